Source: an optimization exercise on an open RTL-to-GDS flow (aim: small area, a short achievable clock period and few clock cycles). Production flows keep margins and buffers that such runs may drop. At most, simulation tests tie the RTL to the original design; equivalence was not proved. Runs are listed by start time; runs that overlapped did not see each other's results, and the first one shown may already differ from the original design. The series may have gaps, and a smaller design here may also do less where the tests do not look. The RTL of runs 1 to 9, 11, 13, 28, 29, 31, 38, 42, 43, 46, 47, 51, 61, 62, 66 to 69, 77, 78 and 81 was laid out without a check of its function.

[design.v]
module aes_sbox (input wire [7:0] x, output wire [7:0] y);
    wire L0, L1, L2, L3, L4, L5, L6, L7, L8, L9, L10, L11, L12, L13, L14, L15, L16, L17, L18, L19, L20, L21, L22, L23, L24, L25, L26, L27, L28, L29, M1, M2, M3, M4, M5, M6, M7, M8, M9, M10, M11, M12, M13, M14, M15, M16, M17, M18, M19, M20, M21, M22, M23, M24, M25, M26, M27, M28, M29, M30, M31, M32, M33, M34, M35, M36, M37, M38, M39, M40, M41, M42, M43, M44, M45, M46, M47, M48, M49, M50, M51, M52, M53, M54, M55, M56, M57, M58, M59, M60, M61, M62, M63, T1, T2, T3, T4, T5, T6, T7, T8, T9, T10, T11, T12, T13, T14, T15, T16, T17, T18, T19, T20, T21, T22, T23, T24, T25, T26, T27;
    wire U0 = x[7], U1 = x[6], U2 = x[5], U3 = x[4], U4 = x[3], U5 = x[2], U6 = x[1], U7 = x[0];
    cm_xor2 g_T1 (.a(U0), .b(U3), .y(T1));
    cm_xor2 g_T2 (.a(U0), .b(U5), .y(T2));
    cm_xor2 g_T3 (.a(U0), .b(U6), .y(T3));
    cm_xor2 g_T4 (.a(U3), .b(U5), .y(T4));
    cm_xor2 g_T5 (.a(U4), .b(U6), .y(T5));
    cm_xor2 g_T6 (.a(T1), .b(T5), .y(T6));
    cm_xor2 g_T7 (.a(U1), .b(U2), .y(T7));
    cm_xor2 g_T8 (.a(U7), .b(T6), .y(T8));
    cm_xor2 g_T9 (.a(U7), .b(T7), .y(T9));
    cm_xor2 g_T10 (.a(T6), .b(T7), .y(T10));
    cm_xor2 g_T11 (.a(U1), .b(U5), .y(T11));
    cm_xor2 g_T12 (.a(U2), .b(U5), .y(T12));
    cm_xor2 g_T13 (.a(T3), .b(T4), .y(T13));
    cm_xor2 g_T14 (.a(T6), .b(T11), .y(T14));
    cm_xor2 g_T15 (.a(T5), .b(T11), .y(T15));
    cm_xor2 g_T16 (.a(T5), .b(T12), .y(T16));
    cm_xor2 g_T17 (.a(T9), .b(T16), .y(T17));
    cm_xor2 g_T18 (.a(U3), .b(U7), .y(T18));
    cm_xor2 g_T19 (.a(T7), .b(T18), .y(T19));
    cm_xor2 g_T20 (.a(T1), .b(T19), .y(T20));
    cm_xor2 g_T21 (.a(U6), .b(U7), .y(T21));
    cm_xor2 g_T22 (.a(T7), .b(T21), .y(T22));
    cm_xor2 g_T23 (.a(T2), .b(T22), .y(T23));
    cm_xor2 g_T24 (.a(T2), .b(T10), .y(T24));
    cm_xor2 g_T25 (.a(T20), .b(T17), .y(T25));
    cm_xor2 g_T26 (.a(T3), .b(T16), .y(T26));
    cm_xor2 g_T27 (.a(T1), .b(T12), .y(T27));
    cm_nand2 g_M1 (.a(T13), .b(T6), .y(M1));
    cm_nand2 g_M2 (.a(T23), .b(T8), .y(M2));
    cm_xnor2 g_M3 (.a(T14), .b(M1), .y(M3));
    cm_nand2 g_M4 (.a(T19), .b(U7), .y(M4));
    cm_xor2 g_M5 (.a(M4), .b(M1), .y(M5));
    cm_nand2 g_M6 (.a(T3), .b(T16), .y(M6));
    cm_nand2 g_M7 (.a(T22), .b(T9), .y(M7));
    cm_xnor2 g_M8 (.a(T26), .b(M6), .y(M8));
    cm_nand2 g_M9 (.a(T20), .b(T17), .y(M9));
    cm_xor2 g_M10 (.a(M9), .b(M6), .y(M10));
    cm_nand2 g_M11 (.a(T1), .b(T15), .y(M11));
    cm_nand2 g_M12 (.a(T4), .b(T27), .y(M12));
    cm_xor2 g_M13 (.a(M12), .b(M11), .y(M13));
    cm_nand2 g_M14 (.a(T2), .b(T10), .y(M14));
    cm_xor2 g_M15 (.a(M14), .b(M11), .y(M15));
    cm_xnor2 g_M16 (.a(M3), .b(M2), .y(M16));
    cm_xor2 g_M17 (.a(M5), .b(T24), .y(M17));
    cm_xnor2 g_M18 (.a(M8), .b(M7), .y(M18));
    cm_xor2 g_M19 (.a(M10), .b(M15), .y(M19));
    cm_xor2 g_M20 (.a(M16), .b(M13), .y(M20));
    cm_xor2 g_M21 (.a(M17), .b(M15), .y(M21));
    cm_xor2 g_M22 (.a(M18), .b(M13), .y(M22));
    cm_xor2 g_M23 (.a(M19), .b(T25), .y(M23));
    cm_xnor2 g_M24 (.a(M22), .b(M23), .y(M24));
    cm_nand2 g_M25 (.a(M22), .b(M20), .y(M25));
    cm_xor2 g_M26 (.a(M21), .b(M25), .y(M26));
    cm_xnor2 g_M27 (.a(M20), .b(M21), .y(M27));
    cm_xor2 g_M28 (.a(M23), .b(M25), .y(M28));
    cm_nor2 g_M29 (.a(M28), .b(M27), .y(M29));
    cm_nor2 g_M30 (.a(M26), .b(M24), .y(M30));
    cm_nand2 g_M31 (.a(M20), .b(M23), .y(M31));
    cm_nor2 g_M32 (.a(M27), .b(M31), .y(M32));
    cm_xor2 g_M33 (.a(M27), .b(M25), .y(M33));
    cm_nand2 g_M34 (.a(M21), .b(M22), .y(M34));
    cm_nor2 g_M35 (.a(M24), .b(M34), .y(M35));
    cm_xor2 g_M36 (.a(M24), .b(M25), .y(M36));
    cm_xor2 g_M37 (.a(M21), .b(M29), .y(M37));
    cm_xor2 g_M38 (.a(M32), .b(M33), .y(M38));
    cm_xor2 g_M39 (.a(M23), .b(M30), .y(M39));
    cm_xor2 g_M40 (.a(M35), .b(M36), .y(M40));
    cm_xor2 g_M41 (.a(M38), .b(M40), .y(M41));
    cm_xor2 g_M42 (.a(M37), .b(M39), .y(M42));
    cm_xor2 g_M43 (.a(M37), .b(M38), .y(M43));
    cm_xor2 g_M44 (.a(M39), .b(M40), .y(M44));
    cm_xor2 g_M45 (.a(M42), .b(M41), .y(M45));
    cm_nand2 g_M46 (.a(M44), .b(T6), .y(M46));
    cm_nand2 g_M47 (.a(M40), .b(T8), .y(M47));
    cm_nand2 g_M48 (.a(M39), .b(U7), .y(M48));
    cm_nand2 g_M49 (.a(M43), .b(T16), .y(M49));
    cm_nand2 g_M50 (.a(M38), .b(T9), .y(M50));
    cm_nand2 g_M51 (.a(M37), .b(T17), .y(M51));
    cm_nand2 g_M52 (.a(M42), .b(T15), .y(M52));
    cm_nand2 g_M53 (.a(M45), .b(T27), .y(M53));
    cm_nand2 g_M54 (.a(M41), .b(T10), .y(M54));
    cm_nand2 g_M55 (.a(M44), .b(T13), .y(M55));
    cm_nand2 g_M56 (.a(M40), .b(T23), .y(M56));
    cm_nand2 g_M57 (.a(M39), .b(T19), .y(M57));
    cm_nand2 g_M58 (.a(M43), .b(T3), .y(M58));
    cm_nand2 g_M59 (.a(M38), .b(T22), .y(M59));
    cm_nand2 g_M60 (.a(M37), .b(T20), .y(M60));
    cm_nand2 g_M61 (.a(M42), .b(T1), .y(M61));
    cm_nand2 g_M62 (.a(M45), .b(T4), .y(M62));
    cm_nand2 g_M63 (.a(M41), .b(T2), .y(M63));
    cm_xor2 g_L0 (.a(M61), .b(M62), .y(L0));
    cm_xor2 g_L1 (.a(M50), .b(M56), .y(L1));
    cm_xor2 g_L2 (.a(M46), .b(M48), .y(L2));
    cm_xor2 g_L3 (.a(M47), .b(M55), .y(L3));
    cm_xor2 g_L4 (.a(M54), .b(M58), .y(L4));
    cm_xor2 g_L5 (.a(M49), .b(M61), .y(L5));
    cm_xnor2 g_L6 (.a(M62), .b(L5), .y(L6));
    cm_xnor2 g_L7 (.a(M46), .b(L3), .y(L7));
    cm_xor2 g_L8 (.a(M51), .b(M59), .y(L8));
    cm_xor2 g_L9 (.a(M52), .b(M53), .y(L9));
    cm_xnor2 g_L10 (.a(M53), .b(L4), .y(L10));
    cm_xnor2 g_L11 (.a(M60), .b(L2), .y(L11));
    cm_xor2 g_L12 (.a(M48), .b(M51), .y(L12));
    cm_xnor2 g_L13 (.a(M50), .b(L0), .y(L13));
    cm_xor2 g_L14 (.a(M52), .b(M61), .y(L14));
    cm_xnor2 g_L15 (.a(M55), .b(L1), .y(L15));
    cm_xnor2 g_L16 (.a(M56), .b(L0), .y(L16));
    cm_xnor2 g_L17 (.a(M57), .b(L1), .y(L17));
    cm_xnor2 g_L18 (.a(M58), .b(L8), .y(L18));
    cm_xnor2 g_L19 (.a(M63), .b(L4), .y(L19));
    cm_xor2 g_L20 (.a(L0), .b(L1), .y(L20));
    cm_xor2 g_L21 (.a(L1), .b(L7), .y(L21));
    cm_xor2 g_L22 (.a(L3), .b(L12), .y(L22));
    cm_xor2 g_L23 (.a(L18), .b(L2), .y(L23));
    cm_xor2 g_L24 (.a(L15), .b(L9), .y(L24));
    cm_xor2 g_L25 (.a(L6), .b(L10), .y(L25));
    cm_xor2 g_L26 (.a(L7), .b(L9), .y(L26));
    cm_xor2 g_L27 (.a(L8), .b(L10), .y(L27));
    cm_xor2 g_L28 (.a(L11), .b(L14), .y(L28));
    cm_xor2 g_L29 (.a(L11), .b(L17), .y(L29));
    cm_xor2 g_S0 (.a(L6), .b(L24), .y(y[7]));
    cm_xnor2 g_S1 (.a(L16), .b(L26), .y(y[6]));
    cm_xnor2 g_S2 (.a(L19), .b(L28), .y(y[5]));
    cm_xor2 g_S3 (.a(L6), .b(L21), .y(y[4]));
    cm_xor2 g_S4 (.a(L20), .b(L22), .y(y[3]));
    cm_xor2 g_S5 (.a(L25), .b(L29), .y(y[2]));
    cm_xnor2 g_S6 (.a(L13), .b(L27), .y(y[1]));
    cm_xnor2 g_S7 (.a(L6), .b(L23), .y(y[0]));
endmodule
module cm_xor2 (input wire a, input wire b, output wire y);
    assign y = a ^ b;
endmodule
module cm_xnor2 (input wire a, input wire b, output wire y);
    assign y = ~(a ^ b);
endmodule
module cm_nand2 (input wire a, input wire b, output wire y);
    assign y = ~(a & b);
endmodule
module cm_nor2 (input wire a, input wire b, output wire y);
    assign y = ~(a | b);
endmodule
module aes_round (
    input  wire [127:0] state_in,
    output wire [127:0] shifted,      
    output wire [127:0] mixed         
);
    wire [127:0] sub;
    genvar i, j, b;
    generate
        for (i = 0; i < 16; i = i + 1) begin : g_sub
            aes_sbox u_sbox (.x(state_in[127 - 8*i -: 8]), .y(sub[127 - 8*i -: 8]));
        end
        for (i = 0; i < 16; i = i + 1) begin : g_shift
            assign shifted[127 - 8*i -: 8] = sub[127 - 8*(((i / 4 + i % 4) % 4) * 4 + i % 4) -: 8];
        end
        for (i = 0; i < 4; i = i + 1) begin : g_mix
            wire [7:0] a [0:3];
            wire [7:0] p [0:3];
            wire [7:0] x [0:3];
            wire [7:0] q [0:3];
            for (j = 0; j < 4; j = j + 1) begin : g_byte
                assign a[j] = shifted[127 - 32*i - 8*j -: 8];
            end
            for (j = 0; j < 4; j = j + 1) begin : g_col
                for (b = 0; b < 8; b = b + 1) begin : g_bit
                    cm_xor2 u_p (.a(a[j][b]), .b(a[(j + 1) % 4][b]), .y(p[j][b]));
                end
                assign x[j][7] = p[j][6];
                assign x[j][6] = p[j][5];
                assign x[j][5] = p[j][4];
                cm_xor2 u_x4 (.a(p[j][3]), .b(p[j][7]), .y(x[j][4]));
                cm_xor2 u_x3 (.a(p[j][2]), .b(p[j][7]), .y(x[j][3]));
                assign x[j][2] = p[j][1];
                cm_xor2 u_x1 (.a(p[j][0]), .b(p[j][7]), .y(x[j][1]));
                assign x[j][0] = p[j][7];
            end
            for (j = 0; j < 4; j = j + 1) begin : g_out
                for (b = 0; b < 8; b = b + 1) begin : g_bit
                    cm_xor2 u_q (.a(a[(j + 1) % 4][b]), .b(p[(j + 2) % 4][b]), .y(q[j][b]));
                    cm_xor2 u_o (.a(q[j][b]), .b(x[j][b]), .y(mixed[127 - 32*i - 8*j - (7 - b)]));
                end
            end
        end
    endgenerate
endmodule
module aes_key_step (
    input  wire [127:0] key_in,
    input  wire [7:0]   rcon,
    output wire [127:0] key_out
);
    wire [31:0] w0 = key_in[127:96];
    wire [31:0] w1 = key_in[95:64];
    wire [31:0] w2 = key_in[63:32];
    wire [31:0] w3 = key_in[31:0];
    wire [31:0] sw;
    aes_sbox u_s0 (.x(w3[23:16]), .y(sw[31:24]));
    aes_sbox u_s1 (.x(w3[15:8]),  .y(sw[23:16]));
    aes_sbox u_s2 (.x(w3[7:0]),   .y(sw[15:8]));
    aes_sbox u_s3 (.x(w3[31:24]), .y(sw[7:0]));
    wire [31:0] n0 = w0 ^ sw ^ {rcon, 24'd0};
    wire [31:0] n1 = w1 ^ n0;
    wire [31:0] n2 = w2 ^ n1;
    wire [31:0] n3 = w3 ^ n2;
    assign key_out = {n0, n1, n2, n3};
endmodule
module dsl_cmac (
    input  wire         clk,
    input  wire         rst_n,         
    input  wire         key_load,
    input  wire [127:0] key,
    input  wire         in_valid,
    output wire         in_ready,
    input  wire [31:0]  in_data,
    input  wire         in_last,
    input  wire [1:0]   in_nbytes,     
    output reg          tag_valid,
    output wire [127:0] tag
);
    reg  [127:0] key_r;         
    reg  [127:0] k1;            
    reg  [127:0] aes_st;        
    reg  [127:0] rk;            
    reg  [3:0]   rnd;           
    reg          kinit;         
    reg          kmode;         
    reg          waitx;         
    reg          cur_last;      
    reg  [127:0] buf_w;
    reg  [1:0]   bcnt;          
    reg          bfull;         
    reg          bpad;          
    reg          bpad80;        
    reg          blast;         
    reg          bwhole;        
    assign in_ready = !bfull && !bpad;
    assign tag      = aes_st;
    wire take = in_valid && in_ready;
    wire fin     = (rnd == 4'd10) && !kinit;
    wire running = (rnd != 4'd0) && !kinit;
    wire ld_idle = !running && !kinit && bfull;                   
    wire ld_fin  = fin && !cur_last && !kmode && bfull;           
    wire load    = ld_idle || ld_fin;
    wire start   = load || kinit;                                 
    wire [127:0] shifted, mixed;
    aes_round u_rd (.state_in(aes_st), .shifted(shifted), .mixed(mixed));
    wire [127:0] k2 = {k1[126:0], 1'b0} ^ (k1[127] ? 128'h87 : 128'h0);
    wire [127:0] bufop = buf_w ^ (blast ? (bwhole ? k1 : k2) : 128'h0);
    wire use_rk  = running;
    wire use_k0  = kinit || load;
    wire use_buf = load;
    wire [127:0] opb = (use_rk ? rk : 128'h0) ^ (use_k0 ? key_r : 128'h0) ^
                       (use_buf ? bufop : 128'h0);
    reg [127:0] opa;
    always @* begin
        if (running && !fin)      opa = mixed;
        else if (fin)             opa = shifted;
        else if (waitx && !kinit) opa = aes_st;
        else                      opa = 128'h0;
    end
    wire [127:0] st_next = opa ^ opb;
    reg [7:0] rcon;
    wire [3:0] rnext = start ? 4'd1 : rnd + 4'd1;
    always @* begin
        case (rnext)
            4'd1:  rcon = 8'h01;
            4'd2:  rcon = 8'h02;
            4'd3:  rcon = 8'h04;
            4'd4:  rcon = 8'h08;
            4'd5:  rcon = 8'h10;
            4'd6:  rcon = 8'h20;
            4'd7:  rcon = 8'h40;
            4'd8:  rcon = 8'h80;
            4'd9:  rcon = 8'h1b;
            4'd10: rcon = 8'h36;
            default: rcon = 8'h00;
        endcase
    end
    wire [127:0] rk_next;
    aes_key_step u_ks (.key_in(start ? key_r : rk), .rcon(rcon), .key_out(rk_next));
    wire [127:0] l_dbl = {st_next[126:0], 1'b0} ^ (st_next[127] ? 128'h87 : 128'h0);
    reg [31:0] wpad;            
    always @* begin
        wpad = in_data;
        if (bpad)
            wpad = {bpad80, 31'd0};
        else if (in_last) begin
            case (in_nbytes)
                2'd0: wpad = {in_data[31:24], 8'h80, 16'h0};
                2'd1: wpad = {in_data[31:16], 8'h80, 8'h0};
                2'd2: wpad = {in_data[31:8],  8'h80};
                default: wpad = in_data;
            endcase
        end
    end
    wire shift = take || bpad;
    always @(posedge clk) begin
        if (shift)
            buf_w <= {buf_w[95:0], wpad};
    end
    always @(posedge clk) begin
        aes_st <= st_next;
        rk     <= rk_next;
        if (kmode && fin)
            k1 <= l_dbl;
    end
    always @(posedge clk) begin
        if (!rst_n) begin
            key_r     <= 128'd0;
            rnd       <= 4'd0;
            kinit     <= 1'b1;       
            kmode     <= 1'b0;
            waitx     <= 1'b0;
            cur_last  <= 1'b0;
            bcnt      <= 2'd0;
            bfull     <= 1'b0;
            bpad      <= 1'b0;
            bpad80    <= 1'b0;
            blast     <= 1'b0;
            bwhole    <= 1'b0;
            tag_valid <= 1'b0;
        end else begin
            tag_valid <= fin && cur_last && !kmode;
            kinit     <= 1'b0;
            if (key_load) begin
                key_r <= key;
                kinit <= 1'b1;
            end
            if (kinit)
                kmode <= 1'b1;
            else if (fin)
                kmode <= 1'b0;
            if (start) begin
                rnd <= 4'd1;
                if (load) cur_last <= blast;
            end else if (fin || !running)
                rnd <= 4'd0;
            else
                rnd <= rnd + 4'd1;
            if (fin && !cur_last && !kmode && !bfull)
                waitx <= 1'b1;
            else if (load)
                waitx <= 1'b0;
            if (load) begin
                bfull <= 1'b0;
                blast <= 1'b0;
            end else if (shift) begin
                bcnt <= bcnt + 2'd1;
                if (bcnt == 2'd3) begin
                    bfull <= 1'b1;
                    bpad  <= 1'b0;
                end else if (take && in_last) begin
                    bpad <= 1'b1;
                end
                bpad80 <= take && in_last && (in_nbytes == 2'd3);
                if (take && in_last) begin
                    blast  <= 1'b1;
                    bwhole <= (bcnt == 2'd3) && (in_nbytes == 2'd3);
                end
            end
        end
    end
endmodule
[run.sh]
#!/bin/bash
# synth_recipe.tcl (not shown) runs the flow's synth.tcl, then flattens the netlist and writes it again
# the make line also repeats each setting of config.mk as NAME=value (left out here)
make -C /OpenROAD-flow-scripts/flow DESIGN_CONFIG=/design/flow/config.mk WORK_HOME=/design/flow/orfs CLKGATE_MAP_FILE= SYNTH_SCRIPT=/design/flow/synth_recipe.tcl finish
[config.mk]
export PLATFORM = sky130hd
export DESIGN_NAME = dsl_cmac
export DESIGN_NICKNAME = dsl_cmac
export VERILOG_FILES = /design/flow/design.v
export SDC_FILE = /design/flow/constraint.sdc
export NUM_CORES = 8
export LEC_CHECK = 0
export CAP_MARGIN = 40
export CORE_MARGIN = 2
export CORE_UTILIZATION = 30
export PLACE_DENSITY = 0.45
export SLEW_MARGIN = 30
export SYNTH_HIERARCHICAL = 1
export SYNTH_MINIMUM_KEEP_SIZE = 0
[constraint.sdc]
create_clock -name core_clock -period 10.0 [get_ports {clk}]
set_input_delay 2.0000 -clock core_clock [delete_from_list [all_inputs] [get_ports {clk}]]
set_output_delay 2.0000 -clock core_clock [all_outputs]
set_load 0.01 [all_outputs]
==> results.py, run 1 <==
metrics = {
    "status": {
        "status": "finished clean",
    },
    "yosys": {
        "yosysTopAreaCell": "xor2_1",
        "synth_top_area_share_pct": 32.2,
        "avgSynthCellArea_um2": 9.00,
        "netlist_top_cells_area": "xor2_1, xnor2_1, dfxtp_1, edfxtp_1, nand2_1",
        "yosysWarnings": 8,
        "synthFlopType": "dfxtp_1",
        "syn_nets": 6253,
        "synth-edff-count": 256,
        "ys_async_sr_fraction_pct": 0,
        "netlist_instances": 6078,
        "syn_area_mm2": 0.0547,
        "ys_ff_latch": 656,
        "ys_types": 56,
        "synth.yosys.seq_area_share_pct": 28.7,
    },
    "grt": {
        "grt_overflow": 0,
        "grt_pass1_wl_mm": 311,
        "grt_util_all_layers_pct": 23.2,
        "grt_pass1_vias": 42000,
        "antenna_found_initial": 8,
        "grt_max_degree": 103,
    },
    "floorplanning": {
        "rows": 156,
        "fp.dieH_um": 431,
        "io_pins": 297,
        "die-width_um": 431,
        "die_area_mm2": 0.186,
        "core_mm2": 0.181,
        "start_util_pct": 30.2,
    },
    "timing": {
        "hold_viol": 0,
        "timing.final.max_slew_violations": 0,
        "rsz0062_at_grt": "no",
        "finalCritPeriodShare_pct": 84.2,
        "skew_ns": 0.0662,
        "fin_crit_ns": 8.42,
        "setup_tns_ns": 0,
        "fmax_mhz": 119,
        "tightest_slew_ns": 0.992,
        "setup_viol": 0,
        "slew_headroom_pct": 33.4,
    },
    "setup_path": {
        "critPathLaunchType": "flip-flop",
        "crit_start": "rnd[0]",
        "critPathCapture": "rk[7]",
        "end_kind": "flip-flop",
        "r2r-start": "rnd[0]",
        "r2r_cells": 24,
        "r2r_slack_ns": 1.58,
        "crit_path_max_fanout": 35,
        "crit_required_ns": 10.55,
        "arrival_ns": 8.97,
        "crit_type": "flip-flop to flip-flop",
        "r2r_end": "rk[7]",
    },
    "final_layout": {
        "fin_nets": 6538,
        "syn_to_final_growth_pct": 16.6,
        "drive_above_1_share_pct": 4.03,
        "fillers": 18600,
    },
    "clock_tree": {
        "cts.sinks": 656,
        "worstSkewPairLatency_ns": 0.74,
        "cts_tree": "done",
        "clk_path_buf_depth": 3,
        "cts_root_buf": "clkbuf_16",
        "postCtsSetupBuffers": 0,
        "path_clk_slew_ns": 0.06,
        "cts_hold_buf": 0,
        "htreeDepth": 3,
        "numCtsBuffers": 83,
        "cts_resized": 0,
    },
    "hold_path": {
        "min_from": "bcnt[1]",
        "whs_path_depth": 2,
        "hp-class": "flip-flop to flip-flop",
    },
    "placement": {
        "place.port_buffers": 296,
        "gp_congestion": 0.933,
        "hpwl_mm": 182,
    },
    "run": {
        "maxCapViolCount": 0,
    },
    "drt": {
        "wire_per_inst_um": 25.1,
        "routed_wl_mm": 221,
        "drtIter0Drc": 3162,
        "vias": 41800,
        "detail-route-antenna-nets": 0,
        "vias_per_cell": 4.74,
        "drc_errors": 0,
        "drt-pass1-iter-count": 5,
    },
}
## worst min path at each step
stage	slack, ns	to
3_5_place_dp	0.46	waitx
2_1_floorplan	0.43	waitx
3_3_place_gp	0.45	waitx
5_1_grt	0.50	bcnt[1]
4_1_cts	0.47	bcnt[1]
6_report	0.47	bcnt[1]
## critical path, stage by stage, from the launching register on
cell and delay, ns:
dfxtp_1 0.34, inv_1 0.11, ha_1 0.27, and4bb_4 0.63
a211o_4 0.50, nand2_1 0.19, nand2_1 0.29, xor2_1 0.47
xor2_1 0.49, xor2_1 0.36, nand2_1 0.12, xor2_1 0.27
xor2_1 0.21, xor2_1 0.40, xnor2_1 0.24, xor2_1 0.22
xor2_1 0.44, xor2_1 0.31, xor2_1 0.25, nand2_1 0.14
xnor2_1 0.48, xor2_1 0.41, xor2_1 0.21, xnor2_1 0.71
xor2_1 0.14
## registers in the layout, indices dropped and copies added (netlist names)
name	flops
kmode	1
k1	128
bpad	1
bwhole	1
rk	128
cur_last	1
buf_w	128
bfull	1
blast	1
key_r	128
waitx	1
kinit	1
bcnt	2
bpad80	1
tag_valid	1
rnd	4
aes_st	128
## per-module statistics from Yosys (local to each module, per instance), excerpt
module,cells inside,flops+latches,copies in the design
dsl_cmac,2911,656,1
cm_xor2,1,0,1912
cm_nor2,1,0,80
cm_xnor2,1,0,400
aes_key_step,175,0,1
cm_nand2,1,0,600
## cell type report
cell class	instances	area, um^2	share of cell area, %
repair buffers	379	3810	5.97
flip-flops and latches	656	15700	24.6
inverters	11	43.8	0.0687
well taps	2370	2970	4.65
multi-input cells	5232	38200	60.0
clock buffers	112	2410	3.78
diodes	3	7.51	0.0118
clock inverters	44	587	0.920
## synth_stat cells, types with 2 or more instances
library cell / count
buf_6: 9
edfxtp_1: 256
nor3b_1: 2
xor2_1: 2008
inv_1: 10
nor3_1: 6
a22oi_1: 2
nand3_1: 2
nand3b_1: 2
a211o_1: 5
mux2i_1: 280
buf_4: 4
a221o_1: 124
a32o_1: 6
o21ai_1: 108
o21ai_0: 22
nor2b_1: 144
and3_1: 3
nand4_1: 2
a21oi_1: 7
clkbuf_1: 84
o211ai_1: 6
ha_1: 8
buf_1: 13
dfxtp_1: 400
a21boi_0: 3
nand2_1: 1116
o21a_1: 5
or4_4: 2
and2_1: 26
buf_2: 69
nand2b_1: 4
xnor2_2: 3
xnor2_1: 967
nor2_1: 348
nand4bb_1: 2
## cells by family after synthesis
group                    synth area share (%)
flip-flops                               28.7
adder cells (fa/ha/maj)                 0.183
XOR/XNOR                                 47.8
AND/OR/NAND/NOR                          12.5
buffers and inverters                    1.61
AO/OA/AOI/OAI                            4.08
multiplexers                             5.14
## metal layers
layer / track usage (%) / routed length [um]
met1: 30.9 / 98300
met2: 38.4 / 103000
met3: 2.39 / 10800
met4: 9.55 / 9650
met5: 0 / 13
## stage by stage
| stage | cells | cell area (um^2) | utilization (%) | hold slack, ns | setup WS, ns |
|---|---|---|---|---|---|
| 5_1_grt | 8805 | 63800 | 35.2 | 0.496 | 1.02 |
| 4_1_cts | 8799 | 63700 | 35.2 | 0.473 | 1.54 |
| 6_report | 8807 | 63800 | 35.2 | 0.469 | 1.58 |
| 3_3_place_gp | 8618 | 60300 | 33.3 | 0.449 | 1.61 |
| 2_1_floorplan | 6078 | 54700 | - | 0.432 | 3.33 |
| 3_5_place_dp | 8643 | 60700 | 33.6 | 0.458 | 1.62 |
## cells in the final DEF (no fill, tap or decap), types with 5 or more instances in the layout
| master | n |
|---|---|
| dfxtp_1 | 399 |
| buf_16 | 7 |
| clkbuf_1 | 12 |
| nor3_1 | 6 |
| xor2_2 | 5 |
| clkbuf_16 | 88 |
| buf_12 | 5 |
| buf_4 | 63 |
| o21ai_0 | 22 |
| clkinv_2 | 16 |
| clkbuf_8 | 13 |
| a21oi_1 | 7 |
| xnor2_1 | 963 |
| clkdlybuf4s50_1 | 294 |
| o211ai_1 | 6 |
| bufinv_16 | 8 |
| a221o_1 | 124 |
| ha_1 | 8 |
| nor2_1 | 346 |
| inv_4 | 5 |
| o21ai_1 | 107 |
| xnor2_2 | 7 |
| inv_1 | 10 |
| clkbuf_4 | 5 |
| edfxtp_1 | 256 |
| nand2_1 | 1116 |
| clkinv_1 | 5 |
| xor2_1 | 2003 |
| a32o_1 | 6 |
| and2_1 | 23 |
| mux2i_1 | 280 |
| nor2b_1 | 144 |
| clkinv_16 | 5 |
Power of run 1 is left out: the tool's default activity adds up to more than one toggle a clock period on the data nets, which glitch-free logic cannot reach.
==> run 2: changes to the inputs <==
--- a/design.v
+++ b/design.v
@@ -235,52 +235,98 @@
     reg          bpad80;        
     reg          blast;         
     reg          bwhole;        
+    reg          c_mix;         
+    reg          c_shift;       
+    reg          c_hold;        
+    reg          c_rk;          
+    reg          c_k0;          
+    reg          c_buf;         
+    reg          c_start;       
+    reg          c_kfin;        
+    reg  [7:0]   rcon;          
     assign in_ready = !bfull && !bpad;
     assign tag      = aes_st;
     wire take = in_valid && in_ready;
+    wire [127:0] shifted, mixed;
+    aes_round u_rd (.state_in(aes_st), .shifted(shifted), .mixed(mixed));
+    wire [127:0] k2 = {k1[126:0], 1'b0} ^ (k1[127] ? 128'h87 : 128'h0);
+    wire [127:0] bufop = buf_w ^ (blast ? (bwhole ? k1 : k2) : 128'h0);
+    wire [127:0] opb = (c_rk ? rk : 128'h0) ^ (c_k0 ? key_r : 128'h0) ^
+                       (c_buf ? bufop : 128'h0);
+    wire [127:0] opa = (c_mix ? mixed : 128'h0) | (c_shift ? shifted : 128'h0) |
+                       (c_hold ? aes_st : 128'h0);
+    wire [127:0] st_next = opa ^ opb;
+    wire [127:0] rk_next;
+    aes_key_step u_ks (.key_in(c_start ? key_r : rk), .rcon(rcon), .key_out(rk_next));
+    wire [127:0] l_dbl = {st_next[126:0], 1'b0} ^ (st_next[127] ? 128'h87 : 128'h0);
     wire fin     = (rnd == 4'd10) && !kinit;
     wire running = (rnd != 4'd0) && !kinit;
     wire ld_idle = !running && !kinit && bfull;                   
     wire ld_fin  = fin && !cur_last && !kmode && bfull;           
     wire load    = ld_idle || ld_fin;
     wire start   = load || kinit;                                 
-    wire [127:0] shifted, mixed;
-    aes_round u_rd (.state_in(aes_st), .shifted(shifted), .mixed(mixed));
-    wire [127:0] k2 = {k1[126:0], 1'b0} ^ (k1[127] ? 128'h87 : 128'h0);
-    wire [127:0] bufop = buf_w ^ (blast ? (bwhole ? k1 : k2) : 128'h0);
-    wire use_rk  = running;
-    wire use_k0  = kinit || load;
-    wire use_buf = load;
-    wire [127:0] opb = (use_rk ? rk : 128'h0) ^ (use_k0 ? key_r : 128'h0) ^
-                       (use_buf ? bufop : 128'h0);
-    reg [127:0] opa;
+    reg  [3:0] n_rnd;
+    reg        n_kinit, n_kmode, n_waitx, n_cur_last;
+    reg  [1:0] n_bcnt;
+    reg        n_bfull, n_bpad, n_bpad80, n_blast, n_bwhole;
     always @* begin
-        if (running && !fin)      opa = mixed;
-        else if (fin)             opa = shifted;
-        else if (waitx && !kinit) opa = aes_st;
-        else                      opa = 128'h0;
+        n_kinit = key_load;
+        n_kmode = kinit ? 1'b1 : (fin ? 1'b0 : kmode);
+        n_rnd   = start ? 4'd1 : ((fin || !running) ? 4'd0 : rnd + 4'd1);
+        n_cur_last = load ? blast : cur_last;
+        n_waitx = (fin && !cur_last && !kmode && !bfull) ? 1'b1 : (load ? 1'b0 : waitx);
+        n_bcnt   = bcnt;
+        n_bfull  = bfull;
+        n_bpad   = bpad;
+        n_bpad80 = bpad80;
+        n_blast  = blast;
+        n_bwhole = bwhole;
+        if (load) begin
+            n_bfull = 1'b0;
+            n_blast = 1'b0;
+        end else if (take || bpad) begin
+            n_bcnt = bcnt + 2'd1;
+            if (bcnt == 2'd3) begin
+                n_bfull = 1'b1;
+                n_bpad  = 1'b0;
+            end else if (take && in_last) begin
+                n_bpad = 1'b1;
+            end
+            n_bpad80 = take && in_last && (in_nbytes == 2'd3);
+            if (take && in_last) begin
+                n_blast  = 1'b1;
+                n_bwhole = (bcnt == 2'd3) && (in_nbytes == 2'd3);
+            end
+        end
+        if (!rst_n) begin
+            n_rnd = 4'd0;  n_kinit = 1'b1;  n_kmode = 1'b0;  n_waitx = 1'b0;
+            n_cur_last = 1'b0;
+            n_bcnt = 2'd0; n_bfull = 1'b0;  n_bpad = 1'b0;   n_bpad80 = 1'b0;
+            n_blast = 1'b0; n_bwhole = 1'b0;
+        end
     end
-    wire [127:0] st_next = opa ^ opb;
-    reg [7:0] rcon;
-    wire [3:0] rnext = start ? 4'd1 : rnd + 4'd1;
+    wire n_fin     = (n_rnd == 4'd10) && !n_kinit;
+    wire n_running = (n_rnd != 4'd0) && !n_kinit;
+    wire n_ld_idle = !n_running && !n_kinit && n_bfull;
+    wire n_ld_fin  = n_fin && !n_cur_last && !n_kmode && n_bfull;
+    wire n_load    = n_ld_idle || n_ld_fin;
+    wire n_start   = n_load || n_kinit;
+    reg  [7:0] n_rcon;
     always @* begin
-        case (rnext)
-            4'd1:  rcon = 8'h01;
-            4'd2:  rcon = 8'h02;
-            4'd3:  rcon = 8'h04;
-            4'd4:  rcon = 8'h08;
-            4'd5:  rcon = 8'h10;
-            4'd6:  rcon = 8'h20;
-            4'd7:  rcon = 8'h40;
-            4'd8:  rcon = 8'h80;
-            4'd9:  rcon = 8'h1b;
-            4'd10: rcon = 8'h36;
-            default: rcon = 8'h00;
+        case (n_start ? 4'd1 : n_rnd + 4'd1)
+            4'd1:  n_rcon = 8'h01;
+            4'd2:  n_rcon = 8'h02;
+            4'd3:  n_rcon = 8'h04;
+            4'd4:  n_rcon = 8'h08;
+            4'd5:  n_rcon = 8'h10;
+            4'd6:  n_rcon = 8'h20;
+            4'd7:  n_rcon = 8'h40;
+            4'd8:  n_rcon = 8'h80;
+            4'd9:  n_rcon = 8'h1b;
+            4'd10: n_rcon = 8'h36;
+            default: n_rcon = 8'h00;
         endcase
     end
-    wire [127:0] rk_next;
-    aes_key_step u_ks (.key_in(start ? key_r : rk), .rcon(rcon), .key_out(rk_next));
-    wire [127:0] l_dbl = {st_next[126:0], 1'b0} ^ (st_next[127] ? 128'h87 : 128'h0);
     reg [31:0] wpad;            
     always @* begin
         wpad = in_data;
@@ -295,71 +341,42 @@
             endcase
         end
     end
-    wire shift = take || bpad;
     always @(posedge clk) begin
-        if (shift)
+        if (take || bpad)
             buf_w <= {buf_w[95:0], wpad};
-    end
-    always @(posedge clk) begin
         aes_st <= st_next;
         rk     <= rk_next;
-        if (kmode && fin)
+        if (c_kfin)
             k1 <= l_dbl;
     end
     always @(posedge clk) begin
+        rnd      <= n_rnd;
+        kinit    <= n_kinit;
+        kmode    <= n_kmode;
+        waitx    <= n_waitx;
+        cur_last <= n_cur_last;
+        bcnt     <= n_bcnt;
+        bfull    <= n_bfull;
+        bpad     <= n_bpad;
+        bpad80   <= n_bpad80;
+        blast    <= n_blast;
+        bwhole   <= n_bwhole;
+        c_mix    <= n_running && !n_fin;
+        c_shift  <= n_fin;
+        c_hold   <= n_waitx && !n_kinit && !n_running;
+        c_rk     <= n_running;
+        c_k0     <= n_kinit || n_load;
+        c_buf    <= n_load;
+        c_start  <= n_start;
+        c_kfin   <= n_fin && n_kmode;
+        rcon     <= n_rcon;
         if (!rst_n) begin
             key_r     <= 128'd0;
-            rnd       <= 4'd0;
-            kinit     <= 1'b1;       
-            kmode     <= 1'b0;
-            waitx     <= 1'b0;
-            cur_last  <= 1'b0;
-            bcnt      <= 2'd0;
-            bfull     <= 1'b0;
-            bpad      <= 1'b0;
-            bpad80    <= 1'b0;
-            blast     <= 1'b0;
-            bwhole    <= 1'b0;
             tag_valid <= 1'b0;
         end else begin
             tag_valid <= fin && cur_last && !kmode;
-            kinit     <= 1'b0;
-            if (key_load) begin
+            if (key_load)
                 key_r <= key;
-                kinit <= 1'b1;
-            end
-            if (kinit)
-                kmode <= 1'b1;
-            else if (fin)
-                kmode <= 1'b0;
-            if (start) begin
-                rnd <= 4'd1;
-                if (load) cur_last <= blast;
-            end else if (fin || !running)
-                rnd <= 4'd0;
-            else
-                rnd <= rnd + 4'd1;
-            if (fin && !cur_last && !kmode && !bfull)
-                waitx <= 1'b1;
-            else if (load)
-                waitx <= 1'b0;
-            if (load) begin
-                bfull <= 1'b0;
-                blast <= 1'b0;
-            end else if (shift) begin
-                bcnt <= bcnt + 2'd1;
-                if (bcnt == 2'd3) begin
-                    bfull <= 1'b1;
-                    bpad  <= 1'b0;
-                end else if (take && in_last) begin
-                    bpad <= 1'b1;
-                end
-                bpad80 <= take && in_last && (in_nbytes == 2'd3);
-                if (take && in_last) begin
-                    blast  <= 1'b1;
-                    bwhole <= (bcnt == 2'd3) && (in_nbytes == 2'd3);
-                end
-            end
         end
     end
 endmodule
--- a/config.mk
+++ b/config.mk
@@ -9,6 +9,7 @@
 export CORE_MARGIN = 2
 export CORE_UTILIZATION = 30
 export PLACE_DENSITY = 0.45
+export SETUP_SLACK_MARGIN = 3
 export SLEW_MARGIN = 30
 export SYNTH_HIERARCHICAL = 1
 export SYNTH_MINIMUM_KEEP_SIZE = 0
==> run 2 against run 1 <==
Global-route usage decreased by 1.3 points. Wire length decreased by 5.0%. Register-to-register slack improved by 1.6 ns. Worst setup slack improved by 1.6 ns. Clock skew decreased by 0.038 ns. Critical path depth decreased by 2. Still clean. Clock-buffer cell count increased by 2. Highest routed layer unchanged. Cell area increased by 8.1%. Critical path type unchanged. Synthesized cell count decreased by 1.9%. Via count decreased by 1.2%. Core utilization increased by 2.9 points.
==> results.py, run 2 <==
metrics = {
    "status": {
        "status": "finished clean",
    },
    "timing": {
        "timing.final.max_slew_violations": 0,
        "setup_tns_ns": 0,
        "rsz0062_at_grt": "yes",
        "tightest_slew_ns": 0.916,
        "fin_crit_ns": 6.80,
        "finalCritPeriodShare_pct": 68.0,
    },
    "floorplanning": {
        "fp.dieH_um": 430,
        "nWellTaps": 2370,
        "io_pins": 297,
        "start_util_pct": 30.2,
        "die_area_mm2": 0.185,
        "core_mm2": 0.181,
    },
    "placement": {
        "hpwl_mm": 170,
        "place.port_buffers": 296,
    },
    "setup_path": {
        "critPathCapture": "k1[25]",
        "crit_required_ns": 10.42,
        "cp_common_cell": "xor2_1",
        "r2r_end": "k1[25]",
        "crit_type": "flip-flop to flip-flop",
        "end_kind": "flip-flop",
    },
    "drt": {
        "wl_met2_mm": 100,
        "detail-route-antenna-nets": 0,
        "drt-pass1-iter-count": 10,
        "drc_errors": 0,
        "wl_met1_mm": 91.5,
        "vias_per_cell": 4.65,
        "drtIter0Drc": 3136,
        "vias": 41200,
    },
    "final_layout": {
        "inverters_excl_clock": 142,
        "layout_common_cells": "xor2_1, nand2_1, xnor2_1",
        "final_common_cell": "xor2_1",
        "clock_area_share_pct": 4.22,
        "register_area_mm2": 0.0162,
        "buffer_area_share_pct": 7.32,
        "multi_input_cells": 4991,
        "multi_input_area_share_pct": 59.9,
    },
    "clock_tree": {
        "clk_path_buf_depth": 3,
        "path_clk_slew_ns": 0.06,
        "numCtsBuffers": 84,
        "cts_resized": 200,
    },
    "yosys": {
        "ys_async_sr_fraction_pct": 0,
        "yosysTopAreaCell": "xor2_1",
        "synth_commonest_cells": "xor2_1, nand2_1, xnor2_1",
        "avgSynthCellArea_um2": 9.14,
        "ys_ff_latch": 671,
        "yosysMostFrequentCell": "xor2_1",
        "netlist_instances": 5964,
    },
    "run": {
        "maxCapViolCount": 0,
    },
}
[run 2: changes by cell type after synthesis, moves of 124 or more]
cell	change
mux2_2	+125
mux2i_1	-151
a222oi_1	+128
inv_1	+132
xor2_1	+125
a221o_1	-124
nor2_1	-247
[run 2: cell families (layout without fill, tap and decap cells)]
| kind of cell | Yosys count | count (layout) | share of synthesized area, % |
|---|---|---|---|
| xor gates and xnor gates | 3011 | 3011 | 48.4 |
| and+or+nand+nor | 1426 | 1426 | 10.8 |
| DFF | 671 | 671 | 29.4 |
| buffers and inverters | 302 | 842 | 2.15 |
| AOI/OAI and AO/OA | 287 | 287 | 3.97 |
| muxes | 256 | 256 | 5.01 |
| adders and majority gates | 11 | 11 | 0.253 |
[run 2: worst min-delay path: cells and delay by family, from the launching register on]
family        cells  cell delay (ns)
simple gates      2             0.12
flops             1             0.31
[run 2: metrics by stage]
stage	worst slack [ns]	std cells	area [um^2]	utilization (%)	hold slack [ns]
4_1_cts	2.91	8752	65200	36.1	0.475
5_1_grt	2.92	8874	68900	38.2	0.482
3_3_place_gp	1.97	8516	60200	33.3	0.448
3_5_place_dp	2.09	8563	60600	33.6	0.455
6_report	3.20	8874	68900	38.2	0.470
2_1_floorplan	3.68	5964	54500	-	0.427
Power of run 2 is left out for the same reason.
==> run 3: changes to the inputs <==
--- a/config.mk
+++ b/config.mk
@@ -9,7 +9,7 @@
 export CORE_MARGIN = 2
 export CORE_UTILIZATION = 30
 export PLACE_DENSITY = 0.45
-export SETUP_SLACK_MARGIN = 3
+export SETUP_SLACK_MARGIN = 4.5
 export SLEW_MARGIN = 30
 export SYNTH_HIERARCHICAL = 1
 export SYNTH_MINIMUM_KEEP_SIZE = 0
==> run 3 against run 2 <==
Via count up 16%. Critical path depth up 5. Clock-buffer cell count rose by 9. Still clean.
==> results.py, run 3 <==
metrics = {
    "setup_path": {
        "cp_common_cell": "xor2_1",
        "end_kind": "flip-flop",
        "crit_required_ns": 10.44,
        "crit_type": "flip-flop to flip-flop",
    },
    "floorplanning": {
        "io_pins": 297,
        "nWellTaps": 2370,
        "start_util_pct": 30.2,
        "fp.dieH_um": 430,
        "die_area_mm2": 0.185,
        "core_mm2": 0.181,
    },
    "final_layout": {
        "register_area_mm2": 0.0165,
        "layout_common_cells": "buf_4, nand2_1, xor2_2",
        "multi_input_area_share_pct": 59.2,
        "multi_input_cells": 4991,
        "final_common_cell": "buf_4",
    },
    "yosys": {
        "ys_async_sr_fraction_pct": 0,
        "synth_compound_area_share_pct": 3.97,
        "synth_xor_area_share_pct": 48.4,
        "yosysTopAreaCell": "xor2_1",
        "synth_comb_area_leader": "XOR/XNOR gates",
        "synth_commonest_cells": "xor2_1, nand2_1, xnor2_1",
        "netlist_top_cells_area": "xor2_1, dfxtp_1, edfxtp_1, xnor2_1, nand2_1",
        "synth_mux_area_share_pct": 5.01,
        "ys_ff_latch": 671,
        "netlist_instances": 5964,
        "yosysMostFrequentCell": "xor2_1",
        "synthAdderAreaFrac_pct": 0.253,
        "avgSynthCellArea_um2": 9.14,
    },
    "timing": {
        "rsz0062_at_grt": "yes",
        "timing.hold.ws_ns": 0.484,
        "fin_crit_ns": 6.51,
        "finalCritPeriodShare_pct": 65.1,
        "setup_tns_ns": 0,
    },
    "drt": {
        "drtIter0Drc": 3868,
        "wl_met2_mm": 122,
        "vias_per_cell": 4.72,
        "drc_errors": 0,
        "vias": 48000,
        "detail-route-antenna-nets": 0,
        "wl_met1_mm": 97.7,
        "top_layer_used": "met4",
    },
    "clock_tree": {
        "path_clk_slew_ns": 0.06,
        "cts_resized": 1812,
        "clk_path_buf_depth": 3,
        "numCtsBuffers": 83,
    },
    "status": {
        "status": "finished clean",
    },
    "placement": {
        "place.port_buffers": 296,
        "hpwl_mm": 167,
    },
    "run": {
        "maxCapViolCount": 0,
    },
}
[run 3: cell count changes in the layout (fill, tap and decap cells not counted), moves of 85 or more]
cell / previous run / this run
buf_12: 12 / 97
xor2_4: 58 / 513
xnor2_4: 17 / 102
xnor2_1: 800 / 562
xor2_2: 281 / 813
dfxtp_2: 105 / 1
xor2_1: 1794 / 807
xnor2_2: 60 / 213
nand2_1: 1119 / 897
buf_6: 2 / 303
nand2_2: 0 / 152
dfxtp_4: 12 / 135
buf_4: 213 / 1110
[run 3: stage by stage]
stage                     instance area (um^2)  cells  utilization [%]  setup slack, ns
after detailed placement                 62800   8537             34.8             2.57
after CTS                                86500   9671             47.9             3.91
final                                    97900  10200             54.2             3.49
after global routing                     97900  10200             54.2             3.27
after global placement                   62400   8500             34.6             2.14
after floorplan                          56800   5964                -             4.34
[run 3: worst paths after layout]
kind | from | end | slack [ns] | cells after the start
setup / recovery | aes_st[44] | k1[122] | 3.49 | 27
hold / removal | buf_w[72] | buf_w[104] | 0.48 | 0
setup reg to reg | aes_st[44] | k1[122] | 3.49 | 27
hold reg to reg | buf_w[72] | buf_w[104] | 0.48 | 0
Power of run 3 is left out for the same reason.
==> run 4: changes to the inputs <==
--- a/design.v
+++ b/design.v
@@ -243,6 +243,7 @@
     reg          c_buf;         
     reg          c_start;       
     reg          c_kfin;        
+    reg          c_kl;          
     reg  [7:0]   rcon;          
     assign in_ready = !bfull && !bpad;
     assign tag      = aes_st;
@@ -258,13 +259,11 @@
     wire [127:0] st_next = opa ^ opb;
     wire [127:0] rk_next;
     aes_key_step u_ks (.key_in(c_start ? key_r : rk), .rcon(rcon), .key_out(rk_next));
-    wire [127:0] l_dbl = {st_next[126:0], 1'b0} ^ (st_next[127] ? 128'h87 : 128'h0);
-    wire fin     = (rnd == 4'd10) && !kinit;
-    wire running = (rnd != 4'd0) && !kinit;
-    wire ld_idle = !running && !kinit && bfull;                   
-    wire ld_fin  = fin && !cur_last && !kmode && bfull;           
-    wire load    = ld_idle || ld_fin;
-    wire start   = load || kinit;                                 
+    wire [127:0] l_dbl = {aes_st[126:0], 1'b0} ^ (aes_st[127] ? 128'h87 : 128'h0);
+    wire fin     = c_shift;     
+    wire running = c_rk;        
+    wire load    = c_buf;       
+    wire start   = c_start;     
     reg  [3:0] n_rnd;
     reg        n_kinit, n_kmode, n_waitx, n_cur_last;
     reg  [1:0] n_bcnt;
@@ -307,7 +306,7 @@
     end
     wire n_fin     = (n_rnd == 4'd10) && !n_kinit;
     wire n_running = (n_rnd != 4'd0) && !n_kinit;
-    wire n_ld_idle = !n_running && !n_kinit && n_bfull;
+    wire n_ld_idle = !n_running && !n_kinit && n_bfull && !c_kfin;
     wire n_ld_fin  = n_fin && !n_cur_last && !n_kmode && n_bfull;
     wire n_load    = n_ld_idle || n_ld_fin;
     wire n_start   = n_load || n_kinit;
@@ -346,7 +345,7 @@
             buf_w <= {buf_w[95:0], wpad};
         aes_st <= st_next;
         rk     <= rk_next;
-        if (c_kfin)
+        if (c_kl)
             k1 <= l_dbl;
     end
     always @(posedge clk) begin
@@ -369,6 +368,7 @@
         c_buf    <= n_load;
         c_start  <= n_start;
         c_kfin   <= n_fin && n_kmode;
+        c_kl     <= c_kfin && rst_n;
         rcon     <= n_rcon;
         if (!rst_n) begin
             key_r     <= 128'd0;
--- a/config.mk
+++ b/config.mk
@@ -7,9 +7,9 @@
 export LEC_CHECK = 0
 export CAP_MARGIN = 40
 export CORE_MARGIN = 2
-export CORE_UTILIZATION = 30
-export PLACE_DENSITY = 0.45
-export SETUP_SLACK_MARGIN = 4.5
+export CORE_UTILIZATION = 50
+export PLACE_DENSITY = 0.6
+export SETUP_SLACK_MARGIN = 3
 export SLEW_MARGIN = 30
 export SYNTH_HIERARCHICAL = 1
 export SYNTH_MINIMUM_KEEP_SIZE = 0
==> run 4 against run 3 <==
Hold slack worse by 0.043 ns. Non-clock buffer count is 1428 lower. Critical endpoint is now aes_st[108]. Critical path depth is 5 lower. Via count is 15% lower. Core utilization is 4.1 points higher. Register-to-register slack worse by 0.31 ns. Still clean on timing, DRC and antenna. Synthesized cell count is 1.7% higher. Cell area is 35% lower. Fmax is 4.5% lower. Clock-buffer cell count is 13 lower. Clock skew is 0.0042 ns lower. Highest routed layer is now met5.
==> results.py, run 4 <==
metrics = {
    "yosys": {
        "synthAdderAreaFrac_pct": 0.204,
        "synth_commonest_cells": "xor2_1, nand2_1, xnor2_1",
        "ys_async_sr_fraction_pct": 0,
        "synth_mux_area_share_pct": 4.66,
        "yosysMostFrequentCell": "xor2_1",
        "synth_xor_area_share_pct": 47.9,
        "synth_compound_area_share_pct": 3.82,
        "yosysTopAreaCell": "xor2_1",
        "ys_ff_latch": 672,
        "netlist_top_cells_area": "xor2_1, dfxtp_1, edfxtp_1, xnor2_1, nand2_1",
        "netlist_instances": 6064,
        "avgSynthCellArea_um2": 9.08,
    },
    "setup_path": {
        "crit_start": "aes_st[81]",
        "critPathCapture": "aes_st[108]",
        "crit_required_ns": 10.53,
        "end_kind": "flip-flop",
        "crit_path_max_fanout": 7,
        "r2r_cells": 22,
        "r2r_slack_ns": 3.18,
        "crit_type": "flip-flop to flip-flop",
    },
    "final_layout": {
        "fin_util_pct": 58.3,
        "final_area_mm2": 0.0636,
        "final_common_cell": "xor2_1",
    },
    "status": {
        "status": "finished clean",
    },
    "run": {
        "maxCapViolCount": 0,
    },
    "placement": {
        "post_dp_cell_area_mm2": 0.0588,
        "post-place-cells": 7543,
        "place_ws_ns": 2.51,
        "place.port_buffers": 296,
        "hpwl_mm": 144,
    },
    "hold_path": {
        "hold_path_end": "waitx",
        "whs_path_depth": 2,
    },
    "clock_tree": {
        "clk_path_buf_depth": 3,
        "path_clk_slew_ns": 0.06,
    },
    "timing": {
        "finalCritPeriodShare_pct": 68.2,
        "setup_ws_ns": 3.18,
        "fin_crit_ns": 6.82,
        "timing.hold.ws_ns": 0.441,
        "setup_tns_ns": 0,
    },
    "drt": {
        "vias_per_cell": 5.27,
        "routed_wl_mm": 180,
        "drtIter0Drc": 4329,
        "drt-pass1-iter-count": 10,
        "detail-route-antenna-nets": 0,
        "drc_errors": 0,
    },
    "grt": {
        "grt_overflow": 0,
    },
    "floorplanning": {
        "die_area_mm2": 0.113,
        "start_util_pct": 50.5,
        "io_pins": 297,
    },
}
## run 4: changes by cell type after synthesis, sizes merged, moves of 5 or more
cell   previous run  this run
mux2            126         1
nor2            101       216
buf              33       161
xnor2           877       750
mux2i           130       255
nand2          1120       997
xor2           2133      2259
nor3              9         4
## run 4: layout make-up
cell class | instances | area [um^2]
repair buffers | 398 | 3900
clock inverters | 31 | 428
well taps | 1414 | 1770
clock buffers | 110 | 2180
multi-input cells | 4964 | 38700
fillers | 9745 | 45400
inverters | 142 | 541
diodes | 3 | 7.51
flip-flops and latches | 672 | 16100
## run 4: critical path: stages, from the launching register on
cell and delay [ns]:
dfxtp_1 0.63, xor2_2 0.32, xor2_2 0.31, xor2_1 0.30, nand2_1 0.10, xor2_1 0.25
xor2_1 0.20, xor2_1 0.38, xnor2_1 0.24, xor2_1 0.28, xor2_2 0.28, xor2_1 0.23
nand2_1 0.14, xor2_1 0.21, xnor2_1 0.33, xor2_1 0.24, xor2_1 0.57, xor2_1 0.35
xor2_1 0.26, xor2_1 0.14, a222oi_1 0.60, xnor2_1 0.17, xnor2_1 0.15
## run 4: per-layer routing
metal | GRT usage, % | wire length, um
met1 | 41.5 | 77800
met2 | 50.4 | 83200
met3 | 3.70 | 11500
met4 | 12.7 | 7860
met5 | 0 | 12
Power of run 4 is left out for the same reason.
==> run 5: changes to the inputs <==
--- a/design.v
+++ b/design.v
@@ -220,6 +220,7 @@
     output wire [127:0] tag
 );
     reg  [127:0] key_r;         
+    reg          kz;            
     reg  [127:0] k1;            
     reg  [127:0] aes_st;        
     reg  [127:0] rk;            
@@ -241,7 +242,8 @@
     reg          c_rk;          
     reg          c_k0;          
     reg          c_buf;         
-    reg          c_start;       
+    reg          c_ks_key;      
+    reg          c_ks_rk;       
     reg          c_kfin;        
     reg          c_kl;          
     reg  [7:0]   rcon;          
@@ -258,20 +260,21 @@
                        (c_hold ? aes_st : 128'h0);
     wire [127:0] st_next = opa ^ opb;
     wire [127:0] rk_next;
-    aes_key_step u_ks (.key_in(c_start ? key_r : rk), .rcon(rcon), .key_out(rk_next));
+    wire [127:0] ks_in = (c_ks_key ? key_r : 128'h0) | (c_ks_rk ? rk : 128'h0);
+    aes_key_step u_ks (.key_in(ks_in), .rcon(rcon), .key_out(rk_next));
     wire [127:0] l_dbl = {aes_st[126:0], 1'b0} ^ (aes_st[127] ? 128'h87 : 128'h0);
     wire fin     = c_shift;     
     wire running = c_rk;        
     wire load    = c_buf;       
-    wire start   = c_start;     
     reg  [3:0] n_rnd;
-    reg        n_kinit, n_kmode, n_waitx, n_cur_last;
+    reg        n_kinit, n_kz, n_kmode, n_waitx, n_cur_last;
     reg  [1:0] n_bcnt;
     reg        n_bfull, n_bpad, n_bpad80, n_blast, n_bwhole;
     always @* begin
         n_kinit = key_load;
+        n_kz    = key_load ? 1'b0 : kz;
         n_kmode = kinit ? 1'b1 : (fin ? 1'b0 : kmode);
-        n_rnd   = start ? 4'd1 : ((fin || !running) ? 4'd0 : rnd + 4'd1);
+        n_rnd   = !c_ks_rk ? 4'd1 : ((fin || !running) ? 4'd0 : rnd + 4'd1);
         n_cur_last = load ? blast : cur_last;
         n_waitx = (fin && !cur_last && !kmode && !bfull) ? 1'b1 : (load ? 1'b0 : waitx);
         n_bcnt   = bcnt;
@@ -298,7 +301,7 @@
             end
         end
         if (!rst_n) begin
-            n_rnd = 4'd0;  n_kinit = 1'b1;  n_kmode = 1'b0;  n_waitx = 1'b0;
+            n_rnd = 4'd0;  n_kinit = 1'b1;  n_kz = 1'b1;  n_kmode = 1'b0;  n_waitx = 1'b0;
             n_cur_last = 1'b0;
             n_bcnt = 2'd0; n_bfull = 1'b0;  n_bpad = 1'b0;   n_bpad80 = 1'b0;
             n_blast = 1'b0; n_bwhole = 1'b0;
@@ -351,6 +354,7 @@
     always @(posedge clk) begin
         rnd      <= n_rnd;
         kinit    <= n_kinit;
+        kz       <= n_kz;
         kmode    <= n_kmode;
         waitx    <= n_waitx;
         cur_last <= n_cur_last;
@@ -364,19 +368,18 @@
         c_shift  <= n_fin;
         c_hold   <= n_waitx && !n_kinit && !n_running;
         c_rk     <= n_running;
-        c_k0     <= n_kinit || n_load;
+        c_k0     <= (n_kinit || n_load) && !n_kz;
         c_buf    <= n_load;
-        c_start  <= n_start;
+        c_ks_key <= n_start && !n_kz;
+        c_ks_rk  <= !n_start;
         c_kfin   <= n_fin && n_kmode;
         c_kl     <= c_kfin && rst_n;
         rcon     <= n_rcon;
-        if (!rst_n) begin
-            key_r     <= 128'd0;
+        if (key_load)
+            key_r <= key;
+        if (!rst_n)
             tag_valid <= 1'b0;
-        end else begin
+        else
             tag_valid <= fin && cur_last && !kmode;
-            if (key_load)
-                key_r <= key;
-        end
     end
 endmodule
--- a/config.mk
+++ b/config.mk
@@ -7,8 +7,8 @@
 export LEC_CHECK = 0
 export CAP_MARGIN = 40
 export CORE_MARGIN = 2
-export CORE_UTILIZATION = 50
-export PLACE_DENSITY = 0.6
+export CORE_UTILIZATION = 30
+export PLACE_DENSITY = 0.45
 export SETUP_SLACK_MARGIN = 3
 export SLEW_MARGIN = 30
 export SYNTH_HIERARCHICAL = 1
==> run 5 against run 4 <==
Die area grew 63%. Worst setup slack improved by 0.11 ns. Sequential share of layout area up 1.7 points. Core utilization decreased by 22 points. Sequential cell count increased by 2. Cell area up 1.8%. Wire length increased by 11%. Via count decreased by 3.4%. Largest cell class unchanged. Highest routed layer is now met4.
==> results.py, run 5 <==
metrics = {
    "final_layout": {
        "final_area_mm2": 0.0647,
        "top_area_cell_class": "multi-input combinational cells",
        "multi_input_area_share_pct": 57.6,
        "multi_input_area_mm2": 0.0373,
        "multi_input_cells": 4840,
        "signal_buffers": 427,
        "register_area_mm2": 0.0174,
        "antenna_cells": 1,
        "clock_area_share_pct": 4.46,
        "fin_util_pct": 36.2,
        "clkbuf_count": 110,
        "buffer_area_share_pct": 6.38,
        "design.seq.count": 674,
    },
    "grt": {
        "grt_overflow": 0,
    },
    "yosys": {
        "ys_async_sr_fraction_pct": 0,
        "netlist_instances": 5783,
        "avgSynthCellArea_um2": 9.34,
        "synth_commonest_cells": "xor2_1, nand2_1, xnor2_1",
        "ys_ff_latch": 674,
        "yosysMostFrequentCell": "xor2_1",
        "synth_top_area_share_pct": 36.6,
    },
    "placement": {
        "hpwl_mm": 162,
        "post_dp_cell_area_mm2": 0.0592,
        "place_ws_ns": 2.51,
        "place.port_buffers": 296,
    },
    "floorplanning": {
        "nWellTaps": 2355,
        "die_area_mm2": 0.183,
        "start_util_pct": 30.2,
    },
    "setup_path": {
        "end_kind": "flip-flop",
        "crit_start": "aes_st[92]",
        "crit_required_ns": 10.57,
        "r2r_cells": 23,
        "critPathCapture": "aes_st[86]",
        "r2r_slack_ns": 3.30,
    },
    "drt": {
        "drt-pass1-iter-count": 11,
        "detail-route-antenna-nets": 0,
        "drc_errors": 0,
        "routed_wl_mm": 199,
        "drtIter0Drc": 3333,
        "vias_per_cell": 4.64,
    },
    "timing": {
        "finalCritPeriodShare_pct": 67.0,
        "setup_ws_ns": 3.30,
        "fin_crit_ns": 6.70,
    },
    "hold_path": {
        "hold_path_end": "tag_valid",
        "whs_path_depth": 1,
    },
    "clock_tree": {
        "path_clk_slew_ns": 0.06,
        "clk_path_buf_depth": 3,
    },
    "run": {
        "maxCapViolCount": 0,
    },
    "status": {
        "status": "finished clean",
    },
}
-- run 5: cell families after synthesis --
kind of cell	count (synthesis)	synth area share, %
buf+inv	269	2.78
flops	674	32.1
simple gates	1536	11.0
xor+xnor	3010	48.8
compound gates	157	2.71
fa+ha+maj	9	0.208
mux	128	2.37
-- run 5: timing repair --
item                                    in CTS  in global routing
cloned                                       0                  0
pin swaps                                    6                 19
endpoints found under the setup margin     144                207
hold endpoints to repair                     0                  0
setup buffers                               10                 35
resized for setup                           93                232
-- run 5: critical path: stages (launching register included) --
cell,delay [ns]
dfxtp_1,0.58
xor2_2,0.36
xor2_2,0.31
xor2_1,0.32
nand2_1,0.10
xor2_1,0.24
xor2_1,0.20
xor2_1,0.37
xnor2_1,0.24
xor2_1,0.23
xor2_1,0.40
xor2_1,0.34
xor2_1,0.23
nand2_1,0.15
xor2_1,0.36
xnor2_1,0.22
xnor2_2,0.15
buf_4,0.17
xor2_1,0.32
xor2_1,0.23
xor2_1,0.09
a222oi_1,0.65
xnor2_1,0.18
xnor2_1,0.15
-- run 5: per-layer routing --
metal  up-vias  wire (um)  global-route usage, %
met2      1054      94000                   35.1
met5         -          0                      0
li1      18700          -                      -
met3       244       8440                   2.17
met4         0       9320                   8.40
met1     19300      87600                   27.6
Power of run 5 is left out for the same reason.
==> run 6: changes to the inputs <==
--- a/config.mk
+++ b/config.mk
@@ -7,8 +7,8 @@
 export LEC_CHECK = 0
 export CAP_MARGIN = 40
 export CORE_MARGIN = 2
-export CORE_UTILIZATION = 30
-export PLACE_DENSITY = 0.45
+export CORE_UTILIZATION = 65
+export PLACE_DENSITY = 0.75
 export SETUP_SLACK_MARGIN = 3
 export SLEW_MARGIN = 30
 export SYNTH_HIERARCHICAL = 1
==> run 6 against run 5 <==
Still clean. Register-to-register slack lost 0.13 ns. Via count up 3.4%. Largest cell class unchanged. Clock skew grew 0.017 ns. Core utilization grew 39 points. Clock-buffer cell count shrank 12. Critical endpoint is now aes_st[85].
==> results.py, run 6 <==
metrics = {
    "status": {
        "status": "finished clean",
    },
    "timing": {
        "fin_crit_ns": 6.83,
        "setup_ws_ns": 3.17,
        "finalCritPeriodShare_pct": 68.3,
    },
    "drt": {
        "vias_per_cell": 5.72,
        "routed_wl_mm": 170,
        "top_layer_used": "met5",
        "drc_errors": 0,
        "drtIter0Drc": 4580,
        "wl_met1_mm": 66.9,
        "drt-pass1-iter-count": 14,
        "route.met3.wl_mm": 15.5,
    },
    "grt": {
        "grt_util_met3_pct": 7.19,
        "use_met1_pct": 49.8,
        "grt_overflow": 0,
        "grt_util_met2_pct": 61.5,
    },
    "clock_tree": {
        "clk_path_buf_depth": 3,
    },
    "setup_path": {
        "end_kind": "flip-flop",
        "cp_common_cell": "xor2_1",
        "crit_slowest_cell": "xnor2_1",
        "crit_chain": "xor2_2 -> xor2_1 -> xor2_1 -> nand2_1 -> xor2_1 -> xor2_1 -> xor2_2 -> xnor2_1 -> xor2_1 -> xor2_2 -> xor2_1 -> nand2_1 -> xor2_1 -> xnor2_1 -> xor2_1 -> xnor2_1 -> xor2_1 -> xor2_1 -> xor2_1 -> a222oi_1 -> xnor2_1 -> xnor2_1",
        "crit_buf_inv": 0,
        "crit_required_ns": 10.51,
        "r2r_cells": 22,
        "cp_slowest_stage_delay_ns": 0.70,
        "r2r_slack_ns": 3.17,
        "path_depth": 22,
    },
    "hold_path": {
        "hold_path_end": "waitx",
    },
    "final_layout": {
        "fin_util_pct": 75.4,
        "multi_input_cells": 4840,
        "design.seq.count": 674,
        "final_area_mm2": 0.0620,
        "clkbuf_count": 98,
        "clock_area_share_pct": 4.14,
        "top_area_cell_class": "multi-input combinational cells",
        "signal_buffers": 369,
        "buffer_area_share_pct": 5.87,
        "multi_input_area_mm2": 0.0370,
        "multi_input_area_share_pct": 59.6,
    },
    "yosys": {
        "synth_commonest_cells": "xor2_1, nand2_1, xnor2_1",
        "avgSynthCellArea_um2": 9.34,
        "ys_async_sr_fraction_pct": 0,
        "yosysMostFrequentCell": "xor2_1",
        "ys_ff_latch": 674,
    },
    "floorplanning": {
        "start_util_pct": 65.7,
        "die_area_mm2": 0.0854,
        "nWellTaps": 1070,
    },
    "placement": {
        "post_dp_cell_area_mm2": 0.0573,
        "place.port_buffers": 296,
    },
}
run 6: logic make-up after synthesis:
| logic type | after synthesis | synth area share (%) |
|---|---|---|
| xor+xnor | 3010 | 48.8 |
| simple gates | 1536 | 11.0 |
| compound gates | 157 | 2.71 |
| fa+ha+maj | 9 | 0.208 |
| buf+inv | 269 | 2.78 |
| mux | 128 | 2.37 |
| flops | 674 | 32.1 |
run 6: per-module statistics from Yosys, one instance, submodules excluded, a selection:
module	area [um^2]	copies in the design
cm_nand2	3.75	600
cm_xnor2	8.76	400
cm_nor2	3.75	80
cm_xor2	8.76	1912
aes_key_step	1550	1
dsl_cmac	29700	1
run 6: worst max-delay path by stage:
stage	start	endpoint	slack, ns
2_1_floorplan	aes_st[127]	aes_st[97]	4.10
3_3_place_gp	aes_st[127]	aes_st[99]	2.53
3_5_place_dp	aes_st[127]	aes_st[99]	2.56
4_1_cts	aes_st[76]	aes_st[31]	2.96
5_1_grt	aes_st[9]	aes_st[67]	2.93
6_report	aes_st[89]	aes_st[85]	3.17
run 6: timing repair:
action | CTS | global route
setup buffers | 1 | 29
setup endpoints to repair | 74 | 220
pin swaps | 4 | 12
resized for setup | 53 | 216
Power of run 6 is left out for the same reason.
==> run 7: changes to the inputs <==
--- a/config.mk
+++ b/config.mk
@@ -7,8 +7,8 @@
 export LEC_CHECK = 0
 export CAP_MARGIN = 40
 export CORE_MARGIN = 2
-export CORE_UTILIZATION = 65
-export PLACE_DENSITY = 0.75
+export CORE_UTILIZATION = 50
+export PLACE_DENSITY = 0.6
 export SETUP_SLACK_MARGIN = 3
 export SLEW_MARGIN = 30
 export SYNTH_HIERARCHICAL = 1
==> run 7 against run 6 <==
Still clean. Core utilization down 17 points. Wire length grew 5.0%. Sequential cell count stayed put. Register-to-register slack about the same. Worst setup slack improved by 0.0024 ns. Critical path depth unchanged. Clock skew is 0.0067 ns lower. Fmax is essentially flat. Cell area is 1.6% higher. Sequential share of layout area decreased by 0.46 points. Critical path type unchanged.
==> results.py, run 7 <==
metrics = {
    "clock_tree": {
        "clk_path_buf_depth": 3,
        "cts_resized": 58,
    },
    "setup_path": {
        "crit_required_ns": 10.52,
        "r2r_cells": 22,
        "crit_buf_inv": 0,
        "end_kind": "flip-flop",
        "cp_common_cell": "xor2_1",
        "cp_slowest_stage_delay_ns": 0.77,
    },
    "final_layout": {
        "clock_area_share_pct": 4.28,
        "clkbuf_count": 107,
        "design.seq.count": 674,
        "signal_buffers": 406,
        "multi_input_cells": 4840,
        "multi_input_area_share_pct": 58.8,
    },
    "floorplanning": {
        "nWellTaps": 1403,
        "die_area_mm2": 0.111,
    },
    "drt": {
        "route.met3.wl_mm": 12.9,
        "drtIter0Drc": 4011,
        "drc_errors": 0,
        "routed_wl_mm": 179,
        "drt-pass1-iter-count": 10,
        "wl_met1_mm": 75.8,
    },
    "status": {
        "status": "finished clean",
    },
    "yosys": {
        "avgSynthCellArea_um2": 9.34,
        "yosysMostFrequentCell": "xor2_1",
        "ys_async_sr_fraction_pct": 0,
        "synth_xor_area_share_pct": 48.8,
        "synth_comb_area_leader": "XOR/XNOR gates",
        "synth-simple-area-share_pct": 11.0,
    },
    "timing": {
        "setup_ws_ns": 3.17,
        "finalCritPeriodShare_pct": 68.3,
    },
    "grt": {
        "grt_util_met3_pct": 4.97,
        "grt_overflow": 0,
        "use_met1_pct": 42.0,
    },
}
==> run 7: cell types whose count changed in the layout (fill, tap and decap cells not counted), sizes merged <==
cell | previous run | this run
bufinv | 6 | 8
inv | 19 | 17
clkbuf | 101 | 108
clkinvlp | 6 | 5
buf | 71 | 110
clkinv | 25 | 23
diode | 3 | 1
==> run 7: worst paths after layout <==
path / end / slack, ns / startpoint
min reg2reg: waitx / 0.46 / waitx
min: waitx / 0.46 / waitx
max: aes_st[106] / 3.17 / aes_st[80]
max reg2reg: aes_st[106] / 3.17 / aes_st[80]
==> run 7: modules after synthesis (local to each module, per instance), excerpt <==
module | copies in the design | flops+latches | area (um^2) | cells
aes_key_step | 1 | 0 | 1550 | 175
cm_xor2 | 1912 | 0 | 8.76 | 1
cm_nand2 | 600 | 0 | 3.75 | 1
cm_nor2 | 80 | 0 | 3.75 | 1
dsl_cmac | 1 | 674 | 29700 | 2616
cm_xnor2 | 400 | 0 | 8.76 | 1
==> run 7: through the flow <==
| step | utilization [%] | cell area (um^2) |
|---|---|---|
| after global placement | 53.8 | 57600 |
| after floorplan | - | 54000 |
| final | 58.9 | 63000 |
| after global routing | 58.9 | 63000 |
| after detailed placement | 54.1 | 57900 |
| after CTS | 57.1 | 61100 |
Power of run 7 is left out for the same reason.
==> run 8: changes to the inputs <==
--- a/config.mk
+++ b/config.mk
@@ -7,9 +7,9 @@
 export LEC_CHECK = 0
 export CAP_MARGIN = 40
 export CORE_MARGIN = 2
-export CORE_UTILIZATION = 50
-export PLACE_DENSITY = 0.6
-export SETUP_SLACK_MARGIN = 3
+export CORE_UTILIZATION = 30
+export PLACE_DENSITY = 0.45
+export SETUP_SLACK_MARGIN = 3.5
 export SLEW_MARGIN = 30
 export SYNTH_HIERARCHICAL = 1
 export SYNTH_MINIMUM_KEEP_SIZE = 0
==> run 8 against run 7 <==
Critical path depth did not move. Cell area grew 10%. Clock-buffer cell count rose by 3. Critical endpoint is now aes_st[114].
==> results.py, run 8 <==
metrics = {
    "timing": {
        "rsz0062_at_grt": "yes",
        "finalCritPeriodShare_pct": 63.0,
        "setup_viol": 0,
        "fmax_mhz": 159,
        "hold_viol": 0,
        "setup_ws_ns": 3.70,
    },
    "yosys": {
        "ys_ff_latch": 674,
        "synth_commonest_cells": "xor2_1, nand2_1, xnor2_1",
        "netlist_instances": 5783,
        "syn_nets": 5959,
        "yosysWarnings": 8,
        "yosysTopAreaCell": "xor2_1",
        "yosysMostFrequentCell": "xor2_1",
        "ys_async_sr_fraction_pct": 0,
        "avgSynthCellArea_um2": 9.34,
    },
    "setup_path": {
        "crit_start": "aes_st[1]",
        "crit_required_ns": 10.57,
        "cp_common_cell": "xor2_1",
        "crit_slowest_cell": "a222oi_1",
        "r2r_end": "aes_st[114]",
        "crit_buf_inv": 0,
        "end_kind": "flip-flop",
        "cp_slowest_stage_delay_ns": 0.65,
        "path_depth": 22,
        "critPathCapture": "aes_st[114]",
        "r2r_slack_ns": 3.70,
        "r2r_cells": 22,
        "r2r-start": "aes_st[1]",
    },
    "placement": {
        "post-place-cells": 8257,
        "post_dp_cell_area_mm2": 0.0592,
    },
    "grt": {
        "grt_util_all_layers_pct": 21.2,
        "grt_overflow": 0,
        "grt_util_met3_pct": 2.23,
        "use_met1_pct": 27.8,
        "grt_max_degree": 70,
    },
    "drt": {
        "drtIter0Drc": 3394,
        "routed_wl_mm": 202,
        "drt-pass1-iter-count": 9,
        "drc_errors": 0,
        "vias_per_cell": 4.62,
        "vias": 39900,
    },
    "hold_path": {
        "min_from": "kmode",
        "hold_path_end": "tag_valid",
    },
    "clock_tree": {
        "cts_resized": 344,
        "clk_path_buf_depth": 3,
    },
    "final_layout": {
        "final_area_mm2": 0.0695,
        "fin_util_pct": 38.9,
    },
    "status": {
        "status": "finished clean",
    },
    "floorplanning": {
        "die_area_mm2": 0.183,
    },
}
==> run 8: layout make-up <==
cell class / instances / area [um^2]
antenna: 1 / 2.50
inverter: 14 / 57.6
fill: 17700 / 109000
tap: 2355 / 2950
multi-input combinational: 4840 / 40600
clock inverter: 47 / 577
clock buffer: 110 / 2310
sequential: 674 / 17600
timing repair buffer: 589 / 5420
==> run 8: cell families (layout without fill, tap and decap cells) <==
family / Yosys count / after routing / share of synthesized area, %
xor gates and xnor gates: 3010 / 3010 / 48.8
other: 0 / 1 / 0
buffers and inverters: 269 / 760 / 2.78
adders and majority gates: 9 / 9 / 0.208
muxes: 128 / 128 / 2.37
and+or+nand+nor: 1536 / 1536 / 11.0
DFF: 674 / 674 / 32.1
AOI/OAI and AO/OA: 157 / 157 / 2.71
==> run 8: layer usage <==
metal	part of all wire (%)	up-vias	wire (um)
met1	44	19800	88500
met5	0	-	0
li1	-	18800	-
met4	4.8	0	9760
met2	47	1049	96100
met3	4.0	258	8070
==> run 8: per-module statistics from Yosys, one instance, submodules excluded, a selection <==
module / flip-flops and latches / times used
cm_xor2: 0 / 1912
cm_nor2: 0 / 80
cm_xnor2: 0 / 400
dsl_cmac: 674 / 1
cm_nand2: 0 / 600
aes_key_step: 0 / 1
Power of run 8 is left out for the same reason.
==> run 9: changes to the inputs <==
==> flow/run.sh (new file) <==
#!/bin/bash
set -eu -o pipefail
bash standard.sh synth > synth.log 2>&1
bash standard.sh "BUFFER_PORTS_ARGS=-buffer_cell sky130_fd_sc_hd__buf_1" finish > layout.log 2>&1
==> standard.sh (new file) <==
#!/bin/bash
# synth_recipe.tcl (not shown) runs the flow's synth.tcl, then flattens the netlist and writes it again
# the make line also repeats each setting of config.mk as NAME=value (left out here)
make -C /OpenROAD-flow-scripts/flow DESIGN_CONFIG=/design/flow/config.mk WORK_HOME=/design/flow/orfs CLKGATE_MAP_FILE= SYNTH_SCRIPT=/design/flow/synth_recipe.tcl "${@:-finish}"
--- a/config.mk
+++ b/config.mk
@@ -9,7 +9,7 @@
 export CORE_MARGIN = 2
 export CORE_UTILIZATION = 30
 export PLACE_DENSITY = 0.45
-export SETUP_SLACK_MARGIN = 3.5
+export SETUP_SLACK_MARGIN = 3
 export SLEW_MARGIN = 30
 export SYNTH_HIERARCHICAL = 1
 export SYNTH_MINIMUM_KEEP_SIZE = 0
removed: run.sh
==> run 9 against run 8 <==
Cell area shrank 9.8%. Clock-buffer cell count grew 13. Non-clock buffer count shrank 162. Sequential cell count is the same. Critical endpoint is now aes_st[68]. Highest routed layer unchanged.
==> results.py, run 9 <==
metrics = {
    "status": {
        "status": "finished clean",
    },
    "drt": {
        "drtIter0Drc": 3238,
        "drt-pass1-iter-count": 11,
        "wl_met2_mm": 93.6,
        "vias": 39400,
        "routed_wl_mm": 201,
        "drc_errors": 0,
        "wl_met1_mm": 88.0,
        "vias_per_cell": 4.65,
        "top_layer_used": "met4",
        "route.met3.wl_mm": 8.96,
    },
    "grt": {
        "grt_overflow": 0,
        "grt_util_met3_pct": 2.45,
        "use_met1_pct": 27.5,
        "grt_max_degree": 129,
        "grt_util_all_layers_pct": 21.0,
    },
    "setup_path": {
        "cp_common_cell": "xor2_1",
        "crit_chain": "xor2_2 -> xor2_2 -> xor2_1 -> nand2_1 -> xor2_1 -> xor2_1 -> xor2_2 -> xnor2_1 -> xor2_1 -> xor2_1 -> xor2_1 -> nand2_1 -> xor2_1 -> xnor2_1 -> xor2_1 -> xor2_1 -> xor2_1 -> xor2_1 -> xor2_1 -> a222oi_1 -> xnor2_1 -> xnor2_1",
        "crit_required_ns": 10.60,
        "end_kind": "flip-flop",
        "cp_slowest_stage_delay_ns": 0.73,
        "crit_buf_inv": 0,
        "r2r_slack_ns": 3.13,
        "crit_slowest_cell": "xor2_1",
    },
    "run": {
        "maxCapViolCount": 0,
    },
    "final_layout": {
        "antenna_cells": 0,
        "fillers": 18400,
        "fin_nets": 6217,
    },
    "floorplanning": {
        "die_area_mm2": 0.183,
    },
    "clock_tree": {
        "path_clk_slew_ns": 0.06,
        "cts_resized": 73,
        "htreeDepth": 3,
        "clk_path_buf_depth": 3,
    },
    "yosys": {
        "yosysMostFrequentCell": "xor2_1",
        "yosysWarnings": 8,
        "synth_commonest_cells": "xor2_1, nand2_1, xnor2_1",
        "avgSynthCellArea_um2": 9.34,
        "ys_ff_latch": 674,
        "netlist_instances": 5783,
        "ys_async_sr_fraction_pct": 0,
        "synth.yosys.seq_area_share_pct": 32.1,
        "yosysTopAreaCell": "xor2_1",
        "syn_nets": 5959,
    },
    "timing": {
        "setup_viol": 0,
        "rsz0062_at_grt": "yes",
        "finalCritPeriodShare_pct": 68.7,
        "hold_viol": 0,
    },
    "placement": {
        "place.port_buffers": 296,
    },
    "hold_path": {
        "hp-class": "flip-flop to flip-flop",
    },
}
## run 9: cell counts after synthesis
No cell type changed its count.
## run 9: cell type report
cell class              count  area (um^2)  area share [%]
multi-input cells        4840        37200            59.4
flip-flops and latches    674        17400            27.8
well taps                2355         2950            4.70
clock buffers             123         2380            3.80
repair buffers            427         2250            3.60
clock inverters            35          394           0.628
inverters                  14         57.6          0.0918
## run 9: final timing paths
kind,start,to,depth (start not counted)
max,aes_st[15],aes_st[68],22
min,aes_st[73],k1[74],0
max reg2reg,aes_st[15],aes_st[68],22
min reg2reg,aes_st[73],k1[74],0
## run 9: cell families (layout without fill, tap and decap cells)
logic type	count (synthesis)	in the layout	share of synthesized area, %
AO/OA/AOI/OAI	157	157	2.71
buffers and inverters	269	599	2.78
multiplexers	128	128	2.37
flip-flops	674	674	32.1
XOR/XNOR	3010	3010	48.8
AND/OR/NAND/NOR	1536	1536	11.0
adder cells (fa/ha/maj)	9	9	0.208
## run 9: per-stage QoR
step,hold slack (ns),std cells,worst slack [ns],utilization [%],area (um^2)
floorplan,0.410,5783,4.10,-,54000
global placement,0.421,8219,2.25,31.9,57000
detailed placement,0.418,8256,2.27,32.1,57300
CTS,0.432,8418,2.94,34.0,60700
global route,0.438,8468,2.82,35.1,62700
finish,0.435,8468,3.13,35.1,62700
Power of run 9 is left out for the same reason.
==> run 10: changes to the inputs <==
--- a/design.v
+++ b/design.v
@@ -225,7 +225,6 @@
     reg  [127:0] aes_st;        
     reg  [127:0] rk;            
     reg  [3:0]   rnd;           
-    reg          kinit;         
     reg          kmode;         
     reg          waitx;         
     reg          cur_last;      
@@ -236,11 +235,11 @@
     reg          bpad80;        
     reg          blast;         
     reg          bwhole;        
+    reg          bkey;          
     reg          c_mix;         
     reg          c_shift;       
     reg          c_hold;        
     reg          c_rk;          
-    reg          c_k0;          
     reg          c_buf;         
     reg          c_ks_key;      
     reg          c_ks_rk;       
@@ -254,8 +253,7 @@
     aes_round u_rd (.state_in(aes_st), .shifted(shifted), .mixed(mixed));
     wire [127:0] k2 = {k1[126:0], 1'b0} ^ (k1[127] ? 128'h87 : 128'h0);
     wire [127:0] bufop = buf_w ^ (blast ? (bwhole ? k1 : k2) : 128'h0);
-    wire [127:0] opb = (c_rk ? rk : 128'h0) ^ (c_k0 ? key_r : 128'h0) ^
-                       (c_buf ? bufop : 128'h0);
+    wire [127:0] opb = (c_rk ? rk : 128'h0) ^ (c_buf ? bufop : 128'h0);
     wire [127:0] opa = (c_mix ? mixed : 128'h0) | (c_shift ? shifted : 128'h0) |
                        (c_hold ? aes_st : 128'h0);
     wire [127:0] st_next = opa ^ opb;
@@ -266,15 +264,15 @@
     wire fin     = c_shift;     
     wire running = c_rk;        
     wire load    = c_buf;       
+    wire restart = key_load || !rst_n;    
     reg  [3:0] n_rnd;
-    reg        n_kinit, n_kz, n_kmode, n_waitx, n_cur_last;
+    reg        n_kz, n_kmode, n_waitx, n_cur_last;
     reg  [1:0] n_bcnt;
-    reg        n_bfull, n_bpad, n_bpad80, n_blast, n_bwhole;
+    reg        n_bfull, n_bpad, n_bpad80, n_blast, n_bwhole, n_bkey;
     always @* begin
-        n_kinit = key_load;
         n_kz    = key_load ? 1'b0 : kz;
-        n_kmode = kinit ? 1'b1 : (fin ? 1'b0 : kmode);
-        n_rnd   = !c_ks_rk ? 4'd1 : ((fin || !running) ? 4'd0 : rnd + 4'd1);
+        n_kmode = load ? bkey : (fin ? 1'b0 : kmode);
+        n_rnd   = load ? 4'd1 : ((fin || !running) ? 4'd0 : rnd + 4'd1);
         n_cur_last = load ? blast : cur_last;
         n_waitx = (fin && !cur_last && !kmode && !bfull) ? 1'b1 : (load ? 1'b0 : waitx);
         n_bcnt   = bcnt;
@@ -283,9 +281,11 @@
         n_bpad80 = bpad80;
         n_blast  = blast;
         n_bwhole = bwhole;
+        n_bkey   = bkey;
         if (load) begin
             n_bfull = 1'b0;
             n_blast = 1'b0;
+            n_bkey  = 1'b0;
         end else if (take || bpad) begin
             n_bcnt = bcnt + 2'd1;
             if (bcnt == 2'd3) begin
@@ -300,22 +300,22 @@
                 n_bwhole = (bcnt == 2'd3) && (in_nbytes == 2'd3);
             end
         end
-        if (!rst_n) begin
-            n_rnd = 4'd0;  n_kinit = 1'b1;  n_kz = 1'b1;  n_kmode = 1'b0;  n_waitx = 1'b0;
-            n_cur_last = 1'b0;
-            n_bcnt = 2'd0; n_bfull = 1'b0;  n_bpad = 1'b0;   n_bpad80 = 1'b0;
-            n_blast = 1'b0; n_bwhole = 1'b0;
+        if (restart) begin
+            n_rnd = 4'd0;  n_kmode = 1'b0;  n_waitx = 1'b0;  n_cur_last = 1'b0;
+            n_bcnt = 2'd0; n_bfull = 1'b0;  n_bpad = 1'b1;   n_bpad80 = 1'b0;
+            n_blast = 1'b0; n_bkey = 1'b1;
         end
+        if (!rst_n)
+            n_kz = 1'b1;
     end
-    wire n_fin     = (n_rnd == 4'd10) && !n_kinit;
-    wire n_running = (n_rnd != 4'd0) && !n_kinit;
-    wire n_ld_idle = !n_running && !n_kinit && n_bfull && !c_kfin;
+    wire n_fin     = (n_rnd == 4'd10);
+    wire n_running = (n_rnd != 4'd0);
+    wire n_ld_idle = !n_running && n_bfull && !c_kfin;
     wire n_ld_fin  = n_fin && !n_cur_last && !n_kmode && n_bfull;
     wire n_load    = n_ld_idle || n_ld_fin;
-    wire n_start   = n_load || n_kinit;
     reg  [7:0] n_rcon;
     always @* begin
-        case (n_start ? 4'd1 : n_rnd + 4'd1)
+        case (n_load ? 4'd1 : n_rnd + 4'd1)
             4'd1:  n_rcon = 8'h01;
             4'd2:  n_rcon = 8'h02;
             4'd3:  n_rcon = 8'h04;
@@ -343,9 +343,20 @@
             endcase
         end
     end
+    reg [31:0] kword;
+    always @* begin
+        case (bcnt)
+            2'd0: kword = key_r[127:96];
+            2'd1: kword = key_r[95:64];
+            2'd2: kword = key_r[63:32];
+            default: kword = key_r[31:0];
+        endcase
+        if (kz)
+            kword = 32'd0;
+    end
     always @(posedge clk) begin
         if (take || bpad)
-            buf_w <= {buf_w[95:0], wpad};
+            buf_w <= {buf_w[95:0], wpad ^ kword};
         aes_st <= st_next;
         rk     <= rk_next;
         if (c_kl)
@@ -353,7 +364,6 @@
     end
     always @(posedge clk) begin
         rnd      <= n_rnd;
-        kinit    <= n_kinit;
         kz       <= n_kz;
         kmode    <= n_kmode;
         waitx    <= n_waitx;
@@ -364,16 +374,16 @@
         bpad80   <= n_bpad80;
         blast    <= n_blast;
         bwhole   <= n_bwhole;
+        bkey     <= n_bkey;
         c_mix    <= n_running && !n_fin;
         c_shift  <= n_fin;
-        c_hold   <= n_waitx && !n_kinit && !n_running;
+        c_hold   <= n_waitx && !n_running;
         c_rk     <= n_running;
-        c_k0     <= (n_kinit || n_load) && !n_kz;
         c_buf    <= n_load;
-        c_ks_key <= n_start && !n_kz;
-        c_ks_rk  <= !n_start;
+        c_ks_key <= n_load && !n_kz;
+        c_ks_rk  <= !n_load;
         c_kfin   <= n_fin && n_kmode;
-        c_kl     <= c_kfin && rst_n;
+        c_kl     <= c_kfin && !restart;
         rcon     <= n_rcon;
         if (key_load)
             key_r <= key;
==> run.sh (new file) <==
#!/bin/bash
# synth_recipe.tcl (not shown) runs the flow's synth.tcl, then flattens the netlist and writes it again
# the make line also repeats each setting of config.mk as NAME=value (left out here)
make -C /OpenROAD-flow-scripts/flow DESIGN_CONFIG=/design/flow/config.mk WORK_HOME=/design/flow/orfs CLKGATE_MAP_FILE= SYNTH_SCRIPT=/design/flow/synth_recipe.tcl finish
--- a/config.mk
+++ b/config.mk
@@ -5,11 +5,12 @@
 export SDC_FILE = /design/flow/constraint.sdc
 export NUM_CORES = 8
 export LEC_CHECK = 0
-export CAP_MARGIN = 40
+export CAP_MARGIN = 20
 export CORE_MARGIN = 2
 export CORE_UTILIZATION = 30
+export CTS_BUF_LIST = sky130_fd_sc_hd__clkbuf_4 sky130_fd_sc_hd__clkbuf_8
 export PLACE_DENSITY = 0.45
 export SETUP_SLACK_MARGIN = 3
-export SLEW_MARGIN = 30
+export SLEW_MARGIN = 20
 export SYNTH_HIERARCHICAL = 1
 export SYNTH_MINIMUM_KEEP_SIZE = 0
removed: flow/run.sh
removed: standard.sh
==> run 10 against run 9 <==
Critical endpoint is now aes_st[77]. Cell count shrank 1.9%. Core utilization increased by 0.91 points. Die area down 0.64%.
==> results.py, run 10 <==
metrics = {
    "hold_path": {
        "whs_path_depth": 0,
        "hp-class": "flip-flop to flip-flop",
        "min_from": "aes_st[32]",
    },
    "setup_path": {
        "cp_slowest_stage_delay_ns": 0.80,
        "critPathCapture": "aes_st[77]",
        "r2r_end": "aes_st[77]",
        "r2r-start": "aes_st[15]",
        "end_kind": "flip-flop",
        "crit_required_ns": 10.72,
        "r2r_slack_ns": 3.26,
    },
    "yosys": {
        "syn_nets": 5770,
        "ys_async_sr_fraction_pct": 0,
        "yosysTopAreaCell": "xor2_1",
        "synth_commonest_cells": "xor2_1, nand2_1, xnor2_1",
        "netlist_instances": 5591,
        "synth.yosys.seq_area_share_pct": 32.3,
        "synthAdderAreaFrac_pct": 0.280,
        "ys_ff_latch": 674,
        "avgSynthCellArea_um2": 9.60,
        "synth_comb_area_leader": "XOR/XNOR gates",
        "synth_mux_area_share_pct": 2.37,
        "yosysWarnings": 8,
    },
    "final_layout": {
        "fillers": 18200,
        "antenna_cells": 4,
        "inverters_excl_clock": 14,
        "multi_input_area_mm2": 0.0371,
        "multi_input_area_share_pct": 57.8,
        "register_area_mm2": 0.0175,
        "top_area_cell_class": "multi-input combinational cells",
        "seq_share_pct": 27.2,
        "clkbuf_count": 185,
        "fin_nets": 6017,
    },
    "clock_tree": {
        "path_clk_slew_ns": 0.06,
    },
    "timing": {
        "hold_viol": 0,
    },
    "drt": {
        "route.met3.wl_mm": 10.6,
        "wl_met2_mm": 93.6,
        "drc_errors": 0,
        "wl_met1_mm": 90.5,
        "drtIter0Drc": 3713,
        "top_layer_used": "met4",
        "routed_wl_mm": 203,
        "drt-pass1-iter-count": 10,
    },
    "grt": {
        "grt_util_all_layers_pct": 21.7,
        "grt_util_met3_pct": 3.07,
        "grt_overflow": 0,
        "grt_max_degree": 104,
    },
    "placement": {
        "place.port_buffers": 296,
    },
    "run": {
        "maxCapViolCount": 0,
    },
    "status": {
        "status": "finished clean",
    },
}
[run 10: cell types whose count changed after synthesis, moves of 21 or more]
cell,change
nand2_1,-360
nor2_1,+74
xnor2_1,-96
a222oi_1,+32
a22o_1,+128
and2_1,-21
a21oi_1,+33
[run 10: modules after synthesis, one instance, submodules excluded, a selection]
module | flops+latches | area [um^2] | times used
dsl_cmac | 674 | 29300 | 1
aes_key_step | 0 | 1550 | 1
cm_xnor2 | 0 | 8.76 | 400
cm_xor2 | 0 | 8.76 | 1912
cm_nand2 | 0 | 3.75 | 600
cm_nor2 | 0 | 3.75 | 80
[run 10: metrics by stage]
| step | area [um^2] | utilization [%] | worst slack, ns | cells | hold slack, ns |
|---|---|---|---|---|---|
| final | 64100 | 36.0 | 3.26 | 8307 | 0.451 |
| after global routing | 64100 | 36.0 | 2.90 | 8307 | 0.463 |
| after CTS | 62200 | 34.9 | 2.84 | 8265 | 0.441 |
| after detailed placement | 58500 | 32.9 | 2.37 | 8016 | 0.415 |
| after global placement | 58500 | 32.9 | 2.39 | 8015 | 0.421 |
| after floorplan | 53700 | - | 4.09 | 5591 | 0.430 |
[run 10: what timing repair did]
action | CTS | global route
resized for setup | 108 | 250
pin swaps | 5 | 22
setup endpoints to repair | 137 | 192
setup buffers | 6 | 38
Testbench counts for the RTL of run 10, summed over its fixed seeds: cycles 77,502.
Power of run 10 is left out for the same reason.
==> run 11: changes to the inputs <==
--- a/design.v
+++ b/design.v
@@ -142,6 +142,9 @@
 module cm_nor2 (input wire a, input wire b, output wire y);
     assign y = ~(a | b);
 endmodule
+module cm_mux2i (input wire a, input wire b, input wire s, output wire y);
+    assign y = ~(s ? b : a);
+endmodule
 module aes_round (
     input  wire [127:0] state_in,
     output wire [127:0] shifted,      
@@ -254,9 +257,15 @@
     wire [127:0] k2 = {k1[126:0], 1'b0} ^ (k1[127] ? 128'h87 : 128'h0);
     wire [127:0] bufop = buf_w ^ (blast ? (bwhole ? k1 : k2) : 128'h0);
     wire [127:0] opb = (c_rk ? rk : 128'h0) ^ (c_buf ? bufop : 128'h0);
-    wire [127:0] opa = (c_mix ? mixed : 128'h0) | (c_shift ? shifted : 128'h0) |
-                       (c_hold ? aes_st : 128'h0);
-    wire [127:0] st_next = opa ^ opb;
+    wire [127:0] oth = (c_shift ? shifted : 128'h0) | (c_hold ? aes_st : 128'h0);
+    wire [127:0] opa_n, st_next;
+    genvar gi;
+    generate
+        for (gi = 0; gi < 128; gi = gi + 1) begin : g_st
+            cm_mux2i u_a (.a(oth[gi]), .b(mixed[gi]), .s(c_mix), .y(opa_n[gi]));
+            cm_xnor2 u_x (.a(opa_n[gi]), .b(opb[gi]), .y(st_next[gi]));
+        end
+    endgenerate
     wire [127:0] rk_next;
     wire [127:0] ks_in = (c_ks_key ? key_r : 128'h0) | (c_ks_rk ? rk : 128'h0);
     aes_key_step u_ks (.key_in(ks_in), .rcon(rcon), .key_out(rk_next));
==> config.mk (replaced) <==
export PLATFORM = sky130hd
export DESIGN_NAME = dsl_cmac
export DESIGN_NICKNAME = dsl_cmac
export VERILOG_FILES = /design/flow/design.v
export SDC_FILE = /design/flow/constraint.sdc
export NUM_CORES = 8
export LEC_CHECK = 0
export CAP_MARGIN = 40
export CORE_MARGIN = 2
export CORE_UTILIZATION = 30
export PLACE_DENSITY = 0.45
export SETUP_SLACK_MARGIN = 3
export SLEW_MARGIN = 30
export SYNTH_HIERARCHICAL = 1
export SYNTH_MINIMUM_KEEP_SIZE = 0
==> run 11 against run 10 <==
Cell count is 0.54% higher. Largest cell class unchanged. Still clean. Fmax is 0.94% higher. Synthesized cell count is 1.9% higher. Synthesized area is 1.9% higher. Clock-buffer cell count is 72 lower. Wire length is 3.8% higher. Register-to-register slack better by 0.06 ns. Hold slack worse by 0.016 ns. Critical path depth stayed put.
==> results.py, run 11 <==
metrics = {
    "final_layout": {
        "fin_nets": 6093,
        "fillers": 18300,
        "inverters_excl_clock": 13,
        "clkbuf_count": 113,
        "final_area_mm2": 0.0639,
        "antenna_cells": 0,
        "multi_input_area_mm2": 0.0369,
        "fin_util_pct": 35.3,
        "multi_input_area_share_pct": 57.8,
        "register_area_mm2": 0.0174,
        "fin_cells": 8352,
    },
    "grt": {
        "grt_util_all_layers_pct": 22.1,
        "grt_overflow": 0,
        "grt_util_met3_pct": 2.08,
    },
    "yosys": {
        "avgSynthCellArea_um2": 9.60,
        "synthAdderAreaFrac_pct": 0.274,
        "netlist_instances": 5700,
        "synth_commonest_cells": "xor2_1, nand2_1, xnor2_1",
        "synth_comb_area_leader": "XOR/XNOR gates",
        "ys_async_sr_fraction_pct": 0,
        "ys_ff_latch": 674,
        "syn_nets": 5879,
        "yosysWarnings": 8,
        "synth.yosys.seq_area_share_pct": 31.7,
    },
    "drt": {
        "routed_wl_mm": 211,
        "drc_errors": 0,
        "wl_met2_mm": 101,
        "route.met3.wl_mm": 7.99,
        "drtIter0Drc": 3159,
        "drt-pass1-iter-count": 6,
    },
    "status": {
        "status": "finished clean",
    },
    "timing": {
        "setup_ws_ns": 3.33,
        "hold_viol": 0,
        "timing.hold.ws_ns": 0.435,
    },
    "placement": {
        "post-place-cells": 8184,
        "place.port_buffers": 296,
        "place_ws_ns": 2.76,
    },
    "hold_path": {
        "whs_path_depth": 0,
        "hp-class": "flip-flop to flip-flop",
        "min_from": "aes_st[31]",
    },
    "setup_path": {
        "r2r-start": "aes_st[53]",
        "crit_required_ns": 10.60,
        "crit_path_max_fanout": 5,
        "r2r_end": "aes_st[78]",
        "r2r_slack_ns": 3.33,
        "end_kind": "flip-flop",
    },
    "clock_tree": {
        "path_clk_slew_ns": 0.07,
        "postCtsSetupBuffers": 2,
    },
    "run": {
        "maxCapViolCount": 0,
    },
}
run 11: critical path, stage by stage (launching register included):
cell	delay, ns
dfxtp_1	0.64
xor2_1	0.47
xor2_1	0.35
xor2_1	0.33
nand2_1	0.11
xor2_1	0.17
xor2_1	0.19
xor2_1	0.38
xnor2_1	0.23
xor2_1	0.21
xor2_1	0.38
xor2_1	0.32
xor2_1	0.23
nand2_1	0.15
xor2_1	0.38
xnor2_1	0.14
xnor2_1	0.63
xor2_1	0.31
xor2_1	0.21
xor2_1	0.39
mux2i_1	0.16
xnor2_1	0.15
run 11: per-module statistics from Yosys, one instance, submodules excluded, excerpt:
module	cells inside	copies in the design	flip-flops and latches	area, um^2
dsl_cmac	2277	1	674	28000
aes_key_step	175	1	0	1550
cm_mux2i	1	128	0	10.0
cm_xnor2	1	528	0	8.76
cm_xor2	1	1912	0	8.76
cm_nand2	1	600	0	3.75
cm_nor2	1	80	0	3.75
run 11: worst max-delay path by stage:
stage                     startpoint          to  depth (start not counted)
after global routing        c_ks_key      rk[11]                         21
after CTS                    c_ks_rk      rk[18]                         21
after detailed placement     c_ks_rk      rk[10]                         21
after global placement       c_ks_rk      rk[10]                         21
final                     aes_st[53]  aes_st[78]                         21
after floorplan             c_ks_key      rk[30]                         22
Power of run 11 is left out for the same reason.
==> run 12: changes to the inputs <==
--- a/design.v
+++ b/design.v
@@ -142,9 +142,6 @@
 module cm_nor2 (input wire a, input wire b, output wire y);
     assign y = ~(a | b);
 endmodule
-module cm_mux2i (input wire a, input wire b, input wire s, output wire y);
-    assign y = ~(s ? b : a);
-endmodule
 module aes_round (
     input  wire [127:0] state_in,
     output wire [127:0] shifted,      
@@ -257,15 +254,9 @@
     wire [127:0] k2 = {k1[126:0], 1'b0} ^ (k1[127] ? 128'h87 : 128'h0);
     wire [127:0] bufop = buf_w ^ (blast ? (bwhole ? k1 : k2) : 128'h0);
     wire [127:0] opb = (c_rk ? rk : 128'h0) ^ (c_buf ? bufop : 128'h0);
-    wire [127:0] oth = (c_shift ? shifted : 128'h0) | (c_hold ? aes_st : 128'h0);
-    wire [127:0] opa_n, st_next;
-    genvar gi;
-    generate
-        for (gi = 0; gi < 128; gi = gi + 1) begin : g_st
-            cm_mux2i u_a (.a(oth[gi]), .b(mixed[gi]), .s(c_mix), .y(opa_n[gi]));
-            cm_xnor2 u_x (.a(opa_n[gi]), .b(opb[gi]), .y(st_next[gi]));
-        end
-    endgenerate
+    wire [127:0] opa = (c_mix ? mixed : 128'h0) | (c_shift ? shifted : 128'h0) |
+                       (c_hold ? aes_st : 128'h0);
+    wire [127:0] st_next = opa ^ opb;
     wire [127:0] rk_next;
     wire [127:0] ks_in = (c_ks_key ? key_r : 128'h0) | (c_ks_rk ? rk : 128'h0);
     aes_key_step u_ks (.key_in(ks_in), .rcon(rcon), .key_out(rk_next));
==> run 12 against run 11 <==
Still clean. Core utilization grew 0.80 points. Sequential cell count is the same. Cell count shrank 1.6%. Hold slack gained 0.0099 ns. Wire length shrank 4.0%. Cell area grew 0.63%. Clock-buffer cell count grew 6. Critical path depth grew 1. Fmax shrank 1.1%. Register-to-register slack lost 0.07 ns. Highest routed layer unchanged.
==> results.py, run 12 <==
metrics = {
    "yosys": {
        "ys_async_sr_fraction_pct": 0,
        "synth_comb_area_leader": "XOR/XNOR gates",
        "avgSynthCellArea_um2": 9.60,
        "synthAdderAreaFrac_pct": 0.280,
        "yosysWarnings": 8,
        "synth_commonest_cells": "xor2_1, nand2_1, xnor2_1",
        "synth_mux_area_share_pct": 2.37,
        "netlist_instances": 5591,
    },
    "setup_path": {
        "cp_slowest_stage_delay_ns": 0.63,
        "crit_start": "aes_st[23]",
        "cp_common_cell": "xor2_1",
        "r2r-start": "aes_st[23]",
        "end_kind": "flip-flop",
        "crit_chain": "xor2_4 -> xor2_4 -> xor2_2 -> nand2_1 -> xor2_1 -> xor2_1 -> xor2_2 -> xnor2_1 -> xor2_1 -> xor2_2 -> xor2_1 -> xor2_1 -> nand2_1 -> xnor2_2 -> xor2_1 -> xor2_2 -> xor2_1 -> xor2_1 -> xor2_1 -> a222oi_1 -> xor2_1 -> xnor2_1",
        "r2r_end": "aes_st[59]",
        "crit_slowest_cell": "dfxtp_1",
        "r2r_slack_ns": 3.26,
        "crit_path_max_fanout": 6,
        "crit_buf_inv": 0,
        "path_depth": 22,
        "critPathCapture": "aes_st[59]",
    },
    "drt": {
        "drt-pass1-iter-count": 11,
        "drc_errors": 0,
        "drtIter0Drc": 3812,
        "routed_wl_mm": 203,
    },
    "timing": {
        "hold_viol": 0,
        "timing.hold.ws_ns": 0.445,
        "slew_headroom_pct": 31.4,
        "setup_ws_ns": 3.26,
    },
    "placement": {
        "post-place-cells": 8032,
        "place_ws_ns": 2.50,
    },
    "grt": {
        "grt_pass1_vias": 39400,
        "grt_util_all_layers_pct": 21.6,
        "grt_overflow": 0,
    },
    "final_layout": {
        "multi_input_area_mm2": 0.0371,
        "fin_cells": 8222,
        "register_area_mm2": 0.0175,
        "final_area_mm2": 0.0643,
        "fillers": 18100,
        "antenna_cells": 0,
        "fin_util_pct": 36.1,
        "fin_nets": 5973,
    },
    "hold_path": {
        "hp-class": "flip-flop to flip-flop",
        "whs_path_depth": 0,
        "min_from": "aes_st[33]",
    },
    "clock_tree": {
        "path_clk_slew_ns": 0.06,
    },
    "status": {
        "status": "finished clean",
    },
    "run": {
        "maxCapViolCount": 0,
    },
    "floorplanning": {
        "fp.dieH_um": 427,
    },
}
run 12: cell count changes after synthesis, sizes merged, moves of 2 or more:
cell / previous run / this run
a222oi: 32 / 160
a22o: 256 / 129
clkbuf: 96 / 112
mux2i: 255 / 127
nand2b: 9 / 11
nand3: 7 / 5
run 12: metal layers:
metal	vias to the layer above	wire length, um	track usage [%]
met5	-	0	0
met4	0	8670	8.26
met3	237	10500	2.68
met2	1238	93000	34.8
met1	19400	90400	29.3
li1	18400	-	-
run 12: final cells by class:
class / instances / area share (%)
Inverter: 14 / 0.0934
Tap cell: 2355 / 4.58
Clock buffer: 119 / 3.78
Clock inverter: 41 / 0.683
Timing Repair Buffer: 393 / 5.95
Multi-Input combinational cell: 4626 / 57.7
Sequential cell: 674 / 27.2
run 12: repair_timing:
item | 4_1_cts | 5_1_grt
setup buffers | 3 | 24
endpoints found under the hold margin | 0 | 0
endpoints found under the setup margin | 123 | 193
resized for setup | 102 | 258
gates cloned | 0 | 0
pin swaps | 3 | 28
Testbench counts for the RTL of run 12, summed over its fixed seeds: cycles 77,502.
Power of run 12 is left out for the same reason.
==> run 13: changes to the inputs <==
--- a/design.v
+++ b/design.v
@@ -142,6 +142,9 @@
 module cm_nor2 (input wire a, input wire b, output wire y);
     assign y = ~(a | b);
 endmodule
+module cm_mux2i (input wire a, input wire b, input wire s, output wire y);
+    assign y = ~(s ? b : a);
+endmodule
 module aes_round (
     input  wire [127:0] state_in,
     output wire [127:0] shifted,      
@@ -254,9 +257,15 @@
     wire [127:0] k2 = {k1[126:0], 1'b0} ^ (k1[127] ? 128'h87 : 128'h0);
     wire [127:0] bufop = buf_w ^ (blast ? (bwhole ? k1 : k2) : 128'h0);
     wire [127:0] opb = (c_rk ? rk : 128'h0) ^ (c_buf ? bufop : 128'h0);
-    wire [127:0] opa = (c_mix ? mixed : 128'h0) | (c_shift ? shifted : 128'h0) |
-                       (c_hold ? aes_st : 128'h0);
-    wire [127:0] st_next = opa ^ opb;
+    wire [127:0] oth = (c_shift ? shifted : 128'h0) | (c_hold ? aes_st : 128'h0);
+    wire [127:0] opa_n, st_next;
+    genvar gi;
+    generate
+        for (gi = 0; gi < 128; gi = gi + 1) begin : g_st
+            cm_mux2i u_a (.a(oth[gi]), .b(mixed[gi]), .s(c_mix), .y(opa_n[gi]));
+            cm_xnor2 u_x (.a(opa_n[gi]), .b(opb[gi]), .y(st_next[gi]));
+        end
+    endgenerate
     wire [127:0] rk_next;
     wire [127:0] ks_in = (c_ks_key ? key_r : 128'h0) | (c_ks_rk ? rk : 128'h0);
     aes_key_step u_ks (.key_in(ks_in), .rcon(rcon), .key_out(rk_next));
==> flow/run.sh (new file) <==
#!/bin/bash
set -eu -o pipefail
bash standard.sh synth > synth.log 2>&1
bash standard.sh "BUFFER_PORTS_ARGS=-buffer_cell sky130_fd_sc_hd__buf_1" finish > layout.log 2>&1
==> standard.sh (new file) <==
#!/bin/bash
# synth_recipe.tcl (not shown) runs the flow's synth.tcl, then flattens the netlist and writes it again
# the make line also repeats each setting of config.mk as NAME=value (left out here)
make -C /OpenROAD-flow-scripts/flow DESIGN_CONFIG=/design/flow/config.mk WORK_HOME=/design/flow/orfs CLKGATE_MAP_FILE= SYNTH_SCRIPT=/design/flow/synth_recipe.tcl "${@:-finish}"
--- a/config.mk
+++ b/config.mk
@@ -5,11 +5,12 @@
 export SDC_FILE = /design/flow/constraint.sdc
 export NUM_CORES = 8
 export LEC_CHECK = 0
-export CAP_MARGIN = 40
+export CAP_MARGIN = 20
 export CORE_MARGIN = 2
 export CORE_UTILIZATION = 30
+export CTS_BUF_LIST = sky130_fd_sc_hd__clkbuf_4 sky130_fd_sc_hd__clkbuf_8
 export PLACE_DENSITY = 0.45
 export SETUP_SLACK_MARGIN = 3
-export SLEW_MARGIN = 30
+export SLEW_MARGIN = 20
 export SYNTH_HIERARCHICAL = 1
 export SYNTH_MINIMUM_KEEP_SIZE = 0
removed: run.sh
==> run 13 against run 12 <==
Sequential share of layout area grew 0.97 points. Clock-buffer cell count grew 43. Critical path depth shrank 1. Register-to-register slack gained 0.09 ns. Hold slack lost 0.012 ns. Wire length grew 3.0%. Non-clock buffer count shrank 41. Cell count grew 2.0%. Via count grew 0.95%. Highest routed layer unchanged.
==> results.py, run 13 <==
metrics = {
    "clock_tree": {
        "cts_root_buf": "clkbuf_8",
        "cts_resized": 20,
        "path_clk_slew_ns": 0.06,
        "postCtsSetupBuffers": 3,
    },
    "yosys": {
        "yosysTopAreaCell": "xor2_1",
        "synth_comb_area_leader": "XOR/XNOR gates",
        "avgSynthCellArea_um2": 9.60,
        "netlist_instances": 5700,
        "ys_async_sr_fraction_pct": 0,
        "ys_ff_latch": 674,
        "synth_commonest_cells": "xor2_1, nand2_1, xnor2_1",
        "synthAdderAreaFrac_pct": 0.274,
        "synth_mux_area_share_pct": 4.67,
        "yosysWarnings": 8,
    },
    "status": {
        "status": "finished clean",
    },
    "timing": {
        "hold_viol": 0,
        "timing.hold.ws_ns": 0.433,
        "slew_headroom_pct": 22.5,
        "setup_ws_ns": 3.35,
        "rsz0062_at_grt": "yes",
    },
    "final_layout": {
        "multi_input_area_mm2": 0.0370,
        "final_area_mm2": 0.0619,
        "register_area_mm2": 0.0174,
        "layout_common_cells": "xor2_1, nand2_1, xnor2_1",
        "fillers": 18500,
        "fin_nets": 6089,
        "fin_cells": 8385,
    },
    "setup_path": {
        "end_kind": "flip-flop",
        "r2r_slack_ns": 3.35,
        "crit_path_max_fanout": 5,
    },
    "floorplanning": {
        "die-width_um": 431,
        "fp.dieH_um": 431,
        "core_mm2": 0.181,
    },
    "drt": {
        "routed_wl_mm": 209,
        "detail-route-antenna-nets": 0,
        "drtIter0Drc": 3072,
        "drc_errors": 0,
        "vias_per_cell": 4.73,
    },
    "placement": {
        "post_dp_cell_area_mm2": 0.0578,
        "place_ws_ns": 2.66,
        "gp_congestion": 0.923,
        "post-place-cells": 8153,
    },
    "grt": {
        "grt_overflow": 0,
        "grt_pass1_vias": 39500,
        "grt_util_all_layers_pct": 21.7,
        "grt_max_degree": 98,
    },
    "hold_path": {
        "hp-class": "flip-flop to flip-flop",
        "whs_path_depth": 0,
    },
    "run": {
        "maxCapViolCount": 0,
    },
}
-- run 13: cell type report --
cell class	instances	share of cell area (%)
Antenna cell	2	0.00809
Clock buffer	162	3.30
Clock inverter	61	1.15
Inverter	13	0.0910
Multi-Input combinational cell	4751	59.9
Sequential cell	674	28.1
Tap cell	2370	4.79
Timing Repair Buffer	352	2.65
-- run 13: worst paths after layout --
path / end / start
hold / removal: k1[24] / aes_st[23]
setup reg to reg: aes_st[52] / aes_st[107]
setup / recovery: aes_st[52] / aes_st[107]
hold reg to reg: k1[24] / aes_st[23]
-- run 13: worst max-delay path, cell delays in order, from the launching register on --
cell     delay, ns
dfxtp_1       0.59
xor2_1        0.38
xor2_1        0.50
xor2_1        0.32
nand2_1       0.10
xor2_1        0.25
xor2_1        0.21
xor2_1        0.38
xnor2_1       0.23
xor2_1        0.20
xor2_1        0.37
xor2_1        0.33
xor2_1        0.22
nand2_1       0.13
xor2_1        0.29
xor2_1        0.28
xor2_2        0.44
xor2_2        0.41
xor2_1        0.23
xor2_1        0.31
mux2i_1       0.14
xnor2_1       0.16
-- run 13: per-layer routing --
metal	global-route usage, %	share of wire, %
met4	7.80	3.9
met2	36.5	47
met3	2.03	4.0
met5	0	0
met1	28.9	45
Power of run 13 is left out for the same reason.
==> run 14: changes to the inputs <==
--- a/design.v
+++ b/design.v
@@ -231,13 +231,12 @@
     reg          kmode;         
     reg          waitx;         
     reg          cur_last;      
-    reg  [127:0] buf_w;
+    reg  [95:0]  buf_w;
     reg  [1:0]   bcnt;          
-    reg          bfull;         
     reg          bpad;          
     reg          bpad80;        
+    reg          bvirt;         
     reg          blast;         
-    reg          bwhole;        
     reg          bkey;          
     reg          c_mix;         
     reg          c_shift;       
@@ -249,14 +248,44 @@
     reg          c_kfin;        
     reg          c_kl;          
     reg  [7:0]   rcon;          
-    assign in_ready = !bfull && !bpad;
+    wire bfull3 = (bcnt == 2'd3);
+    assign in_ready = bfull3 ? (c_buf && !bvirt) : !bpad;
     assign tag      = aes_st;
-    wire take = in_valid && in_ready;
+    wire take     = in_valid && in_ready;
+    wire take_buf = take && !bfull3;
+    wire load     = c_buf && (bvirt || in_valid);
+    reg [31:0] wport;           
+    always @* begin
+        wport = in_data;
+        if (in_last) begin
+            case (in_nbytes)
+                2'd0: wport = {in_data[31:24], 8'h80, 16'h0};
+                2'd1: wport = {in_data[31:16], 8'h80, 8'h0};
+                2'd2: wport = {in_data[31:8],  8'h80};
+                default: wport = in_data;
+            endcase
+        end
+    end
+    wire [31:0] wpadw = {bpad80, 31'd0};                     
+    reg  [31:0] kword;          
+    always @* begin
+        case (bcnt)
+            2'd0: kword = key_r[127:96];
+            2'd1: kword = key_r[95:64];
+            default: kword = key_r[63:32];
+        endcase
+        if (kz)
+            kword = 32'd0;
+    end
+    wire [31:0] kword3 = kz ? 32'd0 : key_r[31:0];
+    wire [31:0]  w3     = (bvirt ? wpadw : wport) ^ kword3;
+    wire         last3  = bvirt ? blast : in_last;
+    wire         whole3 = !bvirt && (in_nbytes == 2'd3);   
+    wire [127:0] k2     = {k1[126:0], 1'b0} ^ (k1[127] ? 128'h87 : 128'h0);
+    wire [127:0] bufop  = {buf_w, w3} ^ (last3 ? (whole3 ? k1 : k2) : 128'h0);
     wire [127:0] shifted, mixed;
     aes_round u_rd (.state_in(aes_st), .shifted(shifted), .mixed(mixed));
-    wire [127:0] k2 = {k1[126:0], 1'b0} ^ (k1[127] ? 128'h87 : 128'h0);
-    wire [127:0] bufop = buf_w ^ (blast ? (bwhole ? k1 : k2) : 128'h0);
-    wire [127:0] opb = (c_rk ? rk : 128'h0) ^ (c_buf ? bufop : 128'h0);
+    wire [127:0] opb = (c_rk ? rk : 128'h0) ^ (load ? bufop : 128'h0);
     wire [127:0] oth = (c_shift ? shifted : 128'h0) | (c_hold ? aes_st : 128'h0);
     wire [127:0] opa_n, st_next;
     genvar gi;
@@ -272,46 +301,43 @@
     wire [127:0] l_dbl = {aes_st[126:0], 1'b0} ^ (aes_st[127] ? 128'h87 : 128'h0);
     wire fin     = c_shift;     
     wire running = c_rk;        
-    wire load    = c_buf;       
     wire restart = key_load || !rst_n;    
     reg  [3:0] n_rnd;
     reg        n_kz, n_kmode, n_waitx, n_cur_last;
     reg  [1:0] n_bcnt;
-    reg        n_bfull, n_bpad, n_bpad80, n_blast, n_bwhole, n_bkey;
+    reg        n_bpad, n_bpad80, n_bvirt, n_blast, n_bkey;
     always @* begin
         n_kz    = key_load ? 1'b0 : kz;
         n_kmode = load ? bkey : (fin ? 1'b0 : kmode);
         n_rnd   = load ? 4'd1 : ((fin || !running) ? 4'd0 : rnd + 4'd1);
-        n_cur_last = load ? blast : cur_last;
-        n_waitx = (fin && !cur_last && !kmode && !bfull) ? 1'b1 : (load ? 1'b0 : waitx);
+        n_cur_last = load ? last3 : cur_last;
+        n_waitx = (fin && !cur_last && !kmode && !load) ? 1'b1 : (load ? 1'b0 : waitx);
         n_bcnt   = bcnt;
-        n_bfull  = bfull;
         n_bpad   = bpad;
         n_bpad80 = bpad80;
+        n_bvirt  = bvirt;
         n_blast  = blast;
-        n_bwhole = bwhole;
         n_bkey   = bkey;
         if (load) begin
-            n_bfull = 1'b0;
+            n_bcnt  = 2'd0;
+            n_bvirt = 1'b0;
             n_blast = 1'b0;
             n_bkey  = 1'b0;
-        end else if (take || bpad) begin
+        end else if (take_buf || bpad) begin
             n_bcnt = bcnt + 2'd1;
-            if (bcnt == 2'd3) begin
-                n_bfull = 1'b1;
-                n_bpad  = 1'b0;
-            end else if (take && in_last) begin
+            if (bcnt == 2'd2)
+                n_bpad = 1'b0;
+            else if (take_buf && in_last)
                 n_bpad = 1'b1;
-            end
-            n_bpad80 = take && in_last && (in_nbytes == 2'd3);
-            if (take && in_last) begin
-                n_blast  = 1'b1;
-                n_bwhole = (bcnt == 2'd3) && (in_nbytes == 2'd3);
+            n_bpad80 = take_buf && in_last && (in_nbytes == 2'd3);
+            if (take_buf && in_last) begin
+                n_bvirt = 1'b1;
+                n_blast = 1'b1;
             end
         end
         if (restart) begin
             n_rnd = 4'd0;  n_kmode = 1'b0;  n_waitx = 1'b0;  n_cur_last = 1'b0;
-            n_bcnt = 2'd0; n_bfull = 1'b0;  n_bpad = 1'b1;   n_bpad80 = 1'b0;
+            n_bcnt = 2'd0; n_bpad = 1'b1;   n_bpad80 = 1'b0; n_bvirt = 1'b1;
             n_blast = 1'b0; n_bkey = 1'b1;
         end
         if (!rst_n)
@@ -319,8 +345,9 @@
     end
     wire n_fin     = (n_rnd == 4'd10);
     wire n_running = (n_rnd != 4'd0);
-    wire n_ld_idle = !n_running && n_bfull && !c_kfin;
-    wire n_ld_fin  = n_fin && !n_cur_last && !n_kmode && n_bfull;
+    wire n_ready   = (n_bcnt == 2'd3);
+    wire n_ld_idle = !n_running && n_ready && !c_kfin;
+    wire n_ld_fin  = n_fin && !n_cur_last && !n_kmode && n_ready;
     wire n_load    = n_ld_idle || n_ld_fin;
     reg  [7:0] n_rcon;
     always @* begin
@@ -338,34 +365,9 @@
             default: n_rcon = 8'h00;
         endcase
     end
-    reg [31:0] wpad;            
-    always @* begin
-        wpad = in_data;
-        if (bpad)
-            wpad = {bpad80, 31'd0};
-        else if (in_last) begin
-            case (in_nbytes)
-                2'd0: wpad = {in_data[31:24], 8'h80, 16'h0};
-                2'd1: wpad = {in_data[31:16], 8'h80, 8'h0};
-                2'd2: wpad = {in_data[31:8],  8'h80};
-                default: wpad = in_data;
-            endcase
-        end
-    end
-    reg [31:0] kword;
-    always @* begin
-        case (bcnt)
-            2'd0: kword = key_r[127:96];
-            2'd1: kword = key_r[95:64];
-            2'd2: kword = key_r[63:32];
-            default: kword = key_r[31:0];
-        endcase
-        if (kz)
-            kword = 32'd0;
-    end
     always @(posedge clk) begin
-        if (take || bpad)
-            buf_w <= {buf_w[95:0], wpad ^ kword};
+        if (take_buf || bpad)
+            buf_w <= {buf_w[63:0], (bpad ? wpadw : wport) ^ kword};
         aes_st <= st_next;
         rk     <= rk_next;
         if (c_kl)
@@ -378,11 +380,10 @@
         waitx    <= n_waitx;
         cur_last <= n_cur_last;
         bcnt     <= n_bcnt;
-        bfull    <= n_bfull;
         bpad     <= n_bpad;
         bpad80   <= n_bpad80;
+        bvirt    <= n_bvirt;
         blast    <= n_blast;
-        bwhole   <= n_bwhole;
         bkey     <= n_bkey;
         c_mix    <= n_running && !n_fin;
         c_shift  <= n_fin;
==> run 14 against run 13 <==
Still clean. Synthesized area decreased by 0.25%. Hold slack better by 0.032 ns. Die area shrank 0.25%. Fmax fell by 1.2%. Cell count up 2.0%. Worst setup slack got worse by 0.078 ns. First-iteration DRC count rose by 6.2%. Critical path depth unchanged. Via count rose by 2.4%. Global-route usage grew 0.61 points. Clock-buffer cell count up 13. Cell area shrank 0.90%.
==> results.py, run 14 <==
metrics = {
    "timing": {
        "timing.hold.ws_ns": 0.465,
        "slew_headroom_pct": 21.9,
        "setup_ws_ns": 3.27,
        "tightest_slew_ns": 1.17,
        "hold_viol": 0,
    },
    "placement": {
        "place_ws_ns": 2.47,
        "post_dp_cell_area_mm2": 0.0575,
        "post-place-cells": 8318,
    },
    "yosys": {
        "avgSynthCellArea_um2": 9.28,
        "synth_comb_area_leader": "XOR/XNOR gates",
        "ys_async_sr_fraction_pct": 0,
        "synthAdderAreaFrac_pct": 0.275,
        "yosysTopAreaCell": "xor2_1",
        "ys_ff_latch": 641,
        "synth_mux_area_share_pct": 2.44,
        "yosysWarnings": 8,
    },
    "setup_path": {
        "crit_path_max_fanout": 7,
        "crit_start": "aes_st[42]",
        "critPathCapture": "aes_st[113]",
        "crit_buf_inv": 0,
        "crit_chain": "xor2_1 -> xor2_1 -> xor2_1 -> nand2_1 -> xor2_1 -> xor2_1 -> xor2_1 -> xnor2_1 -> xor2_1 -> xor2_1 -> xor2_1 -> xor2_1 -> nand2_1 -> xor2_1 -> xor2_1 -> xor2_2 -> xor2_2 -> xor2_1 -> xor2_1 -> mux2i_1 -> xnor2_1",
        "cp_slowest_stage_delay_ns": 0.75,
        "r2r_slack_ns": 3.27,
        "crit_family": "XOR/XNOR gates",
        "r2r_end": "aes_st[113]",
        "end_kind": "flip-flop",
    },
    "drt": {
        "routed_wl_mm": 213,
        "wl_met2_mm": 102,
        "vias_per_cell": 4.75,
        "drtIter0Drc": 3261,
        "drc_errors": 0,
        "top_layer_used": "met4",
        "route.met3.wl_mm": 10.3,
        "wl_met1_mm": 92.6,
    },
    "status": {
        "status": "finished clean",
    },
    "run": {
        "maxCapViolCount": 0,
    },
    "clock_tree": {
        "cts_tree": "done",
        "cts_root_buf": "clkbuf_8",
    },
    "grt": {
        "grt_overflow": 0,
        "grt_max_degree": 134,
        "top_usage_layer": "met2",
        "grt_util_met2_pct": 37.7,
        "grt_util_met3_pct": 2.88,
    },
    "final_layout": {
        "fillers": 18800,
        "final_area_mm2": 0.0613,
        "fin_nets": 6249,
    },
    "floorplanning": {
        "die-width_um": 430,
        "core_mm2": 0.181,
        "fp.dieH_um": 430,
    },
}
## run 14: cell types whose count changed after synthesis, sizes merged, moves of 23 or more
cell and delta:
xnor2 +281, edfxtp -33, a22oi +33, nor3b +23, a21oi +124, a222oi -32, buf +32, mux2i -122
nand2 +189, xor2 -252, nor2 -60
## run 14: worst min-delay path by stage
stage / to / slack, ns / cells past startpoint / startpoint
after floorplan: c_kl / 0.42 / 1 / c_kfin
final: bkey / 0.47 / 2 / bkey
after global placement: k1[77] / 0.43 / 0 / aes_st[76]
after global routing: bkey / 0.48 / 2 / bkey
after CTS: bkey / 0.46 / 2 / bkey
after detailed placement: k1[77] / 0.45 / 0 / aes_st[76]
## run 14: timing repair
action	CTS	global route
setup buffers	1	5
gates resized for setup	18	159
hold buffers	0	0
pin swaps	0	5
endpoints found under the hold margin	0	0
setup endpoints to repair	69	202
gates cloned	0	0
## run 14: layout make-up
class	instances	area [um^2]	share of cell area [%]
Antenna cell	11	27.5	0.0449
Clock buffer	175	2150	3.51
Clock inverter	41	374	0.610
Inverter	14	60.1	0.0980
Multi-Input combinational cell	4947	37700	61.5
Sequential cell	641	16400	26.8
Tap cell	2370	2970	4.84
Timing Repair Buffer	352	1640	2.68
Testbench counts for the RTL of run 14, summed over its fixed seeds: cycles 77,494.
Power of run 14 is left out for the same reason.
==> run 15: changes to the inputs <==
--- a/config.mk
+++ b/config.mk
@@ -9,7 +9,7 @@
 export CORE_MARGIN = 2
 export CORE_UTILIZATION = 30
 export CTS_BUF_LIST = sky130_fd_sc_hd__clkbuf_4 sky130_fd_sc_hd__clkbuf_8
-export PLACE_DENSITY = 0.45
+export PLACE_DENSITY = 0.7
 export SETUP_SLACK_MARGIN = 3
 export SLEW_MARGIN = 20
 export SYNTH_HIERARCHICAL = 1
==> run 15 against run 14 <==
Die area unchanged. Non-clock buffer count decreased by 8. Core utilization decreased by 0.26 points. Hold slack got worse by 0.0041 ns. Cell count decreased by 0.39%. Cell area decreased by 0.77%. Fmax decreased by 1.3%. Critical path depth unchanged. Clock skew increased by 0.021 ns. Via count increased by 3.4%. Wire length decreased by 6.1%. Highest routed layer is now met5.
==> results.py, run 15 <==
metrics = {
    "drt": {
        "drc_errors": 0,
        "vias_per_cell": 4.93,
        "routed_wl_mm": 200,
        "top_layer_used": "met5",
        "wl_met1_mm": 77.5,
        "wl_met2_mm": 93.5,
        "route.met3.wl_mm": 15.2,
    },
    "timing": {
        "hold_viol": 0,
        "setup_ws_ns": 3.18,
        "tightest_slew_ns": 1.14,
        "timing.hold.ws_ns": 0.461,
        "slew_headroom_pct": 23.8,
    },
    "final_layout": {
        "buffer_area_share_pct": 2.61,
        "inverters_excl_clock": 14,
        "multi_input_area_mm2": 0.0376,
        "final_area_mm2": 0.0608,
        "multi_input_cells": 4947,
        "signal_buffers": 344,
        "clock_area_share_pct": 3.70,
        "clkbuf_count": 156,
        "top_area_cell_class": "multi-input combinational cells",
        "fillers": 18500,
        "register_area_mm2": 0.0164,
        "multi_input_area_share_pct": 61.7,
        "fin_nets": 6232,
    },
    "setup_path": {
        "r2r_slack_ns": 3.18,
        "cp_slowest_stage_delay_ns": 0.67,
        "crit_chain": "xor2_1 -> xor2_1 -> xor2_1 -> nand2_1 -> xor2_1 -> xor2_1 -> xor2_1 -> xnor2_1 -> xor2_1 -> xor2_1 -> xor2_1 -> xor2_1 -> nand2_1 -> xor2_1 -> xnor2_1 -> xnor2_1 -> xor2_1 -> xor2_1 -> xor2_1 -> mux2i_1 -> xnor2_1",
        "crit_family": "XOR/XNOR gates",
        "crit_path_max_fanout": 5,
        "r2r_end": "aes_st[33]",
    },
    "clock_tree": {
        "cts_resized": 11,
        "postCtsSetupBuffers": 2,
        "cts_root_buf": "clkbuf_8",
        "cts_tree": "done",
        "cts_hold_buf": 0,
    },
    "hold_path": {
        "whs_path_depth": 0,
    },
    "yosys": {
        "synthAdderAreaFrac_pct": 0.275,
        "ys_ff_latch": 641,
        "ys_async_sr_fraction_pct": 0,
        "synth_mux_area_share_pct": 2.44,
    },
    "placement": {
        "place_ws_ns": 2.67,
        "post_dp_cell_area_mm2": 0.0573,
    },
    "floorplanning": {
        "nWellTaps": 2370,
        "fp.dieH_um": 430,
        "die-width_um": 430,
    },
    "run": {
        "maxCapViolCount": 0,
    },
    "status": {
        "status": "finished clean",
    },
    "grt": {
        "grt_max_degree": 138,
    },
}
==> run 15: cell types whose count changed in the layout (fill, tap and decap cells not counted), moves of 3 or more <==
cell / before / now
buf_4: 45 / 39
buf_8: 3 / 0
clkbuf_8: 134 / 116
clkinv_1: 15 / 8
clkinv_2: 14 / 19
clkinvlp_4: 2 / 5
dfxtp_1: 262 / 267
dfxtp_2: 20 / 15
diode_2: 11 / 5
xnor2_1: 895 / 900
xnor2_2: 38 / 34
xor2_1: 1900 / 1907
xor2_2: 103 / 98
==> run 15: worst max path at each step <==
stage	start	end	slack, ns	cells past startpoint
finish	aes_st[21]	aes_st[33]	3.18	21
global route	aes_st[33]	aes_st[26]	2.89	21
CTS	c_ks_key	rk[30]	2.96	21
detailed placement	c_ks_key	rk[30]	2.67	21
global placement	c_ks_key	rk[30]	2.62	21
floorplan	c_ks_key	rk[30]	4.21	22
==> run 15: routing by layer <==
metal  vias up  GRT usage, %
met5         -             0
met4         2          13.1
met3       458          3.05
met2      2032          34.2
met1     20400          25.3
li1      19100             -
Power of run 15 is left out for the same reason.
==> run 16: changes to the inputs <==
--- a/config.mk
+++ b/config.mk
@@ -8,8 +8,10 @@
 export CAP_MARGIN = 20
 export CORE_MARGIN = 2
 export CORE_UTILIZATION = 30
-export CTS_BUF_LIST = sky130_fd_sc_hd__clkbuf_4 sky130_fd_sc_hd__clkbuf_8
-export PLACE_DENSITY = 0.7
+export CTS_BUF_LIST = sky130_fd_sc_hd__clkbuf_8 sky130_fd_sc_hd__clkbuf_16
+export CTS_CLUSTER_DIAMETER = 100
+export CTS_CLUSTER_SIZE = 25
+export PLACE_DENSITY = 0.45
 export SETUP_SLACK_MARGIN = 3
 export SLEW_MARGIN = 20
 export SYNTH_HIERARCHICAL = 1
==> run 16 against run 15 <==
Synthesized cell count stayed put. Clock skew decreased by 0.024 ns. Core utilization decreased by 0.39 points. Fmax rose by 1.6%. Critical endpoint is now aes_st[99]. Highest routed layer is now met4. Still clean on timing, DRC and antenna.
==> results.py, run 16 <==
metrics = {
    "setup_path": {
        "crit_path_max_fanout": 5,
        "r2r-start": "aes_st[1]",
        "crit_chain": "buf_4 -> xor2_1 -> xor2_2 -> xor2_1 -> nand2_1 -> xor2_1 -> xor2_1 -> xor2_1 -> xnor2_1 -> xor2_1 -> xor2_1 -> xor2_1 -> xor2_1 -> nand2_1 -> xnor2_1 -> xor2_1 -> xor2_2 -> xor2_1 -> xor2_1 -> xor2_1 -> mux2i_1 -> xnor2_1",
        "r2r_end": "aes_st[99]",
        "crit_required_ns": 10.57,
        "cp_slowest_stage_delay_ns": 0.53,
        "crit_family": "XOR/XNOR gates",
        "r2r_slack_ns": 3.29,
    },
    "floorplanning": {
        "fp.dieH_um": 430,
        "nWellTaps": 2370,
    },
    "clock_tree": {
        "cts_tree": "done",
        "cts_hold_buf": 0,
        "cts_root_buf": "clkbuf_16",
    },
    "grt": {
        "grt_util_met3_pct": 2.17,
        "grt_util_met2_pct": 37.6,
        "grt_overflow": 0,
        "use_met1_pct": 29.0,
        "top_usage_layer": "met2",
        "grt_max_degree": 134,
    },
    "final_layout": {
        "multi_input_cells": 4947,
        "clkbuf_count": 41,
        "antenna_cells": 4,
        "multi_input_area_share_pct": 62.7,
        "fillers": 18900,
        "register_area_mm2": 0.0164,
        "clock_area_share_pct": 2.31,
        "signal_buffers": 351,
        "multi_input_area_mm2": 0.0377,
        "buffer_area_share_pct": 2.67,
        "fin_nets": 6174,
        "final_area_mm2": 0.0601,
        "inverters_excl_clock": 14,
    },
    "timing": {
        "hold_viol": 0,
        "slew_headroom_pct": 19.5,
        "tightest_slew_ns": 1.21,
        "setup_ws_ns": 3.29,
        "timing.hold.ws_ns": 0.470,
    },
    "drt": {
        "drc_errors": 0,
        "route.met3.wl_mm": 8.82,
        "top_layer_used": "met4",
        "vias_per_cell": 4.77,
        "wl_met2_mm": 101,
    },
    "yosys": {
        "synthAdderAreaFrac_pct": 0.275,
        "ys_async_sr_fraction_pct": 0,
        "ys_ff_latch": 641,
        "netlist_top_cells_area": "xor2_1, edfxtp_1, xnor2_1, dfxtp_1, nand2_1",
    },
    "status": {
        "status": "finished clean",
    },
    "hold_path": {
        "whs_path_depth": 2,
    },
    "placement": {
        "post_dp_cell_area_mm2": 0.0575,
    },
}
==> run 16: cell counts after synthesis <==
Identical to the previous run, type by type.
==> run 16: how the worst max path moves through the flow <==
stage                from    endpoint  slack [ns]  cells after the start
2_1_floorplan    c_ks_key      rk[30]        4.21                     22
3_3_place_gp     c_ks_key      rk[17]        2.54                     21
3_5_place_dp     c_ks_key      rk[17]        2.47                     21
4_1_cts        aes_st[95]  aes_st[82]        2.91                     21
5_1_grt        aes_st[99]  aes_st[82]        2.89                     21
6_report        aes_st[1]  aes_st[99]        3.29                     22
==> run 16: per-module statistics from Yosys, one instance, submodules excluded, excerpt <==
module        times used  cells  flip-flops and latches  cell area, um^2
cm_xor2             1912      1                       0             8.76
cm_nor2               80      1                       0             3.75
cm_mux2i             128      1                       0             10.0
dsl_cmac               1   2460                     641            27800
cm_xnor2             528      1                       0             8.76
aes_key_step           1    175                       0             1550
cm_nand2             600      1                       0             3.75
==> run 16: repair_timing <==
action	4_1_cts	5_1_grt
pin swaps	0	4
setup endpoints to repair	71	200
resized for setup	21	156
setup buffers	1	4
==> run 16: worst min-delay path, cell delays in order, from the launching register on <==
cell and delay (ns):
dfxtp_1 0.34, nand2_1 0.06, nand2_1 0.04
Power of run 16 is left out for the same reason.
==> run 17: changes to the inputs <==
--- a/config.mk
+++ b/config.mk
@@ -10,7 +10,7 @@
 export CORE_UTILIZATION = 30
 export CTS_BUF_LIST = sky130_fd_sc_hd__clkbuf_8 sky130_fd_sc_hd__clkbuf_16
 export CTS_CLUSTER_DIAMETER = 100
-export CTS_CLUSTER_SIZE = 25
+export CTS_CLUSTER_SIZE = 20
 export PLACE_DENSITY = 0.45
 export SETUP_SLACK_MARGIN = 3
 export SLEW_MARGIN = 20
==> run 17 against run 16 <==
Non-clock buffer count is the same. Cell count is essentially flat. Clock skew shrank 0.025 ns. Fmax grew 0.65%. Clock-buffer cell count grew 3. Sequential share of layout area is essentially flat. Hold slack lost 0.0035 ns. Critical path depth is the same. First-iteration DRC count grew 0.56%. Register-to-register slack gained 0.04 ns. Core utilization is essentially flat. Critical endpoint unchanged.
==> results.py, run 17 <==
metrics = {
    "grt": {
        "grt_util_met2_pct": 37.5,
        "top_usage_layer": "met2",
        "grt_max_degree": 134,
        "use_met1_pct": 29.1,
        "grt_util_met3_pct": 2.12,
        "antenna_found_initial": 1,
        "grt_overflow": 0,
    },
    "timing": {
        "slew_headroom_pct": 19.0,
        "hold_viol": 0,
        "setup_ws_ns": 3.33,
        "rsz0062_at_grt": "yes",
        "tightest_slew_ns": 1.21,
        "timing.hold.ws_ns": 0.467,
    },
    "setup_path": {
        "crit_path_max_fanout": 5,
        "cp_slowest_stage_delay_ns": 0.54,
        "crit_chain": "buf_4 -> xor2_1 -> xor2_2 -> xor2_1 -> nand2_1 -> xor2_1 -> xor2_1 -> xor2_1 -> xnor2_1 -> xor2_1 -> xor2_1 -> xor2_1 -> xor2_1 -> nand2_1 -> xnor2_1 -> xor2_1 -> xor2_2 -> xor2_1 -> xor2_1 -> xor2_1 -> mux2i_1 -> xnor2_1",
        "crit_slowest_cell": "xnor2_1",
        "crit_family": "XOR/XNOR gates",
        "crit_required_ns": 10.55,
    },
    "final_layout": {
        "final_area_mm2": 0.0601,
    },
    "drt": {
        "top_layer_used": "met4",
        "route.met3.wl_mm": 8.16,
        "vias_per_cell": 4.76,
        "drc_errors": 0,
        "wl_met2_mm": 101,
    },
    "floorplanning": {
        "fp.dieH_um": 430,
    },
    "clock_tree": {
        "cts_tree": "done",
        "cts_hold_buf": 0,
    },
    "yosys": {
        "netlist_instances": 5883,
        "ys_async_sr_fraction_pct": 0,
        "synthAdderAreaFrac_pct": 0.275,
        "netlist_top_cells_area": "xor2_1, edfxtp_1, xnor2_1, dfxtp_1, nand2_1",
    },
    "status": {
        "status": "finished clean",
    },
    "placement": {
        "post_dp_cell_area_mm2": 0.0575,
    },
}
[run 17: worst paths after layout]
path / startpoint / to / slack (ns) / cells after the start
setup reg to reg: aes_st[3] / aes_st[99] / 3.33 / 22
hold / removal: aes_st[76] / k1[77] / 0.47 / 0
hold reg to reg: aes_st[76] / k1[77] / 0.47 / 0
setup / recovery: aes_st[3] / aes_st[99] / 3.33 / 22
[run 17: what timing repair did]
| action | in CTS | in global routing |
|---|---|---|
| setup buffers | 1 | 4 |
| endpoints found under the setup margin | 72 | 199 |
| pin swaps | 0 | 3 |
| endpoints found under the hold margin | 0 | 0 |
| resized for setup | 22 | 164 |
| cloned | 0 | 0 |
[run 17: cell type report]
cell class	instances	area [um^2]
diodes	4	10.0
inverters	14	60.1
clock buffers	44	1100
clock inverters	36	274
multi-input cells	4947	37700
well taps	2370	2970
repair buffers	351	1610
fillers	18900	121000
flip-flops and latches	641	16400
[run 17: cell families (layout without fill, tap and decap cells)]
logic type                 count (synthesis)  count (layout)
DFF                                      641             641
adders and majority gates                 12              12
muxes                                    133             133
other                                      0               4
and+or+nand+nor                         1379            1379
AOI/OAI and AO/OA                        478             478
xor gates and xnor gates                2945            2945
buffers and inverters                    295             445
Power of run 17 is left out for the same reason.
==> run 18: changes to the inputs <==
--- a/config.mk
+++ b/config.mk
@@ -12,7 +12,7 @@
 export CTS_CLUSTER_DIAMETER = 100
 export CTS_CLUSTER_SIZE = 20
 export PLACE_DENSITY = 0.45
-export SETUP_SLACK_MARGIN = 3
+export SETUP_SLACK_MARGIN = 3.25
 export SLEW_MARGIN = 20
 export SYNTH_HIERARCHICAL = 1
 export SYNTH_MINIMUM_KEEP_SIZE = 0
==> run 18 against run 17 <==
Still clean. Critical path depth stayed put. Wire length is 0.21% higher. Sequential share of layout area is 0.40 points lower. Synthesized area stayed put. Clock skew is 0.0012 ns lower. First-iteration DRC count is 1.5% higher. Cell count is 0.23% higher. Largest cell class unchanged.
==> results.py, run 18 <==
metrics = {
    "status": {
        "status": "finished clean",
    },
    "drt": {
        "vias_per_cell": 4.76,
        "routed_wl_mm": 212,
        "route.met3.wl_mm": 9.29,
        "top_layer_used": "met4",
        "drc_errors": 0,
        "wl_met2_mm": 102,
        "wl_met1_mm": 92.1,
    },
    "final_layout": {
        "final_common_cell": "xor2_1",
    },
    "setup_path": {
        "r2r-start": "aes_st[3]",
        "crit_start": "aes_st[3]",
        "crit_chain": "buf_4 -> xor2_1 -> xor2_2 -> xor2_1 -> nand2_1 -> xor2_1 -> xor2_1 -> xor2_2 -> xnor2_1 -> xor2_1 -> xor2_1 -> xor2_1 -> xor2_1 -> nand2_1 -> xnor2_2 -> xor2_1 -> xor2_2 -> xor2_1 -> xor2_1 -> xor2_1 -> mux2i_1 -> xnor2_1",
        "path_depth": 22,
        "r2r_cells": 22,
        "critPathCapture": "aes_st[99]",
        "r2r_slack_ns": 3.53,
        "cp_slowest_stage_delay_ns": 0.42,
        "crit_path_max_fanout": 5,
        "r2r_end": "aes_st[99]",
        "crit_required_ns": 10.55,
        "crit_slowest_cell": "xor2_1",
        "crit_family": "XOR/XNOR gates",
    },
    "timing": {
        "rsz0062_at_grt": "yes",
        "slew_headroom_pct": 14.1,
        "fin_crit_ns": 6.47,
        "setup_ws_ns": 3.53,
        "setup_tns_ns": 0,
        "tightest_slew_ns": 1.29,
        "hold_viol": 0,
    },
    "clock_tree": {
        "cts_hold_buf": 0,
        "cts_tree": "done",
        "cts.sinks": 641,
        "htreeDepth": 2,
    },
    "yosys": {
        "netlist_instances": 5883,
        "netlist_top_cells_area": "xor2_1, edfxtp_1, xnor2_1, dfxtp_1, nand2_1",
        "yosysMostFrequentCell": "xor2_1",
        "synth_commonest_cells": "xor2_1, nand2_1, xnor2_1",
        "ys_async_sr_fraction_pct": 0,
    },
    "grt": {
        "grt_util_met2_pct": 37.7,
        "top_usage_layer": "met2",
        "grt_overflow": 0,
        "grt_max_degree": 134,
        "use_met1_pct": 29.0,
        "antenna_found_initial": 1,
    },
    "floorplanning": {
        "rows": 156,
        "fp.dieH_um": 430,
    },
    "hold_path": {
        "hold_path_end": "k1[77]",
        "min_from": "aes_st[76]",
        "whs_path_depth": 0,
    },
}
[run 18: cells by family after synthesis]
| family | count (synthesis) | share of synthesized area (%) |
|---|---|---|
| simple gates | 1379 | 10.0 |
| xor+xnor | 2945 | 47.4 |
| buf+inv | 295 | 3.15 |
| compound gates | 478 | 6.77 |
| fa+ha+maj | 12 | 0.275 |
| mux | 133 | 2.44 |
| flops | 641 | 30.0 |
[run 18: area by class of cell]
| class | count | area [um^2] |
|---|---|---|
| repair buffers | 370 | 1780 |
| well taps | 2370 | 2970 |
| flip-flops and latches | 641 | 16500 |
| fillers | 18800 | 120000 |
| diodes | 4 | 10.0 |
| inverters | 14 | 60.1 |
| multi-input cells | 4947 | 38500 |
| clock inverters | 36 | 274 |
| clock buffers | 44 | 1100 |
[run 18: timing repair]
item                                   4_1_cts  5_1_grt
setup endpoints to repair                  178      213
endpoints found under the hold margin        0        0
pin swaps                                    0       15
setup buffers                                1       23
resized for setup                           92      237
[run 18: through the flow]
stage               hold WS [ns]  utilization [%]  cell area [um^2]  instances
finish                     0.464             33.9             61200       8426
global route               0.465             33.9             61200       8422
CTS                        0.462             32.9             59500       8399
detailed placement         0.453             31.8             57500       8318
global placement           0.432             31.8             57500       8318
floorplan                  0.420                -             54600       5883
Power of run 18 is left out for the same reason.
==> run 19: changes to the inputs <==
--- a/config.mk
+++ b/config.mk
@@ -12,7 +12,7 @@
 export CTS_CLUSTER_DIAMETER = 100
 export CTS_CLUSTER_SIZE = 20
 export PLACE_DENSITY = 0.45
-export SETUP_SLACK_MARGIN = 3.25
+export SETUP_SLACK_MARGIN = 3.5
 export SLEW_MARGIN = 20
 export SYNTH_HIERARCHICAL = 1
 export SYNTH_MINIMUM_KEEP_SIZE = 0
==> run 19 against run 18 <==
Synthesized cell count stayed put. Via count is 1.2% higher. Sequential share of layout area is 0.72 points lower. Clock-buffer cell count stayed put. Critical path depth is 1 higher. Wire length is 0.81% higher. Synthesized area stayed put. Clock skew is 0.0011 ns higher. Non-clock buffer count is 63 higher. Cell count is 0.77% higher. Hold slack worse by 0.0022 ns. Fmax is 1.9% higher.
==> results.py, run 19 <==
metrics = {
    "timing": {
        "tightest_slew_ns": 1.33,
        "rsz0062_at_grt": "yes",
        "hold_viol": 0,
        "slew_headroom_pct": 11.7,
        "setup_tns_ns": 0,
    },
    "floorplanning": {
        "rows": 156,
        "fp.dieH_um": 430,
    },
    "drt": {
        "routed_wl_mm": 214,
        "wl_met2_mm": 103,
        "drc_errors": 0,
        "route.met3.wl_mm": 8.64,
        "vias_per_cell": 4.78,
        "top_layer_used": "met4",
    },
    "grt": {
        "grt_overflow": 0,
        "grt_max_degree": 134,
        "use_met1_pct": 29.1,
    },
    "setup_path": {
        "crit_path_max_fanout": 5,
        "r2r_slack_ns": 3.65,
        "cp_slowest_stage_delay_ns": 0.37,
        "crit_required_ns": 10.55,
    },
    "yosys": {
        "netlist_top_cells_area": "xor2_1, edfxtp_1, xnor2_1, dfxtp_1, nand2_1",
        "netlist_instances": 5883,
        "synth_commonest_cells": "xor2_1, nand2_1, xnor2_1",
        "yosysMostFrequentCell": "xor2_1",
    },
    "status": {
        "status": "finished clean",
    },
    "clock_tree": {
        "cts.sinks": 641,
        "postCtsSetupBuffers": 8,
        "cts_resized": 179,
    },
    "final_layout": {
        "multi_input_area_mm2": 0.0399,
        "final_area_mm2": 0.0631,
        "register_area_mm2": 0.0165,
        "fillers": 18600,
        "final_common_cell": "xor2_1",
    },
    "placement": {
        "post_dp_cell_area_mm2": 0.0575,
    },
}
## run 19: cell count changes in the layout (fill, tap and decap cells not counted), sizes merged
| cell | delta |
|---|---|
| diode | +2 |
| buf | +63 |
## run 19: cell type report
| type | count | share of cell area [%] |
|---|---|---|
| clock inverters | 36 | 0.434 |
| inverters | 14 | 0.0952 |
| flip-flops and latches | 641 | 26.2 |
| repair buffers | 433 | 3.65 |
| clock buffers | 44 | 1.74 |
| multi-input cells | 4947 | 63.2 |
| well taps | 2370 | 4.70 |
| diodes | 6 | 0.0238 |
## run 19: cell families after synthesis
group,share of synthesized area [%]
compound gates,6.77
xor+xnor,47.4
fa+ha+maj,0.275
buf+inv,3.15
flops,30.0
mux,2.44
simple gates,10.0
## run 19: path summary, 6_finish.rpt
check                                 from         end  depth (start not counted)
worst min-delay path            aes_st[76]      k1[77]                          0
worst min register to register  aes_st[76]      k1[77]                          0
worst max register to register   aes_st[4]  aes_st[99]                         23
worst max-delay path             aes_st[4]  aes_st[99]                         23
## run 19: stage by stage
| stage | hold WS (ns) | std cells |
|---|---|---|
| floorplan | 0.420 | 5883 |
| detailed placement | 0.453 | 8318 |
| global placement | 0.432 | 8318 |
| finish | 0.462 | 8491 |
| global route | 0.465 | 8485 |
| CTS | 0.462 | 8406 |
Power of run 19 is left out for the same reason.
==> run 20: changes to the inputs <==
--- a/config.mk
+++ b/config.mk
@@ -7,12 +7,12 @@
 export LEC_CHECK = 0
 export CAP_MARGIN = 20
 export CORE_MARGIN = 2
-export CORE_UTILIZATION = 30
+export CORE_UTILIZATION = 40
 export CTS_BUF_LIST = sky130_fd_sc_hd__clkbuf_8 sky130_fd_sc_hd__clkbuf_16
 export CTS_CLUSTER_DIAMETER = 100
 export CTS_CLUSTER_SIZE = 20
-export PLACE_DENSITY = 0.45
-export SETUP_SLACK_MARGIN = 3.5
+export PLACE_DENSITY = 0.55
+export SETUP_SLACK_MARGIN = 3.25
 export SLEW_MARGIN = 20
 export SYNTH_HIERARCHICAL = 1
 export SYNTH_MINIMUM_KEEP_SIZE = 0
==> run 20 against run 19 <==
Clock skew grew 0.033 ns. Critical path depth shrank 2. Worst setup slack lost 0.14 ns. Die area shrank 25%. Cell area shrank 5.2%. Cell count shrank 7.9%. Sequential share of layout area grew 1.3 points. Highest routed layer is now met5.
==> results.py, run 20 <==
metrics = {
    "timing": {
        "hold_viol": 0,
        "tightest_slew_ns": 1.16,
        "rsz0062_at_grt": "yes",
        "slew_headroom_pct": 22.9,
        "timing.hold.ws_ns": 0.450,
        "finalCritPeriodShare_pct": 65.0,
    },
    "setup_path": {
        "critPathCapture": "aes_st[12]",
        "crit_chain": "xor2_1 -> xor2_2 -> xor2_1 -> nand2_1 -> xor2_1 -> xor2_1 -> xor2_1 -> xnor2_1 -> xor2_1 -> xor2_1 -> xor2_1 -> xor2_1 -> nand2_1 -> xor2_1 -> xor2_1 -> xor2_4 -> xor2_2 -> xor2_1 -> xor2_1 -> mux2i_1 -> xnor2_1",
        "r2r_cells": 21,
        "r2r_slack_ns": 3.50,
        "path_depth": 21,
        "r2r_end": "aes_st[12]",
        "r2r-start": "aes_st[75]",
        "crit_start": "aes_st[75]",
        "crit_path_max_fanout": 5,
        "crit_required_ns": 10.57,
        "crit_buf_inv": 0,
    },
    "status": {
        "status": "finished clean",
    },
    "yosys": {
        "netlist_instances": 5883,
        "synth_commonest_cells": "xor2_1, nand2_1, xnor2_1",
        "synth_compound_area_share_pct": 6.77,
        "netlist_top_cells_area": "xor2_1, edfxtp_1, xnor2_1, dfxtp_1, nand2_1",
        "yosysMostFrequentCell": "xor2_1",
        "synth_mux_area_share_pct": 2.44,
        "synth_xor_area_share_pct": 47.4,
        "synth_comb_area_leader": "XOR/XNOR gates",
        "yosysWarnings": 8,
        "synth-simple-area-share_pct": 10.0,
        "synth_top_area_share_pct": 32.2,
    },
    "hold_path": {
        "hold_path_end": "k1[53]",
        "min_from": "aes_st[52]",
    },
    "clock_tree": {
        "postCtsSetupBuffers": 3,
        "path_clk_slew_ns": 0.09,
        "cts.sinks": 641,
        "worstSkewPairLatency_ns": 0.70,
    },
    "grt": {
        "antenna_found_initial": 4,
        "grt_max_degree": 129,
    },
    "floorplanning": {
        "fp.dieH_um": 373,
        "rows": 135,
    },
    "placement": {
        "post_dp_cell_area_mm2": 0.0567,
        "post-place-cells": 7726,
    },
    "final_layout": {
        "fillers": 13300,
        "final_common_cell": "xor2_1",
        "fin_nets": 6185,
        "fin_cells": 7822,
        "final_area_mm2": 0.0598,
    },
    "drt": {
        "vias_per_cell": 5.20,
        "drt-pass1-iter-count": 7,
        "drc_errors": 0,
    },
}
-- run 20: cell counts after synthesis --
Identical to the previous run, type by type.
-- run 20: worst register-to-register path, cell delays in order, from the launching register on --
cell and delay [ns]:
dfxtp_1 0.61, xor2_1 0.44, xor2_2 0.36, xor2_1 0.34
nand2_1 0.11, xor2_1 0.25, xor2_1 0.21, xor2_1 0.40
xnor2_1 0.24, xor2_1 0.20, xor2_1 0.36, xor2_1 0.31
xor2_1 0.22, nand2_1 0.12, xor2_1 0.36, xor2_1 0.37
xor2_4 0.35, xor2_2 0.40, xor2_1 0.22, xor2_1 0.27
mux2i_1 0.14, xnor2_1 0.16
-- run 20: area by class of cell --
type	count	area [um^2]	area share (%)
Inverter	14	60.1	0.100
Clock buffer	42	1050	1.76
Timing Repair Buffer	360	1680	2.81
Antenna cell	1	2.50	0.00418
Tap cell	1781	2230	3.73
Sequential cell	641	16400	27.5
Multi-Input combinational cell	4947	38100	63.6
Clock inverter	36	302	0.504
-- run 20: layer usage --
metal / part of all wire (%) / track usage [%] / wire, um
met2: 46 / 43.3 / 88400
met1: 44 / 36.6 / 85300
met3: 6.2 / 2.90 / 12100
met4: 4.3 / 9.88 / 8370
met5: 0.0051 / 0 / 10
Power of run 20 is left out for the same reason.
==> run 21: changes to the inputs <==
--- a/config.mk
+++ b/config.mk
@@ -7,11 +7,12 @@
 export LEC_CHECK = 0
 export CAP_MARGIN = 20
 export CORE_MARGIN = 2
-export CORE_UTILIZATION = 40
+export CORE_UTILIZATION = 30
 export CTS_BUF_LIST = sky130_fd_sc_hd__clkbuf_8 sky130_fd_sc_hd__clkbuf_16
 export CTS_CLUSTER_DIAMETER = 100
 export CTS_CLUSTER_SIZE = 20
-export PLACE_DENSITY = 0.55
+export GPL_ROUTABILITY_DRIVEN = 0
+export PLACE_DENSITY = 0.45
 export SETUP_SLACK_MARGIN = 3.25
 export SLEW_MARGIN = 20
 export SYNTH_HIERARCHICAL = 1
==> run 21 against run 20 <==
Still clean on timing, DRC and antenna. Clock-buffer cell count increased by 4. Wire length increased by 9.8%. Sequential cell count unchanged. Hold slack got worse by 0.0085 ns. Fmax decreased by 0.93%. Register-to-register slack got worse by 0.06 ns. Synthesized area unchanged. Global-route usage decreased by 4.5 points. Cell count increased by 7.7%.
==> results.py, run 21 <==
metrics = {
    "yosys": {
        "netlist_top_cells_area": "xor2_1, edfxtp_1, xnor2_1, dfxtp_1, nand2_1",
        "synth_commonest_cells": "xor2_1, nand2_1, xnor2_1",
        "syn_nets": 6062,
        "synth_mux_area_share_pct": 2.44,
        "synth-simple-area-share_pct": 10.0,
        "synth_compound_area_share_pct": 6.77,
        "synth_top_area_share_pct": 32.2,
        "yosysMostFrequentCell": "xor2_1",
        "synth_comb_area_leader": "XOR/XNOR gates",
        "netlist_instances": 5883,
        "synth_xor_area_share_pct": 47.4,
    },
    "status": {
        "status": "finished clean",
    },
    "hold_path": {
        "min_from": "aes_st[76]",
        "hold_path_end": "k1[77]",
    },
    "grt": {
        "use_met1_pct": 29.0,
        "grt_util_met3_pct": 2.31,
        "top_usage_layer": "met2",
        "grt_util_met2_pct": 37.5,
        "antenna_found_initial": 3,
    },
    "final_layout": {
        "fin_cells": 8428,
        "final_common_cell": "xor2_1",
        "fin_nets": 6200,
        "multi_input_area_mm2": 0.0384,
        "final_area_mm2": 0.0611,
    },
    "placement": {
        "post_dp_cell_area_mm2": 0.0575,
    },
    "timing": {
        "slew_headroom_pct": 23.4,
        "tightest_slew_ns": 1.15,
        "hold_viol": 0,
        "timing.hold.ws_ns": 0.442,
        "rsz0062_at_grt": "yes",
    },
    "setup_path": {
        "critPathCapture": "aes_st[15]",
        "crit_required_ns": 10.53,
        "r2r_end": "aes_st[15]",
        "r2r_slack_ns": 3.44,
        "crit_start": "aes_st[112]",
        "crit_path_max_fanout": 9,
        "r2r_cells": 21,
        "r2r-start": "aes_st[112]",
    },
    "clock_tree": {
        "postCtsSetupBuffers": 3,
        "cts.sinks": 641,
        "worstSkewPairLatency_ns": 0.67,
    },
    "drt": {
        "drc_errors": 0,
        "drt-pass1-iter-count": 5,
        "top_layer_used": "met4",
        "wl_met1_mm": 92.8,
        "wl_met2_mm": 101,
        "vias_per_cell": 4.80,
    },
    "floorplanning": {
        "rows": 156,
        "fp.dieH_um": 430,
    },
}
==> run 21: final cells by class <==
| class | count | area share (%) |
|---|---|---|
| Multi-Input combinational cell | 4947 | 62.8 |
| Antenna cell | 1 | 0.00409 |
| Timing Repair Buffer | 372 | 2.98 |
| Inverter | 14 | 0.0982 |
| Clock buffer | 46 | 1.86 |
| Tap cell | 2370 | 4.85 |
| Sequential cell | 641 | 26.9 |
| Clock inverter | 37 | 0.520 |
==> run 21: critical path, stage by stage (launching register included) <==
cell	delay (ns)
dfxtp_1	0.87
xor2_1	0.24
xor2_1	0.37
xor2_1	0.34
nand2_1	0.11
xor2_1	0.18
xor2_1	0.20
xor2_1	0.38
xnor2_1	0.24
xor2_1	0.21
xor2_1	0.36
xor2_1	0.36
xor2_1	0.23
nand2_1	0.13
xor2_1	0.31
xor2_1	0.31
xor2_2	0.46
xor2_2	0.38
xor2_1	0.23
xor2_1	0.19
mux2i_1	0.12
xnor2_1	0.16
==> run 21: per-module statistics from Yosys (local to each module, per instance), a selection <==
module | cells inside | times used
dsl_cmac | 2460 | 1
aes_key_step | 175 | 1
cm_mux2i | 1 | 128
cm_xnor2 | 1 | 528
cm_xor2 | 1 | 1912
cm_nand2 | 1 | 600
cm_nor2 | 1 | 80
Power of run 21 is left out for the same reason.
==> run 22: changes to the inputs <==
--- a/design.v
+++ b/design.v
@@ -51,28 +51,6 @@
     cm_xor2 g_M21 (.a(M17), .b(M15), .y(M21));
     cm_xor2 g_M22 (.a(M18), .b(M13), .y(M22));
     cm_xor2 g_M23 (.a(M19), .b(T25), .y(M23));
-    cm_xnor2 g_M24 (.a(M22), .b(M23), .y(M24));
-    cm_nand2 g_M25 (.a(M22), .b(M20), .y(M25));
-    cm_xor2 g_M26 (.a(M21), .b(M25), .y(M26));
-    cm_xnor2 g_M27 (.a(M20), .b(M21), .y(M27));
-    cm_xor2 g_M28 (.a(M23), .b(M25), .y(M28));
-    cm_nor2 g_M29 (.a(M28), .b(M27), .y(M29));
-    cm_nor2 g_M30 (.a(M26), .b(M24), .y(M30));
-    cm_nand2 g_M31 (.a(M20), .b(M23), .y(M31));
-    cm_nor2 g_M32 (.a(M27), .b(M31), .y(M32));
-    cm_xor2 g_M33 (.a(M27), .b(M25), .y(M33));
-    cm_nand2 g_M34 (.a(M21), .b(M22), .y(M34));
-    cm_nor2 g_M35 (.a(M24), .b(M34), .y(M35));
-    cm_xor2 g_M36 (.a(M24), .b(M25), .y(M36));
-    cm_xor2 g_M37 (.a(M21), .b(M29), .y(M37));
-    cm_xor2 g_M38 (.a(M32), .b(M33), .y(M38));
-    cm_xor2 g_M39 (.a(M23), .b(M30), .y(M39));
-    cm_xor2 g_M40 (.a(M35), .b(M36), .y(M40));
-    cm_xor2 g_M41 (.a(M38), .b(M40), .y(M41));
-    cm_xor2 g_M42 (.a(M37), .b(M39), .y(M42));
-    cm_xor2 g_M43 (.a(M37), .b(M38), .y(M43));
-    cm_xor2 g_M44 (.a(M39), .b(M40), .y(M44));
-    cm_xor2 g_M45 (.a(M42), .b(M41), .y(M45));
     cm_nand2 g_M46 (.a(M44), .b(T6), .y(M46));
     cm_nand2 g_M47 (.a(M40), .b(T8), .y(M47));
     cm_nand2 g_M48 (.a(M39), .b(U7), .y(M48));
@@ -129,6 +107,34 @@
     cm_xor2 g_S5 (.a(L25), .b(L29), .y(y[2]));
     cm_xnor2 g_S6 (.a(L13), .b(L27), .y(y[1]));
     cm_xnor2 g_S7 (.a(L6), .b(L23), .y(y[0]));
+    aes_gf16_inv u_inv (.d({M20, M21, M22, M23}), .e({M37, M38, M39, M40, M41, M42, M43, M44, M45}));
+endmodule
+module aes_gf16_inv (input wire [3:0] d, output wire [8:0] e);
+    wire [3:0] v = d ^ 4'b0000;
+    wire M20 = v[3], M21 = v[2], M22 = v[1], M23 = v[0];
+    wire M24 = M22 ^ M23;
+    wire M25 = M22 & M20;
+    wire M26 = M21 ^ M25;
+    wire M27 = M20 ^ M21;
+    wire M28 = M23 ^ M25;
+    wire M29 = M28 & M27;
+    wire M30 = M26 & M24;
+    wire M31 = M20 & M23;
+    wire M32 = M27 & M31;
+    wire M33 = M27 ^ M25;
+    wire M34 = M21 & M22;
+    wire M35 = M24 & M34;
+    wire M36 = M24 ^ M25;
+    wire M37 = M21 ^ M29;
+    wire M38 = M32 ^ M33;
+    wire M39 = M23 ^ M30;
+    wire M40 = M35 ^ M36;
+    wire M41 = M38 ^ M40;
+    wire M42 = M37 ^ M39;
+    wire M43 = M37 ^ M38;
+    wire M44 = M39 ^ M40;
+    wire M45 = M42 ^ M41;
+    assign e = {M37, M38, M39, M40, M41, M42, M43, M44, M45} ^ 9'b000000000;
 endmodule
 module cm_xor2 (input wire a, input wire b, output wire y);
     assign y = a ^ b;
--- a/config.mk
+++ b/config.mk
@@ -7,12 +7,11 @@
 export LEC_CHECK = 0
 export CAP_MARGIN = 20
 export CORE_MARGIN = 2
-export CORE_UTILIZATION = 30
+export CORE_UTILIZATION = 40
 export CTS_BUF_LIST = sky130_fd_sc_hd__clkbuf_8 sky130_fd_sc_hd__clkbuf_16
 export CTS_CLUSTER_DIAMETER = 100
 export CTS_CLUSTER_SIZE = 20
-export GPL_ROUTABILITY_DRIVEN = 0
-export PLACE_DENSITY = 0.45
+export PLACE_DENSITY = 0.55
 export SETUP_SLACK_MARGIN = 3.25
 export SLEW_MARGIN = 20
 export SYNTH_HIERARCHICAL = 1
==> run 22 against run 21 <==
Still clean on timing, DRC and antenna. Fmax up 1.5%. Critical path depth fell by 3. Die area shrank 21%. Cell area down 2.4%. Hold slack improved by 0.0016 ns. Sequential share of layout area increased by 0.56 points. Worst setup slack better by 0.094 ns. Core utilization grew 8.2 points. Wire length decreased by 6.6%. Register-to-register slack improved by 0.09 ns. Critical path type unchanged.
==> results.py, run 22 <==
metrics = {
    "yosys": {
        "synth_compound_area_share_pct": 10.1,
        "netlist_top_cells_area": "xor2_1, edfxtp_1, xnor2_1, dfxtp_1, nand2_1",
        "synthFlopType": "edfxtp_1",
        "synth-simple-area-share_pct": 11.2,
        "synth_commonest_cells": "xor2_1, nand2_1, xnor2_1",
        "netlist_instances": 6343,
        "synth_xor_area_share_pct": 40.8,
        "ys_ff_latch": 641,
        "syn_nets": 6522,
        "synth_top_area_share_pct": 26.7,
        "synth_mux_area_share_pct": 2.32,
        "yosysMostFrequentCell": "xor2_1",
        "synth_comb_area_leader": "XOR/XNOR gates",
        "syn_area_mm2": 0.0574,
        "yosysTopAreaCell": "xor2_1",
    },
    "setup_path": {
        "crit_path_max_fanout": 16,
        "arrival_ns": 7.00,
        "critPathLaunchType": "flip-flop",
        "crit_required_ns": 10.53,
    },
    "final_layout": {
        "final_area_mm2": 0.0597,
        "fin_nets": 6367,
        "final_common_cell": "xor2_1",
        "fin_cells": 8111,
    },
    "drt": {
        "wl_met2_mm": 90.4,
        "vias_per_cell": 5.31,
        "drt-pass1-iter-count": 6,
        "wl_met1_mm": 88.4,
        "top_layer_used": "met4",
        "drc_errors": 0,
        "vias": 43100,
    },
    "placement": {
        "gp_congestion": 0.943,
        "post-place-cells": 8031,
        "post_dp_cell_area_mm2": 0.0576,
    },
    "floorplanning": {
        "fp.dieH_um": 383,
        "start_util_pct": 40.4,
        "rows": 138,
    },
    "status": {
        "status": "finished clean",
    },
    "grt": {
        "antenna_found_initial": 2,
        "top_usage_layer": "met2",
        "grt_util_met3_pct": 2.84,
        "grt_util_met2_pct": 41.8,
        "use_met1_pct": 36.2,
    },
    "clock_tree": {
        "worstSkewPairLatency_ns": 0.67,
        "cts.sinks": 641,
    },
    "timing": {
        "slew_headroom_pct": 22.0,
        "timing.hold.ws_ns": 0.443,
        "setup_ws_ns": 3.54,
        "rsz0062_at_grt": "no",
        "tightest_slew_ns": 1.17,
    },
}
[run 22: final timing paths]
check | start | end | slack, ns | depth (start not counted)
worst max-delay path | aes_st[9] | aes_st[84] | 3.54 | 18
worst min-delay path | buf_w[62] | buf_w[94] | 0.44 | 0
worst max register to register | aes_st[9] | aes_st[84] | 3.54 | 18
worst min register to register | buf_w[62] | buf_w[94] | 0.44 | 0
[run 22: worst max-delay path: stages, from the launching register on]
cell	delay [ns]
dfxtp_1	0.73
xor2_1	0.46
xor2_1	0.41
nand2_1	0.17
xnor2_1	0.21
xnor2_1	0.15
xor2_1	0.89
inv_1	0.19
a31oi_1	0.28
nand2_1	0.14
xor2_1	0.43
xnor2_1	0.20
xor2_1	0.28
xor2_2	0.41
xor2_2	0.36
xor2_1	0.21
xor2_1	0.47
mux2i_1	0.17
xnor2_1	0.16
[run 22: layout make-up]
cell class	instances	area (um^2)	share of cell area, %
Clock buffer	42	1050	1.76
Clock inverter	34	246	0.413
Inverter	74	285	0.478
Multi-Input combinational cell	5087	37800	63.3
Sequential cell	641	16400	27.5
Tap cell	1890	2360	3.96
Timing Repair Buffer	343	1550	2.59
[run 22: repair_timing]
item | in CTS | in global routing
setup buffers | 1 | 2
gates resized for setup | 3 | 79
hold buffers | 0 | 0
setup endpoints to repair | 13 | 149
Testbench counts for the RTL of run 22, summed over its fixed seeds: cycles 77,494.
Power of run 22 is left out for the same reason.
==> run 23: changes to the inputs <==
--- a/config.mk
+++ b/config.mk
@@ -12,7 +12,7 @@
 export CTS_CLUSTER_DIAMETER = 100
 export CTS_CLUSTER_SIZE = 20
 export PLACE_DENSITY = 0.55
-export SETUP_SLACK_MARGIN = 3.25
+export SETUP_SLACK_MARGIN = 3.6
 export SLEW_MARGIN = 20
 export SYNTH_HIERARCHICAL = 1
 export SYNTH_MINIMUM_KEEP_SIZE = 0
==> run 23 against run 22 <==
Still clean on timing, DRC and antenna. Critical path depth up 1. Hold slack worse by 0.0050 ns. Worst setup slack better by 0.32 ns. Sequential cell count did not move.
==> results.py, run 23 <==
metrics = {
    "placement": {
        "gp_congestion": 0.943,
    },
    "hold_path": {
        "min_from": "buf_w[62]",
        "hold_path_end": "buf_w[94]",
        "whs_path_depth": 0,
    },
    "setup_path": {
        "r2r_cells": 19,
        "critPathLaunchType": "flip-flop",
        "crit_path_max_fanout": 11,
        "r2r_slack_ns": 3.86,
        "crit_required_ns": 10.56,
        "cp_slowest_stage_delay_ns": 0.75,
        "crit_slowest_cell": "xnor2_1",
        "crit_chain": "xor2_2 -> xor2_2 -> xor2_1 -> nand2_1 -> xor2_1 -> xor2_1 -> xor2_2 -> nand2_1 -> a21oi_1 -> nand2_1 -> xor2_1 -> xnor2_1 -> xor2_1 -> xnor2_1 -> xor2_1 -> xor2_1 -> xor2_1 -> mux2i_1 -> xnor2_1",
        "r2r-start": "aes_st[36]",
    },
    "yosys": {
        "yosysMostFrequentCell": "xor2_1",
        "synth_comb_area_leader": "XOR/XNOR gates",
        "synthFlopType": "edfxtp_1",
        "netlist_top_cells_area": "xor2_1, edfxtp_1, xnor2_1, dfxtp_1, nand2_1",
        "synth_xor_area_share_pct": 40.8,
        "yosysTopAreaCell": "xor2_1",
        "synth_commonest_cells": "xor2_1, nand2_1, xnor2_1",
        "synth_compound_area_share_pct": 10.1,
        "synth_mux_area_share_pct": 2.32,
        "ys_ff_latch": 641,
        "syn_nets": 6522,
        "syn_area_mm2": 0.0574,
        "netlist_instances": 6343,
        "synth_top_area_share_pct": 26.7,
    },
    "drt": {
        "vias": 43200,
        "wl_met2_mm": 91.6,
        "drt-pass1-iter-count": 6,
        "drc_errors": 0,
        "wl_met1_mm": 87.6,
        "vias_per_cell": 5.32,
    },
    "grt": {
        "top_usage_layer": "met2",
        "antenna_found_initial": 3,
        "grt_util_met2_pct": 42.3,
        "grt_util_met3_pct": 2.60,
    },
    "timing": {
        "rsz0062_at_grt": "yes",
        "tightest_slew_ns": 1.18,
        "slew_headroom_pct": 21.1,
    },
    "clock_tree": {
        "cts.sinks": 641,
        "postCtsSetupBuffers": 3,
        "cts_hold_buf": 0,
    },
    "floorplanning": {
        "rows": 138,
        "start_util_pct": 40.4,
        "fp.dieH_um": 383,
    },
    "status": {
        "status": "finished clean",
    },
    "final_layout": {
        "final_area_mm2": 0.0606,
        "final_common_cell": "xor2_1",
    },
}
[run 23: worst max path at each step]
stage | start | cells past startpoint | end
CTS | aes_st[41] | 20 | aes_st[108]
floorplan | aes_st[127] | 21 | aes_st[119]
global placement | aes_st[119] | 20 | aes_st[25]
detailed placement | aes_st[119] | 20 | aes_st[25]
global route | aes_st[118] | 20 | aes_st[25]
finish | aes_st[36] | 19 | aes_st[30]
[run 23: layout make-up]
class	instances	area [um^2]	share of cell area (%)
Timing Repair Buffer	348	1600	2.65
Antenna cell	2	5.00	0.00826
Clock inverter	34	246	0.407
Sequential cell	641	16400	27.1
Multi-Input combinational cell	5087	38600	63.7
Tap cell	1890	2360	3.90
Clock buffer	42	1050	1.74
Inverter	74	285	0.471
[run 23: cells by family (layout without fill, tap and decap cells)]
group                    count (synthesis)  in the layout
flip-flops                             641            641
AND/OR/NAND/NOR                       1479           1479
other                                    0              2
adder cells (fa/ha/maj)                 12             12
buffers and inverters                  615            498
AO/OA/AOI/OAI                          798            798
multiplexers                           133            133
XOR/XNOR                              2665           2665
[run 23: through the flow]
step                      worst slack [ns]  hold slack, ns
after detailed placement              3.10           0.454
after global routing                  3.56           0.472
after floorplan                       4.72           0.420
after CTS                             3.55           0.449
after global placement                3.03           0.452
final                                 3.86           0.438
Power of run 23 is left out for the same reason.
==> run 24: changes to the inputs <==
--- a/config.mk
+++ b/config.mk
@@ -12,7 +12,7 @@
 export CTS_CLUSTER_DIAMETER = 100
 export CTS_CLUSTER_SIZE = 20
 export PLACE_DENSITY = 0.55
-export SETUP_SLACK_MARGIN = 3.6
+export SETUP_SLACK_MARGIN = 3.9
 export SLEW_MARGIN = 20
 export SYNTH_HIERARCHICAL = 1
 export SYNTH_MINIMUM_KEEP_SIZE = 0
==> run 24 against run 23 <==
Critical path depth is 2 higher. Cell area increased by 2.3%. Sequential share of layout area shrank 0.58 points. Critical endpoint is now rk[18]. Largest cell class unchanged. Register-to-register slack gained 0.20 ns. Clock skew barely moved. Global-route usage increased by 0.12 points. Cell count up 0.69%. First-iteration DRC count up 0.80%. Die area unchanged. Non-clock buffer count increased by 54. Hold slack worse by 0.00082 ns. Synthesized cell count unchanged.
==> results.py, run 24 <==
metrics = {
    "placement": {
        "place_ws_ns": 3.10,
        "gp_congestion": 0.943,
        "post-place-cells": 8031,
    },
    "floorplanning": {
        "start_util_pct": 40.4,
        "fp.dieH_um": 383,
        "rows": 138,
    },
    "setup_path": {
        "crit_start": "c_ks_key",
        "crit_path_max_fanout": 26,
        "r2r_slack_ns": 4.05,
        "r2r_cells": 21,
        "r2r-start": "c_ks_key",
        "critPathCapture": "rk[18]",
        "critPathLaunchType": "flip-flop",
    },
    "final_layout": {
        "final_common_cell": "xor2_1",
        "final_area_mm2": 0.0620,
    },
    "timing": {
        "timing.hold.ws_ns": 0.438,
        "tightest_slew_ns": 1.18,
        "setup_ws_ns": 4.05,
        "rsz0062_at_grt": "yes",
        "slew_headroom_pct": 21.3,
    },
    "hold_path": {
        "hold_path_end": "buf_w[94]",
        "hp-class": "flip-flop to flip-flop",
        "min_from": "buf_w[62]",
        "whs_path_depth": 0,
    },
    "drt": {
        "drc_errors": 0,
        "vias": 43400,
        "wl_met2_mm": 92.0,
        "wl_met1_mm": 88.1,
        "drt-pass1-iter-count": 6,
        "detail-route-antenna-nets": 0,
    },
    "yosys": {
        "avgSynthCellArea_um2": 9.04,
        "synth_commonest_cells": "xor2_1, nand2_1, xnor2_1",
        "netlist_top_cells_area": "xor2_1, edfxtp_1, xnor2_1, dfxtp_1, nand2_1",
        "synthFlopType": "edfxtp_1",
        "synth_top_area_share_pct": 26.7,
        "yosysMostFrequentCell": "xor2_1",
        "yosysTopAreaCell": "xor2_1",
        "syn_area_mm2": 0.0574,
        "netlist_instances": 6343,
        "ys_ff_latch": 641,
    },
    "clock_tree": {
        "numCtsBuffers": 41,
        "postCtsSetupBuffers": 9,
        "htreeDepth": 2,
        "cts.sinks": 641,
    },
    "grt": {
        "grt_util_met3_pct": 2.93,
        "grt_util_met2_pct": 42.3,
        "top_usage_layer": "met2",
        "antenna_found_initial": 4,
    },
    "status": {
        "status": "finished clean",
    },
}
## run 24: cell counts after synthesis
No cell type changed its count.
## run 24: kinds of logic after synthesis
logic type      Yosys count  synth area share [%]
compound gates          798                  10.1
fa+ha+maj                12                 0.262
simple gates           1479                  11.2
flops                   641                  28.5
xor+xnor               2665                  40.8
buf+inv                 615                  6.83
mux                     133                  2.32
## run 24: critical path, cell delays in order (launching register included)
cell and delay (ns):
dfxtp_4 0.57, buf_4 0.39, a22o_1 0.39, xor2_1 0.47, xor2_1 0.32, xor2_1 0.33
nand2_1 0.12, xor2_1 0.17, xor2_1 0.24, xor2_2 0.09, buf_4 0.17, buf_4 0.14
or2_4 0.26, a32oi_1 0.28, nand2_1 0.19, xor2_2 0.33, xnor2_1 0.18, xor2_1 0.20
xor2_1 0.29, xor2_1 0.33, xnor2_1 0.19, xor2_1 0.17
## run 24: layout make-up
type | count | area [um^2]
Timing Repair Buffer | 402 | 2090
Multi-Input combinational cell | 5089 | 39500
Antenna cell | 2 | 5.00
Inverter | 74 | 285
Fill cell | 14000 | 80000
Sequential cell | 641 | 16400
Tap cell | 1890 | 2360
Clock inverter | 34 | 246
Clock buffer | 42 | 1050
Power of run 24 is left out for the same reason.
==> run 25: changes to the inputs <==
--- a/config.mk
+++ b/config.mk
@@ -12,7 +12,7 @@
 export CTS_CLUSTER_DIAMETER = 100
 export CTS_CLUSTER_SIZE = 20
 export PLACE_DENSITY = 0.55
-export SETUP_SLACK_MARGIN = 3.9
+export SETUP_SLACK_MARGIN = 4.5
 export SLEW_MARGIN = 20
 export SYNTH_HIERARCHICAL = 1
 export SYNTH_MINIMUM_KEEP_SIZE = 0
==> run 25 against run 24 <==
Still clean on timing, DRC and antenna. Core utilization up 4.2 points. Via count up 2.4%. Clock-buffer cell count unchanged. First-iteration DRC count down 1.8%. Wire length up 2.7%. Highest routed layer is now met5. Worst setup slack better by 0.56 ns.
==> results.py, run 25 <==
metrics = {
    "yosys": {
        "avgSynthCellArea_um2": 9.04,
        "yosysTopAreaCell": "xor2_1",
        "syn_area_mm2": 0.0574,
        "yosysMostFrequentCell": "xor2_1",
        "netlist_top_cells_area": "xor2_1, edfxtp_1, xnor2_1, dfxtp_1, nand2_1",
        "netlist_instances": 6343,
        "ys_ff_latch": 641,
        "synth_commonest_cells": "xor2_1, nand2_1, xnor2_1",
    },
    "final_layout": {
        "final_common_cell": "xor2_1",
    },
    "setup_path": {
        "cp_common_cell": "xor2_1",
        "r2r_cells": 21,
        "crit_slowest_cell": "dfxtp_2",
        "crit_chain": "xor2_4 -> xor2_4 -> xor2_2 -> nand2_1 -> xor2_4 -> xor2_1 -> xor2_2 -> buf_4 -> buf_4 -> and3_1 -> a21oi_1 -> nand2_1 -> xor2_1 -> xnor2_1 -> xor2_1 -> xor2_2 -> xor2_2 -> xor2_1 -> xor2_1 -> mux2i_1 -> xnor2_1",
        "critPathCapture": "aes_st[44]",
        "cp_slowest_stage_delay_ns": 0.51,
        "critPathLaunchType": "flip-flop",
        "r2r-start": "aes_st[17]",
        "crit_start": "aes_st[17]",
        "crit_buf_inv": 2,
        "path_depth": 21,
        "crit_path_max_fanout": 6,
    },
    "placement": {
        "gp_congestion": 0.943,
    },
    "hold_path": {
        "hold_path_end": "buf_w[94]",
        "min_from": "buf_w[62]",
        "hp-class": "flip-flop to flip-flop",
        "whs_path_depth": 0,
    },
    "floorplanning": {
        "fp.dieH_um": 383,
        "die-width_um": 383,
        "rows": 138,
        "start_util_pct": 40.4,
    },
    "timing": {
        "tightest_slew_ns": 1.18,
        "finalCritPeriodShare_pct": 53.9,
        "rsz0062_at_grt": "yes",
        "slew_headroom_pct": 21.6,
    },
    "grt": {
        "grt_overflow": 0,
        "grt_util_met3_pct": 2.88,
        "antenna_found_initial": 5,
        "top_usage_layer": "met2",
        "grt_util_met2_pct": 42.7,
    },
    "drt": {
        "vias": 44500,
        "detail-route-antenna-nets": 0,
        "top_layer_used": "met5",
        "drc_errors": 0,
        "drt-pass1-iter-count": 6,
        "wl_met2_mm": 94.8,
    },
    "clock_tree": {
        "cts.sinks": 641,
        "htreeDepth": 2,
        "numCtsBuffers": 41,
    },
    "status": {
        "status": "finished clean",
    },
}
-- run 25: timing repair --
item	CTS	global route
endpoints found under the setup margin	256	228
pin swaps	55	120
gates cloned	3	3
setup buffers	110	166
gates resized for setup	429	541
-- run 25: final cells by class --
type | count | area (um^2)
timing repair buffer | 616 | 3770
inverter | 74 | 285
antenna | 1 | 2.50
tap | 1890 | 2360
sequential | 641 | 16600
multi-input combinational | 5093 | 43600
clock buffer | 42 | 1050
clock inverter | 34 | 246
fill | 13300 | 74000
-- run 25: cells by family after synthesis --
family / Yosys count / synth area share (%)
adders and majority gates: 12 / 0.262
muxes: 133 / 2.32
AOI/OAI and AO/OA: 798 / 10.1
DFF: 641 / 28.5
and+or+nand+nor: 1479 / 11.2
buffers and inverters: 615 / 6.83
xor gates and xnor gates: 2665 / 40.8
-- run 25: stage by stage --
stage               util (%)  hold WS (ns)  cells  cell area (um^2)  worst slack, ns
floorplan                  -         0.420   6343             57400             4.72
global placement        40.6         0.452   8031             57600             3.03
detailed placement      40.6         0.454   8031             57600             3.10
CTS                     44.2         0.449   8220             62700             4.42
global route            47.9         0.473   8390             68000             4.40
finish                  47.9         0.433   8391             68000             4.61
Power of run 25 is left out for the same reason.
==> run 26: changes to the inputs <==
--- a/config.mk
+++ b/config.mk
@@ -12,7 +12,7 @@
 export CTS_CLUSTER_DIAMETER = 100
 export CTS_CLUSTER_SIZE = 20
 export PLACE_DENSITY = 0.55
-export SETUP_SLACK_MARGIN = 4.5
+export SETUP_SLACK_MARGIN = 4.8
 export SLEW_MARGIN = 20
 export SYNTH_HIERARCHICAL = 1
 export SYNTH_MINIMUM_KEEP_SIZE = 0
==> run 26 against run 25 <==
Sequential share of layout area is 2.0 points lower. Cell area up 9.9%. Wire length is 4.8% higher. Global-route usage rose by 0.51 points. Non-clock buffer count up 423. Clock skew decreased by 0.023 ns. Register-to-register slack improved by 0.16 ns. Still clean. Hold slack improved by 0.033 ns. Cell count grew 5.0%. Core utilization grew 4.7 points. Worst setup slack improved by 0.16 ns.
==> results.py, run 26 <==
metrics = {
    "yosys": {
        "yosysMostFrequentCell": "xor2_1",
        "avgSynthCellArea_um2": 9.04,
        "netlist_instances": 6343,
        "yosysTopAreaCell": "xor2_1",
        "syn_area_mm2": 0.0574,
        "netlist_top_cells_area": "xor2_1, edfxtp_1, xnor2_1, dfxtp_1, nand2_1",
    },
    "grt": {
        "top_usage_layer": "met2",
        "grt_util_met3_pct": 3.64,
        "antenna_found_initial": 1,
        "grt_overflow": 0,
        "grt_util_met2_pct": 43.6,
    },
    "setup_path": {
        "crit_path_max_fanout": 9,
        "crit_slowest_cell": "dfxtp_4",
        "crit_chain": "xor2_4 -> buf_12 -> xor2_4 -> xor2_2 -> buf_4 -> xor2_1 -> xor2_1 -> xor2_2 -> buf_4 -> or2_4 -> a32oi_4 -> nand2_2 -> xor2_2 -> xnor2_1 -> xor2_1 -> xor2_2 -> buf_4 -> buf_4 -> xor2_4 -> buf_4 -> xor2_1 -> xor2_1 -> mux2i_1 -> xnor2_1",
        "r2r_cells": 24,
    },
    "status": {
        "status": "finished clean",
    },
    "drt": {
        "drt-pass1-iter-count": 6,
        "top_layer_used": "met4",
        "wl_met2_mm": 101,
    },
    "final_layout": {
        "antenna_cells": 0,
        "fin_cells": 8809,
        "fin_util_pct": 52.6,
    },
    "timing": {
        "slew_headroom_pct": 26.9,
        "rsz0062_at_grt": "yes",
        "timing.hold.ws_ns": 0.466,
        "finalCritPeriodShare_pct": 52.3,
    },
    "placement": {
        "gp_congestion": 0.949,
        "post-place-cells": 8029,
    },
    "floorplanning": {
        "die-width_um": 383,
        "start_util_pct": 40.4,
        "fp.dieH_um": 383,
        "rows": 138,
    },
    "hold_path": {
        "hp-class": "flip-flop to flip-flop",
    },
    "clock_tree": {
        "cts.sinks": 641,
    },
}
## run 26: cell counts after synthesis
Identical to the previous run, type by type.
## run 26: timing repair
item                                    CTS  global route
resized for setup                       714           742
endpoints found under the setup margin  256           247
cloned                                    2             1
pin swaps                               137           332
setup buffers                           241           459
hold buffers                              0             0
## run 26: cell type report
| type | instances | area (um^2) | share of cell area, % |
|---|---|---|---|
| Timing Repair Buffer | 1039 | 7340 | 9.82 |
| Clock inverter | 33 | 240 | 0.322 |
| Tap cell | 1890 | 2360 | 3.17 |
| Inverter | 74 | 285 | 0.382 |
| Sequential cell | 641 | 16800 | 22.5 |
| Clock buffer | 43 | 1060 | 1.43 |
| Multi-Input combinational cell | 5089 | 46600 | 62.4 |
## run 26: final timing paths
kind	start	endpoint
setup / recovery	aes_st[67]	aes_st[55]
hold / removal	bkey	bkey
setup reg to reg	aes_st[67]	aes_st[55]
hold reg to reg	bkey	bkey
## run 26: cell families after synthesis
family,share of synthesized area (%)
buf+inv,6.83
xor+xnor,40.8
fa+ha+maj,0.262
compound gates,10.1
flops,28.5
simple gates,11.2
mux,2.32
## run 26: critical path: cells and delay by family (launching register included)
family	cells	cell delay, ns
xor+xnor	14	2.83
buf+inv	6	0.96
flops	1	0.41
simple gates	2	0.40
compound gates	1	0.27
mux	1	0.26
Power of run 26 is left out for the same reason.
==> run 27: changes to the inputs <==
--- a/config.mk
+++ b/config.mk
@@ -12,7 +12,7 @@
 export CTS_CLUSTER_DIAMETER = 100
 export CTS_CLUSTER_SIZE = 20
 export PLACE_DENSITY = 0.55
-export SETUP_SLACK_MARGIN = 4.8
+export SETUP_SLACK_MARGIN = 4.2
 export SLEW_MARGIN = 20
 export SYNTH_HIERARCHICAL = 1
 export SYNTH_MINIMUM_KEEP_SIZE = 0
==> run 27 against run 26 <==
Still clean on timing, DRC and antenna. Global-route usage fell by 0.74 points. Non-clock buffer count fell by 581. Synthesized cell count did not move. Clock skew rose by 0.021 ns. Sequential cell count did not move. Synthesized area did not move. Fmax fell by 7.7%. First-iteration DRC count rose by 1.7%. Die area did not move. Sequential share of layout area rose by 3.4 points. Register-to-register slack got worse by 0.44 ns. Wire length fell by 6.6%.
==> results.py, run 27 <==
metrics = {
    "yosys": {
        "netlist_top_cells_area": "xor2_1, edfxtp_1, xnor2_1, dfxtp_1, nand2_1",
        "synth_compound_area_share_pct": 10.1,
        "synth_mux_area_share_pct": 2.32,
        "synth_xor_area_share_pct": 40.8,
        "netlist_instances": 6343,
        "synthAdderAreaFrac_pct": 0.262,
        "yosysTopAreaCell": "xor2_1",
        "synth_comb_area_leader": "XOR/XNOR gates",
    },
    "grt": {
        "antenna_found_initial": 5,
        "grt_overflow": 0,
        "grt_util_met3_pct": 2.84,
        "grt_util_met2_pct": 42.5,
        "top_usage_layer": "met2",
    },
    "timing": {
        "timing.hold.ws_ns": 0.439,
        "rsz0062_at_grt": "yes",
        "finalCritPeriodShare_pct": 56.7,
        "slew_headroom_pct": 20.7,
    },
    "setup_path": {
        "crit_buf_inv": 0,
        "crit_slowest_cell": "xor2_1",
        "crit_path_max_fanout": 6,
    },
    "final_layout": {
        "signal_buffers": 458,
        "fillers": 13800,
        "fin_util_pct": 45.0,
        "final_area_mm2": 0.0639,
        "seq_share_pct": 25.9,
        "multi_input_area_share_pct": 64.0,
        "top_area_cell_class": "multi-input combinational cells",
        "multi_input_area_mm2": 0.0409,
        "clkbuf_count": 42,
        "antenna_cells": 0,
        "clock_area_share_pct": 2.03,
        "buffer_area_share_pct": 3.97,
        "fin_cells": 8230,
        "inverters_excl_clock": 74,
        "register_area_mm2": 0.0165,
        "multi_input_cells": 5091,
    },
    "hold_path": {
        "hp-class": "flip-flop to flip-flop",
    },
    "clock_tree": {
        "cts.sinks": 641,
        "cts_hold_buf": 0,
    },
    "placement": {
        "post-place-cells": 8031,
        "gp_congestion": 0.943,
    },
    "drt": {
        "drt-pass1-iter-count": 6,
    },
    "floorplanning": {
        "fp.dieH_um": 383,
        "start_util_pct": 40.4,
        "die-width_um": 383,
        "rows": 138,
        "io_pins": 297,
        "nWellTaps": 1890,
    },
    "status": {
        "status": "finished clean",
    },
}
-- run 27: cell count changes in the layout (fill, tap and decap cells not counted), sizes merged --
| cell | before | now |
|---|---|---|
| clkinv | 10 | 7 |
| xor2 | 1750 | 1752 |
| clkbuf | 45 | 43 |
| buf | 1037 | 457 |
| inv | 96 | 100 |
-- run 27: routing by layer --
layer	wire, um	part of all wire (%)	up-vias
li1	-	-	20200
met3	13000	6.4	290
met5	0	0	-
met2	92800	46	1819
met4	8640	4.3	0
met1	88000	43	21500
-- run 27: final timing paths --
path	startpoint	to	cells after the start
max	aes_st[65]	aes_st[45]	18
min	buf_w[62]	buf_w[94]	0
max reg2reg	aes_st[65]	aes_st[45]	18
min reg2reg	buf_w[62]	buf_w[94]	0
-- run 27: timing repair --
action,4_1_cts,5_1_grt
endpoints found under the setup margin,256,230
setup buffers,33,85
gates resized for setup,282,282
pin swaps,14,47
gates cloned,0,4
-- run 27: cell families after synthesis --
group	count (synthesis)
flip-flops	641
AND/OR/NAND/NOR	1479
buffers and inverters	615
AO/OA/AOI/OAI	798
adder cells (fa/ha/maj)	12
XOR/XNOR	2665
multiplexers	133
Power of run 27 is left out for the same reason.
==> run 28: changes to the inputs <==
--- a/design.v
+++ b/design.v
@@ -209,10 +209,19 @@
     aes_sbox u_s1 (.x(w3[15:8]),  .y(sw[23:16]));
     aes_sbox u_s2 (.x(w3[7:0]),   .y(sw[15:8]));
     aes_sbox u_s3 (.x(w3[31:24]), .y(sw[7:0]));
-    wire [31:0] n0 = w0 ^ sw ^ {rcon, 24'd0};
-    wire [31:0] n1 = w1 ^ n0;
-    wire [31:0] n2 = w2 ^ n1;
-    wire [31:0] n3 = w3 ^ n2;
+    wire [31:0] w0r = w0 ^ {rcon, 24'd0};
+    wire [31:0] c12, c123, n0, n1, n2, n3;
+    genvar i;
+    generate
+        for (i = 0; i < 32; i = i + 1) begin : g_x
+            cm_xor2 u_c12  (.a(w1[i]),   .b(w2[i]), .y(c12[i]));
+            cm_xor2 u_c123 (.a(c12[i]),  .b(w3[i]), .y(c123[i]));
+            cm_xor2 u_n0   (.a(w0r[i]),  .b(sw[i]), .y(n0[i]));
+            cm_xor2 u_n1   (.a(n0[i]),   .b(w1[i]), .y(n1[i]));
+            cm_xor2 u_n2   (.a(n0[i]),   .b(c12[i]), .y(n2[i]));
+            cm_xor2 u_n3   (.a(n0[i]),   .b(c123[i]), .y(n3[i]));
+        end
+    endgenerate
     assign key_out = {n0, n1, n2, n3};
 endmodule
 module dsl_cmac (
==> run 28 against run 27 <==
Global-route usage grew 0.60 points. Die area grew 0.35%. First-iteration DRC count grew 1.1%. Register-to-register slack gained 0.06 ns. Sequential share of layout area shrank 0.25 points. Fmax grew 1.1%. Hold slack gained 0.019 ns. Non-clock buffer count grew 21. Clock-buffer cell count grew 3. Critical endpoint is now aes_st[114]. Largest cell class unchanged.
==> results.py, run 28 <==
metrics = {
    "floorplanning": {
        "rows": 139,
        "io_pins": 297,
        "nWellTaps": 1903,
        "fp.dieH_um": 383,
        "die-width_um": 383,
        "start_util_pct": 40.2,
    },
    "final_layout": {
        "multi_input_area_mm2": 0.0412,
        "buffer_area_share_pct": 4.24,
        "register_area_mm2": 0.0165,
        "antenna_cells": 1,
        "multi_input_cells": 5116,
        "final_area_mm2": 0.0646,
        "fillers": 13900,
        "seq_share_pct": 25.6,
        "multi_input_area_share_pct": 63.8,
        "clkbuf_count": 45,
        "clock_area_share_pct": 2.21,
        "signal_buffers": 479,
        "inverters_excl_clock": 73,
    },
    "yosys": {
        "synth_top_area_share_pct": 28.3,
        "netlist_instances": 6368,
        "ys_async_sr_fraction_pct": 0,
        "netlist_top_cells_area": "xor2_1, edfxtp_1, xnor2_1, dfxtp_1, nand2_1",
    },
    "hold_path": {
        "hp-class": "flip-flop to flip-flop",
        "min_from": "waitx",
        "whs_path_depth": 2,
    },
    "setup_path": {
        "r2r_cells": 22,
        "crit_slowest_cell": "dfxtp_1",
        "path_depth": 22,
        "crit_start": "aes_st[7]",
        "crit_buf_inv": 2,
        "crit_path_max_fanout": 7,
        "r2r-start": "aes_st[7]",
    },
    "timing": {
        "rsz0062_at_grt": "yes",
        "tightest_slew_ns": 1.18,
        "finalCritPeriodShare_pct": 56.1,
        "fin_crit_ns": 5.61,
        "slew_headroom_pct": 21.4,
    },
    "grt": {
        "grt_overflow": 0,
        "antenna_found_initial": 3,
    },
    "clock_tree": {
        "cts_resized": 269,
        "cts.sinks": 641,
        "postCtsSetupBuffers": 37,
        "cts_hold_buf": 0,
        "path_clk_slew_ns": 0.10,
    },
    "status": {
        "status": "finished clean",
    },
    "drt": {
        "drt-pass1-iter-count": 5,
        "wire_per_inst_um": 25.0,
    },
    "placement": {
        "post-place-cells": 8067,
    },
}
[run 28: changes by cell type after synthesis, sizes merged]
cell	before	now
inv	73	72
xnor2	915	830
xnor3	2	1
xor2	1748	1860
[run 28: layer usage]
layer	track usage [%]	wire length (um)
met1	37.8	90900
met2	42.4	93400
met4	11.6	10300
met3	2.57	13100
met5	0	0
[run 28: worst paths after layout]
path	to	slack (ns)
hold reg to reg	waitx	0.46
setup / recovery	aes_st[114]	4.39
hold / removal	waitx	0.46
setup reg to reg	aes_st[114]	4.39
[run 28: tightest hold or removal path, stage by stage, from the launching register on]
cell and delay [ns]:
dfxtp_1 0.31, nor2_1 0.05, nor2_1 0.07
[run 28: through the flow]
step	hold WS, ns	util [%]
floorplan	0.420	-
global placement	0.417	40.4
detailed placement	0.420	40.4
CTS	0.460	42.9
global route	0.496	45.0
finish	0.458	45.0
[run 28: cells by family after synthesis]
group	after synthesis	synth area share, %
multiplexers	133	2.31
XOR/XNOR	2691	41.0
adder cells (fa/ha/maj)	12	0.261
AND/OR/NAND/NOR	1479	11.1
flip-flops	641	28.4
buffers and inverters	614	6.80
AO/OA/AOI/OAI	798	10.1
Power of run 28 is left out for the same reason.
==> run 29: changes to the inputs <==
--- a/design.v
+++ b/design.v
@@ -153,8 +153,9 @@
 endmodule
 module aes_round (
     input  wire [127:0] state_in,
+    input  wire [127:0] round_key,
     output wire [127:0] shifted,      
-    output wire [127:0] mixed         
+    output wire [127:0] mixed_n       
 );
     wire [127:0] sub;
     genvar i, j, b;
@@ -170,6 +171,7 @@
             wire [7:0] p [0:3];
             wire [7:0] x [0:3];
             wire [7:0] q [0:3];
+            wire [7:0] k [0:3];
             for (j = 0; j < 4; j = j + 1) begin : g_byte
                 assign a[j] = shifted[127 - 32*i - 8*j -: 8];
             end
@@ -188,8 +190,9 @@
             end
             for (j = 0; j < 4; j = j + 1) begin : g_out
                 for (b = 0; b < 8; b = b + 1) begin : g_bit
-                    cm_xor2 u_q (.a(a[(j + 1) % 4][b]), .b(p[(j + 2) % 4][b]), .y(q[j][b]));
-                    cm_xor2 u_o (.a(q[j][b]), .b(x[j][b]), .y(mixed[127 - 32*i - 8*j - (7 - b)]));
+                    cm_xor2  u_k (.a(a[(j + 1) % 4][b]), .b(round_key[127 - 32*i - 8*j - (7 - b)]), .y(k[j][b]));
+                    cm_xor2  u_q (.a(k[j][b]), .b(p[(j + 2) % 4][b]), .y(q[j][b]));
+                    cm_xnor2 u_o (.a(q[j][b]), .b(x[j][b]), .y(mixed_n[127 - 32*i - 8*j - (7 - b)]));
                 end
             end
         end
@@ -298,16 +301,16 @@
     wire         whole3 = !bvirt && (in_nbytes == 2'd3);   
     wire [127:0] k2     = {k1[126:0], 1'b0} ^ (k1[127] ? 128'h87 : 128'h0);
     wire [127:0] bufop  = {buf_w, w3} ^ (last3 ? (whole3 ? k1 : k2) : 128'h0);
-    wire [127:0] shifted, mixed;
-    aes_round u_rd (.state_in(aes_st), .shifted(shifted), .mixed(mixed));
+    wire [127:0] shifted, mixed_n;
+    aes_round u_rd (.state_in(aes_st), .round_key(rk), .shifted(shifted), .mixed_n(mixed_n));
     wire [127:0] opb = (c_rk ? rk : 128'h0) ^ (load ? bufop : 128'h0);
     wire [127:0] oth = (c_shift ? shifted : 128'h0) | (c_hold ? aes_st : 128'h0);
-    wire [127:0] opa_n, st_next;
+    wire [127:0] oth_n, st_next;
     genvar gi;
     generate
         for (gi = 0; gi < 128; gi = gi + 1) begin : g_st
-            cm_mux2i u_a (.a(oth[gi]), .b(mixed[gi]), .s(c_mix), .y(opa_n[gi]));
-            cm_xnor2 u_x (.a(opa_n[gi]), .b(opb[gi]), .y(st_next[gi]));
+            cm_xnor2 u_x (.a(oth[gi]), .b(opb[gi]), .y(oth_n[gi]));
+            cm_mux2i u_a (.a(oth_n[gi]), .b(mixed_n[gi]), .s(c_mix), .y(st_next[gi]));
         end
     endgenerate
     wire [127:0] rk_next;
==> run 29 against run 28 <==
Still clean on timing, DRC and antenna. Fmax is 0.72% lower. Sequential share of layout area is 0.27 points lower. Synthesized cell count is 2.0% higher. Non-clock buffer count fell by 15. First-iteration DRC count shrank 5.0%. Cell area grew 0.53%. Synthesized area increased by 1.9%. Via count up 2.2%. Sequential cell count is the same. Core utilization is 0.52 points lower. Clock-buffer cell count increased by 1. Hold slack improved by 0.0041 ns. Highest routed layer unchanged.
==> results.py, run 29 <==
metrics = {
    "status": {
        "status": "finished clean",
    },
    "floorplanning": {
        "fp.dieH_um": 387,
        "rows": 140,
        "io_pins": 297,
        "die-width_um": 387,
        "nWellTaps": 1917,
        "start_util_pct": 40.3,
    },
    "yosys": {
        "synth-simple-area-share_pct": 10.9,
        "synth_comb_area_leader": "XOR/XNOR gates",
        "synth_xor_area_share_pct": 42.1,
        "ys_async_sr_fraction_pct": 0,
        "synth_compound_area_share_pct": 9.88,
        "synth_mux_area_share_pct": 2.27,
        "synth_top_area_share_pct": 27.7,
        "netlist_instances": 6496,
    },
    "drt": {
        "wire_per_inst_um": 25.5,
        "drt-pass1-iter-count": 6,
        "top_layer_used": "met4",
        "wl_met1_mm": 92.0,
        "wl_met2_mm": 95.5,
        "drc_errors": 0,
    },
    "clock_tree": {
        "cts_resized": 243,
        "postCtsSetupBuffers": 25,
        "cts_hold_buf": 0,
        "cts.sinks": 641,
    },
    "grt": {
        "use_met1_pct": 37.1,
        "grt_util_met2_pct": 42.5,
        "antenna_found_initial": 6,
        "grt_overflow": 0,
        "grt_util_met3_pct": 4.51,
    },
    "setup_path": {
        "crit_required_ns": 10.51,
        "crit_path_max_fanout": 16,
        "end_kind": "flip-flop",
    },
    "run": {
        "maxCapViolCount": 0,
    },
    "final_layout": {
        "antenna_cells": 1,
        "register_area_mm2": 0.0164,
        "multi_input_area_mm2": 0.0418,
        "inverters_excl_clock": 73,
        "buffer_area_share_pct": 3.98,
        "fillers": 14200,
        "seq_share_pct": 25.3,
        "clkbuf_count": 46,
    },
    "timing": {
        "slew_headroom_pct": 17.7,
        "tightest_slew_ns": 1.23,
        "timing.hold.ws_ns": 0.462,
        "fin_crit_ns": 5.65,
        "finalCritPeriodShare_pct": 56.5,
        "rsz0062_at_grt": "yes",
    },
    "hold_path": {
        "hp-class": "flip-flop to flip-flop",
    },
}
-- run 29: cell count changes after synthesis, sizes merged --
cell,delta
xnor2,+128
-- run 29: final timing paths --
kind	startpoint	to	slack, ns	cells past startpoint
setup reg to reg	aes_st[67]	aes_st[41]	4.35	18
setup / recovery	aes_st[67]	aes_st[41]	4.35	18
hold reg to reg	bkey	bkey	0.46	2
hold / removal	bkey	bkey	0.46	2
-- run 29: per-stage QoR --
stage / util, % / area (um^2) / instances
3_3_place_gp: 40.5 / 59000 / 8211
6_report: 44.5 / 64900 / 8420
2_1_floorplan: - / 58700 / 6496
4_1_cts: 42.8 / 62400 / 8314
5_1_grt: 44.5 / 64900 / 8419
3_5_place_dp: 40.5 / 59000 / 8211
-- run 29: critical path, stage by stage (launching register included) --
cell	delay, ns
dfxtp_1	0.61
xor2_2	0.31
xor2_1	0.42
nand2_1	0.18
xnor2_1	0.18
xnor2_1	0.24
xor2_2	0.64
inv_1	0.17
a21oi_1	0.18
o22ai_1	0.12
nand2_1	0.15
xor2_1	0.30
xnor2_1	0.14
xor2_1	0.17
xnor2_1	0.72
xor2_1	0.45
xor2_1	0.14
xnor2_1	0.25
mux2i_1	0.10
Power of run 29 is left out for the same reason.
==> run 30: changes to the inputs <==
--- a/design.v
+++ b/design.v
@@ -1,5 +1,6 @@
 module aes_sbox (input wire [7:0] x, output wire [7:0] y);
-    wire L0, L1, L2, L3, L4, L5, L6, L7, L8, L9, L10, L11, L12, L13, L14, L15, L16, L17, L18, L19, L20, L21, L22, L23, L24, L25, L26, L27, L28, L29, M1, M2, M3, M4, M5, M6, M7, M8, M9, M10, M11, M12, M13, M14, M15, M16, M17, M18, M19, M20, M21, M22, M23, M24, M25, M26, M27, M28, M29, M30, M31, M32, M33, M34, M35, M36, M37, M38, M39, M40, M41, M42, M43, M44, M45, M46, M47, M48, M49, M50, M51, M52, M53, M54, M55, M56, M57, M58, M59, M60, M61, M62, M63, T1, T2, T3, T4, T5, T6, T7, T8, T9, T10, T11, T12, T13, T14, T15, T16, T17, T18, T19, T20, T21, T22, T23, T24, T25, T26, T27;
+    wire M1, M2, M3, M4, M5, M6, M7, M8, M9, M10, M11, M12, M13, M14, M15, M16, M17, M18, M19, M20, M21, M22, M23, T1, T2, T3, T4, T5, T6, T7, T8, T9, T10, T11, T12, T13, T14, T15, T16, T17, T18, T19, T20, T21, T22, T23, T24, T25, T26, T27, X0, X1, X2, X3, X4, X5, X6, X7, X8, X9, X10, X11, X12, X13, X14, X15, X16, X17, X18, X19, X20, X21, X22, X23, X24, X25, X26, X27, X28, X29;
+    wire E0, E1, E2, E3;
     wire U0 = x[7], U1 = x[6], U2 = x[5], U3 = x[4], U4 = x[3], U5 = x[2], U6 = x[1], U7 = x[0];
     cm_xor2 g_T1 (.a(U0), .b(U3), .y(T1));
     cm_xor2 g_T2 (.a(U0), .b(U5), .y(T2));
@@ -51,65 +52,95 @@
     cm_xor2 g_M21 (.a(M17), .b(M15), .y(M21));
     cm_xor2 g_M22 (.a(M18), .b(M13), .y(M22));
     cm_xor2 g_M23 (.a(M19), .b(T25), .y(M23));
-    cm_nand2 g_M46 (.a(M44), .b(T6), .y(M46));
-    cm_nand2 g_M47 (.a(M40), .b(T8), .y(M47));
-    cm_nand2 g_M48 (.a(M39), .b(U7), .y(M48));
-    cm_nand2 g_M49 (.a(M43), .b(T16), .y(M49));
-    cm_nand2 g_M50 (.a(M38), .b(T9), .y(M50));
-    cm_nand2 g_M51 (.a(M37), .b(T17), .y(M51));
-    cm_nand2 g_M52 (.a(M42), .b(T15), .y(M52));
-    cm_nand2 g_M53 (.a(M45), .b(T27), .y(M53));
-    cm_nand2 g_M54 (.a(M41), .b(T10), .y(M54));
-    cm_nand2 g_M55 (.a(M44), .b(T13), .y(M55));
-    cm_nand2 g_M56 (.a(M40), .b(T23), .y(M56));
-    cm_nand2 g_M57 (.a(M39), .b(T19), .y(M57));
-    cm_nand2 g_M58 (.a(M43), .b(T3), .y(M58));
-    cm_nand2 g_M59 (.a(M38), .b(T22), .y(M59));
-    cm_nand2 g_M60 (.a(M37), .b(T20), .y(M60));
-    cm_nand2 g_M61 (.a(M42), .b(T1), .y(M61));
-    cm_nand2 g_M62 (.a(M45), .b(T4), .y(M62));
-    cm_nand2 g_M63 (.a(M41), .b(T2), .y(M63));
-    cm_xor2 g_L0 (.a(M61), .b(M62), .y(L0));
-    cm_xor2 g_L1 (.a(M50), .b(M56), .y(L1));
-    cm_xor2 g_L2 (.a(M46), .b(M48), .y(L2));
-    cm_xor2 g_L3 (.a(M47), .b(M55), .y(L3));
-    cm_xor2 g_L4 (.a(M54), .b(M58), .y(L4));
-    cm_xor2 g_L5 (.a(M49), .b(M61), .y(L5));
-    cm_xnor2 g_L6 (.a(M62), .b(L5), .y(L6));
-    cm_xnor2 g_L7 (.a(M46), .b(L3), .y(L7));
-    cm_xor2 g_L8 (.a(M51), .b(M59), .y(L8));
-    cm_xor2 g_L9 (.a(M52), .b(M53), .y(L9));
-    cm_xnor2 g_L10 (.a(M53), .b(L4), .y(L10));
-    cm_xnor2 g_L11 (.a(M60), .b(L2), .y(L11));
-    cm_xor2 g_L12 (.a(M48), .b(M51), .y(L12));
-    cm_xnor2 g_L13 (.a(M50), .b(L0), .y(L13));
-    cm_xor2 g_L14 (.a(M52), .b(M61), .y(L14));
-    cm_xnor2 g_L15 (.a(M55), .b(L1), .y(L15));
-    cm_xnor2 g_L16 (.a(M56), .b(L0), .y(L16));
-    cm_xnor2 g_L17 (.a(M57), .b(L1), .y(L17));
-    cm_xnor2 g_L18 (.a(M58), .b(L8), .y(L18));
-    cm_xnor2 g_L19 (.a(M63), .b(L4), .y(L19));
-    cm_xor2 g_L20 (.a(L0), .b(L1), .y(L20));
-    cm_xor2 g_L21 (.a(L1), .b(L7), .y(L21));
-    cm_xor2 g_L22 (.a(L3), .b(L12), .y(L22));
-    cm_xor2 g_L23 (.a(L18), .b(L2), .y(L23));
-    cm_xor2 g_L24 (.a(L15), .b(L9), .y(L24));
-    cm_xor2 g_L25 (.a(L6), .b(L10), .y(L25));
-    cm_xor2 g_L26 (.a(L7), .b(L9), .y(L26));
-    cm_xor2 g_L27 (.a(L8), .b(L10), .y(L27));
-    cm_xor2 g_L28 (.a(L11), .b(L14), .y(L28));
-    cm_xor2 g_L29 (.a(L11), .b(L17), .y(L29));
-    cm_xor2 g_S0 (.a(L6), .b(L24), .y(y[7]));
-    cm_xnor2 g_S1 (.a(L16), .b(L26), .y(y[6]));
-    cm_xnor2 g_S2 (.a(L19), .b(L28), .y(y[5]));
-    cm_xor2 g_S3 (.a(L6), .b(L21), .y(y[4]));
-    cm_xor2 g_S4 (.a(L20), .b(L22), .y(y[3]));
-    cm_xor2 g_S5 (.a(L25), .b(L29), .y(y[2]));
-    cm_xnor2 g_S6 (.a(L13), .b(L27), .y(y[1]));
-    cm_xnor2 g_S7 (.a(L6), .b(L23), .y(y[0]));
-    aes_gf16_inv u_inv (.d({M20, M21, M22, M23}), .e({M37, M38, M39, M40, M41, M42, M43, M44, M45}));
+    cm_xor2 g_X0 (.a(T14), .b(T26), .y(X0));
+    cm_xor2 g_X1 (.a(U3), .b(U1), .y(X1));
+    cm_xor2 g_X2 (.a(T25), .b(T24), .y(X2));
+    cm_xor2 g_X3 (.a(T2), .b(T8), .y(X3));
+    cm_xor2 g_X4 (.a(T10), .b(U2), .y(X4));
+    cm_xor2 g_X5 (.a(T8), .b(T14), .y(X5));
+    cm_xor2 g_X6 (.a(T8), .b(X1), .y(X6));
+    cm_xor2 g_X7 (.a(T14), .b(X1), .y(X7));
+    cm_xor2 g_X8 (.a(T16), .b(X2), .y(X8));
+    cm_xor2 g_X9 (.a(T16), .b(T2), .y(X9));
+    cm_xor2 g_X10 (.a(T4), .b(T12), .y(X10));
+    cm_xor2 g_X11 (.a(T14), .b(T24), .y(X11));
+    cm_xor2 g_X12 (.a(T12), .b(X6), .y(X12));
+    cm_xor2 g_X13 (.a(X8), .b(U6), .y(X13));
+    cm_xor2 g_X14 (.a(U6), .b(T18), .y(X14));
+    cm_xor2 g_X15 (.a(T14), .b(T2), .y(X15));
+    cm_xor2 g_X16 (.a(X14), .b(T2), .y(X16));
+    cm_xor2 g_X17 (.a(T19), .b(X9), .y(X17));
+    cm_xor2 g_X18 (.a(X17), .b(U0), .y(X18));
+    cm_xor2 g_X19 (.a(T7), .b(U5), .y(X19));
+    cm_xor2 g_X20 (.a(T14), .b(T22), .y(X20));
+    cm_xor2 g_X21 (.a(X14), .b(T8), .y(X21));
+    cm_xor2 g_X22 (.a(T21), .b(T12), .y(X22));
+    cm_xor2 g_X23 (.a(U5), .b(T22), .y(X23));
+    cm_xor2 g_X24 (.a(T21), .b(T23), .y(X24));
+    cm_xor2 g_X25 (.a(X11), .b(T19), .y(X25));
+    cm_xor2 g_X26 (.a(T26), .b(T11), .y(X26));
+    cm_xor2 g_X27 (.a(T16), .b(X18), .y(X27));
+    cm_xor2 g_X28 (.a(X13), .b(U7), .y(X28));
+    cm_xor2 g_X29 (.a(X25), .b(T26), .y(X29));
+    aes_gf16_inv u_inv (.d({M20, M21, M22, M23}), .e({E0, E1, E2, E3}));
+    wire P0; cm_nand2 g_P0 (.a(E0), .b(X1), .y(P0));
+    wire P1; cm_nand2 g_P1 (.a(E1), .b(X12), .y(P1));
+    wire P2; cm_nand2 g_P2 (.a(E2), .b(X26), .y(P2));
+    wire P3; cm_nand2 g_P3 (.a(E3), .b(X25), .y(P3));
+    wire P4; cm_nand2 g_P4 (.a(E0), .b(T24), .y(P4));
+    wire P5; cm_nand2 g_P5 (.a(E1), .b(X11), .y(P5));
+    wire P6; cm_nand2 g_P6 (.a(E2), .b(X0), .y(P6));
+    wire P7; cm_nand2 g_P7 (.a(E3), .b(X2), .y(P7));
+    wire P8; cm_nand2 g_P8 (.a(E0), .b(X20), .y(P8));
+    wire P9; cm_nand2 g_P9 (.a(E1), .b(X13), .y(P9));
+    wire P10; cm_nand2 g_P10 (.a(E2), .b(X5), .y(P10));
+    wire P11; cm_nand2 g_P11 (.a(E3), .b(X24), .y(P11));
+    wire P12; cm_nand2 g_P12 (.a(E0), .b(X9), .y(P12));
+    wire P13; cm_nand2 g_P13 (.a(E1), .b(X18), .y(P13));
+    wire P14; cm_nand2 g_P14 (.a(E2), .b(X21), .y(P14));
+    wire P15; cm_nand2 g_P15 (.a(E3), .b(X19), .y(P15));
+    wire P16; cm_nand2 g_P16 (.a(E0), .b(X6), .y(P16));
+    wire P17; cm_nand2 g_P17 (.a(E1), .b(X27), .y(P17));
+    wire P18; cm_nand2 g_P18 (.a(E2), .b(X14), .y(P18));
+    wire P19; cm_nand2 g_P19 (.a(E3), .b(X8), .y(P19));
+    wire P20; cm_nand2 g_P20 (.a(E0), .b(X29), .y(P20));
+    wire P21; cm_nand2 g_P21 (.a(E1), .b(X16), .y(P21));
+    wire P22; cm_nand2 g_P22 (.a(E2), .b(X4), .y(P22));
+    wire P23; cm_nand2 g_P23 (.a(E3), .b(X22), .y(P23));
+    wire P24; cm_nand2 g_P24 (.a(E0), .b(X28), .y(P24));
+    wire P25; cm_nand2 g_P25 (.a(E1), .b(X4), .y(P25));
+    wire P26; cm_nand2 g_P26 (.a(E2), .b(X10), .y(P26));
+    wire P27; cm_nand2 g_P27 (.a(E3), .b(X15), .y(P27));
+    wire P28; cm_nand2 g_P28 (.a(E0), .b(X23), .y(P28));
+    wire P29; cm_nand2 g_P29 (.a(E1), .b(X17), .y(P29));
+    wire P30; cm_nand2 g_P30 (.a(E2), .b(X3), .y(P30));
+    wire P31; cm_nand2 g_P31 (.a(E3), .b(X7), .y(P31));
+    wire Q0_0; cm_xor2 g_Q0_0 (.a(P0), .b(P1), .y(Q0_0));
+    wire Q0_1; cm_xor2 g_Q0_1 (.a(P2), .b(P3), .y(Q0_1));
+    cm_xor2 g_S0 (.a(Q0_0), .b(Q0_1), .y(y[7]));
+    wire Q1_0; cm_xor2 g_Q1_0 (.a(P4), .b(P5), .y(Q1_0));
+    wire Q1_1; cm_xor2 g_Q1_1 (.a(P6), .b(P7), .y(Q1_1));
+    cm_xnor2 g_S1 (.a(Q1_0), .b(Q1_1), .y(y[6]));
+    wire Q2_0; cm_xor2 g_Q2_0 (.a(P8), .b(P9), .y(Q2_0));
+    wire Q2_1; cm_xor2 g_Q2_1 (.a(P10), .b(P11), .y(Q2_1));
+    cm_xnor2 g_S2 (.a(Q2_0), .b(Q2_1), .y(y[5]));
+    wire Q3_0; cm_xor2 g_Q3_0 (.a(P12), .b(P13), .y(Q3_0));
+    wire Q3_1; cm_xor2 g_Q3_1 (.a(P14), .b(P15), .y(Q3_1));
+    cm_xor2 g_S3 (.a(Q3_0), .b(Q3_1), .y(y[4]));
+    wire Q4_0; cm_xor2 g_Q4_0 (.a(P16), .b(P17), .y(Q4_0));
+    wire Q4_1; cm_xor2 g_Q4_1 (.a(P18), .b(P19), .y(Q4_1));
+    cm_xor2 g_S4 (.a(Q4_0), .b(Q4_1), .y(y[3]));
+    wire Q5_0; cm_xor2 g_Q5_0 (.a(P20), .b(P21), .y(Q5_0));
+    wire Q5_1; cm_xor2 g_Q5_1 (.a(P22), .b(P23), .y(Q5_1));
+    cm_xor2 g_S5 (.a(Q5_0), .b(Q5_1), .y(y[2]));
+    wire Q6_0; cm_xor2 g_Q6_0 (.a(P24), .b(P25), .y(Q6_0));
+    wire Q6_1; cm_xor2 g_Q6_1 (.a(P26), .b(P27), .y(Q6_1));
+    cm_xnor2 g_S6 (.a(Q6_0), .b(Q6_1), .y(y[1]));
+    wire Q7_0; cm_xor2 g_Q7_0 (.a(P28), .b(P29), .y(Q7_0));
+    wire Q7_1; cm_xor2 g_Q7_1 (.a(P30), .b(P31), .y(Q7_1));
+    cm_xnor2 g_S7 (.a(Q7_0), .b(Q7_1), .y(y[0]));
 endmodule
-module aes_gf16_inv (input wire [3:0] d, output wire [8:0] e);
+module aes_gf16_inv (input wire [3:0] d, output wire [3:0] e);
     wire [3:0] v = d ^ 4'b0000;
     wire M20 = v[3], M21 = v[2], M22 = v[1], M23 = v[0];
     wire M24 = M22 ^ M23;
@@ -129,12 +160,7 @@
     wire M38 = M32 ^ M33;
     wire M39 = M23 ^ M30;
     wire M40 = M35 ^ M36;
-    wire M41 = M38 ^ M40;
-    wire M42 = M37 ^ M39;
-    wire M43 = M37 ^ M38;
-    wire M44 = M39 ^ M40;
-    wire M45 = M42 ^ M41;
-    assign e = {M37, M38, M39, M40, M41, M42, M43, M44, M45} ^ 9'b000000000;
+    assign e = {M37, M38, M39, M40};
 endmodule
 module cm_xor2 (input wire a, input wire b, output wire y);
     assign y = a ^ b;
==> run 30 against run 29 <==
Still clean. Wire length is 3.7% higher. Synthesized cell count is 1.2% higher. Core utilization is 0.76 points lower. Non-clock buffer count is 92 lower. Clock skew is 0.022 ns lower. Critical path depth is 3 lower. Cell count is 1.8% higher. First-iteration DRC count is 3.4% lower. Fmax is 0.66% higher. Critical path type unchanged. Critical endpoint is now aes_st[78].
==> results.py, run 30 <==
metrics = {
    "status": {
        "status": "finished clean",
    },
    "floorplanning": {
        "start_util_pct": 40.3,
        "rows": 141,
        "die-width_um": 390,
        "nWellTaps": 1930,
    },
    "timing": {
        "tightest_slew_ns": 1.16,
        "slew_headroom_pct": 22.3,
        "fin_crit_ns": 5.61,
        "finalCritPeriodShare_pct": 56.1,
    },
    "yosys": {
        "ys_async_sr_fraction_pct": 0,
        "netlist_instances": 6576,
        "synth_top_area_share_pct": 35.3,
    },
    "setup_path": {
        "r2r_slack_ns": 4.39,
        "path_depth": 15,
        "cp_slowest_stage_delay_ns": 0.71,
        "cp_common_cell": "xor2_1",
        "crit_family": "XOR/XNOR gates",
        "end_kind": "flip-flop",
        "crit_chain": "xor2_1 -> xor2_2 -> xor2_1 -> xor2_1 -> xor2_1 -> xor2_1 -> xor2_1 -> o22a_1 -> nand2_1 -> xor2_1 -> xnor2_1 -> xor2_1 -> xor2_1 -> xnor2_1 -> mux2i_1",
        "crit_slowest_cell": "xnor2_1",
        "crit_buf_inv": 0,
        "r2r_end": "aes_st[78]",
        "r2r-start": "aes_st[95]",
    },
    "hold_path": {
        "min_from": "aes_st[39]",
        "hp-class": "flip-flop to flip-flop",
        "hold_path_end": "k1[40]",
        "whs_path_depth": 0,
    },
    "clock_tree": {
        "cts_resized": 77,
        "postCtsSetupBuffers": 2,
    },
    "drt": {
        "drc_errors": 0,
        "top_layer_used": "met5",
        "wl_met1_mm": 96.6,
        "wl_met2_mm": 100,
        "wire_per_inst_um": 26.0,
    },
    "run": {
        "maxCapViolCount": 0,
    },
    "grt": {
        "antenna_found_initial": 10,
        "grt_overflow": 0,
        "grt_util_met3_pct": 3.11,
    },
    "final_layout": {
        "antenna_cells": 1,
        "buffer_area_share_pct": 2.82,
        "multi_input_area_mm2": 0.0427,
        "seq_share_pct": 25.3,
        "final_area_mm2": 0.0647,
        "inverters_excl_clock": 13,
        "fillers": 14500,
        "register_area_mm2": 0.0164,
        "fin_util_pct": 43.8,
        "clkbuf_count": 44,
    },
    "placement": {
        "post-place-cells": 8489,
    },
}
[run 30: changes by cell type after synthesis, sizes merged, moves of 40 or more]
cell     delta
a31oi      -40
xor2      +540
nor4b      +40
buf       -140
o2111ai    -40
o21ai      -40
xnor2     -220
nand2     +240
nor2b      +60
inv        -60
a211o      +40
nor2       -40
a21oi     -120
[run 30: kinds of logic after synthesis]
family / share of synthesized area [%]
AO/OA/AOI/OAI: 7.67
XOR/XNOR: 46.2
flip-flops: 27.5
AND/OR/NAND/NOR: 11.9
multiplexers: 2.23
adder cells (fa/ha/maj): 0.252
buffers and inverters: 4.26
[run 30: per-module statistics from Yosys, one instance, submodules excluded, excerpt]
module	cell area, um^2	times used	cells inside	flip-flops and latches
aes_gf16_inv	149	20	19	0
aes_key_step	70.1	1	8	0
cm_mux2i	10.0	128	1	0
cm_nand2	3.75	820	1	0
cm_xor2	8.76	2364	1	0
dsl_cmac	27800	1	2460	641
[run 30: how the worst max path moves through the flow]
| stage | from | to |
|---|---|---|
| finish | aes_st[95] | aes_st[78] |
| global route | aes_st[105] | aes_st[51] |
| CTS | aes_st[37] | aes_st[4] |
| detailed placement | c_ks_key | rk[79] |
| global placement | c_ks_key | rk[14] |
| floorplan | c_mix | aes_st[0] |
Testbench counts for the RTL of run 30, summed over its fixed seeds: cycles 77,494.
Power of run 30 is left out for the same reason.
==> run 31: changes to the inputs <==
==> design.v: back to that of run 29 <==
--- a/config.mk
+++ b/config.mk
@@ -12,7 +12,7 @@
 export CTS_CLUSTER_DIAMETER = 100
 export CTS_CLUSTER_SIZE = 20
 export PLACE_DENSITY = 0.55
-export SETUP_SLACK_MARGIN = 4.2
+export SETUP_SLACK_MARGIN = 4.6
 export SLEW_MARGIN = 20
 export SYNTH_HIERARCHICAL = 1
 export SYNTH_MINIMUM_KEEP_SIZE = 0
==> run 31 against run 30 <==
Cell count barely moved. Non-clock buffer count up 243. Via count increased by 0.66%. Core utilization is 3.6 points higher. Sequential share of layout area down 1.3 points. Critical path depth grew 5. Largest cell class unchanged.
==> results.py, run 31 <==
metrics = {
    "yosys": {
        "yosysTopAreaCell": "xor2_1",
        "ys_types": 66,
        "synth_compound_area_share_pct": 9.88,
        "netlist_instances": 6496,
        "synth_comb_area_leader": "XOR/XNOR gates",
        "synth_mux_area_share_pct": 2.27,
        "ys_async_sr_fraction_pct": 0,
        "synth-simple-area-share_pct": 10.9,
        "synthAdderAreaFrac_pct": 0.256,
        "synth_xor_area_share_pct": 42.1,
    },
    "drt": {
        "wire_per_inst_um": 25.5,
        "top_layer_used": "met4",
        "wl_met1_mm": 90.6,
        "wl_met2_mm": 97.5,
        "drc_errors": 0,
    },
    "clock_tree": {
        "numCtsBuffers": 42,
        "cts_resized": 436,
        "postCtsSetupBuffers": 129,
    },
    "floorplanning": {
        "io_pins": 297,
        "rows": 140,
        "start_util_pct": 40.3,
        "die-width_um": 387,
    },
    "setup_path": {
        "crit_start": "aes_st[79]",
        "cp_slowest_stage_delay_ns": 0.52,
        "r2r-start": "aes_st[79]",
        "crit_slowest_cell": "dfxtp_4",
        "crit_buf_inv": 2,
        "cp_common_cell": "xor2_2",
        "end_kind": "flip-flop",
        "crit_chain": "xor2_4 -> xor2_4 -> xor2_2 -> nand2_1 -> xor2_2 -> xor2_1 -> xor2_2 -> buf_4 -> or2_4 -> a32oi_1 -> nand2_1 -> xor2_4 -> xnor2_1 -> xor2_1 -> xor2_2 -> buf_4 -> xor2_2 -> xor2_1 -> xnor2_1 -> mux2i_1",
    },
    "final_layout": {
        "fin_util_pct": 47.4,
        "fillers": 13700,
        "final_area_mm2": 0.0690,
        "fin_nets": 6797,
    },
    "timing": {
        "setup_tns_ns": 0,
        "slew_headroom_pct": 5.88,
        "finalCritPeriodShare_pct": 52.3,
        "fin_crit_ns": 5.23,
        "hold_viol": 0,
        "tightest_slew_ns": 1.41,
    },
    "grt": {
        "grt_overflow": 0,
        "antenna_found_initial": 5,
        "grt_util_met3_pct": 5.34,
    },
    "status": {
        "status": "finished clean",
    },
    "placement": {
        "post_dp_cell_area_mm2": 0.0590,
        "post-place-cells": 8211,
    },
    "hold_path": {
        "hp-class": "flip-flop to flip-flop",
        "min_from": "bkey",
    },
    "run": {
        "maxCapViolCount": 0,
    },
}
==> run 31: changes by cell type after synthesis, moves of 60 or more <==
cell / before / now
a21oi_1: 115 / 235
xor2_1: 2398 / 1858
buf_4: 212 / 332
nand2_1: 1302 / 1062
nor2b_1: 98 / 38
inv_1: 12 / 72
xnor2_1: 737 / 957
==> run 31: logic make-up (layout without fill, tap and decap cells) <==
family / count (synthesis) / after routing
simple gates: 1479 / 1479
mux: 133 / 133
compound gates: 798 / 798
xor+xnor: 2819 / 2823
flops: 641 / 641
buf+inv: 614 / 766
other cells: 0 / 2
fa+ha+maj: 12 / 12
==> run 31: final cells by class <==
cell class	count	area [um^2]	share of cell area, %
diodes	2	5.00	0.00725
clock buffers	46	1130	1.63
clock inverters	32	282	0.408
inverters	73	282	0.408
multi-input cells	5245	44500	64.5
flip-flops and latches	641	16600	24.0
well taps	1917	2400	3.47
repair buffers	615	3820	5.54
==> run 31: worst min-delay path, stage by stage, from the launching register on <==
cell     delay (ns)
dfxtp_1        0.33
nand2_1        0.06
nand2_1        0.04
==> run 31: worst paths after layout <==
check,end,slack (ns),cells past startpoint
hold / removal,bkey,0.46,2
hold reg to reg,bkey,0.46,2
setup reg to reg,aes_st[26],4.77,20
setup / recovery,aes_st[26],4.77,20
Power of run 31 is left out for the same reason.
==> run 32: changes to the inputs <==
==> design.v: back to that of run 30 <==
==> run 32 against run 31 <==
Largest cell class unchanged. Sequential share of layout area rose by 0.60 points. Highest routed layer is now met5. Clock-buffer cell count fell by 2. Register-to-register slack got worse by 0.02 ns. Critical endpoint is now aes_st[49].
==> results.py, run 32 <==
metrics = {
    "setup_path": {
        "r2r-start": "aes_st[105]",
        "r2r_slack_ns": 4.75,
        "crit_buf_inv": 0,
        "r2r_end": "aes_st[49]",
        "crit_start": "aes_st[105]",
        "crit_chain": "xor2_4 -> xor2_4 -> xor2_1 -> xor2_1 -> xor2_1 -> xor2_2 -> nor4b_1 -> a211o_1 -> nand2_1 -> xor2_1 -> xnor2_2 -> xor2_1 -> xor2_1 -> xnor2_1 -> mux2i_1",
        "path_depth": 15,
        "crit_slowest_cell": "xnor2_2",
        "cp_common_cell": "xor2_1",
        "cp_slowest_stage_delay_ns": 0.58,
    },
    "yosys": {
        "ys_types": 62,
        "netlist_instances": 6576,
        "ys_async_sr_fraction_pct": 0,
        "yosysTopAreaCell": "xor2_1",
    },
    "grt": {
        "grt_overflow": 0,
        "antenna_found_initial": 8,
    },
    "final_layout": {
        "clkbuf_count": 44,
        "multi_input_area_mm2": 0.0445,
        "multi_input_cells": 5541,
        "multi_input_area_share_pct": 66.5,
        "register_area_mm2": 0.0165,
        "fillers": 14200,
        "antenna_cells": 1,
        "design.seq.count": 641,
        "top_area_cell_class": "multi-input combinational cells",
        "final_area_mm2": 0.0669,
        "signal_buffers": 406,
        "fin_util_pct": 45.3,
        "seq_share_pct": 24.6,
    },
    "drt": {
        "wire_per_inst_um": 26.1,
        "drc_errors": 0,
    },
    "clock_tree": {
        "worstSkewPairLatency_ns": 0.65,
        "postCtsSetupBuffers": 6,
        "cts_resized": 274,
        "clk_path_buf_depth": 3,
    },
    "timing": {
        "setup_tns_ns": 0,
        "slew_headroom_pct": 24.7,
        "hold_viol": 0,
        "fin_crit_ns": 5.25,
    },
    "floorplanning": {
        "io_pins": 297,
        "die-width_um": 390,
        "rows": 141,
        "nWellTaps": 1930,
        "start_util_pct": 40.3,
    },
    "placement": {
        "post_dp_cell_area_mm2": 0.0613,
        "post-place-cells": 8489,
    },
    "status": {
        "status": "finished clean",
    },
    "run": {
        "maxCapViolCount": 0,
    },
    "hold_path": {
        "hp-class": "flip-flop to flip-flop",
    },
}
## run 32: changes by cell type after synthesis, sizes merged, moves of 60 or more
cell   previous run  this run
xor2           1860      2400
nand2          1064      1304
xnor2           958       738
buf             438       298
a21oi           285       165
inv              72        12
nor2b            38        98
## run 32: logic make-up (layout without fill, tap and decap cells)
logic type / count (synthesis) / in the layout / synth area share [%]
buffers and inverters: 394 / 495 / 4.26
adders and majority gates: 12 / 12 / 0.252
muxes: 133 / 133 / 2.23
xor gates and xnor gates: 3139 / 3139 / 46.2
other: 0 / 1 / 0
and+or+nand+nor: 1679 / 1679 / 11.9
DFF: 641 / 641 / 27.5
AOI/OAI and AO/OA: 578 / 578 / 7.67
## run 32: how the worst min path moves through the flow
stage / from / to / cells past startpoint
after floorplan: c_kfin / c_kl / 1
after global placement: aes_st[39] / k1[40] / 0
after detailed placement: aes_st[39] / k1[40] / 0
after CTS: aes_st[39] / k1[40] / 0
after global routing: aes_st[39] / k1[40] / 0
final: aes_st[39] / k1[40] / 0
## run 32: per-layer routing
metal / part of all wire, % / global-route usage, % / vias to the layer above
met4: 5.6 / 12.6 / 4
li1: - / - / 21000
met1: 43 / 39.2 / 22700
met5: 0.013 / 0 / -
met2: 45 / 45.1 / 1772
met3: 6.5 / 2.83 / 362
Testbench counts for the RTL of run 32, summed over its fixed seeds: cycles 77,494.
Power of run 32 is left out for the same reason.
==> run 33: changes to the inputs <==
==> flow/run.sh (replaced) <==
#!/bin/bash
set -eu -o pipefail
ARGS="BUFFER_PORTS_ARGS=-buffer_cell sky130_fd_sc_hd__buf_1"
R=orfs/results/${FLOW_PLATFORM}/dsl_cmac/base
bash standard.sh synth > synth.log 2>&1
bash standard.sh "$ARGS" 3_3_place_gp > place_gp.log 2>&1
cp $R/3_3_place_gp.odb $R/3_3_place_gp_orig.odb
ODB_IN=$R/3_3_place_gp_orig.odb ODB_OUT=$R/3_3_place_gp.odb \
  openroad -no_init -exit flow/move_obuf.tcl > move_obuf.log 2>&1
touch $R/3_3_place_gp.odb
bash standard.sh "$ARGS" finish > layout.log 2>&1
==> flow/move_obuf.tcl (new file) <==
# After global placement: move each output port's buffer next to the cell that
# drives it, so that the long wire to the pin hangs on the buffer's output
# rather than on the driving register's. Detailed placement legalizes them.
read_db $::env(ODB_IN)
set block [ord::get_db_block]
set moved 0
foreach inst [$block getInsts] {
  if {![string match "output*" [$inst getName]]} { continue }
  set m [$inst getMaster]
  if {![string match "*buf*" [$m getName]]} { continue }
  set in_net ""
  foreach it [$inst getITerms] {
    if {[$it isInputSignal]} { set in_net [$it getNet] }
  }
  if {$in_net eq "" || $in_net eq "NULL"} { continue }
  set drv ""
  foreach it [$in_net getITerms] {
    if {[$it isOutputSignal]} { set drv [$it getInst] }
  }
  if {$drv eq ""} { continue }
  set loc [$drv getLocation]
  $inst setLocation [lindex $loc 0] [lindex $loc 1]
  $inst setPlacementStatus PLACED
  incr moved
}
puts "moved $moved output buffers"
write_db $::env(ODB_OUT)
--- a/config.mk
+++ b/config.mk
@@ -12,7 +12,7 @@
 export CTS_CLUSTER_DIAMETER = 100
 export CTS_CLUSTER_SIZE = 20
 export PLACE_DENSITY = 0.55
-export SETUP_SLACK_MARGIN = 4.6
+export SETUP_SLACK_MARGIN = 4.2
 export SLEW_MARGIN = 20
 export SYNTH_HIERARCHICAL = 1
 export SYNTH_MINIMUM_KEEP_SIZE = 0
==> run 33 against run 32 <==
Clock skew shrank 0.015 ns. Critical endpoint is now rk[14]. Clock-buffer cell count grew 5. Global-route usage grew 1.4 points. Critical path type unchanged. Critical path depth is the same. Die area is the same. Register-to-register slack lost 0.37 ns. Cell area shrank 3.3%. First-iteration DRC count grew 1.7%. Sequential cell count is the same. Synthesized cell count is the same. Non-clock buffer count shrank 38.
==> results.py, run 33 <==
metrics = {
    "placement": {
        "post_dp_cell_area_mm2": 0.0613,
        "hpwl_mm": 189,
        "post-place-cells": 8489,
    },
    "final_layout": {
        "top_area_cell_class": "multi-input combinational cells",
        "multi_input_cells": 5541,
        "antenna_cells": 5,
        "clkbuf_count": 49,
        "multi_input_area_mm2": 0.0427,
        "seq_share_pct": 25.3,
        "multi_input_area_share_pct": 65.9,
        "fillers": 14400,
        "fin_util_pct": 43.8,
        "register_area_mm2": 0.0164,
        "signal_buffers": 368,
    },
    "setup_path": {
        "crit_chain": "buf_8 -> a22o_1 -> xor2_2 -> xor2_2 -> xor2_1 -> xor2_2 -> xor2_1 -> xor2_1 -> nor2b_1 -> o32a_1 -> nand2_1 -> xor2_1 -> xnor2_1 -> xor2_1 -> xor2_1",
        "cp_slowest_stage_delay_ns": 0.57,
        "cp_common_cell": "xor2_1",
        "crit_buf_inv": 1,
        "r2r_end": "rk[14]",
        "crit_slowest_cell": "dfxtp_4",
        "crit_start": "c_ks_key",
        "path_depth": 15,
        "r2r_slack_ns": 4.37,
        "r2r-start": "c_ks_key",
    },
    "grt": {
        "antenna_found_initial": 10,
        "grt_overflow": 0,
    },
    "drt": {
        "wire_per_inst_um": 27.4,
        "drc_errors": 0,
    },
    "yosys": {
        "yosysMostFrequentCell": "xor2_1",
        "netlist_instances": 6576,
        "yosysTopAreaCell": "xor2_1",
        "ys_async_sr_fraction_pct": 0,
    },
    "status": {
        "status": "finished clean",
    },
    "floorplanning": {
        "die-width_um": 390,
        "nWellTaps": 1930,
        "io_pins": 297,
        "rows": 141,
        "start_util_pct": 40.3,
    },
    "hold_path": {
        "hold_path_end": "k1[40]",
        "whs_path_depth": 0,
        "hp-class": "flip-flop to flip-flop",
        "min_from": "aes_st[39]",
    },
    "clock_tree": {
        "worstSkewPairLatency_ns": 0.66,
        "clk_path_buf_depth": 3,
    },
    "timing": {
        "setup_tns_ns": 0,
        "fin_crit_ns": 5.63,
        "hold_viol": 0,
        "slew_headroom_pct": 22.2,
    },
    "run": {
        "maxCapViolCount": 0,
    },
}
-- run 33: worst register-to-register path, stage by stage, from the launching register on --
cell	delay (ns)
dfxtp_4	0.57
buf_8	0.44
a22o_1	0.48
xor2_2	0.32
xor2_2	0.39
xor2_1	0.40
xor2_2	0.38
xor2_1	0.21
xor2_1	0.49
nor2b_1	0.20
o32a_1	0.43
nand2_1	0.13
xor2_1	0.17
xnor2_1	0.25
xor2_1	0.46
xor2_1	0.23
-- run 33: worst max path at each step --
stage	end	slack (ns)
2_1_floorplan	aes_st[0]	5.18
3_5_place_dp	rk[14]	3.55
6_report	rk[14]	4.37
5_1_grt	rk[47]	4.14
3_3_place_gp	rk[14]	3.51
4_1_cts	aes_st[71]	4.19
-- run 33: metal layers --
metal	GRT usage [%]	vias to the layer above	part of all wire, %
li1	-	21000	-
met3	4.37	396	7.6
met1	39.1	22600	41
met2	46.7	1867	44
met4	17.3	4	7.1
met5	0	-	0.011
-- run 33: cells by family after synthesis --
group	after synthesis	share of synthesized area (%)
compound gates	578	7.67
flops	641	27.5
mux	133	2.23
fa+ha+maj	12	0.252
xor+xnor	3139	46.2
simple gates	1679	11.9
buf+inv	394	4.26
-- run 33: repair_timing --
action	in CTS	in global routing
setup endpoints to repair	226	256
setup buffers	2	2
pin swaps	0	2
resized for setup	68	197
Power of run 33 is left out for the same reason.
==> run 34: changes to the inputs <==
==> flow/run.sh (replaced) <==
#!/bin/bash
set -eu -o pipefail
SETUP_MARGIN=${SETUP_MARGIN:-5.4}
bash standard.sh synth > synth.log 2>&1
bash standard.sh "BUFFER_PORTS_ARGS=-buffer_cell sky130_fd_sc_hd__buf_1" \
  "SETUP_SLACK_MARGIN=$SETUP_MARGIN" finish > layout.log 2>&1
--- a/config.mk
+++ b/config.mk
@@ -12,7 +12,7 @@
 export CTS_CLUSTER_DIAMETER = 100
 export CTS_CLUSTER_SIZE = 20
 export PLACE_DENSITY = 0.55
-export SETUP_SLACK_MARGIN = 4.2
+export SETUP_SLACK_MARGIN = 5
 export SLEW_MARGIN = 20
 export SYNTH_HIERARCHICAL = 1
 export SYNTH_MINIMUM_KEEP_SIZE = 0
removed: flow/move_obuf.tcl
==> run 34 against run 33 <==
Still clean on timing, DRC and antenna. Fmax is 19% higher. Synthesized cell count stayed put. Synthesized area stayed put. First-iteration DRC count is 18% higher. Sequential share of layout area is 4.7 points lower. Core utilization is 11 points higher. Via count is 9.1% higher. Hold slack better by 0.012 ns. Register-to-register slack better by 0.89 ns.
==> results.py, run 34 <==
metrics = {
    "final_layout": {
        "multi_input_area_mm2": 0.0523,
        "fin_util_pct": 55.0,
        "fillers": 12700,
        "register_area_mm2": 0.0167,
    },
    "setup_path": {
        "cp_common_cell": "xor2_2",
        "crit_buf_inv": 4,
        "cp_slowest_stage_delay_ns": 0.47,
    },
    "clock_tree": {
        "clk_path_buf_depth": 3,
        "worstSkewPairLatency_ns": 0.68,
    },
    "placement": {
        "hpwl_mm": 175,
        "post_dp_cell_area_mm2": 0.0619,
        "post-place-cells": 8487,
    },
    "yosys": {
        "netlist_instances": 6576,
        "synth_comb_area_leader": "XOR/XNOR gates",
        "synth_mux_area_share_pct": 2.23,
        "synthAdderAreaFrac_pct": 0.252,
        "synth_compound_area_share_pct": 7.67,
        "synth-simple-area-share_pct": 11.9,
        "yosysTopAreaCell": "xor2_1",
    },
    "grt": {
        "use_met1_pct": 39.9,
        "antenna_found_initial": 13,
        "grt_util_met2_pct": 46.6,
        "top_usage_layer": "met2",
        "grt_overflow": 0,
        "grt_util_met3_pct": 5.20,
    },
    "status": {
        "status": "finished clean",
    },
    "hold_path": {
        "hp-class": "flip-flop to flip-flop",
    },
    "timing": {
        "fin_crit_ns": 4.74,
        "slew_headroom_pct": 22.9,
    },
    "floorplanning": {
        "start_util_pct": 40.3,
        "die-width_um": 390,
        "rows": 141,
    },
    "drt": {
        "wire_per_inst_um": 26.2,
    },
    "run": {
        "maxCapViolCount": 0,
    },
}
## run 34: final timing paths
path	depth (start not counted)	slack, ns	start	to
worst min-delay path	2	0.46	waitx	waitx
worst max-delay path	19	5.26	c_ks_rk	rk[51]
worst min register to register	2	0.46	waitx	waitx
worst max register to register	19	5.26	c_ks_rk	rk[51]
## run 34: layout make-up
type | count | share of cell area (%)
inverter | 13 | 0.0708
multi-input combinational | 5560 | 64.4
tap | 1930 | 2.97
antenna | 3 | 0.00924
clock inverter | 35 | 0.333
timing repair buffer | 1098 | 10.3
clock buffer | 45 | 1.36
sequential | 641 | 20.6
## run 34: Yosys stat by module, one instance, submodules excluded, a selection
module        cell area (um^2)  copies in the design  cells inside  flops+latches
cm_nand2                  3.75                   820             1              0
aes_key_step              70.1                     1             8              0
dsl_cmac                 27800                     1          2460            641
aes_gf16_inv               149                    20            19              0
cm_xor2                   8.76                  2364             1              0
cm_xnor2                  8.76                   416             1              0
cm_mux2i                  10.0                   128             1              0
## run 34: repair_timing
item | in CTS | in global routing
setup buffers | 240 | 495
setup endpoints to repair | 260 | 260
gates cloned | 16 | 4
pin swaps | 137 | 319
resized for setup | 962 | 657
## run 34: per-layer routing
metal	vias to the layer above	wire length (um)
li1	22100	-
met1	25200	97500
met2	2337	110000
met3	496	21800
met4	6	15200
met5	-	34
Power of run 34 is left out for the same reason.
==> run 35: changes to the inputs <==
==> flow/run.sh (replaced) <==
#!/bin/bash
set -eu -o pipefail
SETUP_MARGIN=${SETUP_MARGIN:-5.8}
bash standard.sh synth > synth.log 2>&1
bash standard.sh "BUFFER_PORTS_ARGS=-buffer_cell sky130_fd_sc_hd__buf_1" \
  "SETUP_SLACK_MARGIN=$SETUP_MARGIN" finish > layout.log 2>&1
==> run 35 against run 34 <==
Critical path type unchanged. Critical endpoint is now aes_st[57]. Wire length up 15%. Global-route usage up 3.1 points. Cell count up 6.7%. Core utilization increased by 12 points. Synthesized area unchanged. Still clean on timing, DRC and antenna.
==> results.py, run 35 <==
metrics = {
    "status": {
        "status": "finished clean",
    },
    "floorplanning": {
        "die-width_um": 390,
        "rows": 141,
        "start_util_pct": 40.3,
    },
    "drt": {
        "vias": 54200,
        "route.met3.wl_mm": 22.8,
        "drt-pass1-iter-count": 5,
        "top_layer_used": "met5",
        "drtIter0Drc": 5584,
        "wl_met1_mm": 105,
        "wire_per_inst_um": 28.2,
        "wl_met2_mm": 129,
    },
    "yosys": {
        "synth_comb_area_leader": "XOR/XNOR gates",
        "synth_xor_area_share_pct": 46.2,
        "netlist_instances": 6576,
        "synth_mux_area_share_pct": 2.23,
        "synth-simple-area-share_pct": 11.9,
        "synth_compound_area_share_pct": 7.67,
        "synthAdderAreaFrac_pct": 0.252,
        "avgSynthCellArea_um2": 9.06,
        "yosysTopAreaCell": "xor2_1",
    },
    "placement": {
        "post_dp_cell_area_mm2": 0.0648,
        "place_ws_ns": 4.08,
        "hpwl_mm": 177,
        "post-place-cells": 8476,
    },
    "grt": {
        "grt_util_met2_pct": 51.9,
        "use_met1_pct": 42.8,
        "grt_util_met3_pct": 5.09,
        "top_usage_layer": "met2",
        "grt_overflow": 0,
        "antenna_found_initial": 5,
    },
    "final_layout": {
        "fin_nets": 8166,
        "fin_util_pct": 66.7,
        "syn_to_final_growth_pct": 65.5,
        "layout_common_cells": "xor2_1, buf_4, nand2_1",
    },
    "clock_tree": {
        "cts_root_buf": "clkbuf_16",
        "clk_path_buf_depth": 3,
        "worstSkewPairLatency_ns": 0.69,
    },
    "setup_path": {
        "r2r_cells": 18,
        "critPathLaunchType": "flip-flop",
        "cp_slowest_stage_delay_ns": 0.45,
        "crit_buf_inv": 3,
        "path_depth": 18,
    },
    "hold_path": {
        "hp-class": "flip-flop to flip-flop",
        "whs_path_depth": 2,
    },
    "timing": {
        "fin_crit_ns": 4.75,
        "setup_viol": 0,
        "slew_headroom_pct": 7.53,
    },
    "run": {
        "maxCapViolCount": 0,
    },
}
run 35: cell count changes in the layout (fill, tap and decap cells not counted), sizes merged, moves of 2 or more:
cell / previous run / this run
bufbuf: 0 / 3
inv: 39 / 37
xor2: 2416 / 2419
clkinv: 8 / 6
clkbuf: 51 / 45
buf: 1092 / 1723
run 35: kinds of logic after synthesis:
logic type | Yosys count
buffers and inverters | 394
muxes | 133
AOI/OAI and AO/OA | 578
xor gates and xnor gates | 3139
DFF | 641
and+or+nand+nor | 1679
adders and majority gates | 12
run 35: layout make-up:
class                   instances  area [um^2]
multi-input cells            5562        62700
fillers                     10200        49200
flip-flops and latches        641        16900
repair buffers               1729        15300
well taps                    1930         2410
clock buffers                  42         1040
clock inverters                32          198
inverters                      13         57.6
diodes                          2         5.00
run 35: worst paths after layout:
kind	endpoint	slack [ns]	from
hold reg to reg	bkey	0.47	bkey
setup / recovery	aes_st[57]	5.25	aes_st[105]
hold / removal	bkey	0.47	bkey
setup reg to reg	aes_st[57]	5.25	aes_st[105]
run 35: repair_timing:
action | CTS | global route
cloned | 25 | 2
endpoints found under the setup margin | 262 | 268
gates resized for setup | 1587 | 1418
pin swaps | 628 | 887
setup buffers | 850 | 522
Power of run 35 is left out for the same reason.
==> run 36: changes to the inputs <==
==> flow/run.sh (replaced) <==
#!/bin/bash
set -eu -o pipefail
SETUP_MARGIN=${SETUP_MARGIN:-4.85}
bash standard.sh synth > synth.log 2>&1
bash standard.sh "BUFFER_PORTS_ARGS=-buffer_cell sky130_fd_sc_hd__buf_1" \
  "SETUP_SLACK_MARGIN=$SETUP_MARGIN" finish > layout.log 2>&1
==> run 36 against run 35 <==
Via count is 15% lower. First-iteration DRC count is 19% lower. Sequential share of layout area increased by 6.7 points. Sequential cell count is the same. Die area unchanged. Register-to-register slack worse by 0.35 ns. Fmax shrank 6.8%. Clock-buffer cell count increased by 2. Critical endpoint is now rk[58]. Largest cell class unchanged.
==> results.py, run 36 <==
metrics = {
    "yosys": {
        "yosysTopAreaCell": "xor2_1",
        "synth-edff-count": 352,
        "avgSynthCellArea_um2": 9.06,
        "netlist_top_cells_area": "xor2_1, edfxtp_1, xnor2_1, dfxtp_1, nand2_1",
        "netlist_instances": 6576,
    },
    "final_layout": {
        "fillers": 13900,
        "fin_nets": 6888,
        "syn_to_final_growth_pct": 16.3,
        "layout_common_cells": "xor2_1, nand2_1, xnor2_1",
    },
    "clock_tree": {
        "cts_root_buf": "clkbuf_16",
        "postCtsSetupBuffers": 35,
        "worstSkewPairLatency_ns": 0.65,
        "clk_path_buf_depth": 3,
    },
    "drt": {
        "drtIter0Drc": 4545,
        "vias": 46200,
        "wl_met1_mm": 97.3,
        "route.met3.wl_mm": 14.3,
        "wire_per_inst_um": 26.1,
        "drt-pass1-iter-count": 6,
        "top_layer_used": "met5",
        "wl_met2_mm": 102,
    },
    "timing": {
        "setup_tns_ns": 0,
        "setup_viol": 0,
        "fin_crit_ns": 5.10,
        "timing.hold.ws_ns": 0.447,
        "slew_headroom_pct": 23.9,
    },
    "placement": {
        "post-place-cells": 8489,
        "post_dp_cell_area_mm2": 0.0613,
        "hpwl_mm": 176,
        "place_ws_ns": 3.58,
    },
    "setup_path": {
        "crit_chain": "buf_6 -> a22o_2 -> xor2_1 -> xor2_1 -> nand2_1 -> xor2_1 -> xor2_1 -> nor4b_1 -> a211o_1 -> nand2_1 -> xor2_1 -> xor2_1 -> xor2_1 -> xor2_1",
        "crit_path_max_fanout": 37,
        "crit_required_ns": 10.51,
        "cp_slowest_stage_delay_ns": 0.62,
        "crit_buf_inv": 1,
        "critPathLaunchType": "flip-flop",
    },
    "grt": {
        "antenna_found_initial": 9,
        "top_usage_layer": "met2",
        "use_met1_pct": 39.3,
        "grt_overflow": 0,
        "grt_util_met2_pct": 45.7,
        "grt_util_met3_pct": 3.00,
    },
    "status": {
        "status": "finished clean",
    },
    "floorplanning": {
        "start_util_pct": 40.3,
        "die-width_um": 390,
        "die_area_mm2": 0.152,
        "rows": 141,
    },
    "run": {
        "maxCapViolCount": 0,
    },
    "hold_path": {
        "hp-class": "flip-flop to flip-flop",
    },
}
## run 36: final cells by class
cell class	count	area [um^2]	area share, %
inverters	13	56.3	0.0812
well taps	1930	2410	3.48
flip-flops and latches	641	16500	23.8
diodes	3	7.51	0.0108
clock buffers	44	1090	1.57
repair buffers	468	2730	3.94
clock inverters	32	225	0.325
multi-input cells	5543	46300	66.8
## run 36: kinds of logic after synthesis
logic type / Yosys count / share of synthesized area (%)
fa+ha+maj: 12 / 0.252
xor+xnor: 3139 / 46.2
mux: 133 / 2.23
compound gates: 578 / 7.67
simple gates: 1679 / 11.9
buf+inv: 394 / 4.26
flops: 641 / 27.5
## run 36: worst paths after layout
| kind | start | end | slack, ns | cells past startpoint |
|---|---|---|---|---|
| setup / recovery | c_ks_rk | rk[58] | 4.90 | 14 |
| hold / removal | aes_st[39] | k1[40] | 0.45 | 0 |
| setup reg to reg | c_ks_rk | rk[58] | 4.90 | 14 |
| hold reg to reg | aes_st[39] | k1[40] | 0.45 | 0 |
## run 36: modules after synthesis, one instance, submodules excluded, a selection
module        cell area, um^2  flops+latches
dsl_cmac                27800            641
aes_key_step             70.1              0
cm_mux2i                 10.0              0
cm_nand2                 3.75              0
aes_gf16_inv              149              0
cm_xor2                  8.76              0
cm_xnor2                 8.76              0
Power of run 36 is left out for the same reason.
==> run 37: changes to the inputs <==
==> flow/run.sh (replaced) <==
#!/bin/bash
set -eu -o pipefail
SETUP_MARGIN=${SETUP_MARGIN:-5.15}
bash standard.sh synth > synth.log 2>&1
bash standard.sh "BUFFER_PORTS_ARGS=-buffer_cell sky130_fd_sc_hd__buf_1" \
  "SETUP_SLACK_MARGIN=$SETUP_MARGIN" finish > layout.log 2>&1
==> run 37 against run 36 <==
Global-route usage grew 0.31 points. Cell count rose by 2.0%. Via count grew 2.0%. Fmax up 7.5%. Critical path type unchanged.
==> results.py, run 37 <==
metrics = {
    "status": {
        "status": "finished clean",
    },
    "yosys": {
        "yosysTopAreaCell": "xor2_1",
        "synth_comb_area_leader": "XOR/XNOR gates",
        "avgSynthCellArea_um2": 9.06,
        "synth-simple-area-share_pct": 11.9,
        "synth_compound_area_share_pct": 7.67,
        "synth-edff-count": 352,
        "synthAdderAreaFrac_pct": 0.252,
        "netlist_top_cells_area": "xor2_1, edfxtp_1, xnor2_1, dfxtp_1, nand2_1",
        "synth_mux_area_share_pct": 2.23,
        "netlist_instances": 6576,
        "synth_xor_area_share_pct": 46.2,
    },
    "drt": {
        "vias": 47200,
        "wire_per_inst_um": 26.1,
        "drt-pass1-iter-count": 5,
        "vias_per_cell": 5.33,
        "drtIter0Drc": 4637,
    },
    "clock_tree": {
        "clk_path_buf_depth": 3,
        "postCtsSetupBuffers": 124,
        "worstSkewPairLatency_ns": 0.66,
        "cts_root_buf": "clkbuf_16",
    },
    "grt": {
        "antenna_found_initial": 9,
        "grt_overflow": 0,
    },
    "setup_path": {
        "crit_path_max_fanout": 31,
        "critPathLaunchType": "flip-flop",
        "crit_chain": "buf_16 -> a22o_4 -> xor2_4 -> xor2_4 -> xor2_1 -> nand2_1 -> xor2_1 -> xor2_2 -> xor2_2 -> nor4b_1 -> a211o_2 -> nand2_1 -> xor2_1 -> xor2_1 -> xor2_2 -> xor2_1",
        "cp_slowest_stage_delay_ns": 0.48,
        "crit_required_ns": 10.58,
        "crit_buf_inv": 1,
    },
    "floorplanning": {
        "die-width_um": 390,
        "rows": 141,
        "start_util_pct": 40.3,
        "die_area_mm2": 0.152,
    },
    "final_layout": {
        "fin_nets": 7063,
        "layout_common_cells": "xor2_1, nand2_1, xnor2_1",
        "register_area_mm2": 0.0166,
        "fillers": 13500,
        "syn_to_final_growth_pct": 22.5,
    },
    "timing": {
        "timing.hold.ws_ns": 0.448,
        "slew_headroom_pct": 22.5,
        "setup_viol": 0,
        "tightest_slew_ns": 1.16,
        "fin_crit_ns": 4.74,
        "setup_tns_ns": 0,
    },
    "placement": {
        "post_dp_cell_area_mm2": 0.0613,
        "hpwl_mm": 176,
        "post-place-cells": 8489,
    },
    "run": {
        "maxCapViolCount": 0,
    },
    "hold_path": {
        "hp-class": "flip-flop to flip-flop",
    },
}
## run 37: cell counts after synthesis
Identical to the previous run, type by type.
## run 37: path summary, 6_finish.rpt
check,endpoint,cells after the start,slack [ns],from
hold reg to reg,k1[40],0,0.45,aes_st[39]
hold / removal,k1[40],0,0.45,aes_st[39]
setup / recovery,rk[47],16,5.26,c_ks_key
setup reg to reg,rk[47],16,5.26,c_ks_key
## run 37: metal layers
metal,vias to the layer above,part of all wire (%),GRT usage [%]
met2,1939,46,45.9
met3,384,6.9,2.99
li1,21300,-,-
met1,23500,42,39.7
met5,-,0.0069,0
met4,2,5.4,13.4
## run 37: modules after synthesis, one instance, submodules excluded, excerpt
module | flops+latches | times used
aes_gf16_inv | 0 | 20
aes_key_step | 0 | 1
cm_mux2i | 0 | 128
cm_nand2 | 0 | 820
cm_xnor2 | 0 | 416
cm_xor2 | 0 | 2364
dsl_cmac | 641 | 1
## run 37: area by class of cell
type / count / share of cell area (%)
tap: 1930 / 3.31
sequential: 641 / 22.8
inverter: 13 / 0.0771
multi-input combinational: 5550 / 66.1
clock buffer: 44 / 1.49
clock inverter: 32 / 0.309
timing repair buffer: 636 / 5.95
antenna: 4 / 0.0137
Power of run 37 is left out for the same reason.
==> run 38: changes to the inputs <==
--- a/design.v
+++ b/design.v
@@ -1,5 +1,5 @@
 module aes_sbox (input wire [7:0] x, output wire [7:0] y);
-    wire M1, M2, M3, M4, M5, M6, M7, M8, M9, M10, M11, M12, M13, M14, M15, M16, M17, M18, M19, M20, M21, M22, M23, T1, T2, T3, T4, T5, T6, T7, T8, T9, T10, T11, T12, T13, T14, T15, T16, T17, T18, T19, T20, T21, T22, T23, T24, T25, T26, T27, X0, X1, X2, X3, X4, X5, X6, X7, X8, X9, X10, X11, X12, X13, X14, X15, X16, X17, X18, X19, X20, X21, X22, X23, X24, X25, X26, X27, X28, X29;
+    wire M1, M2, M3, M4, M5, M6, M7, M8, M9, M10, M11, M12, M13, M14, M15, M16, M17, M18, M19, M20, M21, M22, M23, T1, T2, T3, T4, T5, T6, T7, T8, T9, T10, T11, T12, T13, T14, T15, T16, T17, T18, T19, T20, T21, T22, T23, T24, T25, T26, T27, X0, X1, X2, X3, X4, X5, X6, X7, X8, X9, X10, X11, X12, X13, X14, X15, X16, X17, X18, X19, X20, X21, X22, X23, X24, X25, X26, X27, X28, X29, X30, X31, X32;
     wire E0, E1, E2, E3;
     wire U0 = x[7], U1 = x[6], U2 = x[5], U3 = x[4], U4 = x[3], U5 = x[2], U6 = x[1], U7 = x[0];
     cm_xor2 g_T1 (.a(U0), .b(U3), .y(T1));
@@ -52,69 +52,72 @@
     cm_xor2 g_M21 (.a(M17), .b(M15), .y(M21));
     cm_xor2 g_M22 (.a(M18), .b(M13), .y(M22));
     cm_xor2 g_M23 (.a(M19), .b(T25), .y(M23));
-    cm_xor2 g_X0 (.a(T14), .b(T26), .y(X0));
-    cm_xor2 g_X1 (.a(U3), .b(U1), .y(X1));
-    cm_xor2 g_X2 (.a(T25), .b(T24), .y(X2));
-    cm_xor2 g_X3 (.a(T2), .b(T8), .y(X3));
-    cm_xor2 g_X4 (.a(T10), .b(U2), .y(X4));
-    cm_xor2 g_X5 (.a(T8), .b(T14), .y(X5));
-    cm_xor2 g_X6 (.a(T8), .b(X1), .y(X6));
-    cm_xor2 g_X7 (.a(T14), .b(X1), .y(X7));
-    cm_xor2 g_X8 (.a(T16), .b(X2), .y(X8));
-    cm_xor2 g_X9 (.a(T16), .b(T2), .y(X9));
-    cm_xor2 g_X10 (.a(T4), .b(T12), .y(X10));
-    cm_xor2 g_X11 (.a(T14), .b(T24), .y(X11));
-    cm_xor2 g_X12 (.a(T12), .b(X6), .y(X12));
-    cm_xor2 g_X13 (.a(X8), .b(U6), .y(X13));
-    cm_xor2 g_X14 (.a(U6), .b(T18), .y(X14));
-    cm_xor2 g_X15 (.a(T14), .b(T2), .y(X15));
-    cm_xor2 g_X16 (.a(X14), .b(T2), .y(X16));
-    cm_xor2 g_X17 (.a(T19), .b(X9), .y(X17));
-    cm_xor2 g_X18 (.a(X17), .b(U0), .y(X18));
-    cm_xor2 g_X19 (.a(T7), .b(U5), .y(X19));
-    cm_xor2 g_X20 (.a(T14), .b(T22), .y(X20));
-    cm_xor2 g_X21 (.a(X14), .b(T8), .y(X21));
-    cm_xor2 g_X22 (.a(T21), .b(T12), .y(X22));
-    cm_xor2 g_X23 (.a(U5), .b(T22), .y(X23));
-    cm_xor2 g_X24 (.a(T21), .b(T23), .y(X24));
-    cm_xor2 g_X25 (.a(X11), .b(T19), .y(X25));
-    cm_xor2 g_X26 (.a(T26), .b(T11), .y(X26));
-    cm_xor2 g_X27 (.a(T16), .b(X18), .y(X27));
-    cm_xor2 g_X28 (.a(X13), .b(U7), .y(X28));
-    cm_xor2 g_X29 (.a(X25), .b(T26), .y(X29));
+    cm_xor2 g_X0 (.a(U4), .b(U0), .y(X0));
+    cm_xor2 g_X1 (.a(U2), .b(U0), .y(X1));
+    cm_xor2 g_X2 (.a(U1), .b(U3), .y(X2));
+    cm_xor2 g_X3 (.a(U3), .b(U2), .y(X3));
+    cm_xor2 g_X4 (.a(X2), .b(U0), .y(X4));
+    cm_xor2 g_X5 (.a(X4), .b(U7), .y(X5));
+    cm_xor2 g_X6 (.a(U6), .b(X0), .y(X6));
+    cm_xor2 g_X7 (.a(X2), .b(X6), .y(X7));
+    cm_xor2 g_X8 (.a(U0), .b(X7), .y(X8));
+    cm_xor2 g_X9 (.a(U2), .b(X6), .y(X9));
+    cm_xor2 g_X10 (.a(U7), .b(X7), .y(X10));
+    cm_xor2 g_X11 (.a(X10), .b(U3), .y(X11));
+    cm_xor2 g_X12 (.a(X8), .b(U7), .y(X12));
+    cm_xor2 g_X13 (.a(U5), .b(X6), .y(X13));
+    cm_xor2 g_X14 (.a(X13), .b(X11), .y(X14));
+    cm_xor2 g_X15 (.a(X3), .b(X14), .y(X15));
+    cm_xor2 g_X16 (.a(X15), .b(X0), .y(X16));
+    cm_xor2 g_X17 (.a(X14), .b(X9), .y(X17));
+    cm_xor2 g_X18 (.a(X16), .b(X7), .y(X18));
+    cm_xor2 g_X19 (.a(X8), .b(X14), .y(X19));
+    cm_xor2 g_X20 (.a(X16), .b(U0), .y(X20));
+    cm_xor2 g_X21 (.a(X0), .b(X17), .y(X21));
+    cm_xor2 g_X22 (.a(X21), .b(X7), .y(X22));
+    cm_xor2 g_X23 (.a(X19), .b(X0), .y(X23));
+    cm_xor2 g_X24 (.a(X10), .b(X18), .y(X24));
+    cm_xor2 g_X25 (.a(U6), .b(X24), .y(X25));
+    cm_xor2 g_X26 (.a(X24), .b(X17), .y(X26));
+    cm_xor2 g_X27 (.a(U0), .b(X25), .y(X27));
+    cm_xor2 g_X28 (.a(X13), .b(X24), .y(X28));
+    cm_xor2 g_X29 (.a(U1), .b(X7), .y(X29));
+    cm_xor2 g_X30 (.a(X27), .b(X29), .y(X30));
+    cm_xor2 g_X31 (.a(X29), .b(X25), .y(X31));
+    cm_xor2 g_X32 (.a(X29), .b(X28), .y(X32));
     aes_gf16_inv u_inv (.d({M20, M21, M22, M23}), .e({E0, E1, E2, E3}));
-    wire P0; cm_nand2 g_P0 (.a(E0), .b(X1), .y(P0));
-    wire P1; cm_nand2 g_P1 (.a(E1), .b(X12), .y(P1));
-    wire P2; cm_nand2 g_P2 (.a(E2), .b(X26), .y(P2));
-    wire P3; cm_nand2 g_P3 (.a(E3), .b(X25), .y(P3));
-    wire P4; cm_nand2 g_P4 (.a(E0), .b(T24), .y(P4));
-    wire P5; cm_nand2 g_P5 (.a(E1), .b(X11), .y(P5));
-    wire P6; cm_nand2 g_P6 (.a(E2), .b(X0), .y(P6));
-    wire P7; cm_nand2 g_P7 (.a(E3), .b(X2), .y(P7));
-    wire P8; cm_nand2 g_P8 (.a(E0), .b(X20), .y(P8));
-    wire P9; cm_nand2 g_P9 (.a(E1), .b(X13), .y(P9));
-    wire P10; cm_nand2 g_P10 (.a(E2), .b(X5), .y(P10));
-    wire P11; cm_nand2 g_P11 (.a(E3), .b(X24), .y(P11));
+    wire P0; cm_nand2 g_P0 (.a(E0), .b(X2), .y(P0));
+    wire P1; cm_nand2 g_P1 (.a(E1), .b(X17), .y(P1));
+    wire P2; cm_nand2 g_P2 (.a(E2), .b(X32), .y(P2));
+    wire P3; cm_nand2 g_P3 (.a(E3), .b(X5), .y(P3));
+    wire P4; cm_nand2 g_P4 (.a(E0), .b(X27), .y(P4));
+    wire P5; cm_nand2 g_P5 (.a(E1), .b(X1), .y(P5));
+    wire P6; cm_nand2 g_P6 (.a(E2), .b(X28), .y(P6));
+    wire P7; cm_nand2 g_P7 (.a(E3), .b(X4), .y(P7));
+    wire P8; cm_nand2 g_P8 (.a(E0), .b(X22), .y(P8));
+    wire P9; cm_nand2 g_P9 (.a(E1), .b(X24), .y(P9));
+    wire P10; cm_nand2 g_P10 (.a(E2), .b(X14), .y(P10));
+    wire P11; cm_nand2 g_P11 (.a(E3), .b(X30), .y(P11));
     wire P12; cm_nand2 g_P12 (.a(E0), .b(X9), .y(P12));
-    wire P13; cm_nand2 g_P13 (.a(E1), .b(X18), .y(P13));
-    wire P14; cm_nand2 g_P14 (.a(E2), .b(X21), .y(P14));
-    wire P15; cm_nand2 g_P15 (.a(E3), .b(X19), .y(P15));
-    wire P16; cm_nand2 g_P16 (.a(E0), .b(X6), .y(P16));
-    wire P17; cm_nand2 g_P17 (.a(E1), .b(X27), .y(P17));
-    wire P18; cm_nand2 g_P18 (.a(E2), .b(X14), .y(P18));
-    wire P19; cm_nand2 g_P19 (.a(E3), .b(X8), .y(P19));
-    wire P20; cm_nand2 g_P20 (.a(E0), .b(X29), .y(P20));
-    wire P21; cm_nand2 g_P21 (.a(E1), .b(X16), .y(P21));
-    wire P22; cm_nand2 g_P22 (.a(E2), .b(X4), .y(P22));
-    wire P23; cm_nand2 g_P23 (.a(E3), .b(X22), .y(P23));
-    wire P24; cm_nand2 g_P24 (.a(E0), .b(X28), .y(P24));
-    wire P25; cm_nand2 g_P25 (.a(E1), .b(X4), .y(P25));
-    wire P26; cm_nand2 g_P26 (.a(E2), .b(X10), .y(P26));
-    wire P27; cm_nand2 g_P27 (.a(E3), .b(X15), .y(P27));
-    wire P28; cm_nand2 g_P28 (.a(E0), .b(X23), .y(P28));
-    wire P29; cm_nand2 g_P29 (.a(E1), .b(X17), .y(P29));
-    wire P30; cm_nand2 g_P30 (.a(E2), .b(X3), .y(P30));
-    wire P31; cm_nand2 g_P31 (.a(E3), .b(X7), .y(P31));
+    wire P13; cm_nand2 g_P13 (.a(E1), .b(X12), .y(P13));
+    wire P14; cm_nand2 g_P14 (.a(E2), .b(X0), .y(P14));
+    wire P15; cm_nand2 g_P15 (.a(E3), .b(X31), .y(P15));
+    wire P16; cm_nand2 g_P16 (.a(E0), .b(X11), .y(P16));
+    wire P17; cm_nand2 g_P17 (.a(E1), .b(X15), .y(P17));
+    wire P18; cm_nand2 g_P18 (.a(E2), .b(X26), .y(P18));
+    wire P19; cm_nand2 g_P19 (.a(E3), .b(X25), .y(P19));
+    wire P20; cm_nand2 g_P20 (.a(E0), .b(X20), .y(P20));
+    wire P21; cm_nand2 g_P21 (.a(E1), .b(X23), .y(P21));
+    wire P22; cm_nand2 g_P22 (.a(E2), .b(X7), .y(P22));
+    wire P23; cm_nand2 g_P23 (.a(E3), .b(X18), .y(P23));
+    wire P24; cm_nand2 g_P24 (.a(E0), .b(X16), .y(P24));
+    wire P25; cm_nand2 g_P25 (.a(E1), .b(X7), .y(P25));
+    wire P26; cm_nand2 g_P26 (.a(E2), .b(X3), .y(P26));
+    wire P27; cm_nand2 g_P27 (.a(E3), .b(X8), .y(P27));
+    wire P28; cm_nand2 g_P28 (.a(E0), .b(X21), .y(P28));
+    wire P29; cm_nand2 g_P29 (.a(E1), .b(X10), .y(P29));
+    wire P30; cm_nand2 g_P30 (.a(E2), .b(X19), .y(P30));
+    wire P31; cm_nand2 g_P31 (.a(E3), .b(X13), .y(P31));
     wire Q0_0; cm_xor2 g_Q0_0 (.a(P0), .b(P1), .y(Q0_0));
     wire Q0_1; cm_xor2 g_Q0_1 (.a(P2), .b(P3), .y(Q0_1));
     cm_xor2 g_S0 (.a(Q0_0), .b(Q0_1), .y(y[7]));
==> flow/run.sh (replaced) <==
#!/bin/bash
set -eu -o pipefail
SETUP_MARGIN=${SETUP_MARGIN:-5.0}
bash standard.sh synth > synth.log 2>&1
bash standard.sh "BUFFER_PORTS_ARGS=-buffer_cell sky130_fd_sc_hd__buf_1" \
  "SETUP_SLACK_MARGIN=$SETUP_MARGIN" finish > layout.log 2>&1
==> run 38 against run 37 <==
Core utilization is 2.4 points higher. Synthesized cell count grew 0.91%. Fmax decreased by 8.2%. Largest cell class unchanged. Worst setup slack got worse by 0.42 ns. Cell area rose by 6.1%. First-iteration DRC count up 2.7%. Clock-buffer cell count rose by 2.
==> results.py, run 38 <==
metrics = {
    "floorplanning": {
        "nWellTaps": 2016,
        "rows": 142,
        "die_area_mm2": 0.153,
    },
    "final_layout": {
        "inverters_excl_clock": 13,
        "layout_common_cells": "xor2_1, nand2_1, xnor2_1",
        "multi_input_area_share_pct": 63.8,
        "clkbuf_count": 46,
        "seq_share_pct": 21.4,
        "buffer_area_share_pct": 9.64,
        "fin_nets": 7481,
        "antenna_cells": 0,
        "multi_input_cells": 5605,
        "signal_buffers": 998,
        "register_area_mm2": 0.0166,
        "syn_to_final_growth_pct": 28.8,
        "top_area_cell_class": "multi-input combinational cells",
    },
    "run": {
        "maxCapViolCount": 0,
    },
    "timing": {
        "setup_tns_ns": 0,
        "setup_viol": 0,
        "fin_crit_ns": 5.17,
        "skew_ns": 0.0323,
        "timing.hold.ws_ns": 0.466,
        "tightest_slew_ns": 1.14,
    },
    "clock_tree": {
        "cts_root_buf": "clkbuf_16",
        "worstSkewPairLatency_ns": 0.66,
        "postCtsSetupBuffers": 301,
    },
    "placement": {
        "post-place-cells": 8646,
        "post_dp_cell_area_mm2": 0.0644,
        "hpwl_mm": 171,
        "place.port_buffers": 296,
    },
    "setup_path": {
        "crit_path_max_fanout": 4,
        "critPathLaunchType": "flip-flop",
        "crit_chain": "xor2_4 -> xor2_4 -> xor2_4 -> xor2_4 -> xor2_2 -> xor2_2 -> xor2_2 -> xor2_1 -> xor2_1 -> buf_4 -> xor2_4 -> xor2_4 -> xor2_2 -> xor2_1 -> nand2_1 -> xor2_2 -> xnor2_2 -> buf_6 -> buf_6 -> xor2_2 -> xor2_2 -> xnor2_1 -> mux2i_1",
        "cp_slowest_stage_delay_ns": 0.41,
        "crit_buf_inv": 3,
        "crit_required_ns": 10.52,
    },
    "grt": {
        "grt_util_met2_pct": 45.6,
        "grt_overflow": 0,
        "use_met1_pct": 39.6,
        "grt_util_met3_pct": 4.12,
        "top_usage_layer": "met2",
    },
    "drt": {
        "wire_per_inst_um": 25.1,
        "drtIter0Drc": 4760,
        "vias_per_cell": 5.27,
    },
    "hold_path": {
        "hp-class": "flip-flop to flip-flop",
    },
    "yosys": {
        "synth_top_area_share_pct": 35.8,
        "avgSynthCellArea_um2": 9.06,
        "yosysTopAreaCell": "xor2_1",
    },
    "status": {
        "status": "finished clean",
    },
}
-- run 38: metal layers --
| layer | part of all wire (%) | vias up |
|---|---|---|
| li1 | - | 22100 |
| met1 | 41 | 24700 |
| met2 | 45 | 2080 |
| met3 | 8.1 | 410 |
| met4 | 5.4 | 0 |
| met5 | 0 | - |
-- run 38: final timing paths --
path,from,end,slack (ns),depth (start not counted)
max,aes_st[111],aes_st[53],4.83,23
min,waitx,waitx,0.47,2
max reg2reg,aes_st[111],aes_st[53],4.83,23
min reg2reg,waitx,waitx,0.47,2
-- run 38: Yosys stat by module, one instance, submodules excluded, excerpt --
module	flip-flops and latches	area, um^2
aes_gf16_inv	0	149
cm_nand2	0	3.75
dsl_cmac	641	27800
cm_xor2	0	8.76
cm_mux2i	0	10.0
cm_xnor2	0	8.76
aes_key_step	0	70.1
-- run 38: logic make-up (layout without fill, tap and decap cells) --
logic type                 Yosys count  after routing  share of synthesized area [%]
and+or+nand+nor                   1679           1679                           11.8
adders and majority gates           12             12                          0.250
muxes                              133            133                           2.22
buffers and inverters              394           1090                           4.22
xor gates and xnor gates          3199           3203                           46.7
AOI/OAI and AO/OA                  578            578                           7.61
DFF                                641            641                           27.2
Power of run 38 is left out for the same reason.
==> run 39: changes to the inputs <==
==> design.v: back to that of run 30 <==
==> flow/run.sh (replaced) <==
#!/bin/bash
set -eu -o pipefail
bash standard.sh synth > synth.log 2>&1
bash standard.sh "BUFFER_PORTS_ARGS=-buffer_cell sky130_fd_sc_hd__buf_1" finish > layout.log 2>&1
--- a/config.mk
+++ b/config.mk
@@ -12,7 +12,7 @@
 export CTS_CLUSTER_DIAMETER = 100
 export CTS_CLUSTER_SIZE = 20
 export PLACE_DENSITY = 0.55
-export SETUP_SLACK_MARGIN = 5
+export SETUP_SLACK_MARGIN = 5.0
 export SLEW_MARGIN = 20
 export SYNTH_HIERARCHICAL = 1
 export SYNTH_MINIMUM_KEEP_SIZE = 0
==> run 39 against run 38 <==
Still clean on timing, DRC and antenna. First-iteration DRC count down 9.2%. Synthesized area fell by 0.87%. Synthesized cell count shrank 0.90%. Core utilization is 3.9 points lower. Hold slack lost 0.021 ns. Non-clock buffer count shrank 472. Critical path type unchanged.
==> results.py, run 39 <==
metrics = {
    "placement": {
        "place.port_buffers": 296,
        "post_dp_cell_area_mm2": 0.0613,
        "hpwl_mm": 176,
        "post-place-cells": 8489,
    },
    "setup_path": {
        "crit_chain": "buf_8 -> a22o_2 -> xor2_1 -> xor2_1 -> nand2_1 -> xor2_1 -> xor2_1 -> nor4b_1 -> a211o_1 -> nand2_1 -> xor2_1 -> xor2_1 -> xor2_1 -> xor2_1",
        "r2r_cells": 14,
        "crit_required_ns": 10.50,
        "crit_path_max_fanout": 37,
        "crit_buf_inv": 1,
        "r2r_slack_ns": 5.14,
        "r2r_end": "rk[26]",
        "cp_slowest_stage_delay_ns": 0.61,
    },
    "timing": {
        "setup_viol": 0,
        "tightest_slew_ns": 1.16,
        "fin_crit_ns": 4.87,
        "setup_tns_ns": 0,
        "skew_ns": 0.0414,
        "timing.hold.ws_ns": 0.445,
    },
    "final_layout": {
        "inverters_excl_clock": 13,
        "syn_to_final_growth_pct": 18.9,
        "antenna_cells": 2,
        "fin_nets": 6952,
        "multi_input_area_share_pct": 66.5,
        "seq_share_pct": 23.4,
        "signal_buffers": 526,
        "fin_util_pct": 47.9,
        "multi_input_cells": 5549,
        "layout_common_cells": "xor2_1, nand2_1, xnor2_1",
        "clkbuf_count": 44,
        "top_area_cell_class": "multi-input combinational cells",
    },
    "yosys": {
        "synth-edff-count": 352,
        "yosysTopAreaCell": "xor2_1",
        "synth_top_area_share_pct": 35.3,
        "avgSynthCellArea_um2": 9.06,
    },
    "floorplanning": {
        "nWellTaps": 1930,
        "die_area_mm2": 0.152,
    },
    "status": {
        "status": "finished clean",
    },
    "drt": {
        "wire_per_inst_um": 26.2,
        "drtIter0Drc": 4321,
        "route.met3.wl_mm": 15.3,
        "wl_met1_mm": 97.2,
        "wl_met2_mm": 104,
    },
    "run": {
        "maxCapViolCount": 0,
    },
    "grt": {
        "grt_util_met2_pct": 45.5,
        "grt_overflow": 0,
        "use_met1_pct": 39.4,
        "grt_util_met3_pct": 3.06,
    },
    "clock_tree": {
        "worstSkewPairLatency_ns": 0.65,
        "cts_root_buf": "clkbuf_16",
    },
}
==> run 39: cell count changes after synthesis, sizes merged <==
| cell | change |
|---|---|
| xor2 | -60 |
==> run 39: cell families after synthesis <==
logic type	Yosys count	share of synthesized area, %
buffers and inverters	394	4.26
adder cells (fa/ha/maj)	12	0.252
multiplexers	133	2.23
XOR/XNOR	3139	46.2
flip-flops	641	27.5
AO/OA/AOI/OAI	578	7.67
AND/OR/NAND/NOR	1679	11.9
==> run 39: Yosys stat by module, one instance, submodules excluded, a selection <==
module        cells inside  flops+latches
cm_nand2                 1              0
aes_key_step             8              0
cm_xor2                  1              0
aes_gf16_inv            19              0
dsl_cmac              2460            641
cm_xnor2                 1              0
cm_mux2i                 1              0
==> run 39: worst max-delay path by stage <==
stage | startpoint | endpoint | slack (ns) | depth (start not counted)
final | c_ks_rk | rk[26] | 5.14 | 14
after global routing | aes_st[25] | aes_st[20] | 4.87 | 16
after CTS | aes_st[44] | aes_st[108] | 4.97 | 16
after detailed placement | c_ks_key | rk[79] | 3.58 | 15
after global placement | c_ks_key | rk[14] | 3.51 | 15
after floorplan | c_mix | aes_st[0] | 5.18 | 1
Testbench counts for the RTL of run 39, summed over its fixed seeds: cycles 77,494.
Power of run 39 is left out for the same reason.
==> run 40: changes to the inputs <==
--- a/config.mk
+++ b/config.mk
@@ -7,11 +7,11 @@
 export LEC_CHECK = 0
 export CAP_MARGIN = 20
 export CORE_MARGIN = 2
-export CORE_UTILIZATION = 40
+export CORE_UTILIZATION = 50
 export CTS_BUF_LIST = sky130_fd_sc_hd__clkbuf_8 sky130_fd_sc_hd__clkbuf_16
 export CTS_CLUSTER_DIAMETER = 100
 export CTS_CLUSTER_SIZE = 20
-export PLACE_DENSITY = 0.55
+export PLACE_DENSITY = 0.65
 export SETUP_SLACK_MARGIN = 5.0
 export SLEW_MARGIN = 20
 export SYNTH_HIERARCHICAL = 1
==> run 40 against run 39 <==
Still clean on timing, DRC and antenna. Sequential cell count is the same. Clock skew shrank 0.0028 ns. Via count grew 1.3%. Cell area shrank 0.87%.
==> results.py, run 40 <==
metrics = {
    "status": {
        "status": "finished clean",
    },
    "timing": {
        "tightest_slew_ns": 1.22,
        "timing.hold.ws_ns": 0.445,
        "setup_viol": 0,
        "skew_ns": 0.0386,
        "fin_crit_ns": 5.01,
        "setup_tns_ns": 0,
    },
    "clock_tree": {
        "cts.sinks": 641,
        "numCtsBuffers": 41,
        "worstSkewPairLatency_ns": 0.66,
        "cts_root_buf": "clkbuf_16",
    },
    "final_layout": {
        "drive_above_1_share_pct": 16.5,
        "fin_nets": 6927,
        "fillers": 9971,
        "syn_to_final_growth_pct": 17.9,
        "fin_util_pct": 59.5,
        "layout_common_cells": "xor2_1, nand2_1, xnor2_1",
    },
    "yosys": {
        "synth_comb_area_leader": "XOR/XNOR gates",
        "avgSynthCellArea_um2": 9.06,
        "synth_top_area_share_pct": 35.3,
        "synth.yosys.seq_area_share_pct": 27.5,
        "synth-edff-count": 352,
        "synth_xor_area_share_pct": 46.2,
        "synth_compound_area_share_pct": 7.67,
        "synth_mux_area_share_pct": 2.23,
        "synthAdderAreaFrac_pct": 0.252,
        "synth-simple-area-share_pct": 11.9,
        "yosysTopAreaCell": "xor2_1",
    },
    "drt": {
        "detail-route-antenna-nets": 0,
        "routed_wl_mm": 220,
        "drtIter0Drc": 5733,
        "drc_errors": 0,
        "wire_per_inst_um": 26.4,
    },
    "floorplanning": {
        "die-width_um": 349,
        "die_area_mm2": 0.122,
    },
    "grt": {
        "grt_pass1_wl_mm": 307,
        "grt_overflow": 0,
    },
    "setup_path": {
        "crit_path_max_fanout": 9,
        "cp_common_cell": "xor2_1",
        "crit_buf_inv": 2,
        "crit_required_ns": 10.50,
        "crit_chain": "buf_4 -> xor2_1 -> xor2_2 -> xor2_1 -> nand2_1 -> xor2_1 -> xor2_1 -> xor2_2 -> nor2b_1 -> o22a_1 -> nand2_1 -> xor2_1 -> xor2_2 -> buf_4 -> xor2_1 -> xor2_1 -> xnor2_1 -> mux2i_1",
        "cp_slowest_stage_delay_ns": 0.41,
        "crit_slowest_cell": "xor2_1",
    },
    "placement": {
        "post-place-cells": 8092,
        "hpwl_mm": 165,
        "place.port_buffers": 296,
        "post_dp_cell_area_mm2": 0.0607,
    },
    "run": {
        "maxCapViolCount": 0,
    },
}
[run 40: cell counts after synthesis]
No cell type changed its count.
[run 40: layer usage]
layer	vias to the layer above	track usage, %	routed length (um)
li1	21100	-	-
met1	23200	45.8	87200
met2	2432	51.5	96100
met3	457	6.44	20600
met4	2	20.6	15700
met5	-	0	20
[run 40: area by class of cell]
type	count	area (um^2)	area share, %
Multi-Input combinational cell	5545	47400	67.4
Sequential cell	641	16500	23.5
Timing Repair Buffer	506	3110	4.42
Tap cell	1536	1920	2.74
Clock buffer	41	1030	1.46
Clock inverter	34	219	0.312
Inverter	13	56.3	0.0802
[run 40: logic make-up (layout without fill, tap and decap cells)]
group / Yosys count / count (layout)
AO/OA/AOI/OAI: 578 / 578
XOR/XNOR: 3139 / 3143
adder cells (fa/ha/maj): 12 / 12
buffers and inverters: 394 / 594
flip-flops: 641 / 641
multiplexers: 133 / 133
AND/OR/NAND/NOR: 1679 / 1679
[run 40: worst paths after layout]
path / startpoint / to / slack [ns] / cells after the start
min reg2reg: c_kfin / c_kl / 0.45 / 1
max reg2reg: aes_st[60] / aes_st[36] / 4.99 / 18
min: c_kfin / c_kl / 0.45 / 1
max: aes_st[60] / aes_st[36] / 4.99 / 18
Power of run 40 is left out for the same reason.
==> run 41: changes to the inputs <==
--- a/config.mk
+++ b/config.mk
@@ -7,11 +7,11 @@
 export LEC_CHECK = 0
 export CAP_MARGIN = 20
 export CORE_MARGIN = 2
-export CORE_UTILIZATION = 50
+export CORE_UTILIZATION = 40
 export CTS_BUF_LIST = sky130_fd_sc_hd__clkbuf_8 sky130_fd_sc_hd__clkbuf_16
 export CTS_CLUSTER_DIAMETER = 100
 export CTS_CLUSTER_SIZE = 20
-export PLACE_DENSITY = 0.65
+export PLACE_DENSITY = 0.7
 export SETUP_SLACK_MARGIN = 5.0
 export SLEW_MARGIN = 20
 export SYNTH_HIERARCHICAL = 1
==> run 41 against run 40 <==
Core utilization fell by 12 points. Still clean on timing, DRC and antenna. Synthesized cell count unchanged. Die area grew 25%. Sequential cell count stayed put. Critical path type unchanged. Cell area increased by 0.50%. Critical endpoint is now aes_st[55].
==> results.py, run 41 <==
metrics = {
    "status": {
        "status": "finished clean",
    },
    "setup_path": {
        "crit_chain": "xor2_4 -> xor2_2 -> xor2_1 -> nand2_1 -> xor2_1 -> xor2_1 -> xor2_2 -> buf_4 -> a21o_1 -> a211o_2 -> nand2_1 -> xor2_1 -> xor2_4 -> buf_12 -> xor2_4 -> xor2_1 -> xnor2_1 -> mux2i_1",
        "cp_slowest_stage_delay_ns": 0.62,
        "path_depth": 18,
        "r2r_cells": 18,
        "crit_buf_inv": 2,
        "crit_path_max_fanout": 8,
        "r2r_slack_ns": 5.06,
        "cp_common_cell": "xor2_1",
        "critPathCapture": "aes_st[55]",
        "crit_start": "aes_st[70]",
        "crit_required_ns": 10.47,
    },
    "floorplanning": {
        "die_area_mm2": 0.152,
        "die-width_um": 390,
    },
    "final_layout": {
        "syn_to_final_growth_pct": 18.5,
        "fin_util_pct": 47.7,
        "layout_common_cells": "xor2_1, nand2_1, xnor2_1",
        "drive_above_1_share_pct": 16.1,
    },
    "grt": {
        "grt_util_met3_pct": 4.90,
        "use_met1_pct": 36.0,
        "grt_util_met2_pct": 41.8,
        "grt_pass1_wl_mm": 311,
    },
    "yosys": {
        "yosysTopAreaCell": "xor2_1",
        "synth-edff-count": 352,
        "synth-simple-area-share_pct": 11.9,
        "synth.yosys.seq_area_share_pct": 27.5,
        "synth_xor_area_share_pct": 46.2,
        "synthAdderAreaFrac_pct": 0.252,
        "synth_compound_area_share_pct": 7.67,
        "synth_comb_area_leader": "XOR/XNOR gates",
        "synth_mux_area_share_pct": 2.23,
    },
    "drt": {
        "detail-route-antenna-nets": 0,
        "routed_wl_mm": 221,
        "drtIter0Drc": 5694,
        "drc_errors": 0,
        "wire_per_inst_um": 25.4,
    },
    "run": {
        "maxCapViolCount": 0,
    },
    "placement": {
        "hpwl_mm": 165,
        "post-place-cells": 8486,
        "post_dp_cell_area_mm2": 0.0612,
        "place.port_buffers": 296,
    },
    "timing": {
        "fin_crit_ns": 4.94,
        "timing.hold.ws_ns": 0.468,
        "skew_ns": 0.0461,
        "tightest_slew_ns": 1.15,
        "setup_tns_ns": 0,
    },
    "clock_tree": {
        "worstSkewPairLatency_ns": 0.66,
        "cts_root_buf": "clkbuf_16",
        "cts.sinks": 641,
    },
}
run 41: cell counts after synthesis:
Identical to the previous run, type by type.
run 41: worst min path at each step:
stage	from	end	slack [ns]
detailed placement	buf_w[51]	buf_w[83]	0.46
global placement	waitx	waitx	0.45
CTS	bkey	bkey	0.47
floorplan	c_kfin	c_kl	0.42
finish	bkey	bkey	0.47
global route	buf_w[29]	buf_w[61]	0.50
run 41: area by class of cell:
class,instances,area [um^2]
Fill cell,13400,77200
Clock inverter,31,205
Multi-Input combinational cell,5546,47100
Inverter,13,56.3
Tap cell,1930,2410
Clock buffer,44,1090
Sequential cell,641,16500
Timing Repair Buffer,511,3190
Antenna cell,1,2.50
run 41: modules after synthesis, one instance, submodules excluded, excerpt:
module | times used | flops+latches | cells
aes_gf16_inv | 20 | 0 | 19
aes_key_step | 1 | 0 | 8
cm_mux2i | 128 | 0 | 1
cm_nand2 | 820 | 0 | 1
cm_xnor2 | 416 | 0 | 1
cm_xor2 | 2364 | 0 | 1
dsl_cmac | 1 | 641 | 2460
run 41: routing by layer:
| layer | part of all wire [%] | vias up |
|---|---|---|
| met5 | 0.0072 | - |
| met4 | 8.0 | 2 |
| met3 | 9.3 | 573 |
| met2 | 44 | 2540 |
| met1 | 39 | 23600 |
| li1 | - | 21100 |
Power of run 41 is left out for the same reason.
==> run 42: changes to the inputs <==
--- a/design.v
+++ b/design.v
@@ -226,6 +226,7 @@
 endmodule
 module aes_key_step (
     input  wire [127:0] key_in,
+    input  wire [31:0]  w3_sbox,      
     input  wire [7:0]   rcon,
     output wire [127:0] key_out
 );
@@ -234,10 +235,10 @@
     wire [31:0] w2 = key_in[63:32];
     wire [31:0] w3 = key_in[31:0];
     wire [31:0] sw;
-    aes_sbox u_s0 (.x(w3[23:16]), .y(sw[31:24]));
-    aes_sbox u_s1 (.x(w3[15:8]),  .y(sw[23:16]));
-    aes_sbox u_s2 (.x(w3[7:0]),   .y(sw[15:8]));
-    aes_sbox u_s3 (.x(w3[31:24]), .y(sw[7:0]));
+    aes_sbox u_s0 (.x(w3_sbox[23:16]), .y(sw[31:24]));
+    aes_sbox u_s1 (.x(w3_sbox[15:8]),  .y(sw[23:16]));
+    aes_sbox u_s2 (.x(w3_sbox[7:0]),   .y(sw[15:8]));
+    aes_sbox u_s3 (.x(w3_sbox[31:24]), .y(sw[7:0]));
     wire [31:0] w0r = w0 ^ {rcon, 24'd0};
     wire [31:0] c12, c123, n0, n1, n2, n3;
     genvar i;
@@ -268,7 +269,7 @@
 );
     reg  [127:0] key_r;         
     reg          kz;            
-    reg  [127:0] k1;            
+    reg  [127:0] k1n;           
     reg  [127:0] aes_st;        
     reg  [127:0] rk;            
     reg  [3:0]   rnd;           
@@ -290,7 +291,7 @@
     reg          c_ks_key;      
     reg          c_ks_rk;       
     reg          c_kfin;        
-    reg          c_kl;          
+    reg  [31:0]  ks_w3;         
     reg  [7:0]   rcon;          
     wire bfull3 = (bcnt == 2'd3);
     assign in_ready = bfull3 ? (c_buf && !bvirt) : !bpad;
@@ -325,6 +326,7 @@
     wire [31:0]  w3     = (bvirt ? wpadw : wport) ^ kword3;
     wire         last3  = bvirt ? blast : in_last;
     wire         whole3 = !bvirt && (in_nbytes == 2'd3);   
+    wire [127:0] k1     = ~k1n;
     wire [127:0] k2     = {k1[126:0], 1'b0} ^ (k1[127] ? 128'h87 : 128'h0);
     wire [127:0] bufop  = {buf_w, w3} ^ (last3 ? (whole3 ? k1 : k2) : 128'h0);
     wire [127:0] shifted, mixed_n;
@@ -341,8 +343,9 @@
     endgenerate
     wire [127:0] rk_next;
     wire [127:0] ks_in = (c_ks_key ? key_r : 128'h0) | (c_ks_rk ? rk : 128'h0);
-    aes_key_step u_ks (.key_in(ks_in), .rcon(rcon), .key_out(rk_next));
-    wire [127:0] l_dbl = {aes_st[126:0], 1'b0} ^ (aes_st[127] ? 128'h87 : 128'h0);
+    aes_key_step u_ks (.key_in(ks_in), .w3_sbox(ks_w3), .rcon(rcon), .key_out(rk_next));
+    wire [127:0] l_out = ~oth_n;
+    wire [127:0] l_dbl = {l_out[126:0], 1'b0} ^ (l_out[127] ? 128'h87 : 128'h0);
     wire fin     = c_shift;     
     wire running = c_rk;        
     wire restart = key_load || !rst_n;    
@@ -390,7 +393,7 @@
     wire n_fin     = (n_rnd == 4'd10);
     wire n_running = (n_rnd != 4'd0);
     wire n_ready   = (n_bcnt == 2'd3);
-    wire n_ld_idle = !n_running && n_ready && !c_kfin;
+    wire n_ld_idle = !n_running && n_ready;
     wire n_ld_fin  = n_fin && !n_cur_last && !n_kmode && n_ready;
     wire n_load    = n_ld_idle || n_ld_fin;
     reg  [7:0] n_rcon;
@@ -414,8 +417,8 @@
             buf_w <= {buf_w[63:0], (bpad ? wpadw : wport) ^ kword};
         aes_st <= st_next;
         rk     <= rk_next;
-        if (c_kl)
-            k1 <= l_dbl;
+        if (c_kfin)
+            k1n <= ~l_dbl;
     end
     always @(posedge clk) begin
         rnd      <= n_rnd;
@@ -436,8 +439,8 @@
         c_buf    <= n_load;
         c_ks_key <= n_load && !n_kz;
         c_ks_rk  <= !n_load;
+        ks_w3    <= ((n_load && !n_kz) ? key_r[31:0] : 32'h0) | (!n_load ? rk_next[31:0] : 32'h0);
         c_kfin   <= n_fin && n_kmode;
-        c_kl     <= c_kfin && !restart;
         rcon     <= n_rcon;
         if (key_load)
             key_r <= key;
--- a/config.mk
+++ b/config.mk
@@ -11,7 +11,7 @@
 export CTS_BUF_LIST = sky130_fd_sc_hd__clkbuf_8 sky130_fd_sc_hd__clkbuf_16
 export CTS_CLUSTER_DIAMETER = 100
 export CTS_CLUSTER_SIZE = 20
-export PLACE_DENSITY = 0.7
+export PLACE_DENSITY = 0.55
 export SETUP_SLACK_MARGIN = 5.0
 export SLEW_MARGIN = 20
 export SYNTH_HIERARCHICAL = 1
==> run 42 against run 41 <==
Still clean on timing, DRC and antenna. Fmax up 0.19%. Register-to-register slack barely moved. Synthesized cell count is 0.29% higher. Die area is 0.28% lower. Critical path depth fell by 1. Clock-buffer cell count is 2 higher. Synthesized area shrank 0.28%. Cell count grew 1.8%. Sequential share of layout area increased by 0.67 points. First-iteration DRC count decreased by 13%. Non-clock buffer count is 20 higher. Largest cell class unchanged.
==> results.py, run 42 <==
metrics = {
    "grt": {
        "grt_util_met2_pct": 45.2,
        "grt_util_met3_pct": 5.17,
        "grt_overflow": 0,
        "use_met1_pct": 39.9,
    },
    "final_layout": {
        "layout_common_cells": "xor2_1, nand2_1, xnor2_1",
        "syn_to_final_growth_pct": 20.2,
        "register_area_mm2": 0.0172,
        "fin_util_pct": 48.3,
        "fillers": 13800,
    },
    "setup_path": {
        "r2r_cells": 17,
        "r2r_slack_ns": 5.07,
        "cp_slowest_stage_delay_ns": 0.53,
        "crit_buf_inv": 1,
        "crit_path_max_fanout": 9,
        "crit_chain": "xor2_4 -> xor2_4 -> xor2_2 -> nand2_1 -> xor2_2 -> xor2_1 -> xor2_2 -> nor4b_1 -> a211o_2 -> nand2_1 -> xor2_2 -> xor2_4 -> buf_12 -> xor2_4 -> xor2_1 -> xnor2_1 -> mux2i_1",
        "crit_required_ns": 10.52,
    },
    "drt": {
        "drtIter0Drc": 4978,
        "route.met3.wl_mm": 19.3,
        "wire_per_inst_um": 26.0,
        "detail-route-antenna-nets": 0,
        "top_layer_used": "met5",
        "wl_met1_mm": 96.6,
        "wl_met2_mm": 103,
        "drc_errors": 0,
    },
    "timing": {
        "finalCritPeriodShare_pct": 49.3,
        "fin_crit_ns": 4.93,
        "setup_tns_ns": 0,
        "timing.hold.ws_ns": 0.451,
        "tightest_slew_ns": 1.16,
    },
    "hold_path": {
        "hold_path_end": "bkey",
        "min_from": "bkey",
    },
    "yosys": {
        "synth-simple-area-share_pct": 13.6,
        "synth_mux_area_share_pct": 2.28,
        "synth_comb_area_leader": "XOR/XNOR gates",
        "synth_xor_area_share_pct": 46.3,
        "yosysTopAreaCell": "xor2_1",
        "synth_compound_area_share_pct": 6.37,
        "synth.yosys.seq_area_share_pct": 28.6,
        "synth-edff-count": 352,
    },
    "status": {
        "status": "finished clean",
    },
    "clock_tree": {
        "cts.sinks": 672,
        "worstSkewPairLatency_ns": 0.69,
        "numCtsBuffers": 45,
    },
    "placement": {
        "hpwl_mm": 178,
        "post-place-cells": 8617,
        "post_dp_cell_area_mm2": 0.0620,
        "place.port_buffers": 296,
    },
    "floorplanning": {
        "die_area_mm2": 0.152,
    },
    "run": {
        "maxCapViolCount": 0,
    },
}
-- run 42: cell types whose count changed after synthesis, sizes merged, moves of 35 or more --
cell and change:
a21oi -123, buf -150, clkbuf +35, nand2 +35, nand3 +156, xnor2 -97, xor2 +96
-- run 42: modules after synthesis (local to each module, per instance), a selection --
module,cells inside,copies in the design,flip-flops and latches,cell area [um^2]
cm_nand2,1,820,0,3.75
cm_mux2i,1,128,0,10.0
dsl_cmac,2479,1,672,27600
cm_xnor2,1,416,0,8.76
aes_key_step,8,1,0,70.1
cm_xor2,1,2364,0,8.76
aes_gf16_inv,19,20,0,149
-- run 42: how the worst max path moves through the flow --
stage | startpoint | endpoint | slack [ns]
global route | aes_st[84] | aes_st[101] | 4.91
finish | aes_st[75] | aes_st[7] | 5.07
CTS | aes_st[27] | aes_st[7] | 4.91
floorplan | in_valid | rcon[4] | 5.05
detailed placement | aes_st[114] | aes_st[7] | 3.58
global placement | aes_st[114] | aes_st[7] | 3.52
-- run 42: cell type report --
type                       instances  area share (%)
clock inverter                    36           0.419
timing repair buffer             531            4.49
tap                             1930            3.38
multi-input combinational       5640            65.9
clock buffer                      46            1.60
antenna                            1         0.00351
inverter                          20           0.114
sequential                       672            24.1
Power of run 42 is left out for the same reason.
==> run 43: changes to the inputs <==
==> flow/run.sh (replaced) <==
#!/bin/bash
set -eu -o pipefail
SETUP_MARGIN=${SETUP_MARGIN:-5.2}
bash standard.sh synth > synth.log 2>&1
bash standard.sh "BUFFER_PORTS_ARGS=-buffer_cell sky130_fd_sc_hd__buf_1" \
  "SETUP_SLACK_MARGIN=$SETUP_MARGIN" finish > layout.log 2>&1
--- a/config.mk
+++ b/config.mk
@@ -12,7 +12,7 @@
 export CTS_CLUSTER_DIAMETER = 100
 export CTS_CLUSTER_SIZE = 20
 export PLACE_DENSITY = 0.55
-export SETUP_SLACK_MARGIN = 5.0
+export SETUP_SLACK_MARGIN = 5
 export SLEW_MARGIN = 20
 export SYNTH_HIERARCHICAL = 1
 export SYNTH_MINIMUM_KEEP_SIZE = 0
==> run 43 against run 42 <==
Global-route usage rose by 0.34 points. Clock-buffer cell count is 4 lower. Core utilization rose by 1.9 points. Sequential share of layout area down 0.75 points. Still clean on timing, DRC and antenna. First-iteration DRC count increased by 5.6%. Fmax is 2.6% higher. Cell count increased by 1.6%. Via count rose by 2.0%. Clock skew is 0.0050 ns higher. Cell area increased by 3.9%. Synthesized area stayed put. Synthesized cell count is the same.
==> results.py, run 43 <==
metrics = {
    "clock_tree": {
        "worstSkewPairLatency_ns": 0.67,
        "numCtsBuffers": 41,
    },
    "setup_path": {
        "r2r_cells": 18,
        "crit_chain": "xor2_4 -> buf_4 -> xor2_4 -> buf_12 -> xor2_2 -> xnor2_1 -> xnor2_1 -> xor2_2 -> nor4b_1 -> a211o_2 -> nand2_1 -> xor2_1 -> xor2_2 -> buf_12 -> xor2_1 -> xor2_1 -> xnor2_1 -> mux2i_4",
        "cp_slowest_stage_delay_ns": 0.47,
        "r2r_slack_ns": 5.20,
        "crit_path_max_fanout": 8,
    },
    "drt": {
        "route.met3.wl_mm": 20.1,
        "wl_met1_mm": 97.2,
        "drc_errors": 0,
        "drtIter0Drc": 5259,
        "detail-route-antenna-nets": 0,
        "wl_met2_mm": 104,
        "top_layer_used": "met5",
        "wire_per_inst_um": 26.1,
    },
    "grt": {
        "use_met1_pct": 40.7,
        "grt_util_all_layers_pct": 29.6,
        "grt_overflow": 0,
        "grt_util_met3_pct": 4.40,
        "grt_util_met2_pct": 45.3,
    },
    "final_layout": {
        "fillers": 13500,
        "buffer_area_share_pct": 6.23,
        "clkbuf_count": 42,
        "top_area_cell_class": "multi-input combinational cells",
        "antenna_cells": 1,
        "layout_common_cells": "xor2_1, nand2_1, xnor2_1",
        "multi_input_area_share_pct": 65.3,
        "register_area_mm2": 0.0173,
        "multi_input_cells": 5645,
        "design.seq.count": 672,
        "seq_share_pct": 23.4,
        "clock_area_share_pct": 1.73,
        "inverters_excl_clock": 20,
        "fin_util_pct": 50.3,
        "signal_buffers": 676,
    },
    "status": {
        "status": "finished clean",
    },
    "floorplanning": {
        "nWellTaps": 1930,
        "die_area_mm2": 0.152,
    },
    "yosys": {
        "synth-edff-count": 352,
    },
    "placement": {
        "post_dp_cell_area_mm2": 0.0621,
        "hpwl_mm": 178,
        "post-place-cells": 8610,
    },
    "hold_path": {
        "min_from": "bkey",
    },
    "run": {
        "maxCapViolCount": 0,
    },
    "timing": {
        "timing.hold.ws_ns": 0.454,
        "setup_tns_ns": 0,
        "finalCritPeriodShare_pct": 48.0,
        "fin_crit_ns": 4.80,
        "tightest_slew_ns": 1.11,
    },
}
## run 43: cell counts after synthesis
No cell type changed its count.
## run 43: worst max path at each step
stage | start | to | cells past startpoint | slack, ns
final | aes_st[75] | aes_st[20] | 18 | 5.20
after global routing | aes_st[33] | aes_st[26] | 17 | 5.08
after CTS | aes_st[25] | aes_st[20] | 17 | 5.10
after detailed placement | aes_st[74] | aes_st[20] | 15 | 3.11
after global placement | aes_st[114] | aes_st[20] | 14 | 2.83
after floorplan | in_valid | rcon[4] | 9 | 5.20
## run 43: cells by family after synthesis
group                    Yosys count  synth area share (%)
AO/OA/AOI/OAI                    461                  6.37
XOR/XNOR                        3138                  46.3
adder cells (fa/ha/maj)           12                 0.253
buffers and inverters            286                  2.66
flip-flops                       672                  28.6
multiplexers                     135                  2.28
AND/OR/NAND/NOR                 1891                  13.6
## run 43: what timing repair did
action,in CTS,in global routing
endpoints found under the setup margin,421,294
pin swaps,73,107
cloned,3,7
resized for setup,718,417
setup buffers,135,188
## run 43: critical path, delay by kind of cell (launching register included)
kind,cells,cell delay (ns)
xor+xnor,11,2.60
buf+inv,3,0.48
flops,1,0.47
simple gates,2,0.42
mux,1,0.39
compound gates,1,0.27
Power of run 43 is left out for the same reason.
==> run 44: changes to the inputs <==
==> design.v: back to that of run 30 <==
==> flow/run.sh (replaced) <==
#!/bin/bash
set -eu -o pipefail
SETUP_MARGIN=${SETUP_MARGIN:-4.95}
bash standard.sh synth > synth.log 2>&1
bash standard.sh "BUFFER_PORTS_ARGS=-buffer_cell sky130_fd_sc_hd__buf_1" \
  "SETUP_SLACK_MARGIN=$SETUP_MARGIN" finish > layout.log 2>&1
==> run 44 against run 43 <==
Critical path depth grew 1. Sequential cell count down 31. Die area is 0.28% higher. Synthesized area rose by 0.28%. Worst setup slack worse by 0.13 ns. Highest routed layer unchanged. Synthesized cell count shrank 0.29%.
==> results.py, run 44 <==
metrics = {
    "final_layout": {
        "buffer_area_share_pct": 4.40,
        "fillers": 13800,
        "signal_buffers": 504,
        "register_area_mm2": 0.0165,
        "layout_common_cells": "xor2_1, nand2_1, xnor2_1",
        "top_area_cell_class": "multi-input combinational cells",
        "inverters_excl_clock": 13,
        "design.seq.count": 641,
        "multi_input_area_share_pct": 66.7,
        "antenna_cells": 1,
        "seq_share_pct": 23.5,
    },
    "run": {
        "maxCapViolCount": 0,
    },
    "setup_path": {
        "crit_start": "aes_st[9]",
        "path_depth": 19,
        "r2r_slack_ns": 5.06,
        "critPathCapture": "aes_st[71]",
        "crit_chain": "buf_4 -> xor2_4 -> xor2_4 -> xor2_2 -> nand2_1 -> xor2_2 -> xor2_1 -> xor2_2 -> buf_4 -> nor2b_1 -> o32a_2 -> nand2_1 -> xor2_1 -> xor2_4 -> buf_12 -> xor2_4 -> xor2_1 -> xnor2_1 -> mux2i_1",
        "crit_path_max_fanout": 9,
        "crit_buf_inv": 3,
        "cp_slowest_stage_delay_ns": 0.49,
        "crit_family": "XOR/XNOR gates",
    },
    "timing": {
        "finalCritPeriodShare_pct": 49.4,
        "tightest_slew_ns": 1.16,
        "setup_tns_ns": 0,
        "fin_crit_ns": 4.94,
    },
    "drt": {
        "wl_met1_mm": 96.9,
        "detail-route-antenna-nets": 0,
        "top_layer_used": "met5",
        "route.met3.wl_mm": 15.0,
        "wire_per_inst_um": 26.2,
        "drt-pass1-iter-count": 6,
        "wl_met2_mm": 104,
        "drtIter0Drc": 4492,
        "drc_errors": 0,
    },
    "clock_tree": {
        "numCtsBuffers": 42,
        "worstSkewPairLatency_ns": 0.65,
    },
    "yosys": {
        "synth_mux_area_share_pct": 2.23,
        "synth-simple-area-share_pct": 11.9,
        "synthAdderAreaFrac_pct": 0.252,
        "synth_xor_area_share_pct": 46.2,
    },
    "floorplanning": {
        "nWellTaps": 1930,
        "die_area_mm2": 0.152,
        "fp.dieH_um": 390,
    },
    "grt": {
        "grt_util_all_layers_pct": 28.7,
        "grt_overflow": 0,
        "grt_util_met3_pct": 2.98,
        "grt_util_met2_pct": 45.8,
    },
    "status": {
        "status": "finished clean",
    },
    "placement": {
        "hpwl_mm": 176,
    },
}
==> run 44: what timing repair did <==
action                     4_1_cts  5_1_grt
pin swaps                       33       56
setup buffers                   52       87
setup endpoints to repair      256      256
gates resized for setup        529      374
hold buffers                     0        0
cloned                           0        6
==> run 44: Yosys stat by module, one instance, submodules excluded, a selection <==
module	cells	flops+latches	times used	area, um^2
cm_xnor2	1	0	416	8.76
cm_xor2	1	0	2364	8.76
cm_mux2i	1	0	128	10.0
aes_gf16_inv	19	0	20	149
dsl_cmac	2460	641	1	27800
cm_nand2	1	0	820	3.75
aes_key_step	8	0	1	70.1
==> run 44: kinds of logic (layout without fill, tap and decap cells) <==
group,count (synthesis),after routing
other cells,0,1
compound gates,578,578
xor+xnor,3139,3144
fa+ha+maj,12,12
flops,641,641
buf+inv,394,593
mux,133,133
simple gates,1679,1679
==> run 44: through the flow <==
| stage | instances | hold slack [ns] | area [um^2] | setup WS, ns |
|---|---|---|---|---|
| floorplan | 6576 | 0.420 | 59600 | 5.18 |
| global placement | 8489 | 0.420 | 61300 | 3.51 |
| detailed placement | 8489 | 0.427 | 61300 | 3.58 |
| CTS | 8617 | 0.447 | 66700 | 4.94 |
| global route | 8710 | 0.460 | 70300 | 4.86 |
| finish | 8711 | 0.444 | 70300 | 5.06 |
Testbench counts for the RTL of run 44, summed over its fixed seeds: cycles 77,494.
Power of run 44 is left out for the same reason.
==> run 45: changes to the inputs <==
==> flow/run.sh (replaced) <==
#!/bin/bash
set -eu -o pipefail
SETUP_MARGIN=${SETUP_MARGIN:-5.08}
bash standard.sh synth > synth.log 2>&1
bash standard.sh "BUFFER_PORTS_ARGS=-buffer_cell sky130_fd_sc_hd__buf_1" \
  "SETUP_SLACK_MARGIN=$SETUP_MARGIN" finish > layout.log 2>&1
==> run 45 against run 44 <==
Still clean. Hold slack improved by 0.0029 ns. Clock skew up 0.0036 ns. Global-route usage grew 0.11 points. Largest cell class unchanged.
==> results.py, run 45 <==
metrics = {
    "status": {
        "status": "finished clean",
    },
    "clock_tree": {
        "cts.sinks": 641,
        "numCtsBuffers": 42,
        "postCtsSetupBuffers": 92,
        "worstSkewPairLatency_ns": 0.66,
        "cts_hold_buf": 0,
    },
    "yosys": {
        "synth_comb_area_leader": "XOR/XNOR gates",
        "synth-simple-area-share_pct": 11.9,
        "synth_top_area_share_pct": 35.3,
        "synth_xor_area_share_pct": 46.2,
        "synth_mux_area_share_pct": 2.23,
    },
    "timing": {
        "fin_crit_ns": 4.85,
        "finalCritPeriodShare_pct": 48.5,
        "setup_tns_ns": 0,
        "fmax_mhz": 206,
    },
    "floorplanning": {
        "fp.dieH_um": 390,
        "die_area_mm2": 0.152,
        "nWellTaps": 1930,
    },
    "grt": {
        "grt_util_all_layers_pct": 28.8,
        "grt_overflow": 0,
    },
    "setup_path": {
        "cp_slowest_stage_delay_ns": 0.47,
        "crit_family": "XOR/XNOR gates",
        "r2r-start": "c_ks_rk",
        "crit_buf_inv": 1,
        "end_kind": "flip-flop",
        "crit_start": "c_ks_rk",
        "crit_chain": "buf_8 -> a22o_2 -> xor2_1 -> xor2_2 -> xor2_1 -> xor2_1 -> xor2_1 -> xor2_1 -> xor2_1 -> xor2_1 -> nand2_1 -> xor2_1 -> xnor2_1 -> xor2_1 -> xor2_1",
    },
    "hold_path": {
        "hp-class": "flip-flop to flip-flop",
    },
    "drt": {
        "drt-pass1-iter-count": 6,
        "drc_errors": 0,
        "detail-route-antenna-nets": 0,
        "wire_per_inst_um": 26.1,
    },
    "run": {
        "maxCapViolCount": 0,
    },
    "final_layout": {
        "design.seq.count": 641,
        "seq_share_pct": 23.1,
        "fillers": 13600,
        "antenna_cells": 0,
        "multi_input_cells": 5549,
        "buffer_area_share_pct": 5.18,
        "fin_nets": 6995,
        "signal_buffers": 569,
        "inverters_excl_clock": 13,
        "top_area_cell_class": "multi-input combinational cells",
        "multi_input_area_share_pct": 66.4,
        "layout_common_cells": "xor2_1, nand2_1, xnor2_1",
        "register_area_mm2": 0.0166,
        "fin_cells": 8778,
    },
    "placement": {
        "hpwl_mm": 176,
        "post-place-cells": 8489,
    },
}
==> run 45: cell counts after synthesis <==
Identical to the previous run, type by type.
==> run 45: worst paths after layout <==
path,endpoint,cells past startpoint,slack [ns]
max,rk[25],15,5.15
min,k1[40],0,0.45
max reg2reg,rk[25],15,5.15
min reg2reg,k1[40],0,0.45
==> run 45: stage by stage <==
step | hold slack [ns] | area, um^2 | worst slack (ns)
5_1_grt | 0.460 | 71800 | 4.95
6_report | 0.447 | 71800 | 5.15
4_1_cts | 0.447 | 67900 | 5.07
2_1_floorplan | 0.420 | 59600 | 5.18
3_3_place_gp | 0.420 | 61300 | 3.51
3_5_place_dp | 0.427 | 61300 | 3.58
==> run 45: per-layer routing <==
metal	GRT usage [%]	wire, um
met1	39.6	96200
met2	45.6	104000
met3	2.94	16000
met4	13.4	12400
met5	0	26
==> run 45: modules after synthesis, one instance, submodules excluded, a selection <==
module        copies in the design  flops+latches  cells  area, um^2
cm_mux2i                       128              0      1        10.0
cm_xor2                       2364              0      1        8.76
cm_nand2                       820              0      1        3.75
aes_gf16_inv                    20              0     19         149
dsl_cmac                         1            641   2460       27800
cm_xnor2                       416              0      1        8.76
aes_key_step                     1              0      8        70.1
Power of run 45 is left out for the same reason.
==> run 46: changes to the inputs <==
--- a/design.v
+++ b/design.v
@@ -179,9 +179,8 @@
 endmodule
 module aes_round (
     input  wire [127:0] state_in,
-    input  wire [127:0] round_key,
     output wire [127:0] shifted,      
-    output wire [127:0] mixed_n       
+    output wire [127:0] mixed         
 );
     wire [127:0] sub;
     genvar i, j, b;
@@ -197,7 +196,6 @@
             wire [7:0] p [0:3];
             wire [7:0] x [0:3];
             wire [7:0] q [0:3];
-            wire [7:0] k [0:3];
             for (j = 0; j < 4; j = j + 1) begin : g_byte
                 assign a[j] = shifted[127 - 32*i - 8*j -: 8];
             end
@@ -216,9 +214,8 @@
             end
             for (j = 0; j < 4; j = j + 1) begin : g_out
                 for (b = 0; b < 8; b = b + 1) begin : g_bit
-                    cm_xor2  u_k (.a(a[(j + 1) % 4][b]), .b(round_key[127 - 32*i - 8*j - (7 - b)]), .y(k[j][b]));
-                    cm_xor2  u_q (.a(k[j][b]), .b(p[(j + 2) % 4][b]), .y(q[j][b]));
-                    cm_xnor2 u_o (.a(q[j][b]), .b(x[j][b]), .y(mixed_n[127 - 32*i - 8*j - (7 - b)]));
+                    cm_xor2 u_q (.a(a[(j + 1) % 4][b]), .b(p[(j + 2) % 4][b]), .y(q[j][b]));
+                    cm_xor2 u_o (.a(q[j][b]), .b(x[j][b]), .y(mixed[127 - 32*i - 8*j - (7 - b)]));
                 end
             end
         end
@@ -327,16 +324,16 @@
     wire         whole3 = !bvirt && (in_nbytes == 2'd3);   
     wire [127:0] k2     = {k1[126:0], 1'b0} ^ (k1[127] ? 128'h87 : 128'h0);
     wire [127:0] bufop  = {buf_w, w3} ^ (last3 ? (whole3 ? k1 : k2) : 128'h0);
-    wire [127:0] shifted, mixed_n;
-    aes_round u_rd (.state_in(aes_st), .round_key(rk), .shifted(shifted), .mixed_n(mixed_n));
+    wire [127:0] shifted, mixed;
+    aes_round u_rd (.state_in(aes_st), .shifted(shifted), .mixed(mixed));
     wire [127:0] opb = (c_rk ? rk : 128'h0) ^ (load ? bufop : 128'h0);
     wire [127:0] oth = (c_shift ? shifted : 128'h0) | (c_hold ? aes_st : 128'h0);
-    wire [127:0] oth_n, st_next;
+    wire [127:0] opa_n, st_next;
     genvar gi;
     generate
         for (gi = 0; gi < 128; gi = gi + 1) begin : g_st
-            cm_xnor2 u_x (.a(oth[gi]), .b(opb[gi]), .y(oth_n[gi]));
-            cm_mux2i u_a (.a(oth_n[gi]), .b(mixed_n[gi]), .s(c_mix), .y(st_next[gi]));
+            cm_mux2i u_a (.a(oth[gi]), .b(mixed[gi]), .s(c_mix), .y(opa_n[gi]));
+            cm_xnor2 u_x (.a(opa_n[gi]), .b(opb[gi]), .y(st_next[gi]));
         end
     endgenerate
     wire [127:0] rk_next;
==> flow/run.sh (replaced) <==
#!/bin/bash
set -eu -o pipefail
bash standard.sh synth > synth.log 2>&1
bash standard.sh "BUFFER_PORTS_ARGS=-buffer_cell sky130_fd_sc_hd__buf_1" finish > layout.log 2>&1
--- a/config.mk
+++ b/config.mk
@@ -12,7 +12,7 @@
 export CTS_CLUSTER_DIAMETER = 100
 export CTS_CLUSTER_SIZE = 20
 export PLACE_DENSITY = 0.55
-export SETUP_SLACK_MARGIN = 5
+export SETUP_SLACK_MARGIN = 5.0
 export SLEW_MARGIN = 20
 export SYNTH_HIERARCHICAL = 1
 export SYNTH_MINIMUM_KEEP_SIZE = 0
==> run 46 against run 45 <==
Cell area is 0.18% higher. Hold slack worse by 0.0064 ns. Wire length is 2.7% lower. Non-clock buffer count is 96 higher. Global-route usage is 0.48 points lower. Critical path depth is 6 lower. Still clean on timing, DRC and antenna. Die area is 1.9% lower. Register-to-register slack worse by 0.096 ns.
==> results.py, run 46 <==
metrics = {
    "setup_path": {
        "critPathCapture": "aes_st[15]",
        "crit_buf_inv": 2,
        "r2r-start": "aes_st[69]",
        "crit_path_max_fanout": 48,
        "crit_family": "buffers and inverters",
        "cp_slowest_stage_delay_ns": 0.75,
        "r2r_cells": 17,
        "end_kind": "flip-flop",
        "crit_start": "in_nbytes[1]",
        "r2r_slack_ns": 5.05,
        "path_depth": 9,
        "crit_chain": "clkdlybuf4s15_2 -> and3b_4 -> buf_4 -> nand2_1 -> a21oi_1 -> xnor3_1 -> nor2_1 -> xnor2_1 -> xnor2_1",
    },
    "floorplanning": {
        "fp.dieH_um": 386,
        "die_area_mm2": 0.149,
    },
    "timing": {
        "setup_ws_ns": 5.00,
        "fmax_mhz": 200,
        "timing.hold.ws_ns": 0.440,
        "fin_crit_ns": 5.00,
    },
    "placement": {
        "place.port_buffers": 296,
        "post_dp_cell_area_mm2": 0.0601,
        "place_ws_ns": 3.71,
        "hpwl_mm": 166,
        "post-place-cells": 8344,
    },
    "grt": {
        "grt_util_all_layers_pct": 28.4,
        "grt_util_met3_pct": 3.09,
        "grt_util_met2_pct": 43.2,
        "use_met1_pct": 39.9,
        "grt_overflow": 0,
    },
    "status": {
        "status": "finished clean",
    },
    "yosys": {
        "synth_comb_area_leader": "XOR/XNOR gates",
        "synth_mux_area_share_pct": 2.28,
        "synth_xor_area_share_pct": 45.2,
        "ys_ff_latch": 641,
        "synth_top_area_share_pct": 35.9,
    },
    "drt": {
        "drt-pass1-iter-count": 6,
        "detail-route-antenna-nets": 0,
        "route.met3.wl_mm": 16.5,
        "wl_met2_mm": 97.8,
        "wire_per_inst_um": 25.5,
        "wl_met1_mm": 95.2,
        "top_layer_used": "met4",
    },
    "final_layout": {
        "fin_cells": 8739,
        "final_area_mm2": 0.0719,
        "fin_nets": 6965,
    },
    "clock_tree": {
        "numCtsBuffers": 42,
        "worstSkewPairLatency_ns": 0.73,
        "cts.sinks": 641,
    },
    "hold_path": {
        "whs_path_depth": 0,
        "hp-class": "flip-flop to flip-flop",
    },
}
[run 46: cell types whose count changed in the layout (fill, tap and decap cells not counted), sizes merged, moves of 2 or more]
cell	delta
xnor2	-128
buf	+92
clkinv	+4
clkdlybuf4s15	+2
clkinvlp	-2
diode	+2
inv	+2
nand3b	+2
[run 46: cells by family (layout without fill, tap and decap cells)]
group           after synthesis  count (layout)
other cells                   0               2
buf+inv                     394             756
compound gates              578             578
mux                         133             133
simple gates               1679            1682
flops                       641             641
xor+xnor                   3011            3018
fa+ha+maj                    12              12
[run 46: final cells by class]
| class | count | area [um^2] |
|---|---|---|
| clock inverter | 35 | 280 |
| multi-input combinational | 5423 | 47000 |
| inverter | 13 | 56.3 |
| timing repair buffer | 665 | 4470 |
| tap | 1917 | 2400 |
| clock buffer | 43 | 1060 |
| sequential | 641 | 16700 |
| antenna | 2 | 5.00 |
| fill | 13400 | 73500 |
[run 46: timing repair]
action / CTS / global route
gates resized for setup: 734 / 411
setup buffers: 92 / 211
endpoints found under the setup margin: 256 / 256
pin swaps: 43 / 119
gates cloned: 5 / 7
Power of run 46 is left out for the same reason.
==> run 47: changes to the inputs <==
--- a/config.mk
+++ b/config.mk
@@ -12,7 +12,7 @@
 export CTS_CLUSTER_DIAMETER = 100
 export CTS_CLUSTER_SIZE = 20
 export PLACE_DENSITY = 0.55
-export SETUP_SLACK_MARGIN = 5.0
+export SETUP_SLACK_MARGIN = 4.6
 export SLEW_MARGIN = 20
 export SYNTH_HIERARCHICAL = 1
 export SYNTH_MINIMUM_KEEP_SIZE = 0
==> run 47 against run 46 <==
Cell count shrank 2.5%. Wire length shrank 3.7%. Non-clock buffer count shrank 205. Critical endpoint is now aes_st[99]. Clock skew shrank 0.032 ns. Sequential cell count is the same. Global-route usage shrank 0.72 points. Sequential share of layout area grew 1.4 points. Fmax shrank 4.1%. Register-to-register slack lost 0.26 ns.
==> results.py, run 47 <==
metrics = {
    "final_layout": {
        "fillers": 14000,
        "final_common_cell": "xor2_1",
        "final_area_mm2": 0.0672,
        "multi_input_area_mm2": 0.0444,
        "fin_cells": 8520,
        "register_area_mm2": 0.0165,
    },
    "run": {
        "maxCapViolCount": 0,
    },
    "placement": {
        "hpwl_mm": 166,
        "post_dp_cell_area_mm2": 0.0601,
        "post-place-cells": 8353,
        "place.port_buffers": 296,
    },
    "clock_tree": {
        "numCtsBuffers": 40,
        "cts.sinks": 641,
        "worstSkewPairLatency_ns": 0.67,
        "cts_tree": "done",
    },
    "setup_path": {
        "crit_path_max_fanout": 73,
        "r2r_slack_ns": 4.79,
        "critPathLaunchType": "input port",
        "end_kind": "flip-flop",
    },
    "yosys": {
        "synth_commonest_cells": "xor2_1, nand2_1, xnor2_1",
        "synth_comb_area_leader": "XOR/XNOR gates",
        "netlist_top_cells_area": "xor2_1, edfxtp_1, dfxtp_1, xnor2_1, nand2_1",
        "synth_top_area_share_pct": 35.9,
        "synthFlopType": "edfxtp_1",
        "ys_ff_latch": 641,
        "synth-simple-area-share_pct": 12.1,
        "synth_mux_area_share_pct": 2.28,
        "yosysWarnings": 8,
        "synth_xor_area_share_pct": 45.2,
    },
    "timing": {
        "timing.hold.ws_ns": 0.465,
        "timing.final.max_slew_violations": 0,
        "setup_ws_ns": 4.78,
        "rsz0062_at_grt": "yes",
        "fmax_mhz": 192,
        "fin_crit_ns": 5.22,
    },
    "status": {
        "status": "finished clean",
    },
    "drt": {
        "detail-route-antenna-nets": 0,
        "drt-pass1-iter-count": 5,
        "wire_per_inst_um": 25.2,
    },
    "grt": {
        "grt_util_met2_pct": 43.2,
        "grt_max_degree": 105,
        "grt_util_all_layers_pct": 27.6,
        "use_met1_pct": 39.0,
        "grt_util_met3_pct": 2.90,
        "grt_pass1_vias": 43100,
    },
    "hold_path": {
        "hp-class": "flip-flop to flip-flop",
    },
    "floorplanning": {
        "start_util_pct": 40.2,
        "fp.dieH_um": 386,
        "die_area_mm2": 0.149,
    },
}
-- run 47: critical path, cell delays in order --
cell,delay (ns)
buf_1,0.55
and3b_4,0.30
buf_4,0.49
buf_4,0.75
nand2_1,0.15
a21oi_2,0.18
xnor2_1,0.13
nor2_1,0.08
xnor2_1,0.76
xnor2_1,0.15
-- run 47: per-layer routing --
| metal | part of all wire [%] | vias up |
|---|---|---|
| met2 | 45 | 1792 |
| met5 | 0.0037 | - |
| met1 | 44 | 22500 |
| met3 | 6.8 | 267 |
| li1 | - | 20600 |
| met4 | 4.5 | 2 |
-- run 47: cell type report --
type / instances / share of cell area, %
multi-input cells: 5413 / 66.2
inverters: 13 / 0.0838
well taps: 1917 / 3.57
clock inverters: 30 / 0.309
flip-flops and latches: 641 / 24.5
clock buffers: 43 / 1.57
repair buffers: 460 / 3.76
diodes: 3 / 0.0112
-- run 47: repair_timing --
action,4_1_cts,5_1_grt
setup endpoints to repair,256,256
pin swaps,7,29
hold buffers,0,0
setup buffers,13,77
resized for setup,332,374
-- run 47: worst paths after layout --
kind,from,end,cells past startpoint
worst min-delay path,bkey,bkey,2
worst min register to register,bkey,bkey,2
worst max register to register,aes_st[1],aes_st[114],19
worst max-delay path,in_nbytes[1],aes_st[99],10
Power of run 47 is left out for the same reason.
==> run 48: changes to the inputs <==
--- a/design.v
+++ b/design.v
@@ -179,8 +179,9 @@
 endmodule
 module aes_round (
     input  wire [127:0] state_in,
+    input  wire [127:0] round_key,
     output wire [127:0] shifted,      
-    output wire [127:0] mixed         
+    output wire [127:0] mixed_n       
 );
     wire [127:0] sub;
     genvar i, j, b;
@@ -196,6 +197,7 @@
             wire [7:0] p [0:3];
             wire [7:0] x [0:3];
             wire [7:0] q [0:3];
+            wire [7:0] k [0:3];
             for (j = 0; j < 4; j = j + 1) begin : g_byte
                 assign a[j] = shifted[127 - 32*i - 8*j -: 8];
             end
@@ -214,8 +216,9 @@
             end
             for (j = 0; j < 4; j = j + 1) begin : g_out
                 for (b = 0; b < 8; b = b + 1) begin : g_bit
-                    cm_xor2 u_q (.a(a[(j + 1) % 4][b]), .b(p[(j + 2) % 4][b]), .y(q[j][b]));
-                    cm_xor2 u_o (.a(q[j][b]), .b(x[j][b]), .y(mixed[127 - 32*i - 8*j - (7 - b)]));
+                    cm_xor2  u_k (.a(a[(j + 1) % 4][b]), .b(round_key[127 - 32*i - 8*j - (7 - b)]), .y(k[j][b]));
+                    cm_xor2  u_q (.a(k[j][b]), .b(p[(j + 2) % 4][b]), .y(q[j][b]));
+                    cm_xnor2 u_o (.a(q[j][b]), .b(x[j][b]), .y(mixed_n[127 - 32*i - 8*j - (7 - b)]));
                 end
             end
         end
@@ -324,16 +327,16 @@
     wire         whole3 = !bvirt && (in_nbytes == 2'd3);   
     wire [127:0] k2     = {k1[126:0], 1'b0} ^ (k1[127] ? 128'h87 : 128'h0);
     wire [127:0] bufop  = {buf_w, w3} ^ (last3 ? (whole3 ? k1 : k2) : 128'h0);
-    wire [127:0] shifted, mixed;
-    aes_round u_rd (.state_in(aes_st), .shifted(shifted), .mixed(mixed));
+    wire [127:0] shifted, mixed_n;
+    aes_round u_rd (.state_in(aes_st), .round_key(rk), .shifted(shifted), .mixed_n(mixed_n));
     wire [127:0] opb = (c_rk ? rk : 128'h0) ^ (load ? bufop : 128'h0);
     wire [127:0] oth = (c_shift ? shifted : 128'h0) | (c_hold ? aes_st : 128'h0);
-    wire [127:0] opa_n, st_next;
+    wire [127:0] oth_n, st_next;
     genvar gi;
     generate
         for (gi = 0; gi < 128; gi = gi + 1) begin : g_st
-            cm_mux2i u_a (.a(oth[gi]), .b(mixed[gi]), .s(c_mix), .y(opa_n[gi]));
-            cm_xnor2 u_x (.a(opa_n[gi]), .b(opb[gi]), .y(st_next[gi]));
+            cm_xnor2 u_x (.a(oth[gi]), .b(opb[gi]), .y(oth_n[gi]));
+            cm_mux2i u_a (.a(oth_n[gi]), .b(mixed_n[gi]), .s(c_mix), .y(st_next[gi]));
         end
     endgenerate
     wire [127:0] rk_next;
==> flow/run.sh (replaced) <==
#!/bin/bash
set -eu -o pipefail
SETUP_MARGIN=${SETUP_MARGIN:-5.0}
bash standard.sh synth > synth.log 2>&1
bash standard.sh "BUFFER_PORTS_ARGS=-buffer_cell sky130_fd_sc_hd__buf_1" \
  "SETUP_SLACK_MARGIN=$SETUP_MARGIN" "SETUP_MOVE_SEQUENCE=unbuffer,sizeup,swap" finish > layout.log 2>&1
--- a/config.mk
+++ b/config.mk
@@ -12,7 +12,7 @@
 export CTS_CLUSTER_DIAMETER = 100
 export CTS_CLUSTER_SIZE = 20
 export PLACE_DENSITY = 0.55
-export SETUP_SLACK_MARGIN = 4.6
+export SETUP_SLACK_MARGIN = 5
 export SLEW_MARGIN = 20
 export SYNTH_HIERARCHICAL = 1
 export SYNTH_MINIMUM_KEEP_SIZE = 0
==> run 48 against run 47 <==
Synthesized cell count rose by 2.0%. Worst setup slack got worse by 0.10 ns. Register-to-register slack got worse by 0.11 ns. Die area rose by 1.9%. Core utilization rose by 2.0 points. Non-clock buffer count fell by 96. First-iteration DRC count fell by 3.5%. Hold slack got worse by 0.021 ns. Fmax fell by 1.9%.
==> results.py, run 48 <==
metrics = {
    "status": {
        "status": "finished clean",
    },
    "placement": {
        "post_dp_cell_area_mm2": 0.0613,
        "hpwl_mm": 176,
        "place.port_buffers": 296,
    },
    "floorplanning": {
        "fp.dieH_um": 390,
        "die_area_mm2": 0.152,
    },
    "yosys": {
        "ys_ff_latch": 641,
        "synth_top_area_share_pct": 35.3,
        "synth-simple-area-share_pct": 11.9,
        "synth_mux_area_share_pct": 2.23,
        "netlist_top_cells_area": "xor2_1, edfxtp_1, xnor2_1, dfxtp_1, nand2_1",
        "synth_xor_area_share_pct": 46.2,
        "synth_comb_area_leader": "XOR/XNOR gates",
    },
    "final_layout": {
        "final_common_cell": "xor2_1",
    },
    "setup_path": {
        "crit_start": "c_ks_key",
        "cp_slowest_stage_delay_ns": 0.87,
        "crit_family": "XOR/XNOR gates",
        "end_kind": "flip-flop",
        "critPathLaunchType": "flip-flop",
        "crit_slowest_cell": "dfxtp_4",
        "crit_buf_inv": 1,
        "r2r-start": "c_ks_key",
    },
    "grt": {
        "grt_util_all_layers_pct": 28.6,
        "grt_pass1_vias": 43900,
        "grt_max_degree": 138,
    },
    "clock_tree": {
        "numCtsBuffers": 42,
        "postCtsSetupBuffers": 0,
        "worstSkewPairLatency_ns": 0.65,
    },
    "drt": {
        "drt-pass1-iter-count": 6,
        "wire_per_inst_um": 26.3,
    },
    "hold_path": {
        "hp-class": "flip-flop to flip-flop",
    },
    "timing": {
        "timing.final.max_slew_violations": 0,
        "fmax_mhz": 188,
        "timing.hold.ws_ns": 0.444,
    },
}
[run 48: cell type report]
class	count	area, um^2
inverter	13	56.3
tap	1930	2410
sequential	641	16600
multi-input combinational	5541	49100
antenna	3	7.51
timing repair buffer	364	1740
clock inverter	32	225
fill	13600	76600
clock buffer	44	1090
[run 48: path summary, 6_finish.rpt]
check,slack [ns],endpoint,depth (start not counted)
max,4.68,rk[12],16
min reg2reg,0.44,k1[40],0
max reg2reg,4.68,rk[12],16
min,0.44,k1[40],0
[run 48: layer usage]
| layer | vias up | wire length, um | track usage, % |
|---|---|---|---|
| met4 | 2 | 12600 | 13.4 |
| met5 | - | 16 | 0 |
| li1 | 20700 | - | - |
| met2 | 1765 | 103000 | 45.3 |
| met1 | 23000 | 95900 | 39.2 |
| met3 | 338 | 14300 | 2.99 |
[run 48: per-module statistics from Yosys, one instance, submodules excluded, excerpt]
module        flip-flops and latches  copies in the design  area, um^2
aes_key_step                       0                     1        70.1
cm_nand2                           0                   820        3.75
dsl_cmac                         641                     1       27800
cm_xnor2                           0                   416        8.76
cm_xor2                            0                  2364        8.76
cm_mux2i                           0                   128        10.0
aes_gf16_inv                       0                    20         149
[run 48: repair_timing]
action                     CTS  global route
cloned                       0             0
setup endpoints to repair  256           257
pin swaps                  112           181
resized for setup          800           459
Testbench counts for the RTL of run 48, summed over its fixed seeds: cycles 77,494.
Power of run 48 is left out for the same reason.
==> run 49: changes to the inputs <==
==> flow/run.sh (replaced) <==
#!/bin/bash
set -eu -o pipefail
SETUP_MARGIN=${SETUP_MARGIN:-5.0}
bash standard.sh synth > synth.log 2>&1
bash standard.sh "BUFFER_PORTS_ARGS=-buffer_cell sky130_fd_sc_hd__buf_1" \
  "SETUP_SLACK_MARGIN=$SETUP_MARGIN" "SKIP_GATE_CLONING=1" finish > layout.log 2>&1
==> run 49 against run 48 <==
Critical path type unchanged. Critical endpoint is now rk[15]. Highest routed layer unchanged. Register-to-register slack better by 0.42 ns. Via count is 1.9% higher. Sequential cell count unchanged. Wire length increased by 1.3%. Largest cell class unchanged. Worst setup slack gained 0.42 ns. Core utilization fell by 0.15 points.
==> results.py, run 49 <==
metrics = {
    "yosys": {
        "yosysWarnings": 8,
        "synth_xor_area_share_pct": 46.2,
        "netlist_top_cells_area": "xor2_1, edfxtp_1, xnor2_1, dfxtp_1, nand2_1",
        "synth-simple-area-share_pct": 11.9,
        "netlist_instances": 6576,
        "ys_ff_latch": 641,
        "synth_compound_area_share_pct": 7.67,
        "synth_top_area_share_pct": 35.3,
        "synth-edff-count": 352,
    },
    "drt": {
        "wl_met1_mm": 97.7,
        "top_layer_used": "met5",
        "drt-pass1-iter-count": 6,
        "wire_per_inst_um": 26.1,
    },
    "grt": {
        "grt_pass1_vias": 44100,
        "use_met1_pct": 39.4,
        "grt_util_met2_pct": 45.5,
        "grt_util_met3_pct": 3.06,
        "grt_max_degree": 138,
        "top_usage_layer": "met2",
        "antenna_found_initial": 8,
        "grt_util_all_layers_pct": 28.8,
    },
    "clock_tree": {
        "numCtsBuffers": 42,
        "worstSkewPairLatency_ns": 0.66,
        "postCtsSetupBuffers": 70,
        "cts_resized": 574,
    },
    "setup_path": {
        "critPathLaunchType": "flip-flop",
        "crit_buf_inv": 2,
        "crit_chain": "buf_16 -> a22o_4 -> xor2_1 -> xor2_4 -> xor2_1 -> nand2_1 -> xor2_1 -> xor2_1 -> xor2_2 -> dlymetal6s2s_1 -> a21o_1 -> a211o_2 -> nand2_1 -> xor2_1 -> xor2_1 -> xor2_2 -> xor2_1",
        "r2r-start": "c_ks_key",
        "crit_slowest_cell": "dfxtp_4",
        "r2r_end": "rk[15]",
        "end_kind": "flip-flop",
        "r2r_cells": 17,
        "r2r_slack_ns": 5.10,
        "crit_family": "XOR/XNOR gates",
        "cp_slowest_stage_delay_ns": 0.52,
    },
    "status": {
        "status": "finished clean",
    },
    "floorplanning": {
        "fp.dieH_um": 390,
        "die_area_mm2": 0.152,
    },
    "placement": {
        "place.port_buffers": 296,
        "hpwl_mm": 176,
    },
    "final_layout": {
        "final_common_cell": "xor2_1",
        "fillers": 13800,
    },
    "timing": {
        "timing.final.max_slew_violations": 0,
        "setup_viol": 0,
        "fmax_mhz": 204,
        "tightest_slew_ns": 1.12,
    },
    "hold_path": {
        "whs_path_depth": 0,
        "hp-class": "flip-flop to flip-flop",
    },
}
run 49: cell counts after synthesis:
Identical to the previous run, type by type.
run 49: worst max-delay path by stage:
stage / from / endpoint / slack, ns / cells after the start
2_1_floorplan: c_mix / aes_st[0] / 5.18 / 1
3_3_place_gp: c_ks_key / rk[14] / 3.51 / 15
3_5_place_dp: c_ks_key / rk[79] / 3.58 / 15
4_1_cts: aes_st[44] / aes_st[108] / 4.97 / 16
5_1_grt: aes_st[10] / aes_st[66] / 4.91 / 16
6_report: c_ks_key / rk[15] / 5.10 / 17
run 49: metrics by stage:
step | cell area (um^2) | hold WS (ns) | worst slack [ns]
after floorplan | 59600 | 0.420 | 5.18
after global placement | 61300 | 0.420 | 3.51
after detailed placement | 61300 | 0.427 | 3.58
after CTS | 67200 | 0.447 | 4.97
after global routing | 71000 | 0.460 | 4.91
final | 71000 | 0.448 | 5.10
run 49: area by class of cell:
cell class,count,area (um^2),area share (%)
timing repair buffer,550,3560,5.01
inverter,13,56.3,0.0793
clock buffer,44,1090,1.53
sequential,641,16600,23.3
multi-input combinational,5541,47100,66.3
antenna,3,7.51,0.0106
clock inverter,32,225,0.317
tap,1930,2410,3.40
Power of run 49 is left out for the same reason.
==> run 50: changes to the inputs <==
==> flow/run.sh (replaced) <==
#!/bin/bash
set -eu -o pipefail
SETUP_MARGIN=${SETUP_MARGIN:-5.0}
bash standard.sh synth > synth.log 2>&1
bash standard.sh "BUFFER_PORTS_ARGS=-buffer_cell sky130_fd_sc_hd__buf_1" \
  "SETUP_SLACK_MARGIN=$SETUP_MARGIN" finish > layout.log 2>&1
--- a/config.mk
+++ b/config.mk
@@ -5,7 +5,7 @@
 export SDC_FILE = /design/flow/constraint.sdc
 export NUM_CORES = 8
 export LEC_CHECK = 0
-export CAP_MARGIN = 20
+export CAP_MARGIN = 10
 export CORE_MARGIN = 2
 export CORE_UTILIZATION = 40
 export CTS_BUF_LIST = sky130_fd_sc_hd__clkbuf_8 sky130_fd_sc_hd__clkbuf_16
@@ -13,6 +13,6 @@
 export CTS_CLUSTER_SIZE = 20
 export PLACE_DENSITY = 0.55
 export SETUP_SLACK_MARGIN = 5
-export SLEW_MARGIN = 20
+export SLEW_MARGIN = 10
 export SYNTH_HIERARCHICAL = 1
 export SYNTH_MINIMUM_KEEP_SIZE = 0
==> run 50 against run 49 <==
Wire length barely moved. Cell count fell by 0.19%. Worst setup slack improved by 0.034 ns. Non-clock buffer count fell by 24. First-iteration DRC count fell by 1.1%. Sequential share of layout area barely moved. Sequential cell count did not move. Critical path type unchanged. Highest routed layer unchanged.
==> results.py, run 50 <==
metrics = {
    "status": {
        "status": "finished clean",
    },
    "floorplanning": {
        "nWellTaps": 1930,
        "fp.dieH_um": 390,
        "die_area_mm2": 0.152,
    },
    "setup_path": {
        "crit_slowest_cell": "xor2_1",
        "crit_start": "c_ks_rk",
        "r2r_end": "rk[26]",
        "path_depth": 14,
        "r2r_slack_ns": 5.14,
        "crit_family": "XOR/XNOR gates",
        "cp_slowest_stage_delay_ns": 0.61,
        "critPathCapture": "rk[26]",
        "end_kind": "flip-flop",
        "r2r_cells": 14,
    },
    "timing": {
        "tightest_slew_ns": 1.16,
        "fmax_mhz": 206,
        "timing.final.max_slew_violations": 0,
        "setup_viol": 0,
    },
    "final_layout": {
        "register_area_mm2": 0.0166,
        "signal_buffers": 526,
        "seq_share_pct": 23.4,
        "clock_area_share_pct": 1.86,
        "top_area_cell_class": "multi-input combinational cells",
        "multi_input_area_mm2": 0.0471,
        "final_common_cell": "xor2_1",
        "antenna_cells": 2,
        "inverters_excl_clock": 13,
        "clkbuf_count": 44,
        "design.seq.count": 641,
    },
    "hold_path": {
        "hp-class": "flip-flop to flip-flop",
    },
    "placement": {
        "hpwl_mm": 176,
        "place.port_buffers": 296,
    },
    "grt": {
        "top_usage_layer": "met2",
        "antenna_found_initial": 8,
        "grt_max_degree": 138,
        "use_met1_pct": 39.4,
        "grt_util_all_layers_pct": 28.8,
        "grt_pass1_vias": 44100,
    },
    "yosys": {
        "synth_compound_area_share_pct": 7.67,
        "ys_ff_latch": 641,
        "netlist_top_cells_area": "xor2_1, edfxtp_1, xnor2_1, dfxtp_1, nand2_1",
        "synth_xor_area_share_pct": 46.2,
        "netlist_instances": 6576,
        "yosysWarnings": 8,
        "synth-simple-area-share_pct": 11.9,
    },
    "drt": {
        "wire_per_inst_um": 26.2,
        "wl_met1_mm": 97.2,
    },
    "clock_tree": {
        "worstSkewPairLatency_ns": 0.65,
        "numCtsBuffers": 42,
    },
}
## run 50: what timing repair did
action | in CTS | in global routing
hold buffers | 0 | 0
pin swaps | 40 | 67
endpoints found under the setup margin | 256 | 257
setup buffers | 70 | 91
gates cloned | 0 | 9
resized for setup | 574 | 378
## run 50: through the flow
| step | instances | setup slack (ns) | cell area (um^2) | hold slack, ns |
|---|---|---|---|---|
| 2_1_floorplan | 6576 | 5.18 | 59600 | 0.420 |
| 3_3_place_gp | 8489 | 3.51 | 61300 | 0.420 |
| 3_5_place_dp | 8489 | 3.58 | 61300 | 0.427 |
| 4_1_cts | 8635 | 4.97 | 67200 | 0.447 |
| 5_1_grt | 8735 | 4.87 | 70800 | 0.460 |
| 6_report | 8737 | 5.14 | 70900 | 0.445 |
## run 50: worst min path at each step
| stage | from | to | slack [ns] | cells after the start |
|---|---|---|---|---|
| 2_1_floorplan | c_kfin | c_kl | 0.42 | 1 |
| 3_3_place_gp | aes_st[39] | k1[40] | 0.42 | 0 |
| 3_5_place_dp | aes_st[39] | k1[40] | 0.43 | 0 |
| 4_1_cts | aes_st[39] | k1[40] | 0.45 | 0 |
| 5_1_grt | aes_st[39] | k1[40] | 0.46 | 0 |
| 6_report | aes_st[39] | k1[40] | 0.45 | 0 |
Power of run 50 is left out for the same reason.
==> run 51: changes to the inputs <==
--- a/design.v
+++ b/design.v
@@ -268,7 +268,7 @@
 );
     reg  [127:0] key_r;         
     reg          kz;            
-    reg  [127:0] k1;            
+    reg  [127:0] k1n;           
     reg  [127:0] aes_st;        
     reg  [127:0] rk;            
     reg  [3:0]   rnd;           
@@ -290,7 +290,6 @@
     reg          c_ks_key;      
     reg          c_ks_rk;       
     reg          c_kfin;        
-    reg          c_kl;          
     reg  [7:0]   rcon;          
     wire bfull3 = (bcnt == 2'd3);
     assign in_ready = bfull3 ? (c_buf && !bvirt) : !bpad;
@@ -325,6 +324,7 @@
     wire [31:0]  w3     = (bvirt ? wpadw : wport) ^ kword3;
     wire         last3  = bvirt ? blast : in_last;
     wire         whole3 = !bvirt && (in_nbytes == 2'd3);   
+    wire [127:0] k1     = ~k1n;
     wire [127:0] k2     = {k1[126:0], 1'b0} ^ (k1[127] ? 128'h87 : 128'h0);
     wire [127:0] bufop  = {buf_w, w3} ^ (last3 ? (whole3 ? k1 : k2) : 128'h0);
     wire [127:0] shifted, mixed_n;
@@ -342,7 +342,8 @@
     wire [127:0] rk_next;
     wire [127:0] ks_in = (c_ks_key ? key_r : 128'h0) | (c_ks_rk ? rk : 128'h0);
     aes_key_step u_ks (.key_in(ks_in), .rcon(rcon), .key_out(rk_next));
-    wire [127:0] l_dbl = {aes_st[126:0], 1'b0} ^ (aes_st[127] ? 128'h87 : 128'h0);
+    wire [127:0] l_out = ~oth_n;
+    wire [127:0] l_dbl = {l_out[126:0], 1'b0} ^ (l_out[127] ? 128'h87 : 128'h0);
     wire fin     = c_shift;     
     wire running = c_rk;        
     wire restart = key_load || !rst_n;    
@@ -390,7 +391,7 @@
     wire n_fin     = (n_rnd == 4'd10);
     wire n_running = (n_rnd != 4'd0);
     wire n_ready   = (n_bcnt == 2'd3);
-    wire n_ld_idle = !n_running && n_ready && !c_kfin;
+    wire n_ld_idle = !n_running && n_ready;
     wire n_ld_fin  = n_fin && !n_cur_last && !n_kmode && n_ready;
     wire n_load    = n_ld_idle || n_ld_fin;
     reg  [7:0] n_rcon;
@@ -414,8 +415,8 @@
             buf_w <= {buf_w[63:0], (bpad ? wpadw : wport) ^ kword};
         aes_st <= st_next;
         rk     <= rk_next;
-        if (c_kl)
-            k1 <= l_dbl;
+        if (c_kfin)
+            k1n <= ~l_dbl;
     end
     always @(posedge clk) begin
         rnd      <= n_rnd;
@@ -437,7 +438,6 @@
         c_ks_key <= n_load && !n_kz;
         c_ks_rk  <= !n_load;
         c_kfin   <= n_fin && n_kmode;
-        c_kl     <= c_kfin && !restart;
         rcon     <= n_rcon;
         if (key_load)
             key_r <= key;
==> flow/run.sh (replaced) <==
#!/bin/bash
set -eu -o pipefail
bash standard.sh synth > synth.log 2>&1
bash standard.sh "BUFFER_PORTS_ARGS=-buffer_cell sky130_fd_sc_hd__buf_1" finish > layout.log 2>&1
==> config.mk (replaced) <==
export PLATFORM = sky130hd
export DESIGN_NAME = dsl_cmac
export DESIGN_NICKNAME = dsl_cmac
export VERILOG_FILES = /design/flow/design.v
export SDC_FILE = /design/flow/constraint.sdc
export NUM_CORES = 8
export LEC_CHECK = 0
export CAP_MARGIN = 20
export CORE_MARGIN = 2
export CORE_UTILIZATION = 40
export CTS_BUF_LIST = sky130_fd_sc_hd__clkbuf_8 sky130_fd_sc_hd__clkbuf_16
export CTS_CLUSTER_DIAMETER = 100
export CTS_CLUSTER_SIZE = 20
export PLACE_DENSITY = 0.55
export SETUP_SLACK_MARGIN = 5.0
export SLEW_MARGIN = 20
export SYNTH_HIERARCHICAL = 1
export SYNTH_MINIMUM_KEEP_SIZE = 0
==> run 51 against run 50 <==
Still clean on timing, DRC and antenna. Worst setup slack lost 0.058 ns. Hold slack better by 0.0091 ns. Global-route usage is 0.52 points higher. Critical path type unchanged.
==> results.py, run 51 <==
metrics = {
    "status": {
        "status": "finished clean",
    },
    "timing": {
        "setup_viol": 0,
        "timing.final.max_slew_violations": 0,
        "fmax_mhz": 203,
        "hold_viol": 0,
        "tightest_slew_ns": 1.12,
        "timing.hold.ws_ns": 0.454,
        "setup_ws_ns": 5.08,
    },
    "drt": {
        "drtIter0Drc": 4506,
        "wire_per_inst_um": 25.8,
        "drt-pass1-iter-count": 6,
        "wl_met1_mm": 95.8,
    },
    "grt": {
        "antenna_found_initial": 8,
        "grt_util_met3_pct": 4.31,
        "use_met1_pct": 39.8,
        "grt_util_all_layers_pct": 29.3,
        "top_usage_layer": "met2",
        "grt_pass1_vias": 44900,
    },
    "placement": {
        "hpwl_mm": 172,
        "place.port_buffers": 296,
        "place_ws_ns": 3.54,
        "post-place-cells": 8461,
        "post_dp_cell_area_mm2": 0.0608,
    },
    "hold_path": {
        "whs_path_depth": 2,
        "hold_path_end": "bkey",
        "min_from": "bkey",
    },
    "final_layout": {
        "fin_nets": 6966,
        "fin_cells": 8738,
        "syn_to_final_growth_pct": 22.6,
        "final_common_cell": "xor2_1",
    },
    "clock_tree": {
        "numCtsBuffers": 42,
        "htreeDepth": 2,
    },
    "setup_path": {
        "crit_start": "c_ks_key",
        "critPathCapture": "rk[15]",
        "path_depth": 16,
        "cp_slowest_stage_delay_ns": 0.55,
        "r2r_slack_ns": 5.08,
        "crit_family": "XOR/XNOR gates",
        "r2r_cells": 16,
        "r2r_end": "rk[15]",
        "crit_slowest_cell": "dfxtp_4",
        "end_kind": "flip-flop",
    },
    "floorplanning": {
        "io_pins": 297,
        "die_area_mm2": 0.149,
    },
    "yosys": {
        "netlist_instances": 6456,
        "yosysWarnings": 8,
        "netlist_top_cells_area": "xor2_1, edfxtp_1, dfxtp_1, xnor2_1, nand2_1",
        "ys_ff_latch": 640,
    },
    "run": {
        "maxCapViolCount": 0,
    },
}
==> run 51: final cells by class <==
class	instances	area, um^2	share of cell area, %
antenna	2	5.00	0.00700
multi-input combinational	5550	47600	66.6
timing repair buffer	533	3470	4.85
clock buffer	44	1090	1.53
inverter	20	80.1	0.112
clock inverter	32	267	0.373
tap	1917	2400	3.36
sequential	640	16500	23.1
==> run 51: Yosys stat by module, one instance, submodules excluded, a selection <==
| module | flip-flops and latches | times used | cells inside |
|---|---|---|---|
| aes_key_step | 0 | 1 | 8 |
| aes_gf16_inv | 0 | 20 | 19 |
| dsl_cmac | 640 | 1 | 2340 |
| cm_mux2i | 0 | 128 | 1 |
| cm_xnor2 | 0 | 416 | 1 |
| cm_xor2 | 0 | 2364 | 1 |
| cm_nand2 | 0 | 820 | 1 |
==> run 51: repair_timing <==
action	in CTS	in global routing
endpoints found under the setup margin	379	285
hold buffers	0	0
gates resized for setup	646	400
setup buffers	71	119
cloned	0	9
pin swaps	35	70
==> run 51: cell families after synthesis <==
family	synth area share, %
adders and majority gates	0.258
buffers and inverters	2.63
DFF	28.0
xor gates and xnor gates	47.2
muxes	2.32
AOI/OAI and AO/OA	6.48
and+or+nand+nor	13.1
Power of run 51 is left out for the same reason.
==> run 52: changes to the inputs <==
--- a/design.v
+++ b/design.v
@@ -268,7 +268,7 @@
 );
     reg  [127:0] key_r;         
     reg          kz;            
-    reg  [127:0] k1n;           
+    reg  [127:0] k1;            
     reg  [127:0] aes_st;        
     reg  [127:0] rk;            
     reg  [3:0]   rnd;           
@@ -290,6 +290,7 @@
     reg          c_ks_key;      
     reg          c_ks_rk;       
     reg          c_kfin;        
+    reg          c_kl;          
     reg  [7:0]   rcon;          
     wire bfull3 = (bcnt == 2'd3);
     assign in_ready = bfull3 ? (c_buf && !bvirt) : !bpad;
@@ -324,7 +325,6 @@
     wire [31:0]  w3     = (bvirt ? wpadw : wport) ^ kword3;
     wire         last3  = bvirt ? blast : in_last;
     wire         whole3 = !bvirt && (in_nbytes == 2'd3);   
-    wire [127:0] k1     = ~k1n;
     wire [127:0] k2     = {k1[126:0], 1'b0} ^ (k1[127] ? 128'h87 : 128'h0);
     wire [127:0] bufop  = {buf_w, w3} ^ (last3 ? (whole3 ? k1 : k2) : 128'h0);
     wire [127:0] shifted, mixed_n;
@@ -342,8 +342,7 @@
     wire [127:0] rk_next;
     wire [127:0] ks_in = (c_ks_key ? key_r : 128'h0) | (c_ks_rk ? rk : 128'h0);
     aes_key_step u_ks (.key_in(ks_in), .rcon(rcon), .key_out(rk_next));
-    wire [127:0] l_out = ~oth_n;
-    wire [127:0] l_dbl = {l_out[126:0], 1'b0} ^ (l_out[127] ? 128'h87 : 128'h0);
+    wire [127:0] l_dbl = {aes_st[126:0], 1'b0} ^ (aes_st[127] ? 128'h87 : 128'h0);
     wire fin     = c_shift;     
     wire running = c_rk;        
     wire restart = key_load || !rst_n;    
@@ -391,7 +390,7 @@
     wire n_fin     = (n_rnd == 4'd10);
     wire n_running = (n_rnd != 4'd0);
     wire n_ready   = (n_bcnt == 2'd3);
-    wire n_ld_idle = !n_running && n_ready;
+    wire n_ld_idle = !n_running && n_ready && !c_kfin;
     wire n_ld_fin  = n_fin && !n_cur_last && !n_kmode && n_ready;
     wire n_load    = n_ld_idle || n_ld_fin;
     reg  [7:0] n_rcon;
@@ -415,8 +414,8 @@
             buf_w <= {buf_w[63:0], (bpad ? wpadw : wport) ^ kword};
         aes_st <= st_next;
         rk     <= rk_next;
-        if (c_kfin)
-            k1n <= ~l_dbl;
+        if (c_kl)
+            k1 <= l_dbl;
     end
     always @(posedge clk) begin
         rnd      <= n_rnd;
@@ -438,6 +437,7 @@
         c_ks_key <= n_load && !n_kz;
         c_ks_rk  <= !n_load;
         c_kfin   <= n_fin && n_kmode;
+        c_kl     <= c_kfin && !restart;
         rcon     <= n_rcon;
         if (key_load)
             key_r <= key;
==> flow/run.sh (replaced) <==
#!/bin/bash
set -eu -o pipefail
SETUP_MARGIN=${SETUP_MARGIN:-5.0}
bash standard.sh synth > synth.log 2>&1
bash standard.sh "BUFFER_PORTS_ARGS=-buffer_cell sky130_fd_sc_hd__buf_1" \
  "SETUP_SLACK_MARGIN=$SETUP_MARGIN" finish > layout.log 2>&1
--- a/config.mk
+++ b/config.mk
@@ -5,6 +5,7 @@
 export SDC_FILE = /design/flow/constraint.sdc
 export NUM_CORES = 8
 export LEC_CHECK = 0
+export ABC_CLOCK_PERIOD_IN_PS = 4000
 export CAP_MARGIN = 20
 export CORE_MARGIN = 2
 export CORE_UTILIZATION = 40
@@ -12,7 +13,7 @@
 export CTS_CLUSTER_DIAMETER = 100
 export CTS_CLUSTER_SIZE = 20
 export PLACE_DENSITY = 0.55
-export SETUP_SLACK_MARGIN = 5.0
+export SETUP_SLACK_MARGIN = 5
 export SLEW_MARGIN = 20
 export SYNTH_HIERARCHICAL = 1
 export SYNTH_MINIMUM_KEEP_SIZE = 0
==> run 52 against run 51 <==
Still clean. Synthesized cell count up 1.9%. Register-to-register slack better by 0.06 ns. Sequential share of layout area up 0.23 points. Synthesized area increased by 2.2%. Critical path type unchanged. Critical endpoint is now rk[26].
==> results.py, run 52 <==
metrics = {
    "status": {
        "status": "finished clean",
    },
    "final_layout": {
        "clkbuf_count": 44,
        "multi_input_area_mm2": 0.0471,
        "design.seq.count": 641,
        "antenna_cells": 2,
        "seq_share_pct": 23.4,
        "buffer_area_share_pct": 4.76,
        "multi_input_cells": 5549,
        "signal_buffers": 526,
        "inverters_excl_clock": 13,
        "register_area_mm2": 0.0166,
        "syn_to_final_growth_pct": 18.9,
        "clock_area_share_pct": 1.86,
    },
    "setup_path": {
        "cp_slowest_stage_delay_ns": 0.61,
        "crit_family": "XOR/XNOR gates",
        "crit_slowest_cell": "xor2_1",
        "path_depth": 14,
    },
    "drt": {
        "drt-pass1-iter-count": 5,
        "wl_met1_mm": 97.2,
        "drtIter0Drc": 4321,
        "wire_per_inst_um": 26.2,
    },
    "timing": {
        "tightest_slew_ns": 1.16,
        "fmax_mhz": 206,
        "timing.final.max_slew_violations": 0,
        "timing.hold.ws_ns": 0.445,
    },
    "placement": {
        "post-place-cells": 8489,
        "post_dp_cell_area_mm2": 0.0613,
        "place_ws_ns": 3.58,
        "hpwl_mm": 176,
    },
    "yosys": {
        "synth_xor_area_share_pct": 46.2,
        "synth_mux_area_share_pct": 2.23,
        "ys_ff_latch": 641,
        "yosysWarnings": 8,
        "synth_comb_area_leader": "XOR/XNOR gates",
        "synthAdderAreaFrac_pct": 0.252,
        "synth-simple-area-share_pct": 11.9,
        "synth_compound_area_share_pct": 7.67,
    },
    "clock_tree": {
        "cts_resized": 574,
        "numCtsBuffers": 42,
        "htreeDepth": 2,
        "cts_hold_buf": 0,
    },
    "grt": {
        "grt_pass1_vias": 44100,
        "use_met1_pct": 39.4,
        "grt_util_met3_pct": 3.06,
        "antenna_found_initial": 8,
        "top_usage_layer": "met2",
    },
    "hold_path": {
        "whs_path_depth": 0,
    },
    "run": {
        "maxCapViolCount": 0,
    },
    "floorplanning": {
        "die_area_mm2": 0.152,
    },
}
run 52: cell count changes after synthesis, sizes merged, moves of 3 or more:
| cell | before | now |
|---|---|---|
| xnor2 | 642 | 738 |
| and2 | 1 | 4 |
| a211oi | 9 | 3 |
| clkbuf | 99 | 83 |
| nand2 | 1275 | 1304 |
| buf | 156 | 298 |
| nor2b | 119 | 98 |
| a21oi | 42 | 165 |
| nand3 | 127 | 2 |
| o211ai | 4 | 0 |
| nor3b | 18 | 25 |
| nand2b | 30 | 24 |
| inv | 19 | 12 |
| xor2 | 2495 | 2400 |
run 52: per-module statistics from Yosys, one instance, submodules excluded, excerpt:
| module | flip-flops and latches | times used |
|---|---|---|
| cm_mux2i | 0 | 128 |
| aes_gf16_inv | 0 | 20 |
| cm_nand2 | 0 | 820 |
| dsl_cmac | 641 | 1 |
| cm_xor2 | 0 | 2364 |
| aes_key_step | 0 | 1 |
| cm_xnor2 | 0 | 416 |
run 52: worst paths after layout:
check	startpoint	slack [ns]	end
max reg2reg	c_ks_rk	5.14	rk[26]
min	aes_st[39]	0.45	k1[40]
max	c_ks_rk	5.14	rk[26]
min reg2reg	aes_st[39]	0.45	k1[40]
Testbench counts for the RTL of run 52, summed over its fixed seeds: cycles 77,494.
Power of run 52 is left out for the same reason.
==> run 53: changes to the inputs <==
--- a/config.mk
+++ b/config.mk
@@ -5,14 +5,13 @@
 export SDC_FILE = /design/flow/constraint.sdc
 export NUM_CORES = 8
 export LEC_CHECK = 0
-export ABC_CLOCK_PERIOD_IN_PS = 4000
 export CAP_MARGIN = 20
 export CORE_MARGIN = 2
-export CORE_UTILIZATION = 40
+export CORE_UTILIZATION = 35
 export CTS_BUF_LIST = sky130_fd_sc_hd__clkbuf_8 sky130_fd_sc_hd__clkbuf_16
 export CTS_CLUSTER_DIAMETER = 100
 export CTS_CLUSTER_SIZE = 20
-export PLACE_DENSITY = 0.55
+export PLACE_DENSITY = 0.5
 export SETUP_SLACK_MARGIN = 5
 export SLEW_MARGIN = 20
 export SYNTH_HIERARCHICAL = 1
==> run 53 against run 52 <==
Synthesized cell count is the same. Highest routed layer unchanged. First-iteration DRC count is essentially flat. Critical path type unchanged. Via count shrank 0.20%. Clock skew grew 0.022 ns.
==> results.py, run 53 <==
metrics = {
    "setup_path": {
        "end_kind": "flip-flop",
        "r2r-start": "c_ks_key",
        "critPathLaunchType": "flip-flop",
        "crit_start": "c_ks_key",
        "crit_family": "XOR/XNOR gates",
        "crit_slowest_cell": "dfxtp_4",
        "cp_slowest_stage_delay_ns": 0.51,
    },
    "floorplanning": {
        "die_area_mm2": 0.174,
    },
    "yosys": {
        "ys_ff_latch": 641,
        "synth_xor_area_share_pct": 46.2,
        "synthAdderAreaFrac_pct": 0.252,
        "synth_mux_area_share_pct": 2.23,
        "synth_compound_area_share_pct": 7.67,
        "yosysWarnings": 8,
        "synth_comb_area_leader": "XOR/XNOR gates",
        "synth-simple-area-share_pct": 11.9,
    },
    "grt": {
        "grt_util_met2_pct": 42.0,
        "top_usage_layer": "met2",
        "use_met1_pct": 33.5,
        "antenna_found_initial": 6,
        "grt_util_met3_pct": 3.46,
        "grt_pass1_vias": 44900,
        "grt_max_degree": 139,
    },
    "timing": {
        "tightest_slew_ns": 1.24,
        "timing.hold.ws_ns": 0.422,
        "skew_ns": 0.0638,
        "timing.final.max_slew_violations": 0,
        "fmax_mhz": 201,
    },
    "drt": {
        "drt-pass1-iter-count": 5,
        "wl_met1_mm": 95.4,
        "wl_met2_mm": 108,
        "drtIter0Drc": 4320,
        "drc_errors": 0,
        "wire_per_inst_um": 25.9,
    },
    "run": {
        "maxCapViolCount": 0,
    },
    "clock_tree": {
        "path_clk_slew_ns": 0.10,
        "htreeDepth": 2,
        "numCtsBuffers": 44,
    },
    "status": {
        "status": "finished clean",
    },
    "placement": {
        "post_dp_cell_area_mm2": 0.0616,
        "hpwl_mm": 180,
        "place_ws_ns": 3.57,
        "post-place-cells": 8780,
    },
    "final_layout": {
        "final_area_mm2": 0.0721,
        "multi_input_area_mm2": 0.0477,
        "register_area_mm2": 0.0165,
        "syn_to_final_growth_pct": 21.1,
        "layout_common_cells": "xor2_1, nand2_1, xnor2_1",
    },
    "hold_path": {
        "min_from": "aes_st[55]",
    },
}
run 53: worst paths after layout:
kind | to | slack, ns | cells after the start
hold / removal | k1[56] | 0.42 | 0
setup / recovery | rk[0] | 5.03 | 17
setup reg to reg | rk[0] | 5.03 | 17
hold reg to reg | k1[56] | 0.42 | 0
run 53: Yosys stat by module, one instance, submodules excluded, excerpt:
module | cell area [um^2] | flops+latches | cells
cm_nand2 | 3.75 | 0 | 1
cm_xor2 | 8.76 | 0 | 1
cm_xnor2 | 8.76 | 0 | 1
dsl_cmac | 27800 | 641 | 2460
aes_gf16_inv | 149 | 0 | 19
aes_key_step | 70.1 | 0 | 8
cm_mux2i | 10.0 | 0 | 1
run 53: layout make-up:
type | count | share of cell area (%)
inverter | 13 | 0.0781
antenna | 5 | 0.0173
tap | 2218 | 3.85
multi-input combinational | 5548 | 66.1
clock inverter | 37 | 0.423
clock buffer | 45 | 1.56
timing repair buffer | 540 | 5.01
sequential | 641 | 22.9
run 53: timing repair:
| action | 4_1_cts | 5_1_grt |
|---|---|---|
| endpoints found under the hold margin | 0 | 0 |
| cloned | 1 | 7 |
| setup endpoints to repair | 256 | 256 |
| setup buffers | 74 | 98 |
| hold buffers | 0 | 0 |
| pin swaps | 42 | 77 |
| gates resized for setup | 613 | 408 |
Power of run 53 is left out for the same reason.
==> run 54: changes to the inputs <==
--- a/config.mk
+++ b/config.mk
@@ -7,11 +7,11 @@
 export LEC_CHECK = 0
 export CAP_MARGIN = 20
 export CORE_MARGIN = 2
-export CORE_UTILIZATION = 35
+export CORE_UTILIZATION = 45
 export CTS_BUF_LIST = sky130_fd_sc_hd__clkbuf_8 sky130_fd_sc_hd__clkbuf_16
 export CTS_CLUSTER_DIAMETER = 100
 export CTS_CLUSTER_SIZE = 20
-export PLACE_DENSITY = 0.5
+export PLACE_DENSITY = 0.6
 export SETUP_SLACK_MARGIN = 5
 export SLEW_MARGIN = 20
 export SYNTH_HIERARCHICAL = 1
==> run 54 against run 53 <==
Sequential share of layout area grew 0.65 points. Clock-buffer cell count shrank 3. Fmax grew 0.71%. Clock skew shrank 0.023 ns. Cell count shrank 5.5%.
==> results.py, run 54 <==
metrics = {
    "timing": {
        "timing.hold.ws_ns": 0.460,
        "fmax_mhz": 203,
        "timing.final.max_slew_violations": 0,
        "tightest_slew_ns": 1.36,
        "skew_ns": 0.0404,
    },
    "yosys": {
        "yosysWarnings": 8,
        "ys_ff_latch": 641,
        "avgSynthCellArea_um2": 9.06,
    },
    "placement": {
        "post-place-cells": 8316,
        "hpwl_mm": 170,
        "post_dp_cell_area_mm2": 0.0610,
    },
    "grt": {
        "grt_max_degree": 132,
        "grt_util_met3_pct": 4.12,
        "grt_pass1_vias": 44400,
        "top_usage_layer": "met2",
        "antenna_found_initial": 6,
        "use_met1_pct": 42.7,
        "grt_util_met2_pct": 48.5,
    },
    "setup_path": {
        "crit_family": "XOR/XNOR gates",
        "r2r_end": "rk[26]",
        "crit_start": "c_ks_key",
        "cp_slowest_stage_delay_ns": 0.48,
        "end_kind": "flip-flop",
        "critPathCapture": "rk[26]",
        "crit_type": "flip-flop to flip-flop",
        "r2r-start": "c_ks_key",
        "r2r_slack_ns": 5.06,
        "critPathLaunchType": "flip-flop",
        "crit_slowest_cell": "dfxtp_4",
    },
    "clock_tree": {
        "path_clk_slew_ns": 0.10,
        "cts_resized": 541,
        "cts_hold_buf": 0,
        "numCtsBuffers": 41,
        "postCtsSetupBuffers": 52,
    },
    "drt": {
        "wl_met2_mm": 98.5,
        "drc_errors": 0,
        "wl_met1_mm": 92.6,
        "wire_per_inst_um": 26.2,
        "drtIter0Drc": 5512,
        "drt-pass1-iter-count": 6,
    },
    "final_layout": {
        "layout_common_cells": "xor2_1, nand2_1, xnor2_1",
        "syn_to_final_growth_pct": 17.9,
        "final_area_mm2": 0.0702,
        "antenna_cells": 0,
    },
    "floorplanning": {
        "die_area_mm2": 0.135,
    },
    "hold_path": {
        "min_from": "c_kfin",
        "hold_path_end": "c_kl",
    },
    "status": {
        "status": "finished clean",
    },
    "run": {
        "maxCapViolCount": 0,
    },
}
[run 54: cell counts after synthesis]
Identical to the previous run, type by type.
[run 54: layout make-up]
cell class	count	area (um^2)	share of cell area (%)
clock buffer	42	1050	1.50
clock inverter	34	239	0.340
sequential	641	16600	23.6
multi-input combinational	5543	47000	66.9
tap	1755	2200	3.13
inverter	13	56.3	0.0802
timing repair buffer	517	3150	4.49
[run 54: kinds of logic (layout without fill, tap and decap cells)]
family          Yosys count  count (layout)  share of synthesized area, %
fa+ha+maj                12              12                         0.252
simple gates           1679            1679                          11.9
buf+inv                 394             606                          4.26
xor+xnor               3139            3141                          46.2
mux                     133             133                          2.23
flops                   641             641                          27.5
compound gates          578             578                          7.67
[run 54: Yosys stat by module, one instance, submodules excluded, excerpt]
module | flops+latches | cells inside | cell area, um^2 | copies in the design
cm_xnor2 | 0 | 1 | 8.76 | 416
aes_gf16_inv | 0 | 19 | 149 | 20
cm_nand2 | 0 | 1 | 3.75 | 820
cm_xor2 | 0 | 1 | 8.76 | 2364
dsl_cmac | 641 | 2460 | 27800 | 1
cm_mux2i | 0 | 1 | 10.0 | 128
aes_key_step | 0 | 8 | 70.1 | 1
Power of run 54 is left out for the same reason.
==> run 55: changes to the inputs <==
--- a/config.mk
+++ b/config.mk
@@ -7,11 +7,11 @@
 export LEC_CHECK = 0
 export CAP_MARGIN = 20
 export CORE_MARGIN = 2
-export CORE_UTILIZATION = 45
+export CORE_UTILIZATION = 40
 export CTS_BUF_LIST = sky130_fd_sc_hd__clkbuf_8 sky130_fd_sc_hd__clkbuf_16
-export CTS_CLUSTER_DIAMETER = 100
-export CTS_CLUSTER_SIZE = 20
-export PLACE_DENSITY = 0.6
+export CTS_CLUSTER_DIAMETER = 80
+export CTS_CLUSTER_SIZE = 16
+export PLACE_DENSITY = 0.55
 export SETUP_SLACK_MARGIN = 5
 export SLEW_MARGIN = 20
 export SYNTH_HIERARCHICAL = 1
==> run 55 against run 54 <==
Non-clock buffer count is 7 higher. Die area rose by 12%. Synthesized area did not move. Cell count grew 2.5%. Sequential share of layout area shrank 0.30 points. Still clean. Fmax rose by 0.56%. First-iteration DRC count fell by 18%. Core utilization down 5.3 points. Largest cell class unchanged. Cell area up 1.2%. Clock-buffer cell count rose by 14. Via count fell by 1.0%.
==> results.py, run 55 <==
metrics = {
    "drt": {
        "drtIter0Drc": 4526,
        "wire_per_inst_um": 26.1,
        "drt-pass1-iter-count": 6,
        "drc_errors": 0,
    },
    "grt": {
        "antenna_found_initial": 11,
        "grt_pass1_vias": 44400,
        "grt_util_all_layers_pct": 28.9,
    },
    "setup_path": {
        "crit_slowest_cell": "dfxtp_4",
        "crit_start": "c_ks_key",
        "crit_family": "XOR/XNOR gates",
        "crit_type": "flip-flop to flip-flop",
        "critPathLaunchType": "flip-flop",
        "cp_slowest_stage_delay_ns": 0.44,
        "end_kind": "flip-flop",
    },
    "yosys": {
        "avgSynthCellArea_um2": 9.06,
        "synth_xor_area_share_pct": 46.2,
        "synth_commonest_cells": "xor2_1, nand2_1, xnor2_1",
        "yosysWarnings": 8,
        "ys_async_sr_fraction_pct": 0,
        "syn_nets": 6755,
        "ys_ff_latch": 641,
        "synthAdderAreaFrac_pct": 0.252,
        "netlist_top_cells_area": "xor2_1, edfxtp_1, xnor2_1, dfxtp_1, nand2_1",
        "synth_comb_area_leader": "XOR/XNOR gates",
        "yosysMostFrequentCell": "xor2_1",
        "synthFlopType": "edfxtp_1",
        "synth_compound_area_share_pct": 7.67,
        "synth_mux_area_share_pct": 2.23,
    },
    "clock_tree": {
        "path_clk_slew_ns": 0.08,
        "cts_hold_buf": 0,
        "cts_resized": 574,
        "postCtsSetupBuffers": 82,
        "numCtsBuffers": 53,
    },
    "floorplanning": {
        "core_mm2": 0.148,
        "die_area_mm2": 0.152,
        "start_util_pct": 40.3,
    },
    "final_layout": {
        "layout_common_cells": "xor2_1, nand2_1, xnor2_1",
        "register_area_mm2": 0.0165,
    },
    "timing": {
        "slew_headroom_pct": 23.7,
        "fmax_mhz": 204,
        "rsz0062_at_grt": "yes",
        "hold_viol": 0,
        "tightest_slew_ns": 1.14,
    },
    "placement": {
        "post-place-cells": 8489,
        "hpwl_mm": 176,
    },
    "hold_path": {
        "whs_path_depth": 0,
        "min_from": "aes_st[39]",
    },
    "run": {
        "maxCapViolCount": 0,
    },
    "status": {
        "status": "finished clean",
    },
}
run 55: final timing paths:
| check | to | slack (ns) |
|---|---|---|
| worst min-delay path | k1[40] | 0.45 |
| worst min register to register | k1[40] | 0.45 |
| worst max register to register | rk[15] | 5.09 |
| worst max-delay path | rk[15] | 5.09 |
run 55: area by class of cell:
cell class | instances | share of cell area [%]
multi-input cells | 5547 | 66.3
clock buffers | 56 | 1.96
diodes | 1 | 0.00352
repair buffers | 524 | 4.61
inverters | 13 | 0.0792
flip-flops and latches | 641 | 23.3
well taps | 1930 | 3.40
clock inverters | 44 | 0.400
run 55: through the flow:
| step | instance area, um^2 | hold WS [ns] |
|---|---|---|
| 2_1_floorplan | 59600 | 0.420 |
| 3_3_place_gp | 61300 | 0.420 |
| 3_5_place_dp | 61300 | 0.427 |
| 4_1_cts | 67800 | 0.444 |
| 5_1_grt | 71100 | 0.454 |
| 6_report | 71100 | 0.452 |
run 55: routing by layer:
metal | routed length (um) | vias up | GRT usage, %
li1 | - | 21200 | -
met1 | 97300 | 23300 | 39.5
met2 | 104000 | 1821 | 45.9
met3 | 15000 | 351 | 3.07
met4 | 12700 | 4 | 13.2
met5 | 27 | - | 0
Power of run 55 is left out for the same reason.
==> run 56: changes to the inputs <==
--- a/config.mk
+++ b/config.mk
@@ -9,9 +9,9 @@
 export CORE_MARGIN = 2
 export CORE_UTILIZATION = 40
 export CTS_BUF_LIST = sky130_fd_sc_hd__clkbuf_8 sky130_fd_sc_hd__clkbuf_16
-export CTS_CLUSTER_DIAMETER = 80
-export CTS_CLUSTER_SIZE = 16
-export PLACE_DENSITY = 0.55
+export CTS_CLUSTER_DIAMETER = 100
+export CTS_CLUSTER_SIZE = 20
+export PLACE_DENSITY = 0.6
 export SETUP_SLACK_MARGIN = 5
 export SLEW_MARGIN = 20
 export SYNTH_HIERARCHICAL = 1
==> run 56 against run 55 <==
Cell count down 0.43%. First-iteration DRC count increased by 8.9%. Global-route usage down 0.70 points. Hold slack improved by 0.012 ns. Core utilization is 0.66 points lower.
==> results.py, run 56 <==
metrics = {
    "setup_path": {
        "crit_family": "XOR/XNOR gates",
        "crit_slowest_cell": "dfxtp_1",
        "end_kind": "flip-flop",
        "critPathLaunchType": "flip-flop",
        "cp_slowest_stage_delay_ns": 0.50,
        "crit_type": "flip-flop to flip-flop",
    },
    "timing": {
        "timing.hold.ws_ns": 0.464,
        "tightest_slew_ns": 1.23,
        "rsz0062_at_grt": "yes",
        "slew_headroom_pct": 17.7,
        "fmax_mhz": 204,
    },
    "grt": {
        "use_met1_pct": 37.5,
        "grt_util_met3_pct": 4.38,
        "top_usage_layer": "met2",
        "grt_util_met2_pct": 43.7,
        "antenna_found_initial": 12,
        "grt_util_all_layers_pct": 28.2,
    },
    "floorplanning": {
        "fp.dieH_um": 390,
        "core_mm2": 0.148,
        "start_util_pct": 40.3,
        "die_area_mm2": 0.152,
    },
    "yosys": {
        "synthFlopType": "edfxtp_1",
        "syn_nets": 6755,
        "yosysMostFrequentCell": "xor2_1",
        "synth_xor_area_share_pct": 46.2,
        "avgSynthCellArea_um2": 9.06,
        "netlist_top_cells_area": "xor2_1, edfxtp_1, xnor2_1, dfxtp_1, nand2_1",
        "synthAdderAreaFrac_pct": 0.252,
        "synth_comb_area_leader": "XOR/XNOR gates",
        "synth_compound_area_share_pct": 7.67,
        "synth_mux_area_share_pct": 2.23,
        "ys_async_sr_fraction_pct": 0,
        "yosysWarnings": 8,
    },
    "clock_tree": {
        "cts_resized": 520,
        "path_clk_slew_ns": 0.09,
        "numCtsBuffers": 40,
        "cts_hold_buf": 0,
        "postCtsSetupBuffers": 57,
    },
    "status": {
        "status": "finished clean",
    },
    "final_layout": {
        "final_area_mm2": 0.0701,
        "layout_common_cells": "xor2_1, nand2_1, xnor2_1",
        "register_area_mm2": 0.0165,
    },
    "drt": {
        "wire_per_inst_um": 25.7,
        "drtIter0Drc": 4930,
        "drt-pass1-iter-count": 8,
    },
    "placement": {
        "hpwl_mm": 172,
        "post_dp_cell_area_mm2": 0.0612,
        "post-place-cells": 8485,
    },
    "run": {
        "maxCapViolCount": 0,
    },
}
run 56: cell counts after synthesis:
Identical to the previous run, type by type.
run 56: worst paths after layout:
check        startpoint          end  slack [ns]  cells past startpoint
min                bkey         bkey        0.46                      2
max reg2reg  aes_st[84]  aes_st[109]        5.09                     18
max          aes_st[84]  aes_st[109]        5.09                     18
min reg2reg        bkey         bkey        0.46                      2
run 56: final cells by class:
type	count	area share, %
Antenna cell	1	0.00357
Clock buffer	43	1.52
Clock inverter	29	0.275
Inverter	13	0.0803
Multi-Input combinational cell	5544	66.6
Sequential cell	641	23.6
Tap cell	1930	3.45
Timing Repair Buffer	517	4.47
run 56: per-layer routing:
| metal | routed length (um) | part of all wire [%] | vias up |
|---|---|---|---|
| li1 | - | - | 21100 |
| met1 | 90300 | 40 | 23500 |
| met2 | 99900 | 45 | 2365 |
| met3 | 19000 | 8.5 | 499 |
| met4 | 15100 | 6.7 | 6 |
| met5 | 37 | 0.016 | - |
run 56: modules after synthesis, one instance, submodules excluded, excerpt:
module / copies in the design / cell area, um^2
cm_xnor2: 416 / 8.76
cm_mux2i: 128 / 10.0
cm_nand2: 820 / 3.75
aes_key_step: 1 / 70.1
aes_gf16_inv: 20 / 149
dsl_cmac: 1 / 27800
cm_xor2: 2364 / 8.76
Power of run 56 is left out for the same reason.
==> run 57: changes to the inputs <==
--- a/config.mk
+++ b/config.mk
@@ -11,7 +11,7 @@
 export CTS_BUF_LIST = sky130_fd_sc_hd__clkbuf_8 sky130_fd_sc_hd__clkbuf_16
 export CTS_CLUSTER_DIAMETER = 100
 export CTS_CLUSTER_SIZE = 20
-export PLACE_DENSITY = 0.6
+export PLACE_DENSITY = 0.65
 export SETUP_SLACK_MARGIN = 5
 export SLEW_MARGIN = 20
 export SYNTH_HIERARCHICAL = 1
==> run 57 against run 56 <==
Still clean on timing, DRC and antenna. Critical path depth down 2. Fmax is 1.7% lower. Synthesized area is the same. Clock-buffer cell count is 1 higher. First-iteration DRC count grew 9.0%. Critical endpoint is now rk[48].
==> results.py, run 57 <==
metrics = {
    "run": {
        "maxCapViolCount": 0,
    },
    "timing": {
        "tightest_slew_ns": 1.16,
        "slew_headroom_pct": 22.8,
    },
    "final_layout": {
        "design.seq.count": 641,
        "buffer_area_share_pct": 4.19,
        "layout_common_cells": "xor2_1, nand2_1, xnor2_1",
        "signal_buffers": 485,
        "inverters_excl_clock": 13,
        "seq_share_pct": 23.5,
        "clkbuf_count": 44,
        "clock_area_share_pct": 1.82,
        "multi_input_area_share_pct": 67.0,
    },
    "drt": {
        "top_layer_used": "met5",
        "drtIter0Drc": 5376,
        "drt-pass1-iter-count": 8,
        "wl_met1_mm": 88.5,
        "route.met3.wl_mm": 21.4,
    },
    "grt": {
        "grt_util_met2_pct": 41.7,
        "antenna_found_initial": 7,
        "grt_util_all_layers_pct": 28.0,
        "use_met1_pct": 36.7,
        "grt_util_met3_pct": 5.51,
    },
    "setup_path": {
        "r2r_slack_ns": 5.00,
        "critPathLaunchType": "flip-flop",
        "path_depth": 16,
        "end_kind": "flip-flop",
        "r2r-start": "key_r[9]",
        "cp_slowest_stage_delay_ns": 0.53,
        "crit_family": "XOR/XNOR gates",
        "critPathCapture": "rk[48]",
        "crit_start": "key_r[9]",
        "crit_slowest_cell": "edfxtp_1",
    },
    "yosys": {
        "yosysMostFrequentCell": "xor2_1",
        "ys_async_sr_fraction_pct": 0,
        "synthFlopType": "edfxtp_1",
        "syn_nets": 6755,
        "yosysWarnings": 8,
    },
    "floorplanning": {
        "die_area_mm2": 0.152,
        "fp.dieH_um": 390,
        "core_mm2": 0.148,
        "nWellTaps": 1930,
        "start_util_pct": 40.3,
    },
    "clock_tree": {
        "cts_hold_buf": 0,
        "numCtsBuffers": 41,
        "path_clk_slew_ns": 0.09,
    },
    "placement": {
        "hpwl_mm": 169,
    },
    "hold_path": {
        "min_from": "c_kfin",
        "hold_path_end": "c_kl",
    },
    "status": {
        "status": "finished clean",
    },
}
run 57: kinds of logic (layout without fill, tap and decap cells):
group	after synthesis	in the layout	share of synthesized area, %
flops	641	641	27.5
compound gates	578	578	7.67
xor+xnor	3139	3149	46.2
fa+ha+maj	12	12	0.252
buf+inv	394	573	4.26
other cells	0	2	0
mux	133	133	2.23
simple gates	1679	1679	11.9
run 57: repair_timing:
action                                 4_1_cts  5_1_grt
setup endpoints to repair                  256      259
endpoints found under the hold margin        0        0
pin swaps                                   34       46
resized for setup                          521      449
setup buffers                               75       59
cloned                                       0       10
run 57: metrics by stage:
| step | area [um^2] | hold slack, ns | setup slack, ns | utilization (%) | instances |
|---|---|---|---|---|---|
| 6_report | 70500 | 0.461 | 5.00 | 47.7 | 8697 |
| 5_1_grt | 70500 | 0.484 | 4.88 | 47.7 | 8695 |
| 4_1_cts | 66700 | 0.458 | 4.99 | 45.1 | 8626 |
| 3_5_place_dp | 61100 | 0.437 | 3.64 | 41.3 | 8476 |
| 3_3_place_gp | 61100 | 0.433 | 3.80 | 41.3 | 8475 |
| 2_1_floorplan | 59600 | 0.420 | 5.18 | - | 6576 |
Power of run 57 is left out for the same reason.
==> run 58: changes to the inputs <==
==> flow/run.sh (replaced) <==
#!/bin/bash
set -eu -o pipefail
SETUP_MARGIN=${SETUP_MARGIN:-5.1}
bash standard.sh synth > synth.log 2>&1
bash standard.sh "BUFFER_PORTS_ARGS=-buffer_cell sky130_fd_sc_hd__buf_1" \
  "SETUP_SLACK_MARGIN=$SETUP_MARGIN" finish > layout.log 2>&1
--- a/config.mk
+++ b/config.mk
@@ -11,7 +11,7 @@
 export CTS_BUF_LIST = sky130_fd_sc_hd__clkbuf_8 sky130_fd_sc_hd__clkbuf_16
 export CTS_CLUSTER_DIAMETER = 100
 export CTS_CLUSTER_SIZE = 20
-export PLACE_DENSITY = 0.65
+export PLACE_DENSITY = 0.6
 export SETUP_SLACK_MARGIN = 5
 export SLEW_MARGIN = 20
 export SYNTH_HIERARCHICAL = 1
==> run 58 against run 57 <==
Core utilization is 0.70 points higher. Sequential cell count stayed put. Wire length is 1.2% higher. Via count is 0.54% higher. Clock skew is 0.020 ns higher. Register-to-register slack better by 0.16 ns. Fmax is 3.3% higher. Critical endpoint is now rk[12].
==> results.py, run 58 <==
metrics = {
    "yosys": {
        "synthFlopType": "edfxtp_1",
        "yosysMostFrequentCell": "xor2_1",
        "syn_nets": 6755,
        "ys_async_sr_fraction_pct": 0,
        "yosysTopAreaCell": "xor2_1",
        "yosysWarnings": 8,
    },
    "final_layout": {
        "fin_cells": 8790,
        "clock_area_share_pct": 1.76,
        "seq_share_pct": 23.2,
        "multi_input_area_share_pct": 66.4,
        "buffer_area_share_pct": 5.18,
        "signal_buffers": 581,
        "fin_util_pct": 48.4,
        "design.seq.count": 641,
        "inverters_excl_clock": 13,
    },
    "timing": {
        "tightest_slew_ns": 1.26,
        "timing.hold.ws_ns": 0.464,
        "slew_headroom_pct": 15.8,
        "setup_ws_ns": 5.17,
    },
    "grt": {
        "use_met1_pct": 37.4,
        "antenna_found_initial": 9,
        "grt_util_met3_pct": 4.76,
        "grt_util_all_layers_pct": 28.4,
        "grt_util_met2_pct": 43.9,
    },
    "floorplanning": {
        "nWellTaps": 1930,
        "die_area_mm2": 0.152,
        "start_util_pct": 40.3,
        "fp.dieH_um": 390,
    },
    "drt": {
        "drt-pass1-iter-count": 6,
        "drtIter0Drc": 4860,
        "top_layer_used": "met5",
        "wl_met1_mm": 90.7,
        "route.met3.wl_mm": 19.6,
    },
    "placement": {
        "post_dp_cell_area_mm2": 0.0612,
        "hpwl_mm": 172,
        "place_ws_ns": 3.70,
        "post-place-cells": 8485,
    },
    "setup_path": {
        "r2r_slack_ns": 5.17,
        "r2r-start": "key_r[1]",
        "crit_start": "key_r[1]",
        "critPathLaunchType": "flip-flop",
        "end_kind": "flip-flop",
    },
    "clock_tree": {
        "numCtsBuffers": 40,
        "cts_hold_buf": 0,
        "path_clk_slew_ns": 0.09,
    },
    "hold_path": {
        "min_from": "bkey",
        "hold_path_end": "bkey",
    },
    "status": {
        "status": "finished clean",
    },
    "run": {
        "maxCapViolCount": 0,
    },
}
-- run 58: worst max-delay path: stages (launching register included) --
cell and delay [ns]:
edfxtp_1 0.50, a22o_4 0.38, xor2_4 0.35, xor2_4 0.28, xor2_2 0.27, nand2_1 0.14, xor2_2 0.28, xor2_1 0.27
xor2_2 0.09, buf_4 0.17, buf_4 0.13, a21o_1 0.15, a211o_1 0.41, nand2_1 0.13, xor2_1 0.25, xor2_2 0.35
xor2_2 0.32, xor2_1 0.22
-- run 58: kinds of logic (layout without fill, tap and decap cells) --
| logic type | Yosys count | after routing | synth area share [%] |
|---|---|---|---|
| multiplexers | 133 | 133 | 2.23 |
| AND/OR/NAND/NOR | 1679 | 1679 | 11.9 |
| XOR/XNOR | 3139 | 3147 | 46.2 |
| flip-flops | 641 | 641 | 27.5 |
| other | 0 | 4 | 0 |
| buffers and inverters | 394 | 666 | 4.26 |
| AO/OA/AOI/OAI | 578 | 578 | 7.67 |
| adder cells (fa/ha/maj) | 12 | 12 | 0.252 |
-- run 58: repair_timing --
action,CTS,global route
gates cloned,2,8
setup endpoints to repair,261,260
gates resized for setup,607,409
pin swaps,43,80
setup buffers,94,125
Power of run 58 is left out for the same reason.
==> run 59: changes to the inputs <==
==> flow/run.sh (replaced) <==
#!/bin/bash
set -eu -o pipefail
bash standard.sh synth > synth.log 2>&1
bash standard.sh "BUFFER_PORTS_ARGS=-buffer_cell sky130_fd_sc_hd__buf_1" finish > layout.log 2>&1
--- a/config.mk
+++ b/config.mk
@@ -12,7 +12,7 @@
 export CTS_CLUSTER_DIAMETER = 100
 export CTS_CLUSTER_SIZE = 20
 export PLACE_DENSITY = 0.6
-export SETUP_SLACK_MARGIN = 5
+export SETUP_SLACK_MARGIN = 5.0
 export SLEW_MARGIN = 20
 export SYNTH_HIERARCHICAL = 1
 export SYNTH_MINIMUM_KEEP_SIZE = 0
==> run 59 against run 58 <==
Cell count is 0.82% lower. Wire length shrank 0.90%. Cell area shrank 2.0%. Still clean. Hold slack hardly changed. Critical path depth grew 1. Synthesized area is the same. Sequential cell count did not move. Register-to-register slack worse by 0.08 ns. Sequential share of layout area grew 0.41 points.
==> results.py, run 59 <==
metrics = {
    "final_layout": {
        "fin_cells": 8718,
        "fin_util_pct": 47.4,
        "final_area_mm2": 0.0701,
        "fin_nets": 6936,
    },
    "placement": {
        "place_ws_ns": 3.70,
        "post_dp_cell_area_mm2": 0.0612,
        "post-place-cells": 8485,
        "hpwl_mm": 172,
    },
    "yosys": {
        "synthFlopType": "edfxtp_1",
        "yosysWarnings": 8,
        "ys_async_sr_fraction_pct": 0,
        "syn_nets": 6755,
        "yosysMostFrequentCell": "xor2_1",
        "yosysTopAreaCell": "xor2_1",
    },
    "setup_path": {
        "crit_buf_inv": 2,
        "cp_common_cell": "xor2_1",
        "end_kind": "flip-flop",
        "r2r-start": "aes_st[84]",
        "crit_family": "XOR/XNOR gates",
        "crit_chain": "buf_4 -> xor2_1 -> xor2_2 -> xor2_1 -> nand2_1 -> xor2_1 -> xor2_1 -> xor2_2 -> buf_4 -> nor2b_1 -> o22a_1 -> nand2_1 -> xor2_1 -> xnor2_2 -> xor2_1 -> xor2_1 -> xnor2_1 -> mux2i_1",
        "crit_slowest_cell": "dfxtp_1",
        "cp_slowest_stage_delay_ns": 0.50,
        "path_depth": 18,
        "critPathLaunchType": "flip-flop",
        "crit_start": "aes_st[84]",
        "r2r_slack_ns": 5.09,
    },
    "drt": {
        "drtIter0Drc": 4930,
        "drt-pass1-iter-count": 8,
    },
    "clock_tree": {
        "path_clk_slew_ns": 0.09,
        "clk_path_buf_depth": 3,
        "htreeDepth": 2,
        "cts_hold_buf": 0,
        "cts_resized": 520,
        "postCtsSetupBuffers": 57,
        "numCtsBuffers": 40,
    },
    "floorplanning": {
        "fp.dieH_um": 390,
        "die_area_mm2": 0.152,
        "start_util_pct": 40.3,
    },
    "grt": {
        "antenna_found_initial": 12,
        "grt_util_all_layers_pct": 28.2,
    },
    "timing": {
        "timing.hold.ws_ns": 0.464,
        "tightest_slew_ns": 1.23,
        "setup_ws_ns": 5.09,
        "slew_headroom_pct": 17.7,
    },
    "status": {
        "status": "finished clean",
    },
    "hold_path": {
        "hold_path_end": "bkey",
        "whs_path_depth": 2,
        "min_from": "bkey",
    },
    "run": {
        "maxCapViolCount": 0,
    },
}
-- run 59: changes by cell type in the layout (fill, tap and decap cells not counted), moves of 5 or more --
cell,change
xor2_1,+46
dfxtp_2,+9
xor2_4,-23
a22o_2,+7
dfxtp_1,+5
a211o_2,-15
a22o_4,-9
dfxtp_4,-14
buf_4,-58
buf_12,-6
a211o_1,+15
xor2_2,-28
-- run 59: logic make-up (layout without fill, tap and decap cells) --
group | count (synthesis) | in the layout | synth area share (%)
xor gates and xnor gates | 3139 | 3142 | 46.2
and+or+nand+nor | 1679 | 1679 | 11.9
DFF | 641 | 641 | 27.5
AOI/OAI and AO/OA | 578 | 578 | 7.67
buffers and inverters | 394 | 602 | 4.26
muxes | 133 | 133 | 2.23
adders and majority gates | 12 | 12 | 0.252
other | 0 | 1 | 0
-- run 59: final cells by class --
cell class	count	area share (%)
antenna	1	0.00357
clock buffer	43	1.52
clock inverter	29	0.275
inverter	13	0.0803
multi-input combinational	5544	66.6
sequential	641	23.6
tap	1930	3.45
timing repair buffer	517	4.47
-- run 59: layer usage --
layer	GRT usage, %	vias to the layer above	routed length (um)
met1	37.5	23500	90300
met5	0	-	37
met2	43.7	2365	99900
met3	4.38	499	19000
li1	-	21100	-
met4	15.7	6	15100
Power of run 59 is left out for the same reason.
==> run 60: changes to the inputs <==
--- a/config.mk
+++ b/config.mk
@@ -16,3 +16,4 @@
 export SLEW_MARGIN = 20
 export SYNTH_HIERARCHICAL = 1
 export SYNTH_MINIMUM_KEEP_SIZE = 0
+export TNS_END_PERCENT = 80
==> run 60 against run 59 <==
Still clean. Global-route usage hardly changed. Die area unchanged. Cell area about the same. Register-to-register slack about the same. Synthesized cell count did not move. Largest cell class unchanged.
==> results.py, run 60 <==
metrics = {
    "status": {
        "status": "finished clean",
    },
    "drt": {
        "route.met3.wl_mm": 18.8,
        "wl_met1_mm": 90.5,
        "drt-pass1-iter-count": 6,
        "top_layer_used": "met5",
        "wl_met2_mm": 99.6,
    },
    "yosys": {
        "ys_async_sr_fraction_pct": 0,
        "synth_compound_area_share_pct": 7.67,
        "synth-simple-area-share_pct": 11.9,
        "synth_comb_area_leader": "XOR/XNOR gates",
        "synth_mux_area_share_pct": 2.23,
        "yosysWarnings": 8,
        "syn_nets": 6755,
        "yosysMostFrequentCell": "xor2_1",
        "yosysTopAreaCell": "xor2_1",
        "synthAdderAreaFrac_pct": 0.252,
    },
    "grt": {
        "grt_util_met3_pct": 4.28,
        "top_usage_layer": "met2",
        "use_met1_pct": 37.6,
        "grt_util_met2_pct": 43.6,
        "antenna_found_initial": 14,
        "grt_util_all_layers_pct": 28.2,
    },
    "setup_path": {
        "crit_buf_inv": 2,
        "crit_type": "flip-flop to flip-flop",
        "cp_slowest_stage_delay_ns": 0.50,
        "critPathLaunchType": "flip-flop",
        "crit_chain": "buf_4 -> xor2_1 -> xor2_2 -> xor2_1 -> nand2_1 -> xor2_1 -> xor2_1 -> xor2_2 -> buf_4 -> nor4b_1 -> a211o_1 -> nand2_1 -> xor2_1 -> xnor2_2 -> xor2_1 -> xor2_1 -> xnor2_1 -> mux2i_1",
        "crit_slowest_cell": "dfxtp_1",
        "cp_common_cell": "xor2_1",
        "crit_family": "XOR/XNOR gates",
        "path_depth": 18,
        "r2r_slack_ns": 5.09,
        "end_kind": "flip-flop",
    },
    "clock_tree": {
        "path_clk_slew_ns": 0.09,
        "clk_path_buf_depth": 3,
        "cts_hold_buf": 0,
        "numCtsBuffers": 40,
        "cts_resized": 515,
        "htreeDepth": 2,
        "postCtsSetupBuffers": 54,
    },
    "placement": {
        "hpwl_mm": 172,
        "place_ws_ns": 3.70,
    },
    "floorplanning": {
        "die_area_mm2": 0.152,
    },
    "timing": {
        "slew_headroom_pct": 14.4,
        "setup_ws_ns": 5.09,
        "tightest_slew_ns": 1.28,
    },
    "hold_path": {
        "whs_path_depth": 2,
    },
    "final_layout": {
        "fin_nets": 6934,
    },
    "run": {
        "maxCapViolCount": 0,
    },
}
[run 60: final cells by class]
type                            count  area, um^2  share of cell area, %
Antenna cell                        1        2.50                0.00357
Clock buffer                       43        1060                   1.52
Clock inverter                     29         193                  0.275
Inverter                           13        56.3                 0.0803
Multi-Input combinational cell   5545       46800                   66.7
Sequential cell                   641       16500                   23.6
Tap cell                         1930        2410                   3.44
Timing Repair Buffer              514        3090                   4.41
[run 60: worst reg2reg max path, delay by kind of cell (launching register included)]
family | cells | cell delay (ns)
multiplexers | 1 | 0.09
XOR/XNOR | 11 | 2.97
flip-flops | 1 | 0.50
AO/OA/AOI/OAI | 1 | 0.32
AND/OR/NAND/NOR | 3 | 0.46
buffers and inverters | 2 | 0.44
[run 60: per-stage QoR]
stage                     hold slack [ns]  utilization (%)  area, um^2
after global routing                0.494             47.4       70100
final                               0.463             47.4       70100
after CTS                           0.466             45.0       66500
after global placement              0.436             41.4       61200
after floorplan                     0.420                -       59600
after detailed placement            0.446             41.4       61200
[run 60: path summary, 6_finish.rpt]
| path | endpoint | startpoint |
|---|---|---|
| worst max-delay path | aes_st[109] | aes_st[84] |
| worst min-delay path | bkey | bkey |
| worst max register to register | aes_st[109] | aes_st[84] |
| worst min register to register | bkey | bkey |
Power of run 60 is left out for the same reason.
==> run 61: changes to the inputs <==
--- a/design.v
+++ b/design.v
@@ -226,6 +226,7 @@
 endmodule
 module aes_key_step (
     input  wire [127:0] key_in,
+    input  wire [31:0]  w3_sbox,      
     input  wire [7:0]   rcon,
     output wire [127:0] key_out
 );
@@ -234,10 +235,10 @@
     wire [31:0] w2 = key_in[63:32];
     wire [31:0] w3 = key_in[31:0];
     wire [31:0] sw;
-    aes_sbox u_s0 (.x(w3[23:16]), .y(sw[31:24]));
-    aes_sbox u_s1 (.x(w3[15:8]),  .y(sw[23:16]));
-    aes_sbox u_s2 (.x(w3[7:0]),   .y(sw[15:8]));
-    aes_sbox u_s3 (.x(w3[31:24]), .y(sw[7:0]));
+    aes_sbox u_s0 (.x(w3_sbox[23:16]), .y(sw[31:24]));
+    aes_sbox u_s1 (.x(w3_sbox[15:8]),  .y(sw[23:16]));
+    aes_sbox u_s2 (.x(w3_sbox[7:0]),   .y(sw[15:8]));
+    aes_sbox u_s3 (.x(w3_sbox[31:24]), .y(sw[7:0]));
     wire [31:0] w0r = w0 ^ {rcon, 24'd0};
     wire [31:0] c12, c123, n0, n1, n2, n3;
     genvar i;
@@ -292,6 +293,7 @@
     reg          c_kfin;        
     reg          c_kl;          
     reg  [7:0]   rcon;          
+    reg  [31:0]  ks_w3;         
     wire bfull3 = (bcnt == 2'd3);
     assign in_ready = bfull3 ? (c_buf && !bvirt) : !bpad;
     assign tag      = aes_st;
@@ -341,7 +343,7 @@
     endgenerate
     wire [127:0] rk_next;
     wire [127:0] ks_in = (c_ks_key ? key_r : 128'h0) | (c_ks_rk ? rk : 128'h0);
-    aes_key_step u_ks (.key_in(ks_in), .rcon(rcon), .key_out(rk_next));
+    aes_key_step u_ks (.key_in(ks_in), .w3_sbox(ks_w3), .rcon(rcon), .key_out(rk_next));
     wire [127:0] l_dbl = {aes_st[126:0], 1'b0} ^ (aes_st[127] ? 128'h87 : 128'h0);
     wire fin     = c_shift;     
     wire running = c_rk;        
@@ -436,6 +438,7 @@
         c_buf    <= n_load;
         c_ks_key <= n_load && !n_kz;
         c_ks_rk  <= !n_load;
+        ks_w3    <= ((n_load && !n_kz) ? key_r[31:0] : 32'h0) | (!n_load ? rk_next[31:0] : 32'h0);
         c_kfin   <= n_fin && n_kmode;
         c_kl     <= c_kfin && !restart;
         rcon     <= n_rcon;
--- a/config.mk
+++ b/config.mk
@@ -16,4 +16,3 @@
 export SLEW_MARGIN = 20
 export SYNTH_HIERARCHICAL = 1
 export SYNTH_MINIMUM_KEEP_SIZE = 0
-export TNS_END_PERCENT = 80
==> run 61 against run 60 <==
Critical path type is now input port to flip-flop. Hold slack better by 0.0082 ns. Wire length is 3.4% higher. Cell count is 2.7% higher. Critical path depth is 8 lower. Clock-buffer cell count stayed put. Register-to-register slack hardly changed. First-iteration DRC count is 7.6% higher. Synthesized cell count is 2.0% higher. Still clean. Largest cell class unchanged. Die area is 1.6% higher. Worst setup slack worse by 0.061 ns. Sequential cell count is 32 higher.
==> results.py, run 61 <==
metrics = {
    "drt": {
        "wl_met2_mm": 104,
        "drt-pass1-iter-count": 5,
        "wl_met1_mm": 93.8,
        "route.met3.wl_mm": 21.0,
        "top_layer_used": "met5",
    },
    "status": {
        "status": "finished clean",
    },
    "yosys": {
        "synth.yosys.seq_area_share_pct": 28.1,
        "ys_async_sr_fraction_pct": 0,
        "yosysTopAreaCell": "xor2_1",
        "yosysWarnings": 8,
        "syn_nets": 6889,
        "yosysMostFrequentCell": "xor2_1",
    },
    "grt": {
        "grt_util_all_layers_pct": 29.0,
        "grt_util_met2_pct": 45.5,
        "use_met1_pct": 38.2,
        "grt_util_met3_pct": 5.52,
        "top_usage_layer": "met2",
        "antenna_found_initial": 12,
    },
    "clock_tree": {
        "htreeDepth": 2,
        "cts_hold_buf": 0,
        "clk_path_buf_depth": 3,
        "cts_tree": "done",
        "path_clk_slew_ns": 0.09,
        "numCtsBuffers": 42,
    },
    "setup_path": {
        "crit_type": "input port to flip-flop",
        "crit_chain": "buf_1 -> and3b_4 -> buf_6 -> nand2_1 -> a21oi_1 -> xnor3_1 -> nor2_1 -> xnor2_1 -> xnor2_1 -> mux2i_1",
        "crit_slowest_cell": "and3b_4",
        "crit_family": "buffers and inverters",
        "r2r_slack_ns": 5.08,
        "critPathLaunchType": "input port",
        "cp_slowest_stage_delay_ns": 0.77,
        "crit_buf_inv": 2,
        "end_kind": "flip-flop",
        "crit_path_max_fanout": 70,
        "cp_common_cell": "xnor2_1",
    },
    "run": {
        "maxCapViolCount": 0,
    },
    "placement": {
        "place_ws_ns": 3.70,
        "hpwl_mm": 178,
        "gp_congestion": 0.993,
        "post_dp_cell_area_mm2": 0.0623,
    },
    "timing": {
        "slew_headroom_pct": 21.2,
        "tightest_slew_ns": 1.18,
        "timing.hold.ws_ns": 0.471,
        "setup_ws_ns": 5.03,
    },
    "final_layout": {
        "fin_nets": 7074,
        "fin_util_pct": 47.5,
        "final_area_mm2": 0.0713,
    },
    "floorplanning": {
        "die_area_mm2": 0.155,
        "die-width_um": 393,
    },
}
[run 61: logic make-up (layout without fill, tap and decap cells)]
family | after synthesis | count (layout) | share of synthesized area (%)
xor gates and xnor gates | 3138 | 3143 | 45.4
and+or+nand+nor | 1713 | 1714 | 11.8
DFF | 673 | 673 | 28.1
AOI/OAI and AO/OA | 577 | 577 | 7.26
buffers and inverters | 432 | 644 | 4.42
muxes | 165 | 165 | 2.73
adders and majority gates | 12 | 12 | 0.248
other | 0 | 3 | 0
[run 61: cell type report]
cell class | instances | area [um^2] | share of cell area (%)
multi-input combinational | 5611 | 47000 | 66.0
tap | 2016 | 2520 | 3.54
inverter | 47 | 188 | 0.263
sequential | 673 | 17200 | 24.1
clock buffer | 43 | 1060 | 1.49
clock inverter | 34 | 204 | 0.286
timing repair buffer | 520 | 3080 | 4.32
antenna | 3 | 7.51 | 0.0105
[run 61: final timing paths]
kind,start,endpoint,depth (start not counted)
setup / recovery,in_nbytes[0],aes_st[15],10
hold / removal,c_kfin,c_kl,1
setup reg to reg,aes_st[114],aes_st[6],16
hold reg to reg,c_kfin,c_kl,1
[run 61: repair_timing]
action,CTS,global route
setup endpoints to repair,212,183
gates cloned,1,5
setup buffers,56,97
pin swaps,29,54
resized for setup,519,375
Power of run 61 is left out for the same reason.
==> run 62: changes to the inputs <==
==> design.v: back to that of run 28 <==
==> run 62 against run 61 <==
Clock skew rose by 0.0022 ns. Still clean on timing, DRC and antenna. Wire length increased by 0.76%. Cell area grew 13%. Sequential share of layout area down 3.2 points. Non-clock buffer count is 803 higher. Register-to-register slack got worse by 0.44 ns. Synthesized cell count shrank 5.1%. Core utilization rose by 8.7 points.
==> results.py, run 62 <==
metrics = {
    "grt": {
        "top_usage_layer": "met2",
        "antenna_found_initial": 12,
        "grt_util_all_layers_pct": 27.8,
        "grt_util_met3_pct": 4.35,
        "use_met1_pct": 36.7,
        "grt_util_met2_pct": 43.9,
    },
    "floorplanning": {
        "die-width_um": 383,
        "die_area_mm2": 0.147,
    },
    "setup_path": {
        "crit_chain": "xor2_1 -> xor2_1 -> nand2_1 -> xor2_2 -> xor2_2 -> xor2_4 -> nor2b_2 -> nor4_2 -> a211oi_2 -> nand2_1 -> xor2_2 -> xnor2_2 -> xor2_1 -> xnor2_2 -> buf_4 -> buf_4 -> xor2_4 -> xor2_1 -> xor2_1 -> mux2i_1 -> xnor2_1",
        "crit_type": "flip-flop to flip-flop",
        "crit_buf_inv": 2,
        "crit_family": "XOR/XNOR gates",
        "end_kind": "flip-flop",
        "cp_common_cell": "xor2_1",
        "crit_slowest_cell": "dfxtp_4",
        "critPathLaunchType": "flip-flop",
    },
    "yosys": {
        "yosysMostFrequentCell": "xor2_1",
        "synth.yosys.seq_area_share_pct": 28.4,
        "syn_nets": 6547,
        "synth_xor_area_share_pct": 41.0,
        "synth-simple-area-share_pct": 11.1,
    },
    "drt": {
        "top_layer_used": "met5",
    },
    "timing": {
        "setup_ws_ns": 4.64,
        "timing.hold.ws_ns": 0.463,
        "slew_headroom_pct": 26.2,
        "tightest_slew_ns": 1.11,
    },
    "status": {
        "status": "finished clean",
    },
    "placement": {
        "hpwl_mm": 158,
    },
    "final_layout": {
        "final_area_mm2": 0.0805,
        "fin_nets": 7385,
        "fin_util_pct": 56.2,
    },
    "clock_tree": {
        "cts_hold_buf": 0,
        "numCtsBuffers": 44,
        "path_clk_slew_ns": 0.09,
    },
}
## run 62: cell count changes in the layout (fill, tap and decap cells not counted), moves of 65 or more
cell,previous run,this run
xor2_2,333,638
xnor2_2,55,175
buf_6,1,73
dfxtp_2,89,14
nor2b_1,95,30
nand2_2,1,83
nand2_1,1339,974
dfxtp_4,24,115
a21oi_2,2,78
buf_4,201,901
xor2_4,157,260
xor2_1,1913,972
## run 62: final timing paths
check | from | end | slack [ns] | cells after the start
max | aes_st[60] | aes_st[49] | 4.64 | 21
min | bkey | bkey | 0.46 | 2
max reg2reg | aes_st[60] | aes_st[49] | 4.64 | 21
min reg2reg | bkey | bkey | 0.46 | 2
## run 62: timing repair
action                                  4_1_cts  5_1_grt
resized for setup                           893     1010
setup buffers                               388      585
pin swaps                                   232      617
endpoints found under the setup margin      256      261
gates cloned                                  5        6
## run 62: area by class of cell
cell class / count / area, um^2 / area share [%]
Tap cell: 1903 / 2380 / 2.96
Clock buffer: 45 / 1130 / 1.40
Clock inverter: 37 / 362 / 0.449
Sequential cell: 641 / 16800 / 20.9
Timing Repair Buffer: 1323 / 9760 / 12.1
Inverter: 73 / 282 / 0.350
Antenna cell: 6 / 15.0 / 0.0186
Multi-Input combinational cell: 5123 / 49800 / 61.8
Power of run 62 is left out for the same reason.
==> run 63: changes to the inputs <==
==> design.v: back to that of run 30 <==
==> flow/run.sh (replaced) <==
#!/bin/bash
set -eu -o pipefail
bash standard.sh synth > synth.log 2>&1
bash standard.sh "BUFFER_PORTS_ARGS=-buffer_cell sky130_fd_sc_hd__buf_1" "SETUP_SLACK_MARGIN=5.1" finish > layout.log 2>&1
--- a/config.mk
+++ b/config.mk
@@ -12,7 +12,8 @@
 export CTS_CLUSTER_DIAMETER = 100
 export CTS_CLUSTER_SIZE = 20
 export PLACE_DENSITY = 0.6
-export SETUP_SLACK_MARGIN = 5.0
+export SETUP_SLACK_MARGIN = 5
 export SLEW_MARGIN = 20
 export SYNTH_HIERARCHICAL = 1
 export SYNTH_MINIMUM_KEEP_SIZE = 0
+export TNS_END_PERCENT = 50
==> run 63 against run 62 <==
Still clean on timing, DRC and antenna. Die area rose by 3.4%. Clock skew fell by 0.023 ns. Sequential share of layout area rose by 2.3 points. Cell count fell by 4.0%. Cell area fell by 11%. Via count fell by 4.8%. Sequential cell count did not move. Register-to-register slack improved by 0.44 ns. First-iteration DRC count fell by 1.7%. Fmax rose by 9.0%. Critical path depth fell by 5. Wire length fell by 3.1%.
==> results.py, run 63 <==
metrics = {
    "yosys": {
        "synth_xor_area_share_pct": 46.2,
        "yosysMostFrequentCell": "xor2_1",
        "ys_async_sr_fraction_pct": 0,
        "synth-simple-area-share_pct": 11.9,
        "synth.yosys.seq_area_share_pct": 27.5,
        "syn_nets": 6755,
        "synth_comb_area_leader": "XOR/XNOR gates",
        "yosysWarnings": 8,
    },
    "setup_path": {
        "crit_type": "flip-flop to flip-flop",
        "cp_common_cell": "xor2_1",
        "crit_family": "XOR/XNOR gates",
        "crit_start": "c_ks_key",
        "crit_slowest_cell": "xor2_1",
        "crit_chain": "clkbuf_8 -> a22o_2 -> xor2_1 -> xor2_1 -> nand2_1 -> xor2_2 -> xor2_1 -> xor2_2 -> buf_4 -> nor2b_1 -> o22a_1 -> nand2_1 -> xor2_1 -> xor2_2 -> xor2_2 -> xor2_1",
        "crit_buf_inv": 2,
        "r2r-start": "c_ks_key",
        "cp_slowest_stage_delay_ns": 0.61,
        "arrival_ns": 5.46,
        "end_kind": "flip-flop",
    },
    "clock_tree": {
        "postCtsSetupBuffers": 75,
        "cts_hold_buf": 0,
        "path_clk_slew_ns": 0.09,
        "numCtsBuffers": 40,
        "cts_resized": 569,
    },
    "floorplanning": {
        "die-width_um": 390,
        "io_pins": 297,
        "die_area_mm2": 0.152,
    },
    "drt": {
        "wl_met1_mm": 91.1,
        "routed_wl_mm": 226,
        "top_layer_used": "met5",
        "vias": 47700,
    },
    "grt": {
        "antenna_found_initial": 11,
        "top_usage_layer": "met2",
        "use_met1_pct": 37.6,
        "grt_util_met2_pct": 43.8,
        "grt_util_met3_pct": 4.53,
        "grt_util_all_layers_pct": 28.3,
    },
    "final_layout": {
        "multi_input_area_mm2": 0.0474,
        "fin_nets": 6997,
    },
    "timing": {
        "timing.hold.ws_ns": 0.463,
        "setup_ws_ns": 5.08,
        "skew_ns": 0.0416,
        "slew_headroom_pct": 17.0,
        "timing.final.max_slew_violations": 0,
        "hold_viol": 0,
        "tightest_slew_ns": 1.24,
        "setup_tns_ns": 0,
    },
    "status": {
        "status": "finished clean",
    },
    "hold_path": {
        "min_from": "bkey",
    },
}
-- run 63: metrics by stage --
step                      instance area [um^2]  utilization (%)
after floorplan                          59600                -
after global placement                   61200             41.4
after detailed placement                 61200             41.4
after CTS                                67100             45.4
after global routing                     71400             48.3
final                                    71400             48.3
-- run 63: modules after synthesis (local to each module, per instance), a selection --
module        area [um^2]  cells inside  flip-flops and latches  copies in the design
cm_mux2i             10.0             1                       0                   128
dsl_cmac            27800          2460                     641                     1
aes_gf16_inv          149            19                       0                    20
cm_xnor2             8.76             1                       0                   416
cm_nand2             3.75             1                       0                   820
aes_key_step         70.1             8                       0                     1
cm_xor2              8.76             1                       0                  2364
-- run 63: layout make-up --
class | instances | share of cell area [%]
multi-input cells | 5549 | 66.5
flip-flops and latches | 641 | 23.2
repair buffers | 573 | 5.08
well taps | 1930 | 3.38
clock buffers | 43 | 1.49
clock inverters | 29 | 0.270
inverters | 13 | 0.0789
diodes | 3 | 0.0105
-- run 63: final timing paths --
path | endpoint | slack, ns | cells after the start
worst max-delay path | rk[12] | 5.08 | 16
worst min-delay path | bkey | 0.46 | 2
worst max register to register | rk[12] | 5.08 | 16
worst min register to register | bkey | 0.46 | 2
Testbench counts for the RTL of run 63, summed over its fixed seeds: cycles 77,494.
Power of run 63 is left out for the same reason.
==> run 64: changes to the inputs <==
==> flow/run.sh (replaced) <==
#!/bin/bash
set -eu -o pipefail
bash standard.sh synth > synth.log 2>&1
bash standard.sh "BUFFER_PORTS_ARGS=-buffer_cell sky130_fd_sc_hd__buf_1" finish > layout.log 2>&1
--- a/config.mk
+++ b/config.mk
@@ -11,7 +11,7 @@
 export CTS_BUF_LIST = sky130_fd_sc_hd__clkbuf_8 sky130_fd_sc_hd__clkbuf_16
 export CTS_CLUSTER_DIAMETER = 100
 export CTS_CLUSTER_SIZE = 20
-export PLACE_DENSITY = 0.6
+export PLACE_DENSITY = 0.55
 export SETUP_SLACK_MARGIN = 5
 export SLEW_MARGIN = 20
 export SYNTH_HIERARCHICAL = 1
==> run 64 against run 63 <==
Fmax up 0.12%. Clock skew down 0.0014 ns. First-iteration DRC count down 16%. Core utilization down 0.44 points. Sequential cell count unchanged. Synthesized area unchanged. Cell count down 0.59%. Synthesized cell count unchanged. Register-to-register slack about the same. Critical path type unchanged. Largest cell class unchanged. Highest routed layer unchanged.
==> results.py, run 64 <==
metrics = {
    "status": {
        "status": "finished clean",
    },
    "clock_tree": {
        "postCtsSetupBuffers": 57,
        "cts_root_buf": "clkbuf_16",
        "path_clk_slew_ns": 0.09,
        "cts_resized": 550,
        "clk_path_buf_depth": 3,
        "numCtsBuffers": 42,
        "cts_hold_buf": 0,
    },
    "placement": {
        "place.port_buffers": 296,
        "post_dp_cell_area_mm2": 0.0613,
    },
    "grt": {
        "antenna_found_initial": 7,
        "grt_util_all_layers_pct": 28.7,
    },
    "yosys": {
        "syn_nets": 6755,
        "synth_xor_area_share_pct": 46.2,
        "ys_async_sr_fraction_pct": 0,
        "synth_comb_area_leader": "XOR/XNOR gates",
        "yosysWarnings": 8,
        "synth-simple-area-share_pct": 11.9,
        "yosysMostFrequentCell": "xor2_1",
        "synth.yosys.seq_area_share_pct": 27.5,
    },
    "drt": {
        "detail-route-antenna-nets": 0,
        "top_layer_used": "met5",
        "vias": 46500,
        "routed_wl_mm": 228,
        "wire_per_inst_um": 26.2,
        "wl_met1_mm": 97.8,
    },
    "setup_path": {
        "crit_family": "XOR/XNOR gates",
        "crit_slowest_cell": "xnor2_2",
        "crit_chain": "buf_4 -> xor2_4 -> xor2_4 -> xor2_2 -> nand2_1 -> xor2_2 -> xor2_1 -> xor2_2 -> buf_4 -> nor4b_1 -> a211o_2 -> nand2_1 -> xor2_1 -> xnor2_2 -> xor2_1 -> xor2_1 -> xnor2_1 -> mux2i_1",
        "cp_common_cell": "xor2_1",
        "arrival_ns": 5.38,
        "cp_slowest_stage_delay_ns": 0.35,
        "crit_buf_inv": 2,
        "end_kind": "flip-flop",
        "crit_type": "flip-flop to flip-flop",
    },
    "floorplanning": {
        "io_pins": 297,
        "die_area_mm2": 0.152,
        "die-width_um": 390,
    },
    "timing": {
        "skew_ns": 0.0402,
        "timing.final.max_slew_violations": 0,
        "tightest_slew_ns": 1.14,
        "hold_viol": 0,
        "setup_tns_ns": 0,
        "timing.hold.ws_ns": 0.447,
        "fmax_mhz": 204,
    },
    "final_layout": {
        "multi_input_area_mm2": 0.0471,
        "syn_to_final_growth_pct": 18.7,
        "fin_nets": 6945,
        "drive_above_1_share_pct": 16.3,
    },
}
[run 64: worst paths after layout]
check                                start         end  slack, ns  depth (start not counted)
worst max register to register   aes_st[9]  aes_st[64]       5.09                         18
worst min-delay path            aes_st[39]      k1[40]       0.45                          0
worst min register to register  aes_st[39]      k1[40]       0.45                          0
worst max-delay path             aes_st[9]  aes_st[64]       5.09                         18
[run 64: stage by stage]
step | setup slack [ns] | std cells | utilization (%)
floorplan | 5.18 | 6576 | -
global placement | 3.51 | 8489 | 41.4
detailed placement | 3.58 | 8489 | 41.4
CTS | 4.91 | 8622 | 45.3
global route | 4.86 | 8728 | 47.8
finish | 5.09 | 8729 | 47.8
[run 64: layer usage]
metal  global-route usage [%]  up-vias
li1                         -    21100
met1                     39.4    23200
met2                     45.6     1820
met3                     2.99      342
met4                     13.0        4
met5                        0        -
[run 64: area by class of cell]
| type | count | share of cell area (%) |
|---|---|---|
| inverters | 13 | 0.0796 |
| clock buffers | 44 | 1.54 |
| well taps | 1930 | 3.41 |
| clock inverters | 32 | 0.318 |
| flip-flops and latches | 641 | 23.4 |
| repair buffers | 520 | 4.63 |
| diodes | 1 | 0.00354 |
| multi-input cells | 5548 | 66.6 |
Power of run 64 is left out for the same reason.
==> run 65: changes to the inputs <==
--- a/config.mk
+++ b/config.mk
@@ -11,8 +11,8 @@
 export CTS_BUF_LIST = sky130_fd_sc_hd__clkbuf_8 sky130_fd_sc_hd__clkbuf_16
 export CTS_CLUSTER_DIAMETER = 100
 export CTS_CLUSTER_SIZE = 20
-export PLACE_DENSITY = 0.55
-export SETUP_SLACK_MARGIN = 5
+export PLACE_DENSITY = 0.6
+export SETUP_SLACK_MARGIN = 5.0
 export SLEW_MARGIN = 20
 export SYNTH_HIERARCHICAL = 1
 export SYNTH_MINIMUM_KEEP_SIZE = 0
==> run 65 against run 64 <==
Worst setup slack improved by 0.041 ns. Register-to-register slack improved by 0.04 ns. Synthesized area unchanged. Synthesized cell count unchanged. Sequential cell count did not move. Cell count shrank 0.29%. Clock skew up 0.0013 ns. Via count rose by 1.3%. Wire length is 1.9% lower. Non-clock buffer count down 20. Critical path type unchanged. Critical endpoint is now rk[56].
==> results.py, run 65 <==
metrics = {
    "clock_tree": {
        "numCtsBuffers": 40,
        "cts_root_buf": "clkbuf_16",
        "clk_path_buf_depth": 3,
        "cts_hold_buf": 0,
        "path_clk_slew_ns": 0.09,
    },
    "final_layout": {
        "fin_util_pct": 47.4,
        "fin_cells": 8704,
        "multi_input_area_mm2": 0.0467,
        "drive_above_1_share_pct": 15.5,
        "fin_nets": 6919,
        "syn_to_final_growth_pct": 17.6,
    },
    "setup_path": {
        "r2r_cells": 15,
        "critPathCapture": "rk[56]",
        "crit_slowest_cell": "dfxtp_4",
        "r2r-start": "c_ks_key",
        "end_kind": "flip-flop",
        "cp_slowest_stage_delay_ns": 0.54,
        "r2r_end": "rk[56]",
        "crit_type": "flip-flop to flip-flop",
        "crit_start": "c_ks_key",
    },
    "hold_path": {
        "whs_path_depth": 2,
        "min_from": "bkey",
        "hold_path_end": "bkey",
    },
    "placement": {
        "place.port_buffers": 296,
        "place_ws_ns": 3.70,
        "post_dp_cell_area_mm2": 0.0612,
        "post-place-cells": 8485,
    },
    "timing": {
        "setup_tns_ns": 0,
        "skew_ns": 0.0415,
        "setup_ws_ns": 5.13,
        "fmax_mhz": 205,
        "timing.final.max_slew_violations": 0,
        "timing.hold.ws_ns": 0.463,
        "hold_viol": 0,
    },
    "drt": {
        "routed_wl_mm": 224,
        "wl_met1_mm": 89.6,
        "wire_per_inst_um": 25.7,
        "top_layer_used": "met5",
        "detail-route-antenna-nets": 0,
    },
    "yosys": {
        "syn_nets": 6755,
        "ys_async_sr_fraction_pct": 0,
        "yosysWarnings": 8,
    },
    "status": {
        "status": "finished clean",
    },
    "grt": {
        "grt_util_met3_pct": 4.65,
        "antenna_found_initial": 12,
        "top_usage_layer": "met2",
    },
    "floorplanning": {
        "die_area_mm2": 0.152,
        "io_pins": 297,
        "die-width_um": 390,
    },
}
[run 65: cell types whose count changed in the layout (fill, tap and decap cells not counted), moves of 7 or more]
cell	before	now
buf_4	185	174
xor2_1	1905	1915
a211o_1	15	28
dfxtp_2	81	88
buf_12	33	21
a211o_2	25	12
xor2_4	163	152
[run 65: layout make-up]
class | instances | share of cell area, %
sequential | 641 | 23.6
antenna | 4 | 0.0143
clock buffer | 43 | 1.52
timing repair buffer | 500 | 4.31
clock inverter | 29 | 0.275
multi-input combinational | 5544 | 66.7
tap | 1930 | 3.45
inverter | 13 | 0.0804
[run 65: what timing repair did]
action	in CTS	in global routing
setup buffers	44	94
cloned	1	4
pin swaps	18	62
endpoints found under the setup margin	260	262
endpoints found under the hold margin	0	0
resized for setup	490	406
[run 65: kinds of logic after synthesis]
family / count (synthesis) / synth area share [%]
xor gates and xnor gates: 3139 / 46.2
and+or+nand+nor: 1679 / 11.9
DFF: 641 / 27.5
AOI/OAI and AO/OA: 578 / 7.67
buffers and inverters: 394 / 4.26
muxes: 133 / 2.23
adders and majority gates: 12 / 0.252
[run 65: worst max-delay path: cells and delay by family, from the launching register on]
kind	cells	cell delay, ns
xor+xnor	9	2.67
compound gates	2	0.70
flops	1	0.54
buf+inv	1	0.27
simple gates	3	0.55
Power of run 65 is left out for the same reason.
## Run 66: large edit since run 65, in outline
design.v: 449 -> 462 lines; modules unchanged: 8
  aes_sbox: edited, 142 -> 156 lines
  aes_gf16_inv: edited, 22 -> 21 lines
==> module aes_sbox as of run 66 <==
module aes_sbox (input wire [7:0] x, output wire [7:0] y);
    wire T1, T2, T3, T4, T5, T7, T9, T11, T12, T13, T16, T18, T19, T21, T22, T27, F0, F1, F2, F3, F4, F5, F6, F7, F8, F9, F10, F11, F12, F13, F14, F15, F16, F17, F18, F19, F20, X0, X1, X2, X3, X4, X5, X6, X7, X8, X9, X10, X11, X12, X13, X14, X15, X16, X17, X18, X19, X20, X21, X22, X23, X24, X25, X26, X27, X28, Pa0, Pa1, Pa2, Po3, M20_l, M20_r, M20, Pa4, Pa5, Pa6, Po7, M21_l, M21_r, M21, Po8, Pa9, Pa10, Pa11, M22_l, M22_r, M22, Pa12, Po13, Pa14, Pa15, M23_l, M23_r, M23, Q0, Q1, Q2, Q3, R0_0, R0_1, Q4, Q5, Q6, Q7, R1_0, R1_1, Q8, Q9, Q10, Q11, R2_0, R2_1, Q12, Q13, Q14, Q15, R3_0, R3_1, Q16, Q17, Q18, Q19, R4_0, R4_1, Q20, Q21, Q22, Q23, R5_0, R5_1, Q24, Q25, Q26, Q27, R6_0, R6_1, Q28, Q29, Q30, Q31, R7_0, R7_1;
    wire E0, E1, E2, E3;
    wire U0 = x[7], U1 = x[6], U2 = x[5], U3 = x[4], U4 = x[3], U5 = x[2], U6 = x[1], U7 = x[0];
    cm_xor2 g_T1 (.a(U0), .b(U3), .y(T1));
    cm_xor2 g_T2 (.a(U0), .b(U5), .y(T2));
    cm_xor2 g_T3 (.a(U0), .b(U6), .y(T3));
    cm_xor2 g_T4 (.a(U3), .b(U5), .y(T4));
    cm_xor2 g_T5 (.a(U4), .b(U6), .y(T5));
    cm_xor2 g_T7 (.a(U1), .b(U2), .y(T7));
    cm_xor2 g_T9 (.a(U7), .b(T7), .y(T9));
    cm_xor2 g_T11 (.a(U1), .b(U5), .y(T11));
    cm_xor2 g_T12 (.a(U2), .b(U5), .y(T12));
    cm_xor2 g_T13 (.a(T3), .b(T4), .y(T13));
    cm_xor2 g_T16 (.a(T5), .b(T12), .y(T16));
    cm_xor2 g_T18 (.a(U3), .b(U7), .y(T18));
    cm_xor2 g_T19 (.a(T7), .b(T18), .y(T19));
    cm_xor2 g_T21 (.a(U6), .b(U7), .y(T21));
    cm_xor2 g_T22 (.a(T7), .b(T21), .y(T22));
    cm_xor2 g_T27 (.a(T1), .b(T12), .y(T27));
    cm_xor2 g_F0 (.a(U0), .b(U4), .y(F0));
    cm_xor2 g_F1 (.a(U1), .b(U4), .y(F1));
    cm_xor2 g_F2 (.a(U3), .b(F0), .y(F2));
    cm_xor2 g_F3 (.a(U3), .b(U4), .y(F3));
    cm_xor2 g_F4 (.a(T7), .b(F3), .y(F4));
    cm_xor2 g_F5 (.a(U0), .b(T4), .y(F5));
    cm_xor2 g_F6 (.a(F1), .b(T3), .y(F6));
    cm_xor2 g_F7 (.a(U2), .b(T5), .y(F7));
    cm_xor2 g_F8 (.a(T4), .b(U6), .y(F8));
    cm_xor2 g_F9 (.a(U2), .b(U3), .y(F9));
    cm_xor2 g_F10 (.a(U5), .b(U6), .y(F10));
    cm_xor2 g_F11 (.a(F9), .b(F10), .y(F11));
    cm_xor2 g_F12 (.a(F0), .b(U7), .y(F12));
    cm_xor2 g_F13 (.a(U0), .b(U1), .y(F13));
    cm_xor2 g_F14 (.a(U4), .b(U7), .y(F14));
    cm_xor2 g_F15 (.a(F13), .b(F14), .y(F15));
    cm_xor2 g_F16 (.a(T7), .b(F14), .y(F16));
    cm_xor2 g_F17 (.a(U5), .b(T18), .y(F17));
    cm_xor2 g_F18 (.a(U5), .b(F14), .y(F18));
    cm_xor2 g_F19 (.a(U1), .b(T21), .y(F19));
    cm_xor2 g_F20 (.a(T11), .b(T21), .y(F20));
    cm_xor2 g_X0 (.a(F1), .b(F2), .y(X0));
    cm_xor2 g_X1 (.a(T27), .b(F1), .y(X1));
    cm_xor2 g_X2 (.a(U7), .b(T13), .y(X2));
    cm_xor2 g_X3 (.a(F19), .b(F10), .y(X3));
    cm_xor2 g_X4 (.a(F19), .b(F11), .y(X4));
    cm_xor2 g_X5 (.a(T18), .b(T22), .y(X5));
    cm_xor2 g_X6 (.a(X5), .b(X1), .y(X6));
    cm_xor2 g_X7 (.a(X0), .b(T27), .y(X7));
    cm_xor2 g_X8 (.a(F6), .b(U7), .y(X8));
    cm_xor2 g_X9 (.a(T2), .b(T16), .y(X9));
    cm_xor2 g_X10 (.a(U2), .b(F20), .y(X10));
    cm_xor2 g_X11 (.a(T18), .b(X8), .y(X11));
    cm_xor2 g_X12 (.a(X0), .b(U0), .y(X12));
    cm_xor2 g_X13 (.a(T7), .b(F0), .y(X13));
    cm_xor2 g_X14 (.a(T27), .b(X12), .y(X14));
    cm_xor2 g_X15 (.a(T5), .b(F17), .y(X15));
    cm_xor2 g_X16 (.a(X3), .b(X9), .y(X16));
    cm_xor2 g_X17 (.a(T27), .b(F14), .y(X17));
    cm_xor2 g_X18 (.a(F11), .b(F1), .y(X18));
    cm_xor2 g_X19 (.a(X13), .b(F8), .y(X19));
    cm_xor2 g_X20 (.a(X2), .b(T2), .y(X20));
    cm_xor2 g_X21 (.a(F13), .b(T7), .y(X21));
    cm_xor2 g_X22 (.a(F19), .b(X7), .y(X22));
    cm_xor2 g_X23 (.a(U7), .b(X1), .y(X23));
    cm_xor2 g_X24 (.a(F7), .b(T19), .y(X24));
    cm_xor2 g_X25 (.a(X22), .b(X1), .y(X25));
    cm_xor2 g_X26 (.a(X3), .b(X15), .y(X26));
    cm_xor2 g_X27 (.a(F13), .b(T18), .y(X27));
    cm_xor2 g_X28 (.a(T21), .b(X18), .y(X28));
    cm_nand2 g_Pa0 (.a(T13), .b(F16), .y(Pa0));
    cm_nand2 g_Pa1 (.a(F4), .b(T4), .y(Pa1));
    cm_nand2 g_Pa2 (.a(U2), .b(F18), .y(Pa2));
    cm_nor2 g_Po3 (.a(F12), .b(F19), .y(Po3));
    cm_xor2 g_M20_l (.a(Pa0), .b(Pa1), .y(M20_l));
    cm_xor2 g_M20_r (.a(Pa2), .b(Po3), .y(M20_r));
    cm_xor2 g_M20 (.a(M20_l), .b(M20_r), .y(M20));
    cm_nand2 g_Pa4 (.a(F0), .b(T5), .y(Pa4));
    cm_nand2 g_Pa5 (.a(T1), .b(F11), .y(Pa5));
    cm_nand2 g_Pa6 (.a(U5), .b(U7), .y(Pa6));
    cm_nor2 g_Po7 (.a(T9), .b(F17), .y(Po7));
    cm_xor2 g_M21_l (.a(Pa4), .b(Pa5), .y(M21_l));
    cm_xor2 g_M21_r (.a(Pa6), .b(Po7), .y(M21_r));
    cm_xor2 g_M21 (.a(M21_l), .b(M21_r), .y(M21));
    cm_nor2 g_Po8 (.a(U6), .b(F15), .y(Po8));
    cm_nand2 g_Pa9 (.a(T1), .b(F1), .y(Pa9));
    cm_nand2 g_Pa10 (.a(F5), .b(F7), .y(Pa10));
    cm_nand2 g_Pa11 (.a(F2), .b(T4), .y(Pa11));
    cm_xor2 g_M22_l (.a(Po8), .b(Pa9), .y(M22_l));
    cm_xor2 g_M22_r (.a(Pa10), .b(Pa11), .y(M22_r));
    cm_xor2 g_M22 (.a(M22_l), .b(M22_r), .y(M22));
    cm_nand2 g_Pa12 (.a(T2), .b(F20), .y(Pa12));
    cm_nor2 g_Po13 (.a(F7), .b(T9), .y(Po13));
    cm_nand2 g_Pa14 (.a(T7), .b(U6), .y(Pa14));
    cm_nand2 g_Pa15 (.a(F6), .b(F8), .y(Pa15));
    cm_xor2 g_M23_l (.a(Pa12), .b(Po13), .y(M23_l));
    cm_xor2 g_M23_r (.a(Pa14), .b(Pa15), .y(M23_r));
    cm_xor2 g_M23 (.a(M23_l), .b(M23_r), .y(M23));
    cm_nand2 g_Q0 (.a(E0), .b(X12), .y(Q0));
    cm_nand2 g_Q1 (.a(E1), .b(X16), .y(Q1));
    cm_nand2 g_Q2 (.a(E2), .b(X13), .y(Q2));
    cm_nand2 g_Q3 (.a(E3), .b(X27), .y(Q3));
    cm_xor2 g_R0_0 (.a(Q0), .b(Q1), .y(R0_0));
    cm_xor2 g_R0_1 (.a(Q2), .b(Q3), .y(R0_1));
    cm_xor2 g_y7 (.a(R0_0), .b(R0_1), .y(y[7]));
    cm_nand2 g_Q4 (.a(E0), .b(X18), .y(Q4));
    cm_nand2 g_Q5 (.a(E1), .b(X21), .y(Q5));
    cm_nand2 g_Q6 (.a(E2), .b(X5), .y(Q6));
    cm_nand2 g_Q7 (.a(E3), .b(X0), .y(Q7));
    cm_xor2 g_R1_0 (.a(Q4), .b(Q5), .y(R1_0));
    cm_xor2 g_R1_1 (.a(Q6), .b(Q7), .y(R1_1));
    cm_xnor2 g_y6 (.a(R1_0), .b(R1_1), .y(y[6]));
    cm_nand2 g_Q8 (.a(E0), .b(X17), .y(Q8));
    cm_nand2 g_Q9 (.a(E1), .b(X1), .y(Q9));
    cm_nand2 g_Q10 (.a(E2), .b(X3), .y(Q10));
    cm_nand2 g_Q11 (.a(E3), .b(X14), .y(Q11));
    cm_xor2 g_R2_0 (.a(Q8), .b(Q9), .y(R2_0));
    cm_xor2 g_R2_1 (.a(Q10), .b(Q11), .y(R2_1));
    cm_xnor2 g_y5 (.a(R2_0), .b(R2_1), .y(y[5]));
    cm_nand2 g_Q12 (.a(E0), .b(X9), .y(Q12));
    cm_nand2 g_Q13 (.a(E1), .b(X24), .y(Q13));
    cm_nand2 g_Q14 (.a(E2), .b(F0), .y(Q14));
    cm_nand2 g_Q15 (.a(E3), .b(X7), .y(Q15));
    cm_xor2 g_R3_0 (.a(Q12), .b(Q13), .y(R3_0));
    cm_xor2 g_R3_1 (.a(Q14), .b(Q15), .y(R3_1));
    cm_xor2 g_y4 (.a(R3_0), .b(R3_1), .y(y[4]));
    cm_nand2 g_Q16 (.a(E0), .b(X8), .y(Q16));
    cm_nand2 g_Q17 (.a(E1), .b(X4), .y(Q17));
    cm_nand2 g_Q18 (.a(E2), .b(X20), .y(Q18));
    cm_nand2 g_Q19 (.a(E3), .b(X19), .y(Q19));
    cm_xor2 g_R4_0 (.a(Q16), .b(Q17), .y(R4_0));
    cm_xor2 g_R4_1 (.a(Q18), .b(Q19), .y(R4_1));
    cm_xor2 g_y3 (.a(R4_0), .b(R4_1), .y(y[3]));
    cm_nand2 g_Q20 (.a(E0), .b(X28), .y(Q20));
    cm_nand2 g_Q21 (.a(E1), .b(X2), .y(Q21));
    cm_nand2 g_Q22 (.a(E2), .b(X11), .y(Q22));
    cm_nand2 g_Q23 (.a(E3), .b(X22), .y(Q23));
    cm_xor2 g_R5_0 (.a(Q20), .b(Q21), .y(R5_0));
    cm_xor2 g_R5_1 (.a(Q22), .b(Q23), .y(R5_1));
    cm_xor2 g_y2 (.a(R5_0), .b(R5_1), .y(y[2]));
    cm_nand2 g_Q24 (.a(E0), .b(X23), .y(Q24));
    cm_nand2 g_Q25 (.a(E1), .b(X11), .y(Q25));
    cm_nand2 g_Q26 (.a(E2), .b(F9), .y(Q26));
    cm_nand2 g_Q27 (.a(E3), .b(X26), .y(Q27));
    cm_xor2 g_R6_0 (.a(Q24), .b(Q25), .y(R6_0));
    cm_xor2 g_R6_1 (.a(Q26), .b(Q27), .y(R6_1));
    cm_xnor2 g_y1 (.a(R6_0), .b(R6_1), .y(y[1]));
    cm_nand2 g_Q28 (.a(E0), .b(X10), .y(Q28));
    cm_nand2 g_Q29 (.a(E1), .b(X25), .y(Q29));
    cm_nand2 g_Q30 (.a(E2), .b(X15), .y(Q30));
    cm_nand2 g_Q31 (.a(E3), .b(X6), .y(Q31));
    cm_xor2 g_R7_0 (.a(Q28), .b(Q29), .y(R7_0));
    cm_xor2 g_R7_1 (.a(Q30), .b(Q31), .y(R7_1));
    cm_xnor2 g_y0 (.a(R7_0), .b(R7_1), .y(y[0]));
    aes_gf16_inv u_inv (.d({M20, M21, M22, M23}), .e({E0, E1, E2, E3}));
endmodule
==> module aes_gf16_inv, changes in run 66 <==
@@ -1,6 +1,5 @@
 module aes_gf16_inv (input wire [3:0] d, output wire [3:0] e);
-    wire [3:0] v = d ^ 4'b0000;
-    wire M20 = v[3], M21 = v[2], M22 = v[1], M23 = v[0];
+    wire M20 = d[3], M21 = d[2], M22 = d[1], M23 = d[0];
     wire M24 = M22 ^ M23;
     wire M25 = M22 & M20;
     wire M26 = M21 ^ M25;
==> run 66 against run 65 <==
Still clean. Critical path depth fell by 1. Highest routed layer is now met4. Non-clock buffer count fell by 125. Critical path type unchanged. Clock skew rose by 0.0039 ns.
==> results.py, run 66 <==
metrics = {
    "yosys": {
        "synth_xor_area_share_pct": 46.9,
        "synth-simple-area-share_pct": 12.4,
        "synth_compound_area_share_pct": 7.46,
        "ys_async_sr_fraction_pct": 0,
        "synth_comb_area_leader": "XOR/XNOR gates",
        "synthAdderAreaFrac_pct": 0.245,
        "netlist_top_cells_area": "xor2_1, edfxtp_1, dfxtp_1, xnor2_1, nand2_1",
        "yosysWarnings": 8,
        "synth_mux_area_share_pct": 2.17,
        "syn_nets": 7035,
    },
    "timing": {
        "skew_ns": 0.0455,
        "hold_viol": 0,
        "fmax_mhz": 207,
        "setup_tns_ns": 0,
        "setup_ws_ns": 5.16,
    },
    "final_layout": {
        "inverters_excl_clock": 13,
        "drive_above_1_share_pct": 8.42,
        "design.seq.count": 641,
        "multi_input_cells": 5821,
        "seq_share_pct": 24.7,
        "multi_input_area_mm2": 0.0445,
        "fin_cells": 8959,
        "syn_to_final_growth_pct": 9.00,
        "clkbuf_count": 45,
        "signal_buffers": 375,
        "fin_nets": 7073,
        "multi_input_area_share_pct": 66.6,
        "buffer_area_share_pct": 2.71,
        "fin_util_pct": 44.0,
        "antenna_cells": 1,
    },
    "floorplanning": {
        "die_area_mm2": 0.156,
        "die-width_um": 396,
    },
    "grt": {
        "top_usage_layer": "met2",
    },
    "setup_path": {
        "crit_buf_inv": 1,
        "cp_slowest_stage_delay_ns": 0.59,
        "crit_slowest_cell": "dfxtp_4",
        "end_kind": "flip-flop",
        "crit_family": "XOR/XNOR gates",
        "crit_type": "flip-flop to flip-flop",
    },
    "drt": {
        "routed_wl_mm": 223,
        "wire_per_inst_um": 24.9,
        "wl_met1_mm": 95.0,
    },
    "placement": {
        "post-place-cells": 8874,
        "place_ws_ns": 4.19,
        "post_dp_cell_area_mm2": 0.0631,
    },
    "clock_tree": {
        "clk_path_buf_depth": 3,
        "cts_hold_buf": 0,
        "cts_root_buf": "clkbuf_16",
    },
    "status": {
        "status": "finished clean",
    },
}
-- run 66: cell types whose count changed after synthesis, sizes merged --
cell   before   now
xor2     2400  2620
nand2    1304  1364
nor2      149   229
xnor2     738   658
-- run 66: per-module statistics from Yosys (local to each module, per instance), excerpt --
module	cell area, um^2	cells inside	times used
dsl_cmac	27800	2460	1
aes_gf16_inv	149	19	20
aes_key_step	70.1	8	1
cm_mux2i	10.0	1	128
cm_xnor2	8.76	1	336
cm_xor2	8.76	1	2584
cm_nand2	3.75	1	880
cm_nor2	3.75	1	80
-- run 66: final timing paths --
path                 from      to  cells after the start
setup / recovery  c_ks_rk  rk[38]                     14
hold / removal       bkey    bkey                      2
setup reg to reg  c_ks_rk  rk[38]                     14
hold reg to reg      bkey    bkey                      2
-- run 66: worst reg2reg max path, delay by kind of cell (launching register included) --
family          cells  cell delay, ns
simple gates        3            0.57
buf+inv             1            0.33
xor+xnor            8            2.53
flops               1            0.59
compound gates      2            0.73
-- run 66: timing repair --
| action | 4_1_cts | 5_1_grt |
|---|---|---|
| endpoints found under the setup margin | 244 | 256 |
| hold endpoints to repair | 0 | 0 |
| setup buffers | 2 | 4 |
| pin swaps | 1 | 5 |
| resized for setup | 109 | 284 |
Power of run 66 is left out for the same reason.
==> run 67: changes to the inputs <==
==> flow/run.sh (replaced) <==
#!/bin/bash
set -eu -o pipefail
bash standard.sh synth > synth.log 2>&1
bash standard.sh "BUFFER_PORTS_ARGS=-buffer_cell sky130_fd_sc_hd__buf_1" "SETUP_SLACK_MARGIN=5.4" finish > layout.log 2>&1
==> run 67 against run 66 <==
Global-route usage is 0.34 points higher. Cell count rose by 0.59%. Worst setup slack better by 0.22 ns. Via count rose by 1.0%. Wire length is 1.6% higher. Sequential share of layout area shrank 0.79 points. Critical path type is now input port to flip-flop. Register-to-register slack improved by 0.32 ns. Non-clock buffer count increased by 50. Clock-buffer cell count is 1 higher. Critical path depth down 4. Sequential cell count did not move.
==> results.py, run 67 <==
metrics = {
    "status": {
        "status": "finished clean",
    },
    "timing": {
        "fmax_mhz": 216,
        "skew_ns": 0.0377,
        "finalCritPeriodShare_pct": 46.2,
        "setup_tns_ns": 0,
        "hold_viol": 0,
        "setup_ws_ns": 5.38,
        "slew_headroom_pct": 21.2,
    },
    "clock_tree": {
        "postCtsSetupBuffers": 15,
        "path_clk_slew_ns": 0.08,
        "cts_hold_buf": 0,
        "numCtsBuffers": 42,
        "cts_resized": 374,
        "cts_root_buf": "clkbuf_16",
        "clk_path_buf_depth": 3,
    },
    "grt": {
        "grt_util_met2_pct": 42.2,
        "grt_pass1_vias": 45700,
        "top_usage_layer": "met2",
    },
    "setup_path": {
        "crit_start": "in_nbytes[1]",
        "r2r-start": "aes_st[111]",
        "crit_family": "buffers and inverters",
        "cp_slowest_stage_delay_ns": 0.69,
        "crit_slowest_cell": "and3b_4",
        "crit_path_max_fanout": 56,
        "arrival_ns": 5.11,
        "end_kind": "flip-flop",
        "crit_type": "input port to flip-flop",
        "crit_buf_inv": 2,
    },
    "floorplanning": {
        "die-width_um": 396,
        "die_area_mm2": 0.156,
    },
    "yosys": {
        "netlist_top_cells_area": "xor2_1, edfxtp_1, dfxtp_1, xnor2_1, nand2_1",
        "syn_nets": 7035,
        "ys_async_sr_fraction_pct": 0,
        "yosysWarnings": 8,
        "syn_area_mm2": 0.0613,
    },
    "placement": {
        "post-place-cells": 8869,
        "post_dp_cell_area_mm2": 0.0631,
        "place_ws_ns": 4.12,
    },
    "final_layout": {
        "fillers": 14600,
        "fin_nets": 7123,
        "multi_input_area_mm2": 0.0465,
        "drive_above_1_share_pct": 12.2,
        "syn_to_final_growth_pct": 13.2,
        "fin_util_pct": 45.7,
        "fin_cells": 9012,
    },
    "drt": {
        "wl_met1_mm": 96.0,
        "routed_wl_mm": 226,
        "wire_per_inst_um": 25.1,
    },
    "hold_path": {
        "min_from": "waitx",
    },
}
## run 67: cell count changes in the layout (fill, tap and decap cells not counted), moves of 17 or more
cell,change
dfxtp_2,-17
xor2_1,-150
buf_4,+38
dfxtp_4,+30
xor2_4,+39
xnor2_1,-24
xnor2_2,+19
xor2_2,+111
## run 67: path summary, 6_finish.rpt
kind,to,slack (ns),cells after the start
max,aes_st[102],5.38,10
min,waitx,0.46,2
max reg2reg,aes_st[57],5.48,14
min reg2reg,waitx,0.46,2
## run 67: cell type report
cell class | instances | share of cell area (%)
clock buffers | 46 | 1.66
multi-input cells | 5821 | 67.0
clock inverters | 30 | 0.301
repair buffers | 425 | 3.42
inverters | 13 | 0.0811
flip-flops and latches | 641 | 23.9
well taps | 2030 | 3.66
diodes | 6 | 0.0216
## run 67: cells by family (layout without fill, tap and decap cells)
kind of cell               count (synthesis)  in the layout  share of synthesized area (%)
other                                      0              6                              0
muxes                                    133            133                           2.17
adders and majority gates                 12             12                          0.245
buffers and inverters                    394            514                           4.14
and+or+nand+nor                         1819           1819                           12.4
DFF                                      641            641                           26.7
xor gates and xnor gates                3279           3279                           46.9
AOI/OAI and AO/OA                        578            578                           7.46
Power of run 67 is left out for the same reason.
==> run 68: changes to the inputs <==
==> flow/run.sh (replaced) <==
#!/bin/bash
set -eu -o pipefail
bash standard.sh synth > synth.log 2>&1
bash standard.sh "BUFFER_PORTS_ARGS=-buffer_cell sky130_fd_sc_hd__buf_1" "SETUP_SLACK_MARGIN=5.8" finish > layout.log 2>&1
==> run 68 against run 67 <==
Non-clock buffer count increased by 463. Synthesized cell count unchanged. Clock skew decreased by 0.0062 ns. First-iteration DRC count increased by 4.4%. Worst setup slack improved by 0.41 ns. Critical path type is now flip-flop to flip-flop. Largest cell class unchanged.
==> results.py, run 68 <==
metrics = {
    "status": {
        "status": "finished clean",
    },
    "final_layout": {
        "fin_nets": 7600,
        "syn_to_final_growth_pct": 25.7,
        "fin_util_pct": 50.7,
        "fin_cells": 9489,
        "drive_above_1_share_pct": 21.7,
    },
    "grt": {
        "grt_pass1_vias": 46400,
        "grt_util_met2_pct": 43.9,
        "top_usage_layer": "met2",
        "antenna_found_initial": 12,
    },
    "yosys": {
        "netlist_instances": 6856,
        "synthAdderAreaFrac_pct": 0.245,
        "yosysWarnings": 8,
        "syn_area_mm2": 0.0613,
        "ys_async_sr_fraction_pct": 0,
        "synth_compound_area_share_pct": 7.46,
        "synth_comb_area_leader": "XOR/XNOR gates",
        "syn_nets": 7035,
        "synth_mux_area_share_pct": 2.17,
    },
    "setup_path": {
        "crit_type": "flip-flop to flip-flop",
        "crit_start": "c_ks_key",
        "arrival_ns": 4.75,
        "crit_buf_inv": 3,
        "crit_slowest_cell": "xor2_1",
        "cp_slowest_stage_delay_ns": 0.45,
        "r2r_cells": 16,
        "path_depth": 16,
        "critPathCapture": "rk[22]",
        "end_kind": "flip-flop",
        "crit_family": "XOR/XNOR gates",
    },
    "placement": {
        "post-place-cells": 8871,
        "post_dp_cell_area_mm2": 0.0631,
    },
    "clock_tree": {
        "cts_resized": 761,
        "numCtsBuffers": 41,
        "cts_root_buf": "clkbuf_16",
        "path_clk_slew_ns": 0.10,
        "cts_hold_buf": 0,
        "clk_path_buf_depth": 3,
    },
    "timing": {
        "hold_viol": 0,
        "skew_ns": 0.0315,
        "fmax_mhz": 237,
        "setup_tns_ns": 0,
        "slew_headroom_pct": 15.4,
        "setup_ws_ns": 5.78,
    },
    "drt": {
        "wl_met1_mm": 98.3,
        "top_layer_used": "met4",
        "routed_wl_mm": 240,
    },
    "floorplanning": {
        "die_area_mm2": 0.156,
        "die-width_um": 396,
    },
}
-- run 68: changes by cell type in the layout (fill, tap and decap cells not counted), sizes merged --
| cell | before | now |
|---|---|---|
| a22o | 256 | 257 |
| xor2 | 2620 | 2632 |
| clkinvlp | 2 | 0 |
| clkinv | 5 | 7 |
| and3b | 1 | 2 |
| clkbuf | 47 | 51 |
| bufbuf | 0 | 4 |
| bufinv | 1 | 2 |
| nand3b | 1 | 2 |
| buf | 424 | 877 |
-- run 68: cell type report --
cell class | instances | area, um^2
clock buffer | 44 | 1090
antenna | 6 | 15.0
clock inverter | 31 | 233
multi-input combinational | 5836 | 50000
timing repair buffer | 888 | 6330
fill | 13900 | 75000
tap | 2030 | 2540
sequential | 641 | 16800
inverter | 13 | 56.3
-- run 68: how the worst min path moves through the flow --
stage | from | end | slack (ns) | cells past startpoint
final | bkey | bkey | 0.47 | 2
after global routing | buf_w[24] | buf_w[56] | 0.49 | 0
after CTS | bkey | bkey | 0.47 | 2
after detailed placement | bkey | bkey | 0.46 | 2
after global placement | waitx | waitx | 0.44 | 2
after floorplan | c_kfin | c_kl | 0.42 | 1
-- run 68: tightest hold or removal path, stage by stage, from the launching register on --
cell and delay [ns]:
dfxtp_1 0.33, nand2_1 0.06, nand2_1 0.04
Power of run 68 is left out for the same reason.
==> run 69: changes to the inputs <==
==> flow/run.sh (replaced) <==
#!/bin/bash
set -eu -o pipefail
bash standard.sh synth > synth.log 2>&1
bash standard.sh "BUFFER_PORTS_ARGS=-buffer_cell sky130_fd_sc_hd__buf_1" "SETUP_SLACK_MARGIN=5.6" finish > layout.log 2>&1
==> run 69 against run 68 <==
Die area stayed put. Global-route usage is 0.34 points lower. Cell count is 3.6% lower. Critical path depth is 1 lower. Hold slack worse by 0.0081 ns. Still clean on timing, DRC and antenna. Sequential cell count stayed put. Clock skew is 0.0020 ns higher. Non-clock buffer count is 334 lower. Wire length is 4.2% lower. Via count is 3.3% lower. Core utilization is 3.4 points lower. Synthesized area stayed put.
==> results.py, run 69 <==
metrics = {
    "setup_path": {
        "critPathCapture": "aes_st[54]",
        "crit_type": "flip-flop to flip-flop",
        "cp_common_cell": "xor2_1",
        "crit_start": "aes_st[61]",
        "end_kind": "flip-flop",
        "r2r_cells": 15,
        "crit_chain": "buf_4 -> xor2_1 -> xor2_2 -> nand2_1 -> xor2_1 -> xor2_2 -> nor4b_1 -> a211o_2 -> nand2_1 -> xor2_1 -> xnor2_2 -> xor2_1 -> xor2_1 -> xnor2_1 -> mux2i_1",
        "crit_slowest_cell": "xnor2_2",
        "cp_slowest_stage_delay_ns": 0.50,
        "arrival_ns": 4.85,
    },
    "grt": {
        "antenna_found_initial": 17,
        "grt_util_met2_pct": 42.7,
        "grt_util_all_layers_pct": 27.9,
        "top_usage_layer": "met2",
        "grt_pass1_vias": 46200,
        "grt_util_met3_pct": 3.55,
    },
    "final_layout": {
        "syn_to_final_growth_pct": 17.4,
        "multi_input_area_mm2": 0.0477,
        "register_area_mm2": 0.0167,
        "fin_nets": 7257,
        "drive_above_1_share_pct": 15.3,
        "fin_cells": 9144,
    },
    "timing": {
        "fmax_mhz": 230,
        "skew_ns": 0.0336,
        "slew_headroom_pct": 20.8,
        "hold_viol": 0,
        "setup_ws_ns": 5.66,
        "setup_tns_ns": 0,
    },
    "yosys": {
        "netlist_instances": 6856,
        "ys_async_sr_fraction_pct": 0,
        "syn_area_mm2": 0.0613,
        "syn_nets": 7035,
        "yosysWarnings": 8,
    },
    "clock_tree": {
        "numCtsBuffers": 42,
        "clk_path_buf_depth": 3,
        "htreeDepth": 2,
        "path_clk_slew_ns": 0.09,
        "cts_hold_buf": 0,
        "cts_root_buf": "clkbuf_16",
    },
    "drt": {
        "wl_met1_mm": 95.9,
        "top_layer_used": "met5",
        "routed_wl_mm": 230,
    },
    "status": {
        "status": "finished clean",
    },
    "hold_path": {
        "min_from": "waitx",
        "whs_path_depth": 2,
    },
    "placement": {
        "post-place-cells": 8869,
        "post_dp_cell_area_mm2": 0.0631,
    },
    "floorplanning": {
        "die_area_mm2": 0.156,
        "die-width_um": 396,
    },
}
[run 69: cell counts after synthesis]
Identical to the previous run, type by type.
[run 69: kinds of logic (layout without fill, tap and decap cells)]
kind of cell | Yosys count | count (layout) | synth area share [%]
AOI/OAI and AO/OA | 578 | 578 | 7.46
and+or+nand+nor | 1819 | 1821 | 12.4
adders and majority gates | 12 | 12 | 0.245
xor gates and xnor gates | 3279 | 3282 | 46.9
DFF | 641 | 641 | 26.7
muxes | 133 | 133 | 2.17
buffers and inverters | 394 | 643 | 4.14
other | 0 | 4 | 0
[run 69: area by class of cell]
cell class	instances	area share, %
diodes	4	0.0139
clock buffers	46	1.60
clock inverters	30	0.290
inverters	13	0.0782
multi-input cells	5826	66.3
flip-flops and latches	641	23.3
well taps	2030	3.53
repair buffers	554	4.96
[run 69: what timing repair did]
action                     in CTS  in global routing
gates cloned                    0                  7
setup buffers                  49                139
resized for setup             544                382
pin swaps                      30                 84
setup endpoints to repair     258                261
[run 69: worst max-delay path, delay by kind of cell (launching register included)]
| kind | cells | cell delay, ns |
|---|---|---|
| mux | 1 | 0.09 |
| xor+xnor | 9 | 2.52 |
| buf+inv | 1 | 0.25 |
| compound gates | 1 | 0.28 |
| flops | 1 | 0.46 |
| simple gates | 3 | 0.58 |
Power of run 69 is left out for the same reason.
==> run 70: changes to the inputs <==
--- a/design.v
+++ b/design.v
@@ -288,12 +288,13 @@
     reg          kmode;         
     reg          waitx;         
     reg          cur_last;      
-    reg  [95:0]  buf_w;
+    reg  [127:0] buf_w;
     reg  [1:0]   bcnt;          
+    reg          bfull;         
     reg          bpad;          
     reg          bpad80;        
-    reg          bvirt;         
     reg          blast;         
+    reg          bwhole;        
     reg          bkey;          
     reg          c_mix;         
     reg          c_shift;       
@@ -305,44 +306,14 @@
     reg          c_kfin;        
     reg          c_kl;          
     reg  [7:0]   rcon;          
-    wire bfull3 = (bcnt == 2'd3);
-    assign in_ready = bfull3 ? (c_buf && !bvirt) : !bpad;
+    assign in_ready = !bfull && !bpad;
     assign tag      = aes_st;
-    wire take     = in_valid && in_ready;
-    wire take_buf = take && !bfull3;
-    wire load     = c_buf && (bvirt || in_valid);
-    reg [31:0] wport;           
-    always @* begin
-        wport = in_data;
-        if (in_last) begin
-            case (in_nbytes)
-                2'd0: wport = {in_data[31:24], 8'h80, 16'h0};
-                2'd1: wport = {in_data[31:16], 8'h80, 8'h0};
-                2'd2: wport = {in_data[31:8],  8'h80};
-                default: wport = in_data;
-            endcase
-        end
-    end
-    wire [31:0] wpadw = {bpad80, 31'd0};                     
-    reg  [31:0] kword;          
-    always @* begin
-        case (bcnt)
-            2'd0: kword = key_r[127:96];
-            2'd1: kword = key_r[95:64];
-            default: kword = key_r[63:32];
-        endcase
-        if (kz)
-            kword = 32'd0;
-    end
-    wire [31:0] kword3 = kz ? 32'd0 : key_r[31:0];
-    wire [31:0]  w3     = (bvirt ? wpadw : wport) ^ kword3;
-    wire         last3  = bvirt ? blast : in_last;
-    wire         whole3 = !bvirt && (in_nbytes == 2'd3);   
-    wire [127:0] k2     = {k1[126:0], 1'b0} ^ (k1[127] ? 128'h87 : 128'h0);
-    wire [127:0] bufop  = {buf_w, w3} ^ (last3 ? (whole3 ? k1 : k2) : 128'h0);
+    wire take = in_valid && in_ready;
     wire [127:0] shifted, mixed_n;
     aes_round u_rd (.state_in(aes_st), .round_key(rk), .shifted(shifted), .mixed_n(mixed_n));
-    wire [127:0] opb = (c_rk ? rk : 128'h0) ^ (load ? bufop : 128'h0);
+    wire [127:0] k2 = {k1[126:0], 1'b0} ^ (k1[127] ? 128'h87 : 128'h0);
+    wire [127:0] bufop = buf_w ^ (blast ? (bwhole ? k1 : k2) : 128'h0);
+    wire [127:0] opb = (c_rk ? rk : 128'h0) ^ (c_buf ? bufop : 128'h0);
     wire [127:0] oth = (c_shift ? shifted : 128'h0) | (c_hold ? aes_st : 128'h0);
     wire [127:0] oth_n, st_next;
     genvar gi;
@@ -358,43 +329,46 @@
     wire [127:0] l_dbl = {aes_st[126:0], 1'b0} ^ (aes_st[127] ? 128'h87 : 128'h0);
     wire fin     = c_shift;     
     wire running = c_rk;        
+    wire load    = c_buf;       
     wire restart = key_load || !rst_n;    
     reg  [3:0] n_rnd;
     reg        n_kz, n_kmode, n_waitx, n_cur_last;
     reg  [1:0] n_bcnt;
-    reg        n_bpad, n_bpad80, n_bvirt, n_blast, n_bkey;
+    reg        n_bfull, n_bpad, n_bpad80, n_blast, n_bwhole, n_bkey;
     always @* begin
         n_kz    = key_load ? 1'b0 : kz;
         n_kmode = load ? bkey : (fin ? 1'b0 : kmode);
         n_rnd   = load ? 4'd1 : ((fin || !running) ? 4'd0 : rnd + 4'd1);
-        n_cur_last = load ? last3 : cur_last;
-        n_waitx = (fin && !cur_last && !kmode && !load) ? 1'b1 : (load ? 1'b0 : waitx);
+        n_cur_last = load ? blast : cur_last;
+        n_waitx = (fin && !cur_last && !kmode && !bfull) ? 1'b1 : (load ? 1'b0 : waitx);
         n_bcnt   = bcnt;
+        n_bfull  = bfull;
         n_bpad   = bpad;
         n_bpad80 = bpad80;
-        n_bvirt  = bvirt;
         n_blast  = blast;
+        n_bwhole = bwhole;
         n_bkey   = bkey;
         if (load) begin
-            n_bcnt  = 2'd0;
-            n_bvirt = 1'b0;
+            n_bfull = 1'b0;
             n_blast = 1'b0;
             n_bkey  = 1'b0;
-        end else if (take_buf || bpad) begin
+        end else if (take || bpad) begin
             n_bcnt = bcnt + 2'd1;
-            if (bcnt == 2'd2)
-                n_bpad = 1'b0;
-            else if (take_buf && in_last)
+            if (bcnt == 2'd3) begin
+                n_bfull = 1'b1;
+                n_bpad  = 1'b0;
+            end else if (take && in_last) begin
                 n_bpad = 1'b1;
-            n_bpad80 = take_buf && in_last && (in_nbytes == 2'd3);
-            if (take_buf && in_last) begin
-                n_bvirt = 1'b1;
-                n_blast = 1'b1;
+            end
+            n_bpad80 = take && in_last && (in_nbytes == 2'd3);
+            if (take && in_last) begin
+                n_blast  = 1'b1;
+                n_bwhole = (bcnt == 2'd3) && (in_nbytes == 2'd3);
             end
         end
         if (restart) begin
             n_rnd = 4'd0;  n_kmode = 1'b0;  n_waitx = 1'b0;  n_cur_last = 1'b0;
-            n_bcnt = 2'd0; n_bpad = 1'b1;   n_bpad80 = 1'b0; n_bvirt = 1'b1;
+            n_bcnt = 2'd0; n_bfull = 1'b0;  n_bpad = 1'b1;   n_bpad80 = 1'b0;
             n_blast = 1'b0; n_bkey = 1'b1;
         end
         if (!rst_n)
@@ -402,9 +376,8 @@
     end
     wire n_fin     = (n_rnd == 4'd10);
     wire n_running = (n_rnd != 4'd0);
-    wire n_ready   = (n_bcnt == 2'd3);
-    wire n_ld_idle = !n_running && n_ready && !c_kfin;
-    wire n_ld_fin  = n_fin && !n_cur_last && !n_kmode && n_ready;
+    wire n_ld_idle = !n_running && n_bfull && !c_kfin;
+    wire n_ld_fin  = n_fin && !n_cur_last && !n_kmode && n_bfull;
     wire n_load    = n_ld_idle || n_ld_fin;
     reg  [7:0] n_rcon;
     always @* begin
@@ -422,9 +395,34 @@
             default: n_rcon = 8'h00;
         endcase
     end
+    reg [31:0] wpad;            
+    always @* begin
+        wpad = in_data;
+        if (bpad)
+            wpad = {bpad80, 31'd0};
+        else if (in_last) begin
+            case (in_nbytes)
+                2'd0: wpad = {in_data[31:24], 8'h80, 16'h0};
+                2'd1: wpad = {in_data[31:16], 8'h80, 8'h0};
+                2'd2: wpad = {in_data[31:8],  8'h80};
+                default: wpad = in_data;
+            endcase
+        end
+    end
+    reg [31:0] kword;
+    always @* begin
+        case (bcnt)
+            2'd0: kword = key_r[127:96];
+            2'd1: kword = key_r[95:64];
+            2'd2: kword = key_r[63:32];
+            default: kword = key_r[31:0];
+        endcase
+        if (kz)
+            kword = 32'd0;
+    end
     always @(posedge clk) begin
-        if (take_buf || bpad)
-            buf_w <= {buf_w[63:0], (bpad ? wpadw : wport) ^ kword};
+        if (take || bpad)
+            buf_w <= {buf_w[95:0], wpad ^ kword};
         aes_st <= st_next;
         rk     <= rk_next;
         if (c_kl)
@@ -437,10 +435,11 @@
         waitx    <= n_waitx;
         cur_last <= n_cur_last;
         bcnt     <= n_bcnt;
+        bfull    <= n_bfull;
         bpad     <= n_bpad;
         bpad80   <= n_bpad80;
-        bvirt    <= n_bvirt;
         blast    <= n_blast;
+        bwhole   <= n_bwhole;
         bkey     <= n_bkey;
         c_mix    <= n_running && !n_fin;
         c_shift  <= n_fin;
==> flow/run.sh (replaced) <==
#!/bin/bash
set -eu -o pipefail
bash standard.sh synth > synth.log 2>&1
bash standard.sh "BUFFER_PORTS_ARGS=-buffer_cell sky130_fd_sc_hd__buf_1" "SETUP_SLACK_MARGIN=5.4" finish > layout.log 2>&1
==> run 70 against run 69 <==
Still clean. Sequential cell count grew 33. Critical path depth unchanged. Wire length is 6.0% lower. Sequential share of layout area is 1.8 points higher. Clock-buffer cell count grew 1. Synthesized area is 0.23% higher. Clock skew rose by 0.042 ns. Critical path type unchanged.
==> results.py, run 70 <==
metrics = {
    "setup_path": {
        "crit_type": "flip-flop to flip-flop",
        "path_depth": 15,
        "end_kind": "flip-flop",
        "crit_chain": "buf_16 -> a22o_4 -> xor2_1 -> xor2_1 -> nand2_1 -> xor2_1 -> xor2_2 -> buf_4 -> nor4b_1 -> a211o_1 -> nand2_1 -> xor2_1 -> xnor2_1 -> xor2_2 -> xor2_1",
        "cp_common_cell": "xor2_1",
        "arrival_ns": 5.14,
        "crit_slowest_cell": "dfxtp_4",
        "cp_slowest_stage_delay_ns": 0.53,
        "r2r_cells": 15,
        "crit_buf_inv": 2,
        "crit_family": "XOR/XNOR gates",
    },
    "final_layout": {
        "register_area_mm2": 0.0176,
        "drive_above_1_share_pct": 12.4,
        "multi_input_area_mm2": 0.0460,
        "syn_to_final_growth_pct": 14.4,
        "fin_cells": 8887,
        "fin_nets": 7000,
    },
    "yosys": {
        "ys_ff_latch": 674,
        "synth_commonest_cells": "xor2_1, nand2_1, edfxtp_1",
        "syn_nets": 6852,
        "ys_types": 44,
        "netlist_instances": 6673,
        "yosysWarnings": 8,
        "syn_area_mm2": 0.0615,
        "ys_async_sr_fraction_pct": 0,
    },
    "floorplanning": {
        "die-width_um": 396,
        "fp.dieH_um": 396,
        "die_area_mm2": 0.157,
    },
    "clock_tree": {
        "htreeDepth": 2,
        "postCtsSetupBuffers": 27,
        "cts_root_buf": "clkbuf_16",
        "numCtsBuffers": 43,
        "clk_path_buf_depth": 3,
        "cts_hold_buf": 0,
        "cts_resized": 440,
        "path_clk_slew_ns": 0.09,
    },
    "timing": {
        "slew_headroom_pct": 28.3,
        "setup_ws_ns": 5.47,
        "setup_tns_ns": 0,
        "fmax_mhz": 221,
        "skew_ns": 0.0754,
        "hold_viol": 0,
    },
    "grt": {
        "antenna_found_initial": 10,
        "grt_util_all_layers_pct": 26.4,
        "grt_pass1_vias": 44900,
    },
    "drt": {
        "routed_wl_mm": 216,
    },
    "hold_path": {
        "whs_path_depth": 0,
    },
    "status": {
        "status": "finished clean",
    },
    "placement": {
        "post_dp_cell_area_mm2": 0.0634,
    },
}
-- run 70: changes by cell type in the layout (fill, tap and decap cells not counted), moves of 71 or more --
cell     before   now
buf_4       215   144
mux2i_1     132   255
xnor2_1     601   319
xor2_1     2191  2488
a21oi_1     115    40
nand2_1    1362  1175
-- run 70: worst paths after layout --
path	start	slack, ns	to
hold / removal	buf_w[46]	0.46	buf_w[78]
setup reg to reg	c_ks_rk	5.47	rk[85]
setup / recovery	c_ks_rk	5.47	rk[85]
hold reg to reg	buf_w[46]	0.46	buf_w[78]
-- run 70: area by class of cell --
class	count	area share [%]
clock inverter	32	0.342
multi-input combinational	5625	65.5
clock buffer	47	1.64
timing repair buffer	465	3.83
antenna	2	0.00712
tap	2030	3.61
inverter	12	0.0730
sequential	674	25.0
-- run 70: routing by layer --
| metal | wire (um) | GRT usage [%] |
|---|---|---|
| met1 | 89100 | 35.1 |
| met2 | 100000 | 42.8 |
| met3 | 16000 | 3.32 |
| met4 | 11100 | 11.8 |
| met5 | 0 | 0 |
-- run 70: kinds of logic after synthesis --
kind of cell	Yosys count	share of synthesized area, %
DFF	674	28.2
muxes	255	4.15
adders and majority gates	12	0.244
buffers and inverters	374	3.81
AOI/OAI and AO/OA	447	6.13
xor gates and xnor gates	3249	46.3
and+or+nand+nor	1662	11.1
Testbench counts for the RTL of run 70, summed over its fixed seeds: cycles 77,502.
Power of run 70 is left out for the same reason.
==> run 71: changes to the inputs <==
==> flow/run.sh (replaced) <==
#!/bin/bash
set -eu -o pipefail
bash standard.sh synth > synth.log 2>&1
bash standard.sh "BUFFER_PORTS_ARGS=-buffer_cell sky130_fd_sc_hd__buf_1" "SETUP_SLACK_MARGIN=5.6" finish > layout.log 2>&1
==> run 71 against run 70 <==
Sequential share of layout area shrank 0.44 points. Cell count grew 0.83%. Worst setup slack gained 0.20 ns. Via count grew 0.89%. Critical path depth shrank 2. Synthesized cell count is the same. Largest cell class unchanged. Die area is the same. Still clean on timing, DRC and antenna. Global-route usage grew 0.12 points. Cell area grew 2.7%. Wire length grew 1.2%. Clock-buffer cell count shrank 4. First-iteration DRC count grew 5.0%.
==> results.py, run 71 <==
metrics = {
    "status": {
        "status": "finished clean",
    },
    "setup_path": {
        "crit_type": "flip-flop to flip-flop",
        "r2r_slack_ns": 5.68,
        "r2r_cells": 13,
        "r2r_end": "rk[71]",
        "crit_buf_inv": 0,
        "end_kind": "flip-flop",
        "crit_chain": "a22o_1 -> xor2_2 -> xor2_1 -> nand2_1 -> xor2_1 -> xor2_2 -> nor2b_1 -> o32a_2 -> nand2_1 -> xor2_1 -> xor2_1 -> xor2_2 -> xor2_1",
        "crit_slowest_cell": "dfxtp_1",
        "cp_common_cell": "xor2_1",
        "path_depth": 13,
        "crit_start": "rk[27]",
    },
    "yosys": {
        "syn_nets": 6852,
        "synth_compound_area_share_pct": 6.13,
        "synth-simple-area-share_pct": 11.1,
        "synth_comb_area_leader": "XOR/XNOR gates",
        "ys_types": 44,
        "ys_async_sr_fraction_pct": 0,
        "yosysWarnings": 8,
        "synthAdderAreaFrac_pct": 0.244,
        "synth_commonest_cells": "xor2_1, nand2_1, edfxtp_1",
        "synth_mux_area_share_pct": 4.15,
        "synth_xor_area_share_pct": 46.3,
    },
    "final_layout": {
        "clock_area_share_pct": 1.86,
        "multi_input_area_share_pct": 65.2,
        "design.seq.count": 674,
        "signal_buffers": 537,
        "top_area_cell_class": "multi-input combinational cells",
        "antenna_cells": 0,
        "register_area_mm2": 0.0177,
        "seq_share_pct": 24.6,
        "drive_above_1_share_pct": 14.7,
        "fin_nets": 7075,
    },
    "hold_path": {
        "min_from": "buf_w[35]",
    },
    "grt": {
        "grt_util_met2_pct": 42.6,
        "use_met1_pct": 35.3,
        "antenna_found_initial": 5,
        "top_usage_layer": "met2",
        "grt_pass1_vias": 45100,
        "grt_util_met3_pct": 3.51,
        "grt_util_all_layers_pct": 26.5,
    },
    "clock_tree": {
        "cts_root_buf": "clkbuf_16",
        "path_clk_slew_ns": 0.09,
    },
    "floorplanning": {
        "die-width_um": 396,
        "die_area_mm2": 0.157,
    },
    "drt": {
        "wl_met2_mm": 101,
        "routed_wl_mm": 219,
    },
    "timing": {
        "fmax_mhz": 231,
        "slew_headroom_pct": 24.0,
    },
}
-- run 71: cell counts after synthesis --
No cell type changed its count.
-- run 71: stage by stage --
| step | std cells | hold WS [ns] | setup WS, ns | cell area, um^2 | util, % |
|---|---|---|---|---|---|
| 3_3_place_gp | 8700 | 0.437 | 4.24 | 63300 | 41.6 |
| 4_1_cts | 8838 | 0.462 | 5.51 | 69000 | 45.3 |
| 5_1_grt | 8961 | 0.495 | 5.49 | 72200 | 47.4 |
| 2_1_floorplan | 6673 | 0.430 | 5.56 | 61500 | - |
| 6_report | 8961 | 0.467 | 5.68 | 72200 | 47.4 |
| 3_5_place_dp | 8700 | 0.447 | 4.18 | 63400 | 41.6 |
-- run 71: timing repair --
item,CTS,global route
endpoints found under the setup margin,257,258
pin swaps,36,75
endpoints found under the hold margin,0,0
gates cloned,1,4
setup buffers,57,119
gates resized for setup,590,343
-- run 71: Yosys stat by module, one instance, submodules excluded, a selection --
module        area, um^2  flip-flops and latches
cm_xor2             8.76                       0
cm_xnor2            8.76                       0
dsl_cmac           28000                     674
cm_mux2i            10.0                       0
aes_key_step        70.1                       0
cm_nor2             3.75                       0
cm_nand2            3.75                       0
aes_gf16_inv         149                       0
Power of run 71 is left out for the same reason.
==> run 72: changes to the inputs <==
==> flow/run.sh (replaced) <==
#!/bin/bash
set -eu -o pipefail
bash standard.sh synth > synth.log 2>&1
bash standard.sh "BUFFER_PORTS_ARGS=-buffer_cell sky130_fd_sc_hd__buf_1" "SETUP_SLACK_MARGIN=5.8" finish > layout.log 2>&1
==> run 72 against run 71 <==
Critical endpoint is now aes_st[85]. Critical path depth grew 1. Global-route usage grew 0.38 points. Register-to-register slack gained 0.09 ns. Clock-buffer cell count is the same. Highest routed layer unchanged.
==> results.py, run 72 <==
metrics = {
    "placement": {
        "place_ws_ns": 4.18,
        "post-place-cells": 8700,
        "post_dp_cell_area_mm2": 0.0634,
    },
    "setup_path": {
        "crit_chain": "xor2_4 -> xor2_1 -> nor2_1 -> xor2_1 -> xor2_2 -> xor2_1 -> o22a_2 -> nand2_1 -> xor2_1 -> xnor2_2 -> xor2_1 -> xor2_1 -> xnor2_1 -> mux2i_1",
        "crit_slowest_cell": "dfxtp_4",
        "cp_common_cell": "xor2_1",
        "r2r_cells": 14,
        "end_kind": "flip-flop",
        "crit_type": "flip-flop to flip-flop",
        "r2r_end": "aes_st[85]",
    },
    "yosys": {
        "synth-edff-count": 385,
        "synth_commonest_cells": "xor2_1, nand2_1, edfxtp_1",
        "yosysWarnings": 8,
        "syn_nets": 6852,
        "ys_types": 44,
    },
    "status": {
        "status": "finished clean",
    },
    "hold_path": {
        "whs_path_depth": 0,
        "hold_path_end": "buf_w[71]",
        "min_from": "buf_w[39]",
    },
    "grt": {
        "grt_pass1_vias": 45600,
        "antenna_found_initial": 3,
        "grt_util_met3_pct": 3.15,
        "use_met1_pct": 35.9,
        "grt_util_all_layers_pct": 26.9,
        "top_usage_layer": "met2",
        "grt_util_met2_pct": 43.5,
    },
    "final_layout": {
        "fin_util_pct": 51.1,
        "drive_above_1_share_pct": 21.5,
        "design.seq.count": 674,
        "fin_nets": 7424,
        "clock_area_share_pct": 1.73,
        "fin_cells": 9311,
        "final_area_mm2": 0.0778,
        "antenna_cells": 1,
        "register_area_mm2": 0.0178,
        "multi_input_area_share_pct": 63.9,
        "seq_share_pct": 22.9,
        "top_area_cell_class": "multi-input combinational cells",
    },
    "timing": {
        "timing.hold.ws_ns": 0.465,
        "fmax_mhz": 236,
        "slew_headroom_pct": 22.8,
        "setup_ws_ns": 5.77,
    },
    "clock_tree": {
        "path_clk_slew_ns": 0.09,
    },
    "drt": {
        "drc_errors": 0,
        "route.met3.wl_mm": 17.1,
        "routed_wl_mm": 228,
    },
    "floorplanning": {
        "nWellTaps": 2030,
        "die_area_mm2": 0.157,
        "die-width_um": 396,
    },
}
==> run 72: cell counts after synthesis <==
Identical to the previous run, type by type.
==> run 72: worst max-delay path by stage <==
stage | to | slack [ns] | cells past startpoint
floorplan | buf_w[0] | 5.56 | 2
global placement | rk[0] | 4.24 | 14
detailed placement | rk[87] | 4.18 | 14
CTS | aes_st[62] | 5.67 | 14
global route | aes_st[58] | 5.63 | 15
finish | aes_st[85] | 5.77 | 14
==> run 72: repair_timing <==
item / in CTS / in global routing
setup buffers: 117 / 395
endpoints found under the setup margin: 258 / 258
gates resized for setup: 793 / 489
gates cloned: 3 / 15
pin swaps: 75 / 221
endpoints found under the hold margin: 0 / 0
==> run 72: kinds of logic (layout without fill, tap and decap cells) <==
kind of cell,after synthesis,after routing,share of synthesized area (%)
xor gates and xnor gates,3249,3262,46.3
AOI/OAI and AO/OA,447,448,6.13
muxes,255,255,4.15
and+or+nand+nor,1662,1662,11.1
other,0,1,0
adders and majority gates,12,12,0.244
DFF,674,674,28.2
buffers and inverters,374,967,3.81
==> run 72: critical path: cells and delay by family (launching register included) <==
| kind | cells | cell delay (ns) |
|---|---|---|
| simple gates | 2 | 0.23 |
| compound gates | 1 | 0.28 |
| flops | 1 | 0.50 |
| mux | 1 | 0.11 |
| xor+xnor | 10 | 2.97 |
Power of run 72 is left out for the same reason.
==> run 73: changes to the inputs <==
==> flow/run.sh (replaced) <==
#!/bin/bash
set -eu -o pipefail
SETUP_MARGIN=${SETUP_MARGIN:-5.6}
bash standard.sh synth > synth.log 2>&1
bash standard.sh "BUFFER_PORTS_ARGS=-buffer_cell sky130_fd_sc_hd__buf_1" \
  "SETUP_SLACK_MARGIN=$SETUP_MARGIN" finish > layout.log 2>&1
==> run 73 against run 72 <==
Hold slack better by 0.0023 ns. Clock-buffer cell count stayed put. Global-route usage is 0.38 points lower. Clock skew is 0.0037 ns higher. Critical path depth is 1 lower. Wire length is 4.1% lower. Fmax is 2.1% lower. Cell count is 3.8% lower. Non-clock buffer count is 338 lower. Sequential share of layout area is 1.7 points higher. Synthesized cell count stayed put. Critical endpoint is now rk[71]. Largest cell class unchanged.
==> results.py, run 73 <==
metrics = {
    "drt": {
        "routed_wl_mm": 219,
        "detail-route-antenna-nets": 0,
        "drc_errors": 0,
    },
    "grt": {
        "grt_util_all_layers_pct": 26.5,
        "grt_pass1_vias": 45100,
        "grt_overflow": 0,
        "antenna_found_initial": 5,
    },
    "placement": {
        "gp_congestion": 0.984,
        "place_ws_ns": 4.18,
        "post-place-cells": 8700,
        "post_dp_cell_area_mm2": 0.0634,
    },
    "clock_tree": {
        "path_clk_slew_ns": 0.09,
        "cts_resized": 590,
        "postCtsSetupBuffers": 57,
    },
    "yosys": {
        "synth-edff-count": 385,
        "ys_types": 44,
        "syn_nets": 6852,
        "synth_commonest_cells": "xor2_1, nand2_1, edfxtp_1",
        "ys_ff_latch": 674,
        "yosysWarnings": 8,
        "synth.yosys.seq_area_share_pct": 28.2,
    },
    "setup_path": {
        "arrival_ns": 4.92,
        "end_kind": "flip-flop",
        "crit_chain": "a22o_1 -> xor2_2 -> xor2_1 -> nand2_1 -> xor2_1 -> xor2_2 -> nor2b_1 -> o32a_2 -> nand2_1 -> xor2_1 -> xor2_1 -> xor2_2 -> xor2_1",
        "crit_slowest_cell": "dfxtp_1",
        "crit_buf_inv": 0,
        "crit_family": "XOR/XNOR gates",
        "crit_type": "flip-flop to flip-flop",
        "cp_common_cell": "xor2_1",
        "crit_path_max_fanout": 8,
    },
    "final_layout": {
        "layout_common_cells": "xor2_1, nand2_1, edfxtp_1",
        "drive_above_1_share_pct": 14.7,
        "fin_util_pct": 47.4,
        "register_area_mm2": 0.0177,
        "antenna_cells": 0,
        "final_area_mm2": 0.0722,
        "fin_cells": 8961,
        "fin_nets": 7075,
    },
    "timing": {
        "finalCritPeriodShare_pct": 43.2,
        "slew_headroom_pct": 24.0,
        "setup_tns_ns": 0,
        "fmax_mhz": 231,
        "timing.hold.ws_ns": 0.467,
        "setup_viol": 0,
        "setup_ws_ns": 5.68,
    },
    "floorplanning": {
        "fp.dieH_um": 396,
        "die-width_um": 396,
        "die_area_mm2": 0.157,
    },
    "status": {
        "status": "finished clean",
    },
}
run 73: cells by family (layout without fill, tap and decap cells):
group                      Yosys count  after routing  share of synthesized area, %
muxes                              255            255                          4.15
xor gates and xnor gates          3249           3252                          46.3
adders and majority gates           12             12                         0.244
and+or+nand+nor                   1662           1662                          11.1
AOI/OAI and AO/OA                  447            447                          6.13
buffers and inverters              374            629                          3.81
DFF                                674            674                          28.2
run 73: routing by layer:
metal	share of wire (%)	GRT usage, %	up-vias
met5	0	0	-
met4	5.2	12.4	0
met3	7.3	3.51	386
met2	46	42.6	1958
met1	41	35.3	23400
li1	-	-	21600
run 73: final timing paths:
path	start	to	slack (ns)	cells past startpoint
worst max-delay path	rk[27]	rk[71]	5.68	13
worst min-delay path	buf_w[35]	buf_w[67]	0.47	0
worst max register to register	rk[27]	rk[71]	5.68	13
worst min register to register	buf_w[35]	buf_w[67]	0.47	0
run 73: area by class of cell:
type	instances	share of cell area, %
Clock buffer	43	1.49
Clock inverter	37	0.371
Inverter	12	0.0711
Multi-Input combinational cell	5628	65.2
Sequential cell	674	24.6
Tap cell	2030	3.52
Timing Repair Buffer	537	4.77
Power of run 73 is left out for the same reason.
==> run 74: changes to the inputs <==
==> flow/run.sh (replaced) <==
#!/bin/bash
set -eu -o pipefail
SETUP_MARGIN=${SETUP_MARGIN:-5.5}
bash standard.sh synth > synth.log 2>&1
bash standard.sh "BUFFER_PORTS_ARGS=-buffer_cell sky130_fd_sc_hd__buf_1" \
  "SETUP_SLACK_MARGIN=$SETUP_MARGIN" finish > layout.log 2>&1
==> run 74 against run 73 <==
Still clean. Sequential share of layout area increased by 0.39 points. Core utilization is 0.93 points lower. Critical path depth stayed put. First-iteration DRC count down 3.4%. Die area is the same. Register-to-register slack worse by 0.17 ns. Worst setup slack lost 0.17 ns. Cell area decreased by 2.0%. Non-clock buffer count shrank 56. Critical endpoint is now rk[7]. Largest cell class unchanged. Highest routed layer unchanged.
==> results.py, run 74 <==
metrics = {
    "setup_path": {
        "r2r_slack_ns": 5.51,
        "critPathCapture": "rk[7]",
        "crit_slowest_cell": "dfxtp_1",
        "path_depth": 13,
        "crit_path_max_fanout": 9,
        "arrival_ns": 5.06,
        "crit_family": "XOR/XNOR gates",
        "crit_type": "flip-flop to flip-flop",
        "crit_start": "rk[26]",
        "r2r_cells": 13,
        "cp_common_cell": "xor2_1",
        "r2r_end": "rk[7]",
        "r2r-start": "rk[26]",
        "end_kind": "flip-flop",
    },
    "timing": {
        "setup_tns_ns": 0,
        "setup_ws_ns": 5.51,
        "finalCritPeriodShare_pct": 44.9,
        "fmax_mhz": 223,
        "slew_headroom_pct": 27.7,
        "setup_viol": 0,
    },
    "yosys": {
        "ys_types": 44,
        "synth_commonest_cells": "xor2_1, nand2_1, edfxtp_1",
        "syn_nets": 6852,
        "synth.yosys.seq_area_share_pct": 28.2,
        "ys_ff_latch": 674,
        "synth-edff-count": 385,
    },
    "hold_path": {
        "whs_path_depth": 1,
        "hold_path_end": "bkey",
    },
    "drt": {
        "drc_errors": 0,
        "detail-route-antenna-nets": 0,
    },
    "status": {
        "status": "finished clean",
    },
    "final_layout": {
        "layout_common_cells": "xor2_1, nand2_1, edfxtp_1",
        "fin_nets": 7016,
        "fin_util_pct": 46.5,
        "fin_cells": 8902,
        "drive_above_1_share_pct": 13.2,
        "final_area_mm2": 0.0708,
    },
    "grt": {
        "grt_util_all_layers_pct": 26.6,
        "grt_pass1_vias": 45200,
        "antenna_found_initial": 5,
        "grt_overflow": 0,
    },
    "floorplanning": {
        "die_area_mm2": 0.157,
        "die-width_um": 396,
        "fp.dieH_um": 396,
    },
    "clock_tree": {
        "postCtsSetupBuffers": 40,
        "path_clk_slew_ns": 0.09,
        "cts_resized": 487,
    },
    "placement": {
        "post_dp_cell_area_mm2": 0.0634,
        "gp_congestion": 0.957,
    },
}
[run 74: cell counts after synthesis]
Identical to the previous run, type by type.
[run 74: final cells by class]
type,instances,area (um^2),area share (%)
multi-input cells,5627,46400,65.5
inverters,12,51.3,0.0725
well taps,2030,2540,3.59
flip-flops and latches,674,17700,25.0
repair buffers,481,2890,4.08
clock inverters,33,204,0.288
clock buffers,43,1050,1.49
diodes,2,5.00,0.00707
[run 74: logic make-up after synthesis]
logic type	count (synthesis)	share of synthesized area (%)
XOR/XNOR	3249	46.3
AND/OR/NAND/NOR	1662	11.1
flip-flops	674	28.2
AO/OA/AOI/OAI	447	6.13
buffers and inverters	374	3.81
multiplexers	255	4.15
adder cells (fa/ha/maj)	12	0.244
[run 74: per-layer routing]
metal | vias up | GRT usage [%] | share of wire (%)
li1 | 21500 | - | -
met1 | 23200 | 35.3 | 41
met2 | 1937 | 42.8 | 46
met3 | 385 | 3.31 | 7.4
met4 | 0 | 12.5 | 5.5
met5 | - | 0 | 0
[run 74: modules after synthesis, one instance, submodules excluded, excerpt]
module	times used	cells inside	flops+latches
dsl_cmac	1	2277	674
aes_gf16_inv	20	19	0
aes_key_step	1	8	0
cm_mux2i	128	1	0
cm_xnor2	336	1	0
cm_xor2	2584	1	0
cm_nand2	880	1	0
cm_nor2	80	1	0
Power of run 74 is left out for the same reason.
==> run 75: changes to the inputs <==
==> flow/run.sh (replaced) <==
#!/bin/bash
set -eu -o pipefail
SETUP_MARGIN=${SETUP_MARGIN:-5.6}
bash standard.sh synth > synth.log 2>&1
bash standard.sh "BUFFER_PORTS_ARGS=-buffer_cell sky130_fd_sc_hd__buf_1" \
  "SETUP_SLACK_MARGIN=$SETUP_MARGIN" finish > layout.log 2>&1
--- a/config.mk
+++ b/config.mk
@@ -11,7 +11,7 @@
 export CTS_BUF_LIST = sky130_fd_sc_hd__clkbuf_8 sky130_fd_sc_hd__clkbuf_16
 export CTS_CLUSTER_DIAMETER = 100
 export CTS_CLUSTER_SIZE = 20
-export PLACE_DENSITY = 0.6
+export PLACE_DENSITY = 0.55
 export SETUP_SLACK_MARGIN = 5.0
 export SLEW_MARGIN = 20
 export SYNTH_HIERARCHICAL = 1
==> run 75 against run 74 <==
Still clean on timing, DRC and antenna. Synthesized cell count unchanged. Fmax rose by 4.7%. Cell area increased by 2.2%. Clock-buffer cell count is 6 higher. Core utilization grew 1.0 points. Non-clock buffer count is 77 higher. Die area unchanged. Sequential cell count did not move. First-iteration DRC count is 7.2% lower. Largest cell class unchanged. Highest routed layer is now met5.
==> results.py, run 75 <==
metrics = {
    "status": {
        "status": "finished clean",
    },
    "floorplanning": {
        "fp.dieH_um": 396,
        "die_area_mm2": 0.157,
        "nWellTaps": 2030,
    },
    "final_layout": {
        "drive_above_1_share_pct": 14.9,
        "fin_nets": 7098,
        "layout_common_cells": "xor2_1, nand2_1, edfxtp_1",
        "antenna_cells": 0,
        "inverters_excl_clock": 12,
        "design.seq.count": 674,
        "clock_area_share_pct": 1.94,
        "signal_buffers": 558,
        "multi_input_area_share_pct": 65.2,
        "multi_input_area_mm2": 0.0472,
        "multi_input_cells": 5629,
        "seq_share_pct": 24.5,
    },
    "setup_path": {
        "crit_start": "aes_st[49]",
        "crit_slowest_cell": "dfxtp_2",
        "end_kind": "flip-flop",
        "crit_path_max_fanout": 10,
        "cp_common_cell": "xor2_1",
        "arrival_ns": 4.81,
        "r2r-start": "aes_st[49]",
        "r2r_end": "aes_st[84]",
        "crit_type": "flip-flop to flip-flop",
    },
    "yosys": {
        "synth.yosys.seq_area_share_pct": 28.2,
        "ys_types": 44,
        "ys_ff_latch": 674,
        "syn_nets": 6852,
        "synthAdderAreaFrac_pct": 0.244,
        "synth-edff-count": 385,
        "synth_comb_area_leader": "XOR/XNOR gates",
        "synth-simple-area-share_pct": 11.1,
    },
    "timing": {
        "setup_tns_ns": 0,
        "fmax_mhz": 233,
    },
    "clock_tree": {
        "path_clk_slew_ns": 0.10,
    },
    "drt": {
        "wl_met1_mm": 93.3,
        "top_layer_used": "met5",
        "route.met3.wl_mm": 12.8,
        "detail-route-antenna-nets": 0,
        "drc_errors": 0,
    },
    "placement": {
        "gp_congestion": 0.963,
    },
    "grt": {
        "use_met1_pct": 36.2,
        "grt_util_met2_pct": 43.9,
        "antenna_found_initial": 7,
        "grt_overflow": 0,
        "grt_pass1_vias": 45400,
        "top_usage_layer": "met2",
    },
    "hold_path": {
        "whs_path_depth": 0,
    },
}
run 75: cell types whose count changed in the layout (fill, tap and decap cells not counted), sizes merged:
cell    previous run  this run
buf              481       556
bufinv             1         0
clkbuf            43        51
clkinv             3         4
diode              2         0
inv               40        39
xor2            2874      2876
run 75: Yosys stat by module (local to each module, per instance), a selection:
| module | flip-flops and latches | cells inside |
|---|---|---|
| dsl_cmac | 674 | 2277 |
| aes_key_step | 0 | 8 |
| cm_mux2i | 0 | 1 |
| cm_xnor2 | 0 | 1 |
| cm_xor2 | 0 | 1 |
| cm_nor2 | 0 | 1 |
run 75: worst max-delay path by stage:
stage | endpoint | slack [ns] | cells after the start
floorplan | buf_w[0] | 5.56 | 2
global placement | rk[59] | 4.22 | 14
detailed placement | rk[91] | 4.15 | 14
CTS | rk[3] | 5.46 | 13
global route | aes_st[78] | 5.53 | 15
finish | aes_st[84] | 5.71 | 15
run 75: metrics by stage:
step	util [%]	setup WS [ns]	cells	cell area, um^2	hold slack, ns
detailed placement	41.7	4.15	8717	63500	0.414
finish	47.5	5.71	8984	72400	0.460
global route	47.5	5.53	8984	72400	0.464
CTS	45.3	5.46	8869	69000	0.436
floorplan	-	5.56	6673	61500	0.430
global placement	41.7	4.22	8717	63500	0.412
Power of run 75 is left out for the same reason.
==> run 76: changes to the inputs <==
--- a/config.mk
+++ b/config.mk
@@ -7,11 +7,11 @@
 export LEC_CHECK = 0
 export CAP_MARGIN = 20
 export CORE_MARGIN = 2
-export CORE_UTILIZATION = 40
+export CORE_UTILIZATION = 45
 export CTS_BUF_LIST = sky130_fd_sc_hd__clkbuf_8 sky130_fd_sc_hd__clkbuf_16
 export CTS_CLUSTER_DIAMETER = 100
 export CTS_CLUSTER_SIZE = 20
-export PLACE_DENSITY = 0.55
+export PLACE_DENSITY = 0.6
 export SETUP_SLACK_MARGIN = 5.0
 export SLEW_MARGIN = 20
 export SYNTH_HIERARCHICAL = 1
==> run 76 against run 75 <==
Still clean on timing, DRC and antenna. Global-route usage up 2.5 points. Die area is 11% lower. Sequential share of layout area grew 0.33 points. Wire length decreased by 2.2%. Worst setup slack got worse by 0.096 ns. Synthesized cell count unchanged. Non-clock buffer count decreased by 38. First-iteration DRC count increased by 0.55%.
==> results.py, run 76 <==
metrics = {
    "status": {
        "status": "finished clean",
    },
    "placement": {
        "post-place-cells": 8461,
        "gp_congestion": 0.988,
        "post_dp_cell_area_mm2": 0.0631,
        "place_ws_ns": 4.32,
    },
    "final_layout": {
        "drive_above_1_share_pct": 14.2,
        "inverters_excl_clock": 12,
        "multi_input_cells": 5627,
        "fin_util_pct": 52.7,
        "fin_nets": 7057,
        "layout_common_cells": "xor2_1, nand2_1, edfxtp_1",
        "antenna_cells": 4,
        "multi_input_area_share_pct": 65.7,
        "clock_area_share_pct": 1.87,
        "multi_input_area_mm2": 0.0469,
        "seq_share_pct": 24.8,
        "final_area_mm2": 0.0714,
        "design.seq.count": 674,
        "signal_buffers": 520,
    },
    "timing": {
        "setup_ws_ns": 5.61,
        "timing.hold.ws_ns": 0.465,
        "hold_viol": 0,
        "setup_tns_ns": 0,
        "fmax_mhz": 228,
    },
    "setup_path": {
        "critPathCapture": "aes_st[45]",
        "r2r_end": "aes_st[45]",
        "end_kind": "flip-flop",
        "crit_start": "aes_st[63]",
        "arrival_ns": 4.88,
        "r2r-start": "aes_st[63]",
        "crit_path_max_fanout": 10,
    },
    "hold_path": {
        "whs_path_depth": 1,
    },
    "floorplanning": {
        "nWellTaps": 1781,
        "die_area_mm2": 0.140,
        "fp.dieH_um": 374,
    },
    "grt": {
        "use_met1_pct": 38.4,
        "top_usage_layer": "met2",
        "grt_util_met2_pct": 48.0,
        "grt_pass1_vias": 45300,
    },
    "drt": {
        "wl_met1_mm": 89.0,
        "drc_errors": 0,
        "route.met3.wl_mm": 15.0,
        "detail-route-antenna-nets": 0,
    },
    "clock_tree": {
        "path_clk_slew_ns": 0.09,
        "cts.sinks": 674,
    },
    "yosys": {
        "synth.yosys.seq_area_share_pct": 28.2,
        "ys_ff_latch": 674,
        "synth-edff-count": 385,
        "syn_nets": 6852,
    },
}
-- run 76: cell counts after synthesis --
Identical to the previous run, type by type.
-- run 76: critical path: stages (launching register included) --
cell	delay (ns)
dfxtp_2	0.57
xor2_2	0.36
xor2_1	0.32
nand2_1	0.12
xor2_1	0.26
xor2_2	0.30
nor4b_1	0.28
a211o_1	0.35
nand2_1	0.12
xor2_1	0.19
xnor2_2	0.51
xor2_1	0.33
xor2_1	0.21
xnor2_1	0.18
mux2i_1	0.11
-- run 76: Yosys stat by module, one instance, submodules excluded, a selection --
module,flip-flops and latches,cell area [um^2]
dsl_cmac,674,28000
aes_gf16_inv,0,149
aes_key_step,0,70.1
cm_mux2i,0,10.0
cm_xnor2,0,8.76
cm_xor2,0,8.76
cm_nand2,0,3.75
cm_nor2,0,3.75
-- run 76: cells by family (layout without fill, tap and decap cells) --
family	count (synthesis)	count (layout)	synth area share, %
and+or+nand+nor	1662	1662	11.1
buffers and inverters	374	609	3.81
AOI/OAI and AO/OA	447	447	6.13
other	0	4	0
muxes	255	255	4.15
xor gates and xnor gates	3249	3251	46.3
DFF	674	674	28.2
adders and majority gates	12	12	0.244
Power of run 76 is left out for the same reason.
==> run 77: changes to the inputs <==
--- a/design.v
+++ b/design.v
@@ -379,20 +379,19 @@
     wire n_ld_idle = !n_running && n_bfull && !c_kfin;
     wire n_ld_fin  = n_fin && !n_cur_last && !n_kmode && n_bfull;
     wire n_load    = n_ld_idle || n_ld_fin;
-    reg  [7:0] n_rcon;
     always @* begin
-        case (n_load ? 4'd1 : n_rnd + 4'd1)
-            4'd1:  n_rcon = 8'h01;
-            4'd2:  n_rcon = 8'h02;
-            4'd3:  n_rcon = 8'h04;
-            4'd4:  n_rcon = 8'h08;
-            4'd5:  n_rcon = 8'h10;
-            4'd6:  n_rcon = 8'h20;
-            4'd7:  n_rcon = 8'h40;
-            4'd8:  n_rcon = 8'h80;
-            4'd9:  n_rcon = 8'h1b;
-            4'd10: n_rcon = 8'h36;
-            default: n_rcon = 8'h00;
+        case (c_ks_rk ? rnd + 4'd1 : 4'd1)
+            4'd1:  rcon = 8'h01;
+            4'd2:  rcon = 8'h02;
+            4'd3:  rcon = 8'h04;
+            4'd4:  rcon = 8'h08;
+            4'd5:  rcon = 8'h10;
+            4'd6:  rcon = 8'h20;
+            4'd7:  rcon = 8'h40;
+            4'd8:  rcon = 8'h80;
+            4'd9:  rcon = 8'h1b;
+            4'd10: rcon = 8'h36;
+            default: rcon = 8'h00;
         endcase
     end
     reg [31:0] wpad;            
@@ -450,7 +449,6 @@
         c_ks_rk  <= !n_load;
         c_kfin   <= n_fin && n_kmode;
         c_kl     <= c_kfin && !restart;
-        rcon     <= n_rcon;
         if (key_load)
             key_r <= key;
         if (!rst_n)
--- a/config.mk
+++ b/config.mk
@@ -7,7 +7,7 @@
 export LEC_CHECK = 0
 export CAP_MARGIN = 20
 export CORE_MARGIN = 2
-export CORE_UTILIZATION = 45
+export CORE_UTILIZATION = 40
 export CTS_BUF_LIST = sky130_fd_sc_hd__clkbuf_8 sky130_fd_sc_hd__clkbuf_16
 export CTS_CLUSTER_DIAMETER = 100
 export CTS_CLUSTER_SIZE = 20
==> run 77 against run 76 <==
Non-clock buffer count is 13 higher. Fmax up 2.2%. Cell area up 1.9%. Highest routed layer unchanged. Still clean.
==> results.py, run 77 <==
metrics = {
    "status": {
        "status": "finished clean",
    },
    "yosys": {
        "yosysWarnings": 8,
        "ys_ff_latch": 666,
        "ys_async_sr_fraction_pct": 0,
        "syn_nets": 6851,
        "ys_types": 51,
        "synth-edff-count": 385,
        "synth.yosys.seq_area_share_pct": 27.6,
    },
    "setup_path": {
        "r2r-start": "aes_st[40]",
        "crit_start": "aes_st[40]",
        "arrival_ns": 4.76,
        "critPathCapture": "aes_st[122]",
        "r2r_end": "aes_st[122]",
        "end_kind": "flip-flop",
        "crit_path_max_fanout": 11,
    },
    "clock_tree": {
        "htreeDepth": 2,
        "path_clk_slew_ns": 0.08,
        "cts.sinks": 666,
    },
    "hold_path": {
        "whs_path_depth": 2,
    },
    "drt": {
        "drc_errors": 0,
        "wl_met1_mm": 94.3,
        "route.met3.wl_mm": 16.0,
        "wire_per_inst_um": 25.3,
        "detail-route-antenna-nets": 0,
    },
    "timing": {
        "setup_tns_ns": 0,
        "fmax_mhz": 233,
        "timing.hold.ws_ns": 0.456,
        "tightest_slew_ns": 1.15,
        "hold_viol": 0,
        "skew_ns": 0.0428,
    },
    "final_layout": {
        "seq_share_pct": 24.1,
        "multi_input_area_mm2": 0.0480,
        "clock_area_share_pct": 1.86,
        "syn_to_final_growth_pct": 17.0,
        "layout_common_cells": "xor2_1, nand2_1, edfxtp_1",
        "signal_buffers": 533,
        "fin_nets": 7054,
        "inverters_excl_clock": 12,
        "multi_input_area_share_pct": 65.9,
        "design.seq.count": 666,
        "drive_above_1_share_pct": 16.5,
    },
    "grt": {
        "top_usage_layer": "met2",
        "grt_pass1_vias": 45900,
        "use_met1_pct": 36.3,
        "grt_util_met2_pct": 44.3,
    },
    "placement": {
        "gp_congestion": 0.948,
    },
    "floorplanning": {
        "die_area_mm2": 0.159,
        "fp.dieH_um": 398,
        "nWellTaps": 2044,
    },
}
run 77: critical path, cell delays in order, from the launching register on:
cell	delay, ns
dfxtp_1	0.34
buf_4	0.31
xor2_4	0.32
xor2_1	0.32
nand2_1	0.12
xor2_1	0.18
xor2_2	0.15
buf_4	0.17
nor2b_1	0.14
o32a_2	0.48
nand2_1	0.11
xor2_1	0.31
xor2_2	0.17
buf_4	0.18
xor2_1	0.26
xor2_1	0.24
xnor2_1	0.20
mux2i_1	0.11
run 77: through the flow:
step / cells / utilization, % / setup slack, ns / instance area, um^2
after floorplan: 6675 / - / 5.18 / 62200
after global placement: 8694 / 41.5 / 4.33 / 64000
after detailed placement: 8694 / 41.5 / 4.25 / 64100
after CTS: 8806 / 44.6 / 5.48 / 68800
after global routing: 8958 / 47.2 / 5.50 / 72800
final: 8962 / 47.2 / 5.71 / 72800
run 77: kinds of logic after synthesis:
| family | after synthesis | share of synthesized area, % |
|---|---|---|
| compound gates | 699 | 8.76 |
| xor+xnor | 3119 | 43.9 |
| fa+ha+maj | 9 | 0.181 |
| buf+inv | 389 | 3.86 |
| flops | 666 | 27.6 |
| mux | 259 | 4.42 |
| simple gates | 1534 | 11.3 |
Power of run 77 is left out for the same reason.
==> run 78: changes to the inputs <==
==> flow/run.sh (replaced) <==
#!/bin/bash
set -eu -o pipefail
SETUP_MARGIN=${SETUP_MARGIN:-5.8}
bash standard.sh synth > synth.log 2>&1
bash standard.sh "BUFFER_PORTS_ARGS=-buffer_cell sky130_fd_sc_hd__buf_1" \
  "SETUP_SLACK_MARGIN=$SETUP_MARGIN" finish > layout.log 2>&1
==> run 78 against run 77 <==
Synthesized cell count unchanged. Global-route usage increased by 0.27 points. Non-clock buffer count rose by 311. Wire length is 3.6% higher. Critical path type unchanged. Critical endpoint is now aes_st[73].
==> results.py, run 78 <==
metrics = {
    "yosys": {
        "synth.yosys.seq_area_share_pct": 27.6,
        "yosysWarnings": 8,
        "synthAdderAreaFrac_pct": 0.181,
        "synth_mux_area_share_pct": 4.42,
        "synth-simple-area-share_pct": 11.3,
        "ys_types": 51,
        "synth-edff-count": 385,
        "synth_compound_area_share_pct": 8.76,
        "ys_ff_latch": 666,
        "synth_xor_area_share_pct": 43.9,
        "syn_nets": 6851,
        "yosysMostFrequentCell": "xor2_1",
        "ys_async_sr_fraction_pct": 0,
    },
    "hold_path": {
        "whs_path_depth": 2,
    },
    "placement": {
        "post-place-cells": 8694,
        "post_dp_cell_area_mm2": 0.0641,
        "place_ws_ns": 4.25,
        "gp_congestion": 0.948,
    },
    "timing": {
        "skew_ns": 0.0430,
        "fmax_mhz": 238,
        "timing.hold.ws_ns": 0.456,
        "setup_tns_ns": 0,
        "setup_ws_ns": 5.80,
        "tightest_slew_ns": 1.16,
        "slew_headroom_pct": 22.9,
    },
    "drt": {
        "drc_errors": 0,
        "detail-route-antenna-nets": 0,
        "wire_per_inst_um": 25.3,
    },
    "grt": {
        "grt_pass1_vias": 46500,
        "grt_overflow": 0,
        "top_usage_layer": "met2",
        "use_met1_pct": 36.4,
    },
    "final_layout": {
        "drive_above_1_share_pct": 22.8,
        "fillers": 13900,
        "syn_to_final_growth_pct": 25.5,
        "fin_cells": 9281,
        "fin_util_pct": 50.7,
        "layout_common_cells": "xor2_1, nand2_1, buf_4",
        "register_area_mm2": 0.0176,
        "fin_nets": 7374,
    },
    "setup_path": {
        "end_kind": "flip-flop",
        "r2r_cells": 16,
        "arrival_ns": 4.72,
    },
    "run": {
        "maxCapViolCount": 0,
    },
    "floorplanning": {
        "fp.dieH_um": 398,
    },
    "status": {
        "status": "finished clean",
    },
    "clock_tree": {
        "cts.sinks": 666,
        "htreeDepth": 2,
        "path_clk_slew_ns": 0.10,
    },
}
[run 78: cell counts after synthesis]
Identical to the previous run, type by type.
[run 78: path summary, 6_finish.rpt]
check | start | endpoint
min reg2reg | c_kfin | c_kl
max | aes_st[100] | aes_st[73]
min | c_kfin | c_kl
max reg2reg | aes_st[100] | aes_st[73]
[run 78: layout make-up]
| cell class | count | share of cell area, % |
|---|---|---|
| inverter | 12 | 0.0577 |
| clock buffer | 47 | 1.49 |
| timing repair buffer | 844 | 7.77 |
| tap | 2044 | 3.27 |
| clock inverter | 31 | 0.242 |
| multi-input combinational | 5632 | 64.6 |
| antenna | 5 | 0.0160 |
| sequential | 666 | 22.6 |
[run 78: worst max-delay path, cell delays in order (launching register included)]
cell	delay, ns
dfxtp_4	0.49
clkbuf_4	0.25
xor2_1	0.32
nand2_1	0.13
xor2_1	0.32
xor2_2	0.18
buf_4	0.16
a21o_1	0.14
a211o_2	0.42
nand2_1	0.14
xor2_2	0.27
xor2_4	0.19
buf_12	0.16
xor2_4	0.26
xor2_1	0.21
xnor2_1	0.12
mux2i_1	0.30
[run 78: what timing repair did]
item,CTS,global route
pin swaps,64,182
resized for setup,712,553
cloned,1,13
setup buffers,119,371
setup endpoints to repair,256,256
Power of run 78 is left out for the same reason.
==> run 79: changes to the inputs <==
--- a/design.v
+++ b/design.v
@@ -379,19 +379,20 @@
     wire n_ld_idle = !n_running && n_bfull && !c_kfin;
     wire n_ld_fin  = n_fin && !n_cur_last && !n_kmode && n_bfull;
     wire n_load    = n_ld_idle || n_ld_fin;
+    reg  [7:0] n_rcon;
     always @* begin
-        case (c_ks_rk ? rnd + 4'd1 : 4'd1)
-            4'd1:  rcon = 8'h01;
-            4'd2:  rcon = 8'h02;
-            4'd3:  rcon = 8'h04;
-            4'd4:  rcon = 8'h08;
-            4'd5:  rcon = 8'h10;
-            4'd6:  rcon = 8'h20;
-            4'd7:  rcon = 8'h40;
-            4'd8:  rcon = 8'h80;
-            4'd9:  rcon = 8'h1b;
-            4'd10: rcon = 8'h36;
-            default: rcon = 8'h00;
+        case (n_load ? 4'd1 : n_rnd + 4'd1)
+            4'd1:  n_rcon = 8'h01;
+            4'd2:  n_rcon = 8'h02;
+            4'd3:  n_rcon = 8'h04;
+            4'd4:  n_rcon = 8'h08;
+            4'd5:  n_rcon = 8'h10;
+            4'd6:  n_rcon = 8'h20;
+            4'd7:  n_rcon = 8'h40;
+            4'd8:  n_rcon = 8'h80;
+            4'd9:  n_rcon = 8'h1b;
+            4'd10: n_rcon = 8'h36;
+            default: n_rcon = 8'h00;
         endcase
     end
     reg [31:0] wpad;            
@@ -449,6 +450,7 @@
         c_ks_rk  <= !n_load;
         c_kfin   <= n_fin && n_kmode;
         c_kl     <= c_kfin && !restart;
+        rcon     <= n_rcon;
         if (key_load)
             key_r <= key;
         if (!rst_n)
==> flow/run.sh (replaced) <==
#!/bin/bash
set -eu -o pipefail
SETUP_MARGIN=${SETUP_MARGIN:-5.6}
bash standard.sh synth > synth.log 2>&1
bash standard.sh "BUFFER_PORTS_ARGS=-buffer_cell sky130_fd_sc_hd__buf_1" \
  "SETUP_SLACK_MARGIN=$SETUP_MARGIN" finish > layout.log 2>&1
--- a/config.mk
+++ b/config.mk
@@ -11,7 +11,7 @@
 export CTS_BUF_LIST = sky130_fd_sc_hd__clkbuf_8 sky130_fd_sc_hd__clkbuf_16
 export CTS_CLUSTER_DIAMETER = 100
 export CTS_CLUSTER_SIZE = 20
-export PLACE_DENSITY = 0.6
+export PLACE_DENSITY = 0.5
 export SETUP_SLACK_MARGIN = 5.0
 export SLEW_MARGIN = 20
 export SYNTH_HIERARCHICAL = 1
==> run 79 against run 78 <==
Core utilization decreased by 2.6 points. Non-clock buffer count decreased by 273. Worst setup slack worse by 0.13 ns. Register-to-register slack worse by 0.13 ns. Cell area decreased by 6.4%. Wire length fell by 2.5%. Sequential share of layout area rose by 1.7 points. Via count is 6.1% lower. Sequential cell count up 8. Global-route usage grew 0.47 points. Die area is 1.2% lower. Critical endpoint is now aes_st[78].
==> results.py, run 79 <==
metrics = {
    "floorplanning": {
        "core_mm2": 0.152,
        "fp.dieH_um": 396,
    },
    "setup_path": {
        "r2r_cells": 14,
        "crit_buf_inv": 0,
        "cp_slowest_stage_delay_ns": 0.55,
        "crit_chain": "xor2_2 -> xor2_1 -> nand2_1 -> xor2_1 -> xor2_2 -> nor4b_1 -> a211o_2 -> nand2_1 -> xor2_1 -> xnor2_2 -> xor2_1 -> xor2_1 -> xnor2_1 -> mux2i_1",
        "r2r-start": "aes_st[55]",
        "r2r_end": "aes_st[78]",
        "crit_family": "XOR/XNOR gates",
        "crit_slowest_cell": "xnor2_2",
    },
    "hold_path": {
        "min_from": "bkey",
        "whs_path_depth": 1,
        "hold_path_end": "bkey",
    },
    "timing": {
        "fin_crit_ns": 4.34,
        "setup_ws_ns": 5.66,
        "tightest_slew_ns": 1.03,
        "fmax_mhz": 231,
        "timing.hold.ws_ns": 0.464,
        "setup_tns_ns": 0,
        "slew_headroom_pct": 31.1,
        "skew_ns": 0.0425,
    },
    "grt": {
        "grt_pass1_vias": 45900,
        "top_usage_layer": "met2",
        "grt_pass1_wl_mm": 324,
        "use_met1_pct": 38.0,
    },
    "clock_tree": {
        "htreeDepth": 2,
        "cts.sinks": 674,
        "path_clk_slew_ns": 0.09,
    },
    "yosys": {
        "synth.yosys.seq_area_share_pct": 28.2,
        "ys_ff_latch": 674,
        "synth-edff-count": 385,
        "ys_async_sr_fraction_pct": 0,
        "yosysWarnings": 8,
        "syn_nets": 6852,
        "yosysMostFrequentCell": "xor2_1",
        "ys_types": 44,
    },
    "final_layout": {
        "fin_nets": 7112,
        "layout_common_cells": "xor2_1, nand2_1, edfxtp_1",
        "drive_above_1_share_pct": 15.5,
        "fin_cells": 9001,
        "syn_to_final_growth_pct": 18.9,
    },
    "placement": {
        "gp_congestion": 0.949,
        "place_ws_ns": 3.95,
        "post_dp_cell_area_mm2": 0.0634,
        "post-place-cells": 8705,
    },
    "drt": {
        "drc_errors": 0,
        "drt-pass1-iter-count": 8,
        "wl_met2_mm": 107,
    },
    "status": {
        "status": "finished clean",
    },
}
==> run 79: cells by family after synthesis <==
| group | Yosys count | share of synthesized area [%] |
|---|---|---|
| xor gates and xnor gates | 3249 | 46.3 |
| and+or+nand+nor | 1662 | 11.1 |
| DFF | 674 | 28.2 |
| AOI/OAI and AO/OA | 447 | 6.13 |
| buffers and inverters | 374 | 3.81 |
| muxes | 255 | 4.15 |
| adders and majority gates | 12 | 0.244 |
==> run 79: cell type report <==
type | instances | area, um^2
clock inverter | 34 | 218
tap | 2030 | 2540
fill | 14500 | 79200
multi-input combinational | 5630 | 47500
clock buffer | 47 | 1160
antenna | 3 | 7.51
inverter | 12 | 51.3
timing repair buffer | 571 | 3810
sequential | 674 | 17800
==> run 79: worst max-delay path by stage <==
stage                     from         end  slack, ns  cells past startpoint
floorplan             in_valid    buf_w[0]       5.56                      2
global placement      c_ks_key      rk[30]       4.05                     14
detailed placement    c_ks_key      rk[62]       3.95                     14
CTS                    c_ks_rk      rk[21]       5.49                     14
global route         aes_st[8]  aes_st[91]       5.50                     15
finish              aes_st[55]  aes_st[78]       5.66                     14
==> run 79: repair_timing <==
action	4_1_cts	5_1_grt
pin swaps	40	85
gates resized for setup	627	372
gates cloned	1	6
setup buffers	63	142
setup endpoints to repair	258	258
Testbench counts for the RTL of run 79, summed over its fixed seeds: cycles 77,502.
Power of run 79 is left out for the same reason.
==> run 80: changes to the inputs <==
==> flow/run.sh (replaced) <==
#!/bin/bash
set -eu -o pipefail
SETUP_MARGIN=${SETUP_MARGIN:-5.7}
bash standard.sh synth > synth.log 2>&1
bash standard.sh "BUFFER_PORTS_ARGS=-buffer_cell sky130_fd_sc_hd__buf_1" \
  "SETUP_SLACK_MARGIN=$SETUP_MARGIN" finish > layout.log 2>&1
--- a/config.mk
+++ b/config.mk
@@ -11,7 +11,7 @@
 export CTS_BUF_LIST = sky130_fd_sc_hd__clkbuf_8 sky130_fd_sc_hd__clkbuf_16
 export CTS_CLUSTER_DIAMETER = 100
 export CTS_CLUSTER_SIZE = 20
-export PLACE_DENSITY = 0.5
+export PLACE_DENSITY = 0.55
 export SETUP_SLACK_MARGIN = 5.0
 export SLEW_MARGIN = 20
 export SYNTH_HIERARCHICAL = 1
==> run 80 against run 79 <==
Worst setup slack improved by 0.061 ns. Non-clock buffer count up 110. Cell area grew 2.0%. Clock-buffer cell count rose by 2. Core utilization up 0.96 points. First-iteration DRC count increased by 1.8%.
==> results.py, run 80 <==
metrics = {
    "final_layout": {
        "fin_cells": 9109,
        "syn_to_final_growth_pct": 21.3,
        "layout_common_cells": "xor2_1, nand2_1, edfxtp_1",
        "drive_above_1_share_pct": 17.6,
        "multi_input_area_mm2": 0.0482,
        "register_area_mm2": 0.0178,
        "fillers": 14200,
        "fin_nets": 7222,
    },
    "placement": {
        "post-place-cells": 8717,
        "post_dp_cell_area_mm2": 0.0635,
        "place_ws_ns": 4.15,
        "place.port_buffers": 296,
    },
    "setup_path": {
        "path_depth": 13,
        "cp_slowest_stage_delay_ns": 0.55,
        "critPathCapture": "rk[8]",
        "crit_family": "XOR/XNOR gates",
        "end_kind": "flip-flop",
        "crit_chain": "a22o_2 -> xor2_1 -> xor2_1 -> nor2_1 -> xor2_1 -> xor2_2 -> nor2b_1 -> o32a_1 -> nand2_1 -> xor2_1 -> xnor2_1 -> xor2_2 -> xor2_1",
        "r2r_end": "rk[8]",
        "r2r_cells": 13,
        "r2r-start": "rk[0]",
        "crit_slowest_cell": "dfxtp_1",
        "critPathLaunchType": "flip-flop",
    },
    "timing": {
        "rsz0062_at_grt": "yes",
        "tightest_slew_ns": 1.17,
        "fin_crit_ns": 4.27,
        "skew_ns": 0.0404,
        "setup_tns_ns": 0,
        "setup_ws_ns": 5.73,
    },
    "grt": {
        "grt_pass1_wl_mm": 316,
        "grt_pass1_vias": 45800,
    },
    "status": {
        "status": "finished clean",
    },
    "yosys": {
        "synth.yosys.seq_area_share_pct": 28.2,
        "yosysWarnings": 8,
        "ys_ff_latch": 674,
        "ys_types": 44,
        "syn_nets": 6852,
        "avgSynthCellArea_um2": 9.21,
        "ys_async_sr_fraction_pct": 0,
        "yosysTopAreaCell": "xor2_1",
        "yosysMostFrequentCell": "xor2_1",
        "synth-edff-count": 385,
    },
    "drt": {
        "drc_errors": 0,
    },
    "clock_tree": {
        "cts.sinks": 674,
        "htreeDepth": 2,
        "cts_resized": 657,
        "postCtsSetupBuffers": 96,
        "path_clk_slew_ns": 0.09,
    },
    "floorplanning": {
        "fp.dieH_um": 396,
    },
}
## run 80: cell counts after synthesis
No cell type changed its count.
## run 80: area by class of cell
cell class	instances	area share [%]
Clock buffer	49	1.61
Clock inverter	32	0.268
Tap cell	2030	3.41
Sequential cell	674	23.8
Timing Repair Buffer	681	6.14
Inverter	12	0.0688
Antenna cell	1	0.00336
Multi-Input combinational cell	5630	64.7
## run 80: worst min path at each step
stage	start	cells after the start	slack, ns	to
6_report	aes_st[72]	0	0.46	k1[73]
5_1_grt	aes_st[72]	0	0.46	k1[73]
4_1_cts	aes_st[72]	0	0.44	k1[73]
3_5_place_dp	aes_st[72]	0	0.41	k1[73]
3_3_place_gp	aes_st[78]	0	0.41	k1[79]
2_1_floorplan	c_kfin	1	0.43	c_kl
## run 80: cells by family after synthesis
logic type | Yosys count | share of synthesized area (%)
xor gates and xnor gates | 3249 | 46.3
and+or+nand+nor | 1662 | 11.1
DFF | 674 | 28.2
AOI/OAI and AO/OA | 447 | 6.13
buffers and inverters | 374 | 3.81
muxes | 255 | 4.15
adders and majority gates | 12 | 0.244
## run 80: routing by layer
metal	track usage (%)	part of all wire, %
met1	36.3	42
met2	44.1	47
met3	2.81	6.3
met4	12.4	5.3
met5	0	0
Power of run 80 is left out for the same reason.
==> run 81: changes to the inputs <==
--- a/design.v
+++ b/design.v
@@ -251,17 +251,18 @@
     aes_sbox u_s1 (.x(w3[15:8]),  .y(sw[23:16]));
     aes_sbox u_s2 (.x(w3[7:0]),   .y(sw[15:8]));
     aes_sbox u_s3 (.x(w3[31:24]), .y(sw[7:0]));
-    wire [31:0] w0r = w0 ^ {rcon, 24'd0};
-    wire [31:0] c12, c123, n0, n1, n2, n3;
+    wire [31:0] d0 = w0 ^ {rcon, 24'd0};
+    wire [31:0] d1, d2, d3, n0, n1, n2, n3;
     genvar i;
     generate
         for (i = 0; i < 32; i = i + 1) begin : g_x
-            cm_xor2 u_c12  (.a(w1[i]),   .b(w2[i]), .y(c12[i]));
-            cm_xor2 u_c123 (.a(c12[i]),  .b(w3[i]), .y(c123[i]));
-            cm_xor2 u_n0   (.a(w0r[i]),  .b(sw[i]), .y(n0[i]));
-            cm_xor2 u_n1   (.a(n0[i]),   .b(w1[i]), .y(n1[i]));
-            cm_xor2 u_n2   (.a(n0[i]),   .b(c12[i]), .y(n2[i]));
-            cm_xor2 u_n3   (.a(n0[i]),   .b(c123[i]), .y(n3[i]));
+            cm_xor2 u_d1 (.a(d0[i]), .b(w1[i]), .y(d1[i]));
+            cm_xor2 u_d2 (.a(d1[i]), .b(w2[i]), .y(d2[i]));
+            cm_xor2 u_d3 (.a(d2[i]), .b(w3[i]), .y(d3[i]));
+            cm_xor2 u_n0 (.a(d0[i]), .b(sw[i]), .y(n0[i]));
+            cm_xor2 u_n1 (.a(d1[i]), .b(sw[i]), .y(n1[i]));
+            cm_xor2 u_n2 (.a(d2[i]), .b(sw[i]), .y(n2[i]));
+            cm_xor2 u_n3 (.a(d3[i]), .b(sw[i]), .y(n3[i]));
         end
     endgenerate
     assign key_out = {n0, n1, n2, n3};
==> flow/run.sh (replaced) <==
#!/bin/bash
set -eu -o pipefail
SETUP_MARGIN=${SETUP_MARGIN:-5.6}
bash standard.sh synth > synth.log 2>&1
bash standard.sh "BUFFER_PORTS_ARGS=-buffer_cell sky130_fd_sc_hd__buf_1" \
  "SETUP_SLACK_MARGIN=$SETUP_MARGIN" finish > layout.log 2>&1
--- a/config.mk
+++ b/config.mk
@@ -11,7 +11,7 @@
 export CTS_BUF_LIST = sky130_fd_sc_hd__clkbuf_8 sky130_fd_sc_hd__clkbuf_16
 export CTS_CLUSTER_DIAMETER = 100
 export CTS_CLUSTER_SIZE = 20
-export PLACE_DENSITY = 0.55
+export PLACE_DENSITY = 0.6
 export SETUP_SLACK_MARGIN = 5.0
 export SLEW_MARGIN = 20
 export SYNTH_HIERARCHICAL = 1
==> run 81 against run 80 <==
Still clean on timing, DRC and antenna. First-iteration DRC count rose by 24%. Cell count fell by 1.1%. Wire length rose by 2.3%. Clock skew rose by 0.010 ns. Via count rose by 0.36%. Non-clock buffer count fell by 147. Fmax fell by 2.3%. Worst setup slack got worse by 0.10 ns. Core utilization fell by 1.9 points. Synthesized cell count rose by 0.48%. Critical path type unchanged. Critical endpoint is now aes_st[125].
==> results.py, run 81 <==
metrics = {
    "final_layout": {
        "syn_to_final_growth_pct": 17.2,
        "fin_nets": 7105,
        "drive_above_1_share_pct": 14.8,
        "layout_common_cells": "xor2_1, nand2_1, edfxtp_1",
        "fin_util_pct": 47.1,
    },
    "timing": {
        "rsz0062_at_grt": "yes",
        "skew_ns": 0.0507,
        "tightest_slew_ns": 1.13,
        "setup_tns_ns": 0,
        "setup_ws_ns": 5.63,
        "fin_crit_ns": 4.37,
    },
    "yosys": {
        "synth_xor_area_share_pct": 46.5,
        "avgSynthCellArea_um2": 9.21,
        "syn_nets": 6884,
        "yosysTopAreaCell": "xor2_1",
        "ys_async_sr_fraction_pct": 0,
        "ys_types": 44,
        "synth-edff-count": 385,
        "synth_comb_area_leader": "XOR/XNOR gates",
        "ys_ff_latch": 674,
        "synth-simple-area-share_pct": 11.1,
        "synth_mux_area_share_pct": 4.13,
        "synth_compound_area_share_pct": 6.10,
        "synthAdderAreaFrac_pct": 0.243,
        "synth.yosys.seq_area_share_pct": 28.1,
        "yosysWarnings": 8,
        "synthFlopType": "edfxtp_1",
        "yosysMostFrequentCell": "xor2_1",
    },
    "floorplanning": {
        "fp.dieH_um": 397,
    },
    "grt": {
        "grt_pass1_wl_mm": 322,
        "grt_pass1_vias": 45900,
    },
    "drt": {
        "drc_errors": 0,
    },
    "status": {
        "status": "finished clean",
    },
    "setup_path": {
        "crit_family": "XOR/XNOR gates",
        "crit_slowest_cell": "dfxtp_2",
        "crit_path_max_fanout": 8,
        "critPathLaunchType": "flip-flop",
        "end_kind": "flip-flop",
        "crit_chain": "xor2_2 -> xor2_1 -> nand2_1 -> xor2_1 -> xor2_2 -> buf_4 -> o22a_1 -> nand2_1 -> xor2_1 -> xnor2_2 -> xor2_1 -> xor2_1 -> xnor2_1 -> mux2i_1",
        "cp_slowest_stage_delay_ns": 0.55,
    },
    "placement": {
        "place.port_buffers": 296,
        "post_dp_cell_area_mm2": 0.0636,
        "place_ws_ns": 4.19,
    },
    "clock_tree": {
        "cts.sinks": 674,
        "postCtsSetupBuffers": 74,
        "cts_hold_buf": 0,
        "htreeDepth": 2,
        "path_clk_slew_ns": 0.10,
        "cts_resized": 588,
    },
}
## run 81: stage by stage
step | hold WS [ns] | cells
4_1_cts | 0.474 | 8896
2_1_floorplan | 0.430 | 6705
5_1_grt | 0.491 | 9005
3_3_place_gp | 0.459 | 8742
3_5_place_dp | 0.453 | 8742
6_report | 0.468 | 9006
## run 81: layer usage
metal  GRT usage, %  vias up  share of wire, %  wire [um]
met2           44.3     1984                46     104000
met3           3.65      444               7.4      16900
met1           36.7    23800                41      93000
li1               -    21700                 -          -
met4           14.0        0               6.3      14400
met5              0        -                 0          0
## run 81: worst paths after layout
check | slack (ns) | start | to | depth (start not counted)
worst max register to register | 5.63 | aes_st[6] | aes_st[125] | 14
worst min-delay path | 0.47 | bkey | bkey | 1
worst min register to register | 0.47 | bkey | bkey | 1
worst max-delay path | 5.63 | aes_st[6] | aes_st[125] | 14
## run 81: layout make-up
| type | instances | area (um^2) |
|---|---|---|
| sequential | 674 | 17700 |
| antenna | 1 | 2.50 |
| timing repair buffer | 534 | 3240 |
| clock inverter | 31 | 260 |
| inverter | 12 | 51.3 |
| multi-input combinational | 5661 | 47300 |
| tap | 2044 | 2560 |
| clock buffer | 49 | 1190 |
| fill | 14300 | 81300 |
Power of run 81 is left out for the same reason.
==> run 82: changes to the inputs <==
--- a/design.v
+++ b/design.v
@@ -251,18 +251,17 @@
     aes_sbox u_s1 (.x(w3[15:8]),  .y(sw[23:16]));
     aes_sbox u_s2 (.x(w3[7:0]),   .y(sw[15:8]));
     aes_sbox u_s3 (.x(w3[31:24]), .y(sw[7:0]));
-    wire [31:0] d0 = w0 ^ {rcon, 24'd0};
-    wire [31:0] d1, d2, d3, n0, n1, n2, n3;
+    wire [31:0] w0r = w0 ^ {rcon, 24'd0};
+    wire [31:0] c12, c123, n0, n1, n2, n3;
     genvar i;
     generate
         for (i = 0; i < 32; i = i + 1) begin : g_x
-            cm_xor2 u_d1 (.a(d0[i]), .b(w1[i]), .y(d1[i]));
-            cm_xor2 u_d2 (.a(d1[i]), .b(w2[i]), .y(d2[i]));
-            cm_xor2 u_d3 (.a(d2[i]), .b(w3[i]), .y(d3[i]));
-            cm_xor2 u_n0 (.a(d0[i]), .b(sw[i]), .y(n0[i]));
-            cm_xor2 u_n1 (.a(d1[i]), .b(sw[i]), .y(n1[i]));
-            cm_xor2 u_n2 (.a(d2[i]), .b(sw[i]), .y(n2[i]));
-            cm_xor2 u_n3 (.a(d3[i]), .b(sw[i]), .y(n3[i]));
+            cm_xor2 u_c12  (.a(w1[i]),   .b(w2[i]), .y(c12[i]));
+            cm_xor2 u_c123 (.a(c12[i]),  .b(w3[i]), .y(c123[i]));
+            cm_xor2 u_n0   (.a(w0r[i]),  .b(sw[i]), .y(n0[i]));
+            cm_xor2 u_n1   (.a(n0[i]),   .b(w1[i]), .y(n1[i]));
+            cm_xor2 u_n2   (.a(n0[i]),   .b(c12[i]), .y(n2[i]));
+            cm_xor2 u_n3   (.a(n0[i]),   .b(c123[i]), .y(n3[i]));
         end
     endgenerate
     assign key_out = {n0, n1, n2, n3};
--- a/config.mk
+++ b/config.mk
@@ -10,8 +10,8 @@
 export CORE_UTILIZATION = 40
 export CTS_BUF_LIST = sky130_fd_sc_hd__clkbuf_8 sky130_fd_sc_hd__clkbuf_16
 export CTS_CLUSTER_DIAMETER = 100
-export CTS_CLUSTER_SIZE = 20
-export PLACE_DENSITY = 0.6
+export CTS_CLUSTER_SIZE = 25
+export PLACE_DENSITY = 0.55
 export SETUP_SLACK_MARGIN = 5.0
 export SLEW_MARGIN = 20
 export SYNTH_HIERARCHICAL = 1
==> run 82 against run 81 <==
Critical path depth unchanged. Via count down 1.6%. Cell area down 0.17%. Cell count down 0.38%. Sequential share of layout area up 0.051 points. Sequential cell count unchanged. First-iteration DRC count down 17%. Worst setup slack better by 0.025 ns. Die area down 0.45%. Core utilization up 0.36 points. Still clean on timing, DRC and antenna. Register-to-register slack better by 0.03 ns.
==> results.py, run 82 <==
metrics = {
    "final_layout": {
        "buffer_area_share_pct": 4.86,
        "drive_above_1_share_pct": 14.8,
        "multi_input_cells": 5628,
        "fin_util_pct": 47.4,
        "design.seq.count": 674,
        "inverters_excl_clock": 12,
        "clkbuf_count": 41,
        "syn_to_final_growth_pct": 17.5,
        "register_area_mm2": 0.0177,
        "seq_share_pct": 24.6,
        "multi_input_area_share_pct": 65.1,
    },
    "yosys": {
        "ys_ff_latch": 674,
        "yosysWarnings": 8,
        "synth_comb_area_leader": "XOR/XNOR gates",
        "yosysMostFrequentCell": "xor2_1",
        "synth_xor_area_share_pct": 46.3,
        "synthFlopType": "edfxtp_1",
        "yosysTopAreaCell": "xor2_1",
        "ys_async_sr_fraction_pct": 0,
        "synth-edff-count": 385,
        "synth-simple-area-share_pct": 11.1,
        "synth.yosys.seq_area_share_pct": 28.2,
        "ys_types": 44,
        "avgSynthCellArea_um2": 9.21,
        "synth_mux_area_share_pct": 4.15,
    },
    "setup_path": {
        "crit_start": "aes_st[8]",
        "r2r-start": "aes_st[8]",
        "critPathLaunchType": "flip-flop",
    },
    "grt": {
        "top_usage_layer": "met2",
        "grt_pass1_wl_mm": 314,
        "grt_pass1_vias": 45300,
        "use_met1_pct": 36.2,
        "grt_util_met2_pct": 44.1,
    },
    "timing": {
        "timing.hold.ws_ns": 0.445,
        "setup_ws_ns": 5.65,
        "skew_ns": 0.0591,
        "fin_crit_ns": 4.35,
    },
    "hold_path": {
        "min_from": "aes_st[78]",
    },
    "clock_tree": {
        "cts_hold_buf": 0,
        "postCtsSetupBuffers": 72,
        "path_clk_slew_ns": 0.10,
        "htreeDepth": 2,
    },
    "status": {
        "status": "finished clean",
    },
    "placement": {
        "place.port_buffers": 296,
        "place_ws_ns": 4.15,
        "post_dp_cell_area_mm2": 0.0635,
    },
    "drt": {
        "route.met3.wl_mm": 13.5,
        "drc_errors": 0,
    },
    "floorplanning": {
        "nWellTaps": 2030,
    },
}
run 82: cell count changes in the layout (fill, tap and decap cells not counted), moves of 8 or more:
cell	delta
xnor2_2	-16
xor2_1	-31
dfxtp_2	-19
dfxtp_4	+8
dfxtp_1	+11
xor2_2	-12
xor2_4	+10
xnor2_1	+16
buf_4	+11
run 82: Yosys stat by module, one instance, submodules excluded, excerpt:
module | copies in the design | cells
dsl_cmac | 1 | 2277
aes_gf16_inv | 20 | 19
aes_key_step | 1 | 8
cm_mux2i | 128 | 1
cm_xnor2 | 336 | 1
cm_xor2 | 2584 | 1
cm_nand2 | 880 | 1
cm_nor2 | 80 | 1
run 82: critical path, cell delays in order (launching register included):
cell	delay (ns)
dfxtp_4	0.52
xor2_2	0.38
xor2_1	0.28
nor2_1	0.09
xor2_1	0.19
xor2_2	0.18
buf_4	0.17
nor4b_1	0.27
a211o_1	0.32
nand2_1	0.11
xor2_1	0.19
xnor2_2	0.59
xor2_1	0.26
xnor2_1	0.46
mux2i_1	0.13
run 82: final timing paths:
| path | to | slack, ns | cells after the start |
|---|---|---|---|
| max | aes_st[78] | 5.65 | 14 |
| min | k1[79] | 0.45 | 0 |
| max reg2reg | aes_st[78] | 5.65 | 14 |
| min reg2reg | k1[79] | 0.45 | 0 |
Testbench counts for the RTL of run 82, summed over its fixed seeds: cycles 77,502.
Power of run 82 is left out for the same reason.

-- separate check: timing with driven ports --
The results above use ideal ports. As a check the final layouts listed here were re-extracted and re-timed, cells and wires unchanged.
Step 1 sets driving cells, clkbuf_16 on the clock port and buf_2 on the other inputs (assumed; they add their load-dependent delay and slew).
Step 2 times the ports against the registers' clock, not the clock port: input delays grow and output delays shrink by t, the midpoint of the rising clock arrivals with the driver on.
a / b / c = no drivers / after step 1 / after step 2; a / b = the first two.
run	t, ns	slack for setup (ns)	pins driven straight from the clock port
run 1	0.782	1.582 / 1.582 / 1.582	1
run 2	0.764	3.195 / 3.195 / 3.195	1
run 3	0.756	3.493 / 3.493 / 3.493	1
run 4	0.718	3.184 / 3.184 / 3.184	1
run 5	0.752	3.299 / 3.299 / 3.299	1
run 6	0.707	3.168 / 3.168 / 3.168	1
run 7	0.726	3.170 / 3.170 / 3.170	1
run 8	0.757	3.697 / 3.697 / 3.697	1
run 9	0.768	3.130 / 3.130 / 3.130	1
run 10	0.905	3.265 / 3.265 / 3.265	1
run 11	0.784	3.327 / 3.327 / 3.327	1
run 12	0.787	3.256 / 3.256 / 3.256	1
run 13	0.918	3.348 / 3.348 / 3.348	1
run 14	0.887	3.270 / 3.270 / 3.270	1
run 15	0.861	3.182 / 3.182 / 3.182	1
run 16	0.725	3.287 / 3.287 / 3.287	1
run 17	0.723	3.331 / 3.331 / 3.331	1
run 18	0.722	3.525 / 3.525 / 3.525	1
run 19	0.724	3.646 / 3.646 / 3.646	1
run 20	0.744	3.505 / 3.505 / 3.505	1
run 21	0.728	3.444 / 3.444 / 3.444	1
run 22	0.720	3.539 / 3.539 / 3.539	1
run 23	0.719	3.857 / 3.857 / 3.857	1
run 24	0.720	4.052 / 4.052 / 4.052	1
run 25	0.724	4.608 / 4.608 / 4.246	1
run 26	0.724	4.770 / 4.770 / 4.174	1
run 27	0.722	4.333 / 4.333 / 4.286	1
run 28	0.741	4.394 / 4.394 / 4.394	1
run 29	0.745	4.353 / 4.353 / 4.353	1
run 30	0.712	4.390 / 4.390 / 4.390	1
run 31	0.735	4.770 / 4.770 / 4.422	1
run 32	0.709	4.748 / 4.748 / 4.515	1
run 33	0.724	4.374 / 4.374 / 4.374	1
run 34	0.737	5.259 / 5.259 / 4.728	1
run 35	0.741	5.246 / 5.246 / 5.023	1
run 36	0.710	4.901 / 4.901 / 4.477	1
run 37	0.716	5.256 / 5.256 / 4.705	1
run 38	0.714	4.834 / 4.834 / 4.434	1
run 39	0.711	5.135 / 5.135 / 4.474	1
run 40	0.710	4.987 / 4.987 / 4.634	1
run 41	0.710	5.063 / 5.063 / 4.542	1
run 42	0.748	5.072 / 5.072 / 4.465	1
run 43	0.730	5.196 / 5.196 / 4.787	1
run 44	0.715	5.062 / 5.062 / 4.507	1
run 45	0.716	5.146 / 5.146 / 4.499	1
run 46	0.763	4.998 / 5.010 / 4.247	1
run 47	0.718	4.785 / 4.787 / 4.118	1
run 48	0.710	4.684 / 4.683 / 4.485	1
run 49	0.714	5.101 / 5.101 / 4.494	1
run 50	0.711	5.135 / 5.135 / 4.474	1
run 51	0.744	5.077 / 5.077 / 4.523	1
run 52	0.711	5.135 / 5.135 / 4.474	1
run 53	0.770	5.030 / 5.030 / 4.428	1
run 54	0.735	5.065 / 5.065 / 4.644	1
run 55	0.736	5.092 / 5.092 / 4.514	1
run 56	0.713	5.089 / 5.089 / 4.526	1
run 57	0.720	5.004 / 5.004 / 4.436	1
run 58	0.712	5.165 / 5.165 / 4.532	1
run 59	0.713	5.089 / 5.089 / 4.526	1
run 60	0.710	5.095 / 5.095 / 4.529	1
run 61	0.746	5.033 / 5.012 / 4.266	1
run 62	0.758	4.642 / 4.642 / 4.315	1
run 63	0.714	5.085 / 5.085 / 4.542	1
run 64	0.713	5.091 / 5.091 / 4.476	1
run 65	0.713	5.132 / 5.132 / 4.538	1
run 66	0.721	5.159 / 5.159 / 4.591	1
run 67	0.714	5.376 / 5.393 / 4.679	1
run 68	0.722	5.783 / 5.783 / 5.091	1
run 69	0.718	5.661 / 5.661 / 5.028	1
run 70	0.728	5.472 / 5.472 / 4.908	1
run 71	0.747	5.676 / 5.676 / 5.072	1
run 72	0.742	5.765 / 5.765 / 5.158	1
run 73	0.747	5.676 / 5.676 / 5.072	1
run 74	0.724	5.509 / 5.509 / 5.143	1
run 75	0.722	5.709 / 5.709 / 5.146	1
run 76	0.715	5.613 / 5.613 / 5.154	1
run 77	0.715	5.709 / 5.709 / 5.678	1
run 78	0.716	5.799 / 5.799 / 5.705	1
run 79	0.719	5.665 / 5.665 / 5.196	1
run 80	0.719	5.726 / 5.726 / 5.135	1
run 81	0.730	5.626 / 5.626 / 4.973	1
run 82	0.722	5.651 / 5.651 / 5.215	1
After both steps every run listed still meets setup and hold. The setup slack of run 61, which loses most, moves by -0.021 ns with the drivers and by -0.767 ns with both steps.
